Context: an optimization exercise on an open-source flow, tuned for small area, a short achievable clock period and few clock cycles per item. The choices shown serve that exercise and are no tape-out recipe.
Where RTL was checked, it was by simulation tests only, not by an equivalence proof against the original.
Order is by start time. A run may have started before the one above it ended, and the first run may already hold edits.
Some runs may be left out. An edit can pass the tests and still lose a function that they never use.
For runs 2 to 4 and 8, only the layout was checked, not whether the RTL still works.

===== design/flow/config.mk =====
export PLATFORM = sky130hd
export DESIGN_NAME = post_requant
export DESIGN_NICKNAME = post_requant
export VERILOG_FILES = /design/flow/design.v
export SDC_FILE = /design/flow/constraint.sdc
export NUM_CORES = 4
export LEC_CHECK = 0
export CAP_MARGIN = 20
export CORE_MARGIN = 2
export CORE_UTILIZATION = 40
export SLEW_MARGIN = 20

===== design/flow/constraint.sdc =====
create_clock -name core_clock -period 20.0 [get_ports {clk}]
set_input_delay 4.0000 -clock core_clock [delete_from_list [all_inputs] [get_ports {clk}]]
set_output_delay 4.0000 -clock core_clock [all_outputs]
set_load 0.01 [all_outputs]

===== design/flow/design.v =====
module post_requant (
    input  wire        clk,
    input  wire        rst,         
    input  wire        in_valid,
    output wire        in_ready,
    input  wire [1:0]  in_otype,
    input  wire [31:0] in_acc,
    input  wire [31:0] in_bias,
    input  wire [31:0] in_m,
    input  wire [5:0]  in_rs,
    input  wire [15:0] in_zp,
    input  wire [15:0] in_qmin,
    input  wire [15:0] in_qmax,
    output reg         out_valid,
    input  wire        out_ready,
    output reg  [31:0] out_y
);
    reg        s1_valid;
    reg [1:0]  s1_otype;
    reg [31:0] s1_acc;
    reg [31:0] s1_bias;
    reg [31:0] s1_m;
    reg [5:0]  s1_rs;
    reg [15:0] s1_zp;
    reg [15:0] s1_qmin;
    reg [15:0] s1_qmax;
    wire out_load = !out_valid || out_ready;    
    assign in_ready = !s1_valid || out_load;    
    always @(posedge clk) begin
        if (rst) begin
            s1_valid <= 1'b0;
        end else if (in_ready) begin
            s1_valid <= in_valid;
        end
        if (in_ready && in_valid) begin
            s1_otype <= in_otype;
            s1_acc   <= in_acc;
            s1_bias  <= in_bias;
            s1_m     <= in_m;
            s1_rs    <= in_rs;
            s1_zp    <= in_zp;
            s1_qmin  <= in_qmin;
            s1_qmax  <= in_qmax;
        end
    end
    wire signed [32:0] t = {s1_acc[31], s1_acc} + {s1_bias[31], s1_bias};
    wire signed [64:0] m_ext = {{33{s1_m[31]}}, s1_m};
    wire signed [64:0] t_ext = {{32{t[32]}}, t};
    wire signed [64:0] p = t_ext * m_ext;
    wire signed [64:0] q = p >>> s1_rs;
    wire [5:0]  rs_m1       = s1_rs - 6'd1;
    wire [64:0] sticky_mask = (65'd1 << rs_m1) - 65'd1;
    wire        guard       = (s1_rs != 6'd0) && p[rs_m1];
    wire        sticky      = (s1_rs > 6'd1) && ((p & sticky_mask) != 65'd0);
    wire        round_up    = guard && (sticky || q[0]);
    wire signed [66:0] q_ext  = {{2{q[64]}}, q};
    wire signed [66:0] zp_ext = {{51{s1_zp[15]}}, s1_zp};
    wire signed [66:0] y_rnd  = q_ext + {66'd0, round_up} + zp_ext;
    wire signed [66:0] qmin_ext = {{51{s1_qmin[15]}}, s1_qmin};
    wire signed [66:0] qmax_ext = {{51{s1_qmax[15]}}, s1_qmax};
    wire signed [66:0] y_lo     = (y_rnd < qmin_ext) ? qmin_ext : y_rnd;
    wire signed [66:0] y_sat    = (y_lo > qmax_ext) ? qmax_ext : y_lo;
    reg [31:0] y_i32;
    always @(*) begin
        if (t > 33'sd2147483647)
            y_i32 = 32'h7fffffff;
        else if (t < -33'sd2147483648)
            y_i32 = 32'h80000000;
        else
            y_i32 = t[31:0];
    end
    wire [31:0] result = (s1_otype == 2'd3) ? y_i32 : y_sat[31:0];
    always @(posedge clk) begin
        if (rst) begin
            out_valid <= 1'b0;
        end else if (out_load) begin
            out_valid <= s1_valid;
        end
        if (out_load && s1_valid) begin
            out_y <= result;
        end
    end
endmodule

===== design/flow/run.sh =====
#!/bin/bash
# synth_recipe.tcl (not shown) runs the flow's synth.tcl, then flattens the netlist and writes it again
# the make line also repeats each setting of config.mk as NAME=value (left out here)
make -C /OpenROAD-flow-scripts/flow DESIGN_CONFIG=/design/flow/config.mk WORK_HOME=/design/flow/orfs CLKGATE_MAP_FILE= SYNTH_SCRIPT=/design/flow/synth_recipe.tcl finish

==> impl_metrics.ini, run 1 <==
[setup_path]
crit_fanout = 15
critPathArrivalTime_ns = 19.67
cp_slowest_stage_delay_ns = 0.57
worstRegToRegCells = 89
crit_type = reg2reg
r2r_slack_ns = 0.60
r2r_start = s1_bias[0]$_DFFE_PP_
crit_top_cell = fa_1
cpMaxStageDelayCell = fa_1
endpoint_kind = flip-flop
worstPathRequired_ns = 20.27
crit_path_start_kind = flip-flop
r2r-end = out_y[8]$_DFFE_PP_

[finish]
nNetsFinal = 9418
syn2layout_area_growth_pct = 19.6
fin_cells = 9770
drive_gt1_share_pct = 15.6
final_cell_area_sq_um = 73100
final_core_util_pct = 48.1

[routing]
wire_per_inst_microns = 20.7
drc = 0
ant_nets = 0
vias = 52500
wl_microns = 202000
dr.first_iter.drc_count = 4067
dr.pass1.iters = 6
routed_via_density = 5.38

[synthesis]
ys_ff_latch = 186
synth_area_sq_um = 61100
synth_edf_count = 184
async_flop_share_pct = 0
syn_nets = 8683
yosys.area.top_type = fa_1
synth_top_area_share_pct = 36.5
ys_types = 99
ys_warn_count = 1
synthCells = 6990
ys_seq_area_share_pct = 9.11
synth-main-ff-cell = edfxtp_1
synth.area.top_cells = fa_1 (37%), edfxtp_1 (9.0%), ha_1 (8.6%)
syn_area_per_cell_sq_um = 8.74

[die]
die_x_microns = 395
coreArea_sq_um = 152000
dieArea_sq_um = 156000
start_util_pct = 40.2
die_h_microns = 395
io_pins = 190
rows = 143

[cts]
h-tree-depth = 4
cts_tree = built
clkTransAtPathRegs_ns = 0.08
clkLatencyLatePin_ns = 0.58
cts_num_sinks = 186
clock_path_buffers = 2
cts_made_buffers = 17
clockRootBuffer = clkbuf_16
hold_buffers = 0

[placement]
dpl_cell_area_sq_um = 71300
place.gp.congestion = 0.969
io_buffer_count = 189
dp_hpwl_microns = 170000
placedCellCount = 9700

[timing]
max_freq_mhz = 51.5
fin_crit_sh_pct = 97.0
finalSetupTns_ns = 0
finalSetupViolations = 0
period_minus_slack_ns = 19.40
max-slew-margin-rel_pct = 23.5
hold_violations = 0
slew_viol_final = 0
max_slew.worst_pin.slew_ns = 1.15
skew_ns = 0.0528

[outcome]
status = no timing/DRC/antenna violations

[worst_hold_path]
holdPathStages = 2
min_to = out_valid$_SDFFE_PP0P_
worstHoldPathType = reg2reg
hold_path_startpoint = s1_valid$_SDFFE_PP0N_

[job]
drv_cap = 0

[global_route]
antenna_found_initial = 3
grt_pass1_wl_microns = 321000
grt_max_degree = 75
grt_pass1_vias = 55100
grt_usage_pct = 26.3
grt.overflow.total = 0
## worst max-delay path: cells and delay by family (launching register included)
family	cells	cell delay [ns]
AO/OA/AOI/OAI	41	7.61
multiplexers	4	1.52
flip-flops	1	0.38
adder cells (fa/ha/maj)	14	5.81
buffers and inverters	18	2.06
AND/OR/NAND/NOR	11	1.56
XOR/XNOR	1	0.15
## flip-flops by register name, summed over array words and instances, names as in the netlist
signal and count:
s1_acc 32, s1_bias 32, s1_valid 1, s1_qmax 16, s1_qmin 16, s1_otype 2
out_y 32, s1_zp 16, s1_m 32, out_valid 1, s1_rs 6
## layout by cell type, fill, tap and decap left out, drive strengths merged, types with 23 or more instances in the layout
cell type         n
a211oi           77
a21o            135
a21oi           319
a31oi            40
and2            621
and3             35
buf             902
clkbuf           23
clkdlybuf4s50   189
edfxtp          184
fa             1115
ha              422
inv            1181
mux2             31
mux2i            91
nand2           762
nand2b           54
nand3            71
nand4            61
nor2            332
nor2b            79
nor3             77
o211ai           37
o21a             45
o21ai           251
o21bai           28
o22ai            27
xnor2           119
xor2             67
## cells in the mapped netlist, types with 11 or more instances
cell / instances
a2111oi_0: 12
a211o_1: 19
a211oi_1: 77
a21o_1: 135
a21oi_1: 318
a221o_1: 11
a221oi_1: 17
a311oi_1: 11
a31oi_1: 40
and2_1: 620
and3_1: 35
and4_1: 13
buf_1: 31
clkbuf_1: 340
edfxtp_1: 184
fa_1: 1115
ha_1: 422
inv_1: 1174
maj3_1: 18
mux2_2: 31
mux2i_1: 91
mux4_2: 20
nand2_1: 759
nand2b_1: 54
nand3_1: 70
nand4_1: 61
nor2_1: 332
nor2b_1: 79
nor3_1: 77
nor4_1: 19
o211ai_1: 37
o21a_1: 45
o21ai_0: 238
o21bai_1: 28
o22ai_1: 26
o31ai_1: 21
or2_2: 13
or3_1: 20
xnor2_1: 119
xor2_1: 67
## cell type report
type	instances	area [sq um]
Fill cell	14600	78800
Inverter	1181	4430
Clock buffer	18	429
Antenna cell	2	5.00
Tap cell	2030	2540
Timing Repair Buffer	1096	9190
Multi-Input combinational cell	5243	50800
Sequential cell	186	5570
Clock inverter	14	176
## per-layer routing
| layer | vias to the layer above | wire length, microns | global-route usage [%] |
|---|---|---|---|
| li1 | 24000 | - | - |
| met1 | 26600 | 86600 | 35.6 |
| met2 | 1677 | 97800 | 44.4 |
| met3 | 294 | 11500 | 2.84 |
| met4 | 0 | 6330 | 7.72 |
| met5 | - | 0 | 0 |
## cell families (layout without fill, tap and decap cells)
kind of cell / count (synthesis) / after routing / share of synthesized area [%]
simple gates: 2180 / 2180 / 17.7
buf+inv: 1561 / 2309 / 9.64
fa+ha+maj: 1555 / 1555 / 45.5
compound gates: 1180 / 1180 / 12.6
xor+xnor: 186 / 186 / 2.67
flops: 186 / 186 / 9.11
mux: 142 / 142 / 2.80
other cells: 0 / 2 / 0
## repair_timing
action	4_1_cts	5_1_grt
cloned	0	6
resized for setup	22	185
setup endpoints to repair	32	32
setup buffers	1	29
pin swaps	3	96
## worst max path at each step
stage | from | to | cells past startpoint
3_3_place_gp | s1_acc[0]$_DFFE_PP_ | out_y[12]$_DFFE_PP_ | 87
6_report | s1_bias[0]$_DFFE_PP_ | out_y[8]$_DFFE_PP_ | 89
2_1_floorplan | s1_acc[0]$_DFFE_PP_ | out_y[15]$_DFFE_PP_ | 89
5_1_grt | s1_acc[0]$_DFFE_PP_ | out_y[5]$_DFFE_PP_ | 92
4_1_cts | s1_acc[0]$_DFFE_PP_ | out_y[30]$_DFFE_PP_ | 90
3_5_place_dp | s1_acc[0]$_DFFE_PP_ | out_y[12]$_DFFE_PP_ | 87
## per-stage QoR
step	worst slack [ns]	hold slack (ns)
2_1_floorplan	0.00293	0.478
3_3_place_gp	-0.192	0.510
3_5_place_dp	-0.442	0.512
4_1_cts	0.0181	0.526
5_1_grt	-0.199	0.554
6_report	0.600	0.524
Testbench counts, summed over its fixed seeds: cycles 32,016, items 32,000.
Power of run 1 is not shown: default switching activity piles up to over one toggle a cycle in this logic, so the estimate is an artifact.
==> inputs of run 2 (changes only) <==
==> design/flow/design.v (replaced) <==
module post_requant (
    input  wire        clk,
    input  wire        rst,         
    input  wire        in_valid,
    output reg         in_ready,
    input  wire [1:0]  in_otype,
    input  wire [31:0] in_acc,
    input  wire [31:0] in_bias,
    input  wire [31:0] in_m,
    input  wire [5:0]  in_rs,
    input  wire [15:0] in_zp,
    input  wire [15:0] in_qmin,
    input  wire [15:0] in_qmax,
    output reg         out_valid,
    input  wire        out_ready,
    output wire [31:0] out_y
);
    wire take = in_valid && in_ready;
    wire give = out_valid && out_ready;
    reg  [2:0] n_out;                   
    wire [2:0] n_next = n_out + {2'd0, take} - {2'd0, give};
    always @(posedge clk) begin
        if (rst) begin
            n_out    <= 3'd0;
            in_ready <= 1'b0;
        end else begin
            n_out    <= n_next;
            in_ready <= (n_next != 3'd4);
        end
    end
    reg        v1;
    reg        a_is3;
    reg [31:0] a_acc;
    reg [31:0] a_bias;
    reg [31:0] a_m;
    reg [5:0]  a_rs;
    reg [15:0] a_zp;
    reg [15:0] a_qmin;
    reg [15:0] a_qmax;
    wire in_is3 = (in_otype == 2'd3);
    always @(posedge clk) begin
        if (rst) v1 <= 1'b0;
        else     v1 <= take;
        a_is3  <= in_is3;
        a_acc  <= in_acc;
        a_bias <= in_bias;
        a_m    <= in_is3 ? 32'd1 : in_m;
        a_rs   <= in_rs;
        a_zp   <= in_zp;
        a_qmin <= in_qmin;
        a_qmax <= in_qmax;
    end
    wire [32:0] t  = {a_acc[31], a_acc} + {a_bias[31], a_bias};
    wire [34:0] te = {t[32], t, 1'b0};   
    wire [15:0] one, two, neg;
    genvar gj;
    generate
        for (gj = 0; gj < 16; gj = gj + 1) begin : benc
            wire b2 = a_m[2*gj+1];
            wire b1 = a_m[2*gj];
            wire b0 = (gj == 0) ? 1'b0 : a_m[2*gj-1];
            assign one[gj] = b1 ^ b0;
            assign two[gj] = (b2 & ~b1 & ~b0) | (~b2 & b1 & b0);
            assign neg[gj] = b2;
        end
    endgenerate
    wire [33:0] x0, x1, x2, x3, x4, x5, x6, x7, x8, x9, x10, x11, x12, x13, x14, x15;
    function [33:0] bsel(input [34:0] v, input o, input w, input n);
        integer i;
        begin
            for (i = 0; i < 34; i = i + 1)
                bsel[i] = ((o & v[i+1]) | (w & v[i])) ^ n;
        end
    endfunction
    assign x0  = bsel(te, one[0],  two[0],  neg[0]);
    assign x1  = bsel(te, one[1],  two[1],  neg[1]);
    assign x2  = bsel(te, one[2],  two[2],  neg[2]);
    assign x3  = bsel(te, one[3],  two[3],  neg[3]);
    assign x4  = bsel(te, one[4],  two[4],  neg[4]);
    assign x5  = bsel(te, one[5],  two[5],  neg[5]);
    assign x6  = bsel(te, one[6],  two[6],  neg[6]);
    assign x7  = bsel(te, one[7],  two[7],  neg[7]);
    assign x8  = bsel(te, one[8],  two[8],  neg[8]);
    assign x9  = bsel(te, one[9],  two[9],  neg[9]);
    assign x10 = bsel(te, one[10], two[10], neg[10]);
    assign x11 = bsel(te, one[11], two[11], neg[11]);
    assign x12 = bsel(te, one[12], two[12], neg[12]);
    assign x13 = bsel(te, one[13], two[13], neg[13]);
    assign x14 = bsel(te, one[14], two[14], neg[14]);
    assign x15 = bsel(te, one[15], two[15], neg[15]);
    wire [64:0] pp_s, pp_c;
  wire w1;
  wire w2;
  wire w3;
  wire w4;
  wire w5;
  wire w6;
  wire w7;
  wire w8;
  wire w9;
  wire w10;
  wire w11;
  wire w12;
  wire w13;
  wire w14;
  wire w15;
  wire w16;
  wire w17;
  wire w18;
  wire w19;
  wire w20;
  wire w21;
  wire w22;
  wire w23;
  wire w24;
  wire w25;
  wire w26;
  wire w27;
  wire w28;
  wire w29;
  wire w30;
  wire w31;
  wire w32;
  wire w33;
  wire w34;
  wire w35;
  wire w36;
  wire w37;
  wire w38;
  wire w39;
  wire w40;
  wire w41;
  wire w42;
  wire w43;
  wire w44;
  wire w45;
  wire w46;
  wire w47;
  wire w48;
  wire w49;
  wire w50;
  wire w51;
  wire w52;
  wire w53;
  wire w54;
  wire w55;
  wire w56;
  wire w57;
  wire w58;
  wire w59;
  wire w60;
  wire w61;
  wire w62;
  wire w63;
  wire w64;
  wire w65;
  wire w66;
  wire w67;
  wire w68;
  wire w69;
  wire w70;
  wire w71;
  wire w72;
  wire w73;
  wire w74;
  wire w75;
  wire w76;
  wire w77;
  wire w78;
  wire w79;
  wire w80;
  wire w81;
  wire w82;
  wire w83;
  wire w84;
  wire w85;
  wire w86;
  wire w87;
  wire w88;
  wire w89;
  wire w90;
  wire w91;
  wire w92;
  wire w93;
  wire w94;
  wire w95;
  wire w96;
  wire w97;
  wire w98;
  wire w99;
  wire w100;
  wire w101;
  wire w102;
  wire w103;
  wire w104;
  wire w105;
  wire w106;
  wire w107;
  wire w108;
  wire w109;
  wire w110;
  wire w111;
  wire w112;
  wire w113;
  wire w114;
  wire w115;
  wire w116;
  wire w117;
  wire w118;
  wire w119;
  wire w120;
  wire w121;
  wire w122;
  wire w123;
  wire w124;
  wire w125;
  wire w126;
  wire w127;
  wire w128;
  wire w129;
  wire w130;
  wire w131;
  wire w132;
  wire w133;
  wire w134;
  wire w135;
  wire w136;
  wire w137;
  wire w138;
  wire w139;
  wire w140;
  wire w141;
  wire w142;
  wire w143;
  wire w144;
  wire w145;
  wire w146;
  wire w147;
  wire w148;
  wire w149;
  wire w150;
  wire w151;
  wire w152;
  wire w153;
  wire w154;
  wire w155;
  wire w156;
  wire w157;
  wire w158;
  wire w159;
  wire w160;
  wire w161;
  wire w162;
  wire w163;
  wire w164;
  wire w165;
  wire w166;
  wire w167;
  wire w168;
  wire w169;
  wire w170;
  wire w171;
  wire w172;
  wire w173;
  wire w174;
  wire w175;
  wire w176;
  wire w177;
  wire w178;
  wire w179;
  wire w180;
  wire w181;
  wire w182;
  wire w183;
  wire w184;
  wire w185;
  wire w186;
  wire w187;
  wire w188;
  wire w189;
  wire w190;
  wire w191;
  wire w192;
  wire w193;
  wire w194;
  wire w195;
  wire w196;
  wire w197;
  wire w198;
  wire w199;
  wire w200;
  wire w201;
  wire w202;
  wire w203;
  wire w204;
  wire w205;
  wire w206;
  wire w207;
  wire w208;
  wire w209;
  wire w210;
  wire w211;
  wire w212;
  wire w213;
  wire w214;
  wire w215;
  wire w216;
  wire w217;
  wire w218;
  wire w219;
  wire w220;
  wire w221;
  wire w222;
  wire w223;
  wire w224;
  wire w225;
  wire w226;
  wire w227;
  wire w228;
  wire w229;
  wire w230;
  wire w231;
  wire w232;
  wire w233;
  wire w234;
  wire w235;
  wire w236;
  wire w237;
  wire w238;
  wire w239;
  wire w240;
  wire w241;
  wire w242;
  wire w243;
  wire w244;
  wire w245;
  wire w246;
  wire w247;
  wire w248;
  wire w249;
  wire w250;
  wire w251;
  wire w252;
  wire w253;
  wire w254;
  wire w255;
  wire w256;
  wire w257;
  wire w258;
  wire w259;
  wire w260;
  wire w261;
  wire w262;
  wire w263;
  wire w264;
  wire w265;
  wire w266;
  wire w267;
  wire w268;
  wire w269;
  wire w270;
  wire w271;
  wire w272;
  wire w273;
  wire w274;
  wire w275;
  wire w276;
  wire w277;
  wire w278;
  wire w279;
  wire w280;
  wire w281;
  wire w282;
  wire w283;
  wire w284;
  wire w285;
  wire w286;
  wire w287;
  wire w288;
  wire w289;
  wire w290;
  wire w291;
  wire w292;
  wire w293;
  wire w294;
  wire w295;
  wire w296;
  wire w297;
  wire w298;
  wire w299;
  wire w300;
  wire w301;
  wire w302;
  wire w303;
  wire w304;
  wire w305;
  wire w306;
  wire w307;
  wire w308;
  wire w309;
  wire w310;
  wire w311;
  wire w312;
  wire w313;
  wire w314;
  wire w315;
  wire w316;
  wire w317;
  wire w318;
  wire w319;
  wire w320;
  wire w321;
  wire w322;
  wire w323;
  wire w324;
  wire w325;
  wire w326;
  wire w327;
  wire w328;
  wire w329;
  wire w330;
  wire w331;
  wire w332;
  wire w333;
  wire w334;
  wire w335;
  wire w336;
  wire w337;
  wire w338;
  wire w339;
  wire w340;
  wire w341;
  wire w342;
  wire w343;
  wire w344;
  wire w345;
  wire w346;
  wire w347;
  wire w348;
  wire w349;
  wire w350;
  wire w351;
  wire w352;
  wire w353;
  wire w354;
  wire w355;
  wire w356;
  wire w357;
  wire w358;
  wire w359;
  wire w360;
  wire w361;
  wire w362;
  wire w363;
  wire w364;
  wire w365;
  wire w366;
  wire w367;
  wire w368;
  wire w369;
  wire w370;
  wire w371;
  wire w372;
  wire w373;
  wire w374;
  wire w375;
  wire w376;
  wire w377;
  wire w378;
  wire w379;
  wire w380;
  wire w381;
  wire w382;
  wire w383;
  wire w384;
  wire w385;
  wire w386;
  wire w387;
  wire w388;
  wire w389;
  wire w390;
  wire w391;
  wire w392;
  wire w393;
  wire w394;
  wire w395;
  wire w396;
  wire w397;
  wire w398;
  wire w399;
  wire w400;
  wire w401;
  wire w402;
  wire w403;
  wire w404;
  wire w405;
  wire w406;
  wire w407;
  wire w408;
  wire w409;
  wire w410;
  wire w411;
  wire w412;
  wire w413;
  wire w414;
  wire w415;
  wire w416;
  wire w417;
  wire w418;
  wire w419;
  wire w420;
  wire w421;
  wire w422;
  wire w423;
  wire w424;
  wire w425;
  wire w426;
  wire w427;
  wire w428;
  wire w429;
  wire w430;
  wire w431;
  wire w432;
  wire w433;
  wire w434;
  wire w435;
  wire w436;
  wire w437;
  wire w438;
  wire w439;
  wire w440;
  wire w441;
  wire w442;
  wire w443;
  wire w444;
  wire w445;
  wire w446;
  wire w447;
  wire w448;
  wire w449;
  wire w450;
  wire w451;
  wire w452;
  wire w453;
  wire w454;
  wire w455;
  wire w456;
  wire w457;
  wire w458;
  wire w459;
  wire w460;
  wire w461;
  wire w462;
  wire w463;
  wire w464;
  wire w465;
  wire w466;
  wire w467;
  wire w468;
  wire w469;
  wire w470;
  wire w471;
  wire w472;
  wire w473;
  wire w474;
  wire w475;
  wire w476;
  wire w477;
  wire w478;
  wire w479;
  wire w480;
  wire w481;
  wire w482;
  wire w483;
  wire w484;
  wire w485;
  wire w486;
  wire w487;
  wire w488;
  wire w489;
  wire w490;
  wire w491;
  wire w492;
  wire w493;
  wire w494;
  wire w495;
  wire w496;
  wire w497;
  wire w498;
  wire w499;
  wire w500;
  wire w501;
  wire w502;
  wire w503;
  wire w504;
  wire w505;
  wire w506;
  wire w507;
  wire w508;
  wire w509;
  wire w510;
  wire w511;
  wire w512;
  wire w513;
  wire w514;
  wire w515;
  wire w516;
  wire w517;
  wire w518;
  wire w519;
  wire w520;
  wire w521;
  wire w522;
  wire w523;
  wire w524;
  wire w525;
  wire w526;
  wire w527;
  wire w528;
  wire w529;
  wire w530;
  wire w531;
  wire w532;
  wire w533;
  wire w534;
  wire w535;
  wire w536;
  wire w537;
  wire w538;
  wire w539;
  wire w540;
  wire w541;
  wire w542;
  wire w543;
  wire w544;
  wire w545;
  wire w546;
  wire w547;
  wire w548;
  wire w549;
  wire w550;
  wire w551;
  wire w552;
  wire w553;
  wire w554;
  wire w555;
  wire w556;
  wire w557;
  wire w558;
  wire w559;
  wire w560;
  wire w561;
  wire w562;
  wire w563;
  wire w564;
  wire w565;
  wire w566;
  wire w567;
  wire w568;
  wire w569;
  wire w570;
  wire w571;
  wire w572;
  wire w573;
  wire w574;
  wire w575;
  wire w576;
  wire w577;
  wire w578;
  wire w579;
  wire w580;
  wire w581;
  wire w582;
  wire w583;
  wire w584;
  wire w585;
  wire w586;
  wire w587;
  wire w588;
  wire w589;
  wire w590;
  wire w591;
  wire w592;
  wire w593;
  wire w594;
  wire w595;
  wire w596;
  wire w597;
  wire w598;
  wire w599;
  wire w600;
  wire w601;
  wire w602;
  wire w603;
  wire w604;
  wire w605;
  wire w606;
  wire w607;
  wire w608;
  wire w609;
  wire w610;
  wire w611;
  wire w612;
  wire w613;
  wire w614;
  wire w615;
  wire w616;
  wire w617;
  wire w618;
  wire w619;
  wire w620;
  wire w621;
  wire w622;
  wire w623;
  wire w624;
  wire w625;
  wire w626;
  wire w627;
  wire w628;
  wire w629;
  wire w630;
  wire w631;
  wire w632;
  wire w633;
  wire w634;
  wire w635;
  wire w636;
  wire w637;
  wire w638;
  wire w639;
  wire w640;
  wire w641;
  wire w642;
  wire w643;
  wire w644;
  wire w645;
  wire w646;
  wire w647;
  wire w648;
  wire w649;
  wire w650;
  wire w651;
  wire w652;
  wire w653;
  wire w654;
  wire w655;
  wire w656;
  wire w657;
  wire w658;
  wire w659;
  wire w660;
  wire w661;
  wire w662;
  wire w663;
  wire w664;
  wire w665;
  wire w666;
  wire w667;
  wire w668;
  wire w669;
  wire w670;
  wire w671;
  wire w672;
  wire w673;
  wire w674;
  wire w675;
  wire w676;
  wire w677;
  wire w678;
  wire w679;
  wire w680;
  wire w681;
  wire w682;
  wire w683;
  wire w684;
  wire w685;
  wire w686;
  wire w687;
  wire w688;
  wire w689;
  wire w690;
  wire w691;
  wire w692;
  wire w693;
  wire w694;
  wire w695;
  wire w696;
  wire w697;
  wire w698;
  wire w699;
  wire w700;
  wire w701;
  wire w702;
  wire w703;
  wire w704;
  wire w705;
  wire w706;
  wire w707;
  wire w708;
  wire w709;
  wire w710;
  wire w711;
  wire w712;
  wire w713;
  wire w714;
  wire w715;
  wire w716;
  wire w717;
  wire w718;
  wire w719;
  wire w720;
  wire w721;
  wire w722;
  wire w723;
  wire w724;
  wire w725;
  wire w726;
  wire w727;
  wire w728;
  wire w729;
  wire w730;
  wire w731;
  wire w732;
  wire w733;
  wire w734;
  wire w735;
  wire w736;
  wire w737;
  wire w738;
  wire w739;
  wire w740;
  wire w741;
  wire w742;
  wire w743;
  wire w744;
  wire w745;
  wire w746;
  wire w747;
  wire w748;
  wire w749;
  wire w750;
  wire w751;
  wire w752;
  wire w753;
  wire w754;
  wire w755;
  wire w756;
  wire w757;
  wire w758;
  wire w759;
  wire w760;
  wire w761;
  wire w762;
  wire w763;
  wire w764;
  wire w765;
  wire w766;
  wire w767;
  wire w768;
  wire w769;
  wire w770;
  wire w771;
  wire w772;
  wire w773;
  wire w774;
  wire w775;
  wire w776;
  wire w777;
  wire w778;
  wire w779;
  wire w780;
  wire w781;
  wire w782;
  wire w783;
  wire w784;
  wire w785;
  wire w786;
  wire w787;
  wire w788;
  wire w789;
  wire w790;
  wire w791;
  wire w792;
  wire w793;
  wire w794;
  wire w795;
  wire w796;
  wire w797;
  wire w798;
  wire w799;
  wire w800;
  wire w801;
  wire w802;
  wire w803;
  wire w804;
  wire w805;
  wire w806;
  wire w807;
  wire w808;
  wire w809;
  wire w810;
  wire w811;
  wire w812;
  wire w813;
  wire w814;
  wire w815;
  wire w816;
  wire w817;
  wire w818;
  wire w819;
  wire w820;
  wire w821;
  wire w822;
  wire w823;
  wire w824;
  wire w825;
  wire w826;
  wire w827;
  wire w828;
  wire w829;
  wire w830;
  wire w831;
  wire w832;
  wire w833;
  wire w834;
  wire w835;
  wire w836;
  wire w837;
  wire w838;
  wire w839;
  wire w840;
  wire w841;
  wire w842;
  wire w843;
  wire w844;
  wire w845;
  wire w846;
  wire w847;
  wire w848;
  wire w849;
  wire w850;
  wire w851;
  wire w852;
  wire w853;
  wire w854;
  wire w855;
  wire w856;
  wire w857;
  wire w858;
  wire w859;
  wire w860;
  wire w861;
  wire w862;
  wire w863;
  wire w864;
  wire w865;
  wire w866;
  wire w867;
  wire w868;
  wire w869;
  wire w870;
  wire w871;
  wire w872;
  wire w873;
  wire w874;
  wire w875;
  wire w876;
  wire w877;
  wire w878;
  wire w879;
  wire w880;
  wire w881;
  wire w882;
  wire w883;
  wire w884;
  wire w885;
  wire w886;
  wire w887;
  wire w888;
  wire w889;
  wire w890;
  wire w891;
  wire w892;
  wire w893;
  wire w894;
  wire w895;
  wire w896;
  wire w897;
  wire w898;
  wire w899;
  wire w900;
  wire w901;
  wire w902;
  wire w903;
  wire w904;
  wire w905;
  wire w906;
  wire w907;
  wire w908;
  wire w909;
  wire w910;
  wire w911;
  wire w912;
  wire w913;
  wire w914;
  wire w915;
  wire w916;
  wire w917;
  wire w918;
  wire w919;
  wire w920;
  wire w921;
  wire w922;
  wire w923;
  wire w924;
  wire w925;
  wire w926;
  wire w927;
  wire w928;
  wire w929;
  wire w930;
  wire w931;
  wire w932;
  wire w933;
  wire w934;
  wire w935;
  wire w936;
  wire w937;
  wire w938;
  wire w939;
  wire w940;
  wire w941;
  wire w942;
  wire w943;
  wire w944;
  wire w945;
  wire w946;
  wire w947;
  wire w948;
  wire w949;
  wire w950;
  wire w951;
  wire w952;
  wire w953;
  wire w954;
  wire w955;
  wire w956;
  wire w957;
  wire w958;
  wire w959;
  wire w960;
  wire w961;
  wire w962;
  wire w963;
  wire w964;
  wire w965;
  wire w966;
  wire w967;
  wire w968;
  wire w969;
  wire w970;
  wire w971;
  wire w972;
  wire w973;
  wire w974;
  wire w975;
  wire w976;
  wire w977;
  wire w978;
  wire w979;
  wire w980;
  wire w981;
  wire w982;
  wire w983;
  wire w984;
  wire w985;
  wire w986;
  wire w987;
  wire w988;
  wire w989;
  wire w990;
  assign w1 = x0[24] ^ x1[22];
  assign w2 = x0[24] & x1[22];
  assign w3 = x0[25] ^ x1[23];
  assign w4 = x0[25] & x1[23];
  assign w5 = x0[26] ^ x1[24] ^ x2[22];
  assign w6 = (x0[26] & x1[24]) | (x0[26] & x2[22]) | (x1[24] & x2[22]);
  assign w7 = x3[20] ^ x4[18];
  assign w8 = x3[20] & x4[18];
  assign w9 = x0[27] ^ x1[25] ^ x2[23];
  assign w10 = (x0[27] & x1[25]) | (x0[27] & x2[23]) | (x1[25] & x2[23]);
  assign w11 = x3[21] ^ x4[19];
  assign w12 = x3[21] & x4[19];
  assign w13 = x0[28] ^ x1[26] ^ x2[24];
  assign w14 = (x0[28] & x1[26]) | (x0[28] & x2[24]) | (x1[26] & x2[24]);
  assign w15 = x3[22] ^ x4[20] ^ x5[18];
  assign w16 = (x3[22] & x4[20]) | (x3[22] & x5[18]) | (x4[20] & x5[18]);
  assign w17 = x6[16] ^ x7[14];
  assign w18 = x6[16] & x7[14];
  assign w19 = x0[29] ^ x1[27] ^ x2[25];
  assign w20 = (x0[29] & x1[27]) | (x0[29] & x2[25]) | (x1[27] & x2[25]);
  assign w21 = x3[23] ^ x4[21] ^ x5[19];
  assign w22 = (x3[23] & x4[21]) | (x3[23] & x5[19]) | (x4[21] & x5[19]);
  assign w23 = x6[17] ^ x7[15];
  assign w24 = x6[17] & x7[15];
  assign w25 = x0[30] ^ x1[28] ^ x2[26];
  assign w26 = (x0[30] & x1[28]) | (x0[30] & x2[26]) | (x1[28] & x2[26]);
  assign w27 = x3[24] ^ x4[22] ^ x5[20];
  assign w28 = (x3[24] & x4[22]) | (x3[24] & x5[20]) | (x4[22] & x5[20]);
  assign w29 = x6[18] ^ x7[16] ^ x8[14];
  assign w30 = (x6[18] & x7[16]) | (x6[18] & x8[14]) | (x7[16] & x8[14]);
  assign w31 = x9[12] ^ x10[10];
  assign w32 = x9[12] & x10[10];
  assign w33 = x0[31] ^ x1[29] ^ x2[27];
  assign w34 = (x0[31] & x1[29]) | (x0[31] & x2[27]) | (x1[29] & x2[27]);
  assign w35 = x3[25] ^ x4[23] ^ x5[21];
  assign w36 = (x3[25] & x4[23]) | (x3[25] & x5[21]) | (x4[23] & x5[21]);
  assign w37 = x6[19] ^ x7[17] ^ x8[15];
  assign w38 = (x6[19] & x7[17]) | (x6[19] & x8[15]) | (x7[17] & x8[15]);
  assign w39 = x9[13] ^ x10[11];
  assign w40 = x9[13] & x10[11];
  assign w41 = x0[32] ^ x1[30] ^ x2[28];
  assign w42 = (x0[32] & x1[30]) | (x0[32] & x2[28]) | (x1[30] & x2[28]);
  assign w43 = x3[26] ^ x4[24] ^ x5[22];
  assign w44 = (x3[26] & x4[24]) | (x3[26] & x5[22]) | (x4[24] & x5[22]);
  assign w45 = x6[20] ^ x7[18] ^ x8[16];
  assign w46 = (x6[20] & x7[18]) | (x6[20] & x8[16]) | (x7[18] & x8[16]);
  assign w47 = x9[14] ^ x10[12];
  assign w48 = x9[14] & x10[12];
  assign w49 = ~x0[33] ^ x1[31] ^ x2[29];
  assign w50 = (~x0[33] & x1[31]) | (~x0[33] & x2[29]) | (x1[31] & x2[29]);
  assign w51 = x3[27] ^ x4[25] ^ x5[23];
  assign w52 = (x3[27] & x4[25]) | (x3[27] & x5[23]) | (x4[25] & x5[23]);
  assign w53 = x6[21] ^ x7[19] ^ x8[17];
  assign w54 = (x6[21] & x7[19]) | (x6[21] & x8[17]) | (x7[19] & x8[17]);
  assign w55 = x9[15] ^ x10[13] ^ x11[11];
  assign w56 = (x9[15] & x10[13]) | (x9[15] & x11[11]) | (x10[13] & x11[11]);
  assign w57 = x1[32] ^ x2[30] ^ x3[28];
  assign w58 = (x1[32] & x2[30]) | (x1[32] & x3[28]) | (x2[30] & x3[28]);
  assign w59 = x4[26] ^ x5[24] ^ x6[22];
  assign w60 = (x4[26] & x5[24]) | (x4[26] & x6[22]) | (x5[24] & x6[22]);
  assign w61 = x7[20] ^ x8[18] ^ x9[16];
  assign w62 = (x7[20] & x8[18]) | (x7[20] & x9[16]) | (x8[18] & x9[16]);
  assign w63 = x10[14] ^ x11[12];
  assign w64 = x10[14] & x11[12];
  assign w65 = ~x1[33] ^ x2[31] ^ x3[29];
  assign w66 = (~x1[33] & x2[31]) | (~x1[33] & x3[29]) | (x2[31] & x3[29]);
  assign w67 = x4[27] ^ x5[25] ^ x6[23];
  assign w68 = (x4[27] & x5[25]) | (x4[27] & x6[23]) | (x5[25] & x6[23]);
  assign w69 = x7[21] ^ x8[19] ^ x9[17];
  assign w70 = (x7[21] & x8[19]) | (x7[21] & x9[17]) | (x8[19] & x9[17]);
  assign w71 = x2[32] ^ x3[30] ^ x4[28];
  assign w72 = (x2[32] & x3[30]) | (x2[32] & x4[28]) | (x3[30] & x4[28]);
  assign w73 = x5[26] ^ x6[24] ^ x7[22];
  assign w74 = (x5[26] & x6[24]) | (x5[26] & x7[22]) | (x6[24] & x7[22]);
  assign w75 = x8[20] ^ x9[18];
  assign w76 = x8[20] & x9[18];
  assign w77 = ~x2[33] ^ x3[31] ^ x4[29];
  assign w78 = (~x2[33] & x3[31]) | (~x2[33] & x4[29]) | (x3[31] & x4[29]);
  assign w79 = x5[27] ^ x6[25] ^ x7[23];
  assign w80 = (x5[27] & x6[25]) | (x5[27] & x7[23]) | (x6[25] & x7[23]);
  assign w81 = x3[32] ^ x4[30] ^ x5[28];
  assign w82 = (x3[32] & x4[30]) | (x3[32] & x5[28]) | (x4[30] & x5[28]);
  assign w83 = x6[26] ^ x7[24];
  assign w84 = x6[26] & x7[24];
  assign w85 = ~x3[33] ^ x4[31] ^ x5[29];
  assign w86 = (~x3[33] & x4[31]) | (~x3[33] & x5[29]) | (x4[31] & x5[29]);
  assign w87 = x4[32] ^ x5[30];
  assign w88 = x4[32] & x5[30];
  assign w89 = x0[16] ^ x1[14];
  assign w90 = x0[16] & x1[14];
  assign w91 = x0[17] ^ x1[15];
  assign w92 = x0[17] & x1[15];
  assign w93 = x0[18] ^ x1[16] ^ x2[14];
  assign w94 = (x0[18] & x1[16]) | (x0[18] & x2[14]) | (x1[16] & x2[14]);
  assign w95 = x3[12] ^ x4[10];
  assign w96 = x3[12] & x4[10];
  assign w97 = x0[19] ^ x1[17] ^ x2[15];
  assign w98 = (x0[19] & x1[17]) | (x0[19] & x2[15]) | (x1[17] & x2[15]);
  assign w99 = x3[13] ^ x4[11];
  assign w100 = x3[13] & x4[11];
  assign w101 = x0[20] ^ x1[18] ^ x2[16];
  assign w102 = (x0[20] & x1[18]) | (x0[20] & x2[16]) | (x1[18] & x2[16]);
  assign w103 = x3[14] ^ x4[12] ^ x5[10];
  assign w104 = (x3[14] & x4[12]) | (x3[14] & x5[10]) | (x4[12] & x5[10]);
  assign w105 = x6[8] ^ x7[6];
  assign w106 = x6[8] & x7[6];
  assign w107 = x0[21] ^ x1[19] ^ x2[17];
  assign w108 = (x0[21] & x1[19]) | (x0[21] & x2[17]) | (x1[19] & x2[17]);
  assign w109 = x3[15] ^ x4[13] ^ x5[11];
  assign w110 = (x3[15] & x4[13]) | (x3[15] & x5[11]) | (x4[13] & x5[11]);
  assign w111 = x6[9] ^ x7[7];
  assign w112 = x6[9] & x7[7];
  assign w113 = x0[22] ^ x1[20] ^ x2[18];
  assign w114 = (x0[22] & x1[20]) | (x0[22] & x2[18]) | (x1[20] & x2[18]);
  assign w115 = x3[16] ^ x4[14] ^ x5[12];
  assign w116 = (x3[16] & x4[14]) | (x3[16] & x5[12]) | (x4[14] & x5[12]);
  assign w117 = x6[10] ^ x7[8] ^ x8[6];
  assign w118 = (x6[10] & x7[8]) | (x6[10] & x8[6]) | (x7[8] & x8[6]);
  assign w119 = x9[4] ^ x10[2];
  assign w120 = x9[4] & x10[2];
  assign w121 = x0[23] ^ x1[21] ^ x2[19];
  assign w122 = (x0[23] & x1[21]) | (x0[23] & x2[19]) | (x1[21] & x2[19]);
  assign w123 = x3[17] ^ x4[15] ^ x5[13];
  assign w124 = (x3[17] & x4[15]) | (x3[17] & x5[13]) | (x4[15] & x5[13]);
  assign w125 = x6[11] ^ x7[9] ^ x8[7];
  assign w126 = (x6[11] & x7[9]) | (x6[11] & x8[7]) | (x7[9] & x8[7]);
  assign w127 = x9[5] ^ x10[3];
  assign w128 = x9[5] & x10[3];
  assign w129 = w1 ^ x2[20] ^ x3[18];
  assign w130 = (w1 & x2[20]) | (w1 & x3[18]) | (x2[20] & x3[18]);
  assign w131 = x4[16] ^ x5[14] ^ x6[12];
  assign w132 = (x4[16] & x5[14]) | (x4[16] & x6[12]) | (x5[14] & x6[12]);
  assign w133 = x7[10] ^ x8[8] ^ x9[6];
  assign w134 = (x7[10] & x8[8]) | (x7[10] & x9[6]) | (x8[8] & x9[6]);
  assign w135 = x10[4] ^ x11[2] ^ x12[0];
  assign w136 = (x10[4] & x11[2]) | (x10[4] & x12[0]) | (x11[2] & x12[0]);
  assign w137 = w2 ^ w3 ^ x2[21];
  assign w138 = (w2 & w3) | (w2 & x2[21]) | (w3 & x2[21]);
  assign w139 = x3[19] ^ x4[17] ^ x5[15];
  assign w140 = (x3[19] & x4[17]) | (x3[19] & x5[15]) | (x4[17] & x5[15]);
  assign w141 = x6[13] ^ x7[11] ^ x8[9];
  assign w142 = (x6[13] & x7[11]) | (x6[13] & x8[9]) | (x7[11] & x8[9]);
  assign w143 = x9[7] ^ x10[5] ^ x11[3];
  assign w144 = (x9[7] & x10[5]) | (x9[7] & x11[3]) | (x10[5] & x11[3]);
  assign w145 = w4 ^ w5 ^ w7;
  assign w146 = (w4 & w5) | (w4 & w7) | (w5 & w7);
  assign w147 = x5[16] ^ x6[14] ^ x7[12];
  assign w148 = (x5[16] & x6[14]) | (x5[16] & x7[12]) | (x6[14] & x7[12]);
  assign w149 = x8[10] ^ x9[8] ^ x10[6];
  assign w150 = (x8[10] & x9[8]) | (x8[10] & x10[6]) | (x9[8] & x10[6]);
  assign w151 = x11[4] ^ x12[2] ^ x13[0];
  assign w152 = (x11[4] & x12[2]) | (x11[4] & x13[0]) | (x12[2] & x13[0]);
  assign w153 = w6 ^ w8 ^ w9;
  assign w154 = (w6 & w8) | (w6 & w9) | (w8 & w9);
  assign w155 = w11 ^ x5[17] ^ x6[15];
  assign w156 = (w11 & x5[17]) | (w11 & x6[15]) | (x5[17] & x6[15]);
  assign w157 = x7[13] ^ x8[11] ^ x9[9];
  assign w158 = (x7[13] & x8[11]) | (x7[13] & x9[9]) | (x8[11] & x9[9]);
  assign w159 = x10[7] ^ x11[5] ^ x12[3];
  assign w160 = (x10[7] & x11[5]) | (x10[7] & x12[3]) | (x11[5] & x12[3]);
  assign w161 = w10 ^ w12 ^ w13;
  assign w162 = (w10 & w12) | (w10 & w13) | (w12 & w13);
  assign w163 = w15 ^ w17 ^ x8[12];
  assign w164 = (w15 & w17) | (w15 & x8[12]) | (w17 & x8[12]);
  assign w165 = x9[10] ^ x10[8] ^ x11[6];
  assign w166 = (x9[10] & x10[8]) | (x9[10] & x11[6]) | (x10[8] & x11[6]);
  assign w167 = x12[4] ^ x13[2] ^ x14[0];
  assign w168 = (x12[4] & x13[2]) | (x12[4] & x14[0]) | (x13[2] & x14[0]);
  assign w169 = w14 ^ w16 ^ w18;
  assign w170 = (w14 & w16) | (w14 & w18) | (w16 & w18);
  assign w171 = w19 ^ w21 ^ w23;
  assign w172 = (w19 & w21) | (w19 & w23) | (w21 & w23);
  assign w173 = x8[13] ^ x9[11] ^ x10[9];
  assign w174 = (x8[13] & x9[11]) | (x8[13] & x10[9]) | (x9[11] & x10[9]);
  assign w175 = x11[7] ^ x12[5] ^ x13[3];
  assign w176 = (x11[7] & x12[5]) | (x11[7] & x13[3]) | (x12[5] & x13[3]);
  assign w177 = w20 ^ w22 ^ w24;
  assign w178 = (w20 & w22) | (w20 & w24) | (w22 & w24);
  assign w179 = w25 ^ w27 ^ w29;
  assign w180 = (w25 & w27) | (w25 & w29) | (w27 & w29);
  assign w181 = w31 ^ x11[8] ^ x12[6];
  assign w182 = (w31 & x11[8]) | (w31 & x12[6]) | (x11[8] & x12[6]);
  assign w183 = x13[4] ^ x14[2] ^ x15[0];
  assign w184 = (x13[4] & x14[2]) | (x13[4] & x15[0]) | (x14[2] & x15[0]);
  assign w185 = w26 ^ w28 ^ w30;
  assign w186 = (w26 & w28) | (w26 & w30) | (w28 & w30);
  assign w187 = w32 ^ w33 ^ w35;
  assign w188 = (w32 & w33) | (w32 & w35) | (w33 & w35);
  assign w189 = w37 ^ w39 ^ x11[9];
  assign w190 = (w37 & w39) | (w37 & x11[9]) | (w39 & x11[9]);
  assign w191 = x12[7] ^ x13[5] ^ x14[3];
  assign w192 = (x12[7] & x13[5]) | (x12[7] & x14[3]) | (x13[5] & x14[3]);
  assign w193 = w34 ^ w36 ^ w38;
  assign w194 = (w34 & w36) | (w34 & w38) | (w36 & w38);
  assign w195 = w40 ^ w41 ^ w43;
  assign w196 = (w40 & w41) | (w40 & w43) | (w41 & w43);
  assign w197 = w45 ^ w47 ^ x11[10];
  assign w198 = (w45 & w47) | (w45 & x11[10]) | (w47 & x11[10]);
  assign w199 = x12[8] ^ x13[6] ^ x14[4];
  assign w200 = (x12[8] & x13[6]) | (x12[8] & x14[4]) | (x13[6] & x14[4]);
  assign w201 = w42 ^ w44 ^ w46;
  assign w202 = (w42 & w44) | (w42 & w46) | (w44 & w46);
  assign w203 = w48 ^ w49 ^ w51;
  assign w204 = (w48 & w49) | (w48 & w51) | (w49 & w51);
  assign w205 = w53 ^ w55 ^ x12[9];
  assign w206 = (w53 & w55) | (w53 & x12[9]) | (w55 & x12[9]);
  assign w207 = x13[7] ^ x14[5] ^ x15[3];
  assign w208 = (x13[7] & x14[5]) | (x13[7] & x15[3]) | (x14[5] & x15[3]);
  assign w209 = w50 ^ w52 ^ w54;
  assign w210 = (w50 & w52) | (w50 & w54) | (w52 & w54);
  assign w211 = w56 ^ w57 ^ w59;
  assign w212 = (w56 & w57) | (w56 & w59) | (w57 & w59);
  assign w213 = w61 ^ w63 ^ x12[10];
  assign w214 = (w61 & w63) | (w61 & x12[10]) | (w63 & x12[10]);
  assign w215 = x13[8] ^ x14[6] ^ x15[4];
  assign w216 = (x13[8] & x14[6]) | (x13[8] & x15[4]) | (x14[6] & x15[4]);
  assign w217 = w58 ^ w60 ^ w62;
  assign w218 = (w58 & w60) | (w58 & w62) | (w60 & w62);
  assign w219 = w64 ^ w65 ^ w67;
  assign w220 = (w64 & w65) | (w64 & w67) | (w65 & w67);
  assign w221 = w69 ^ x10[15] ^ x11[13];
  assign w222 = (w69 & x10[15]) | (w69 & x11[13]) | (x10[15] & x11[13]);
  assign w223 = x12[11] ^ x13[9] ^ x14[7];
  assign w224 = (x12[11] & x13[9]) | (x12[11] & x14[7]) | (x13[9] & x14[7]);
  assign w225 = w66 ^ w68 ^ w70;
  assign w226 = (w66 & w68) | (w66 & w70) | (w68 & w70);
  assign w227 = w71 ^ w73 ^ w75;
  assign w228 = (w71 & w73) | (w71 & w75) | (w73 & w75);
  assign w229 = x10[16] ^ x11[14] ^ x12[12];
  assign w230 = (x10[16] & x11[14]) | (x10[16] & x12[12]) | (x11[14] & x12[12]);
  assign w231 = x13[10] ^ x14[8] ^ x15[6];
  assign w232 = (x13[10] & x14[8]) | (x13[10] & x15[6]) | (x14[8] & x15[6]);
  assign w233 = w72 ^ w74 ^ w76;
  assign w234 = (w72 & w74) | (w72 & w76) | (w74 & w76);
  assign w235 = w77 ^ w79 ^ x8[21];
  assign w236 = (w77 & w79) | (w77 & x8[21]) | (w79 & x8[21]);
  assign w237 = x9[19] ^ x10[17] ^ x11[15];
  assign w238 = (x9[19] & x10[17]) | (x9[19] & x11[15]) | (x10[17] & x11[15]);
  assign w239 = x12[13] ^ x13[11] ^ x14[9];
  assign w240 = (x12[13] & x13[11]) | (x12[13] & x14[9]) | (x13[11] & x14[9]);
  assign w241 = w78 ^ w80 ^ w81;
  assign w242 = (w78 & w80) | (w78 & w81) | (w80 & w81);
  assign w243 = w83 ^ x8[22] ^ x9[20];
  assign w244 = (w83 & x8[22]) | (w83 & x9[20]) | (x8[22] & x9[20]);
  assign w245 = x10[18] ^ x11[16] ^ x12[14];
  assign w246 = (x10[18] & x11[16]) | (x10[18] & x12[14]) | (x11[16] & x12[14]);
  assign w247 = x13[12] ^ x14[10] ^ x15[8];
  assign w248 = (x13[12] & x14[10]) | (x13[12] & x15[8]) | (x14[10] & x15[8]);
  assign w249 = w82 ^ w84 ^ w85;
  assign w250 = (w82 & w84) | (w82 & w85) | (w84 & w85);
  assign w251 = x6[27] ^ x7[25] ^ x8[23];
  assign w252 = (x6[27] & x7[25]) | (x6[27] & x8[23]) | (x7[25] & x8[23]);
  assign w253 = x9[21] ^ x10[19] ^ x11[17];
  assign w254 = (x9[21] & x10[19]) | (x9[21] & x11[17]) | (x10[19] & x11[17]);
  assign w255 = x12[15] ^ x13[13] ^ x14[11];
  assign w256 = (x12[15] & x13[13]) | (x12[15] & x14[11]) | (x13[13] & x14[11]);
  assign w257 = w86 ^ w87 ^ x6[28];
  assign w258 = (w86 & w87) | (w86 & x6[28]) | (w87 & x6[28]);
  assign w259 = x7[26] ^ x8[24] ^ x9[22];
  assign w260 = (x7[26] & x8[24]) | (x7[26] & x9[22]) | (x8[24] & x9[22]);
  assign w261 = x10[20] ^ x11[18] ^ x12[16];
  assign w262 = (x10[20] & x11[18]) | (x10[20] & x12[16]) | (x11[18] & x12[16]);
  assign w263 = x13[14] ^ x14[12] ^ x15[10];
  assign w264 = (x13[14] & x14[12]) | (x13[14] & x15[10]) | (x14[12] & x15[10]);
  assign w265 = w88 ^ ~x4[33] ^ x5[31];
  assign w266 = (w88 & ~x4[33]) | (w88 & x5[31]) | (~x4[33] & x5[31]);
  assign w267 = x6[29] ^ x7[27] ^ x8[25];
  assign w268 = (x6[29] & x7[27]) | (x6[29] & x8[25]) | (x7[27] & x8[25]);
  assign w269 = x9[23] ^ x10[21] ^ x11[19];
  assign w270 = (x9[23] & x10[21]) | (x9[23] & x11[19]) | (x10[21] & x11[19]);
  assign w271 = x12[17] ^ x13[15] ^ x14[13];
  assign w272 = (x12[17] & x13[15]) | (x12[17] & x14[13]) | (x13[15] & x14[13]);
  assign w273 = x5[32] ^ x6[30] ^ x7[28];
  assign w274 = (x5[32] & x6[30]) | (x5[32] & x7[28]) | (x6[30] & x7[28]);
  assign w275 = x8[26] ^ x9[24] ^ x10[22];
  assign w276 = (x8[26] & x9[24]) | (x8[26] & x10[22]) | (x9[24] & x10[22]);
  assign w277 = x11[20] ^ x12[18] ^ x13[16];
  assign w278 = (x11[20] & x12[18]) | (x11[20] & x13[16]) | (x12[18] & x13[16]);
  assign w279 = x14[14] ^ x15[12];
  assign w280 = x14[14] & x15[12];
  assign w281 = ~x5[33] ^ x6[31] ^ x7[29];
  assign w282 = (~x5[33] & x6[31]) | (~x5[33] & x7[29]) | (x6[31] & x7[29]);
  assign w283 = x8[27] ^ x9[25] ^ x10[23];
  assign w284 = (x8[27] & x9[25]) | (x8[27] & x10[23]) | (x9[25] & x10[23]);
  assign w285 = x11[21] ^ x12[19] ^ x13[17];
  assign w286 = (x11[21] & x12[19]) | (x11[21] & x13[17]) | (x12[19] & x13[17]);
  assign w287 = x6[32] ^ x7[30] ^ x8[28];
  assign w288 = (x6[32] & x7[30]) | (x6[32] & x8[28]) | (x7[30] & x8[28]);
  assign w289 = x9[26] ^ x10[24] ^ x11[22];
  assign w290 = (x9[26] & x10[24]) | (x9[26] & x11[22]) | (x10[24] & x11[22]);
  assign w291 = x12[20] ^ x13[18];
  assign w292 = x12[20] & x13[18];
  assign w293 = ~x6[33] ^ x7[31] ^ x8[29];
  assign w294 = (~x6[33] & x7[31]) | (~x6[33] & x8[29]) | (x7[31] & x8[29]);
  assign w295 = x9[27] ^ x10[25] ^ x11[23];
  assign w296 = (x9[27] & x10[25]) | (x9[27] & x11[23]) | (x10[25] & x11[23]);
  assign w297 = x7[32] ^ x8[30] ^ x9[28];
  assign w298 = (x7[32] & x8[30]) | (x7[32] & x9[28]) | (x8[30] & x9[28]);
  assign w299 = x10[26] ^ x11[24];
  assign w300 = x10[26] & x11[24];
  assign w301 = ~x7[33] ^ x8[31] ^ x9[29];
  assign w302 = (~x7[33] & x8[31]) | (~x7[33] & x9[29]) | (x8[31] & x9[29]);
  assign w303 = x8[32] ^ x9[30];
  assign w304 = x8[32] & x9[30];
  assign w305 = x0[10] ^ x1[8];
  assign w306 = x0[10] & x1[8];
  assign w307 = x0[11] ^ x1[9];
  assign w308 = x0[11] & x1[9];
  assign w309 = x0[12] ^ x1[10] ^ x2[8];
  assign w310 = (x0[12] & x1[10]) | (x0[12] & x2[8]) | (x1[10] & x2[8]);
  assign w311 = x3[6] ^ x4[4];
  assign w312 = x3[6] & x4[4];
  assign w313 = x0[13] ^ x1[11] ^ x2[9];
  assign w314 = (x0[13] & x1[11]) | (x0[13] & x2[9]) | (x1[11] & x2[9]);
  assign w315 = x3[7] ^ x4[5];
  assign w316 = x3[7] & x4[5];
  assign w317 = x0[14] ^ x1[12] ^ x2[10];
  assign w318 = (x0[14] & x1[12]) | (x0[14] & x2[10]) | (x1[12] & x2[10]);
  assign w319 = x3[8] ^ x4[6] ^ x5[4];
  assign w320 = (x3[8] & x4[6]) | (x3[8] & x5[4]) | (x4[6] & x5[4]);
  assign w321 = x6[2] ^ x7[0];
  assign w322 = x6[2] & x7[0];
  assign w323 = x0[15] ^ x1[13] ^ x2[11];
  assign w324 = (x0[15] & x1[13]) | (x0[15] & x2[11]) | (x1[13] & x2[11]);
  assign w325 = x3[9] ^ x4[7] ^ x5[5];
  assign w326 = (x3[9] & x4[7]) | (x3[9] & x5[5]) | (x4[7] & x5[5]);
  assign w327 = x6[3] ^ x7[1];
  assign w328 = x6[3] & x7[1];
  assign w329 = w89 ^ x2[12] ^ x3[10];
  assign w330 = (w89 & x2[12]) | (w89 & x3[10]) | (x2[12] & x3[10]);
  assign w331 = x4[8] ^ x5[6] ^ x6[4];
  assign w332 = (x4[8] & x5[6]) | (x4[8] & x6[4]) | (x5[6] & x6[4]);
  assign w333 = x7[2] ^ x8[0] ^ neg[8];
  assign w334 = (x7[2] & x8[0]) | (x7[2] & neg[8]) | (x8[0] & neg[8]);
  assign w335 = w90 ^ w91 ^ x2[13];
  assign w336 = (w90 & w91) | (w90 & x2[13]) | (w91 & x2[13]);
  assign w337 = x3[11] ^ x4[9] ^ x5[7];
  assign w338 = (x3[11] & x4[9]) | (x3[11] & x5[7]) | (x4[9] & x5[7]);
  assign w339 = x6[5] ^ x7[3] ^ x8[1];
  assign w340 = (x6[5] & x7[3]) | (x6[5] & x8[1]) | (x7[3] & x8[1]);
  assign w341 = w92 ^ w93 ^ w95;
  assign w342 = (w92 & w93) | (w92 & w95) | (w93 & w95);
  assign w343 = x5[8] ^ x6[6] ^ x7[4];
  assign w344 = (x5[8] & x6[6]) | (x5[8] & x7[4]) | (x6[6] & x7[4]);
  assign w345 = x8[2] ^ x9[0] ^ neg[9];
  assign w346 = (x8[2] & x9[0]) | (x8[2] & neg[9]) | (x9[0] & neg[9]);
  assign w347 = w94 ^ w96 ^ w97;
  assign w348 = (w94 & w96) | (w94 & w97) | (w96 & w97);
  assign w349 = w99 ^ x5[9] ^ x6[7];
  assign w350 = (w99 & x5[9]) | (w99 & x6[7]) | (x5[9] & x6[7]);
  assign w351 = x7[5] ^ x8[3] ^ x9[1];
  assign w352 = (x7[5] & x8[3]) | (x7[5] & x9[1]) | (x8[3] & x9[1]);
  assign w353 = w98 ^ w100 ^ w101;
  assign w354 = (w98 & w100) | (w98 & w101) | (w100 & w101);
  assign w355 = w103 ^ w105 ^ x8[4];
  assign w356 = (w103 & w105) | (w103 & x8[4]) | (w105 & x8[4]);
  assign w357 = x9[2] ^ x10[0] ^ neg[10];
  assign w358 = (x9[2] & x10[0]) | (x9[2] & neg[10]) | (x10[0] & neg[10]);
  assign w359 = w102 ^ w104 ^ w106;
  assign w360 = (w102 & w104) | (w102 & w106) | (w104 & w106);
  assign w361 = w107 ^ w109 ^ w111;
  assign w362 = (w107 & w109) | (w107 & w111) | (w109 & w111);
  assign w363 = x8[5] ^ x9[3] ^ x10[1];
  assign w364 = (x8[5] & x9[3]) | (x8[5] & x10[1]) | (x9[3] & x10[1]);
  assign w365 = w108 ^ w110 ^ w112;
  assign w366 = (w108 & w110) | (w108 & w112) | (w110 & w112);
  assign w367 = w113 ^ w115 ^ w117;
  assign w368 = (w113 & w115) | (w113 & w117) | (w115 & w117);
  assign w369 = w119 ^ x11[0] ^ neg[11];
  assign w370 = (w119 & x11[0]) | (w119 & neg[11]) | (x11[0] & neg[11]);
  assign w371 = w114 ^ w116 ^ w118;
  assign w372 = (w114 & w116) | (w114 & w118) | (w116 & w118);
  assign w373 = w120 ^ w121 ^ w123;
  assign w374 = (w120 & w121) | (w120 & w123) | (w121 & w123);
  assign w375 = w125 ^ w127 ^ x11[1];
  assign w376 = (w125 & w127) | (w125 & x11[1]) | (w127 & x11[1]);
  assign w377 = w122 ^ w124 ^ w126;
  assign w378 = (w122 & w124) | (w122 & w126) | (w124 & w126);
  assign w379 = w128 ^ w129 ^ w131;
  assign w380 = (w128 & w129) | (w128 & w131) | (w129 & w131);
  assign w381 = w133 ^ w135 ^ neg[12];
  assign w382 = (w133 & w135) | (w133 & neg[12]) | (w135 & neg[12]);
  assign w383 = w130 ^ w132 ^ w134;
  assign w384 = (w130 & w132) | (w130 & w134) | (w132 & w134);
  assign w385 = w136 ^ w137 ^ w139;
  assign w386 = (w136 & w137) | (w136 & w139) | (w137 & w139);
  assign w387 = w141 ^ w143 ^ x12[1];
  assign w388 = (w141 & w143) | (w141 & x12[1]) | (w143 & x12[1]);
  assign w389 = w138 ^ w140 ^ w142;
  assign w390 = (w138 & w140) | (w138 & w142) | (w140 & w142);
  assign w391 = w144 ^ w145 ^ w147;
  assign w392 = (w144 & w145) | (w144 & w147) | (w145 & w147);
  assign w393 = w149 ^ w151 ^ neg[13];
  assign w394 = (w149 & w151) | (w149 & neg[13]) | (w151 & neg[13]);
  assign w395 = w146 ^ w148 ^ w150;
  assign w396 = (w146 & w148) | (w146 & w150) | (w148 & w150);
  assign w397 = w152 ^ w153 ^ w155;
  assign w398 = (w152 & w153) | (w152 & w155) | (w153 & w155);
  assign w399 = w157 ^ w159 ^ x13[1];
  assign w400 = (w157 & w159) | (w157 & x13[1]) | (w159 & x13[1]);
  assign w401 = w154 ^ w156 ^ w158;
  assign w402 = (w154 & w156) | (w154 & w158) | (w156 & w158);
  assign w403 = w160 ^ w161 ^ w163;
  assign w404 = (w160 & w161) | (w160 & w163) | (w161 & w163);
  assign w405 = w165 ^ w167 ^ neg[14];
  assign w406 = (w165 & w167) | (w165 & neg[14]) | (w167 & neg[14]);
  assign w407 = w162 ^ w164 ^ w166;
  assign w408 = (w162 & w164) | (w162 & w166) | (w164 & w166);
  assign w409 = w168 ^ w169 ^ w171;
  assign w410 = (w168 & w169) | (w168 & w171) | (w169 & w171);
  assign w411 = w173 ^ w175 ^ x14[1];
  assign w412 = (w173 & w175) | (w173 & x14[1]) | (w175 & x14[1]);
  assign w413 = w170 ^ w172 ^ w174;
  assign w414 = (w170 & w172) | (w170 & w174) | (w172 & w174);
  assign w415 = w176 ^ w177 ^ w179;
  assign w416 = (w176 & w177) | (w176 & w179) | (w177 & w179);
  assign w417 = w181 ^ w183 ^ neg[15];
  assign w418 = (w181 & w183) | (w181 & neg[15]) | (w183 & neg[15]);
  assign w419 = w178 ^ w180 ^ w182;
  assign w420 = (w178 & w180) | (w178 & w182) | (w180 & w182);
  assign w421 = w184 ^ w185 ^ w187;
  assign w422 = (w184 & w185) | (w184 & w187) | (w185 & w187);
  assign w423 = w189 ^ w191 ^ x15[1];
  assign w424 = (w189 & w191) | (w189 & x15[1]) | (w191 & x15[1]);
  assign w425 = w186 ^ w188 ^ w190;
  assign w426 = (w186 & w188) | (w186 & w190) | (w188 & w190);
  assign w427 = w192 ^ w193 ^ w195;
  assign w428 = (w192 & w193) | (w192 & w195) | (w193 & w195);
  assign w429 = w197 ^ w199 ^ x15[2];
  assign w430 = (w197 & w199) | (w197 & x15[2]) | (w199 & x15[2]);
  assign w431 = w194 ^ w196 ^ w198;
  assign w432 = (w194 & w196) | (w194 & w198) | (w196 & w198);
  assign w433 = w200 ^ w201 ^ w203;
  assign w434 = (w200 & w201) | (w200 & w203) | (w201 & w203);
  assign w435 = w205 ^ w207 ^ 1'b1;
  assign w436 = (w205 & w207) | (w205 & 1'b1) | (w207 & 1'b1);
  assign w437 = w202 ^ w204 ^ w206;
  assign w438 = (w202 & w204) | (w202 & w206) | (w204 & w206);
  assign w439 = w208 ^ w209 ^ w211;
  assign w440 = (w208 & w209) | (w208 & w211) | (w209 & w211);
  assign w441 = w213 ^ w215 ^ 1'b1;
  assign w442 = (w213 & w215) | (w213 & 1'b1) | (w215 & 1'b1);
  assign w443 = w210 ^ w212 ^ w214;
  assign w444 = (w210 & w212) | (w210 & w214) | (w212 & w214);
  assign w445 = w216 ^ w217 ^ w219;
  assign w446 = (w216 & w217) | (w216 & w219) | (w217 & w219);
  assign w447 = w221 ^ w223 ^ x15[5];
  assign w448 = (w221 & w223) | (w221 & x15[5]) | (w223 & x15[5]);
  assign w449 = w218 ^ w220 ^ w222;
  assign w450 = (w218 & w220) | (w218 & w222) | (w220 & w222);
  assign w451 = w224 ^ w225 ^ w227;
  assign w452 = (w224 & w225) | (w224 & w227) | (w225 & w227);
  assign w453 = w229 ^ w231 ^ 1'b1;
  assign w454 = (w229 & w231) | (w229 & 1'b1) | (w231 & 1'b1);
  assign w455 = w226 ^ w228 ^ w230;
  assign w456 = (w226 & w228) | (w226 & w230) | (w228 & w230);
  assign w457 = w232 ^ w233 ^ w235;
  assign w458 = (w232 & w233) | (w232 & w235) | (w233 & w235);
  assign w459 = w237 ^ w239 ^ x15[7];
  assign w460 = (w237 & w239) | (w237 & x15[7]) | (w239 & x15[7]);
  assign w461 = w234 ^ w236 ^ w238;
  assign w462 = (w234 & w236) | (w234 & w238) | (w236 & w238);
  assign w463 = w240 ^ w241 ^ w243;
  assign w464 = (w240 & w241) | (w240 & w243) | (w241 & w243);
  assign w465 = w245 ^ w247 ^ 1'b1;
  assign w466 = (w245 & w247) | (w245 & 1'b1) | (w247 & 1'b1);
  assign w467 = w242 ^ w244 ^ w246;
  assign w468 = (w242 & w244) | (w242 & w246) | (w244 & w246);
  assign w469 = w248 ^ w249 ^ w251;
  assign w470 = (w248 & w249) | (w248 & w251) | (w249 & w251);
  assign w471 = w253 ^ w255 ^ x15[9];
  assign w472 = (w253 & w255) | (w253 & x15[9]) | (w255 & x15[9]);
  assign w473 = w250 ^ w252 ^ w254;
  assign w474 = (w250 & w252) | (w250 & w254) | (w252 & w254);
  assign w475 = w256 ^ w257 ^ w259;
  assign w476 = (w256 & w257) | (w256 & w259) | (w257 & w259);
  assign w477 = w261 ^ w263 ^ 1'b1;
  assign w478 = (w261 & w263) | (w261 & 1'b1) | (w263 & 1'b1);
  assign w479 = w258 ^ w260 ^ w262;
  assign w480 = (w258 & w260) | (w258 & w262) | (w260 & w262);
  assign w481 = w264 ^ w265 ^ w267;
  assign w482 = (w264 & w265) | (w264 & w267) | (w265 & w267);
  assign w483 = w269 ^ w271 ^ x15[11];
  assign w484 = (w269 & w271) | (w269 & x15[11]) | (w271 & x15[11]);
  assign w485 = w266 ^ w268 ^ w270;
  assign w486 = (w266 & w268) | (w266 & w270) | (w268 & w270);
  assign w487 = w272 ^ w273 ^ w275;
  assign w488 = (w272 & w273) | (w272 & w275) | (w273 & w275);
  assign w489 = w277 ^ w279 ^ 1'b1;
  assign w490 = (w277 & w279) | (w277 & 1'b1) | (w279 & 1'b1);
  assign w491 = w274 ^ w276 ^ w278;
  assign w492 = (w274 & w276) | (w274 & w278) | (w276 & w278);
  assign w493 = w280 ^ w281 ^ w283;
  assign w494 = (w280 & w281) | (w280 & w283) | (w281 & w283);
  assign w495 = w285 ^ x14[15] ^ x15[13];
  assign w496 = (w285 & x14[15]) | (w285 & x15[13]) | (x14[15] & x15[13]);
  assign w497 = w282 ^ w284 ^ w286;
  assign w498 = (w282 & w284) | (w282 & w286) | (w284 & w286);
  assign w499 = w287 ^ w289 ^ w291;
  assign w500 = (w287 & w289) | (w287 & w291) | (w289 & w291);
  assign w501 = x14[16] ^ x15[14] ^ 1'b1;
  assign w502 = (x14[16] & x15[14]) | (x14[16] & 1'b1) | (x15[14] & 1'b1);
  assign w503 = w288 ^ w290 ^ w292;
  assign w504 = (w288 & w290) | (w288 & w292) | (w290 & w292);
  assign w505 = w293 ^ w295 ^ x12[21];
  assign w506 = (w293 & w295) | (w293 & x12[21]) | (w295 & x12[21]);
  assign w507 = x13[19] ^ x14[17] ^ x15[15];
  assign w508 = (x13[19] & x14[17]) | (x13[19] & x15[15]) | (x14[17] & x15[15]);
  assign w509 = w294 ^ w296 ^ w297;
  assign w510 = (w294 & w296) | (w294 & w297) | (w296 & w297);
  assign w511 = w299 ^ x12[22] ^ x13[20];
  assign w512 = (w299 & x12[22]) | (w299 & x13[20]) | (x12[22] & x13[20]);
  assign w513 = x14[18] ^ x15[16] ^ 1'b1;
  assign w514 = (x14[18] & x15[16]) | (x14[18] & 1'b1) | (x15[16] & 1'b1);
  assign w515 = w298 ^ w300 ^ w301;
  assign w516 = (w298 & w300) | (w298 & w301) | (w300 & w301);
  assign w517 = x10[27] ^ x11[25] ^ x12[23];
  assign w518 = (x10[27] & x11[25]) | (x10[27] & x12[23]) | (x11[25] & x12[23]);
  assign w519 = x13[21] ^ x14[19] ^ x15[17];
  assign w520 = (x13[21] & x14[19]) | (x13[21] & x15[17]) | (x14[19] & x15[17]);
  assign w521 = w302 ^ w303 ^ x10[28];
  assign w522 = (w302 & w303) | (w302 & x10[28]) | (w303 & x10[28]);
  assign w523 = x11[26] ^ x12[24] ^ x13[22];
  assign w524 = (x11[26] & x12[24]) | (x11[26] & x13[22]) | (x12[24] & x13[22]);
  assign w525 = x14[20] ^ x15[18] ^ 1'b1;
  assign w526 = (x14[20] & x15[18]) | (x14[20] & 1'b1) | (x15[18] & 1'b1);
  assign w527 = w304 ^ ~x8[33] ^ x9[31];
  assign w528 = (w304 & ~x8[33]) | (w304 & x9[31]) | (~x8[33] & x9[31]);
  assign w529 = x10[29] ^ x11[27] ^ x12[25];
  assign w530 = (x10[29] & x11[27]) | (x10[29] & x12[25]) | (x11[27] & x12[25]);
  assign w531 = x13[23] ^ x14[21] ^ x15[19];
  assign w532 = (x13[23] & x14[21]) | (x13[23] & x15[19]) | (x14[21] & x15[19]);
  assign w533 = x9[32] ^ x10[30] ^ x11[28];
  assign w534 = (x9[32] & x10[30]) | (x9[32] & x11[28]) | (x10[30] & x11[28]);
  assign w535 = x12[26] ^ x13[24] ^ x14[22];
  assign w536 = (x12[26] & x13[24]) | (x12[26] & x14[22]) | (x13[24] & x14[22]);
  assign w537 = x15[20] ^ 1'b1;
  assign w538 = x15[20] & 1'b1;
  assign w539 = ~x9[33] ^ x10[31] ^ x11[29];
  assign w540 = (~x9[33] & x10[31]) | (~x9[33] & x11[29]) | (x10[31] & x11[29]);
  assign w541 = x12[27] ^ x13[25] ^ x14[23];
  assign w542 = (x12[27] & x13[25]) | (x12[27] & x14[23]) | (x13[25] & x14[23]);
  assign w543 = x10[32] ^ x11[30] ^ x12[28];
  assign w544 = (x10[32] & x11[30]) | (x10[32] & x12[28]) | (x11[30] & x12[28]);
  assign w545 = x13[26] ^ x14[24];
  assign w546 = x13[26] & x14[24];
  assign w547 = ~x10[33] ^ x11[31] ^ x12[29];
  assign w548 = (~x10[33] & x11[31]) | (~x10[33] & x12[29]) | (x11[31] & x12[29]);
  assign w549 = x11[32] ^ x12[30];
  assign w550 = x11[32] & x12[30];
  assign w551 = x0[6] ^ x1[4];
  assign w552 = x0[6] & x1[4];
  assign w553 = x0[7] ^ x1[5];
  assign w554 = x0[7] & x1[5];
  assign w555 = x0[8] ^ x1[6] ^ x2[4];
  assign w556 = (x0[8] & x1[6]) | (x0[8] & x2[4]) | (x1[6] & x2[4]);
  assign w557 = x3[2] ^ x4[0];
  assign w558 = x3[2] & x4[0];
  assign w559 = x0[9] ^ x1[7] ^ x2[5];
  assign w560 = (x0[9] & x1[7]) | (x0[9] & x2[5]) | (x1[7] & x2[5]);
  assign w561 = x3[3] ^ x4[1];
  assign w562 = x3[3] & x4[1];
  assign w563 = w305 ^ x2[6] ^ x3[4];
  assign w564 = (w305 & x2[6]) | (w305 & x3[4]) | (x2[6] & x3[4]);
  assign w565 = x4[2] ^ x5[0] ^ neg[5];
  assign w566 = (x4[2] & x5[0]) | (x4[2] & neg[5]) | (x5[0] & neg[5]);
  assign w567 = w306 ^ w307 ^ x2[7];
  assign w568 = (w306 & w307) | (w306 & x2[7]) | (w307 & x2[7]);
  assign w569 = x3[5] ^ x4[3] ^ x5[1];
  assign w570 = (x3[5] & x4[3]) | (x3[5] & x5[1]) | (x4[3] & x5[1]);
  assign w571 = w308 ^ w309 ^ w311;
  assign w572 = (w308 & w309) | (w308 & w311) | (w309 & w311);
  assign w573 = x5[2] ^ x6[0] ^ neg[6];
  assign w574 = (x5[2] & x6[0]) | (x5[2] & neg[6]) | (x6[0] & neg[6]);
  assign w575 = w310 ^ w312 ^ w313;
  assign w576 = (w310 & w312) | (w310 & w313) | (w312 & w313);
  assign w577 = w315 ^ x5[3] ^ x6[1];
  assign w578 = (w315 & x5[3]) | (w315 & x6[1]) | (x5[3] & x6[1]);
  assign w579 = w314 ^ w316 ^ w317;
  assign w580 = (w314 & w316) | (w314 & w317) | (w316 & w317);
  assign w581 = w319 ^ w321 ^ neg[7];
  assign w582 = (w319 & w321) | (w319 & neg[7]) | (w321 & neg[7]);
  assign w583 = w318 ^ w320 ^ w322;
  assign w584 = (w318 & w320) | (w318 & w322) | (w320 & w322);
  assign w585 = w323 ^ w325 ^ w327;
  assign w586 = (w323 & w325) | (w323 & w327) | (w325 & w327);
  assign w587 = w324 ^ w326 ^ w328;
  assign w588 = (w324 & w326) | (w324 & w328) | (w326 & w328);
  assign w589 = w329 ^ w331 ^ w333;
  assign w590 = (w329 & w331) | (w329 & w333) | (w331 & w333);
  assign w591 = w330 ^ w332 ^ w334;
  assign w592 = (w330 & w332) | (w330 & w334) | (w332 & w334);
  assign w593 = w335 ^ w337 ^ w339;
  assign w594 = (w335 & w337) | (w335 & w339) | (w337 & w339);
  assign w595 = w336 ^ w338 ^ w340;
  assign w596 = (w336 & w338) | (w336 & w340) | (w338 & w340);
  assign w597 = w341 ^ w343 ^ w345;
  assign w598 = (w341 & w343) | (w341 & w345) | (w343 & w345);
  assign w599 = w342 ^ w344 ^ w346;
  assign w600 = (w342 & w344) | (w342 & w346) | (w344 & w346);
  assign w601 = w347 ^ w349 ^ w351;
  assign w602 = (w347 & w349) | (w347 & w351) | (w349 & w351);
  assign w603 = w348 ^ w350 ^ w352;
  assign w604 = (w348 & w350) | (w348 & w352) | (w350 & w352);
  assign w605 = w353 ^ w355 ^ w357;
  assign w606 = (w353 & w355) | (w353 & w357) | (w355 & w357);
  assign w607 = w354 ^ w356 ^ w358;
  assign w608 = (w354 & w356) | (w354 & w358) | (w356 & w358);
  assign w609 = w359 ^ w361 ^ w363;
  assign w610 = (w359 & w361) | (w359 & w363) | (w361 & w363);
  assign w611 = w360 ^ w362 ^ w364;
  assign w612 = (w360 & w362) | (w360 & w364) | (w362 & w364);
  assign w613 = w365 ^ w367 ^ w369;
  assign w614 = (w365 & w367) | (w365 & w369) | (w367 & w369);
  assign w615 = w366 ^ w368 ^ w370;
  assign w616 = (w366 & w368) | (w366 & w370) | (w368 & w370);
  assign w617 = w371 ^ w373 ^ w375;
  assign w618 = (w371 & w373) | (w371 & w375) | (w373 & w375);
  assign w619 = w372 ^ w374 ^ w376;
  assign w620 = (w372 & w374) | (w372 & w376) | (w374 & w376);
  assign w621 = w377 ^ w379 ^ w381;
  assign w622 = (w377 & w379) | (w377 & w381) | (w379 & w381);
  assign w623 = w378 ^ w380 ^ w382;
  assign w624 = (w378 & w380) | (w378 & w382) | (w380 & w382);
  assign w625 = w383 ^ w385 ^ w387;
  assign w626 = (w383 & w385) | (w383 & w387) | (w385 & w387);
  assign w627 = w384 ^ w386 ^ w388;
  assign w628 = (w384 & w386) | (w384 & w388) | (w386 & w388);
  assign w629 = w389 ^ w391 ^ w393;
  assign w630 = (w389 & w391) | (w389 & w393) | (w391 & w393);
  assign w631 = w390 ^ w392 ^ w394;
  assign w632 = (w390 & w392) | (w390 & w394) | (w392 & w394);
  assign w633 = w395 ^ w397 ^ w399;
  assign w634 = (w395 & w397) | (w395 & w399) | (w397 & w399);
  assign w635 = w396 ^ w398 ^ w400;
  assign w636 = (w396 & w398) | (w396 & w400) | (w398 & w400);
  assign w637 = w401 ^ w403 ^ w405;
  assign w638 = (w401 & w403) | (w401 & w405) | (w403 & w405);
  assign w639 = w402 ^ w404 ^ w406;
  assign w640 = (w402 & w404) | (w402 & w406) | (w404 & w406);
  assign w641 = w407 ^ w409 ^ w411;
  assign w642 = (w407 & w409) | (w407 & w411) | (w409 & w411);
  assign w643 = w408 ^ w410 ^ w412;
  assign w644 = (w408 & w410) | (w408 & w412) | (w410 & w412);
  assign w645 = w413 ^ w415 ^ w417;
  assign w646 = (w413 & w415) | (w413 & w417) | (w415 & w417);
  assign w647 = w414 ^ w416 ^ w418;
  assign w648 = (w414 & w416) | (w414 & w418) | (w416 & w418);
  assign w649 = w419 ^ w421 ^ w423;
  assign w650 = (w419 & w421) | (w419 & w423) | (w421 & w423);
  assign w651 = w420 ^ w422 ^ w424;
  assign w652 = (w420 & w422) | (w420 & w424) | (w422 & w424);
  assign w653 = w425 ^ w427 ^ w429;
  assign w654 = (w425 & w427) | (w425 & w429) | (w427 & w429);
  assign w655 = w426 ^ w428 ^ w430;
  assign w656 = (w426 & w428) | (w426 & w430) | (w428 & w430);
  assign w657 = w431 ^ w433 ^ w435;
  assign w658 = (w431 & w433) | (w431 & w435) | (w433 & w435);
  assign w659 = w432 ^ w434 ^ w436;
  assign w660 = (w432 & w434) | (w432 & w436) | (w434 & w436);
  assign w661 = w437 ^ w439 ^ w441;
  assign w662 = (w437 & w439) | (w437 & w441) | (w439 & w441);
  assign w663 = w438 ^ w440 ^ w442;
  assign w664 = (w438 & w440) | (w438 & w442) | (w440 & w442);
  assign w665 = w443 ^ w445 ^ w447;
  assign w666 = (w443 & w445) | (w443 & w447) | (w445 & w447);
  assign w667 = w444 ^ w446 ^ w448;
  assign w668 = (w444 & w446) | (w444 & w448) | (w446 & w448);
  assign w669 = w449 ^ w451 ^ w453;
  assign w670 = (w449 & w451) | (w449 & w453) | (w451 & w453);
  assign w671 = w450 ^ w452 ^ w454;
  assign w672 = (w450 & w452) | (w450 & w454) | (w452 & w454);
  assign w673 = w455 ^ w457 ^ w459;
  assign w674 = (w455 & w457) | (w455 & w459) | (w457 & w459);
  assign w675 = w456 ^ w458 ^ w460;
  assign w676 = (w456 & w458) | (w456 & w460) | (w458 & w460);
  assign w677 = w461 ^ w463 ^ w465;
  assign w678 = (w461 & w463) | (w461 & w465) | (w463 & w465);
  assign w679 = w462 ^ w464 ^ w466;
  assign w680 = (w462 & w464) | (w462 & w466) | (w464 & w466);
  assign w681 = w467 ^ w469 ^ w471;
  assign w682 = (w467 & w469) | (w467 & w471) | (w469 & w471);
  assign w683 = w468 ^ w470 ^ w472;
  assign w684 = (w468 & w470) | (w468 & w472) | (w470 & w472);
  assign w685 = w473 ^ w475 ^ w477;
  assign w686 = (w473 & w475) | (w473 & w477) | (w475 & w477);
  assign w687 = w474 ^ w476 ^ w478;
  assign w688 = (w474 & w476) | (w474 & w478) | (w476 & w478);
  assign w689 = w479 ^ w481 ^ w483;
  assign w690 = (w479 & w481) | (w479 & w483) | (w481 & w483);
  assign w691 = w480 ^ w482 ^ w484;
  assign w692 = (w480 & w482) | (w480 & w484) | (w482 & w484);
  assign w693 = w485 ^ w487 ^ w489;
  assign w694 = (w485 & w487) | (w485 & w489) | (w487 & w489);
  assign w695 = w486 ^ w488 ^ w490;
  assign w696 = (w486 & w488) | (w486 & w490) | (w488 & w490);
  assign w697 = w491 ^ w493 ^ w495;
  assign w698 = (w491 & w493) | (w491 & w495) | (w493 & w495);
  assign w699 = w492 ^ w494 ^ w496;
  assign w700 = (w492 & w494) | (w492 & w496) | (w494 & w496);
  assign w701 = w497 ^ w499 ^ w501;
  assign w702 = (w497 & w499) | (w497 & w501) | (w499 & w501);
  assign w703 = w498 ^ w500 ^ w502;
  assign w704 = (w498 & w500) | (w498 & w502) | (w500 & w502);
  assign w705 = w503 ^ w505 ^ w507;
  assign w706 = (w503 & w505) | (w503 & w507) | (w505 & w507);
  assign w707 = w504 ^ w506 ^ w508;
  assign w708 = (w504 & w506) | (w504 & w508) | (w506 & w508);
  assign w709 = w509 ^ w511 ^ w513;
  assign w710 = (w509 & w511) | (w509 & w513) | (w511 & w513);
  assign w711 = w510 ^ w512 ^ w514;
  assign w712 = (w510 & w512) | (w510 & w514) | (w512 & w514);
  assign w713 = w515 ^ w517 ^ w519;
  assign w714 = (w515 & w517) | (w515 & w519) | (w517 & w519);
  assign w715 = w516 ^ w518 ^ w520;
  assign w716 = (w516 & w518) | (w516 & w520) | (w518 & w520);
  assign w717 = w521 ^ w523 ^ w525;
  assign w718 = (w521 & w523) | (w521 & w525) | (w523 & w525);
  assign w719 = w522 ^ w524 ^ w526;
  assign w720 = (w522 & w524) | (w522 & w526) | (w524 & w526);
  assign w721 = w527 ^ w529 ^ w531;
  assign w722 = (w527 & w529) | (w527 & w531) | (w529 & w531);
  assign w723 = w528 ^ w530 ^ w532;
  assign w724 = (w528 & w530) | (w528 & w532) | (w530 & w532);
  assign w725 = w533 ^ w535 ^ w537;
  assign w726 = (w533 & w535) | (w533 & w537) | (w535 & w537);
  assign w727 = w534 ^ w536 ^ w538;
  assign w728 = (w534 & w536) | (w534 & w538) | (w536 & w538);
  assign w729 = w539 ^ w541 ^ x15[21];
  assign w730 = (w539 & w541) | (w539 & x15[21]) | (w541 & x15[21]);
  assign w731 = w540 ^ w542 ^ w543;
  assign w732 = (w540 & w542) | (w540 & w543) | (w542 & w543);
  assign w733 = w545 ^ x15[22] ^ 1'b1;
  assign w734 = (w545 & x15[22]) | (w545 & 1'b1) | (x15[22] & 1'b1);
  assign w735 = w544 ^ w546 ^ w547;
  assign w736 = (w544 & w546) | (w544 & w547) | (w546 & w547);
  assign w737 = x13[27] ^ x14[25] ^ x15[23];
  assign w738 = (x13[27] & x14[25]) | (x13[27] & x15[23]) | (x14[25] & x15[23]);
  assign w739 = w548 ^ w549 ^ x13[28];
  assign w740 = (w548 & w549) | (w548 & x13[28]) | (w549 & x13[28]);
  assign w741 = x14[26] ^ x15[24] ^ 1'b1;
  assign w742 = (x14[26] & x15[24]) | (x14[26] & 1'b1) | (x15[24] & 1'b1);
  assign w743 = w550 ^ ~x11[33] ^ x12[31];
  assign w744 = (w550 & ~x11[33]) | (w550 & x12[31]) | (~x11[33] & x12[31]);
  assign w745 = x13[29] ^ x14[27] ^ x15[25];
  assign w746 = (x13[29] & x14[27]) | (x13[29] & x15[25]) | (x14[27] & x15[25]);
  assign w747 = x12[32] ^ x13[30] ^ x14[28];
  assign w748 = (x12[32] & x13[30]) | (x12[32] & x14[28]) | (x13[30] & x14[28]);
  assign w749 = x15[26] ^ 1'b1;
  assign w750 = x15[26] & 1'b1;
  assign w751 = ~x12[33] ^ x13[31] ^ x14[29];
  assign w752 = (~x12[33] & x13[31]) | (~x12[33] & x14[29]) | (x13[31] & x14[29]);
  assign w753 = x13[32] ^ x14[30];
  assign w754 = x13[32] & x14[30];
  assign w755 = x0[4] ^ x1[2];
  assign w756 = x0[4] & x1[2];
  assign w757 = x0[5] ^ x1[3];
  assign w758 = x0[5] & x1[3];
  assign w759 = w551 ^ x2[2] ^ x3[0];
  assign w760 = (w551 & x2[2]) | (w551 & x3[0]) | (x2[2] & x3[0]);
  assign w761 = w552 ^ w553 ^ x2[3];
  assign w762 = (w552 & w553) | (w552 & x2[3]) | (w553 & x2[3]);
  assign w763 = w554 ^ w555 ^ w557;
  assign w764 = (w554 & w555) | (w554 & w557) | (w555 & w557);
  assign w765 = w556 ^ w558 ^ w559;
  assign w766 = (w556 & w558) | (w556 & w559) | (w558 & w559);
  assign w767 = w560 ^ w562 ^ w563;
  assign w768 = (w560 & w562) | (w560 & w563) | (w562 & w563);
  assign w769 = w564 ^ w566 ^ w567;
  assign w770 = (w564 & w566) | (w564 & w567) | (w566 & w567);
  assign w771 = w568 ^ w570 ^ w571;
  assign w772 = (w568 & w570) | (w568 & w571) | (w570 & w571);
  assign w773 = w572 ^ w574 ^ w575;
  assign w774 = (w572 & w574) | (w572 & w575) | (w574 & w575);
  assign w775 = w576 ^ w578 ^ w579;
  assign w776 = (w576 & w578) | (w576 & w579) | (w578 & w579);
  assign w777 = w580 ^ w582 ^ w583;
  assign w778 = (w580 & w582) | (w580 & w583) | (w582 & w583);
  assign w779 = w584 ^ w586 ^ w587;
  assign w780 = (w584 & w586) | (w584 & w587) | (w586 & w587);
  assign w781 = w588 ^ w590 ^ w591;
  assign w782 = (w588 & w590) | (w588 & w591) | (w590 & w591);
  assign w783 = w592 ^ w594 ^ w595;
  assign w784 = (w592 & w594) | (w592 & w595) | (w594 & w595);
  assign w785 = w596 ^ w598 ^ w599;
  assign w786 = (w596 & w598) | (w596 & w599) | (w598 & w599);
  assign w787 = w600 ^ w602 ^ w603;
  assign w788 = (w600 & w602) | (w600 & w603) | (w602 & w603);
  assign w789 = w604 ^ w606 ^ w607;
  assign w790 = (w604 & w606) | (w604 & w607) | (w606 & w607);
  assign w791 = w608 ^ w610 ^ w611;
  assign w792 = (w608 & w610) | (w608 & w611) | (w610 & w611);
  assign w793 = w612 ^ w614 ^ w615;
  assign w794 = (w612 & w614) | (w612 & w615) | (w614 & w615);
  assign w795 = w616 ^ w618 ^ w619;
  assign w796 = (w616 & w618) | (w616 & w619) | (w618 & w619);
  assign w797 = w620 ^ w622 ^ w623;
  assign w798 = (w620 & w622) | (w620 & w623) | (w622 & w623);
  assign w799 = w624 ^ w626 ^ w627;
  assign w800 = (w624 & w626) | (w624 & w627) | (w626 & w627);
  assign w801 = w628 ^ w630 ^ w631;
  assign w802 = (w628 & w630) | (w628 & w631) | (w630 & w631);
  assign w803 = w632 ^ w634 ^ w635;
  assign w804 = (w632 & w634) | (w632 & w635) | (w634 & w635);
  assign w805 = w636 ^ w638 ^ w639;
  assign w806 = (w636 & w638) | (w636 & w639) | (w638 & w639);
  assign w807 = w640 ^ w642 ^ w643;
  assign w808 = (w640 & w642) | (w640 & w643) | (w642 & w643);
  assign w809 = w644 ^ w646 ^ w647;
  assign w810 = (w644 & w646) | (w644 & w647) | (w646 & w647);
  assign w811 = w648 ^ w650 ^ w651;
  assign w812 = (w648 & w650) | (w648 & w651) | (w650 & w651);
  assign w813 = w652 ^ w654 ^ w655;
  assign w814 = (w652 & w654) | (w652 & w655) | (w654 & w655);
  assign w815 = w656 ^ w658 ^ w659;
  assign w816 = (w656 & w658) | (w656 & w659) | (w658 & w659);
  assign w817 = w660 ^ w662 ^ w663;
  assign w818 = (w660 & w662) | (w660 & w663) | (w662 & w663);
  assign w819 = w664 ^ w666 ^ w667;
  assign w820 = (w664 & w666) | (w664 & w667) | (w666 & w667);
  assign w821 = w668 ^ w670 ^ w671;
  assign w822 = (w668 & w670) | (w668 & w671) | (w670 & w671);
  assign w823 = w672 ^ w674 ^ w675;
  assign w824 = (w672 & w674) | (w672 & w675) | (w674 & w675);
  assign w825 = w676 ^ w678 ^ w679;
  assign w826 = (w676 & w678) | (w676 & w679) | (w678 & w679);
  assign w827 = w680 ^ w682 ^ w683;
  assign w828 = (w680 & w682) | (w680 & w683) | (w682 & w683);
  assign w829 = w684 ^ w686 ^ w687;
  assign w830 = (w684 & w686) | (w684 & w687) | (w686 & w687);
  assign w831 = w688 ^ w690 ^ w691;
  assign w832 = (w688 & w690) | (w688 & w691) | (w690 & w691);
  assign w833 = w692 ^ w694 ^ w695;
  assign w834 = (w692 & w694) | (w692 & w695) | (w694 & w695);
  assign w835 = w696 ^ w698 ^ w699;
  assign w836 = (w696 & w698) | (w696 & w699) | (w698 & w699);
  assign w837 = w700 ^ w702 ^ w703;
  assign w838 = (w700 & w702) | (w700 & w703) | (w702 & w703);
  assign w839 = w704 ^ w706 ^ w707;
  assign w840 = (w704 & w706) | (w704 & w707) | (w706 & w707);
  assign w841 = w708 ^ w710 ^ w711;
  assign w842 = (w708 & w710) | (w708 & w711) | (w710 & w711);
  assign w843 = w712 ^ w714 ^ w715;
  assign w844 = (w712 & w714) | (w712 & w715) | (w714 & w715);
  assign w845 = w716 ^ w718 ^ w719;
  assign w846 = (w716 & w718) | (w716 & w719) | (w718 & w719);
  assign w847 = w720 ^ w722 ^ w723;
  assign w848 = (w720 & w722) | (w720 & w723) | (w722 & w723);
  assign w849 = w724 ^ w726 ^ w727;
  assign w850 = (w724 & w726) | (w724 & w727) | (w726 & w727);
  assign w851 = w728 ^ w730 ^ w731;
  assign w852 = (w728 & w730) | (w728 & w731) | (w730 & w731);
  assign w853 = w732 ^ w734 ^ w735;
  assign w854 = (w732 & w734) | (w732 & w735) | (w734 & w735);
  assign w855 = w736 ^ w738 ^ w739;
  assign w856 = (w736 & w738) | (w736 & w739) | (w738 & w739);
  assign w857 = w740 ^ w742 ^ w743;
  assign w858 = (w740 & w742) | (w740 & w743) | (w742 & w743);
  assign w859 = w744 ^ w746 ^ w747;
  assign w860 = (w744 & w746) | (w744 & w747) | (w746 & w747);
  assign w861 = w748 ^ w750 ^ w751;
  assign w862 = (w748 & w750) | (w748 & w751) | (w750 & w751);
  assign w863 = w752 ^ w753 ^ x15[28];
  assign w864 = (w752 & w753) | (w752 & x15[28]) | (w753 & x15[28]);
  assign w865 = w754 ^ ~x13[33] ^ x14[31];
  assign w866 = (w754 & ~x13[33]) | (w754 & x14[31]) | (~x13[33] & x14[31]);
  assign w867 = x14[32] ^ x15[30];
  assign w868 = x14[32] & x15[30];
  assign w869 = x0[2] ^ x1[0];
  assign w870 = x0[2] & x1[0];
  assign w871 = x0[3] ^ x1[1];
  assign w872 = x0[3] & x1[1];
  assign w873 = w755 ^ x2[0] ^ neg[2];
  assign w874 = (w755 & x2[0]) | (w755 & neg[2]) | (x2[0] & neg[2]);
  assign w875 = w756 ^ w757 ^ x2[1];
  assign w876 = (w756 & w757) | (w756 & x2[1]) | (w757 & x2[1]);
  assign w877 = w758 ^ w759 ^ neg[3];
  assign w878 = (w758 & w759) | (w758 & neg[3]) | (w759 & neg[3]);
  assign w879 = w760 ^ w761 ^ x3[1];
  assign w880 = (w760 & w761) | (w760 & x3[1]) | (w761 & x3[1]);
  assign w881 = w762 ^ w763 ^ neg[4];
  assign w882 = (w762 & w763) | (w762 & neg[4]) | (w763 & neg[4]);
  assign w883 = w764 ^ w765 ^ w561;
  assign w884 = (w764 & w765) | (w764 & w561) | (w765 & w561);
  assign w885 = w766 ^ w767 ^ w565;
  assign w886 = (w766 & w767) | (w766 & w565) | (w767 & w565);
  assign w887 = w768 ^ w769 ^ w569;
  assign w888 = (w768 & w769) | (w768 & w569) | (w769 & w569);
  assign w889 = w770 ^ w771 ^ w573;
  assign w890 = (w770 & w771) | (w770 & w573) | (w771 & w573);
  assign w891 = w772 ^ w773 ^ w577;
  assign w892 = (w772 & w773) | (w772 & w577) | (w773 & w577);
  assign w893 = w774 ^ w775 ^ w581;
  assign w894 = (w774 & w775) | (w774 & w581) | (w775 & w581);
  assign w895 = w776 ^ w777 ^ w585;
  assign w896 = (w776 & w777) | (w776 & w585) | (w777 & w585);
  assign w897 = w778 ^ w779 ^ w589;
  assign w898 = (w778 & w779) | (w778 & w589) | (w779 & w589);
  assign w899 = w780 ^ w781 ^ w593;
  assign w900 = (w780 & w781) | (w780 & w593) | (w781 & w593);
  assign w901 = w782 ^ w783 ^ w597;
  assign w902 = (w782 & w783) | (w782 & w597) | (w783 & w597);
  assign w903 = w784 ^ w785 ^ w601;
  assign w904 = (w784 & w785) | (w784 & w601) | (w785 & w601);
  assign w905 = w786 ^ w787 ^ w605;
  assign w906 = (w786 & w787) | (w786 & w605) | (w787 & w605);
  assign w907 = w788 ^ w789 ^ w609;
  assign w908 = (w788 & w789) | (w788 & w609) | (w789 & w609);
  assign w909 = w790 ^ w791 ^ w613;
  assign w910 = (w790 & w791) | (w790 & w613) | (w791 & w613);
  assign w911 = w792 ^ w793 ^ w617;
  assign w912 = (w792 & w793) | (w792 & w617) | (w793 & w617);
  assign w913 = w794 ^ w795 ^ w621;
  assign w914 = (w794 & w795) | (w794 & w621) | (w795 & w621);
  assign w915 = w796 ^ w797 ^ w625;
  assign w916 = (w796 & w797) | (w796 & w625) | (w797 & w625);
  assign w917 = w798 ^ w799 ^ w629;
  assign w918 = (w798 & w799) | (w798 & w629) | (w799 & w629);
  assign w919 = w800 ^ w801 ^ w633;
  assign w920 = (w800 & w801) | (w800 & w633) | (w801 & w633);
  assign w921 = w802 ^ w803 ^ w637;
  assign w922 = (w802 & w803) | (w802 & w637) | (w803 & w637);
  assign w923 = w804 ^ w805 ^ w641;
  assign w924 = (w804 & w805) | (w804 & w641) | (w805 & w641);
  assign w925 = w806 ^ w807 ^ w645;
  assign w926 = (w806 & w807) | (w806 & w645) | (w807 & w645);
  assign w927 = w808 ^ w809 ^ w649;
  assign w928 = (w808 & w809) | (w808 & w649) | (w809 & w649);
  assign w929 = w810 ^ w811 ^ w653;
  assign w930 = (w810 & w811) | (w810 & w653) | (w811 & w653);
  assign w931 = w812 ^ w813 ^ w657;
  assign w932 = (w812 & w813) | (w812 & w657) | (w813 & w657);
  assign w933 = w814 ^ w815 ^ w661;
  assign w934 = (w814 & w815) | (w814 & w661) | (w815 & w661);
  assign w935 = w816 ^ w817 ^ w665;
  assign w936 = (w816 & w817) | (w816 & w665) | (w817 & w665);
  assign w937 = w818 ^ w819 ^ w669;
  assign w938 = (w818 & w819) | (w818 & w669) | (w819 & w669);
  assign w939 = w820 ^ w821 ^ w673;
  assign w940 = (w820 & w821) | (w820 & w673) | (w821 & w673);
  assign w941 = w822 ^ w823 ^ w677;
  assign w942 = (w822 & w823) | (w822 & w677) | (w823 & w677);
  assign w943 = w824 ^ w825 ^ w681;
  assign w944 = (w824 & w825) | (w824 & w681) | (w825 & w681);
  assign w945 = w826 ^ w827 ^ w685;
  assign w946 = (w826 & w827) | (w826 & w685) | (w827 & w685);
  assign w947 = w828 ^ w829 ^ w689;
  assign w948 = (w828 & w829) | (w828 & w689) | (w829 & w689);
  assign w949 = w830 ^ w831 ^ w693;
  assign w950 = (w830 & w831) | (w830 & w693) | (w831 & w693);
  assign w951 = w832 ^ w833 ^ w697;
  assign w952 = (w832 & w833) | (w832 & w697) | (w833 & w697);
  assign w953 = w834 ^ w835 ^ w701;
  assign w954 = (w834 & w835) | (w834 & w701) | (w835 & w701);
  assign w955 = w836 ^ w837 ^ w705;
  assign w956 = (w836 & w837) | (w836 & w705) | (w837 & w705);
  assign w957 = w838 ^ w839 ^ w709;
  assign w958 = (w838 & w839) | (w838 & w709) | (w839 & w709);
  assign w959 = w840 ^ w841 ^ w713;
  assign w960 = (w840 & w841) | (w840 & w713) | (w841 & w713);
  assign w961 = w842 ^ w843 ^ w717;
  assign w962 = (w842 & w843) | (w842 & w717) | (w843 & w717);
  assign w963 = w844 ^ w845 ^ w721;
  assign w964 = (w844 & w845) | (w844 & w721) | (w845 & w721);
  assign w965 = w846 ^ w847 ^ w725;
  assign w966 = (w846 & w847) | (w846 & w725) | (w847 & w725);
  assign w967 = w848 ^ w849 ^ w729;
  assign w968 = (w848 & w849) | (w848 & w729) | (w849 & w729);
  assign w969 = w850 ^ w851 ^ w733;
  assign w970 = (w850 & w851) | (w850 & w733) | (w851 & w733);
  assign w971 = w852 ^ w853 ^ w737;
  assign w972 = (w852 & w853) | (w852 & w737) | (w853 & w737);
  assign w973 = w854 ^ w855 ^ w741;
  assign w974 = (w854 & w855) | (w854 & w741) | (w855 & w741);
  assign w975 = w856 ^ w857 ^ w745;
  assign w976 = (w856 & w857) | (w856 & w745) | (w857 & w745);
  assign w977 = w858 ^ w859 ^ w749;
  assign w978 = (w858 & w859) | (w858 & w749) | (w859 & w749);
  assign w979 = w860 ^ w861 ^ x15[27];
  assign w980 = (w860 & w861) | (w860 & x15[27]) | (w861 & x15[27]);
  assign w981 = w862 ^ w863 ^ 1'b1;
  assign w982 = (w862 & w863) | (w862 & 1'b1) | (w863 & 1'b1);
  assign w983 = w864 ^ w865 ^ x15[29];
  assign w984 = (w864 & w865) | (w864 & x15[29]) | (w865 & x15[29]);
  assign w985 = w866 ^ w867 ^ 1'b1;
  assign w986 = (w866 & w867) | (w866 & 1'b1) | (w867 & 1'b1);
  assign w987 = w868 ^ ~x14[33] ^ x15[31];
  assign w988 = (w868 & ~x14[33]) | (w868 & x15[31]) | (~x14[33] & x15[31]);
  assign w989 = x15[32] ^ 1'b1;
  assign w990 = x15[32] & 1'b1;
  assign pp_s = {1'b1, w990, w988, w986, w984, w982, w980, w978, w976, w974, w972, w970, w968, w966, w964, w962, w960, w958, w956, w954, w952, w950, w948, w946, w944, w942, w940, w938, w936, w934, w932, w930, w928, w926, w924, w922, w920, w918, w916, w914, w912, w910, w908, w906, w904, w902, w900, w898, w896, w894, w892, w890, w888, w886, w884, w882, w880, w878, w876, w874, w872, w870, w869, x0[1], x0[0]};
  assign pp_c = {1'b0, ~x15[33], w989, w987, w985, w983, w981, w979, w977, w975, w973, w971, w969, w967, w965, w963, w961, w959, w957, w955, w953, w951, w949, w947, w945, w943, w941, w939, w937, w935, w933, w931, w929, w927, w925, w923, w921, w919, w917, w915, w913, w911, w909, w907, w905, w903, w901, w899, w897, w895, w893, w891, w889, w887, w885, w883, w881, w879, w877, w875, w873, w871, neg[1], 1'b0, neg[0]};
    reg        v2;
    reg        b_is3;
    reg [64:0] b_s;
    reg [64:0] b_c;
    reg [5:0]  b_rs;
    reg [15:0] b_zp;
    reg [15:0] b_qmin;
    reg [15:0] b_qmax;
    always @(posedge clk) begin
        if (rst) v2 <= 1'b0;
        else     v2 <= v1;
        b_is3  <= a_is3;
        b_s    <= pp_s;
        b_c    <= pp_c;
        b_rs   <= a_rs;
        b_zp   <= a_zp;
        b_qmin <= a_qmin;
        b_qmax <= a_qmax;
    end
    wire [64:0] p = b_s + b_c;
    wire [63:0] ge;
    genvar gk;
    generate
        for (gk = 0; gk < 64; gk = gk + 1) begin : thermo
            assign ge[gk] = (gk >= b_rs);
        end
    endgenerate
    wire [65:0] pg = {p, 1'b0};
    wire [65:0] wsh = $signed(pg) >>> b_rs;
    wire [18:0] w = wsh[18:0];
    wire [61:0] st_bits;
    wire [46:0] ov_bits;
    generate
        for (gk = 0; gk < 62; gk = gk + 1) begin : stk
            assign st_bits[gk] = p[gk] & ~ge[gk+1];
        end
        for (gk = 0; gk < 47; gk = gk + 1) begin : ovb
            assign ov_bits[gk] = (p[gk+17] ^ p[64]) & ge[gk];
        end
    endgenerate
    wire sticky = |st_bits;
    wire ovf    = |ov_bits;
    wire round_up = w[0] & (sticky | w[1]);
    wire [17:0] qs = ovf ? {p[64], {17{~p[64]}}} : w[18:1];
    wire signed [18:0] y    = $signed({qs[17], qs}) + $signed({{3{b_zp[15]}}, b_zp})
                            + $signed({18'd0, round_up});
    wire signed [18:0] qmin = $signed({{3{b_qmin[15]}}, b_qmin});
    wire signed [18:0] qmax = $signed({{3{b_qmax[15]}}, b_qmax});
    wire below = y < qmin;
    wire above = y > qmax;
    wire inv   = $signed(b_qmin) > $signed(b_qmax);
    wire [15:0] res16 = (above | (below & inv)) ? b_qmax : (below ? b_qmin : y[15:0]);
    wire [31:0] res32 = (p[32] != p[31]) ? {p[32], {31{~p[32]}}} : p[31:0];
    wire [31:0] result = b_is3 ? res32 : {{16{res16[15]}}, res16};
    reg [31:0] q0, q1, q2, q3;
    reg [1:0]  wp, rp;
    reg [2:0]  qn;
    wire [2:0] qn_next = qn + {2'd0, v2} - {2'd0, give};
    always @(posedge clk) begin
        if (rst) begin
            wp        <= 2'd0;
            rp        <= 2'd0;
            qn        <= 3'd0;
            out_valid <= 1'b0;
        end else begin
            if (v2)   wp <= wp + 2'd1;
            if (give) rp <= rp + 2'd1;
            qn        <= qn_next;
            out_valid <= (qn_next != 3'd0);
        end
        if (v2 && wp == 2'd0) q0 <= result;
        if (v2 && wp == 2'd1) q1 <= result;
        if (v2 && wp == 2'd2) q2 <= result;
        if (v2 && wp == 2'd3) q3 <= result;
    end
    assign out_y = (rp == 2'd0) ? q0 : (rp == 2'd1) ? q1 : (rp == 2'd2) ? q2 : q3;
endmodule
==> impl_metrics.ini, run 2 <==
[timing]
max_slew.worst_pin.slew_ns = 1.11
finalSetupTns_ns = 0
period_minus_slack_ns = 13.17
setup_slack_ns = 6.83
max_freq_mhz = 75.9
max-slew-margin-rel_pct = 25.2
skew_ns = 0.0489
finalSetupViolations = 0
fin_crit_sh_pct = 65.8
hold_violations = 0
rsz0062_at_grt = false
slew_viol_final = 0

[die]
io_pins = 190
rows = 147
start_util_pct = 40.2
die_h_microns = 406
dieArea_sq_um = 164000
die_x_microns = 406
coreArea_sq_um = 160000

[synthesis]
synth-main-ff-cell = dfxtp_1
synthCells = 8926
synth.area.top_cells = fa_1 (13%), dfxtp_1 (11%), a21oi_1 (9.2%)
async_flop_share_pct = 0
ys_seq_area_share_pct = 16.7
yosys-top-cells-count = a21oi_1 (1185), clkbuf_1 (860), o21ai_0 (751), nor2_1 (705), nand2_1 (695)
yosys.area.top_type = fa_1
synth_area_sq_um = 64500
ys_warn_count = 1
synth_top_area_share_pct = 13.5
syn_area_per_cell_sq_um = 7.22
ys_types = 109
ys_ff_latch = 475
syn_nets = 9751
synth_edf_count = 128
synth.most_common_cell = a21oi_1

[routing]
wire_per_inst_microns = 26.0
wl_met3_microns = 27200
dr.pass1.iters = 7
routed_via_density = 6.53
dr.first_iter.drc_count = 9856
maxUsedRoutingLayer = met5
wl_microns = 274000
dr_wl_met2_microns = 123000
met1_length_microns = 111000
ant_nets = 0
vias = 68900
drc = 0

[setup_path]
crit_type = reg2reg
r2r-end = q2[14]$_DFFE_PP_
critPathArrivalTime_ns = 13.58
worstPathRequired_ns = 20.41
crit_fanout = 32
worstRegToRegCells = 40
crit_top_cell = o21bai_1
crit_path_start_kind = flip-flop
cp_slowest_stage_delay_ns = 0.95
cpMaxStageDelayCell = nor2b_1
r2r_slack_ns = 6.83
r2r_start = b_s[21]$_DFF_P_
endpoint_kind = flip-flop

[finish]
fin_cells = 10600
largest_register = b_s
nNetsFinal = 9173
reg_top3 = b_s x64, b_c x63
largest_reg_flops = 64
mostFrequentLayoutCells = a21oi_1 (1182), o21ai_0 (751), nor2_1 (700)
final_common_cell = a21oi_1
syn2layout_area_growth_pct = 7.75
final_cell_area_sq_um = 69500
drive_gt1_share_pct = 6.46

[worst_hold_path]
min_to = b_zp[6]$_DFF_P_
worstHoldPathType = reg2reg
holdPathStages = 0
hold_path_startpoint = a_zp[6]$_DFF_P_

[placement]
dp_hpwl_microns = 194000
placedCellCount = 10400
place.gp.congestion = 0.972
dpl_worst_slack_ns = 7.03
io_buffer_count = 189
dpl_cell_area_sq_um = 67400

[cts]
clockRootBuffer = clkbuf_16
cts_resized = 0
h-tree-depth = 2
clkTransAtPathRegs_ns = 0.06
clkLatencyLatePin_ns = 0.74
clock_path_buffers = 3
cts_tree = built
cts_made_buffers = 57
cts_setup_buffers = 0
hold_buffers = 0
cts_num_sinks = 475

[global_route]
grt_usage_pct = 32.2
grt_pass1_wl_microns = 409000
grt.overflow.total = 0
grt_pass1_vias = 63000
antenna_found_initial = 6
grt_max_degree = 101

[job]
drv_cap = 0

[outcome]
status = no timing/DRC/antenna violations
==> run 2: cell types whose count changed after synthesis, moves of 513 or more <==
cell,before,now
o21ai_0,238,751
fa_1,1115,434
a21oi_1,318,1185
and2_1,620,61
clkbuf_1,340,860
inv_1,1174,619
==> run 2: cell type report <==
class | instances | area (sq um)
Sequential cell | 475 | 10900
Antenna cell | 3 | 7.51
Fill cell | 16400 | 90900
Clock buffer | 75 | 1640
Multi-Input combinational cell | 6787 | 48000
Timing Repair Buffer | 387 | 3380
Tap cell | 2160 | 2700
Inverter | 640 | 2400
Clock inverter | 31 | 422
==> run 2: cells by family (layout without fill, tap and decap cells) <==
logic type | count (synthesis) | count (layout) | share of synthesized area, %
AO/OA/AOI/OAI | 3498 | 3498 | 33.8
adder cells (fa/ha/maj) | 746 | 746 | 19.2
XOR/XNOR | 172 | 172 | 2.40
AND/OR/NAND/NOR | 2215 | 2215 | 15.3
buffers and inverters | 1664 | 1133 | 9.81
flip-flops | 475 | 475 | 16.7
multiplexers | 156 | 156 | 2.76
other | 0 | 3 | 0
==> run 2: per-stage QoR <==
stage	util [%]	hold WS [ns]
after global placement	42.0	0.311
after detailed placement	42.0	0.312
after CTS	43.3	0.322
after global routing	43.3	0.332
final	43.3	0.319
after floorplan	-	0.310
==> run 2: critical path: cells and delay by family, from the launching register on <==
family / cells / cell delay [ns]
AOI/OAI and AO/OA: 28 / 8.41
and+or+nand+nor: 5 / 2.09
adders and majority gates: 4 / 1.38
buffers and inverters: 2 / 0.44
DFF: 1 / 0.30
xor gates and xnor gates: 1 / 0.22
==> run 2: routing by layer <==
metal / vias up / global-route usage [%]
met3: 657 / 4.63
met5: - / 0
met4: 4 / 14.5
met1: 33100 / 43.5
met2: 4174 / 51.1
li1: 31000 / -
==> run 2: worst max-delay path by stage <==
stage | startpoint | to | slack (ns) | cells after the start
after floorplan | b_s[0]$_DFF_P_ | q0[15]$_DFFE_PP_ | 10.28 | 44
after global placement | b_s[21]$_DFF_P_ | q2[14]$_DFFE_PP_ | 7.11 | 40
after detailed placement | b_s[39]$_DFF_P_ | q2[14]$_DFFE_PP_ | 7.03 | 40
after CTS | b_s[21]$_DFF_P_ | q2[23]$_DFFE_PP_ | 7.08 | 40
after global routing | b_s[21]$_DFF_P_ | q3[23]$_DFFE_PP_ | 5.90 | 40
final | b_s[21]$_DFF_P_ | q2[14]$_DFFE_PP_ | 6.83 | 40
Power of run 2 is not shown: the default activity estimate is doubtful for this run.
==> inputs of run 3 (changes only) <==
--- a/design/flow/design.v
+++ b/design/flow/design.v
@@ -17,15 +17,20 @@
 );
     wire take = in_valid && in_ready;
     wire give = out_valid && out_ready;
-    reg  [2:0] n_out;                   
-    wire [2:0] n_next = n_out + {2'd0, take} - {2'd0, give};
+    reg  [5:0] n_th;
+    wire [5:0] n_inc = {n_th[4:0], 1'b1};
+    wire [5:0] n_dec = {1'b0, n_th[5:1]};
+    wire [5:0] n_vr  = (in_ready & ~out_valid) ? n_inc : (out_valid & ~in_ready) ? n_dec : n_th;
+    wire [5:0] n_v   = in_ready  ? n_inc : n_th;
+    wire [5:0] n_r   = out_valid ? n_dec : n_th;
+    wire [5:0] n_th_next = in_valid ? (out_ready ? n_vr : n_v) : (out_ready ? n_r : n_th);
     always @(posedge clk) begin
         if (rst) begin
-            n_out    <= 3'd0;
+            n_th     <= 6'd0;
             in_ready <= 1'b0;
         end else begin
-            n_out    <= n_next;
-            in_ready <= (n_next != 3'd4);
+            n_th     <= n_th_next;
+            in_ready <= give | ~(n_th[5] | (take & n_th[4]));
         end
     end
     reg        v1;
@@ -50,20 +55,41 @@
         a_qmin <= in_qmin;
         a_qmax <= in_qmax;
     end
-    wire [32:0] t  = {a_acc[31], a_acc} + {a_bias[31], a_bias};
-    wire [34:0] te = {t[32], t, 1'b0};   
-    wire [15:0] one, two, neg;
+    wire [32:0] t_sum = {a_acc[31], a_acc} + {a_bias[31], a_bias};
+    wire [15:0] e_one, e_two, e_neg;
     genvar gj;
     generate
         for (gj = 0; gj < 16; gj = gj + 1) begin : benc
             wire b2 = a_m[2*gj+1];
             wire b1 = a_m[2*gj];
             wire b0 = (gj == 0) ? 1'b0 : a_m[2*gj-1];
-            assign one[gj] = b1 ^ b0;
-            assign two[gj] = (b2 & ~b1 & ~b0) | (~b2 & b1 & b0);
-            assign neg[gj] = b2;
+            assign e_one[gj] = b1 ^ b0;
+            assign e_two[gj] = (b2 & ~b1 & ~b0) | (~b2 & b1 & b0);
+            assign e_neg[gj] = b2;
         end
     endgenerate
+    reg        v1b;
+    reg        d_is3;
+    reg [32:0] t;
+    reg [15:0] one, two, neg;          
+    reg [5:0]  d_rs;
+    reg [15:0] d_zp;
+    reg [15:0] d_qmin;
+    reg [15:0] d_qmax;
+    always @(posedge clk) begin
+        if (rst) v1b <= 1'b0;
+        else     v1b <= v1;
+        d_is3  <= a_is3;
+        t      <= t_sum;
+        one    <= e_one;
+        two    <= e_two;
+        neg    <= e_neg;
+        d_rs   <= a_rs;
+        d_zp   <= a_zp;
+        d_qmin <= a_qmin;
+        d_qmax <= a_qmax;
+    end
+    wire [34:0] te = {t[32], t, 1'b0};   
     wire [33:0] x0, x1, x2, x3, x4, x5, x6, x7, x8, x9, x10, x11, x12, x13, x14, x15;
     function [33:0] bsel(input [34:0] v, input o, input w, input n);
         integer i;
@@ -2081,26 +2107,36 @@
     reg [15:0] b_qmax;
     always @(posedge clk) begin
         if (rst) v2 <= 1'b0;
-        else     v2 <= v1;
-        b_is3  <= a_is3;
+        else     v2 <= v1b;
+        b_is3  <= d_is3;
         b_s    <= pp_s;
         b_c    <= pp_c;
-        b_rs   <= a_rs;
-        b_zp   <= a_zp;
-        b_qmin <= a_qmin;
-        b_qmax <= a_qmax;
+        b_rs   <= d_rs;
+        b_zp   <= d_zp;
+        b_qmin <= d_qmin;
+        b_qmax <= d_qmax;
     end
     wire [64:0] p = b_s + b_c;
+    wire [7:0] hi_eq, hi_gt, lo_ge;
     wire [63:0] ge;
     genvar gk;
     generate
+        for (gk = 0; gk < 8; gk = gk + 1) begin : thdec
+            assign hi_eq[gk] = (b_rs[5:3] == gk);
+            assign hi_gt[gk] = (b_rs[5:3] <  gk);
+            assign lo_ge[gk] = (b_rs[2:0] <= gk);
+        end
         for (gk = 0; gk < 64; gk = gk + 1) begin : thermo
-            assign ge[gk] = (gk >= b_rs);
+            assign ge[gk] = hi_gt[gk/8] | (hi_eq[gk/8] & lo_ge[gk%8]);
         end
     endgenerate
     wire [65:0] pg = {p, 1'b0};
-    wire [65:0] wsh = $signed(pg) >>> b_rs;
-    wire [18:0] w = wsh[18:0];
+    wire [49:0] sh5 = b_rs[5] ? {{16{p[64]}}, pg[65:32]} : pg[49:0];
+    wire [33:0] sh4 = b_rs[4] ? sh5[49:16] : sh5[33:0];
+    wire [25:0] sh3 = b_rs[3] ? sh4[33:8]  : sh4[25:0];
+    wire [21:0] sh2 = b_rs[2] ? sh3[25:4]  : sh3[21:0];
+    wire [19:0] sh1 = b_rs[1] ? sh2[21:2]  : sh2[19:0];
+    wire [18:0] w   = b_rs[0] ? sh1[19:1]  : sh1[18:0];
     wire [61:0] st_bits;
     wire [46:0] ov_bits;
     generate
@@ -2114,37 +2150,68 @@
     wire sticky = |st_bits;
     wire ovf    = |ov_bits;
     wire round_up = w[0] & (sticky | w[1]);
-    wire [17:0] qs = ovf ? {p[64], {17{~p[64]}}} : w[18:1];
-    wire signed [18:0] y    = $signed({qs[17], qs}) + $signed({{3{b_zp[15]}}, b_zp})
-                            + $signed({18'd0, round_up});
-    wire signed [18:0] qmin = $signed({{3{b_qmin[15]}}, b_qmin});
-    wire signed [18:0] qmax = $signed({{3{b_qmax[15]}}, b_qmax});
-    wire below = y < qmin;
-    wire above = y > qmax;
-    wire inv   = $signed(b_qmin) > $signed(b_qmax);
-    wire [15:0] res16 = (above | (below & inv)) ? b_qmax : (below ? b_qmin : y[15:0]);
     wire [31:0] res32 = (p[32] != p[31]) ? {p[32], {31{~p[32]}}} : p[31:0];
-    wire [31:0] result = b_is3 ? res32 : {{16{res16[15]}}, res16};
-    reg [31:0] q0, q1, q2, q3;
-    reg [1:0]  wp, rp;
-    reg [2:0]  qn;
-    wire [2:0] qn_next = qn + {2'd0, v2} - {2'd0, give};
+    wire [17:0] nlo = {{2{b_zp[15]}}, b_zp} - {{2{b_qmin[15]}}, b_qmin};
+    wire [17:0] nhi = {{2{b_zp[15]}}, b_zp} + {{2{~b_qmax[15]}}, ~b_qmax};
+    reg        v3;
+    reg        c_is3;
+    reg [17:0] c_q;
+    reg        c_r, c_ov, c_sg, c_inv;
+    reg [15:0] c_zp;
+    reg [15:0] c_lo;
+    reg [15:0] c_hi;
+    reg [17:0] c_nlo;
+    reg [17:0] c_nhi;
+    always @(posedge clk) begin
+        if (rst) v3 <= 1'b0;
+        else     v3 <= v2;
+        c_is3 <= b_is3;
+        c_q   <= w[18:1];
+        c_r   <= round_up;
+        c_ov  <= ovf;
+        c_sg  <= p[64];
+        c_inv <= $signed(b_qmin) > $signed(b_qmax);
+        c_zp  <= b_zp;
+        c_lo  <= b_is3 ? res32[15:0]  : b_qmin;
+        c_hi  <= b_is3 ? res32[31:16] : b_qmax;
+        c_nlo <= nlo;
+        c_nhi <= nhi;
+    end
+    wire [18:0] lo_d = {c_q[17], c_q} + {c_nlo[17], c_nlo} + {18'd0, c_r};
+    wire [18:0] hi_d = {c_q[17], c_q} + {c_nhi[17], c_nhi} + {18'd0, c_r};
+    wire [15:0] y16  = c_q[15:0] + c_zp + {15'd0, c_r};
+    wire below = c_ov ?  c_sg : lo_d[18];
+    wire above = c_ov ? ~c_sg : ~hi_d[18];
+    wire sel_hi = ~c_is3 & (above | (below & c_inv));
+    wire sel_lo = c_is3 | (below & ~c_inv);
+    wire [15:0] low16 = sel_hi ? c_hi : sel_lo ? c_lo : y16;
+    wire [31:0] result = {c_is3 ? c_hi : {16{low16[15]}}, low16};
+    reg [31:0] q0, q1, q2, q3, q4, q5;
+    reg [5:0]  wp, rp;
+    reg [5:0]  q_th;
+    wire [5:0] q_inc = {q_th[4:0], 1'b1};
+    wire [5:0] q_dec = {1'b0, q_th[5:1]};
+    wire [5:0] q_r   = out_valid ? (v3 ? q_th : q_dec) : (v3 ? q_inc : q_th);
+    wire [5:0] q_th_next = out_ready ? q_r : (v3 ? q_inc : q_th);
     always @(posedge clk) begin
         if (rst) begin
-            wp        <= 2'd0;
-            rp        <= 2'd0;
-            qn        <= 3'd0;
+            wp        <= 6'b000001;
+            rp        <= 6'b000001;
+            q_th      <= 6'd0;
             out_valid <= 1'b0;
         end else begin
-            if (v2)   wp <= wp + 2'd1;
-            if (give) rp <= rp + 2'd1;
-            qn        <= qn_next;
-            out_valid <= (qn_next != 3'd0);
+            if (v3)   wp <= {wp[4:0], wp[5]};
+            if (give) rp <= {rp[4:0], rp[5]};
+            q_th      <= q_th_next;
+            out_valid <= v3 | q_th[1] | (out_valid & ~out_ready);
         end
-        if (v2 && wp == 2'd0) q0 <= result;
-        if (v2 && wp == 2'd1) q1 <= result;
-        if (v2 && wp == 2'd2) q2 <= result;
-        if (v2 && wp == 2'd3) q3 <= result;
+        if (v3 && wp[0]) q0 <= result;
+        if (v3 && wp[1]) q1 <= result;
+        if (v3 && wp[2]) q2 <= result;
+        if (v3 && wp[3]) q3 <= result;
+        if (v3 && wp[4]) q4 <= result;
+        if (v3 && wp[5]) q5 <= result;
     end
-    assign out_y = (rp == 2'd0) ? q0 : (rp == 2'd1) ? q1 : (rp == 2'd2) ? q2 : q3;
+    assign out_y = ({32{rp[0]}} & q0) | ({32{rp[1]}} & q1) | ({32{rp[2]}} & q2)
+                 | ({32{rp[3]}} & q3) | ({32{rp[4]}} & q4) | ({32{rp[5]}} & q5);
 endmodule
==> design/flow/flow/run.sh (new file) <==
#!/bin/bash
# The standard layout (standard.sh: standard synthesis, floorplan,
# placement, CTS, routing), with ORFS's timing repair aimed at a setup margin
# so that it works towards a shorter period than the 20 ns clock needs.
# The clock, the constraints and the synthesis are the standard ones.
set -euo pipefail
MARGIN=$(cat flow/margin.txt)
bash standard.sh SETUP_SLACK_MARGIN=$MARGIN finish > flow_standard.log 2>&1
==> design/flow/flow/margin.txt (new file) <==
15.2
==> design/flow/standard.sh (new file) <==
#!/bin/bash
# synth_recipe.tcl (not shown) runs the flow's synth.tcl, then flattens the netlist and writes it again
# the make line also repeats each setting of config.mk as NAME=value (left out here)
make -C /OpenROAD-flow-scripts/flow DESIGN_CONFIG=/design/flow/config.mk WORK_HOME=/design/flow/orfs CLKGATE_MAP_FILE= SYNTH_SCRIPT=/design/flow/synth_recipe.tcl "${@:-finish}"
removed: design/flow/run.sh
==> impl_metrics.ini, run 3 <==
[outcome]
status = no timing/DRC/antenna violations

[routing]
drc = 0
ant_nets = 0
wire_per_inst_microns = 24.8
wl_microns = 191000
dr.first_iter.drc_count = 4697
vias = 45100
routed_via_density = 5.89
dr.pass1.iters = 8

[placement]
place.gp.congestion = 1.02
io_buffer_count = 189
dp_hpwl_microns = 130000

[cts]
cts_made_buffers = 86
clkLatencyLatePin_ns = 0.73
h-tree-depth = 3
cts_tree = built
clock_path_buffers = 3
cts_num_sinks = 797
hold_buffers = 0
clkTransAtPathRegs_ns = 0.06
clockRootBuffer = clkbuf_16

[die]
die_x_microns = 378
start_util_pct = 40.2
die_h_microns = 378
io_pins = 190
dieArea_sq_um = 143000
coreArea_sq_um = 139000
rows = 137

[setup_path]
crit_path_start_kind = flip-flop
r2r_slack_ns = 15.28
worstRegToRegCells = 11
cpMaxStageDelayCell = dfxtp_4
cp_slowest_stage_delay_ns = 0.40
crit_chain = buf_16 -> buf_8 -> a22oi_2 -> nand3_2 -> buf_6
crit_fanout = 8
endpoint_kind = output port
cp-startpoint = rp[1]$_SDFFE_PP0P_
cp-endpoint = out_y[31]
r2r_start = two[11]$_DFF_P_
r2r-end = b_c[35]$_DFF_P_
cp_num_cells = 5
worstPathRequired_ns = 16.00
crit_buf_inv = 3
crit_type = reg2out
cpLargestDelayFamily = buffers and inverters
critPathArrivalTime_ns = 1.86

[synthesis]
synthCells = 5742
synth_area_sq_um = 55900
ys_ff_latch = 797
yosys-top-cells-count = a22oi_1 (622), dfxtp_1 (605), inv_1 (596), fa_1 (434), clkbuf_1 (368)
ys_seq_area_share_pct = 32.0
ys_warn_count = 1
yosys.area.top_type = dfxtp_1
ys_types = 116
synth_top_area_share_pct = 21.7
synth.area.top_cells = dfxtp_1 (22%), fa_1 (16%), edfxtp_1 (10%)
syn_nets = 6583
synth.most_common_cell = a22oi_1
syn_area_per_cell_sq_um = 9.73
synth-main-ff-cell = dfxtp_1
async_flop_share_pct = 0
synth_edf_count = 192

[timing]
skew_ns = 0.0331
max_freq_mhz = 171
fin_crit_sh_pct = 29.3
max-slew-margin-rel_pct = 11.1
slew_viol_final = 0
period_minus_slack_ns = 5.86
finalSetupViolations = 0
rsz0062_at_grt = true
hold_violations = 0
finalSetupTns_ns = 0
max_slew.worst_pin.slew_ns = 1.32

[finish]
reg_top3 = b_s x64, b_c x63, t x33
drive_gt1_share_pct = 9.66
mostFrequentLayoutCells = inv_1 (595), a22oi_1 (576), dfxtp_1 (547)
largest_reg_flops = 64
largest_register = b_s
syn2layout_area_growth_pct = 12.9
nNetsFinal = 6557
final_common_cell = inv_1

[global_route]
grt_usage_pct = 26.3
grt_max_degree = 65
grt_pass1_wl_microns = 285000
antenna_found_initial = 5
grt.overflow.total = 0
grt_pass1_vias = 45600

[worst_hold_path]
worstHoldPathType = reg2reg

[job]
drv_cap = 0
[run 3: changes by cell type after synthesis, sizes merged, moves of 258 or more]
cell / delta
a22oi: +531
o21ai: -542
nand2: -476
a21oi: -921
clkbuf: -491
xor2: +275
o22ai: -279
dfxtp: +258
nor2: -483
[run 3: cell families after synthesis]
| kind of cell | after synthesis | share of synthesized area, % |
|---|---|---|
| flip-flops | 797 | 32.0 |
| buffers and inverters | 1042 | 7.15 |
| XOR/XNOR | 657 | 10.3 |
| AND/OR/NAND/NOR | 903 | 7.99 |
| AO/OA/AOI/OAI | 1580 | 19.8 |
| multiplexers | 75 | 1.55 |
| adder cells (fa/ha/maj) | 688 | 21.2 |
[run 3: metal layers]
layer	vias up	part of all wire (%)	track usage (%)
li1	19900	-	-
met1	22000	39	32.7
met2	2533	46	42.6
met3	651	9.3	6.00
met4	6	5.4	13.2
met5	-	0.019	0.0686
[run 3: layout make-up]
class                           instances  area [sq um]
Fill cell                           13200         75900
Multi-Input combinational cell       3903         34600
Sequential cell                       797         18000
Timing Repair Buffer                  328          3010
Tap cell                             1876          2350
Clock buffer                          105          2290
Inverter                              600          2250
Clock inverter                         53           601
Antenna cell                            7          17.5
[run 3: worst min path at each step]
stage	slack, ns	endpoint	cells past startpoint	start
final	0.30	b_rs[3]$_DFF_P_	0	d_rs[3]$_DFF_P_
after global routing	0.30	b_rs[3]$_DFF_P_	0	d_rs[3]$_DFF_P_
after CTS	0.29	b_rs[3]$_DFF_P_	0	d_rs[3]$_DFF_P_
after detailed placement	0.31	b_qmax[11]$_DFF_P_	0	d_qmax[11]$_DFF_P_
after global placement	0.31	d_qmax[2]$_DFF_P_	0	a_qmax[2]$_DFF_P_
after floorplan	0.31	b_is3$_DFF_P_	0	d_is3$_DFF_P_
[run 3: worst register-to-register path: stages (launching register included)]
cell     delay (ns)
dfxtp_2        1.07
a22oi_1        0.19
xor2_1         0.22
fa_1           0.51
inv_1          0.05
fa_1           0.42
fa_1           0.49
inv_1          0.06
fa_1           0.44
fa_1           0.51
inv_1          0.05
fa_1           0.53
[run 3: timing repair]
item,4_1_cts,5_1_grt
gates resized for setup,206,70
pin swaps,34,27
endpoints found under the setup margin,52,207
gates cloned,1,0
setup buffers,29,6
hold endpoints to repair,0,0
[run 3: metrics by stage]
step / hold slack [ns] / instance area (sq um) / cells / utilization, % / setup slack, ns
2_1_floorplan: 0.310 / 56200 / 5742 / - / 15.13
3_3_place_gp: 0.311 / 59300 / 7468 / 42.7 / 14.16
3_5_place_dp: 0.312 / 59300 / 7468 / 42.7 / 14.10
4_1_cts: 0.290 / 62700 / 7656 / 45.1 / 14.11
5_1_grt: 0.297 / 63100 / 7662 / 45.4 / 14.07
6_report: 0.304 / 63100 / 7669 / 45.4 / 14.14
Power of run 3 is left out: the tool's default activity adds up to more than one toggle a clock period on the data nets, which glitch-free logic cannot reach.
==> inputs of run 4 (changes only) <==
==> design/flow/design.v (replaced) <==
module post_requant (
    input  wire        clk,
    input  wire        rst,         
    input  wire        in_valid,
    output reg         in_ready,
    input  wire [1:0]  in_otype,
    input  wire [31:0] in_acc,
    input  wire [31:0] in_bias,
    input  wire [31:0] in_m,
    input  wire [5:0]  in_rs,
    input  wire [15:0] in_zp,
    input  wire [15:0] in_qmin,
    input  wire [15:0] in_qmax,
    output reg         out_valid,
    input  wire        out_ready,
    output wire [31:0] out_y
);
    wire take = in_valid && in_ready;
    wire give = out_valid && out_ready;
    reg  [5:0] n_th;
    wire [5:0] n_inc = {n_th[4:0], 1'b1};
    wire [5:0] n_dec = {1'b0, n_th[5:1]};
    wire [5:0] n_vr  = (in_ready & ~out_valid) ? n_inc : (out_valid & ~in_ready) ? n_dec : n_th;
    wire [5:0] n_v   = in_ready  ? n_inc : n_th;
    wire [5:0] n_r   = out_valid ? n_dec : n_th;
    wire [5:0] n_th_next = in_valid ? (out_ready ? n_vr : n_v) : (out_ready ? n_r : n_th);
    always @(posedge clk) begin
        if (rst) begin
            n_th     <= 6'd0;
            in_ready <= 1'b0;
        end else begin
            n_th     <= n_th_next;
            in_ready <= give | ~(n_th[5] | (take & n_th[4]));
        end
    end
    reg        v1;
    reg        a_is3;
    reg [31:0] a_acc;
    reg [31:0] a_bias;
    reg [31:0] a_m;
    reg [5:0]  a_rs;
    reg [15:0] a_zp;
    reg [15:0] a_qmin;
    reg [15:0] a_qmax;
    wire in_is3 = (in_otype == 2'd3);
    always @(posedge clk) begin
        if (rst) v1 <= 1'b0;
        else     v1 <= take;
        a_is3  <= in_is3;
        a_acc  <= in_acc;
        a_bias <= in_bias;
        a_m    <= in_is3 ? 32'd1 : in_m;
        a_rs   <= in_rs;
        a_zp   <= in_zp;
        a_qmin <= in_qmin;
        a_qmax <= in_qmax;
    end
    wire [32:0] t_sum = {a_acc[31], a_acc} + {a_bias[31], a_bias};
    wire [15:0] e_one, e_two, e_neg;
    genvar gj;
    generate
        for (gj = 0; gj < 16; gj = gj + 1) begin : benc
            wire b2 = a_m[2*gj+1];
            wire b1 = a_m[2*gj];
            wire b0 = (gj == 0) ? 1'b0 : a_m[2*gj-1];
            assign e_one[gj] = b1 ^ b0;
            assign e_two[gj] = (b2 & ~b1 & ~b0) | (~b2 & b1 & b0);
            assign e_neg[gj] = b2;
        end
    endgenerate
    reg        v1b;
    reg        d_is3;
    reg [32:0] t;
    reg [15:0] one, two, neg;          
    reg [5:0]  d_rs;
    reg [15:0] d_zp;
    reg [15:0] d_qmin;
    reg [15:0] d_qmax;
    always @(posedge clk) begin
        if (rst) v1b <= 1'b0;
        else     v1b <= v1;
        d_is3  <= a_is3;
        t      <= t_sum;
        one    <= e_one;
        two    <= e_two;
        neg    <= e_neg;
        d_rs   <= a_rs;
        d_zp   <= a_zp;
        d_qmin <= a_qmin;
        d_qmax <= a_qmax;
    end
    wire [34:0] te = {t[32], t, 1'b0};   
    wire [33:0] x0, x1, x2, x3, x4, x5, x6, x7, x8, x9, x10, x11, x12, x13, x14, x15;
    function [33:0] bsel(input [34:0] v, input o, input w, input n);
        integer i;
        begin
            for (i = 0; i < 34; i = i + 1)
                bsel[i] = ((o & v[i+1]) | (w & v[i])) ^ n;
        end
    endfunction
    assign x0  = bsel(te, one[0],  two[0],  neg[0]);
    assign x1  = bsel(te, one[1],  two[1],  neg[1]);
    assign x2  = bsel(te, one[2],  two[2],  neg[2]);
    assign x3  = bsel(te, one[3],  two[3],  neg[3]);
    assign x4  = bsel(te, one[4],  two[4],  neg[4]);
    assign x5  = bsel(te, one[5],  two[5],  neg[5]);
    assign x6  = bsel(te, one[6],  two[6],  neg[6]);
    assign x7  = bsel(te, one[7],  two[7],  neg[7]);
    assign x8  = bsel(te, one[8],  two[8],  neg[8]);
    assign x9  = bsel(te, one[9],  two[9],  neg[9]);
    assign x10 = bsel(te, one[10], two[10], neg[10]);
    assign x11 = bsel(te, one[11], two[11], neg[11]);
    assign x12 = bsel(te, one[12], two[12], neg[12]);
    assign x13 = bsel(te, one[13], two[13], neg[13]);
    assign x14 = bsel(te, one[14], two[14], neg[14]);
    assign x15 = bsel(te, one[15], two[15], neg[15]);
    wire [64:0] pp_s, pp_c;
  wire w1;
  wire w2;
  wire w3;
  wire w4;
  wire w5;
  wire w6;
  wire w7;
  wire w8;
  wire w9;
  wire w10;
  wire w11;
  wire w12;
  wire w13;
  wire w14;
  wire w15;
  wire w16;
  wire w17;
  wire w18;
  wire w19;
  wire w20;
  wire w21;
  wire w22;
  wire w23;
  wire w24;
  wire w25;
  wire w26;
  wire w27;
  wire w28;
  wire w29;
  wire w30;
  wire w31;
  wire w32;
  wire w33;
  wire w34;
  wire w35;
  wire w36;
  wire w37;
  wire w38;
  wire w39;
  wire w40;
  wire w41;
  wire w42;
  wire w43;
  wire w44;
  wire w45;
  wire w46;
  wire w47;
  wire w48;
  wire w49;
  wire w50;
  wire w51;
  wire w52;
  wire w53;
  wire w54;
  wire w55;
  wire w56;
  wire w57;
  wire w58;
  wire w59;
  wire w60;
  wire w61;
  wire w62;
  wire w63;
  wire w64;
  wire w65;
  wire w66;
  wire w67;
  wire w68;
  wire w69;
  wire w70;
  wire w71;
  wire w72;
  wire w73;
  wire w74;
  wire w75;
  wire w76;
  wire w77;
  wire w78;
  wire w79;
  wire w80;
  wire w81;
  wire w82;
  wire w83;
  wire w84;
  wire w85;
  wire w86;
  wire w87;
  wire w88;
  wire w89;
  wire w90;
  wire w91;
  wire w92;
  wire w93;
  wire w94;
  wire w95;
  wire w96;
  wire w97;
  wire w98;
  wire w99;
  wire w100;
  wire w101;
  wire w102;
  wire w103;
  wire w104;
  wire w105;
  wire w106;
  wire w107;
  wire w108;
  wire w109;
  wire w110;
  wire w111;
  wire w112;
  wire w113;
  wire w114;
  wire w115;
  wire w116;
  wire w117;
  wire w118;
  wire w119;
  wire w120;
  wire w121;
  wire w122;
  wire w123;
  wire w124;
  wire w125;
  wire w126;
  wire w127;
  wire w128;
  wire w129;
  wire w130;
  wire w131;
  wire w132;
  wire w133;
  wire w134;
  wire w135;
  wire w136;
  wire w137;
  wire w138;
  wire w139;
  wire w140;
  wire w141;
  wire w142;
  wire w143;
  wire w144;
  wire w145;
  wire w146;
  wire w147;
  wire w148;
  wire w149;
  wire w150;
  wire w151;
  wire w152;
  wire w153;
  wire w154;
  wire w155;
  wire w156;
  wire w157;
  wire w158;
  wire w159;
  wire w160;
  wire w161;
  wire w162;
  wire w163;
  wire w164;
  wire w165;
  wire w166;
  wire w167;
  wire w168;
  wire w169;
  wire w170;
  wire w171;
  wire w172;
  wire w173;
  wire w174;
  wire w175;
  wire w176;
  wire w177;
  wire w178;
  wire w179;
  wire w180;
  wire w181;
  wire w182;
  wire w183;
  wire w184;
  wire w185;
  wire w186;
  wire w187;
  wire w188;
  wire w189;
  wire w190;
  wire w191;
  wire w192;
  wire w193;
  wire w194;
  wire w195;
  wire w196;
  wire w197;
  wire w198;
  wire w199;
  wire w200;
  wire w201;
  wire w202;
  wire w203;
  wire w204;
  wire w205;
  wire w206;
  wire w207;
  wire w208;
  wire w209;
  wire w210;
  wire w211;
  wire w212;
  wire w213;
  wire w214;
  wire w215;
  wire w216;
  wire w217;
  wire w218;
  wire w219;
  wire w220;
  wire w221;
  wire w222;
  wire w223;
  wire w224;
  wire w225;
  wire w226;
  wire w227;
  wire w228;
  wire w229;
  wire w230;
  wire w231;
  wire w232;
  wire w233;
  wire w234;
  wire w235;
  wire w236;
  wire w237;
  wire w238;
  wire w239;
  wire w240;
  wire w241;
  wire w242;
  wire w243;
  wire w244;
  wire w245;
  wire w246;
  wire w247;
  wire w248;
  wire w249;
  wire w250;
  wire w251;
  wire w252;
  wire w253;
  wire w254;
  wire w255;
  wire w256;
  wire w257;
  wire w258;
  wire w259;
  wire w260;
  wire w261;
  wire w262;
  wire w263;
  wire w264;
  wire w265;
  wire w266;
  wire w267;
  wire w268;
  wire w269;
  wire w270;
  wire w271;
  wire w272;
  wire w273;
  wire w274;
  wire w275;
  wire w276;
  wire w277;
  wire w278;
  wire w279;
  wire w280;
  wire w281;
  wire w282;
  wire w283;
  wire w284;
  wire w285;
  wire w286;
  wire w287;
  wire w288;
  wire w289;
  wire w290;
  wire w291;
  wire w292;
  wire w293;
  wire w294;
  wire w295;
  wire w296;
  wire w297;
  wire w298;
  wire w299;
  wire w300;
  wire w301;
  wire w302;
  wire w303;
  wire w304;
  wire w305;
  wire w306;
  wire w307;
  wire w308;
  wire w309;
  wire w310;
  wire w311;
  wire w312;
  wire w313;
  wire w314;
  wire w315;
  wire w316;
  wire w317;
  wire w318;
  wire w319;
  wire w320;
  wire w321;
  wire w322;
  wire w323;
  wire w324;
  wire w325;
  wire w326;
  wire w327;
  wire w328;
  wire w329;
  wire w330;
  wire w331;
  wire w332;
  wire w333;
  wire w334;
  wire w335;
  wire w336;
  wire w337;
  wire w338;
  wire w339;
  wire w340;
  wire w341;
  wire w342;
  wire w343;
  wire w344;
  wire w345;
  wire w346;
  wire w347;
  wire w348;
  wire w349;
  wire w350;
  wire w351;
  wire w352;
  wire w353;
  wire w354;
  wire w355;
  wire w356;
  wire w357;
  wire w358;
  wire w359;
  wire w360;
  wire w361;
  wire w362;
  wire w363;
  wire w364;
  wire w365;
  wire w366;
  wire w367;
  wire w368;
  wire w369;
  wire w370;
  wire w371;
  wire w372;
  wire w373;
  wire w374;
  wire w375;
  wire w376;
  wire w377;
  wire w378;
  wire w379;
  wire w380;
  wire w381;
  wire w382;
  wire w383;
  wire w384;
  wire w385;
  wire w386;
  wire w387;
  wire w388;
  wire w389;
  wire w390;
  wire w391;
  wire w392;
  wire w393;
  wire w394;
  wire w395;
  wire w396;
  wire w397;
  wire w398;
  wire w399;
  wire w400;
  wire w401;
  wire w402;
  wire w403;
  wire w404;
  wire w405;
  wire w406;
  wire w407;
  wire w408;
  wire w409;
  wire w410;
  wire w411;
  wire w412;
  wire w413;
  wire w414;
  wire w415;
  wire w416;
  wire w417;
  wire w418;
  wire w419;
  wire w420;
  wire w421;
  wire w422;
  wire w423;
  wire w424;
  wire w425;
  wire w426;
  wire w427;
  wire w428;
  wire w429;
  wire w430;
  wire w431;
  wire w432;
  wire w433;
  wire w434;
  wire w435;
  wire w436;
  wire w437;
  wire w438;
  wire w439;
  wire w440;
  wire w441;
  wire w442;
  wire w443;
  wire w444;
  wire w445;
  wire w446;
  wire w447;
  wire w448;
  wire w449;
  wire w450;
  wire w451;
  wire w452;
  wire w453;
  wire w454;
  wire w455;
  wire w456;
  wire w457;
  wire w458;
  wire w459;
  wire w460;
  wire w461;
  wire w462;
  wire w463;
  wire w464;
  wire w465;
  wire w466;
  wire w467;
  wire w468;
  wire w469;
  wire w470;
  wire w471;
  wire w472;
  wire w473;
  wire w474;
  wire w475;
  wire w476;
  wire w477;
  wire w478;
  wire w479;
  wire w480;
  wire w481;
  wire w482;
  wire w483;
  wire w484;
  wire w485;
  wire w486;
  wire w487;
  wire w488;
  wire w489;
  wire w490;
  wire w491;
  wire w492;
  wire w493;
  wire w494;
  wire w495;
  wire w496;
  wire w497;
  wire w498;
  wire w499;
  wire w500;
  wire w501;
  wire w502;
  wire w503;
  wire w504;
  wire w505;
  wire w506;
  wire w507;
  wire w508;
  wire w509;
  wire w510;
  wire w511;
  wire w512;
  wire w513;
  wire w514;
  wire w515;
  wire w516;
  wire w517;
  wire w518;
  wire w519;
  wire w520;
  wire w521;
  wire w522;
  wire w523;
  wire w524;
  wire w525;
  wire w526;
  wire w527;
  wire w528;
  wire w529;
  wire w530;
  wire w531;
  wire w532;
  wire w533;
  wire w534;
  wire w535;
  wire w536;
  wire w537;
  wire w538;
  wire w539;
  wire w540;
  wire w541;
  wire w542;
  wire w543;
  wire w544;
  wire w545;
  wire w546;
  wire w547;
  wire w548;
  wire w549;
  wire w550;
  wire w551;
  wire w552;
  wire w553;
  wire w554;
  wire w555;
  wire w556;
  wire w557;
  wire w558;
  wire w559;
  wire w560;
  wire w561;
  wire w562;
  wire w563;
  wire w564;
  wire w565;
  wire w566;
  wire w567;
  wire w568;
  wire w569;
  wire w570;
  wire w571;
  wire w572;
  wire w573;
  wire w574;
  wire w575;
  wire w576;
  wire w577;
  wire w578;
  wire w579;
  wire w580;
  wire w581;
  wire w582;
  wire w583;
  wire w584;
  wire w585;
  wire w586;
  wire w587;
  wire w588;
  wire w589;
  wire w590;
  wire w591;
  wire w592;
  wire w593;
  wire w594;
  wire w595;
  wire w596;
  wire w597;
  wire w598;
  wire w599;
  wire w600;
  wire w601;
  wire w602;
  wire w603;
  wire w604;
  wire w605;
  wire w606;
  wire w607;
  wire w608;
  wire w609;
  wire w610;
  wire w611;
  wire w612;
  wire w613;
  wire w614;
  wire w615;
  wire w616;
  wire w617;
  wire w618;
  wire w619;
  wire w620;
  wire w621;
  wire w622;
  wire w623;
  wire w624;
  wire w625;
  wire w626;
  wire w627;
  wire w628;
  wire w629;
  wire w630;
  wire w631;
  wire w632;
  wire w633;
  wire w634;
  wire w635;
  wire w636;
  wire w637;
  wire w638;
  wire w639;
  wire w640;
  wire w641;
  wire w642;
  wire w643;
  wire w644;
  wire w645;
  wire w646;
  wire w647;
  wire w648;
  wire w649;
  wire w650;
  wire w651;
  wire w652;
  wire w653;
  wire w654;
  wire w655;
  wire w656;
  wire w657;
  wire w658;
  wire w659;
  wire w660;
  wire w661;
  wire w662;
  wire w663;
  wire w664;
  wire w665;
  wire w666;
  wire w667;
  wire w668;
  wire w669;
  wire w670;
  wire w671;
  wire w672;
  wire w673;
  wire w674;
  wire w675;
  wire w676;
  wire w677;
  wire w678;
  wire w679;
  wire w680;
  wire w681;
  wire w682;
  wire w683;
  wire w684;
  wire w685;
  wire w686;
  wire w687;
  wire w688;
  wire w689;
  wire w690;
  wire w691;
  wire w692;
  wire w693;
  wire w694;
  wire w695;
  wire w696;
  wire w697;
  wire w698;
  wire w699;
  wire w700;
  wire w701;
  wire w702;
  wire w703;
  wire w704;
  wire w705;
  wire w706;
  wire w707;
  wire w708;
  wire w709;
  wire w710;
  wire w711;
  wire w712;
  wire w713;
  wire w714;
  wire w715;
  wire w716;
  wire w717;
  wire w718;
  wire w719;
  wire w720;
  wire w721;
  wire w722;
  wire w723;
  wire w724;
  wire w725;
  wire w726;
  wire w727;
  wire w728;
  wire w729;
  wire w730;
  wire w731;
  wire w732;
  wire w733;
  wire w734;
  wire w735;
  wire w736;
  wire w737;
  wire w738;
  wire w739;
  wire w740;
  wire w741;
  wire w742;
  wire w743;
  wire w744;
  wire w745;
  wire w746;
  wire w747;
  wire w748;
  wire w749;
  wire w750;
  wire w751;
  wire w752;
  wire w753;
  wire w754;
  wire w755;
  wire w756;
  wire w757;
  wire w758;
  wire w759;
  wire w760;
  wire w761;
  wire w762;
  wire w763;
  wire w764;
  wire w765;
  wire w766;
  wire w767;
  wire w768;
  wire w769;
  wire w770;
  wire w771;
  wire w772;
  wire w773;
  wire w774;
  wire w775;
  wire w776;
  wire w777;
  wire w778;
  wire w779;
  wire w780;
  wire w781;
  wire w782;
  wire w783;
  wire w784;
  wire w785;
  wire w786;
  wire w787;
  wire w788;
  wire w789;
  wire w790;
  wire w791;
  wire w792;
  wire w793;
  wire w794;
  wire w795;
  wire w796;
  wire w797;
  wire w798;
  wire w799;
  wire w800;
  wire w801;
  wire w802;
  wire w803;
  wire w804;
  wire w805;
  wire w806;
  wire w807;
  wire w808;
  wire w809;
  wire w810;
  wire w811;
  wire w812;
  wire w813;
  wire w814;
  wire w815;
  wire w816;
  wire w817;
  wire w818;
  wire w819;
  wire w820;
  wire w821;
  wire w822;
  wire w823;
  wire w824;
  wire w825;
  wire w826;
  wire w827;
  wire w828;
  wire w829;
  wire w830;
  wire w831;
  wire w832;
  wire w833;
  wire w834;
  wire w835;
  wire w836;
  wire w837;
  wire w838;
  wire w839;
  wire w840;
  wire w841;
  wire w842;
  wire w843;
  wire w844;
  wire w845;
  wire w846;
  wire w847;
  wire w848;
  wire w849;
  wire w850;
  wire w851;
  wire w852;
  wire w853;
  wire w854;
  wire w855;
  wire w856;
  wire w857;
  wire w858;
  wire w859;
  wire w860;
  wire w861;
  wire w862;
  wire w863;
  wire w864;
  wire w865;
  wire w866;
  wire w867;
  wire w868;
  wire w869;
  wire w870;
  wire w871;
  wire w872;
  wire w873;
  wire w874;
  wire w875;
  wire w876;
  wire w877;
  wire w878;
  wire w879;
  wire w880;
  wire w881;
  wire w882;
  wire w883;
  wire w884;
  wire w885;
  wire w886;
  wire w887;
  wire w888;
  wire w889;
  wire w890;
  wire w891;
  wire w892;
  wire w893;
  wire w894;
  wire w895;
  wire w896;
  wire w897;
  wire w898;
  wire w899;
  wire w900;
  wire w901;
  wire w902;
  wire w903;
  wire w904;
  wire w905;
  wire w906;
  wire w907;
  wire w908;
  wire w909;
  wire w910;
  wire w911;
  wire w912;
  wire w913;
  wire w914;
  wire w915;
  wire w916;
  wire w917;
  wire w918;
  wire w919;
  wire w920;
  wire w921;
  wire w922;
  wire w923;
  wire w924;
  wire w925;
  wire w926;
  wire w927;
  wire w928;
  wire w929;
  wire w930;
  wire w931;
  wire w932;
  wire w933;
  wire w934;
  wire w935;
  wire w936;
  wire w937;
  wire w938;
  wire w939;
  wire w940;
  wire w941;
  wire w942;
  wire w943;
  wire w944;
  wire w945;
  wire w946;
  wire w947;
  wire w948;
  wire w949;
  wire w950;
  wire w951;
  wire w952;
  wire w953;
  wire w954;
  wire w955;
  wire w956;
  wire w957;
  wire w958;
  wire w959;
  wire w960;
  wire w961;
  wire w962;
  wire w963;
  wire w964;
  wire w965;
  wire w966;
  wire w967;
  wire w968;
  wire w969;
  wire w970;
  wire w971;
  wire w972;
  wire w973;
  wire w974;
  wire w975;
  wire w976;
  wire w977;
  wire w978;
  wire w979;
  wire w980;
  wire w981;
  wire w982;
  wire w983;
  wire w984;
  wire w985;
  wire w986;
  wire w987;
  wire w988;
  wire w989;
  wire w990;
  assign {w2, w1} = {x0[24]} + {x1[22]};
  assign {w4, w3} = {x0[25]} + {x1[23]};
  assign {w6, w5} = {x0[26]} + {x1[24]} + {x2[22]};
  assign {w8, w7} = {x3[20]} + {x4[18]};
  assign {w10, w9} = {x0[27]} + {x1[25]} + {x2[23]};
  assign {w12, w11} = {x3[21]} + {x4[19]};
  assign {w14, w13} = {x0[28]} + {x1[26]} + {x2[24]};
  assign {w16, w15} = {x3[22]} + {x4[20]} + {x5[18]};
  assign {w18, w17} = {x6[16]} + {x7[14]};
  assign {w20, w19} = {x0[29]} + {x1[27]} + {x2[25]};
  assign {w22, w21} = {x3[23]} + {x4[21]} + {x5[19]};
  assign {w24, w23} = {x6[17]} + {x7[15]};
  assign {w26, w25} = {x0[30]} + {x1[28]} + {x2[26]};
  assign {w28, w27} = {x3[24]} + {x4[22]} + {x5[20]};
  assign {w30, w29} = {x6[18]} + {x7[16]} + {x8[14]};
  assign {w32, w31} = {x9[12]} + {x10[10]};
  assign {w34, w33} = {x0[31]} + {x1[29]} + {x2[27]};
  assign {w36, w35} = {x3[25]} + {x4[23]} + {x5[21]};
  assign {w38, w37} = {x6[19]} + {x7[17]} + {x8[15]};
  assign {w40, w39} = {x9[13]} + {x10[11]};
  assign {w42, w41} = {x0[32]} + {x1[30]} + {x2[28]};
  assign {w44, w43} = {x3[26]} + {x4[24]} + {x5[22]};
  assign {w46, w45} = {x6[20]} + {x7[18]} + {x8[16]};
  assign {w48, w47} = {x9[14]} + {x10[12]};
  assign {w50, w49} = {~x0[33]} + {x1[31]} + {x2[29]};
  assign {w52, w51} = {x3[27]} + {x4[25]} + {x5[23]};
  assign {w54, w53} = {x6[21]} + {x7[19]} + {x8[17]};
  assign {w56, w55} = {x9[15]} + {x10[13]} + {x11[11]};
  assign {w58, w57} = {x1[32]} + {x2[30]} + {x3[28]};
  assign {w60, w59} = {x4[26]} + {x5[24]} + {x6[22]};
  assign {w62, w61} = {x7[20]} + {x8[18]} + {x9[16]};
  assign {w64, w63} = {x10[14]} + {x11[12]};
  assign {w66, w65} = {~x1[33]} + {x2[31]} + {x3[29]};
  assign {w68, w67} = {x4[27]} + {x5[25]} + {x6[23]};
  assign {w70, w69} = {x7[21]} + {x8[19]} + {x9[17]};
  assign {w72, w71} = {x2[32]} + {x3[30]} + {x4[28]};
  assign {w74, w73} = {x5[26]} + {x6[24]} + {x7[22]};
  assign {w76, w75} = {x8[20]} + {x9[18]};
  assign {w78, w77} = {~x2[33]} + {x3[31]} + {x4[29]};
  assign {w80, w79} = {x5[27]} + {x6[25]} + {x7[23]};
  assign {w82, w81} = {x3[32]} + {x4[30]} + {x5[28]};
  assign {w84, w83} = {x6[26]} + {x7[24]};
  assign {w86, w85} = {~x3[33]} + {x4[31]} + {x5[29]};
  assign {w88, w87} = {x4[32]} + {x5[30]};
  assign {w90, w89} = {x0[16]} + {x1[14]};
  assign {w92, w91} = {x0[17]} + {x1[15]};
  assign {w94, w93} = {x0[18]} + {x1[16]} + {x2[14]};
  assign {w96, w95} = {x3[12]} + {x4[10]};
  assign {w98, w97} = {x0[19]} + {x1[17]} + {x2[15]};
  assign {w100, w99} = {x3[13]} + {x4[11]};
  assign {w102, w101} = {x0[20]} + {x1[18]} + {x2[16]};
  assign {w104, w103} = {x3[14]} + {x4[12]} + {x5[10]};
  assign {w106, w105} = {x6[8]} + {x7[6]};
  assign {w108, w107} = {x0[21]} + {x1[19]} + {x2[17]};
  assign {w110, w109} = {x3[15]} + {x4[13]} + {x5[11]};
  assign {w112, w111} = {x6[9]} + {x7[7]};
  assign {w114, w113} = {x0[22]} + {x1[20]} + {x2[18]};
  assign {w116, w115} = {x3[16]} + {x4[14]} + {x5[12]};
  assign {w118, w117} = {x6[10]} + {x7[8]} + {x8[6]};
  assign {w120, w119} = {x9[4]} + {x10[2]};
  assign {w122, w121} = {x0[23]} + {x1[21]} + {x2[19]};
  assign {w124, w123} = {x3[17]} + {x4[15]} + {x5[13]};
  assign {w126, w125} = {x6[11]} + {x7[9]} + {x8[7]};
  assign {w128, w127} = {x9[5]} + {x10[3]};
  assign {w130, w129} = {w1} + {x2[20]} + {x3[18]};
  assign {w132, w131} = {x4[16]} + {x5[14]} + {x6[12]};
  assign {w134, w133} = {x7[10]} + {x8[8]} + {x9[6]};
  assign {w136, w135} = {x10[4]} + {x11[2]} + {x12[0]};
  assign {w138, w137} = {w2} + {w3} + {x2[21]};
  assign {w140, w139} = {x3[19]} + {x4[17]} + {x5[15]};
  assign {w142, w141} = {x6[13]} + {x7[11]} + {x8[9]};
  assign {w144, w143} = {x9[7]} + {x10[5]} + {x11[3]};
  assign {w146, w145} = {w4} + {w5} + {w7};
  assign {w148, w147} = {x5[16]} + {x6[14]} + {x7[12]};
  assign {w150, w149} = {x8[10]} + {x9[8]} + {x10[6]};
  assign {w152, w151} = {x11[4]} + {x12[2]} + {x13[0]};
  assign {w154, w153} = {w6} + {w8} + {w9};
  assign {w156, w155} = {w11} + {x5[17]} + {x6[15]};
  assign {w158, w157} = {x7[13]} + {x8[11]} + {x9[9]};
  assign {w160, w159} = {x10[7]} + {x11[5]} + {x12[3]};
  assign {w162, w161} = {w10} + {w12} + {w13};
  assign {w164, w163} = {w15} + {w17} + {x8[12]};
  assign {w166, w165} = {x9[10]} + {x10[8]} + {x11[6]};
  assign {w168, w167} = {x12[4]} + {x13[2]} + {x14[0]};
  assign {w170, w169} = {w14} + {w16} + {w18};
  assign {w172, w171} = {w19} + {w21} + {w23};
  assign {w174, w173} = {x8[13]} + {x9[11]} + {x10[9]};
  assign {w176, w175} = {x11[7]} + {x12[5]} + {x13[3]};
  assign {w178, w177} = {w20} + {w22} + {w24};
  assign {w180, w179} = {w25} + {w27} + {w29};
  assign {w182, w181} = {w31} + {x11[8]} + {x12[6]};
  assign {w184, w183} = {x13[4]} + {x14[2]} + {x15[0]};
  assign {w186, w185} = {w26} + {w28} + {w30};
  assign {w188, w187} = {w32} + {w33} + {w35};
  assign {w190, w189} = {w37} + {w39} + {x11[9]};
  assign {w192, w191} = {x12[7]} + {x13[5]} + {x14[3]};
  assign {w194, w193} = {w34} + {w36} + {w38};
  assign {w196, w195} = {w40} + {w41} + {w43};
  assign {w198, w197} = {w45} + {w47} + {x11[10]};
  assign {w200, w199} = {x12[8]} + {x13[6]} + {x14[4]};
  assign {w202, w201} = {w42} + {w44} + {w46};
  assign {w204, w203} = {w48} + {w49} + {w51};
  assign {w206, w205} = {w53} + {w55} + {x12[9]};
  assign {w208, w207} = {x13[7]} + {x14[5]} + {x15[3]};
  assign {w210, w209} = {w50} + {w52} + {w54};
  assign {w212, w211} = {w56} + {w57} + {w59};
  assign {w214, w213} = {w61} + {w63} + {x12[10]};
  assign {w216, w215} = {x13[8]} + {x14[6]} + {x15[4]};
  assign {w218, w217} = {w58} + {w60} + {w62};
  assign {w220, w219} = {w64} + {w65} + {w67};
  assign {w222, w221} = {w69} + {x10[15]} + {x11[13]};
  assign {w224, w223} = {x12[11]} + {x13[9]} + {x14[7]};
  assign {w226, w225} = {w66} + {w68} + {w70};
  assign {w228, w227} = {w71} + {w73} + {w75};
  assign {w230, w229} = {x10[16]} + {x11[14]} + {x12[12]};
  assign {w232, w231} = {x13[10]} + {x14[8]} + {x15[6]};
  assign {w234, w233} = {w72} + {w74} + {w76};
  assign {w236, w235} = {w77} + {w79} + {x8[21]};
  assign {w238, w237} = {x9[19]} + {x10[17]} + {x11[15]};
  assign {w240, w239} = {x12[13]} + {x13[11]} + {x14[9]};
  assign {w242, w241} = {w78} + {w80} + {w81};
  assign {w244, w243} = {w83} + {x8[22]} + {x9[20]};
  assign {w246, w245} = {x10[18]} + {x11[16]} + {x12[14]};
  assign {w248, w247} = {x13[12]} + {x14[10]} + {x15[8]};
  assign {w250, w249} = {w82} + {w84} + {w85};
  assign {w252, w251} = {x6[27]} + {x7[25]} + {x8[23]};
  assign {w254, w253} = {x9[21]} + {x10[19]} + {x11[17]};
  assign {w256, w255} = {x12[15]} + {x13[13]} + {x14[11]};
  assign {w258, w257} = {w86} + {w87} + {x6[28]};
  assign {w260, w259} = {x7[26]} + {x8[24]} + {x9[22]};
  assign {w262, w261} = {x10[20]} + {x11[18]} + {x12[16]};
  assign {w264, w263} = {x13[14]} + {x14[12]} + {x15[10]};
  assign {w266, w265} = {w88} + {~x4[33]} + {x5[31]};
  assign {w268, w267} = {x6[29]} + {x7[27]} + {x8[25]};
  assign {w270, w269} = {x9[23]} + {x10[21]} + {x11[19]};
  assign {w272, w271} = {x12[17]} + {x13[15]} + {x14[13]};
  assign {w274, w273} = {x5[32]} + {x6[30]} + {x7[28]};
  assign {w276, w275} = {x8[26]} + {x9[24]} + {x10[22]};
  assign {w278, w277} = {x11[20]} + {x12[18]} + {x13[16]};
  assign {w280, w279} = {x14[14]} + {x15[12]};
  assign {w282, w281} = {~x5[33]} + {x6[31]} + {x7[29]};
  assign {w284, w283} = {x8[27]} + {x9[25]} + {x10[23]};
  assign {w286, w285} = {x11[21]} + {x12[19]} + {x13[17]};
  assign {w288, w287} = {x6[32]} + {x7[30]} + {x8[28]};
  assign {w290, w289} = {x9[26]} + {x10[24]} + {x11[22]};
  assign {w292, w291} = {x12[20]} + {x13[18]};
  assign {w294, w293} = {~x6[33]} + {x7[31]} + {x8[29]};
  assign {w296, w295} = {x9[27]} + {x10[25]} + {x11[23]};
  assign {w298, w297} = {x7[32]} + {x8[30]} + {x9[28]};
  assign {w300, w299} = {x10[26]} + {x11[24]};
  assign {w302, w301} = {~x7[33]} + {x8[31]} + {x9[29]};
  assign {w304, w303} = {x8[32]} + {x9[30]};
  assign {w306, w305} = {x0[10]} + {x1[8]};
  assign {w308, w307} = {x0[11]} + {x1[9]};
  assign {w310, w309} = {x0[12]} + {x1[10]} + {x2[8]};
  assign {w312, w311} = {x3[6]} + {x4[4]};
  assign {w314, w313} = {x0[13]} + {x1[11]} + {x2[9]};
  assign {w316, w315} = {x3[7]} + {x4[5]};
  assign {w318, w317} = {x0[14]} + {x1[12]} + {x2[10]};
  assign {w320, w319} = {x3[8]} + {x4[6]} + {x5[4]};
  assign {w322, w321} = {x6[2]} + {x7[0]};
  assign {w324, w323} = {x0[15]} + {x1[13]} + {x2[11]};
  assign {w326, w325} = {x3[9]} + {x4[7]} + {x5[5]};
  assign {w328, w327} = {x6[3]} + {x7[1]};
  assign {w330, w329} = {w89} + {x2[12]} + {x3[10]};
  assign {w332, w331} = {x4[8]} + {x5[6]} + {x6[4]};
  assign {w334, w333} = {x7[2]} + {x8[0]} + {neg[8]};
  assign {w336, w335} = {w90} + {w91} + {x2[13]};
  assign {w338, w337} = {x3[11]} + {x4[9]} + {x5[7]};
  assign {w340, w339} = {x6[5]} + {x7[3]} + {x8[1]};
  assign {w342, w341} = {w92} + {w93} + {w95};
  assign {w344, w343} = {x5[8]} + {x6[6]} + {x7[4]};
  assign {w346, w345} = {x8[2]} + {x9[0]} + {neg[9]};
  assign {w348, w347} = {w94} + {w96} + {w97};
  assign {w350, w349} = {w99} + {x5[9]} + {x6[7]};
  assign {w352, w351} = {x7[5]} + {x8[3]} + {x9[1]};
  assign {w354, w353} = {w98} + {w100} + {w101};
  assign {w356, w355} = {w103} + {w105} + {x8[4]};
  assign {w358, w357} = {x9[2]} + {x10[0]} + {neg[10]};
  assign {w360, w359} = {w102} + {w104} + {w106};
  assign {w362, w361} = {w107} + {w109} + {w111};
  assign {w364, w363} = {x8[5]} + {x9[3]} + {x10[1]};
  assign {w366, w365} = {w108} + {w110} + {w112};
  assign {w368, w367} = {w113} + {w115} + {w117};
  assign {w370, w369} = {w119} + {x11[0]} + {neg[11]};
  assign {w372, w371} = {w114} + {w116} + {w118};
  assign {w374, w373} = {w120} + {w121} + {w123};
  assign {w376, w375} = {w125} + {w127} + {x11[1]};
  assign {w378, w377} = {w122} + {w124} + {w126};
  assign {w380, w379} = {w128} + {w129} + {w131};
  assign {w382, w381} = {w133} + {w135} + {neg[12]};
  assign {w384, w383} = {w130} + {w132} + {w134};
  assign {w386, w385} = {w136} + {w137} + {w139};
  assign {w388, w387} = {w141} + {w143} + {x12[1]};
  assign {w390, w389} = {w138} + {w140} + {w142};
  assign {w392, w391} = {w144} + {w145} + {w147};
  assign {w394, w393} = {w149} + {w151} + {neg[13]};
  assign {w396, w395} = {w146} + {w148} + {w150};
  assign {w398, w397} = {w152} + {w153} + {w155};
  assign {w400, w399} = {w157} + {w159} + {x13[1]};
  assign {w402, w401} = {w154} + {w156} + {w158};
  assign {w404, w403} = {w160} + {w161} + {w163};
  assign {w406, w405} = {w165} + {w167} + {neg[14]};
  assign {w408, w407} = {w162} + {w164} + {w166};
  assign {w410, w409} = {w168} + {w169} + {w171};
  assign {w412, w411} = {w173} + {w175} + {x14[1]};
  assign {w414, w413} = {w170} + {w172} + {w174};
  assign {w416, w415} = {w176} + {w177} + {w179};
  assign {w418, w417} = {w181} + {w183} + {neg[15]};
  assign {w420, w419} = {w178} + {w180} + {w182};
  assign {w422, w421} = {w184} + {w185} + {w187};
  assign {w424, w423} = {w189} + {w191} + {x15[1]};
  assign {w426, w425} = {w186} + {w188} + {w190};
  assign {w428, w427} = {w192} + {w193} + {w195};
  assign {w430, w429} = {w197} + {w199} + {x15[2]};
  assign {w432, w431} = {w194} + {w196} + {w198};
  assign {w434, w433} = {w200} + {w201} + {w203};
  assign {w436, w435} = {w205} + {w207} + {1'b1};
  assign {w438, w437} = {w202} + {w204} + {w206};
  assign {w440, w439} = {w208} + {w209} + {w211};
  assign {w442, w441} = {w213} + {w215} + {1'b1};
  assign {w444, w443} = {w210} + {w212} + {w214};
  assign {w446, w445} = {w216} + {w217} + {w219};
  assign {w448, w447} = {w221} + {w223} + {x15[5]};
  assign {w450, w449} = {w218} + {w220} + {w222};
  assign {w452, w451} = {w224} + {w225} + {w227};
  assign {w454, w453} = {w229} + {w231} + {1'b1};
  assign {w456, w455} = {w226} + {w228} + {w230};
  assign {w458, w457} = {w232} + {w233} + {w235};
  assign {w460, w459} = {w237} + {w239} + {x15[7]};
  assign {w462, w461} = {w234} + {w236} + {w238};
  assign {w464, w463} = {w240} + {w241} + {w243};
  assign {w466, w465} = {w245} + {w247} + {1'b1};
  assign {w468, w467} = {w242} + {w244} + {w246};
  assign {w470, w469} = {w248} + {w249} + {w251};
  assign {w472, w471} = {w253} + {w255} + {x15[9]};
  assign {w474, w473} = {w250} + {w252} + {w254};
  assign {w476, w475} = {w256} + {w257} + {w259};
  assign {w478, w477} = {w261} + {w263} + {1'b1};
  assign {w480, w479} = {w258} + {w260} + {w262};
  assign {w482, w481} = {w264} + {w265} + {w267};
  assign {w484, w483} = {w269} + {w271} + {x15[11]};
  assign {w486, w485} = {w266} + {w268} + {w270};
  assign {w488, w487} = {w272} + {w273} + {w275};
  assign {w490, w489} = {w277} + {w279} + {1'b1};
  assign {w492, w491} = {w274} + {w276} + {w278};
  assign {w494, w493} = {w280} + {w281} + {w283};
  assign {w496, w495} = {w285} + {x14[15]} + {x15[13]};
  assign {w498, w497} = {w282} + {w284} + {w286};
  assign {w500, w499} = {w287} + {w289} + {w291};
  assign {w502, w501} = {x14[16]} + {x15[14]} + {1'b1};
  assign {w504, w503} = {w288} + {w290} + {w292};
  assign {w506, w505} = {w293} + {w295} + {x12[21]};
  assign {w508, w507} = {x13[19]} + {x14[17]} + {x15[15]};
  assign {w510, w509} = {w294} + {w296} + {w297};
  assign {w512, w511} = {w299} + {x12[22]} + {x13[20]};
  assign {w514, w513} = {x14[18]} + {x15[16]} + {1'b1};
  assign {w516, w515} = {w298} + {w300} + {w301};
  assign {w518, w517} = {x10[27]} + {x11[25]} + {x12[23]};
  assign {w520, w519} = {x13[21]} + {x14[19]} + {x15[17]};
  assign {w522, w521} = {w302} + {w303} + {x10[28]};
  assign {w524, w523} = {x11[26]} + {x12[24]} + {x13[22]};
  assign {w526, w525} = {x14[20]} + {x15[18]} + {1'b1};
  assign {w528, w527} = {w304} + {~x8[33]} + {x9[31]};
  assign {w530, w529} = {x10[29]} + {x11[27]} + {x12[25]};
  assign {w532, w531} = {x13[23]} + {x14[21]} + {x15[19]};
  assign {w534, w533} = {x9[32]} + {x10[30]} + {x11[28]};
  assign {w536, w535} = {x12[26]} + {x13[24]} + {x14[22]};
  assign {w538, w537} = {x15[20]} + {1'b1};
  assign {w540, w539} = {~x9[33]} + {x10[31]} + {x11[29]};
  assign {w542, w541} = {x12[27]} + {x13[25]} + {x14[23]};
  assign {w544, w543} = {x10[32]} + {x11[30]} + {x12[28]};
  assign {w546, w545} = {x13[26]} + {x14[24]};
  assign {w548, w547} = {~x10[33]} + {x11[31]} + {x12[29]};
  assign {w550, w549} = {x11[32]} + {x12[30]};
  assign {w552, w551} = {x0[6]} + {x1[4]};
  assign {w554, w553} = {x0[7]} + {x1[5]};
  assign {w556, w555} = {x0[8]} + {x1[6]} + {x2[4]};
  assign {w558, w557} = {x3[2]} + {x4[0]};
  assign {w560, w559} = {x0[9]} + {x1[7]} + {x2[5]};
  assign {w562, w561} = {x3[3]} + {x4[1]};
  assign {w564, w563} = {w305} + {x2[6]} + {x3[4]};
  assign {w566, w565} = {x4[2]} + {x5[0]} + {neg[5]};
  assign {w568, w567} = {w306} + {w307} + {x2[7]};
  assign {w570, w569} = {x3[5]} + {x4[3]} + {x5[1]};
  assign {w572, w571} = {w308} + {w309} + {w311};
  assign {w574, w573} = {x5[2]} + {x6[0]} + {neg[6]};
  assign {w576, w575} = {w310} + {w312} + {w313};
  assign {w578, w577} = {w315} + {x5[3]} + {x6[1]};
  assign {w580, w579} = {w314} + {w316} + {w317};
  assign {w582, w581} = {w319} + {w321} + {neg[7]};
  assign {w584, w583} = {w318} + {w320} + {w322};
  assign {w586, w585} = {w323} + {w325} + {w327};
  assign {w588, w587} = {w324} + {w326} + {w328};
  assign {w590, w589} = {w329} + {w331} + {w333};
  assign {w592, w591} = {w330} + {w332} + {w334};
  assign {w594, w593} = {w335} + {w337} + {w339};
  assign {w596, w595} = {w336} + {w338} + {w340};
  assign {w598, w597} = {w341} + {w343} + {w345};
  assign {w600, w599} = {w342} + {w344} + {w346};
  assign {w602, w601} = {w347} + {w349} + {w351};
  assign {w604, w603} = {w348} + {w350} + {w352};
  assign {w606, w605} = {w353} + {w355} + {w357};
  assign {w608, w607} = {w354} + {w356} + {w358};
  assign {w610, w609} = {w359} + {w361} + {w363};
  assign {w612, w611} = {w360} + {w362} + {w364};
  assign {w614, w613} = {w365} + {w367} + {w369};
  assign {w616, w615} = {w366} + {w368} + {w370};
  assign {w618, w617} = {w371} + {w373} + {w375};
  assign {w620, w619} = {w372} + {w374} + {w376};
  assign {w622, w621} = {w377} + {w379} + {w381};
  assign {w624, w623} = {w378} + {w380} + {w382};
  assign {w626, w625} = {w383} + {w385} + {w387};
  assign {w628, w627} = {w384} + {w386} + {w388};
  assign {w630, w629} = {w389} + {w391} + {w393};
  assign {w632, w631} = {w390} + {w392} + {w394};
  assign {w634, w633} = {w395} + {w397} + {w399};
  assign {w636, w635} = {w396} + {w398} + {w400};
  assign {w638, w637} = {w401} + {w403} + {w405};
  assign {w640, w639} = {w402} + {w404} + {w406};
  assign {w642, w641} = {w407} + {w409} + {w411};
  assign {w644, w643} = {w408} + {w410} + {w412};
  assign {w646, w645} = {w413} + {w415} + {w417};
  assign {w648, w647} = {w414} + {w416} + {w418};
  assign {w650, w649} = {w419} + {w421} + {w423};
  assign {w652, w651} = {w420} + {w422} + {w424};
  assign {w654, w653} = {w425} + {w427} + {w429};
  assign {w656, w655} = {w426} + {w428} + {w430};
  assign {w658, w657} = {w431} + {w433} + {w435};
  assign {w660, w659} = {w432} + {w434} + {w436};
  assign {w662, w661} = {w437} + {w439} + {w441};
  assign {w664, w663} = {w438} + {w440} + {w442};
  assign {w666, w665} = {w443} + {w445} + {w447};
  assign {w668, w667} = {w444} + {w446} + {w448};
  assign {w670, w669} = {w449} + {w451} + {w453};
  assign {w672, w671} = {w450} + {w452} + {w454};
  assign {w674, w673} = {w455} + {w457} + {w459};
  assign {w676, w675} = {w456} + {w458} + {w460};
  assign {w678, w677} = {w461} + {w463} + {w465};
  assign {w680, w679} = {w462} + {w464} + {w466};
  assign {w682, w681} = {w467} + {w469} + {w471};
  assign {w684, w683} = {w468} + {w470} + {w472};
  assign {w686, w685} = {w473} + {w475} + {w477};
  assign {w688, w687} = {w474} + {w476} + {w478};
  assign {w690, w689} = {w479} + {w481} + {w483};
  assign {w692, w691} = {w480} + {w482} + {w484};
  assign {w694, w693} = {w485} + {w487} + {w489};
  assign {w696, w695} = {w486} + {w488} + {w490};
  assign {w698, w697} = {w491} + {w493} + {w495};
  assign {w700, w699} = {w492} + {w494} + {w496};
  assign {w702, w701} = {w497} + {w499} + {w501};
  assign {w704, w703} = {w498} + {w500} + {w502};
  assign {w706, w705} = {w503} + {w505} + {w507};
  assign {w708, w707} = {w504} + {w506} + {w508};
  assign {w710, w709} = {w509} + {w511} + {w513};
  assign {w712, w711} = {w510} + {w512} + {w514};
  assign {w714, w713} = {w515} + {w517} + {w519};
  assign {w716, w715} = {w516} + {w518} + {w520};
  assign {w718, w717} = {w521} + {w523} + {w525};
  assign {w720, w719} = {w522} + {w524} + {w526};
  assign {w722, w721} = {w527} + {w529} + {w531};
  assign {w724, w723} = {w528} + {w530} + {w532};
  assign {w726, w725} = {w533} + {w535} + {w537};
  assign {w728, w727} = {w534} + {w536} + {w538};
  assign {w730, w729} = {w539} + {w541} + {x15[21]};
  assign {w732, w731} = {w540} + {w542} + {w543};
  assign {w734, w733} = {w545} + {x15[22]} + {1'b1};
  assign {w736, w735} = {w544} + {w546} + {w547};
  assign {w738, w737} = {x13[27]} + {x14[25]} + {x15[23]};
  assign {w740, w739} = {w548} + {w549} + {x13[28]};
  assign {w742, w741} = {x14[26]} + {x15[24]} + {1'b1};
  assign {w744, w743} = {w550} + {~x11[33]} + {x12[31]};
  assign {w746, w745} = {x13[29]} + {x14[27]} + {x15[25]};
  assign {w748, w747} = {x12[32]} + {x13[30]} + {x14[28]};
  assign {w750, w749} = {x15[26]} + {1'b1};
  assign {w752, w751} = {~x12[33]} + {x13[31]} + {x14[29]};
  assign {w754, w753} = {x13[32]} + {x14[30]};
  assign {w756, w755} = {x0[4]} + {x1[2]};
  assign {w758, w757} = {x0[5]} + {x1[3]};
  assign {w760, w759} = {w551} + {x2[2]} + {x3[0]};
  assign {w762, w761} = {w552} + {w553} + {x2[3]};
  assign {w764, w763} = {w554} + {w555} + {w557};
  assign {w766, w765} = {w556} + {w558} + {w559};
  assign {w768, w767} = {w560} + {w562} + {w563};
  assign {w770, w769} = {w564} + {w566} + {w567};
  assign {w772, w771} = {w568} + {w570} + {w571};
  assign {w774, w773} = {w572} + {w574} + {w575};
  assign {w776, w775} = {w576} + {w578} + {w579};
  assign {w778, w777} = {w580} + {w582} + {w583};
  assign {w780, w779} = {w584} + {w586} + {w587};
  assign {w782, w781} = {w588} + {w590} + {w591};
  assign {w784, w783} = {w592} + {w594} + {w595};
  assign {w786, w785} = {w596} + {w598} + {w599};
  assign {w788, w787} = {w600} + {w602} + {w603};
  assign {w790, w789} = {w604} + {w606} + {w607};
  assign {w792, w791} = {w608} + {w610} + {w611};
  assign {w794, w793} = {w612} + {w614} + {w615};
  assign {w796, w795} = {w616} + {w618} + {w619};
  assign {w798, w797} = {w620} + {w622} + {w623};
  assign {w800, w799} = {w624} + {w626} + {w627};
  assign {w802, w801} = {w628} + {w630} + {w631};
  assign {w804, w803} = {w632} + {w634} + {w635};
  assign {w806, w805} = {w636} + {w638} + {w639};
  assign {w808, w807} = {w640} + {w642} + {w643};
  assign {w810, w809} = {w644} + {w646} + {w647};
  assign {w812, w811} = {w648} + {w650} + {w651};
  assign {w814, w813} = {w652} + {w654} + {w655};
  assign {w816, w815} = {w656} + {w658} + {w659};
  assign {w818, w817} = {w660} + {w662} + {w663};
  assign {w820, w819} = {w664} + {w666} + {w667};
  assign {w822, w821} = {w668} + {w670} + {w671};
  assign {w824, w823} = {w672} + {w674} + {w675};
  assign {w826, w825} = {w676} + {w678} + {w679};
  assign {w828, w827} = {w680} + {w682} + {w683};
  assign {w830, w829} = {w684} + {w686} + {w687};
  assign {w832, w831} = {w688} + {w690} + {w691};
  assign {w834, w833} = {w692} + {w694} + {w695};
  assign {w836, w835} = {w696} + {w698} + {w699};
  assign {w838, w837} = {w700} + {w702} + {w703};
  assign {w840, w839} = {w704} + {w706} + {w707};
  assign {w842, w841} = {w708} + {w710} + {w711};
  assign {w844, w843} = {w712} + {w714} + {w715};
  assign {w846, w845} = {w716} + {w718} + {w719};
  assign {w848, w847} = {w720} + {w722} + {w723};
  assign {w850, w849} = {w724} + {w726} + {w727};
  assign {w852, w851} = {w728} + {w730} + {w731};
  assign {w854, w853} = {w732} + {w734} + {w735};
  assign {w856, w855} = {w736} + {w738} + {w739};
  assign {w858, w857} = {w740} + {w742} + {w743};
  assign {w860, w859} = {w744} + {w746} + {w747};
  assign {w862, w861} = {w748} + {w750} + {w751};
  assign {w864, w863} = {w752} + {w753} + {x15[28]};
  assign {w866, w865} = {w754} + {~x13[33]} + {x14[31]};
  assign {w868, w867} = {x14[32]} + {x15[30]};
  assign {w870, w869} = {x0[2]} + {x1[0]};
  assign {w872, w871} = {x0[3]} + {x1[1]};
  assign {w874, w873} = {w755} + {x2[0]} + {neg[2]};
  assign {w876, w875} = {w756} + {w757} + {x2[1]};
  assign {w878, w877} = {w758} + {w759} + {neg[3]};
  assign {w880, w879} = {w760} + {w761} + {x3[1]};
  assign {w882, w881} = {w762} + {w763} + {neg[4]};
  assign {w884, w883} = {w764} + {w765} + {w561};
  assign {w886, w885} = {w766} + {w767} + {w565};
  assign {w888, w887} = {w768} + {w769} + {w569};
  assign {w890, w889} = {w770} + {w771} + {w573};
  assign {w892, w891} = {w772} + {w773} + {w577};
  assign {w894, w893} = {w774} + {w775} + {w581};
  assign {w896, w895} = {w776} + {w777} + {w585};
  assign {w898, w897} = {w778} + {w779} + {w589};
  assign {w900, w899} = {w780} + {w781} + {w593};
  assign {w902, w901} = {w782} + {w783} + {w597};
  assign {w904, w903} = {w784} + {w785} + {w601};
  assign {w906, w905} = {w786} + {w787} + {w605};
  assign {w908, w907} = {w788} + {w789} + {w609};
  assign {w910, w909} = {w790} + {w791} + {w613};
  assign {w912, w911} = {w792} + {w793} + {w617};
  assign {w914, w913} = {w794} + {w795} + {w621};
  assign {w916, w915} = {w796} + {w797} + {w625};
  assign {w918, w917} = {w798} + {w799} + {w629};
  assign {w920, w919} = {w800} + {w801} + {w633};
  assign {w922, w921} = {w802} + {w803} + {w637};
  assign {w924, w923} = {w804} + {w805} + {w641};
  assign {w926, w925} = {w806} + {w807} + {w645};
  assign {w928, w927} = {w808} + {w809} + {w649};
  assign {w930, w929} = {w810} + {w811} + {w653};
  assign {w932, w931} = {w812} + {w813} + {w657};
  assign {w934, w933} = {w814} + {w815} + {w661};
  assign {w936, w935} = {w816} + {w817} + {w665};
  assign {w938, w937} = {w818} + {w819} + {w669};
  assign {w940, w939} = {w820} + {w821} + {w673};
  assign {w942, w941} = {w822} + {w823} + {w677};
  assign {w944, w943} = {w824} + {w825} + {w681};
  assign {w946, w945} = {w826} + {w827} + {w685};
  assign {w948, w947} = {w828} + {w829} + {w689};
  assign {w950, w949} = {w830} + {w831} + {w693};
  assign {w952, w951} = {w832} + {w833} + {w697};
  assign {w954, w953} = {w834} + {w835} + {w701};
  assign {w956, w955} = {w836} + {w837} + {w705};
  assign {w958, w957} = {w838} + {w839} + {w709};
  assign {w960, w959} = {w840} + {w841} + {w713};
  assign {w962, w961} = {w842} + {w843} + {w717};
  assign {w964, w963} = {w844} + {w845} + {w721};
  assign {w966, w965} = {w846} + {w847} + {w725};
  assign {w968, w967} = {w848} + {w849} + {w729};
  assign {w970, w969} = {w850} + {w851} + {w733};
  assign {w972, w971} = {w852} + {w853} + {w737};
  assign {w974, w973} = {w854} + {w855} + {w741};
  assign {w976, w975} = {w856} + {w857} + {w745};
  assign {w978, w977} = {w858} + {w859} + {w749};
  assign {w980, w979} = {w860} + {w861} + {x15[27]};
  assign {w982, w981} = {w862} + {w863} + {1'b1};
  assign {w984, w983} = {w864} + {w865} + {x15[29]};
  assign {w986, w985} = {w866} + {w867} + {1'b1};
  assign {w988, w987} = {w868} + {~x14[33]} + {x15[31]};
  assign {w990, w989} = {x15[32]} + {1'b1};
  assign pp_s = {1'b1, w990, w988, w986, w984, w982, w980, w978, w976, w974, w972, w970, w968, w966, w964, w962, w960, w958, w956, w954, w952, w950, w948, w946, w944, w942, w940, w938, w936, w934, w932, w930, w928, w926, w924, w922, w920, w918, w916, w914, w912, w910, w908, w906, w904, w902, w900, w898, w896, w894, w892, w890, w888, w886, w884, w882, w880, w878, w876, w874, w872, w870, w869, x0[1], x0[0]};
  assign pp_c = {1'b0, ~x15[33], w989, w987, w985, w983, w981, w979, w977, w975, w973, w971, w969, w967, w965, w963, w961, w959, w957, w955, w953, w951, w949, w947, w945, w943, w941, w939, w937, w935, w933, w931, w929, w927, w925, w923, w921, w919, w917, w915, w913, w911, w909, w907, w905, w903, w901, w899, w897, w895, w893, w891, w889, w887, w885, w883, w881, w879, w877, w875, w873, w871, neg[1], 1'b0, neg[0]};
    reg        v2;
    reg        b_is3;
    reg [64:0] b_s;
    reg [64:0] b_c;
    reg [5:0]  b_rs;
    reg [15:0] b_zp;
    reg [15:0] b_qmin;
    reg [15:0] b_qmax;
    always @(posedge clk) begin
        if (rst) v2 <= 1'b0;
        else     v2 <= v1b;
        b_is3  <= d_is3;
        b_s    <= pp_s;
        b_c    <= pp_c;
        b_rs   <= d_rs;
        b_zp   <= d_zp;
        b_qmin <= d_qmin;
        b_qmax <= d_qmax;
    end
    wire [64:0] p = b_s + b_c;
    wire [7:0] hi_eq, hi_gt, lo_ge;
    wire [63:0] ge;
    genvar gk;
    generate
        for (gk = 0; gk < 8; gk = gk + 1) begin : thdec
            assign hi_eq[gk] = (b_rs[5:3] == gk);
            assign hi_gt[gk] = (b_rs[5:3] <  gk);
            assign lo_ge[gk] = (b_rs[2:0] <= gk);
        end
        for (gk = 0; gk < 64; gk = gk + 1) begin : thermo
            assign ge[gk] = hi_gt[gk/8] | (hi_eq[gk/8] & lo_ge[gk%8]);
        end
    endgenerate
    wire [65:0] pg = {p, 1'b0};
    wire [49:0] sh5 = b_rs[5] ? {{16{p[64]}}, pg[65:32]} : pg[49:0];
    wire [33:0] sh4 = b_rs[4] ? sh5[49:16] : sh5[33:0];
    wire [25:0] sh3 = b_rs[3] ? sh4[33:8]  : sh4[25:0];
    wire [21:0] sh2 = b_rs[2] ? sh3[25:4]  : sh3[21:0];
    wire [19:0] sh1 = b_rs[1] ? sh2[21:2]  : sh2[19:0];
    wire [18:0] w   = b_rs[0] ? sh1[19:1]  : sh1[18:0];
    wire [61:0] st_bits;
    wire [46:0] ov_bits;
    generate
        for (gk = 0; gk < 62; gk = gk + 1) begin : stk
            assign st_bits[gk] = p[gk] & ~ge[gk+1];
        end
        for (gk = 0; gk < 47; gk = gk + 1) begin : ovb
            assign ov_bits[gk] = (p[gk+17] ^ p[64]) & ge[gk];
        end
    endgenerate
    wire sticky = |st_bits;
    wire ovf    = |ov_bits;
    wire round_up = w[0] & (sticky | w[1]);
    wire [31:0] res32 = (p[32] != p[31]) ? {p[32], {31{~p[32]}}} : p[31:0];
    wire [17:0] nlo = {{2{b_zp[15]}}, b_zp} - {{2{b_qmin[15]}}, b_qmin};
    wire [17:0] nhi = {{2{b_zp[15]}}, b_zp} + {{2{~b_qmax[15]}}, ~b_qmax};
    reg        v3;
    reg        c_is3;
    reg [17:0] c_q;
    reg        c_r, c_ov, c_sg, c_inv;
    reg [15:0] c_zp;
    reg [15:0] c_lo;
    reg [15:0] c_hi;
    reg [17:0] c_nlo;
    reg [17:0] c_nhi;
    always @(posedge clk) begin
        if (rst) v3 <= 1'b0;
        else     v3 <= v2;
        c_is3 <= b_is3;
        c_q   <= w[18:1];
        c_r   <= round_up;
        c_ov  <= ovf;
        c_sg  <= p[64];
        c_inv <= $signed(b_qmin) > $signed(b_qmax);
        c_zp  <= b_zp;
        c_lo  <= b_is3 ? res32[15:0]  : b_qmin;
        c_hi  <= b_is3 ? res32[31:16] : b_qmax;
        c_nlo <= nlo;
        c_nhi <= nhi;
    end
    wire [18:0] lo_d = {c_q[17], c_q} + {c_nlo[17], c_nlo} + {18'd0, c_r};
    wire [18:0] hi_d = {c_q[17], c_q} + {c_nhi[17], c_nhi} + {18'd0, c_r};
    wire [15:0] y16  = c_q[15:0] + c_zp + {15'd0, c_r};
    wire below = c_ov ?  c_sg : lo_d[18];
    wire above = c_ov ? ~c_sg : ~hi_d[18];
    wire sel_hi = ~c_is3 & (above | (below & c_inv));
    wire sel_lo = c_is3 | (below & ~c_inv);
    wire [15:0] low16 = sel_hi ? c_hi : sel_lo ? c_lo : y16;
    wire [31:0] result = {c_is3 ? c_hi : {16{low16[15]}}, low16};
    reg [31:0] out_h;
    reg [31:0] q0, q1, q2, q3, q4;
    reg [4:0]  wp, rp;
    reg [4:0]  b_th;                     
    wire       h_free = ~out_valid | out_ready;
    wire       b_any  = b_th[0];
    wire       h_take = h_free & (b_any | v3);    
    wire [31:0] b_head = ({32{rp[0]}} & q0) | ({32{rp[1]}} & q1) | ({32{rp[2]}} & q2)
                       | ({32{rp[3]}} & q3) | ({32{rp[4]}} & q4);
    wire [4:0] b_inc = {b_th[3:0], 1'b1};
    wire [4:0] b_dec = {1'b0, b_th[4:1]};
    wire [4:0] b_take = v3 ? b_th : b_dec;
    wire [4:0] b_keep = v3 ? b_inc : b_th;
    wire [4:0] b_th_next = h_free ? b_take : b_keep;
    always @(posedge clk) begin
        if (rst) begin
            wp        <= 5'b00001;
            rp        <= 5'b00001;
            b_th      <= 5'd0;
            out_valid <= 1'b0;
        end else begin
            if (v3)     wp <= {wp[3:0], wp[4]};
            if (h_take) rp <= {rp[3:0], rp[4]};
            b_th      <= b_th_next;
            out_valid <= ~h_free | b_any | v3;
        end
        if (h_free) out_h <= b_any ? b_head : result;
        if (v3 && wp[0]) q0 <= result;
        if (v3 && wp[1]) q1 <= result;
        if (v3 && wp[2]) q2 <= result;
        if (v3 && wp[3]) q3 <= result;
        if (v3 && wp[4]) q4 <= result;
    end
    assign out_y = out_h;
endmodule
==> design/flow/flow/margin.txt (replaced) <==
15
==> impl_metrics.ini, run 4 <==
[setup_path]
crit_buf_inv = 1
worstPathRequired_ns = 16.00
r2r_start = b_c[37]$_DFF_P_
cpMaxStageDelayCell = edfxtp_1
endpoint_kind = output port
critPathArrivalTime_ns = 1.28
crit_fanout = 1
worstRegToRegCells = 14
crit_chain = buf_2
crit_path_start_kind = flip-flop
r2r-end = c_r$_DFF_P_
cpLargestDelayFamily = flip-flops
cp_slowest_stage_delay_ns = 0.42
crit_type = reg2out
r2r_slack_ns = 15.04

[cts]
clkLatencyLatePin_ns = 0.72
clkTransAtPathRegs_ns = 0.06
cts_made_buffers = 87
cts_tree = built
clockRootBuffer = clkbuf_16
cts_num_sinks = 794
clock_path_buffers = 3
h-tree-depth = 3

[synthesis]
ys_types = 107
yosys.area.top_type = dfxtp_1
ys_ff_latch = 794
syn_area_per_cell_sq_um = 9.95
ys_warn_count = 1
synth.most_common_cell = dfxtp_1
async_flop_share_pct = 0
syn_nets = 6359
synth_edf_count = 192
synth_top_area_share_pct = 22.0
synth_area_sq_um = 54900
ys_seq_area_share_pct = 32.5
synth.area.top_cells = dfxtp_1 (22%), fa_1 (16%), edfxtp_1 (11%)
synth-main-ff-cell = dfxtp_1
yosys-top-cells-count = dfxtp_1 (602), a22oi_1 (553), xor2_1 (438), fa_1 (434), inv_1 (383)
synthCells = 5518

[placement]
dp_hpwl_microns = 126000
place.gp.congestion = 0.989
io_buffer_count = 189

[routing]
drc = 0
vias = 44100
dr.pass1.iters = 7
ant_nets = 0
routed_via_density = 6.03
wl_microns = 186000
wire_per_inst_microns = 25.5
dr.first_iter.drc_count = 4743

[worst_hold_path]
holdPathStages = 0
hold_path_startpoint = d_qmax[2]$_DFF_P_
worstHoldPathType = reg2reg
min_to = b_qmax[2]$_DFF_P_

[finish]
mostFrequentLayoutCells = a22oi_1 (553), dfxtp_1 (550), xor2_1 (435)
num_antenna_cells = 0
largest_reg_flops = 64
reg_top3 = b_s x64, b_c x63, t x33
final_common_cell = a22oi_1
drive_gt1_share_pct = 7.98
syn2layout_area_growth_pct = 11.1
nNetsFinal = 6296
largest_register = b_s

[timing]
finalSetupViolations = 0
max-slew-margin-rel_pct = 19.7
slew_viol_final = 0
period_minus_slack_ns = 5.28
hold_violations = 0
skew_ns = 0.0378
finalSetupTns_ns = 0
max_freq_mhz = 189
max_slew.worst_pin.slew_ns = 1.20
rsz0062_at_grt = true
fin_crit_sh_pct = 26.4

[die]
rows = 135
die_x_microns = 374
die_h_microns = 374
io_pins = 190
dieArea_sq_um = 140000
start_util_pct = 40.4
coreArea_sq_um = 136000

[outcome]
status = no timing/DRC/antenna violations

[global_route]
gr-max-usage-layer = met2
grt_pass1_wl_microns = 280000
grt_usage_pct = 26.0
grt_max_degree = 67
antenna_found_initial = 2
grt_pass1_vias = 44800
grt.overflow.total = 0
grt_use_met1_pct = 32.9
grt_use_met2_pct = 41.9
gr-usage-met3_pct = 5.68

[job]
drv_cap = 0
-- run 4: cell count changes after synthesis, moves of 30 or more --
cell	previous run	this run
a222oi_1	2	34
a22oi_1	622	553
inv_1	596	383
nand2_1	218	249
nand3_1	100	60
nor2_1	222	252
xnor2_1	328	230
xor2_1	327	438
-- run 4: cell type report --
class	instances	area [sq um]
clock buffers	114	2460
repair buffers	297	2540
inverters	390	1470
flip-flops and latches	794	17900
well taps	1781	2230
fillers	12900	74800
multi-input cells	3885	33900
clock inverters	47	498
-- run 4: worst max-delay path by stage --
stage	from	endpoint	slack (ns)	cells past startpoint
after global placement	in_valid	n_th[5]$_SDFFE_PP0P_	13.92	5
after global routing	out_h[8]$_DFFE_PN_	out_y[8]	14.64	1
after detailed placement	out_ready	b_th[1]$_SDFFE_PP0P_	14.23	6
final	out_h[6]$_DFFE_PN_	out_y[6]	14.72	1
after CTS	out_h[8]$_DFFE_PN_	out_y[8]	14.64	1
after floorplan	out_ready	b_th[1]$_SDFFE_PP0P_	15.03	5
-- run 4: layer usage --
metal	wire length [microns]	share of wire, %	up-vias
met5	13	0.0070	-
met4	10400	5.6	2
met3	17100	9.2	687
met2	84900	46	2485
met1	73800	40	21600
li1	-	-	19300
-- run 4: kinds of logic after synthesis --
kind of cell / after synthesis / synth area share (%)
AOI/OAI and AO/OA: 1539 / 19.6
xor gates and xnor gates: 671 / 10.7
adders and majority gates: 690 / 21.6
buffers and inverters: 839 / 5.89
DFF: 794 / 32.5
muxes: 78 / 1.65
and+or+nand+nor: 907 / 8.01
-- run 4: metrics by stage --
stage,hold slack [ns],util (%),area (sq um),setup WS [ns],instances
floorplan,0.310,-,54900,15.03,5518
global placement,0.311,42.8,58100,13.92,7145
detailed placement,0.312,42.8,58100,14.23,7145
CTS,0.318,44.9,61000,14.64,7307
global route,0.313,44.9,61000,14.64,7308
finish,0.314,44.9,61000,14.72,7308
-- run 4: what timing repair did --
item | 4_1_cts | 5_1_grt
gates cloned | 0 | 0
endpoints found under the setup margin | 40 | 55
setup buffers | 1 | 1
resized for setup | 141 | 11
pin swaps | 0 | 0
hold buffers | 0 | 0
Power of run 4 is left out for the same reason.
## Run 5: large edit since run 4, in outline
design/flow/design.v: 1728 -> 2810 lines; modules unchanged: 0
  post_requant: edited, 1728 -> 2810 lines, shown in part
==> module post_requant, changes in run 5, first 47 of 1125 lines <==
@@ -55,7 +55,236 @@
         a_qmin <= in_qmin;
         a_qmax <= in_qmax;
     end
-    wire [32:0] t_sum = {a_acc[31], a_acc} + {a_bias[31], a_bias};
+    wire [32:0] t_sum;
+  wire ta_g0 = a_acc[0] & a_bias[0];
+  wire ta_p0 = a_acc[0] ^ a_bias[0];
+  wire ta_g1 = a_acc[1] & a_bias[1];
+  wire ta_p1 = a_acc[1] ^ a_bias[1];
+  wire ta_g2 = a_acc[2] & a_bias[2];
+  wire ta_p2 = a_acc[2] ^ a_bias[2];
+  wire ta_g3 = a_acc[3] & a_bias[3];
+  wire ta_p3 = a_acc[3] ^ a_bias[3];
+  wire ta_g4 = a_acc[4] & a_bias[4];
+  wire ta_p4 = a_acc[4] ^ a_bias[4];
+  wire ta_g5 = a_acc[5] & a_bias[5];
+  wire ta_p5 = a_acc[5] ^ a_bias[5];
+  wire ta_g6 = a_acc[6] & a_bias[6];
+  wire ta_p6 = a_acc[6] ^ a_bias[6];
+  wire ta_g7 = a_acc[7] & a_bias[7];
+  wire ta_p7 = a_acc[7] ^ a_bias[7];
+  wire ta_g8 = a_acc[8] & a_bias[8];
+  wire ta_p8 = a_acc[8] ^ a_bias[8];
+  wire ta_g9 = a_acc[9] & a_bias[9];
+  wire ta_p9 = a_acc[9] ^ a_bias[9];
+  wire ta_g10 = a_acc[10] & a_bias[10];
+  wire ta_p10 = a_acc[10] ^ a_bias[10];
+  wire ta_g11 = a_acc[11] & a_bias[11];
+  wire ta_p11 = a_acc[11] ^ a_bias[11];
+  wire ta_g12 = a_acc[12] & a_bias[12];
+  wire ta_p12 = a_acc[12] ^ a_bias[12];
+  wire ta_g13 = a_acc[13] & a_bias[13];
+  wire ta_p13 = a_acc[13] ^ a_bias[13];
+  wire ta_g14 = a_acc[14] & a_bias[14];
+  wire ta_p14 = a_acc[14] ^ a_bias[14];
+  wire ta_g15 = a_acc[15] & a_bias[15];
+  wire ta_p15 = a_acc[15] ^ a_bias[15];
+  wire ta_g16 = a_acc[16] & a_bias[16];
+  wire ta_p16 = a_acc[16] ^ a_bias[16];
+  wire ta_g17 = a_acc[17] & a_bias[17];
+  wire ta_p17 = a_acc[17] ^ a_bias[17];
+  wire ta_g18 = a_acc[18] & a_bias[18];
+  wire ta_p18 = a_acc[18] ^ a_bias[18];
+  wire ta_g19 = a_acc[19] & a_bias[19];
+  wire ta_p19 = a_acc[19] ^ a_bias[19];
+  wire ta_g20 = a_acc[20] & a_bias[20];
==> design/flow/flow/margin.txt (replaced) <==
14.8
--- a/design/flow/config.mk
+++ b/design/flow/config.mk
@@ -7,5 +7,5 @@
 export LEC_CHECK = 0
 export CAP_MARGIN = 20
 export CORE_MARGIN = 2
-export CORE_UTILIZATION = 40
+export CORE_UTILIZATION = 50
 export SLEW_MARGIN = 20
==> impl_metrics.ini, run 5 <==
[outcome]
status = no timing/DRC/antenna violations

[cts]
h-tree-depth = 3
cts_made_buffers = 83
cts_num_sinks = 794
clkTransAtPathRegs_ns = 0.06
clockRootBuffer = clkbuf_16
hold_buffers = 0
cts_tree = built
clock_path_buffers = 3
clkLatencyLatePin_ns = 0.71

[setup_path]
cp_slowest_stage_delay_ns = 0.38
cpLargestDelayFamily = flip-flops
crit_fanout = 1
crit_buf_inv = 1
critPathArrivalTime_ns = 1.24
cpMaxStageDelayCell = edfxtp_1
worstPathRequired_ns = 16.00
crit_path_start_kind = flip-flop
endpoint_kind = output port
crit_chain = buf_2
crit_type = reg2out

[global_route]
grt.overflow.total = 0
grt_max_degree = 60
grt_pass1_vias = 42700
grt_pass1_wl_microns = 270000
antenna_found_initial = 4
grt_usage_pct = 31.9

[routing]
routed_via_density = 6.17
ant_nets = 0
wire_per_inst_microns = 26.3
drc = 0
vias = 41700
wl_microns = 178000
dr.first_iter.drc_count = 4174
dr.pass1.iters = 7

[synthesis]
synth_edf_count = 192
synth_comb_area_leader = adder cells
ys_warn_count = 1
ys_seq_area_share_pct = 32.9
yosys.area_share.simple_pct = 7.54
syn_area_per_cell_sq_um = 10.2
yosys.area.top_type = dfxtp_1
synthCells = 5339
yosys-top-cells-count = dfxtp_1 (602), a22oi_1 (556), fa_1 (445), xor2_1 (425), inv_1 (419)
synth_mux_area_share_pct = 2.02
synthAdderAreaFrac_pct = 22.4
synth.area.top_cells = dfxtp_1 (22%), fa_1 (16%), edfxtp_1 (11%)
synth_area_sq_um = 54200
async_flop_share_pct = 0
synth-main-ff-cell = dfxtp_1
synth-compound-area-share_pct = 18.9
synth.most_common_cell = dfxtp_1
synth_xor_area_share_pct = 10.4
synth_top_area_share_pct = 22.2
ys_types = 102
syn_nets = 6190
ys_ff_latch = 794

[worst_hold_path]
worstHoldPathType = reg2reg

[finish]
final_common_cell = a22oi_1
nNetsFinal = 6148
largest_register = b_s
num_antenna_cells = 0
reg_top3 = b_s x64, b_c x63, t x33
syn2layout_area_growth_pct = 10.6
drive_gt1_share_pct = 8.11
mostFrequentLayoutCells = a22oi_1 (556), dfxtp_1 (551), fa_1 (444)
largest_reg_flops = 64
final_core_util_pct = 55.9

[die]
coreArea_sq_um = 107000
rows = 120
die_x_microns = 333
io_pins = 190
start_util_pct = 50.5
dieArea_sq_um = 111000
die_h_microns = 333

[timing]
max_slew.worst_pin.slew_ns = 1.14
period_minus_slack_ns = 5.24
max_freq_mhz = 191
slew_viol_final = 0
finalSetupTns_ns = 0
skew_ns = 0.0619
fin_crit_sh_pct = 26.2
finalSetupViolations = 0
hold_violations = 0
rsz0062_at_grt = true
max-slew-margin-rel_pct = 23.8

[placement]
io_buffer_count = 189
dp_hpwl_microns = 124000
place.gp.congestion = 0.991

[job]
drv_cap = 0
==> run 5: final cells by class <==
type	instances	area [sq um]
fill	9494	47400
multi-input combinational	3698	33300
sequential	794	17900
timing repair buffer	292	2510
clock buffer	115	2340
tap	1403	1760
inverter	428	1620
clock inverter	38	533
==> run 5: path summary, 6_finish.rpt <==
kind                       startpoint               end  slack (ns)  depth (start not counted)
setup / recovery  out_h[18]$_DFFE_PN_         out_y[18]       14.76                          1
hold / removal       a_zp[13]$_DFF_P_  d_zp[13]$_DFF_P_        0.30                          0
setup reg to reg      b_s[26]$_DFF_P_       c_r$_DFF_P_       14.91                         20
hold reg to reg      a_zp[13]$_DFF_P_  d_zp[13]$_DFF_P_        0.30                          0
==> run 5: cells by family (layout without fill, tap and decap cells) <==
group,count (synthesis),after routing
multiplexers,87,87
AND/OR/NAND/NOR,822,822
XOR/XNOR,641,641
AO/OA/AOI/OAI,1441,1441
buffers and inverters,847,873
flip-flops,794,794
adder cells (fa/ha/maj),707,707
==> run 5: routing by layer <==
| layer | share of wire (%) | global-route usage, % | wire [microns] |
|---|---|---|---|
| met2 | 46 | 51.3 | 82600 |
| met1 | 41 | 41.1 | 72200 |
| met4 | 5.0 | 15.1 | 8890 |
| met5 | 0.020 | 0 | 35 |
| met3 | 8.2 | 6.87 | 14600 |
==> run 5: stage by stage <==
stage,hold WS (ns),setup WS [ns],cells,instance area (sq um)
3_5_place_dp,0.312,13.98,6609,57100
5_1_grt,0.313,14.70,6768,60000
4_1_cts,0.301,14.70,6766,59900
6_report,0.302,14.76,6768,60000
3_3_place_gp,0.311,13.95,6609,57100
2_1_floorplan,0.310,14.90,5339,54200
==> run 5: repair_timing <==
item                       CTS  global route
setup endpoints to repair   35            60
gates resized for setup    148            11
setup buffers                4             2
pin swaps                    1             3
Testbench counts for the RTL of run 5, summed over its fixed seeds: cycles 32,040, items 32,000.
Power of run 5 is left out for the same reason.
==> inputs of run 6 (changes only) <==
--- a/design/flow/config.mk
+++ b/design/flow/config.mk
@@ -7,5 +7,5 @@
 export LEC_CHECK = 0
 export CAP_MARGIN = 20
 export CORE_MARGIN = 2
-export CORE_UTILIZATION = 50
+export CORE_UTILIZATION = 60
 export SLEW_MARGIN = 20
==> impl_metrics.ini, run 6 <==
[synthesis]
ys_ff_latch = 794
async_flop_share_pct = 0
synth_edf_count = 192
syn_area_per_cell_sq_um = 10.2
yosys-top-cells-count = dfxtp_1 (602), a22oi_1 (556), fa_1 (445), xor2_1 (425), inv_1 (419)
ys_warn_count = 1
synth_area_sq_um = 54200
yosys.area.top_type = dfxtp_1
ys_seq_area_share_pct = 32.9
synth-main-ff-cell = dfxtp_1
synthCells = 5339
synth.area.top_cells = dfxtp_1 (22%), fa_1 (16%), edfxtp_1 (11%)
ys_types = 102
syn_nets = 6190
synth_top_area_share_pct = 22.2
synth.most_common_cell = dfxtp_1

[job]
drv_cap = 0

[placement]
dp_hpwl_microns = 119000
place.gp.congestion = 1.08
dpl_worst_slack_ns = 14.11
io_buffer_count = 189

[finish]
syn2layout_area_growth_pct = 9.84
largest_reg_flops = 64
drive_gt1_share_pct = 8.26
mostFrequentLayoutCells = a22oi_1 (556), dfxtp_1 (550), fa_1 (445)
fill_cells = 7082
largest_register = b_s
final_core_util_pct = 66.4
final_common_cell = a22oi_1
reg_top3 = b_s x64, b_c x63, t x33
nNetsFinal = 6149

[setup_path]
r2r_start = b_s[3]$_DFF_P_
cp_slowest_stage_delay_ns = 0.39
crit_chain = buf_2
r2r_slack_ns = 14.84
worstPathRequired_ns = 16.00
endpoint_kind = output port
crit_fanout = 1
r2r-end = c_q[10]$_DFF_P_
cpLargestDelayFamily = flip-flops
worstRegToRegCells = 13
critPathArrivalTime_ns = 1.23
crit_type = reg2out
crit_buf_inv = 1
crit_path_start_kind = flip-flop
cpMaxStageDelayCell = edfxtp_1

[routing]
wire_per_inst_microns = 26.5
drc = 0
wl_microns = 174000
dr.first_iter.drc_count = 4637
wl_met3_microns = 17200
ant_nets = 0
dr.pass1.iters = 7
vias = 42600
routed_via_density = 6.52
met1_length_microns = 66000
dr_wl_met2_microns = 78900
maxUsedRoutingLayer = met4

[die]
die_x_microns = 305
io_pins = 190
coreArea_sq_um = 89700
start_util_pct = 60.4
dieArea_sq_um = 92800
rows = 110
die_h_microns = 305

[worst_hold_path]
holdPathStages = 0
min_to = d_zp[3]$_DFF_P_
hold_path_startpoint = a_zp[3]$_DFF_P_
worstHoldPathType = reg2reg

[cts]
h-tree-depth = 3
cts_tree = built
cts_made_buffers = 81
clkTransAtPathRegs_ns = 0.06
clockRootBuffer = clkbuf_16
clkLatencyLatePin_ns = 0.68
clock_path_buffers = 3
cts_num_sinks = 794

[timing]
slew_viol_final = 0
setup_slack_ns = 14.77
hold_slack_ns = 0.313
rsz0062_at_grt = true
fin_crit_sh_pct = 26.2
max_freq_mhz = 191
max_slew.worst_pin.slew_ns = 1.11
skew_ns = 0.0498
max-slew-margin-rel_pct = 26.3
period_minus_slack_ns = 5.23
hold_violations = 0
finalSetupViolations = 0
finalSetupTns_ns = 0

[outcome]
status = no timing/DRC/antenna violations

[global_route]
grt.overflow.total = 0
grt_usage_pct = 37.2
grt_max_degree = 60
grt_pass1_wl_microns = 265000
antenna_found_initial = 1
grt_pass1_vias = 43200
==> run 6: cell types whose count changed in the layout (fill, tap and decap cells not counted), sizes merged <==
cell / before / now
clkinv: 26 / 29
inv: 430 / 426
clkbuf: 115 / 113
diode: 0 / 1
buf: 137 / 140
clkinvlp: 3 / 6
bufinv: 7 / 3
==> run 6: worst max path at each step <==
stage	from	end	cells after the start	slack, ns
floorplan	out_ready	b_th[1]$_SDFFE_PP0P_	5	14.90
global placement	in_valid	n_th[5]$_SDFFE_PP0P_	5	13.97
detailed placement	out_ready	b_th[2]$_SDFFE_PP0P_	6	14.11
CTS	b_s[25]$_DFF_P_	c_r$_DFF_P_	21	14.72
global route	b_s[25]$_DFF_P_	c_r$_DFF_P_	21	14.65
finish	out_h[9]$_DFFE_PN_	out_y[9]	1	14.77
==> run 6: cell families after synthesis <==
family | Yosys count | synth area share [%]
buf+inv | 847 | 5.93
compound gates | 1441 | 18.9
flops | 794 | 32.9
xor+xnor | 641 | 10.4
mux | 87 | 2.02
fa+ha+maj | 707 | 22.4
simple gates | 822 | 7.54
==> run 6: layout make-up <==
type / instances / area [sq um] / area share (%)
Multi-Input combinational cell: 3698 / 33300 / 55.9
Sequential cell: 794 / 17900 / 30.0
Timing Repair Buffer: 295 / 2520 / 4.23
Clock buffer: 113 / 2370 / 3.98
Inverter: 428 / 1620 / 2.72
Tap cell: 1176 / 1470 / 2.47
Clock inverter: 36 / 393 / 0.660
Antenna cell: 1 / 2.50 / 0.00420
==> run 6: per-stage QoR <==
stage          instances  cell area [sq um]
2_1_floorplan       5339              54200
3_3_place_gp        6382              56800
3_5_place_dp        6382              56800
4_1_cts             6533              59500
5_1_grt             6540              59600
6_report            6541              59600
==> run 6: routing by layer <==
metal  vias up  track usage (%)
li1      18700                -
met1     20600             47.0
met2      2659             58.5
met3       660             8.62
met4         0             21.9
met5         -            0.258
==> run 6: what timing repair did <==
| item | 4_1_cts | 5_1_grt |
|---|---|---|
| hold buffers | 0 | 0 |
| cloned | 0 | 0 |
| pin swaps | 0 | 5 |
| setup buffers | 2 | 6 |
| resized for setup | 145 | 11 |
| endpoints found under the setup margin | 35 | 39 |
Power of run 6 is left out for the same reason.
==> inputs of run 7 (changes only) <==
--- a/design/flow/config.mk
+++ b/design/flow/config.mk
@@ -7,5 +7,7 @@
 export LEC_CHECK = 0
 export CAP_MARGIN = 20
 export CORE_MARGIN = 2
-export CORE_UTILIZATION = 60
+export CORE_UTILIZATION = 50
+export CTS_CLUSTER_DIAMETER = 60
+export CTS_CLUSTER_SIZE = 30
 export SLEW_MARGIN = 20
==> impl_metrics.ini, run 7 <==
[outcome]
status = no timing/DRC/antenna violations

[worst_hold_path]
min_to = d_qmax[12]$_DFF_P_
hold_path_startpoint = a_qmax[12]$_DFF_P_
worstHoldPathType = reg2reg
holdPathStages = 0

[cts]
cts_num_sinks = 794
clockRootBuffer = clkbuf_16
hold_buffers = 0
h-tree-depth = 3
cts_made_buffers = 67
clock_path_buffers = 3
clkLatencyLatePin_ns = 0.71
cts_tree = built
clkTransAtPathRegs_ns = 0.10

[timing]
period_minus_slack_ns = 5.25
max_freq_mhz = 191
slew_viol_final = 0
rsz0062_at_grt = true
fin_crit_sh_pct = 26.2
hold_violations = 0
finalSetupViolations = 0
max_slew.worst_pin.slew_ns = 1.13
finalSetupTns_ns = 0
max-slew-margin-rel_pct = 24.6
skew_ns = 0.0445

[die]
dieArea_sq_um = 111000
start_util_pct = 50.5
die_h_microns = 333
rows = 120
die_x_microns = 333
io_pins = 190
coreArea_sq_um = 107000

[synthesis]
synth-compound-area-share_pct = 18.9
async_flop_share_pct = 0
synth.most_common_cell = dfxtp_1
synth-main-ff-cell = dfxtp_1
synth_top_area_share_pct = 22.2
synth.area.top_cells = dfxtp_1 (22%), fa_1 (16%), edfxtp_1 (11%)
synth_edf_count = 192
synth_mux_area_share_pct = 2.02
yosys.area_share.simple_pct = 7.54
ys_types = 102
yosys-top-cells-count = dfxtp_1 (602), a22oi_1 (556), fa_1 (445), xor2_1 (425), inv_1 (419)
yosys.area.top_type = dfxtp_1
ys_seq_area_share_pct = 32.9
synthCells = 5339
synthAdderAreaFrac_pct = 22.4
ys_warn_count = 1
synth_xor_area_share_pct = 10.4
syn_nets = 6190
synth_area_sq_um = 54200
ys_ff_latch = 794
synth_comb_area_leader = adder cells
syn_area_per_cell_sq_um = 10.2

[setup_path]
crit_chain = buf_2
endpoint_kind = output port
worstRegToRegCells = 20
crit_buf_inv = 1
critPathArrivalTime_ns = 1.25
crit_type = reg2out
r2r_slack_ns = 14.90
cpMaxStageDelayCell = edfxtp_1
crit_path_start_kind = flip-flop
r2r_start = b_s[9]$_DFF_P_
crit_fanout = 1
cpLargestDelayFamily = flip-flops
worstPathRequired_ns = 16.00
r2r-end = c_r$_DFF_P_
cp_slowest_stage_delay_ns = 0.39

[placement]
dp_hpwl_microns = 124000
dpl_cell_area_sq_um = 57100
place.gp.congestion = 0.991
io_buffer_count = 189

[routing]
dr.first_iter.drc_count = 4310
routed_via_density = 6.21
wl_microns = 178000
ant_nets = 0
dr.pass1.iters = 7
vias = 41800
drc = 0
wire_per_inst_microns = 26.4

[finish]
mostFrequentLayoutCells = a22oi_1 (556), dfxtp_1 (550), fa_1 (444)
seq_area_sq_um = 17900
final_common_cell = a22oi_1
nNetsFinal = 6131
largest_reg_flops = 64
multi_input_area_sq_um = 33300
drive_gt1_share_pct = 7.99
final_core_util_pct = 55.5
final_cell_area_sq_um = 59600
largest_register = b_s
syn2layout_area_growth_pct = 9.87
num_antenna_cells = 0
reg_top3 = b_s x64, b_c x63, t x33
fill_cells = 9510

[global_route]
antenna_found_initial = 4
grt_usage_pct = 31.8
grt_pass1_wl_microns = 269000
grt_max_degree = 60
grt_pass1_vias = 42500
grt.overflow.total = 0

[job]
drv_cap = 0
[run 7: how the worst max path moves through the flow]
stage	start	end	slack, ns	cells past startpoint
CTS	out_h[18]$_DFFE_PN_	out_y[18]	14.71	1
global route	b_s[28]$_DFF_P_	c_r$_DFF_P_	14.71	20
detailed placement	b_s[0]$_DFF_P_	c_r$_DFF_P_	13.98	21
floorplan	out_ready	b_th[1]$_SDFFE_PP0P_	14.90	5
finish	out_h[18]$_DFFE_PN_	out_y[18]	14.75	1
global placement	in_valid	n_th[5]$_SDFFE_PP0P_	13.95	5
[run 7: layout make-up]
class | count | share of cell area [%]
multi-input cells | 3698 | 55.9
inverters | 428 | 2.72
flip-flops and latches | 794 | 30.0
well taps | 1403 | 2.95
clock buffers | 68 | 2.82
clock inverters | 56 | 1.39
repair buffers | 291 | 4.20
[run 7: cells by family after synthesis]
| group | count (synthesis) |
|---|---|
| multiplexers | 87 |
| adder cells (fa/ha/maj) | 707 |
| AO/OA/AOI/OAI | 1441 |
| XOR/XNOR | 641 |
| buffers and inverters | 847 |
| flip-flops | 794 |
| AND/OR/NAND/NOR | 822 |
[run 7: through the flow]
stage,hold WS (ns),instances,worst slack (ns)
after floorplan,0.310,5339,14.90
after global placement,0.311,6609,13.95
after detailed placement,0.312,6609,13.98
after CTS,0.323,6737,14.71
after global routing,0.322,6738,14.71
final,0.326,6738,14.75
[run 7: layer usage]
layer | part of all wire, % | track usage [%] | up-vias | wire, microns
met4 | 4.9 | 14.4 | 6 | 8620
met5 | 0.019 | 0 | - | 34
li1 | - | - | 18700 | -
met3 | 8.3 | 6.77 | 469 | 14800
met2 | 46 | 51.3 | 2107 | 82500
met1 | 40 | 41.1 | 20600 | 71700
[run 7: timing repair]
action / in CTS / in global routing
setup buffers: 4 / 1
resized for setup: 145 / 10
setup endpoints to repair: 35 / 60
pin swaps: 1 / 2
Power of run 7 is left out for the same reason.
==> inputs of run 8 (changes only) <==
--- a/design/flow/design.v
+++ b/design/flow/design.v
@@ -17,281 +17,36 @@
 );
     wire take = in_valid && in_ready;
     wire give = out_valid && out_ready;
-    reg  [5:0] n_th;
-    wire [5:0] n_inc = {n_th[4:0], 1'b1};
-    wire [5:0] n_dec = {1'b0, n_th[5:1]};
-    wire [5:0] n_vr  = (in_ready & ~out_valid) ? n_inc : (out_valid & ~in_ready) ? n_dec : n_th;
-    wire [5:0] n_v   = in_ready  ? n_inc : n_th;
-    wire [5:0] n_r   = out_valid ? n_dec : n_th;
-    wire [5:0] n_th_next = in_valid ? (out_ready ? n_vr : n_v) : (out_ready ? n_r : n_th);
+    reg  [4:0] n_th;
+    wire [4:0] n_inc = {n_th[3:0], 1'b1};
+    wire [4:0] n_dec = {1'b0, n_th[4:1]};
+    wire [4:0] n_vr  = (in_ready & ~out_valid) ? n_inc : (out_valid & ~in_ready) ? n_dec : n_th;
+    wire [4:0] n_v   = in_ready  ? n_inc : n_th;
+    wire [4:0] n_r   = out_valid ? n_dec : n_th;
+    wire [4:0] n_th_next = in_valid ? (out_ready ? n_vr : n_v) : (out_ready ? n_r : n_th);
     always @(posedge clk) begin
         if (rst) begin
-            n_th     <= 6'd0;
+            n_th     <= 5'd0;
             in_ready <= 1'b0;
         end else begin
             n_th     <= n_th_next;
-            in_ready <= give | ~(n_th[5] | (take & n_th[4]));
+            in_ready <= give | ~(n_th[4] | (take & n_th[3]));
         end
     end
-    reg        v1;
-    reg        a_is3;
-    reg [31:0] a_acc;
-    reg [31:0] a_bias;
-    reg [31:0] a_m;
-    reg [5:0]  a_rs;
-    reg [15:0] a_zp;
-    reg [15:0] a_qmin;
-    reg [15:0] a_qmax;
-    wire in_is3 = (in_otype == 2'd3);
-    always @(posedge clk) begin
-        if (rst) v1 <= 1'b0;
-        else     v1 <= take;
-        a_is3  <= in_is3;
-        a_acc  <= in_acc;
-        a_bias <= in_bias;
-        a_m    <= in_is3 ? 32'd1 : in_m;
-        a_rs   <= in_rs;
-        a_zp   <= in_zp;
-        a_qmin <= in_qmin;
-        a_qmax <= in_qmax;
-    end
-    wire [32:0] t_sum;
-  wire ta_g0 = a_acc[0] & a_bias[0];
-  wire ta_p0 = a_acc[0] ^ a_bias[0];
-  wire ta_g1 = a_acc[1] & a_bias[1];
-  wire ta_p1 = a_acc[1] ^ a_bias[1];
-  wire ta_g2 = a_acc[2] & a_bias[2];
-  wire ta_p2 = a_acc[2] ^ a_bias[2];
-  wire ta_g3 = a_acc[3] & a_bias[3];
-  wire ta_p3 = a_acc[3] ^ a_bias[3];
-  wire ta_g4 = a_acc[4] & a_bias[4];
-  wire ta_p4 = a_acc[4] ^ a_bias[4];
-  wire ta_g5 = a_acc[5] & a_bias[5];
-  wire ta_p5 = a_acc[5] ^ a_bias[5];
-  wire ta_g6 = a_acc[6] & a_bias[6];
-  wire ta_p6 = a_acc[6] ^ a_bias[6];
-  wire ta_g7 = a_acc[7] & a_bias[7];
-  wire ta_p7 = a_acc[7] ^ a_bias[7];
-  wire ta_g8 = a_acc[8] & a_bias[8];
-  wire ta_p8 = a_acc[8] ^ a_bias[8];
-  wire ta_g9 = a_acc[9] & a_bias[9];
-  wire ta_p9 = a_acc[9] ^ a_bias[9];
-  wire ta_g10 = a_acc[10] & a_bias[10];
-  wire ta_p10 = a_acc[10] ^ a_bias[10];
-  wire ta_g11 = a_acc[11] & a_bias[11];
-  wire ta_p11 = a_acc[11] ^ a_bias[11];
-  wire ta_g12 = a_acc[12] & a_bias[12];
-  wire ta_p12 = a_acc[12] ^ a_bias[12];
-  wire ta_g13 = a_acc[13] & a_bias[13];
-  wire ta_p13 = a_acc[13] ^ a_bias[13];
-  wire ta_g14 = a_acc[14] & a_bias[14];
-  wire ta_p14 = a_acc[14] ^ a_bias[14];
-  wire ta_g15 = a_acc[15] & a_bias[15];
-  wire ta_p15 = a_acc[15] ^ a_bias[15];
-  wire ta_g16 = a_acc[16] & a_bias[16];
-  wire ta_p16 = a_acc[16] ^ a_bias[16];
-  wire ta_g17 = a_acc[17] & a_bias[17];
-  wire ta_p17 = a_acc[17] ^ a_bias[17];
-  wire ta_g18 = a_acc[18] & a_bias[18];
-  wire ta_p18 = a_acc[18] ^ a_bias[18];
-  wire ta_g19 = a_acc[19] & a_bias[19];
-  wire ta_p19 = a_acc[19] ^ a_bias[19];
-  wire ta_g20 = a_acc[20] & a_bias[20];
-  wire ta_p20 = a_acc[20] ^ a_bias[20];
-  wire ta_g21 = a_acc[21] & a_bias[21];
-  wire ta_p21 = a_acc[21] ^ a_bias[21];
-  wire ta_g22 = a_acc[22] & a_bias[22];
-  wire ta_p22 = a_acc[22] ^ a_bias[22];
-  wire ta_g23 = a_acc[23] & a_bias[23];
-  wire ta_p23 = a_acc[23] ^ a_bias[23];
-  wire ta_g24 = a_acc[24] & a_bias[24];
-  wire ta_p24 = a_acc[24] ^ a_bias[24];
-  wire ta_g25 = a_acc[25] & a_bias[25];
-  wire ta_p25 = a_acc[25] ^ a_bias[25];
-  wire ta_g26 = a_acc[26] & a_bias[26];
-  wire ta_p26 = a_acc[26] ^ a_bias[26];
-  wire ta_g27 = a_acc[27] & a_bias[27];
-  wire ta_p27 = a_acc[27] ^ a_bias[27];
-  wire ta_g28 = a_acc[28] & a_bias[28];
-  wire ta_p28 = a_acc[28] ^ a_bias[28];
-  wire ta_g29 = a_acc[29] & a_bias[29];
-  wire ta_p29 = a_acc[29] ^ a_bias[29];
-  wire ta_g30 = a_acc[30] & a_bias[30];
-  wire ta_p30 = a_acc[30] ^ a_bias[30];
-  wire ta_g31 = a_acc[31] & a_bias[31];
-  wire ta_p31 = a_acc[31] ^ a_bias[31];
-  wire ta_g32 = a_acc[31] & a_bias[31];
-  wire ta_p32 = a_acc[31] ^ a_bias[31];
-  wire ta_G1 = ta_g1 | (ta_p1 & ta_g0);
-  wire ta_P1 = ta_p1 & ta_p0;
-  wire ta_G2 = ta_g3 | (ta_p3 & ta_g2);
-  wire ta_P2 = ta_p3 & ta_p2;
-  wire ta_G3 = ta_g5 | (ta_p5 & ta_g4);
-  wire ta_P3 = ta_p5 & ta_p4;
-  wire ta_G4 = ta_g7 | (ta_p7 & ta_g6);
-  wire ta_P4 = ta_p7 & ta_p6;
-  wire ta_G5 = ta_g9 | (ta_p9 & ta_g8);
-  wire ta_P5 = ta_p9 & ta_p8;
-  wire ta_G6 = ta_g11 | (ta_p11 & ta_g10);
-  wire ta_P6 = ta_p11 & ta_p10;
-  wire ta_G7 = ta_g13 | (ta_p13 & ta_g12);
-  wire ta_P7 = ta_p13 & ta_p12;
-  wire ta_G8 = ta_g15 | (ta_p15 & ta_g14);
-  wire ta_P8 = ta_p15 & ta_p14;
-  wire ta_G9 = ta_g17 | (ta_p17 & ta_g16);
-  wire ta_P9 = ta_p17 & ta_p16;
-  wire ta_G10 = ta_g19 | (ta_p19 & ta_g18);
-  wire ta_P10 = ta_p19 & ta_p18;
-  wire ta_G11 = ta_g21 | (ta_p21 & ta_g20);
-  wire ta_P11 = ta_p21 & ta_p20;
-  wire ta_G12 = ta_g23 | (ta_p23 & ta_g22);
-  wire ta_P12 = ta_p23 & ta_p22;
-  wire ta_G13 = ta_g25 | (ta_p25 & ta_g24);
-  wire ta_P13 = ta_p25 & ta_p24;
-  wire ta_G14 = ta_g27 | (ta_p27 & ta_g26);
-  wire ta_P14 = ta_p27 & ta_p26;
-  wire ta_G15 = ta_g29 | (ta_p29 & ta_g28);
-  wire ta_P15 = ta_p29 & ta_p28;
-  wire ta_G16 = ta_g31 | (ta_p31 & ta_g30);
-  wire ta_P16 = ta_p31 & ta_p30;
-  wire ta_G17 = ta_g2 | (ta_p2 & ta_G1);
-  wire ta_P17 = ta_p2 & ta_P1;
-  wire ta_G18 = ta_G2 | (ta_P2 & ta_G1);
-  wire ta_P18 = ta_P2 & ta_P1;
-  wire ta_G19 = ta_g6 | (ta_p6 & ta_G3);
-  wire ta_P19 = ta_p6 & ta_P3;
-  wire ta_G20 = ta_G4 | (ta_P4 & ta_G3);
-  wire ta_P20 = ta_P4 & ta_P3;
-  wire ta_G21 = ta_g10 | (ta_p10 & ta_G5);
-  wire ta_P21 = ta_p10 & ta_P5;
-  wire ta_G22 = ta_G6 | (ta_P6 & ta_G5);
-  wire ta_P22 = ta_P6 & ta_P5;
-  wire ta_G23 = ta_g14 | (ta_p14 & ta_G7);
-  wire ta_P23 = ta_p14 & ta_P7;
-  wire ta_G24 = ta_G8 | (ta_P8 & ta_G7);
-  wire ta_P24 = ta_P8 & ta_P7;
-  wire ta_G25 = ta_g18 | (ta_p18 & ta_G9);
-  wire ta_P25 = ta_p18 & ta_P9;
-  wire ta_G26 = ta_G10 | (ta_P10 & ta_G9);
-  wire ta_P26 = ta_P10 & ta_P9;
-  wire ta_G27 = ta_g22 | (ta_p22 & ta_G11);
-  wire ta_P27 = ta_p22 & ta_P11;
-  wire ta_G28 = ta_G12 | (ta_P12 & ta_G11);
-  wire ta_P28 = ta_P12 & ta_P11;
-  wire ta_G29 = ta_g26 | (ta_p26 & ta_G13);
-  wire ta_P29 = ta_p26 & ta_P13;
-  wire ta_G30 = ta_G14 | (ta_P14 & ta_G13);
-  wire ta_P30 = ta_P14 & ta_P13;
-  wire ta_G31 = ta_g30 | (ta_p30 & ta_G15);
-  wire ta_P31 = ta_p30 & ta_P15;
-  wire ta_G32 = ta_G16 | (ta_P16 & ta_G15);
-  wire ta_P32 = ta_P16 & ta_P15;
-  wire ta_G33 = ta_g4 | (ta_p4 & ta_G18);
-  wire ta_P33 = ta_p4 & ta_P18;
-  wire ta_G34 = ta_G3 | (ta_P3 & ta_G18);
-  wire ta_P34 = ta_P3 & ta_P18;
-  wire ta_G35 = ta_G19 | (ta_P19 & ta_G18);
-  wire ta_P35 = ta_P19 & ta_P18;
-  wire ta_G36 = ta_G20 | (ta_P20 & ta_G18);
-  wire ta_P36 = ta_P20 & ta_P18;
-  wire ta_G37 = ta_g12 | (ta_p12 & ta_G22);
-  wire ta_P37 = ta_p12 & ta_P22;
-  wire ta_G38 = ta_G7 | (ta_P7 & ta_G22);
-  wire ta_P38 = ta_P7 & ta_P22;
-  wire ta_G39 = ta_G23 | (ta_P23 & ta_G22);
-  wire ta_P39 = ta_P23 & ta_P22;
-  wire ta_G40 = ta_G24 | (ta_P24 & ta_G22);
-  wire ta_P40 = ta_P24 & ta_P22;
-  wire ta_G41 = ta_g20 | (ta_p20 & ta_G26);
-  wire ta_P41 = ta_p20 & ta_P26;
-  wire ta_G42 = ta_G11 | (ta_P11 & ta_G26);
-  wire ta_P42 = ta_P11 & ta_P26;
-  wire ta_G43 = ta_G27 | (ta_P27 & ta_G26);
-  wire ta_P43 = ta_P27 & ta_P26;
-  wire ta_G44 = ta_G28 | (ta_P28 & ta_G26);
-  wire ta_P44 = ta_P28 & ta_P26;
-  wire ta_G45 = ta_g28 | (ta_p28 & ta_G30);
-  wire ta_P45 = ta_p28 & ta_P30;
-  wire ta_G46 = ta_G15 | (ta_P15 & ta_G30);
-  wire ta_P46 = ta_P15 & ta_P30;
-  wire ta_G47 = ta_G31 | (ta_P31 & ta_G30);
-  wire ta_P47 = ta_P31 & ta_P30;
-  wire ta_G48 = ta_G32 | (ta_P32 & ta_G30);
-  wire ta_P48 = ta_P32 & ta_P30;
-  wire ta_G49 = ta_g8 | (ta_p8 & ta_G36);
-  wire ta_P49 = ta_p8 & ta_P36;
-  wire ta_G50 = ta_G5 | (ta_P5 & ta_G36);
-  wire ta_P50 = ta_P5 & ta_P36;
-  wire ta_G51 = ta_G21 | (ta_P21 & ta_G36);
-  wire ta_P51 = ta_P21 & ta_P36;
-  wire ta_G52 = ta_G22 | (ta_P22 & ta_G36);
-  wire ta_P52 = ta_P22 & ta_P36;
-  wire ta_G53 = ta_G37 | (ta_P37 & ta_G36);
-  wire ta_P53 = ta_P37 & ta_P36;
-  wire ta_G54 = ta_G38 | (ta_P38 & ta_G36);
-  wire ta_P54 = ta_P38 & ta_P36;
-  wire ta_G55 = ta_G39 | (ta_P39 & ta_G36);
-  wire ta_P55 = ta_P39 & ta_P36;
-  wire ta_G56 = ta_G40 | (ta_P40 & ta_G36);
-  wire ta_P56 = ta_P40 & ta_P36;
-  wire ta_G57 = ta_g24 | (ta_p24 & ta_G44);
-  wire ta_P57 = ta_p24 & ta_P44;
-  wire ta_G58 = ta_G13 | (ta_P13 & ta_G44);
-  wire ta_P58 = ta_P13 & ta_P44;
-  wire ta_G59 = ta_G29 | (ta_P29 & ta_G44);
-  wire ta_P59 = ta_P29 & ta_P44;
-  wire ta_G60 = ta_G30 | (ta_P30 & ta_G44);
-  wire ta_P60 = ta_P30 & ta_P44;
-  wire ta_G61 = ta_G45 | (ta_P45 & ta_G44);
-  wire ta_P61 = ta_P45 & ta_P44;
-  wire ta_G62 = ta_G46 | (ta_P46 & ta_G44);
-  wire ta_P62 = ta_P46 & ta_P44;
-  wire ta_G63 = ta_G47 | (ta_P47 & ta_G44);
-  wire ta_P63 = ta_P47 & ta_P44;
-  wire ta_G64 = ta_G48 | (ta_P48 & ta_G44);
-  wire ta_P64 = ta_P48 & ta_P44;
-  wire ta_G65 = ta_g16 | (ta_p16 & ta_G56);
-  wire ta_P65 = ta_p16 & ta_P56;
-  wire ta_G66 = ta_G9 | (ta_P9 & ta_G56);
-  wire ta_P66 = ta_P9 & ta_P56;
-  wire ta_G67 = ta_G25 | (ta_P25 & ta_G56);
-  wire ta_P67 = ta_P25 & ta_P56;
-  wire ta_G68 = ta_G26 | (ta_P26 & ta_G56);
-  wire ta_P68 = ta_P26 & ta_P56;
-  wire ta_G69 = ta_G41 | (ta_P41 & ta_G56);
-  wire ta_P69 = ta_P41 & ta_P56;
-  wire ta_G70 = ta_G42 | (ta_P42 & ta_G56);
-  wire ta_P70 = ta_P42 & ta_P56;
-  wire ta_G71 = ta_G43 | (ta_P43 & ta_G56);
-  wire ta_P71 = ta_P43 & ta_P56;
-  wire ta_G72 = ta_G44 | (ta_P44 & ta_G56);
-  wire ta_P72 = ta_P44 & ta_P56;
-  wire ta_G73 = ta_G57 | (ta_P57 & ta_G56);
-  wire ta_P73 = ta_P57 & ta_P56;
-  wire ta_G74 = ta_G58 | (ta_P58 & ta_G56);
-  wire ta_P74 = ta_P58 & ta_P56;
-  wire ta_G75 = ta_G59 | (ta_P59 & ta_G56);
-  wire ta_P75 = ta_P59 & ta_P56;
-  wire ta_G76 = ta_G60 | (ta_P60 & ta_G56);
-  wire ta_P76 = ta_P60 & ta_P56;
-  wire ta_G77 = ta_G61 | (ta_P61 & ta_G56);
-  wire ta_P77 = ta_P61 & ta_P56;
-  wire ta_G78 = ta_G62 | (ta_P62 & ta_G56);
-  wire ta_P78 = ta_P62 & ta_P56;
-  wire ta_G79 = ta_G63 | (ta_P63 & ta_G56);
-  wire ta_P79 = ta_P63 & ta_P56;
-  wire ta_G80 = ta_G64 | (ta_P64 & ta_G56);
-  wire ta_P80 = ta_P64 & ta_P56;
-  wire ta_G81 = ta_g32 | (ta_p32 & ta_G80);
-  wire ta_P81 = ta_p32 & ta_P80;
-  assign t_sum = {(ta_p32 ^ ta_G80), (ta_p31 ^ ta_G79), (ta_p30 ^ ta_G78), (ta_p29 ^ ta_G77), (ta_p28 ^ ta_G76), (ta_p27 ^ ta_G75), (ta_p26 ^ ta_G74), (ta_p25 ^ ta_G73), (ta_p24 ^ ta_G72), (ta_p23 ^ ta_G71), (ta_p22 ^ ta_G70), (ta_p21 ^ ta_G69), (ta_p20 ^ ta_G68), (ta_p19 ^ ta_G67), (ta_p18 ^ ta_G66), (ta_p17 ^ ta_G65), (ta_p16 ^ ta_G56), (ta_p15 ^ ta_G55), (ta_p14 ^ ta_G54), (ta_p13 ^ ta_G53), (ta_p12 ^ ta_G52), (ta_p11 ^ ta_G51), (ta_p10 ^ ta_G50), (ta_p9 ^ ta_G49), (ta_p8 ^ ta_G36), (ta_p7 ^ ta_G35), (ta_p6 ^ ta_G34), (ta_p5 ^ ta_G33), (ta_p4 ^ ta_G18), (ta_p3 ^ ta_G17), (ta_p2 ^ ta_G1), (ta_p1 ^ ta_g0), (ta_p0 ^ 1'b0)};
+    wire        in_is3 = (in_otype == 2'd3);
+    wire [31:0] in_m1  = in_is3 ? 32'd1 : in_m;
+    wire [15:0] tl_sum;
+    wire        tl_c;
+    wire [16:0] th_sum0, th_sum1;
+    post_requant_addl u_addl (.a(in_acc[15:0]), .b(in_bias[15:0]), .s(tl_sum), .co(tl_c));
+    post_requant_addh u_addh (.a(in_acc[31:16]), .b(in_bias[31:16]), .s0(th_sum0), .s1(th_sum1));
     wire [15:0] e_one, e_two, e_neg;
     genvar gj;
     generate
         for (gj = 0; gj < 16; gj = gj + 1) begin : benc
-            wire b2 = a_m[2*gj+1];
-            wire b1 = a_m[2*gj];
-            wire b0 = (gj == 0) ? 1'b0 : a_m[2*gj-1];
+            wire b2 = in_m1[2*gj+1];
+            wire b1 = in_m1[2*gj];
+            wire b0 = (gj == 0) ? 1'b0 : in_m1[2*gj-1];
             assign e_one[gj] = b1 ^ b0;
             assign e_two[gj] = (b2 & ~b1 & ~b0) | (~b2 & b1 & b0);
             assign e_neg[gj] = b2;
@@ -307,16 +62,16 @@
     reg [15:0] d_qmax;
     always @(posedge clk) begin
         if (rst) v1b <= 1'b0;
-        else     v1b <= v1;
-        d_is3  <= a_is3;
-        t      <= t_sum;
+        else     v1b <= take;
+        d_is3  <= in_is3;
+        t      <= {tl_c ? th_sum1 : th_sum0, tl_sum};
         one    <= e_one;
         two    <= e_two;
         neg    <= e_neg;
-        d_rs   <= a_rs;
-        d_zp   <= a_zp;
-        d_qmin <= a_qmin;
-        d_qmax <= a_qmax;
+        d_rs   <= in_rs;
+        d_zp   <= in_zp;
+        d_qmin <= in_qmin;
+        d_qmax <= in_qmax;
     end
     wire [34:0] te = {t[32], t, 1'b0};   
     wire [33:0] x0, x1, x2, x3, x4, x5, x6, x7, x8, x9, x10, x11, x12, x13, x14, x15;
@@ -2774,28 +2529,28 @@
     wire [15:0] low16 = sel_hi ? c_hi : sel_lo ? c_lo : y16;
     wire [31:0] result = {c_is3 ? c_hi : {16{low16[15]}}, low16};
     reg [31:0] out_h;
-    reg [31:0] q0, q1, q2, q3, q4;
-    reg [4:0]  wp, rp;
-    reg [4:0]  b_th;                     
+    reg [31:0] q0, q1, q2, q3;
+    reg [3:0]  wp, rp;
+    reg [3:0]  b_th;                     
     wire       h_free = ~out_valid | out_ready;
     wire       b_any  = b_th[0];
     wire       h_take = h_free & (b_any | v3);    
     wire [31:0] b_head = ({32{rp[0]}} & q0) | ({32{rp[1]}} & q1) | ({32{rp[2]}} & q2)
-                       | ({32{rp[3]}} & q3) | ({32{rp[4]}} & q4);
-    wire [4:0] b_inc = {b_th[3:0], 1'b1};
-    wire [4:0] b_dec = {1'b0, b_th[4:1]};
-    wire [4:0] b_take = v3 ? b_th : b_dec;
-    wire [4:0] b_keep = v3 ? b_inc : b_th;
-    wire [4:0] b_th_next = h_free ? b_take : b_keep;
+                       | ({32{rp[3]}} & q3);
+    wire [3:0] b_inc = {b_th[2:0], 1'b1};
+    wire [3:0] b_dec = {1'b0, b_th[3:1]};
+    wire [3:0] b_take = v3 ? b_th : b_dec;
+    wire [3:0] b_keep = v3 ? b_inc : b_th;
+    wire [3:0] b_th_next = h_free ? b_take : b_keep;
     always @(posedge clk) begin
         if (rst) begin
-            wp        <= 5'b00001;
-            rp        <= 5'b00001;
-            b_th      <= 5'd0;
+            wp        <= 4'b0001;
+            rp        <= 4'b0001;
+            b_th      <= 4'd0;
             out_valid <= 1'b0;
         end else begin
-            if (v3)     wp <= {wp[3:0], wp[4]};
-            if (h_take) rp <= {rp[3:0], rp[4]};
+            if (v3)     wp <= {wp[2:0], wp[3]};
+            if (h_take) rp <= {rp[2:0], rp[3]};
             b_th      <= b_th_next;
             out_valid <= ~h_free | b_any | v3;
         end
@@ -2804,7 +2559,324 @@
         if (v3 && wp[1]) q1 <= result;
         if (v3 && wp[2]) q2 <= result;
         if (v3 && wp[3]) q3 <= result;
-        if (v3 && wp[4]) q4 <= result;
     end
     assign out_y = out_h;
 endmodule
+module post_requant_addl (
+    input  wire [15:0] a,
+    input  wire [15:0] b,
+    output wire [15:0] s,
+    output wire        co
+);
+  wire tl_g0 = a[0] & b[0];
+  wire tl_p0 = a[0] ^ b[0];
+  wire tl_g1 = a[1] & b[1];
+  wire tl_p1 = a[1] ^ b[1];
+  wire tl_g2 = a[2] & b[2];
+  wire tl_p2 = a[2] ^ b[2];
+  wire tl_g3 = a[3] & b[3];
+  wire tl_p3 = a[3] ^ b[3];
+  wire tl_g4 = a[4] & b[4];
+  wire tl_p4 = a[4] ^ b[4];
+  wire tl_g5 = a[5] & b[5];
+  wire tl_p5 = a[5] ^ b[5];
+  wire tl_g6 = a[6] & b[6];
+  wire tl_p6 = a[6] ^ b[6];
+  wire tl_g7 = a[7] & b[7];
+  wire tl_p7 = a[7] ^ b[7];
+  wire tl_g8 = a[8] & b[8];
+  wire tl_p8 = a[8] ^ b[8];
+  wire tl_g9 = a[9] & b[9];
+  wire tl_p9 = a[9] ^ b[9];
+  wire tl_g10 = a[10] & b[10];
+  wire tl_p10 = a[10] ^ b[10];
+  wire tl_g11 = a[11] & b[11];
+  wire tl_p11 = a[11] ^ b[11];
+  wire tl_g12 = a[12] & b[12];
+  wire tl_p12 = a[12] ^ b[12];
+  wire tl_g13 = a[13] & b[13];
+  wire tl_p13 = a[13] ^ b[13];
+  wire tl_g14 = a[14] & b[14];
+  wire tl_p14 = a[14] ^ b[14];
+  wire tl_g15 = a[15] & b[15];
+  wire tl_p15 = a[15] ^ b[15];
+  wire tl_G1 = tl_g1 | (tl_p1 & tl_g0);
+  wire tl_P1 = tl_p1 & tl_p0;
+  wire tl_G2 = tl_g3 | (tl_p3 & tl_g2);
+  wire tl_P2 = tl_p3 & tl_p2;
+  wire tl_G3 = tl_g5 | (tl_p5 & tl_g4);
+  wire tl_P3 = tl_p5 & tl_p4;
+  wire tl_G4 = tl_g7 | (tl_p7 & tl_g6);
+  wire tl_P4 = tl_p7 & tl_p6;
+  wire tl_G5 = tl_g9 | (tl_p9 & tl_g8);
+  wire tl_P5 = tl_p9 & tl_p8;
+  wire tl_G6 = tl_g11 | (tl_p11 & tl_g10);
+  wire tl_P6 = tl_p11 & tl_p10;
+  wire tl_G7 = tl_g13 | (tl_p13 & tl_g12);
+  wire tl_P7 = tl_p13 & tl_p12;
+  wire tl_G8 = tl_g15 | (tl_p15 & tl_g14);
+  wire tl_P8 = tl_p15 & tl_p14;
+  wire tl_G9 = tl_g2 | (tl_p2 & tl_G1);
+  wire tl_P9 = tl_p2 & tl_P1;
+  wire tl_G10 = tl_G2 | (tl_P2 & tl_G1);
+  wire tl_P10 = tl_P2 & tl_P1;
+  wire tl_G11 = tl_g6 | (tl_p6 & tl_G3);
+  wire tl_P11 = tl_p6 & tl_P3;
+  wire tl_G12 = tl_G4 | (tl_P4 & tl_G3);
+  wire tl_P12 = tl_P4 & tl_P3;
+  wire tl_G13 = tl_g10 | (tl_p10 & tl_G5);
+  wire tl_P13 = tl_p10 & tl_P5;
+  wire tl_G14 = tl_G6 | (tl_P6 & tl_G5);
+  wire tl_P14 = tl_P6 & tl_P5;
+  wire tl_G15 = tl_g14 | (tl_p14 & tl_G7);
+  wire tl_P15 = tl_p14 & tl_P7;
+  wire tl_G16 = tl_G8 | (tl_P8 & tl_G7);
+  wire tl_P16 = tl_P8 & tl_P7;
+  wire tl_G17 = tl_g4 | (tl_p4 & tl_G10);
+  wire tl_P17 = tl_p4 & tl_P10;
+  wire tl_G18 = tl_G3 | (tl_P3 & tl_G10);
+  wire tl_P18 = tl_P3 & tl_P10;
+  wire tl_G19 = tl_G11 | (tl_P11 & tl_G10);
+  wire tl_P19 = tl_P11 & tl_P10;
+  wire tl_G20 = tl_G12 | (tl_P12 & tl_G10);
+  wire tl_P20 = tl_P12 & tl_P10;
+  wire tl_G21 = tl_g12 | (tl_p12 & tl_G14);
+  wire tl_P21 = tl_p12 & tl_P14;
+  wire tl_G22 = tl_G7 | (tl_P7 & tl_G14);
+  wire tl_P22 = tl_P7 & tl_P14;
+  wire tl_G23 = tl_G15 | (tl_P15 & tl_G14);
+  wire tl_P23 = tl_P15 & tl_P14;
+  wire tl_G24 = tl_G16 | (tl_P16 & tl_G14);
+  wire tl_P24 = tl_P16 & tl_P14;
+  wire tl_G25 = tl_g8 | (tl_p8 & tl_G20);
+  wire tl_P25 = tl_p8 & tl_P20;
+  wire tl_G26 = tl_G5 | (tl_P5 & tl_G20);
+  wire tl_P26 = tl_P5 & tl_P20;
+  wire tl_G27 = tl_G13 | (tl_P13 & tl_G20);
+  wire tl_P27 = tl_P13 & tl_P20;
+  wire tl_G28 = tl_G14 | (tl_P14 & tl_G20);
+  wire tl_P28 = tl_P14 & tl_P20;
+  wire tl_G29 = tl_G21 | (tl_P21 & tl_G20);
+  wire tl_P29 = tl_P21 & tl_P20;
+  wire tl_G30 = tl_G22 | (tl_P22 & tl_G20);
+  wire tl_P30 = tl_P22 & tl_P20;
+  wire tl_G31 = tl_G23 | (tl_P23 & tl_G20);
+  wire tl_P31 = tl_P23 & tl_P20;
+  wire tl_G32 = tl_G24 | (tl_P24 & tl_G20);
+  wire tl_P32 = tl_P24 & tl_P20;
+  assign s = {(tl_p15 ^ tl_G31), (tl_p14 ^ tl_G30), (tl_p13 ^ tl_G29), (tl_p12 ^ tl_G28), (tl_p11 ^ tl_G27), (tl_p10 ^ tl_G26), (tl_p9 ^ tl_G25), (tl_p8 ^ tl_G20), (tl_p7 ^ tl_G19), (tl_p6 ^ tl_G18), (tl_p5 ^ tl_G17), (tl_p4 ^ tl_G10), (tl_p3 ^ tl_G9), (tl_p2 ^ tl_G1), (tl_p1 ^ tl_g0), (tl_p0 ^ 1'b0)};
+  assign co = tl_G32;
+endmodule
+module post_requant_addh (
+    input  wire [15:0] a,
+    input  wire [15:0] b,
+    output wire [16:0] s0,
+    output wire [16:0] s1
+);
+  wire th0_g0 = a[0] & b[0];
+  wire th0_p0 = a[0] ^ b[0];
+  wire th0_g1 = a[1] & b[1];
+  wire th0_p1 = a[1] ^ b[1];
+  wire th0_g2 = a[2] & b[2];
+  wire th0_p2 = a[2] ^ b[2];
+  wire th0_g3 = a[3] & b[3];
+  wire th0_p3 = a[3] ^ b[3];
+  wire th0_g4 = a[4] & b[4];
+  wire th0_p4 = a[4] ^ b[4];
+  wire th0_g5 = a[5] & b[5];
+  wire th0_p5 = a[5] ^ b[5];
+  wire th0_g6 = a[6] & b[6];
+  wire th0_p6 = a[6] ^ b[6];
+  wire th0_g7 = a[7] & b[7];
+  wire th0_p7 = a[7] ^ b[7];
+  wire th0_g8 = a[8] & b[8];
+  wire th0_p8 = a[8] ^ b[8];
+  wire th0_g9 = a[9] & b[9];
+  wire th0_p9 = a[9] ^ b[9];
+  wire th0_g10 = a[10] & b[10];
+  wire th0_p10 = a[10] ^ b[10];
+  wire th0_g11 = a[11] & b[11];
+  wire th0_p11 = a[11] ^ b[11];
+  wire th0_g12 = a[12] & b[12];
+  wire th0_p12 = a[12] ^ b[12];
+  wire th0_g13 = a[13] & b[13];
+  wire th0_p13 = a[13] ^ b[13];
+  wire th0_g14 = a[14] & b[14];
+  wire th0_p14 = a[14] ^ b[14];
+  wire th0_g15 = a[15] & b[15];
+  wire th0_p15 = a[15] ^ b[15];
+  wire th0_g16 = a[15] & b[15];
+  wire th0_p16 = a[15] ^ b[15];
+  wire th0_G1 = th0_g1 | (th0_p1 & th0_g0);
+  wire th0_P1 = th0_p1 & th0_p0;
+  wire th0_G2 = th0_g3 | (th0_p3 & th0_g2);
+  wire th0_P2 = th0_p3 & th0_p2;
+  wire th0_G3 = th0_g5 | (th0_p5 & th0_g4);
+  wire th0_P3 = th0_p5 & th0_p4;
+  wire th0_G4 = th0_g7 | (th0_p7 & th0_g6);
+  wire th0_P4 = th0_p7 & th0_p6;
+  wire th0_G5 = th0_g9 | (th0_p9 & th0_g8);
+  wire th0_P5 = th0_p9 & th0_p8;
+  wire th0_G6 = th0_g11 | (th0_p11 & th0_g10);
+  wire th0_P6 = th0_p11 & th0_p10;
+  wire th0_G7 = th0_g13 | (th0_p13 & th0_g12);
+  wire th0_P7 = th0_p13 & th0_p12;
+  wire th0_G8 = th0_g15 | (th0_p15 & th0_g14);
+  wire th0_P8 = th0_p15 & th0_p14;
+  wire th0_G9 = th0_g2 | (th0_p2 & th0_G1);
+  wire th0_P9 = th0_p2 & th0_P1;
+  wire th0_G10 = th0_G2 | (th0_P2 & th0_G1);
+  wire th0_P10 = th0_P2 & th0_P1;
+  wire th0_G11 = th0_g6 | (th0_p6 & th0_G3);
+  wire th0_P11 = th0_p6 & th0_P3;
+  wire th0_G12 = th0_G4 | (th0_P4 & th0_G3);
+  wire th0_P12 = th0_P4 & th0_P3;
+  wire th0_G13 = th0_g10 | (th0_p10 & th0_G5);
+  wire th0_P13 = th0_p10 & th0_P5;
+  wire th0_G14 = th0_G6 | (th0_P6 & th0_G5);
+  wire th0_P14 = th0_P6 & th0_P5;
+  wire th0_G15 = th0_g14 | (th0_p14 & th0_G7);
+  wire th0_P15 = th0_p14 & th0_P7;
+  wire th0_G16 = th0_G8 | (th0_P8 & th0_G7);
+  wire th0_P16 = th0_P8 & th0_P7;
+  wire th0_G17 = th0_g4 | (th0_p4 & th0_G10);
+  wire th0_P17 = th0_p4 & th0_P10;
+  wire th0_G18 = th0_G3 | (th0_P3 & th0_G10);
+  wire th0_P18 = th0_P3 & th0_P10;
+  wire th0_G19 = th0_G11 | (th0_P11 & th0_G10);
+  wire th0_P19 = th0_P11 & th0_P10;
+  wire th0_G20 = th0_G12 | (th0_P12 & th0_G10);
+  wire th0_P20 = th0_P12 & th0_P10;
+  wire th0_G21 = th0_g12 | (th0_p12 & th0_G14);
+  wire th0_P21 = th0_p12 & th0_P14;
+  wire th0_G22 = th0_G7 | (th0_P7 & th0_G14);
+  wire th0_P22 = th0_P7 & th0_P14;
+  wire th0_G23 = th0_G15 | (th0_P15 & th0_G14);
+  wire th0_P23 = th0_P15 & th0_P14;
+  wire th0_G24 = th0_G16 | (th0_P16 & th0_G14);
+  wire th0_P24 = th0_P16 & th0_P14;
+  wire th0_G25 = th0_g8 | (th0_p8 & th0_G20);
+  wire th0_P25 = th0_p8 & th0_P20;
+  wire th0_G26 = th0_G5 | (th0_P5 & th0_G20);
+  wire th0_P26 = th0_P5 & th0_P20;
+  wire th0_G27 = th0_G13 | (th0_P13 & th0_G20);
+  wire th0_P27 = th0_P13 & th0_P20;
+  wire th0_G28 = th0_G14 | (th0_P14 & th0_G20);
+  wire th0_P28 = th0_P14 & th0_P20;
+  wire th0_G29 = th0_G21 | (th0_P21 & th0_G20);
+  wire th0_P29 = th0_P21 & th0_P20;
+  wire th0_G30 = th0_G22 | (th0_P22 & th0_G20);
+  wire th0_P30 = th0_P22 & th0_P20;
+  wire th0_G31 = th0_G23 | (th0_P23 & th0_G20);
+  wire th0_P31 = th0_P23 & th0_P20;
+  wire th0_G32 = th0_G24 | (th0_P24 & th0_G20);
+  wire th0_P32 = th0_P24 & th0_P20;
+  wire th0_G33 = th0_g16 | (th0_p16 & th0_G32);
+  wire th0_P33 = th0_p16 & th0_P32;
+  assign s0 = {(th0_p16 ^ th0_G32), (th0_p15 ^ th0_G31), (th0_p14 ^ th0_G30), (th0_p13 ^ th0_G29), (th0_p12 ^ th0_G28), (th0_p11 ^ th0_G27), (th0_p10 ^ th0_G26), (th0_p9 ^ th0_G25), (th0_p8 ^ th0_G20), (th0_p7 ^ th0_G19), (th0_p6 ^ th0_G18), (th0_p5 ^ th0_G17), (th0_p4 ^ th0_G10), (th0_p3 ^ th0_G9), (th0_p2 ^ th0_G1), (th0_p1 ^ th0_g0), (th0_p0 ^ 1'b0)};
+  wire th1_g0 = a[0] & b[0];
+  wire th1_p0 = a[0] ^ b[0];
+  wire th1_g1 = a[1] & b[1];
+  wire th1_p1 = a[1] ^ b[1];
+  wire th1_g2 = a[2] & b[2];
+  wire th1_p2 = a[2] ^ b[2];
+  wire th1_g3 = a[3] & b[3];
+  wire th1_p3 = a[3] ^ b[3];
+  wire th1_g4 = a[4] & b[4];
+  wire th1_p4 = a[4] ^ b[4];
+  wire th1_g5 = a[5] & b[5];
+  wire th1_p5 = a[5] ^ b[5];
+  wire th1_g6 = a[6] & b[6];
+  wire th1_p6 = a[6] ^ b[6];
+  wire th1_g7 = a[7] & b[7];
+  wire th1_p7 = a[7] ^ b[7];
+  wire th1_g8 = a[8] & b[8];
+  wire th1_p8 = a[8] ^ b[8];
+  wire th1_g9 = a[9] & b[9];
+  wire th1_p9 = a[9] ^ b[9];
+  wire th1_g10 = a[10] & b[10];
+  wire th1_p10 = a[10] ^ b[10];
+  wire th1_g11 = a[11] & b[11];
+  wire th1_p11 = a[11] ^ b[11];
+  wire th1_g12 = a[12] & b[12];
+  wire th1_p12 = a[12] ^ b[12];
+  wire th1_g13 = a[13] & b[13];
+  wire th1_p13 = a[13] ^ b[13];
+  wire th1_g14 = a[14] & b[14];
+  wire th1_p14 = a[14] ^ b[14];
+  wire th1_g15 = a[15] & b[15];
+  wire th1_p15 = a[15] ^ b[15];
+  wire th1_g16 = a[15] & b[15];
+  wire th1_p16 = a[15] ^ b[15];
+  wire th1_G1 = th1_g0 | (th1_p0 & (1'b1));
+  wire th1_P1 = th1_p0 & 1'b0;
+  wire th1_G2 = th1_g2 | (th1_p2 & th1_g1);
+  wire th1_P2 = th1_p2 & th1_p1;
+  wire th1_G3 = th1_g4 | (th1_p4 & th1_g3);
+  wire th1_P3 = th1_p4 & th1_p3;
+  wire th1_G4 = th1_g6 | (th1_p6 & th1_g5);
+  wire th1_P4 = th1_p6 & th1_p5;
+  wire th1_G5 = th1_g8 | (th1_p8 & th1_g7);
+  wire th1_P5 = th1_p8 & th1_p7;
+  wire th1_G6 = th1_g10 | (th1_p10 & th1_g9);
+  wire th1_P6 = th1_p10 & th1_p9;
+  wire th1_G7 = th1_g12 | (th1_p12 & th1_g11);
+  wire th1_P7 = th1_p12 & th1_p11;
+  wire th1_G8 = th1_g14 | (th1_p14 & th1_g13);
+  wire th1_P8 = th1_p14 & th1_p13;
+  wire th1_G9 = th1_g16 | (th1_p16 & th1_g15);
+  wire th1_P9 = th1_p16 & th1_p15;
+  wire th1_G10 = th1_g1 | (th1_p1 & th1_G1);
+  wire th1_P10 = th1_p1 & th1_P1;
+  wire th1_G11 = th1_G2 | (th1_P2 & th1_G1);
+  wire th1_P11 = th1_P2 & th1_P1;
+  wire th1_G12 = th1_g5 | (th1_p5 & th1_G3);
+  wire th1_P12 = th1_p5 & th1_P3;
+  wire th1_G13 = th1_G4 | (th1_P4 & th1_G3);
+  wire th1_P13 = th1_P4 & th1_P3;
+  wire th1_G14 = th1_g9 | (th1_p9 & th1_G5);
+  wire th1_P14 = th1_p9 & th1_P5;
+  wire th1_G15 = th1_G6 | (th1_P6 & th1_G5);
+  wire th1_P15 = th1_P6 & th1_P5;
+  wire th1_G16 = th1_g13 | (th1_p13 & th1_G7);
+  wire th1_P16 = th1_p13 & th1_P7;
+  wire th1_G17 = th1_G8 | (th1_P8 & th1_G7);
+  wire th1_P17 = th1_P8 & th1_P7;
+  wire th1_G18 = th1_g3 | (th1_p3 & th1_G11);
+  wire th1_P18 = th1_p3 & th1_P11;
+  wire th1_G19 = th1_G3 | (th1_P3 & th1_G11);
+  wire th1_P19 = th1_P3 & th1_P11;
+  wire th1_G20 = th1_G12 | (th1_P12 & th1_G11);
+  wire th1_P20 = th1_P12 & th1_P11;
+  wire th1_G21 = th1_G13 | (th1_P13 & th1_G11);
+  wire th1_P21 = th1_P13 & th1_P11;
+  wire th1_G22 = th1_g11 | (th1_p11 & th1_G15);
+  wire th1_P22 = th1_p11 & th1_P15;
+  wire th1_G23 = th1_G7 | (th1_P7 & th1_G15);
+  wire th1_P23 = th1_P7 & th1_P15;
+  wire th1_G24 = th1_G16 | (th1_P16 & th1_G15);
+  wire th1_P24 = th1_P16 & th1_P15;
+  wire th1_G25 = th1_G17 | (th1_P17 & th1_G15);
+  wire th1_P25 = th1_P17 & th1_P15;
+  wire th1_G26 = th1_g7 | (th1_p7 & th1_G21);
+  wire th1_P26 = th1_p7 & th1_P21;
+  wire th1_G27 = th1_G5 | (th1_P5 & th1_G21);
+  wire th1_P27 = th1_P5 & th1_P21;
+  wire th1_G28 = th1_G14 | (th1_P14 & th1_G21);
+  wire th1_P28 = th1_P14 & th1_P21;
+  wire th1_G29 = th1_G15 | (th1_P15 & th1_G21);
+  wire th1_P29 = th1_P15 & th1_P21;
+  wire th1_G30 = th1_G22 | (th1_P22 & th1_G21);
+  wire th1_P30 = th1_P22 & th1_P21;
+  wire th1_G31 = th1_G23 | (th1_P23 & th1_G21);
+  wire th1_P31 = th1_P23 & th1_P21;
+  wire th1_G32 = th1_G24 | (th1_P24 & th1_G21);
+  wire th1_P32 = th1_P24 & th1_P21;
+  wire th1_G33 = th1_G25 | (th1_P25 & th1_G21);
+  wire th1_P33 = th1_P25 & th1_P21;
+  wire th1_G34 = th1_g15 | (th1_p15 & th1_G33);
+  wire th1_P34 = th1_p15 & th1_P33;
+  wire th1_G35 = th1_G9 | (th1_P9 & th1_G33);
+  wire th1_P35 = th1_P9 & th1_P33;
+  assign s1 = {(th1_p16 ^ th1_G34), (th1_p15 ^ th1_G33), (th1_p14 ^ th1_G32), (th1_p13 ^ th1_G31), (th1_p12 ^ th1_G30), (th1_p11 ^ th1_G29), (th1_p10 ^ th1_G28), (th1_p9 ^ th1_G27), (th1_p8 ^ th1_G26), (th1_p7 ^ th1_G21), (th1_p6 ^ th1_G20), (th1_p5 ^ th1_G19), (th1_p4 ^ th1_G18), (th1_p3 ^ th1_G11), (th1_p2 ^ th1_G10), (th1_p1 ^ th1_G1), (th1_p0 ^ (1'b1))};
+endmodule
--- a/design/flow/config.mk
+++ b/design/flow/config.mk
@@ -8,6 +8,5 @@
 export CAP_MARGIN = 20
 export CORE_MARGIN = 2
 export CORE_UTILIZATION = 50
-export CTS_CLUSTER_DIAMETER = 60
-export CTS_CLUSTER_SIZE = 30
 export SLEW_MARGIN = 20
+export SYNTH_HIERARCHICAL = 1
==> impl_metrics.ini, run 8 <==
[job]
drv_cap = 0

[routing]
dr.first_iter.drc_count = 4046
ant_nets = 0
dr.pass1.iters = 6
vias = 41000
wl_microns = 173000
routed_via_density = 6.28
drc = 0
wire_per_inst_microns = 26.5

[setup_path]
critPathArrivalTime_ns = 6.12
cp_num_cells = 10
crit_type = in2reg
crit_top_cell = buf_12
crit_path_start_kind = primary input
crit_buf_inv = 3
worstPathRequired_ns = 20.52
endpoint_kind = flip-flop
cp_slowest_stage_delay_ns = 0.29
cpMaxStageDelayCell = ha_4
cpLargestDelayFamily = compound AO/OA/AOI/OAI gates
worstRegToRegCells = 14
crit_chain = buf_2 -> ha_4 -> nand3_2 -> a21o_1 -> a21bo_4 -> o311ai_4 -> a21o_4 -> buf_12 -> buf_12 -> mux2_4
crit_fanout = 7

[synthesis]
synth.most_common_cell = a22oi_1
synth_top_area_share_pct = 18.0
syn_area_per_cell_sq_um = 9.76
ys_warn_count = 7
async_flop_share_pct = 0
syn_nets = 6025
ys_ff_latch = 606
synthCells = 5165
synth.area.top_cells = fa_1 (18%), dfxtp_1 (18%), edfxtp_1 (9.5%)
ys_types = 107
synth-main-ff-cell = dfxtp_1
synth_area_sq_um = 50400
ys_seq_area_share_pct = 27.2
yosys-top-cells-count = a22oi_1 (588), fa_1 (453), dfxtp_1 (446), xor2_1 (422), inv_1 (417)
yosys.area.top_type = fa_1
synth_edf_count = 160

[finish]
drive_gt1_share_pct = 10.8
largest_reg_flops = 64
final_common_cell = a22oi_1
mostFrequentLayoutCells = a22oi_1 (586), fa_1 (448), xor2_1 (422)
nNetsFinal = 6032
syn2layout_area_growth_pct = 11.9
largest_register = b_s
reg_top3 = b_s x64, b_c x63, t x33
num_antenna_cells = 0

[cts]
h-tree-depth = 3
clkLatencyLatePin_ns = 0.65
clock_path_buffers = 3
cts_num_sinks = 606
clockRootBuffer = clkbuf_16
hold_buffers = 0
clkTransAtPathRegs_ns = 0.06
cts_made_buffers = 69
cts_tree = built

[timing]
max_slew.worst_pin.slew_ns = 1.16
rsz0062_at_grt = true
period_minus_slack_ns = 5.60
max-slew-margin-rel_pct = 22.8
fin_crit_sh_pct = 28.0
skew_ns = 0.0269
finalSetupTns_ns = 0
finalSetupViolations = 0
slew_viol_final = 0
max_freq_mhz = 179
hold_violations = 0

[placement]
io_buffer_count = 189
dp_hpwl_microns = 117000
place.gp.congestion = 1.02

[global_route]
antenna_found_initial = 1
grt.overflow.total = 0
grt_max_degree = 58
grt_usage_pct = 33.2
grt_pass1_vias = 41700
grt_pass1_wl_microns = 262000

[die]
start_util_pct = 50.4
dieArea_sq_um = 103000
io_pins = 190
rows = 116
die_x_microns = 321
die_h_microns = 321
coreArea_sq_um = 100000

[worst_hold_path]
worstHoldPathType = reg2reg
holdPathStages = 0

[outcome]
status = no timing/DRC/antenna violations
-- run 8: cell count changes after synthesis, moves of 25 or more --
| cell | before | now |
|---|---|---|
| a22oi_1 | 556 | 588 |
| dfxtp_1 | 602 | 446 |
| a222oi_1 | 34 | 3 |
| o21ai_0 | 211 | 168 |
| nand3_1 | 108 | 77 |
| nor2_1 | 193 | 238 |
| a21oi_1 | 178 | 203 |
| edfxtp_1 | 192 | 160 |
| mux2_2 | 8 | 42 |
| and2_1 | 57 | 14 |
-- run 8: repair_timing --
action | 4_1_cts | 5_1_grt
pin swaps | 44 | 30
setup buffers | 37 | 13
gates cloned | 2 | 0
gates resized for setup | 297 | 53
setup endpoints to repair | 97 | 82
-- run 8: final timing paths --
kind,start,endpoint,slack [ns]
max,in_acc[3],t[30]$_DFF_P_,14.40
min,d_qmin[13]$_DFF_P_,b_qmin[13]$_DFF_P_,0.33
max reg2reg,b_s[17]$_DFF_P_,c_q[16]$_DFF_P_,14.88
min reg2reg,d_qmin[13]$_DFF_P_,b_qmin[13]$_DFF_P_,0.33
-- run 8: final cells by class --
type,count,area (sq um)
Inverter,420,1580
Tap cell,1298,1620
Clock inverter,32,424
Sequential cell,606,13800
Timing Repair inverter,1,7.51
Timing Repair Buffer,361,2940
Clock buffer,93,1960
Fill cell,8836,43600
Multi-Input combinational cell,3713,34100
-- run 8: routing by layer --
layer  track usage (%)  vias to the layer above  share of wire (%)
met5                 0                        -                  0
met4              16.7                        0                5.6
met3              7.04                      606                8.6
met2              54.3                     2164                 47
met1              41.6                    20000                 39
li1                  -                    18200                  -
-- run 8: per-stage QoR --
stage / hold WS (ns) / instances / area (sq um) / setup WS (ns) / util (%)
global placement: 0.312 / 6347 / 53400 / 13.01 / 53.4
global route: 0.328 / 6524 / 56400 / 14.38 / 56.4
CTS: 0.326 / 6511 / 56300 / 14.49 / 56.3
floorplan: 0.310 / 5165 / 50600 / 13.92 / -
finish: 0.325 / 6524 / 56400 / 14.40 / 56.4
detailed placement: 0.312 / 6347 / 53400 / 12.98 / 53.4
-- run 8: cell families (layout without fill, tap and decap cells) --
logic type / count (synthesis) / after routing / synth area share [%]
xor gates and xnor gates: 656 / 656 / 11.4
AOI/OAI and AO/OA: 1448 / 1448 / 20.2
muxes: 127 / 127 / 2.85
adders and majority gates: 721 / 721 / 24.6
and+or+nand+nor: 761 / 761 / 7.31
DFF: 606 / 606 / 27.2
buffers and inverters: 846 / 907 / 6.41
-- run 8: per-module statistics from Yosys, one instance, submodules excluded --
module             cell area (sq um)  flops+latches
post_requant_addl                691              0
post_requant                   48600            606
post_requant_addh               1130              0
Power of run 8 is left out for the same reason.
==> inputs of run 9 (changes only) <==
==> design/flow/design.v: back to that of run 5 <==
==> design/flow/flow/run.sh (replaced) <==
#!/bin/bash
# The standard layout (standard.sh: standard synthesis, floorplan,
# placement, CTS, routing) with two changes to how ORFS makes it:
#  - its timing repair aims at a setup margin (flow/margin.txt), so that it
#    works towards a shorter period than the 20 ns clock needs;
#  - the port buffers that buffer_ports inserts on every input and output
#    are sky130_fd_sc_hd__buf_2 cells instead of delay-buffer cells.
# The clock, the constraints and the synthesis are the standard ones.
set -euo pipefail
MARGIN=$(cat flow/margin.txt)
bash standard.sh SETUP_SLACK_MARGIN=$MARGIN \
  "BUFFER_PORTS_ARGS=-buffer_cell sky130_fd_sc_hd__buf_2" finish > flow_standard.log 2>&1
--- a/design/flow/config.mk
+++ b/design/flow/config.mk
@@ -8,5 +8,7 @@
 export CAP_MARGIN = 20
 export CORE_MARGIN = 2
 export CORE_UTILIZATION = 50
+export CTS_CLUSTER_DIAMETER = 60
+export CTS_CLUSTER_SIZE = 30
+export PLACE_DENSITY = 0.75
 export SLEW_MARGIN = 20
-export SYNTH_HIERARCHICAL = 1
==> impl_metrics.ini, run 9 <==
[outcome]
status = no timing/DRC/antenna violations

[placement]
io_buffer_count = 189
placedCellCount = 6598
dpl_worst_slack_ns = 14.40
place.gp.congestion = 1.01
dpl_cell_area_sq_um = 56100
dp_hpwl_microns = 121000

[setup_path]
crit_type = reg2out
critPathArrivalTime_ns = 1.26
cp_slowest_stage_delay_ns = 0.40
cpLargestDelayFamily = flip-flops
worstPathRequired_ns = 16.00
endpoint_kind = output port
crit_path_start_kind = flip-flop
cpMaxStageDelayCell = edfxtp_1
r2r_slack_ns = 14.89
crit_chain = buf_2
crit_fanout = 1
crit_buf_inv = 1

[synthesis]
syn_area_per_cell_sq_um = 10.2
syn_nets = 6190
ys_warn_count = 1
yosys-top-cells-count = dfxtp_1 (602), a22oi_1 (556), fa_1 (445), xor2_1 (425), inv_1 (419)
synth.area.top_cells = dfxtp_1 (22%), fa_1 (16%), edfxtp_1 (11%)
ys_types = 102
synthCells = 5339
ys_seq_area_share_pct = 32.9
yosys.area.top_type = dfxtp_1
synth_edf_count = 192
synth_area_sq_um = 54200
ys_ff_latch = 794
async_flop_share_pct = 0
synth_top_area_share_pct = 22.2
synth-main-ff-cell = dfxtp_1
synth.most_common_cell = dfxtp_1

[finish]
fin_cells = 6729
final_cell_area_sq_um = 58700
fill_cells = 9220
syn2layout_area_growth_pct = 8.19
mostFrequentLayoutCells = a22oi_1 (556), dfxtp_1 (543), fa_1 (445)
largest_reg_flops = 64
nNetsFinal = 6122
reg_top3 = b_s x64, b_c x63, t x33
final_common_cell = a22oi_1
largest_register = b_s
drive_gt1_share_pct = 10.9

[timing]
hold_violations = 0
max_freq_mhz = 190
skew_ns = 0.0683
max_slew.worst_pin.slew_ns = 1.17
setup_slack_ns = 14.74
slew_viol_final = 0
rsz0062_at_grt = true
finalSetupViolations = 0
period_minus_slack_ns = 5.26
finalSetupTns_ns = 0
max-slew-margin-rel_pct = 22.0
fin_crit_sh_pct = 26.3

[routing]
wl_microns = 177000
routed_via_density = 6.42
ant_nets = 0
wire_per_inst_microns = 26.3
vias = 43200
dr.first_iter.drc_count = 5529
drc = 0
dr.pass1.iters = 7

[cts]
clockRootBuffer = clkbuf_16
clock_path_buffers = 3
clkLatencyLatePin_ns = 0.71
cts_num_sinks = 794
clkTransAtPathRegs_ns = 0.11
cts_tree = built
h-tree-depth = 3
hold_buffers = 0
cts_made_buffers = 66

[global_route]
antenna_found_initial = 2
grt_usage_pct = 31.3
grt_max_degree = 60
grt_pass1_vias = 43900
grt_pass1_wl_microns = 266000
grt.overflow.total = 0

[worst_hold_path]
worstHoldPathType = reg2reg

[die]
die_h_microns = 333
rows = 120
dieArea_sq_um = 111000
coreArea_sq_um = 107000
die_x_microns = 333
start_util_pct = 50.5
io_pins = 190

[job]
drv_cap = 0
## run 9: changes by cell type after synthesis, sizes merged, moves of 32 or more
cell | before | now
and2 | 17 | 58
dfxtp | 446 | 602
edfxtp | 160 | 192
mux2 | 42 | 8
nor2 | 239 | 195
o21ai | 188 | 224
## run 9: repair_timing
item | 4_1_cts | 5_1_grt
setup endpoints to repair | 35 | 35
gates resized for setup | 11 | 19
pin swaps | 2 | 8
setup buffers | 4 | 3
## run 9: cell type report
cell class	count	area (sq um)	area share, %
diodes	1	2.50	0.00426
multi-input cells	3698	33300	56.8
clock inverters	49	687	1.17
well taps	1403	1760	2.99
repair buffers	283	1680	2.86
inverters	428	1610	2.75
flip-flops and latches	794	17900	30.5
clock buffers	73	1720	2.93
## run 9: per-layer routing
layer | wire length (microns) | share of wire, % | track usage, %
met5 | 26 | 0.015 | 0.0434
met4 | 12000 | 6.8 | 17.8
met3 | 18400 | 10 | 6.95
met2 | 78500 | 44 | 49.2
met1 | 67700 | 38 | 39.8
## run 9: worst paths after layout
check	start	endpoint	cells past startpoint
max	out_h[7]$_DFFE_PN_	out_y[7]	1
min	a_qmin[1]$_DFF_P_	d_qmin[1]$_DFF_P_	0
max reg2reg	two[3]$_DFF_P_	b_c[41]$_DFF_P_	10
min reg2reg	a_qmin[1]$_DFF_P_	d_qmin[1]$_DFF_P_	0
## run 9: through the flow
stage                     utilization (%)  hold slack [ns]
final                                54.7            0.325
after global routing                 54.7            0.332
after CTS                            54.6            0.328
after detailed placement             52.2            0.312
after global placement               52.2            0.312
after floorplan                         -            0.310
## run 9: logic make-up after synthesis
family	Yosys count	share of synthesized area, %
AOI/OAI and AO/OA	1441	18.9
adders and majority gates	707	22.4
and+or+nand+nor	822	7.54
buffers and inverters	847	5.93
xor gates and xnor gates	641	10.4
muxes	87	2.02
DFF	794	32.9
Testbench counts for the RTL of run 9, summed over its fixed seeds: cycles 32,040, items 32,000.
Power of run 9 is left out for the same reason.
==> inputs of run 10 (changes only) <==
--- a/design/flow/config.mk
+++ b/design/flow/config.mk
@@ -10,5 +10,4 @@
 export CORE_UTILIZATION = 50
 export CTS_CLUSTER_DIAMETER = 60
 export CTS_CLUSTER_SIZE = 30
-export PLACE_DENSITY = 0.75
 export SLEW_MARGIN = 20
==> impl_metrics.ini, run 10 <==
[placement]
dpl_cell_area_sq_um = 56100
dp_hpwl_microns = 124000
place.gp.congestion = 0.992
io_buffer_count = 189

[die]
coreArea_sq_um = 107000
die_x_microns = 333
start_util_pct = 50.5
rows = 120
dieArea_sq_um = 111000
die_h_microns = 333
io_pins = 190

[cts]
h-tree-depth = 3
cts_num_sinks = 794
clkTransAtPathRegs_ns = 0.10
clock_path_buffers = 3
hold_buffers = 0
cts_tree = built
clockRootBuffer = clkbuf_16
clkLatencyLatePin_ns = 0.71
cts_made_buffers = 67

[timing]
slew_viol_final = 0
max_slew.worst_pin.slew_ns = 1.18
skew_ns = 0.0477
rsz0062_at_grt = true
hold_slack_ns = 0.310
hold_violations = 0
max-slew-margin-rel_pct = 20.3
period_minus_slack_ns = 5.31
finalSetupTns_ns = 0
fin_crit_sh_pct = 26.5
finalSetupViolations = 0
max_freq_mhz = 188

[routing]
maxUsedRoutingLayer = met5
routed_via_density = 6.23
drc = 0
dr.first_iter.drc_count = 4170
met1_length_microns = 71400
dr.pass1.iters = 9
vias = 41900
wl_met3_microns = 15400
wl_microns = 179000
dr_wl_met2_microns = 83100
ant_nets = 0
wire_per_inst_microns = 26.6

[setup_path]
crit_fanout = 1
cpMaxStageDelayCell = edfxtp_1
crit_path_start_kind = flip-flop
crit_buf_inv = 1
r2r_slack_ns = 14.93
r2r_start = b_s[25]$_DFF_P_
endpoint_kind = output port
critPathArrivalTime_ns = 1.31
cp_slowest_stage_delay_ns = 0.44
worstRegToRegCells = 20
crit_chain = buf_2
r2r-end = c_r$_DFF_P_
worstPathRequired_ns = 16.00
crit_type = reg2out
cpLargestDelayFamily = flip-flops

[synthesis]
ys_warn_count = 1
synth_top_area_share_pct = 22.2
synthCells = 5339
yosys.area.top_type = dfxtp_1
syn_nets = 6190
yosys-top-cells-count = dfxtp_1 (602), a22oi_1 (556), fa_1 (445), xor2_1 (425), inv_1 (419)
ys_ff_latch = 794
ys_types = 102
synth.most_common_cell = dfxtp_1
synth.area.top_cells = dfxtp_1 (22%), fa_1 (16%), edfxtp_1 (11%)
ys_seq_area_share_pct = 32.9
synth-main-ff-cell = dfxtp_1
syn_area_per_cell_sq_um = 10.2
synth_edf_count = 192
async_flop_share_pct = 0
synth_area_sq_um = 54200

[global_route]
grt_usage_pct = 32.0
antenna_found_initial = 4
grt_pass1_wl_microns = 271000
grt_pass1_vias = 42800
grt.overflow.total = 0
grt_max_degree = 60

[worst_hold_path]
worstHoldPathType = reg2reg
holdPathStages = 0
hold_path_startpoint = d_qmin[3]$_DFF_P_
min_to = b_qmin[3]$_DFF_P_

[finish]
reg_top3 = b_s x64, b_c x63, t x33
final_cell_area_sq_um = 58800
num_antenna_cells = 0
mostFrequentLayoutCells = a22oi_1 (556), dfxtp_1 (554), fa_1 (445)
largest_reg_flops = 64
fill_cells = 9519
largest_register = b_s
final_common_cell = a22oi_1
drive_gt1_share_pct = 10.7
syn2layout_area_growth_pct = 8.37
nNetsFinal = 6131
final_core_util_pct = 54.7

[outcome]
status = no timing/DRC/antenna violations

[job]
drv_cap = 0
==> run 10: cell count changes in the layout (fill, tap and decap cells not counted), sizes merged <==
cell    previous run  this run
inv              447       453
bufinv             0         1
diode              1         0
clkinv            26        20
clkbuf            73        72
buf              283       291
==> run 10: worst max path at each step <==
stage	from	endpoint	slack, ns	cells after the start
detailed placement	b_s[3]$_DFF_P_	c_r$_DFF_P_	14.13	20
floorplan	out_ready	b_th[1]$_SDFFE_PP0P_	14.90	5
global route	out_h[23]$_DFFE_PN_	out_y[23]	14.68	1
finish	out_h[23]$_DFFE_PN_	out_y[23]	14.69	1
global placement	b_s[3]$_DFF_P_	c_r$_DFF_P_	14.45	20
CTS	out_h[23]$_DFFE_PN_	out_y[23]	14.64	1
==> run 10: layout make-up <==
class                   instances  area (sq um)  share of cell area [%]
inverters                     428          1610                    2.74
multi-input cells            3698         33300                    56.7
well taps                    1403          1760                    2.99
clock inverters                50           777                    1.32
clock buffers                  72          1730                    2.94
flip-flops and latches        794         17900                    30.4
repair buffers                291          1720                    2.92
==> run 10: timing repair <==
action | in CTS | in global routing
setup buffers | 2 | 3
hold endpoints to repair | 0 | 0
pin swaps | 4 | 6
resized for setup | 11 | 8
endpoints found under the setup margin | 35 | 43
==> run 10: cells by family (layout without fill, tap and decap cells) <==
| logic type | count (synthesis) | after routing | synth area share [%] |
|---|---|---|---|
| AOI/OAI and AO/OA | 1441 | 1441 | 18.9 |
| xor gates and xnor gates | 641 | 641 | 10.4 |
| adders and majority gates | 707 | 707 | 22.4 |
| buffers and inverters | 847 | 841 | 5.93 |
| DFF | 794 | 794 | 32.9 |
| muxes | 87 | 87 | 2.02 |
| and+or+nand+nor | 822 | 822 | 7.54 |
==> run 10: routing by layer <==
| layer | vias to the layer above | global-route usage, % |
|---|---|---|
| li1 | 18700 | - |
| met1 | 20500 | 41.1 |
| met2 | 2208 | 51.7 |
| met3 | 511 | 6.54 |
| met4 | 10 | 15.4 |
| met5 | - | 0.478 |
==> run 10: per-stage QoR <==
step / cells / setup slack (ns)
floorplan: 5339 / 14.90
global placement: 6608 / 14.45
detailed placement: 6608 / 14.13
CTS: 6732 / 14.64
global route: 6736 / 14.68
finish: 6736 / 14.69
Power of run 10 is left out for the same reason.
==> run 11: too many edits to list; what changed since run 10 <==
design/flow/design.v: 2810 -> 2632 lines; modules unchanged: 0
  post_requant: edited, 2810 -> 2599 lines, shown in part
  post_requant_rec: new, 33 lines
==> module post_requant, changes in run 11, first 49 of 1442 lines <==
@@ -17,332 +17,71 @@
 );
     wire take = in_valid && in_ready;
     wire give = out_valid && out_ready;
-    reg  [5:0] n_th;
-    wire [5:0] n_inc = {n_th[4:0], 1'b1};
-    wire [5:0] n_dec = {1'b0, n_th[5:1]};
-    wire [5:0] n_vr  = (in_ready & ~out_valid) ? n_inc : (out_valid & ~in_ready) ? n_dec : n_th;
-    wire [5:0] n_v   = in_ready  ? n_inc : n_th;
-    wire [5:0] n_r   = out_valid ? n_dec : n_th;
-    wire [5:0] n_th_next = in_valid ? (out_ready ? n_vr : n_v) : (out_ready ? n_r : n_th);
+    reg  [4:0] n_th;
+    wire [4:0] n_inc = {n_th[3:0], 1'b1};
+    wire [4:0] n_dec = {1'b0, n_th[4:1]};
+    wire [4:0] n_vr  = (in_ready & ~out_valid) ? n_inc : (out_valid & ~in_ready) ? n_dec : n_th;
+    wire [4:0] n_v   = in_ready  ? n_inc : n_th;
+    wire [4:0] n_r   = out_valid ? n_dec : n_th;
+    wire [4:0] n_th_next = in_valid ? (out_ready ? n_vr : n_v) : (out_ready ? n_r : n_th);
     always @(posedge clk) begin
         if (rst) begin
-            n_th     <= 6'd0;
+            n_th     <= 5'd0;
             in_ready <= 1'b0;
         end else begin
             n_th     <= n_th_next;
-            in_ready <= give | ~(n_th[5] | (take & n_th[4]));
+            in_ready <= give | ~(n_th[4] | (take & n_th[3]));
         end
     end
-    reg        v1;
-    reg        a_is3;
-    reg [31:0] a_acc;
-    reg [31:0] a_bias;
-    reg [31:0] a_m;
-    reg [5:0]  a_rs;
-    reg [15:0] a_zp;
-    reg [15:0] a_qmin;
-    reg [15:0] a_qmax;
-    wire in_is3 = (in_otype == 2'd3);
-    always @(posedge clk) begin
-        if (rst) v1 <= 1'b0;
-        else     v1 <= take;
-        a_is3  <= in_is3;
-        a_acc  <= in_acc;
-        a_bias <= in_bias;
-        a_m    <= in_is3 ? 32'd1 : in_m;
-        a_rs   <= in_rs;
-        a_zp   <= in_zp;
-        a_qmin <= in_qmin;
==> module post_requant_rec as of run 11 <==
module post_requant_rec (
    input  wire [31:0] a,
    input  wire [31:0] b,
    output wire [16:0] one,
    output wire [16:0] two,
    output wire [16:0] neg
);
    wire [16:0] c;             
    wire [16:0] e;             
    assign c[0] = 1'b0;
    assign e[0] = 1'b0;
    genvar j;
    generate
        for (j = 0; j < 16; j = j + 1) begin : dig
            wire a1 = a[2*j+1], a0 = a[2*j];
            wire b1 = b[2*j+1], b0 = b[2*j];
            wire u0 = a0 ^ b0;
            wire u1 = a1 ^ b1 ^ (a0 & b0);
            assign c[j+1] = (a1 & b1) | ((a1 | b1) & (a0 | b0));
            wire v0 = u0 ^ c[j];
            wire v1 = u1 ^ (u0 & c[j]);
            assign e[j+1] = (u1 & ~u0) | (~u1 & u0 & c[j]);
            assign one[j] = v0 ^ e[j];
            assign two[j] = v1 ? (~v0 & ~e[j]) : (v0 & e[j]);
            assign neg[j] = v1 & ~(v0 & e[j]);
        end
    endgenerate
    wire [1:0] k = {a[31] & b[31], a[31] ^ b[31]};        
    wire [1:0] ce = {c[16] & e[16], c[16] ^ e[16]};       
    assign neg[16] = (k > ce);
    assign two[16] = (k == 2'd2 && ce == 2'd0) || (k == 2'd0 && ce == 2'd2);
    assign one[16] = (k[0] ^ ce[0]);
endmodule
--- a/design/flow/config.mk
+++ b/design/flow/config.mk
@@ -11,3 +11,4 @@
 export CTS_CLUSTER_DIAMETER = 60
 export CTS_CLUSTER_SIZE = 30
 export SLEW_MARGIN = 20
+export SYNTH_HIERARCHICAL = 1
==> impl_metrics.ini, run 11 <==
[global_route]
antenna_found_initial = 1
gr-max-usage-layer = met2
grt_max_degree = 66
grt_use_met1_pct = 43.6
grt_pass1_wl_microns = 275000
grt_pass1_vias = 43200
grt_use_met2_pct = 53.7
gr-usage-met3_pct = 7.41
grt_usage_pct = 34.0
grt.overflow.total = 0

[timing]
period_minus_slack_ns = 5.27
rsz0062_at_grt = true
fin_crit_sh_pct = 26.3
max_freq_mhz = 190
max_slew.worst_pin.slew_ns = 1.26
hold_violations = 0
slew_viol_final = 0
max-slew-margin-rel_pct = 16.0
hold_slack_ns = 0.327
finalSetupTns_ns = 0
finalSetupViolations = 0
skew_ns = 0.0576

[routing]
dr.first_iter.drc_count = 4273
routed_via_density = 6.33
drc = 0
wire_per_inst_microns = 27.3
wl_microns = 183000
ant_nets = 0
dr.pass1.iters = 9
vias = 42500

[placement]
io_buffer_count = 189
place.gp.congestion = 1.05
placedCellCount = 6602
dp_hpwl_microns = 124000

[cts]
cts_made_buffers = 57
clkTransAtPathRegs_ns = 0.07
cts_num_sinks = 610
clock_path_buffers = 3
hold_buffers = 0
clockRootBuffer = clkbuf_16
cts_tree = built
h-tree-depth = 2
clkLatencyLatePin_ns = 0.72

[worst_hold_path]
worstHoldPathType = reg2reg

[synthesis]
synth-main-ff-cell = dfxtp_1
ys_types = 107
synth_top_area_share_pct = 17.5
async_flop_share_pct = 0
synthCells = 5384
synth.area.top_cells = fa_1 (17%), dfxtp_1 (17%), edfxtp_1 (9.2%)
synth_edf_count = 160
syn_nets = 6330
yosys-top-cells-count = a22oi_1 (562), inv_1 (461), fa_1 (455), dfxtp_1 (450), xor2_1 (443)
syn_area_per_cell_sq_um = 9.69
yosys.area.top_type = fa_1
ys_ff_latch = 610
ys_seq_area_share_pct = 26.5
ys_warn_count = 7
synth.most_common_cell = a22oi_1
synth_area_sq_um = 52200

[die]
io_pins = 190
rows = 118
die_x_microns = 327
start_util_pct = 50.4
dieArea_sq_um = 107000
die_h_microns = 327
coreArea_sq_um = 103000

[finish]
multi_input_area_sq_um = 35700
drive_gt1_share_pct = 12.7
reg_top3 = b_s x65, b_c x64
syn2layout_area_growth_pct = 9.61
largest_register = b_s
fill_cells = 9301
final_common_cell = a22oi_1
mostFrequentLayoutCells = a22oi_1 (562), fa_1 (455), inv_1 (444)
largest_reg_flops = 65
fin_cells = 6717
nNetsFinal = 6233
seq_area_sq_um = 13900

[setup_path]
crit_path_start_kind = flip-flop
cp_slowest_stage_delay_ns = 0.40
worstPathRequired_ns = 16.00
crit_buf_inv = 1
critPathArrivalTime_ns = 1.27
crit_type = reg2out
crit_chain = buf_2
crit_fanout = 1
cpLargestDelayFamily = flip-flops
endpoint_kind = output port
cpMaxStageDelayCell = edfxtp_1

[job]
drv_cap = 0

[outcome]
status = no timing/DRC/antenna violations
-- run 11: area by class of cell --
cell class	instances	share of cell area (%)
inverters	466	3.09
clock inverters	47	1.40
clock buffers	61	2.54
well taps	1380	3.02
multi-input cells	3845	62.5
repair buffers	306	3.22
flip-flops and latches	610	24.2
diodes	1	0.00437
repair inverters	1	0.0131
-- run 11: worst paths after layout --
path                          end                start  cells after the start  slack [ns]
setup / recovery        out_y[12]  out_h[12]$_DFFE_PN_                      1       14.73
hold / removal    b_rs[5]$_DFF_P_      d_rs[5]$_DFF_P_                      0        0.33
setup reg to reg   c_q[0]$_DFF_P_      b_c[36]$_DFF_P_                     14       14.91
hold reg to reg   b_rs[5]$_DFF_P_      d_rs[5]$_DFF_P_                      0        0.33
-- run 11: cells by family (layout without fill, tap and decap cells) --
| logic type | Yosys count | in the layout | synth area share [%] |
|---|---|---|---|
| compound gates | 1474 | 1474 | 20.0 |
| xor+xnor | 670 | 670 | 11.5 |
| other cells | 0 | 1 | 0 |
| simple gates | 807 | 807 | 7.57 |
| fa+ha+maj | 793 | 793 | 25.5 |
| flops | 610 | 610 | 26.5 |
| buf+inv | 929 | 881 | 6.86 |
| mux | 101 | 101 | 2.04 |
-- run 11: metrics by stage --
stage | instance area, sq um | util, % | setup slack, ns
floorplan | 53000 | - | 14.59
global placement | 54700 | 52.9 | 14.03
detailed placement | 54700 | 52.9 | 13.96
CTS | 57100 | 55.1 | 14.68
global route | 57200 | 55.3 | 14.68
finish | 57200 | 55.3 | 14.73
-- run 11: what timing repair did --
action	CTS	global route
pin swaps	3	9
setup buffers	4	1
resized for setup	17	22
cloned	1	0
setup endpoints to repair	68	42
-- run 11: per-layer routing --
layer	vias to the layer above	part of all wire [%]
met2	2496	45
met5	-	0
met4	0	6.1
li1	18600	-
met1	20700	39
met3	678	9.7
-- run 11: per-module statistics from Yosys (local to each module, per instance) --
module | times used | flip-flops and latches | area [sq um] | cells inside
post_requant | 1 | 610 | 49400 | 5055
post_requant_rec | 1 | 0 | 2790 | 329
Testbench counts for the RTL of run 11, summed over its fixed seeds: cycles 32,032, items 32,000.
Power of run 11 is left out for the same reason.
==> inputs of run 12 (changes only) <==
--- a/design/flow/config.mk
+++ b/design/flow/config.mk
@@ -10,5 +10,6 @@
 export CORE_UTILIZATION = 50
 export CTS_CLUSTER_DIAMETER = 60
 export CTS_CLUSTER_SIZE = 30
+export PLACE_DENSITY = 0.75
 export SLEW_MARGIN = 20
 export SYNTH_HIERARCHICAL = 1
==> impl_metrics.ini, run 12 <==
[setup_path]
cpLargestDelayFamily = flip-flops
worstPathRequired_ns = 16.00
crit_type = reg2out
crit_fanout = 1
cp_slowest_stage_delay_ns = 0.40
critPathArrivalTime_ns = 1.28
crit_buf_inv = 1
cp-startpoint = out_h[1]$_DFFE_PN_
crit_chain = buf_2
r2r_start = b_s[29]$_DFF_P_
cpMaxStageDelayCell = edfxtp_1
endpoint_kind = output port
crit_path_start_kind = flip-flop

[synthesis]
syn_area_per_cell_sq_um = 9.69
synth.area.top_cells = fa_1 (17%), dfxtp_1 (17%), edfxtp_1 (9.2%)
synthCells = 5384
synth_area_sq_um = 52200
synth_top_area_share_pct = 17.5
async_flop_share_pct = 0
yosys.area.top_type = fa_1
syn_nets = 6330
synth_edf_count = 160
synth.most_common_cell = a22oi_1
yosys-top-cells-count = a22oi_1 (562), inv_1 (461), fa_1 (455), dfxtp_1 (450), xor2_1 (443)
ys_ff_latch = 610
ys_warn_count = 7
ys_seq_area_share_pct = 26.5
ys_types = 107
synth-main-ff-cell = dfxtp_1

[finish]
final_core_util_pct = 55.2
drive_gt1_share_pct = 12.8
mostFrequentLayoutCells = a22oi_1 (562), fa_1 (455), inv_1 (444)
largest_register = b_s
largest_reg_flops = 65
syn2layout_area_growth_pct = 9.47
final_common_cell = a22oi_1
reg_top3 = b_s x65, b_c x64
fill_cells = 8887
num_antenna_cells = 0
nNetsFinal = 6234

[cts]
clkLatencyLatePin_ns = 0.72
cts_num_sinks = 610
clkTransAtPathRegs_ns = 0.10
cts_tree = built
h-tree-depth = 2
clock_path_buffers = 3
clockRootBuffer = clkbuf_16
cts_made_buffers = 55

[global_route]
antenna_found_initial = 1
grt_pass1_wl_microns = 271000
grt_max_degree = 66
grt_usage_pct = 33.0
grt_pass1_vias = 44700
grt.overflow.total = 0

[worst_hold_path]
worstHoldPathType = reg2reg
hold_path_startpoint = d_rs[0]$_DFF_P_

[die]
rows = 118
die_x_microns = 327
dieArea_sq_um = 107000
start_util_pct = 50.4
die_h_microns = 327
coreArea_sq_um = 103000
io_pins = 190

[routing]
drc = 0
dr.first_iter.drc_count = 5417
dr.pass1.iters = 8
vias = 43500
routed_via_density = 6.48
wire_per_inst_microns = 26.7
wl_microns = 179000
ant_nets = 0

[timing]
period_minus_slack_ns = 5.28
finalSetupViolations = 0
rsz0062_at_grt = true
hold_violations = 0
max_freq_mhz = 189
finalSetupTns_ns = 0
max-slew-margin-rel_pct = 15.4
skew_ns = 0.0622
fin_crit_sh_pct = 26.4
slew_viol_final = 0
max_slew.worst_pin.slew_ns = 1.27

[placement]
place.gp.congestion = 1.06
io_buffer_count = 189
dp_hpwl_microns = 121000

[outcome]
status = no timing/DRC/antenna violations

[job]
drv_cap = 0
-- run 12: kinds of logic after synthesis --
group           synth area share (%)
simple gates                    7.57
fa+ha+maj                       25.5
flops                           26.5
mux                             2.04
buf+inv                         6.86
compound gates                  20.0
xor+xnor                        11.5
-- run 12: layout make-up --
class	instances	area (sq um)	area share [%]
Clock buffer	59	1400	2.45
Clock inverter	45	758	1.33
Inverter	466	1770	3.09
Multi-Input combinational cell	3845	35700	62.5
Sequential cell	610	13900	24.3
Tap cell	1380	1730	3.02
Timing Repair Buffer	309	1860	3.26
Timing Repair inverter	1	7.51	0.0131
-- run 12: metrics by stage --
stage	hold WS, ns	worst slack [ns]	cells	instance area, sq um
2_1_floorplan	0.310	14.59	5384	53000
3_3_place_gp	0.312	14.03	6599	54700
3_5_place_dp	0.312	13.97	6599	54700
4_1_cts	0.333	14.68	6708	57000
5_1_grt	0.339	14.66	6715	57100
6_report	0.330	14.72	6715	57100
-- run 12: timing repair --
| item | 4_1_cts | 5_1_grt |
|---|---|---|
| pin swaps | 2 | 8 |
| gates cloned | 1 | 0 |
| hold buffers | 0 | 0 |
| endpoints found under the setup margin | 68 | 42 |
| setup buffers | 4 | 7 |
| gates resized for setup | 15 | 23 |
-- run 12: per-module statistics from Yosys, one instance, submodules excluded --
module,flip-flops and latches,cells
post_requant,610,5055
post_requant_rec,0,329
-- run 12: path summary, 6_finish.rpt --
path | to | slack, ns | cells past startpoint
setup reg to reg | c_r$_DFF_P_ | 14.92 | 21
hold reg to reg | b_rs[0]$_DFF_P_ | 0.33 | 0
setup / recovery | out_y[1] | 14.72 | 1
hold / removal | b_rs[0]$_DFF_P_ | 0.33 | 0
-- run 12: routing by layer --
| metal | global-route usage [%] | vias up | wire length [microns] |
|---|---|---|---|
| met5 | 0 | - | 0 |
| met4 | 18.7 | 0 | 12600 |
| met3 | 8.42 | 899 | 19600 |
| met2 | 52.4 | 3066 | 80100 |
| met1 | 40.9 | 21000 | 67000 |
| li1 | - | 18600 | - |
Power of run 12 is left out for the same reason.

[what the ideal ports hide]
How much do the figures lean on ideal ports? The routed layouts below were timed once more, with nothing changed but the port constraints.
Step 1: set_driving_cell puts a clkbuf_16 on clk and a buf_2 on each other input, an assumption about the parent block.
Step 2 adds t to the input delays and takes it off the output delays; t is the mean of the earliest and latest rising clock arrival at the registers after step 1. Input paths then give back, and output paths get back, about the clock's delay inside the block.
a / b / c = ideal ports / drivers / drivers and shift; a / b = the first two.
run	t (ns)	setup WS [ns]	worst hold slack (ns)	worst slew at a driven data input, ns	pins driven straight from the clock port
run 1	0.629	0.600 / 0.600 / 0.600	0.524 / 0.524 / 0.524	0.07	1
run 2	0.804	6.833 / 6.833 / 6.833	0.319 / 0.319 / 0.319	0.22	1
run 3	0.786	14.140 / 14.065 / 14.747	0.304 / 0.304 / 0.304	0.14	1
run 4	0.774	14.722 / 14.650 / 14.332	0.314 / 0.314 / 0.314	0.05	1
run 5	0.755	14.757 / 14.685 / 14.287	0.302 / 0.302 / 0.302	0.06	1
run 6	0.728	14.767 / 14.699 / 14.277	0.313 / 0.313 / 0.313	0.05	1
run 7	0.762	14.754 / 14.679 / 14.262	0.326 / 0.326 / 0.326	0.06	1
run 8	0.716	14.399 / 14.429 / 13.713	0.325 / 0.325 / 0.325	0.06	1
run 9	0.741	14.741 / 14.670 / 14.580	0.325 / 0.325 / 0.325	0.05	1
run 10	0.760	14.695 / 14.615 / 14.548	0.310 / 0.310 / 0.310	0.07	1
run 11	0.758	14.734 / 14.663 / 14.272	0.327 / 0.327 / 0.327	0.05	1
run 12	0.759	14.721 / 14.655 / 14.268	0.330 / 0.330 / 0.330	0.07	1
After both steps every run listed still meets setup and hold. For run 8, which loses most, drivers alone change the setup slack by +0.030 ns; drivers and shift together by -0.686 ns.
